From an optimization exercise on the open Yosys and OpenROAD flow, aimed at small area, a short achievable clock period and few clock cycles; shortcuts taken in it are not production practice. At most, simulation tests tie the RTL to the original design; equivalence was not proved. Order is by start time. A run may have started before the one above it ended, and the first run may already hold edits. Not every run is shown, and edits may drop behaviour that the tests do not exercise. The RTL of runs 5 to 11, 14 to 17, 22, 23, 25, 26, 29, 31, 34, 35, 40 and 41 was laid out without a check of its function.

### run.sh
#!/bin/bash
# synth_recipe.tcl (not shown) runs the flow's synth.tcl, then flattens the netlist and writes it again
# the make line also repeats each setting of config.mk as NAME=value (left out here)
make -C /OpenROAD-flow-scripts/flow DESIGN_CONFIG=/design/flow/config.mk WORK_HOME=/design/flow/orfs CLKGATE_MAP_FILE= SYNTH_SCRIPT=/design/flow/synth_recipe.tcl finish
### config.mk
export PLATFORM = sky130hd
export DESIGN_NAME = qsc_decoder
export DESIGN_NICKNAME = qsc_decoder
export VERILOG_FILES = /design/flow/design.v
export SDC_FILE = /design/flow/constraint.sdc
export NUM_CORES = 4
export LEC_CHECK = 0
export CAP_MARGIN = 20
export CORE_MARGIN = 2
export CORE_UTILIZATION = 40
export SLEW_MARGIN = 20
### constraint.sdc
create_clock -name core_clock -period 12.0 [get_ports {clk}]
set_input_delay 2.4000 -clock core_clock [delete_from_list [all_inputs] [get_ports {clk}]]
set_output_delay 2.4000 -clock core_clock [all_outputs]
set_load 0.01 [all_outputs]
### design.v
module qsc_decoder (
    input  wire        clk,
    input  wire        rst,
    input  wire        cmd_valid,
    output wire        cmd_ready,
    input  wire [5:0]  cmd_width_m1,
    input  wire [5:0]  cmd_lines_m1,
    input  wire        cmd_hist_reset,
    input  wire [14:0] cmd_nbytes,
    input  wire [7:0]  cmd_fill,
    input  wire        in_valid,
    output wire        in_ready,
    input  wire [7:0]  in_data,
    output wire        out_valid,
    input  wire        out_ready,
    output wire [7:0]  out_pix,
    output wire        done,
    output wire [2:0]  status
);
    localparam [2:0] ST_OK       = 3'd0;
    localparam [2:0] ST_SHORT    = 3'd1;
    localparam [2:0] ST_TRAILING = 3'd2;
    localparam [2:0] ST_SYNTAX   = 3'd7;
    localparam [3:0] S_IDLE     = 4'd0;
    localparam [3:0] S_PIX      = 4'd1;
    localparam [3:0] S_KFOR     = 4'd2;
    localparam [3:0] S_UNARY    = 4'd3;
    localparam [3:0] S_BITS     = 4'd4;
    localparam [3:0] S_CHECK    = 4'd5;
    localparam [3:0] S_EMIT     = 4'd6;
    localparam [3:0] S_RUN      = 4'd7;
    localparam [3:0] S_FILL     = 4'd8;
    localparam [3:0] S_REM      = 4'd9;
    localparam [3:0] S_EOL      = 4'd10;
    localparam [3:0] S_TRAIL    = 4'd11;
    localparam [3:0] S_ERRFILL  = 4'd12;
    localparam [3:0] S_DRAIN    = 4'd13;
    localparam [3:0] S_DONE     = 4'd14;
    reg [3:0]  state;
    reg [5:0]  w_m1;
    reg [5:0]  l_m1;
    reg [7:0]  fill_val;
    reg [2:0]  stat;
    reg [7:0]  line_mem [0:63];    
    reg [15:0] acc [0:15];         
    reg [5:0]  cnt_n [0:15];       
    reg [4:0]  ri;
    reg [5:0]  j;                  
    reg [5:0]  ln;                 
    reg        j_end;              
    reg [7:0]  a_reg;              
    reg [7:0]  c_reg;              
    reg [7:0]  sr;                 
    reg [3:0]  sr_bits;            
    reg [14:0] bytes_left;
    reg [3:0]  ctx;
    reg [7:0]  pred;
    reg [2:0]  k;
    reg [4:0]  q;
    reg [11:0] val;                
    reg [3:0]  nb;                 
    reg        after_run;          
    reg [7:0]  pix;
    reg [7:0]  run_val;
    reg [6:0]  fill_cnt;
    reg        fill_full;          
    reg        fill_from_run;      
    integer i, kk;
    function [1:0] qz;
        input [7:0] d;
        begin
            if (d == 8'd0)       qz = 2'd0;
            else if (d <= 8'd3)  qz = 2'd1;
            else if (d <= 8'd15) qz = 2'd2;
            else                 qz = 2'd3;
        end
    endfunction
    function [7:0] absdiff;
        input [7:0] x;
        input [7:0] y;
        begin
            absdiff = (x > y) ? (x - y) : (y - x);
        end
    endfunction
    function [7:0] med;
        input [7:0] a;
        input [7:0] b;
        input [7:0] c;
        reg [7:0] mx, mn;
        begin
            mx = (a > b) ? a : b;
            mn = (a > b) ? b : a;
            if (c >= mx)      med = mn;
            else if (c <= mn) med = mx;
            else              med = a + b - c;
        end
    endfunction
    function [3:0] jtab;
        input [4:0] r;
        begin
            case (r)
                5'd0,  5'd1,  5'd2,  5'd3:  jtab = 4'd0;
                5'd4,  5'd5,  5'd6,  5'd7:  jtab = 4'd1;
                5'd8,  5'd9,  5'd10, 5'd11: jtab = 4'd2;
                5'd12, 5'd13, 5'd14, 5'd15: jtab = 4'd3;
                5'd16, 5'd17:               jtab = 4'd4;
                5'd18, 5'd19:               jtab = 4'd5;
                5'd20, 5'd21:               jtab = 4'd6;
                5'd22, 5'd23:               jtab = 4'd7;
                5'd24:                      jtab = 4'd8;
                5'd25:                      jtab = 4'd9;
                5'd26:                      jtab = 4'd10;
                5'd27:                      jtab = 4'd11;
                5'd28:                      jtab = 4'd12;
                5'd29:                      jtab = 4'd13;
                5'd30:                      jtab = 4'd14;
                default:                    jtab = 4'd15;
            endcase
        end
    endfunction
    wire [7:0] b_cur = line_mem[j];
    wire [7:0] a_cur = (j == 6'd0) ? b_cur : a_reg;
    wire [7:0] c_cur = (j == 6'd0) ? b_cur : c_reg;
    wire       flat  = (a_cur == b_cur) && (b_cur == c_cur);
    wire [3:0] ctx_cur = {qz(absdiff(b_cur, c_cur)), qz(absdiff(a_cur, c_cur))};
    wire [15:0] acc_c = acc[ctx];
    wire [15:0] n_c   = {10'd0, cnt_n[ctx]};
    reg  [2:0]  k_cur;
    always @(*) begin
        k_cur = 3'd7;
        for (kk = 6; kk >= 0; kk = kk - 1)
            if ((n_c << kk) >= acc_c) k_cur = kk[2:0];
    end
    wire       have_bit = (sr_bits != 4'd0);
    wire       bit_in   = sr[7];
    wire       no_bytes = (bytes_left == 15'd0);
    wire [3:0]  jr       = jtab(ri);
    wire [15:0] chunk    = 16'd1 << jr;
    wire [6:0]  left_pix = {1'b0, w_m1} - {1'b0, j} + 7'd1;    
    wire [8:0]  m9      = val[8:0];
    wire [7:0]  e_mag   = m9[0] ? ((m9[8:1]) + 8'd1) : m9[8:1];
    wire [7:0]  pix_cur = m9[0] ? (pred - e_mag) : (pred + e_mag);
    wire last_j    = (j == w_m1);
    wire last_line = (ln == l_m1);
    wire want_bit = (state == S_UNARY) || (state == S_BITS) || ((state == S_REM) && nb != 4'd0) ||
                    ((state == S_RUN) && !j_end);
    assign cmd_ready = (state == S_IDLE);
    assign in_ready  = (want_bit && !have_bit && !no_bytes) ||
                       ((state == S_DRAIN) && !no_bytes);
    assign out_valid = (state == S_EMIT) || (state == S_FILL) || (state == S_ERRFILL);
    assign out_pix   = (state == S_EMIT) ? pix :
                       (state == S_FILL) ? run_val : fill_val;
    assign done      = (state == S_DONE);
    assign status    = stat;
    always @(posedge clk) begin
        if (rst) begin
            state      <= S_IDLE;
            stat       <= ST_OK;
            sr_bits    <= 4'd0;
            bytes_left <= 15'd0;
        end else begin
            if (in_ready && in_valid) begin
                sr         <= in_data;
                sr_bits    <= 4'd8;
                bytes_left <= bytes_left - 15'd1;
            end
            case (state)
                S_IDLE: begin
                    if (cmd_valid) begin
                        w_m1       <= cmd_width_m1;
                        l_m1       <= cmd_lines_m1;
                        fill_val   <= cmd_fill;
                        bytes_left <= cmd_nbytes;
                        sr_bits    <= 4'd0;
                        sr         <= 8'd0;
                        stat       <= ST_OK;
                        j          <= 6'd0;
                        j_end      <= 1'b0;
                        ln         <= 6'd0;
                        after_run  <= 1'b0;
                        if (cmd_hist_reset) begin
                            for (i = 0; i < 64; i = i + 1) line_mem[i] <= 8'd0;
                            for (i = 0; i < 16; i = i + 1) begin
                                acc[i]   <= 16'd4;
                                cnt_n[i] <= 6'd1;
                            end
                            ri <= 5'd0;
                        end
                        state <= S_PIX;
                    end
                end
                S_PIX: begin
                    if (flat && !after_run) begin
                        run_val <= a_cur;
                        state   <= S_RUN;
                    end else begin
                        ctx   <= ctx_cur;
                        pred  <= med(a_cur, b_cur, c_cur);
                        state <= S_KFOR;
                    end
                end
                S_KFOR: begin
                    k     <= k_cur;
                    q     <= 5'd0;
                    state <= S_UNARY;
                end
                S_UNARY: begin
                    if (have_bit) begin
                        sr      <= {sr[6:0], 1'b0};
                        sr_bits <= sr_bits - 4'd1;
                        if (bit_in == 1'b0) begin
                            if (q == 5'd23) begin
                                stat  <= ST_SYNTAX;
                                state <= S_ERRFILL;
                            end else begin
                                q <= q + 5'd1;
                            end
                        end else if (q == 5'd23) begin
                            val    <= 12'd0;
                            nb     <= 4'd8;
                            state  <= S_BITS;
                        end else begin
                            val    <= {7'd0, q};
                            nb     <= {1'b0, k};
                            state  <= (k == 3'd0) ? S_CHECK : S_BITS;
                        end
                    end else if (no_bytes) begin
                        stat  <= ST_SHORT;
                        state <= S_ERRFILL;
                    end
                end
                S_BITS: begin
                    if (have_bit) begin
                        sr      <= {sr[6:0], 1'b0};
                        sr_bits <= sr_bits - 4'd1;
                        val     <= {val[10:0], bit_in};
                        nb      <= nb - 4'd1;
                        if (nb == 4'd1) state <= S_CHECK;
                    end else if (no_bytes) begin
                        stat  <= ST_SHORT;
                        state <= S_ERRFILL;
                    end
                end
                S_CHECK: begin
                    if (val > 12'd255) begin
                        stat  <= ST_SYNTAX;
                        state <= S_ERRFILL;
                    end else begin
                        if (cnt_n[ctx] == 6'd63) begin
                            acc[ctx]   <= (acc[ctx] + {8'd0, val[7:0]}) >> 1;
                            cnt_n[ctx] <= 6'd32;
                        end else begin
                            acc[ctx]   <= acc[ctx] + {8'd0, val[7:0]};
                            cnt_n[ctx] <= cnt_n[ctx] + 6'd1;
                        end
                        pix   <= pix_cur;
                        state <= S_EMIT;
                    end
                end
                S_EMIT: begin
                    if (out_ready) begin
                        line_mem[j] <= pix;
                        c_reg       <= b_cur;
                        a_reg       <= pix;
                        after_run   <= 1'b0;
                        if (last_j) begin
                            state <= S_EOL;
                        end else begin
                            j     <= j + 6'd1;
                            state <= S_PIX;
                        end
                    end
                end
                S_RUN: begin
                    if (j_end) begin
                        state <= S_EOL;
                    end else if (have_bit) begin
                        sr      <= {sr[6:0], 1'b0};
                        sr_bits <= sr_bits - 4'd1;
                        if (bit_in) begin
                            if ({9'd0, left_pix} <= chunk) begin
                                fill_cnt  <= left_pix;
                                fill_full <= ({9'd0, left_pix} == chunk);
                            end else begin
                                fill_cnt  <= chunk[6:0];
                                fill_full <= 1'b1;
                            end
                            fill_from_run <= 1'b1;
                            state         <= S_FILL;
                        end else begin
                            val   <= 12'd0;
                            nb    <= jr;
                            state <= S_REM;
                        end
                    end else if (no_bytes) begin
                        stat  <= ST_SHORT;
                        state <= S_ERRFILL;
                    end
                end
                S_REM: begin
                    if (nb == 4'd0) begin
                        if ({1'b0, val} + {7'd0, j} >= {7'd0, w_m1} + 13'd1) begin
                            stat  <= ST_SYNTAX;
                            state <= S_ERRFILL;
                        end else if (val == 12'd0) begin
                            if (ri != 5'd0) ri <= ri - 5'd1;
                            after_run <= 1'b1;
                            state     <= S_PIX;
                        end else begin
                            fill_cnt      <= val[6:0];
                            fill_full     <= 1'b0;
                            fill_from_run <= 1'b0;
                            state         <= S_FILL;
                        end
                    end else if (have_bit) begin
                        sr      <= {sr[6:0], 1'b0};
                        sr_bits <= sr_bits - 4'd1;
                        val     <= {val[10:0], bit_in};
                        nb      <= nb - 4'd1;
                    end else if (no_bytes) begin
                        stat  <= ST_SHORT;
                        state <= S_ERRFILL;
                    end
                end
                S_FILL: begin
                    if (out_ready) begin
                        line_mem[j] <= run_val;
                        c_reg       <= b_cur;
                        a_reg       <= run_val;
                        fill_cnt    <= fill_cnt - 7'd1;
                        if (last_j) j_end <= 1'b1;
                        else        j     <= j + 6'd1;
                        if (fill_cnt == 7'd1) begin
                            if (fill_from_run) begin
                                if (fill_full && ri != 5'd31) ri <= ri + 5'd1;
                                state <= S_RUN;
                            end else begin
                                if (ri != 5'd0) ri <= ri - 5'd1;
                                after_run <= 1'b1;
                                state     <= S_PIX;
                            end
                        end
                    end
                end
                S_EOL: begin
                    j         <= 6'd0;
                    j_end     <= 1'b0;
                    after_run <= 1'b0;
                    if (last_line) begin
                        state <= S_TRAIL;
                    end else begin
                        ln    <= ln + 6'd1;
                        state <= S_PIX;
                    end
                end
                S_TRAIL: begin
                    if (sr != 8'd0 || !no_bytes) stat <= ST_TRAILING;
                    state <= S_DRAIN;
                end
                S_ERRFILL: begin
                    if (out_ready) begin
                        if (last_j || j_end) begin
                            j     <= 6'd0;
                            j_end <= 1'b0;
                            if (last_line) state <= S_DRAIN;
                            else           ln    <= ln + 6'd1;
                        end else begin
                            j <= j + 6'd1;
                        end
                    end
                end
                S_DRAIN: begin
                    if (no_bytes) state <= S_DONE;
                end
                S_DONE: begin
                    state <= S_IDLE;
                end
                default: state <= S_IDLE;
            endcase
        end
    end
endmodule
==> impl_summary.log, run 1 <==
INFO  metric tritoncts_num_sinks = 1024
INFO  metric syn-num-nets = 4340
INFO  metric finalHoldViolCount = 0
INFO  metric wl_met3 = 11900 um
INFO  metric placementRows = 131
INFO  metric yosys.area.top_type = sky130_fd_sc_hd__edfxtp_1
INFO  metric insertion_delay_to_the_later_sink_of_the_worst_skew_pair = 0.77 ns
INFO  metric layout-area-overhead-vs-synth = 12.2%
INFO  metric largest_register_ff_count = 512
INFO  metric layout_top_registers = line_mem (512), acc (256), cnt_n (96)
INFO  metric crit_path_arrival_time = 9.32 ns
INFO  metric antenna_cells = 0
INFO  metric worstHoldStart = stat[1]
INFO  metric worstSetupEndpointType = flop
INFO  metric avg_synthesized_cell_area = 12.6 um^2
INFO  metric most_used_flip_flop_cell_after_synthesis = sky130_fd_sc_hd__edfxtp_1
INFO  metric worst_hold_path_type = reg2reg
INFO  metric largest_net_degree_at_the_start_of_global_routing = 84
INFO  metric num-nets-final = 4373
INFO  metric cts_hold_repair.buffers = 0
INFO  metric setup_clock_skew_after_layout = 0.101 ns
INFO  metric synth_seq_area_share = 0.589
INFO  metric postCtsResizedCells = 0
INFO  metric ys_warn_count = 1
INFO  metric timing.rr.end = pred[1]
INFO  metric timing_max_transition_violations_final = 0
INFO  metric drt_pass1_iterations = 5
INFO  metric route.detailed.vias_per_inst = 5.79
INFO  metric total_length_of_routed_met2_wires = 66400 um
INFO  metric post-cts-setup-buffer-count = 0
INFO  metric final_setup_violation_count = 0
INFO  metric startpoint_type = flop
INFO  metric fillcell_total = 11400
INFO  metric first_global_vias = 33600
INFO  metric async_reset_ff_frac = 0
INFO  metric detail_route.wirelength.met1 = 60400 um
INFO  metric hpwlAfterDp = 92600 um
INFO  metric drt-total-wl = 142000 um
INFO  metric initial_antenna_violation_count = 1
INFO  metric synth_area_leaders = sky130_fd_sc_hd__edfxtp_1 57%, sky130_fd_sc_hd__mux4_2 10%, sky130_fd_sc_hd__nor2_1 7.2%
INFO  metric clk_pin_slew_worst_paths = 0.06 ns
INFO  metric drv.max_cap_violation_count = 0
INFO  metric r2r.worst_path.cells = 24
INFO  metric tritoncts_clock_tree = built
INFO  metric postRouteAntennaNets = 0
INFO  metric sequential_cell_area = 0.0304 mm^2
INFO  metric num_vias = 34200
INFO  metric globalRouteOverflowTotal = 0
INFO  metric grt_use_total = 0.214
INFO  metric maxUsedRoutingLayer = met5
INFO  metric dieHeight = 363 um
INFO  metric grt_pass1_wl = 213000 um
INFO  metric synth_edf_count = 988
INFO  metric buffer_ports.inserted = 63
INFO  metric clk_root_buffer_cell = sky130_fd_sc_hd__clkbuf_16
INFO  metric regToRegSetupSlack = 3.19 ns
INFO  metric post-route-drc-count = 0
INFO  metric worstSetupPathType = reg2reg
INFO  metric clock_tree.htree_level_count = 3
INFO  metric period_share = 0.734
INFO  metric die_area = 0.132 mm^2
INFO  metric numCtsBuffers = 108
INFO  metric ys_ff_latch = 1024
INFO  metric worstPathRequired = 12.52 ns
INFO  metric initial_core_utilization = 0.404
INFO  metric netlist.area_leader.share = 0.575
INFO  metric design.portCount = 64
INFO  metric post_drt_wl_per_cell = 24.1 um
INFO  metric slew_headroom = 0.251
INFO  metric largest_register = line_mem
INFO  metric globalplace.congestion = 0.904
INFO  metric area_of_the_mapped_netlist = 0.0516 mm^2
INFO  metric whs_path_depth = 2
INFO  metric ys_types = 88
INFO  metric drt_first_iter_violations = 4079
INFO  metric worst_path_maximum_fanout = 32
INFO  metric fin_tns_setup = 0 ns
INFO  metric die-width = 363 um
INFO  metric floorplan.core_area = 0.128 mm^2
INFO  metric post-route-min-period = 8.81 ns
INFO  metric syn_inst = 4109
INFO  metric worst-slew-pin-transition = 1.11 ns
INFO  metric outcome = no timing/DRC/antenna violations
INFO  metric multiInputGateArea = 0.0199 mm^2
INFO  metric drive_above_1_share = 0.137
INFO  metric min_delay_worst_endpoint = stat[1]
INFO  metric grt_setup_unrepaired = false
INFO  metric clock.fmax = 114 MHz
INFO  metric clock_tree.buffer_depth = 3
==> layer usage <==
metal / GRT usage / up-vias
met5: 0 / -
met4: 0.0555 / 2
met3: 0.0350 / 234
met2: 0.343 / 1492
met1: 0.305 / 17200
li1: - / 15200
==> through the flow <==
stage               cells   util  worst slack [ns]  hold WS, ns  cell area [um^2]
global route         5894  0.453              2.49        0.549             57900
finish               5894  0.453              3.19        0.503             57900
detailed placement   5694  0.424              3.23        0.486             54200
floorplan            4109      -              4.73        0.481             51600
global placement     5694  0.424              3.38        0.473             54200
CTS                  5894  0.453              3.25        0.500             57900
==> layout make-up <==
| class | count | share of cell area |
|---|---|---|
| sequential | 1024 | 0.525 |
| multi-input combinational | 2721 | 0.343 |
| clock buffer | 132 | 0.0482 |
| tap | 1662 | 0.0359 |
| timing repair buffer | 170 | 0.0250 |
| clock inverter | 68 | 0.0153 |
| inverter | 117 | 0.00758 |
==> placed cells by master (no fill, tap or decap), drive strengths merged, types with 100 or more instances in the layout <==
cell type / instances
nor2: 1000
edfxtp: 988
nand2: 317
mux4: 248
ha: 167
clkbuf: 132
a21oi: 130
inv: 115
buf: 107
o21ai: 100
==> worst max-delay path, stage by stage (launching register included) <==
cell and delay, ns:
sky130_fd_sc_hd__dfxtp_4 0.77, sky130_fd_sc_hd__buf_4 0.49, sky130_fd_sc_hd__mux4_2 0.57, sky130_fd_sc_hd__mux4_2 0.57, sky130_fd_sc_hd__mux4_2 0.66, sky130_fd_sc_hd__inv_1 0.25, sky130_fd_sc_hd__nor2_1 0.08, sky130_fd_sc_hd__a21oi_1 0.39
sky130_fd_sc_hd__inv_1 0.20, sky130_fd_sc_hd__ha_1 0.34, sky130_fd_sc_hd__nor2b_1 0.14, sky130_fd_sc_hd__o21a_1 0.16, sky130_fd_sc_hd__o21a_1 0.16, sky130_fd_sc_hd__o211ai_1 0.17, sky130_fd_sc_hd__a31oi_1 0.28, sky130_fd_sc_hd__nor2_1 0.77
sky130_fd_sc_hd__a21oi_1 0.23, sky130_fd_sc_hd__ha_1 0.35, sky130_fd_sc_hd__nand4_1 0.13, sky130_fd_sc_hd__o21bai_1 0.18, sky130_fd_sc_hd__a22oi_1 0.59, sky130_fd_sc_hd__inv_1 0.25, sky130_fd_sc_hd__a21o_1 0.24, sky130_fd_sc_hd__and3_1 0.21
sky130_fd_sc_hd__a221o_1 0.36
==> logic make-up (layout without fill, tap and decap cells) <==
kind of cell | count (synthesis) | count (layout) | share of synthesized area
flops | 1024 | 1024 | 0.589
fa+ha+maj | 182 | 182 | 0.0463
xor+xnor | 88 | 88 | 0.0149
simple gates | 1635 | 1635 | 0.133
mux | 340 | 340 | 0.127
compound gates | 476 | 476 | 0.0611
buf+inv | 364 | 487 | 0.0291
==> worst max path at each step <==
stage	cells past startpoint	to	slack (ns)
after floorplan	26	pred[0]	4.73
after global placement	25	pred[1]	3.38
after detailed placement	26	pred[0]	3.23
after CTS	26	pred[0]	3.25
after global routing	25	pred[5]	2.49
final	24	pred[1]	3.19
==> cell usage after synthesis (10+ instances only) <==
cell and number:
sky130_fd_sc_hd__ha_1 167, sky130_fd_sc_hd__nand2_1 317, sky130_fd_sc_hd__or3_1 13, sky130_fd_sc_hd__clkbuf_1 175, sky130_fd_sc_hd__a31oi_1 17, sky130_fd_sc_hd__a22o_1 13
sky130_fd_sc_hd__nand2b_1 19, sky130_fd_sc_hd__and2_1 17, sky130_fd_sc_hd__edfxtp_1 988, sky130_fd_sc_hd__nand3_1 94, sky130_fd_sc_hd__o21ai_0 90, sky130_fd_sc_hd__o21ai_1 10
sky130_fd_sc_hd__and3_1 19, sky130_fd_sc_hd__mux2_2 29, sky130_fd_sc_hd__a21o_1 26, sky130_fd_sc_hd__nor2b_1 39, sky130_fd_sc_hd__nor3_1 45, sky130_fd_sc_hd__xnor2_1 49
sky130_fd_sc_hd__nor2_1 989, sky130_fd_sc_hd__nor4_1 19, sky130_fd_sc_hd__a311oi_1 10, sky130_fd_sc_hd__fa_1 15, sky130_fd_sc_hd__nor2_2 11, sky130_fd_sc_hd__o21bai_1 10
sky130_fd_sc_hd__buf_1 25, sky130_fd_sc_hd__a22oi_1 35, sky130_fd_sc_hd__a221o_1 10, sky130_fd_sc_hd__a21oi_1 129, sky130_fd_sc_hd__a211oi_1 23, sky130_fd_sc_hd__dfxtp_1 36
sky130_fd_sc_hd__buf_2 31, sky130_fd_sc_hd__o21a_1 10, sky130_fd_sc_hd__mux2i_1 63, sky130_fd_sc_hd__nand4_1 22, sky130_fd_sc_hd__mux4_2 239, sky130_fd_sc_hd__inv_1 111
sky130_fd_sc_hd__xor2_1 39, sky130_fd_sc_hd__o22ai_1 11
Testbench counts, summed over its fixed seeds: cycles 1,050,157.
Power of run 1 is not shown: the default activity estimate is doubtful for this run.
==> run 2, diff against run 1 <==
==> design.v (replaced) <==
module qsc_decoder (
    input  wire        clk,
    input  wire        rst,
    input  wire        cmd_valid,
    output wire        cmd_ready,
    input  wire [5:0]  cmd_width_m1,
    input  wire [5:0]  cmd_lines_m1,
    input  wire        cmd_hist_reset,
    input  wire [14:0] cmd_nbytes,
    input  wire [7:0]  cmd_fill,
    input  wire        in_valid,
    output wire        in_ready,
    input  wire [7:0]  in_data,
    output wire        out_valid,
    input  wire        out_ready,
    output wire [7:0]  out_pix,
    output wire        done,
    output wire [2:0]  status
);
    localparam [2:0] ST_OK       = 3'd0;
    localparam [2:0] ST_SHORT    = 3'd1;
    localparam [2:0] ST_TRAILING = 3'd2;
    localparam [2:0] ST_SYNTAX   = 3'd7;
    localparam [2:0] S_IDLE = 3'd0;    
    localparam [2:0] S_DEC  = 3'd1;    
    localparam [2:0] S_ERR  = 3'd2;    
    localparam [2:0] S_TAIL = 3'd3;    
    localparam [2:0] S_FIN  = 3'd4;    
    integer i;
    reg [2:0]  state;
    reg        cmd_ready_r;
    reg        in_ready_r;
    reg        done_r;
    reg [2:0]  stat;
    reg [5:0]  w_m1;
    reg [5:0]  l_m1;
    reg [7:0]  fill_val;
    reg [14:0] bytes_left;         
    reg [5:0]  j;
    reg [5:0]  ln;
    reg        zero_line;          
    reg [7:0]  a_r, b_r, c_r;
    reg [7:0]  lb [0:63];
    reg [13:0] acc [0:15];         
    reg [5:0]  cnt_n [0:15];       
    reg [2:0]  kr [0:15];          
    reg [3:0]  lctx;               
    reg [13:0] l_a;
    reg [5:0]  l_n;
    reg        l_v;
    reg [4:0]  ri;
    reg        in_run;             
    reg        after_run;          
    reg        run_is_rem;         
    reg [5:0]  run_left;           
    reg [39:0] bb;                 
    reg [5:0]  nbits;              
    reg [7:0]  ibyte;
    reg        ibyte_v;
    reg        ov;
    reg [7:0]  opix;
    reg        sv;
    reg [7:0]  spix;
    function [1:0] qz;
        input [7:0] d;
        begin
            if (d == 8'd0)       qz = 2'd0;
            else if (d <= 8'd3)  qz = 2'd1;
            else if (d <= 8'd15) qz = 2'd2;
            else                 qz = 2'd3;
        end
    endfunction
    function [7:0] absdiff;
        input [7:0] x;
        input [7:0] y;
        begin
            absdiff = (x > y) ? (x - y) : (y - x);
        end
    endfunction
    function [7:0] med;
        input [7:0] a;
        input [7:0] b;
        input [7:0] c;
        reg [7:0] mx, mn;
        begin
            mx = (a > b) ? a : b;
            mn = (a > b) ? b : a;
            if (c >= mx)      med = mn;
            else if (c <= mn) med = mx;
            else              med = a + b - c;
        end
    endfunction
    function [3:0] jtab;
        input [4:0] r;
        begin
            case (r)
                5'd0,  5'd1,  5'd2,  5'd3:  jtab = 4'd0;
                5'd4,  5'd5,  5'd6,  5'd7:  jtab = 4'd1;
                5'd8,  5'd9,  5'd10, 5'd11: jtab = 4'd2;
                5'd12, 5'd13, 5'd14, 5'd15: jtab = 4'd3;
                5'd16, 5'd17:               jtab = 4'd4;
                5'd18, 5'd19:               jtab = 4'd5;
                5'd20, 5'd21:               jtab = 4'd6;
                5'd22, 5'd23:               jtab = 4'd7;
                5'd24:                      jtab = 4'd8;
                5'd25:                      jtab = 4'd9;
                5'd26:                      jtab = 4'd10;
                5'd27:                      jtab = 4'd11;
                5'd28:                      jtab = 4'd12;
                5'd29:                      jtab = 4'd13;
                5'd30:                      jtab = 4'd14;
                default:                    jtab = 4'd15;
            endcase
        end
    endfunction
    function [2:0] kfor;
        input [13:0] av;
        input [5:0]  nv;
        integer kk;
        begin
            kfor = 3'd7;
            for (kk = 6; kk >= 0; kk = kk - 1)
                if (({8'd0, nv} << kk) >= av) kfor = kk[2:0];
        end
    endfunction
    wire       flat = (a_r == b_r) && (b_r == c_r);
    wire [3:0] ctx  = {qz(absdiff(b_r, c_r)), qz(absdiff(a_r, c_r))};
    wire       hit  = l_v && (lctx == ctx);
    wire [2:0] k_l  = kfor(l_a, l_n);
    wire [2:0] k    = hit ? k_l : kr[ctx];
    wire [13:0] a_cur = hit ? l_a : acc[ctx];
    wire [5:0]  n_cur = hit ? l_n : cnt_n[ctx];
    wire [7:0] pred = med(a_r, b_r, c_r);
    reg [4:0]  q;
    reg [39:0] v;
    always @(*) begin
        v = bb;
        q = 5'd0;
        if (v[39:24] == 16'd0) begin q[4] = 1'b1; v = {v[23:0], 16'd0}; end
        if (v[39:32] == 8'd0)  begin q[3] = 1'b1; v = {v[31:0], 8'd0};  end
        if (v[39:36] == 4'd0)  begin q[2] = 1'b1; v = {v[35:0], 4'd0};  end
        if (v[39:38] == 2'd0)  begin q[1] = 1'b1; v = {v[37:0], 2'd0};  end
        if (v[39] == 1'b0)     begin q[0] = 1'b1; v = {v[38:0], 1'd0};  end
    end
    wire        z24  = (bb[39:16] == 24'd0);   
    wire        esc  = (q == 5'd23);
    wire [7:0]  t    = v[38:31];               
    wire [12:0] m13  = {q, t} >> (4'd8 - {1'b0, k});
    wire [7:0]  m    = esc ? t : m13[7:0];
    wire        movf = !esc && (m13[12:8] != 5'd0);
    wire [5:0]  len_r = {1'b0, q} + 6'd1 + (esc ? 6'd8 : {3'd0, k});
    wire [5:0]  need_r = z24 ? 6'd24 : len_r;
    wire [5:0]  need_ub = z24 ? 6'd24 : esc ? 6'd32 : ({1'b0, q} + 6'd8);
    wire [7:0]  pix  = pred + ({1'b0, m[7:1]} ^ {8{m[0]}});
    wire        more   = ibyte_v || (bytes_left != 15'd0);
    wire        r_ok   = (nbits >= need_ub) || !more;
    wire        r_short  = (nbits < need_r);
    wire        r_syntax = z24 || movf;
    wire [14:0] a_sum = {1'b0, a_cur} + {7'd0, m};
    wire        halve = (n_cur == 6'd63);
    wire [13:0] a_new = halve ? a_sum[14:1] : a_sum[13:0];
    wire [5:0]  n_new = halve ? 6'd32 : n_cur + 6'd1;
    wire [3:0]  jr     = jtab(ri);
    wire        rbit   = bb[39];
    wire [14:0] rem    = bb[38:24] >> (4'd15 - jr);
    wire [5:0]  need_run = rbit ? 6'd1 : 6'd1 + {2'd0, jr};
    wire        u_ok   = (nbits >= need_run) || !more;
    wire        u_short = (nbits < need_run);
    wire [6:0]  left   = {1'b0, w_m1} - {1'b0, j} + 7'd1;    
    wire        full   = (jr <= 4'd6) && ((7'd1 << jr) <= left);
    wire [6:0]  chunk_cnt = full ? (7'd1 << jr) : left;
    wire        u_syntax = !rbit && ({8'd0, rem} >= {8'd0, left});
    wire in_fill = (run_left != 6'd0);
    wire at_top  = !in_fill && (in_run || (flat && !after_run));
    wire regular = !in_fill && !at_top;
    wire go    = (state == S_DEC) && !sv &&
                 (in_fill || (at_top ? u_ok : r_ok));
    wire fail  = at_top ? (u_short || u_syntax) : regular ? (r_short || r_syntax) : 1'b0;
    wire [2:0] fail_stat = (at_top ? u_short : r_short) ? ST_SHORT : ST_SYNTAX;
    wire no_pix = at_top && !rbit && (rem == 15'd0) && !fail;
    wire emit  = go && !no_pix;
    wire [7:0] value = regular ? pix : a_r;
    wire [7:0] ovalue = fail ? fill_val : value;
    wire [5:0] len = in_fill ? 6'd0 : at_top ? need_run : len_r;
    wire last_j    = (j == w_m1);
    wire last_line = (ln == l_m1);
    wire [7:0] tap    = lb[7'd64 - {1'b0, w_m1}];
    wire [7:0] b_next = (zero_line && !last_j) ? 8'd0 :
                        (w_m1 == 6'd0) ? value : tap;
    wire fill_go = (state == S_ERR) && !sv;
    wire        merge  = ibyte_v && (nbits <= 6'd32);
    wire [39:0] bbm    = merge ? (bb | ({ibyte, 32'd0} >> nbits)) : bb;
    wire [5:0]  nbm    = merge ? nbits + 6'd8 : nbits;
    wire [5:0]  ulen   = go ? len : 6'd0;
    wire        in_hs  = in_valid && in_ready_r;
    wire        pix_out = emit || fill_go;
    wire [7:0]  pix_val = fill_go ? fill_val : ovalue;
    assign cmd_ready = cmd_ready_r;
    assign in_ready  = in_ready_r;
    assign out_valid = ov;
    assign out_pix   = opix;
    assign done      = done_r;
    assign status    = stat;
    reg [2:0]  state_n;
    reg [14:0] bl_n;
    reg        ib_n;
    reg [5:0]  nb_n;
    always @(*) begin
        bl_n = bytes_left - (in_hs ? 15'd1 : 15'd0);
        ib_n = in_hs ? 1'b1 : (merge ? 1'b0 : ibyte_v);
        nb_n = nbm - ulen;
    end
    always @(posedge clk) begin
        if (l_v) begin
            acc[lctx]   <= l_a;
            cnt_n[lctx] <= l_n;
            kr[lctx]    <= k_l;
        end
        if (rst) begin
            state       <= S_IDLE;
            cmd_ready_r <= 1'b1;
            in_ready_r  <= 1'b0;
            done_r      <= 1'b0;
            stat        <= ST_OK;
            ov          <= 1'b0;
            sv          <= 1'b0;
            ibyte_v     <= 1'b0;
            bytes_left  <= 15'd0;
        end else begin
            done_r <= 1'b0;
            if (sv) begin
                if (out_ready) begin
                    opix <= spix;
                    sv   <= 1'b0;
                end
            end else if (pix_out) begin
                if (!ov || out_ready) begin
                    ov   <= 1'b1;
                    opix <= pix_val;
                end else begin
                    sv   <= 1'b1;
                    spix <= pix_val;
                end
            end else if (out_ready) begin
                ov <= 1'b0;
            end
            if (in_hs) begin
                ibyte <= in_data;
            end
            bytes_left <= bl_n;
            case (state)
                S_IDLE: begin
                    in_ready_r <= 1'b0;
                    if (cmd_valid && cmd_ready_r) begin
                        cmd_ready_r <= 1'b0;
                        w_m1       <= cmd_width_m1;
                        l_m1       <= cmd_lines_m1;
                        fill_val   <= cmd_fill;
                        bytes_left <= cmd_nbytes;
                        in_ready_r <= (cmd_nbytes != 15'd0);
                        ibyte_v    <= 1'b0;
                        bb         <= 40'd0;
                        nbits      <= 6'd0;
                        stat       <= ST_OK;
                        j          <= 6'd0;
                        ln         <= 6'd0;
                        in_run     <= 1'b0;
                        after_run  <= 1'b0;
                        run_left   <= 6'd0;
                        zero_line  <= cmd_hist_reset;
                        if (cmd_hist_reset) begin
                            a_r <= 8'd0;
                            b_r <= 8'd0;
                            c_r <= 8'd0;
                            for (i = 0; i < 16; i = i + 1) begin
                                acc[i]   <= 14'd4;
                                cnt_n[i] <= 6'd1;
                                kr[i]    <= 3'd2;
                            end
                            l_v <= 1'b0;
                            ri  <= 5'd0;
                        end
                        state <= S_DEC;
                    end
                end
                S_DEC: begin
                    ibyte_v    <= ib_n;
                    bb         <= bbm << ulen;
                    nbits      <= nb_n;
                    in_ready_r <= (bl_n != 15'd0) && (!ib_n || nb_n <= 6'd32);
                    if (go) begin
                        if (in_fill) begin
                            run_left <= run_left - 6'd1;
                            if (run_left == 6'd1 && run_is_rem) after_run <= 1'b1;
                        end else if (at_top) begin
                            if (rbit) begin
                                in_run     <= 1'b1;
                                run_is_rem <= 1'b0;
                                run_left   <= chunk_cnt[5:0] - 6'd1;
                                if (full && ri != 5'd31) ri <= ri + 5'd1;
                            end else begin
                                in_run     <= 1'b0;
                                run_is_rem <= 1'b1;
                                if (ri != 5'd0) ri <= ri - 5'd1;
                                if (rem <= 15'd1) after_run <= 1'b1;
                                if (rem != 15'd0) run_left <= rem[5:0] - 6'd1;
                            end
                        end else begin
                            after_run <= 1'b0;
                            lctx <= ctx;
                            l_a  <= a_new;
                            l_n  <= n_new;
                            l_v  <= 1'b1;
                        end
                        if (emit) begin
                            for (i = 0; i < 63; i = i + 1) lb[i] <= lb[i + 1];
                            lb[63] <= value;
                            b_r    <= b_next;
                            if (last_j) begin
                                a_r       <= b_next;
                                c_r       <= b_next;
                                j         <= 6'd0;
                                ln        <= ln + 6'd1;
                                zero_line <= 1'b0;
                                in_run    <= 1'b0;
                                after_run <= 1'b0;
                                run_left  <= 6'd0;
                            end else begin
                                a_r <= value;
                                c_r <= b_r;
                                j   <= j + 6'd1;
                            end
                        end
                        if (fail) begin
                            stat <= fail_stat;
                            if (last_j && last_line) state <= S_FIN;
                            else                     state <= S_ERR;
                            in_ready_r <= (bl_n != 15'd0);
                        end else if (emit && last_j && last_line) begin
                            state <= S_TAIL;
                        end
                    end
                end
                S_ERR: begin
                    in_ready_r <= (bl_n != 15'd0);
                    if (fill_go) begin
                        if (last_j) begin
                            j  <= 6'd0;
                            ln <= ln + 6'd1;
                            if (last_line) state <= S_FIN;
                        end else begin
                            j <= j + 6'd1;
                        end
                    end
                end
                S_TAIL: begin
                    in_ready_r <= (bl_n != 15'd0);
                    if (bytes_left != 15'd0 || ibyte_v || nbits >= 6'd8 || bb != 40'd0)
                        stat <= ST_TRAILING;
                    state <= S_FIN;
                end
                S_FIN: begin
                    in_ready_r <= (bl_n != 15'd0);
                    if (bl_n == 15'd0 && !sv && !pix_out && (!ov || out_ready)) begin
                        done_r      <= 1'b1;
                        cmd_ready_r <= 1'b1;
                        state       <= S_IDLE;
                    end
                end
                default: state <= S_IDLE;
            endcase
        end
    end
endmodule
==> run 2 against run 1 <==
Core utilization increased by 0.24 points. Die area increased by 6.0%. Maximum frequency decreased by 11%. Sequential cell count increased by 45. Still clean on timing, DRC and antenna. Highest routed layer unchanged.
==> impl_summary.log, run 2 <==
INFO  metric route.detailed.vias_per_inst = 6.04
INFO  metric netlist.area_leader.share = 0.367
INFO  metric postLayoutCellArea = 0.0618 mm^2
INFO  metric worst-slew-pin-transition = 1.25 ns
INFO  metric design.portCount = 64
INFO  metric post-place-cells = 7276
INFO  metric clock_tree.buffer_depth = 3
INFO  metric num_vias = 45300
INFO  metric synth_area_leaders = sky130_fd_sc_hd__edfxtp_1 37%, sky130_fd_sc_hd__dfxtp_1 15%, sky130_fd_sc_hd__nand2_1 8.2%
INFO  metric clk_root_buffer_cell = sky130_fd_sc_hd__clkbuf_16
INFO  metric detail_route.wirelength.met1 = 77300 um
INFO  metric grt_use_total = 0.256
INFO  metric num-nets-final = 5874
INFO  metric fillcell_total = 12700
INFO  metric period_share = 0.826
INFO  metric layout-area-overhead-vs-synth = 12.8%
INFO  metric postPlaceCellArea = 0.0576 mm^2
INFO  metric synth-simple-area-share = 0.164
INFO  metric insertion_delay_to_the_later_sink_of_the_worst_skew_pair = 0.81 ns
INFO  metric die_area = 0.140 mm^2
INFO  metric total_length_of_routed_met2_wires = 82600 um
INFO  metric fraction_of_the_mapped_netlist_area_in_compound_gates = 0.179
INFO  metric globalplace.congestion = 0.944
INFO  metric floorplan.core_area = 0.136 mm^2
INFO  metric clk_pin_slew_worst_paths = 0.07 ns
INFO  metric tritoncts_num_sinks = 1069
INFO  metric final_hold_slack = 0.392 ns
INFO  metric largest_register_ff_count = 504
INFO  metric initial_antenna_violation_count = 6
INFO  metric worstSetupEndpointType = flop
INFO  metric maxUsedRoutingLayer = met5
INFO  metric timing_max_transition_violations_final = 0
INFO  metric postRouteAntennaNets = 0
INFO  metric drt_first_iter_violations = 5991
INFO  metric drt_pass1_iterations = 8
INFO  metric largest_net_degree_at_the_start_of_global_routing = 237
INFO  metric initial_core_utilization = 0.404
INFO  metric final_setup_violation_count = 0
INFO  metric critical_path.top_delay_family = compound AO/OA/AOI/OAI gates
INFO  metric worst_hold_path_type = reg2reg
INFO  metric drv.max_cap_violation_count = 0
INFO  metric wl_met3 = 17100 um
INFO  metric worstSetupPathType = reg2reg
INFO  metric synth_comb_area_leader = compound AO/OA/AOI/OAI gates
INFO  metric post-route-drc-count = 0
INFO  metric slew_headroom = 0.163
INFO  metric numCtsBuffers = 116
INFO  metric postLayoutSetupSlackWorst = 2.09 ns
INFO  metric placement.setup.worst_slack = 2.18 ns
INFO  metric cts_hold_repair.buffers = 0
INFO  metric finalHoldViolCount = 0
INFO  metric grt_pass1_wl = 274000 um
INFO  metric ys_types = 111
INFO  metric synth_adder_area_share = 0.0503
INFO  metric worstPathRequired = 12.59 ns
INFO  metric die-width = 374 um
INFO  metric synth_seq_area_share = 0.513
INFO  metric placementRows = 135
INFO  metric clock.fmax = 101 MHz
INFO  metric setup_clock_skew_after_layout = 0.120 ns
INFO  metric syn_inst = 5654
INFO  metric yosys.area.top_type = sky130_fd_sc_hd__edfxtp_1
INFO  metric synth_edf_count = 670
INFO  metric drive_above_1_share = 0.0929
INFO  metric globalRouteOverflowTotal = 0
INFO  metric post_synth_mux_area_share = 0.0431
INFO  metric post-cts-setup-buffer-count = 0
INFO  metric tritoncts_clock_tree = built
INFO  metric drt-total-wl = 185000 um
INFO  metric stdcell_count = 7500
INFO  metric postCtsResizedCells = 0
INFO  metric avg_synthesized_cell_area = 9.69 um^2
INFO  metric hpwlAfterDp = 123000 um
INFO  metric ys_ff_latch = 1069
INFO  metric max_stage_delay = 0.84 ns
INFO  metric most_used_flip_flop_cell_after_synthesis = sky130_fd_sc_hd__edfxtp_1
INFO  metric outcome = no timing/DRC/antenna violations
INFO  metric syn-num-nets = 5912
INFO  metric async_reset_ff_frac = 0
INFO  metric layout_commonest_cell = sky130_fd_sc_hd__nand2_1
INFO  metric startpoint_type = flop
INFO  metric post-route-min-period = 9.91 ns
INFO  metric crit_path_arrival_time = 10.50 ns
INFO  metric buffer_ports.inserted = 63
INFO  metric most_frequent_cell_after_synthesis = sky130_fd_sc_hd__nand2_1
INFO  metric clock_tree.htree_level_count = 3
INFO  metric synth_xor_xnor_area_share = 0.0149
INFO  metric dieHeight = 374 um
INFO  metric synthTopCellsByCount = 1194 x sky130_fd_sc_hd__nand2_1, 670 x sky130_fd_sc_hd__edfxtp_1, 559 x sky130_fd_sc_hd__a21oi_1, 414 x sky130_fd_sc_hd__nor2_1, 399 x sky130_fd_sc_hd__dfxtp_1
INFO  metric area_of_the_mapped_netlist = 0.0548 mm^2
INFO  metric worst_path_maximum_fanout = 25
INFO  metric layout_top_registers = lb (504), acc (224), cnt_n (96)
INFO  metric grt_setup_unrepaired = false
INFO  metric first_global_vias = 42200
INFO  metric post_drt_wl_per_cell = 24.7 um
INFO  metric layout_common_cells = 1188 x sky130_fd_sc_hd__nand2_1, 670 x sky130_fd_sc_hd__edfxtp_1, 555 x sky130_fd_sc_hd__a21oi_1, 399 x sky130_fd_sc_hd__dfxtp_1, 384 x sky130_fd_sc_hd__nor2_1
INFO  metric cp_slowest_cell = sky130_fd_sc_hd__o31ai_2
INFO  metric largest_register = lb
INFO  metric buffering_stage_count_on_the_worst_path_with_inverters_included = 3
INFO  metric ys_warn_count = 2
[run 2: cell types whose count changed after synthesis, sizes merged, moves of 53 or more]
cell	previous run	this run
a311oi	10	63
dfxtp	36	399
mux2i	63	147
clkbuf	175	282
a21oi	130	560
mux4	248	6
nand2	317	1194
edfxtp	988	670
a211oi	24	81
o211ai	9	96
a22oi	35	168
nor2	1000	417
[run 2: final timing paths]
kind         startpoint         to  slack, ns  cells past startpoint
max              a_r[5]     c_r[6]       2.09                     32
min           lb[56][1]  lb[55][1]       0.39                      0
max reg2reg      a_r[5]     c_r[6]       2.09                     32
min reg2reg   lb[56][1]  lb[55][1]       0.39                      0
[run 2: routing by layer]
layer / vias to the layer above / track usage
li1: 20600 / -
met1: 22000 / 0.350
met2: 2252 / 0.397
met3: 476 / 0.0463
met4: 6 / 0.112
met5: - / 0
[run 2: cells by family (layout without fill, tap and decap cells)]
logic type,count (synthesis),after routing
compound gates,1473,1473
xor+xnor,93,93
fa+ha+maj,210,210
buf+inv,500,563
flops,1069,1069
mux,218,218
other cells,0,2
simple gates,2091,2091
[run 2: worst register-to-register path: cells and delay by family, from the launching register on]
kind	cells	cell delay (ns)
AOI/OAI and AO/OA	15	4.73
buffers and inverters	3	0.79
adders and majority gates	4	1.77
muxes	2	0.52
DFF	1	0.46
xor gates and xnor gates	2	0.30
and+or+nand+nor	6	1.18
[run 2: layout make-up]
cell class,instances,area [um^2],share of cell area
antenna,2,5.00,0.0000810
clock buffer,156,3280,0.0530
clock inverter,63,840,0.0136
inverter,142,533,0.00863
multi-input combinational,4085,25000,0.404
sequential,1069,28100,0.455
tap,1781,2230,0.0361
timing repair buffer,202,1800,0.0291
[run 2: metrics by stage]
stage / util / TNS [ns]
finish: 0.455 / 0
global route: 0.455 / 0
CTS: 0.455 / 0
detailed placement: 0.424 / 0
global placement: 0.424 / 0
floorplan: - / -924.96
Testbench counts for the RTL of run 2, summed over its fixed seeds: cycles 148,898.
Power of run 2 is not shown: the default activity estimate is doubtful for this run.
==> run 3, diff against run 2 <==
--- a/config.mk
+++ b/config.mk
@@ -6,6 +6,8 @@
 export NUM_CORES = 4
 export LEC_CHECK = 0
+export ABC_CLOCK_PERIOD_IN_PS = 5000
 export CAP_MARGIN = 20
 export CORE_MARGIN = 2
-export CORE_UTILIZATION = 40
+export CORE_UTILIZATION = 60
+export SETUP_SLACK_MARGIN = 5
 export SLEW_MARGIN = 20
==> run 3 against run 2 <==
Still clean. Worst hold slack improved by 0.0070 ns. Register-to-register slack improved by 1.9 ns. Final area increased by 9.6%. Cell count decreased by 3.2%. Sequential cell count unchanged. Global-route usage increased by 16 points.
==> impl_summary.log, run 3 <==
INFO  metric globalRouteOverflowTotal = 0
INFO  metric r2r.worst_path.cells = 37
INFO  metric syn-num-nets = 5912
INFO  metric worst_hold_path_type = reg2reg
INFO  metric hpwlAfterDp = 124000 um
INFO  metric grt_setup_unrepaired = true
INFO  metric postLayoutSetupSlackWorst = 4.02 ns
INFO  metric num-nets-final = 6243
INFO  metric clock_tree.buffer_depth = 3
INFO  metric slew_headroom = 0.0933
INFO  metric dieHeight = 306 um
INFO  metric cp_slowest_cell = sky130_fd_sc_hd__xnor2_1
INFO  metric synth_area_leaders = sky130_fd_sc_hd__edfxtp_1 37%, sky130_fd_sc_hd__dfxtp_1 15%, sky130_fd_sc_hd__nand2_1 8.2%
INFO  metric finalHoldViolCount = 0
INFO  metric synth_seq_area_share = 0.513
INFO  metric clk_pin_slew_worst_paths = 0.06 ns
INFO  metric placementRows = 110
INFO  metric clk_root_buffer_cell = sky130_fd_sc_hd__clkbuf_16
INFO  metric worst_setup_path_startpoint = b_r[0]
INFO  metric layout_commonest_cell = sky130_fd_sc_hd__nand2_1
INFO  metric most_frequent_cell_after_synthesis = sky130_fd_sc_hd__nand2_1
INFO  metric max_stage_delay = 0.55 ns
INFO  metric layout_top_registers = lb (504), acc (224), cnt_n (96)
INFO  metric largest_register = lb
INFO  metric netlist.area_leader.share = 0.367
INFO  metric crit_path_arrival_time = 8.42 ns
INFO  metric post-route-drc-count = 0
INFO  metric buffer_ports.inserted = 63
INFO  metric outcome = no timing/DRC/antenna violations
INFO  metric tritoncts_clock_tree = built
INFO  metric insertion_delay_to_the_later_sink_of_the_worst_skew_pair = 0.76 ns
INFO  metric regToRegSetupSlack = 4.02 ns
INFO  metric ys_types = 111
INFO  metric layout-area-overhead-vs-synth = 23.6%
INFO  metric worstSetupEndpointType = flop
INFO  metric drt-total-wl = 208000 um
INFO  metric ys_warn_count = 2
INFO  metric timing_max_transition_violations_final = 0
INFO  metric numCtsBuffers = 111
INFO  metric startpoint_type = flop
INFO  metric period_share = 0.665
INFO  metric design.portCount = 64
INFO  metric timing.rr.end = opix[4]
INFO  metric largest_net_degree_at_the_start_of_global_routing = 222
INFO  metric final_setup_violation_count = 0
INFO  metric drive_above_1_share = 0.174
INFO  metric die_area = 0.0937 mm^2
INFO  metric grt_pass1_wl = 293000 um
INFO  metric first_global_vias = 45300
INFO  metric worstSetupEndpoint = opix[4]
INFO  metric clock.fmax = 125 MHz
INFO  metric drv.max_cap_violation_count = 0
INFO  metric die-width = 306 um
INFO  metric critical_path.reg2reg.startpoint = b_r[0]
INFO  metric globalplace.congestion = 0.976
INFO  metric post-route-min-period = 7.98 ns
INFO  metric grt_use_total = 0.418
INFO  metric async_reset_ff_frac = 0
INFO  metric placement.setup.worst_slack = 1.96 ns
INFO  metric layout_common_cells = 1176 x sky130_fd_sc_hd__nand2_1, 670 x sky130_fd_sc_hd__edfxtp_1, 531 x sky130_fd_sc_hd__a21oi_1, 399 x sky130_fd_sc_hd__dfxtp_1, 383 x sky130_fd_sc_hd__nor2_1
INFO  metric largest_register_ff_count = 504
INFO  metric setup_clock_skew_after_layout = 0.0740 ns
INFO  metric final_hold_slack = 0.399 ns
INFO  metric worstPathRequired = 12.44 ns
INFO  metric post_drt_wl_per_cell = 28.7 um
INFO  metric route.detailed.vias_per_inst = 6.78
INFO  metric avg_synthesized_cell_area = 9.69 um^2
INFO  metric worst_path_maximum_fanout = 8
INFO  metric area_of_the_mapped_netlist = 0.0548 mm^2
INFO  metric initial_core_utilization = 0.607
INFO  metric yosys.area.top_type = sky130_fd_sc_hd__edfxtp_1
INFO  metric synth_edf_count = 670
INFO  metric postRouteAntennaNets = 0
INFO  metric clock_tree.htree_level_count = 3
INFO  metric worst-slew-pin-transition = 1.35 ns
INFO  metric drt_first_iter_violations = 8006
INFO  metric most_used_flip_flop_cell_after_synthesis = sky130_fd_sc_hd__edfxtp_1
INFO  metric floorplan.core_area = 0.0903 mm^2
INFO  metric tritoncts_num_sinks = 1069
INFO  metric worstSetupPathType = reg2reg
INFO  metric cpMostUsedCell = sky130_fd_sc_hd__a211oi_4
INFO  metric syn_inst = 5654
INFO  metric num_vias = 49300
INFO  metric synthTopCellsByCount = 1194 x sky130_fd_sc_hd__nand2_1, 670 x sky130_fd_sc_hd__edfxtp_1, 559 x sky130_fd_sc_hd__a21oi_1, 414 x sky130_fd_sc_hd__nor2_1, 399 x sky130_fd_sc_hd__dfxtp_1
INFO  metric initial_antenna_violation_count = 11
INFO  metric ys_ff_latch = 1069
INFO  metric drt_pass1_iterations = 10
[run 3: cell types whose count changed in the layout (fill, tap and decap cells not counted), moves of 25 or more]
cell,delta
sky130_fd_sc_hd__buf_4,+120
sky130_fd_sc_hd__buf_16,+72
sky130_fd_sc_hd__buf_6,+68
sky130_fd_sc_hd__buf_12,+52
sky130_fd_sc_hd__o21ai_0,-25
[run 3: worst min path at each step]
stage,from,endpoint,cells after the start
6_report,lb[48][1],lb[47][1],0
5_1_grt,lb[48][1],lb[47][1],0
4_1_cts,lb[48][1],lb[47][1],0
3_5_place_dp,lb[48][7],lb[47][7],0
3_3_place_gp,lb[28][0],lb[27][0],0
2_1_floorplan,lb[11][4],lb[10][4],0
[run 3: layout make-up]
| type | count | area (um^2) |
|---|---|---|
| repair inverters | 2 | 12.5 |
| clock inverters | 62 | 578 |
| fillers | 6169 | 22600 |
| diodes | 6 | 15.0 |
| repair buffers | 569 | 7640 |
| clock buffers | 145 | 3060 |
| flip-flops and latches | 1069 | 28100 |
| inverters | 142 | 553 |
| multi-input cells | 4090 | 26300 |
| well taps | 1176 | 1470 |
[run 3: kinds of logic (layout without fill, tap and decap cells)]
logic type | after synthesis | in the layout | share of synthesized area
AND/OR/NAND/NOR | 2091 | 2094 | 0.164
AO/OA/AOI/OAI | 1473 | 1474 | 0.179
flip-flops | 1069 | 1069 | 0.513
buffers and inverters | 500 | 920 | 0.0359
multiplexers | 218 | 219 | 0.0431
adder cells (fa/ha/maj) | 210 | 210 | 0.0503
XOR/XNOR | 93 | 93 | 0.0149
other | 0 | 6 | 0
[run 3: per-layer routing]
layer | GRT usage | share of wire | up-vias
li1 | - | - | 21300
met4 | 0.245 | 0.073 | 14
met3 | 0.129 | 0.15 | 976
met2 | 0.612 | 0.42 | 3706
met5 | 0.00413 | 0.00054 | -
met1 | 0.548 | 0.36 | 23300
[run 3: timing repair]
item / 4_1_cts / 5_1_grt
pin swaps: 82 / 50
hold buffers: 0 / 0
gates cloned: 81 / 28
resized for setup: 292 / 229
setup endpoints to repair: 732 / 682
setup buffers: 164 / 93
[run 3: critical path, delay by kind of cell, from the launching register on]
| family | cells | cell delay (ns) |
|---|---|---|
| fa+ha+maj | 5 | 1.34 |
| buf+inv | 6 | 0.61 |
| simple gates | 10 | 1.39 |
| flops | 1 | 0.38 |
| xor+xnor | 2 | 0.70 |
| mux | 3 | 0.74 |
| compound gates | 11 | 2.45 |
[run 3: stage by stage]
stage / cell area (um^2) / utilization / setup TNS, ns / cells
floorplan: 54800 / - / -924.96 / 5654
global placement: 56800 / 0.629 / 0 / 6679
detailed placement: 56800 / 0.629 / 0 / 6679
CTS: 65300 / 0.723 / 0 / 7131
global route: 67700 / 0.750 / 0 / 7255
finish: 67700 / 0.750 / 0 / 7261
Power of run 3 is not shown: the default activity estimate is doubtful for this run.
==> run 4, diff against run 3 <==
--- a/config.mk
+++ b/config.mk
@@ -6,8 +6,8 @@
 export NUM_CORES = 4
 export LEC_CHECK = 0
-export ABC_CLOCK_PERIOD_IN_PS = 5000
+export ABC_CLOCK_PERIOD_IN_PS = 6000
 export CAP_MARGIN = 20
 export CORE_MARGIN = 2
-export CORE_UTILIZATION = 60
-export SETUP_SLACK_MARGIN = 5
+export CORE_UTILIZATION = 40
+export SETUP_SLACK_MARGIN = 4
 export SLEW_MARGIN = 20
==> run 4 against run 3 <==
Still clean. Area after synthesis did not move. Worst setup slack got worse by 0.018 ns. First-iteration DRC count fell by 23%. Worst hold slack got worse by 0.0053 ns. Final area fell by 5.6%. Clock skew rose by 0.041 ns. Largest cell class unchanged. Highest routed layer unchanged.
==> impl_summary.log, run 4 <==
INFO  metric grt_pass1_wl = 278000 um
INFO  metric setup_clock_skew_after_layout = 0.115 ns
INFO  metric tritoncts_num_sinks = 1069
INFO  metric ys_warn_count = 2
INFO  metric design.portCount = 64
INFO  metric drt_first_iter_violations = 6162
INFO  metric placementRows = 135
INFO  metric drv.max_cap_violation_count = 0
INFO  metric min_delay_worst_endpoint = lb[60][3]
INFO  metric post-route-min-period = 7.99 ns
INFO  metric yosys.area.top_type = sky130_fd_sc_hd__edfxtp_1
INFO  metric outcome = no timing/DRC/antenna violations
INFO  metric clk_root_buffer_cell = sky130_fd_sc_hd__clkbuf_16
INFO  metric die_area = 0.140 mm^2
INFO  metric finalHoldViolCount = 0
INFO  metric avg_synthesized_cell_area = 9.69 um^2
INFO  metric die-width = 374 um
INFO  metric ys_types = 111
INFO  metric first_global_vias = 42800
INFO  metric insertion_delay_to_the_later_sink_of_the_worst_skew_pair = 0.80 ns
INFO  metric timing_max_transition_violations_final = 0
INFO  metric netlist.area_leader.share = 0.367
INFO  metric post-place-cells = 7276
INFO  metric layout-area-overhead-vs-synth = 16.6%
INFO  metric grt_setup_unrepaired = true
INFO  metric area_of_the_mapped_netlist = 0.0548 mm^2
INFO  metric layout_commonest_cell = sky130_fd_sc_hd__nand2_1
INFO  metric largest_register_ff_count = 504
INFO  metric startpoint_type = flop
INFO  metric globalRouteOverflowTotal = 0
INFO  metric timing.rr.end = opix[2]
INFO  metric post_drt_wl_per_cell = 25.1 um
INFO  metric postRouteAntennaNets = 0
INFO  metric slew_headroom = 0.208
INFO  metric floorplan.core_area = 0.136 mm^2
INFO  metric fillcell_total = 12500
INFO  metric synth_seq_area_share = 0.513
INFO  metric hpwlAfterDp = 123000 um
INFO  metric critical_path.reg2reg.startpoint = b_r[0]
INFO  metric post-route-util = 0.471
INFO  metric clock_tree.htree_level_count = 3
INFO  metric drt_pass1_iterations = 7
INFO  metric layout_top_registers = lb (504), acc (224), cnt_n (96)
INFO  metric initial_core_utilization = 0.404
INFO  metric dieHeight = 374 um
INFO  metric regToRegSetupSlack = 4.01 ns
INFO  metric cpMostUsedCell = sky130_fd_sc_hd__buf_6
INFO  metric cts_hold_repair.buffers = 0
INFO  metric worst-slew-pin-transition = 1.19 ns
INFO  metric drt-total-wl = 191000 um
INFO  metric whs_path_depth = 0
INFO  metric buffer_ports.inserted = 63
INFO  metric stdcell_count = 7621
INFO  metric worst_path_maximum_fanout = 6
INFO  metric final_hold_slack = 0.394 ns
INFO  metric globalplace.congestion = 0.944
INFO  metric syn-num-nets = 5912
INFO  metric worstSetupEndpointType = flop
INFO  metric layout_common_cells = 1182 x sky130_fd_sc_hd__nand2_1, 670 x sky130_fd_sc_hd__edfxtp_1, 542 x sky130_fd_sc_hd__a21oi_1, 399 x sky130_fd_sc_hd__dfxtp_1, 383 x sky130_fd_sc_hd__nor2_1
INFO  metric largest_register = lb
INFO  metric worst_hold_path_type = reg2reg
INFO  metric most_used_flip_flop_cell_after_synthesis = sky130_fd_sc_hd__edfxtp_1
INFO  metric ys_ff_latch = 1069
INFO  metric synth_area_leaders = sky130_fd_sc_hd__edfxtp_1 37%, sky130_fd_sc_hd__dfxtp_1 15%, sky130_fd_sc_hd__nand2_1 8.2%
INFO  metric clock_tree.buffer_depth = 3
INFO  metric async_reset_ff_frac = 0
INFO  metric numCtsBuffers = 116
INFO  metric synth_edf_count = 670
INFO  metric initial_antenna_violation_count = 5
INFO  metric tritoncts_clock_tree = built
INFO  metric max_stage_delay = 0.55 ns
INFO  metric cp_slowest_cell = sky130_fd_sc_hd__or4_4
INFO  metric crit_path_arrival_time = 8.54 ns
INFO  metric largest_net_degree_at_the_start_of_global_routing = 237
INFO  metric route.detailed.vias_per_inst = 6.06
INFO  metric grt_use_total = 0.260
INFO  metric r2r.worst_path.cells = 39
INFO  metric final_setup_violation_count = 0
INFO  metric synthTopCellsByCount = 1194 x sky130_fd_sc_hd__nand2_1, 670 x sky130_fd_sc_hd__edfxtp_1, 559 x sky130_fd_sc_hd__a21oi_1, 414 x sky130_fd_sc_hd__nor2_1, 399 x sky130_fd_sc_hd__dfxtp_1
INFO  metric num-nets-final = 5996
INFO  metric most_frequent_cell_after_synthesis = sky130_fd_sc_hd__nand2_1
INFO  metric syn_inst = 5654
INFO  metric worstSetupPathType = reg2reg
INFO  metric worstHoldStart = lb[61][3]
INFO  metric worstPathRequired = 12.55 ns
INFO  metric clock.fmax = 125 MHz
INFO  metric num_vias = 46200
INFO  metric clk_pin_slew_worst_paths = 0.06 ns
INFO  metric post-route-drc-count = 0
INFO  metric period_share = 0.666
INFO  metric drive_above_1_share = 0.129
run 4: cell count changes in the layout (fill, tap and decap cells not counted), moves of 12 or more:
cell,before,now
sky130_fd_sc_hd__buf_16,74,6
sky130_fd_sc_hd__mux2i_2,15,3
sky130_fd_sc_hd__mux2i_1,122,140
sky130_fd_sc_hd__buf_8,24,7
sky130_fd_sc_hd__buf_12,57,11
sky130_fd_sc_hd__buf_4,249,204
sky130_fd_sc_hd__buf_6,68,16
sky130_fd_sc_hd__o21ai_0,106,123
run 4: worst max-delay path by stage:
| stage | depth (start not counted) | to | startpoint |
|---|---|---|---|
| floorplan | 32 | lb[10][0] | b_r[0] |
| global placement | 34 | a_r[6] | a_r[5] |
| detailed placement | 32 | c_r[6] | a_r[5] |
| CTS | 37 | c_r[6] | b_r[0] |
| global route | 39 | l_a[11] | b_r[0] |
| finish | 39 | opix[2] | b_r[0] |
run 4: stage by stage:
| step | setup WS, ns | setup TNS (ns) | instance area, um^2 |
|---|---|---|---|
| after floorplan | -1.84 | -924.96 | 54800 |
| final | 4.01 | 0 | 63900 |
| after global routing | 3.74 | 0 | 63900 |
| after global placement | 2.35 | 0 | 57500 |
| after detailed placement | 2.18 | 0 | 57600 |
| after CTS | 3.99 | 0 | 62500 |
run 4: area by class of cell:
cell class | instances | area, um^2 | area share
Antenna cell | 1 | 2.50 | 0.0000392
Clock buffer | 156 | 3280 | 0.0513
Clock inverter | 63 | 840 | 0.0131
Inverter | 142 | 549 | 0.00860
Multi-Input combinational cell | 4089 | 25800 | 0.403
Sequential cell | 1069 | 28100 | 0.440
Tap cell | 1781 | 2230 | 0.0349
Timing Repair Buffer | 319 | 3120 | 0.0488
Timing Repair inverter | 1 | 5.00 | 0.0000783
run 4: cells by family after synthesis:
family,Yosys count,synth area share
buf+inv,500,0.0359
flops,1069,0.513
xor+xnor,93,0.0149
mux,218,0.0431
compound gates,1473,0.179
simple gates,2091,0.164
fa+ha+maj,210,0.0503
run 4: critical path: cells and delay by family, from the launching register on:
kind                       cells  cell delay (ns)
and+or+nand+nor               11             1.75
xor gates and xnor gates       2             0.30
muxes                          3             0.83
buffers and inverters          8             0.92
adders and majority gates      5             1.42
DFF                            1             0.40
AOI/OAI and AO/OA             10             2.15
run 4: timing repair:
action                                  CTS  global route
cloned                                    6            14
setup buffers                            44            58
gates resized for setup                  74           137
endpoints found under the setup margin  686           648
pin swaps                                18            69
run 4: routing by layer:
metal	share of wire	routed length, um	up-vias	track usage
met4	0.047	9010	6	0.118
met5	0.00013	25	-	0
li1	-	-	20800	-
met2	0.44	85100	2384	0.402
met3	0.094	18100	501	0.0487
met1	0.41	79200	22500	0.353
Power of run 4 is not shown: the default activity estimate is doubtful for this run.
==> run 5, diff against run 4 <==
--- a/design.v
+++ b/design.v
@@ -41,8 +41,15 @@
     reg        zero_line;          
     reg [7:0]  a_r, b_r, c_r;
-    reg [7:0]  lb [0:63];
+    reg [7:0]  r0;
+    reg [7:0]  s32 [0:31];
+    reg [7:0]  s16 [0:15];
+    reg [7:0]  s8  [0:7];
+    reg [7:0]  s4  [0:3];
+    reg [7:0]  s2  [0:1];
+    reg [7:0]  s1;
     reg [13:0] acc [0:15];         
     reg [5:0]  cnt_n [0:15];       
     reg [2:0]  kr [0:15];          
+    reg [15:0] cv;                 
     reg [3:0]  lctx;               
     reg [13:0] l_a;
@@ -60,6 +67,4 @@
     reg        ov;
     reg [7:0]  opix;
-    reg        sv;
-    reg [7:0]  spix;
     function [1:0] qz;
         input [7:0] d;
@@ -82,11 +87,14 @@
         input [7:0] b;
         input [7:0] c;
-        reg [7:0] mx, mn;
+        reg ab, ca, cb, ac, bc;
         begin
-            mx = (a > b) ? a : b;
-            mn = (a > b) ? b : a;
-            if (c >= mx)      med = mn;
-            else if (c <= mn) med = mx;
-            else              med = a + b - c;
+            ab = (a > b);
+            ca = (c >= a);
+            cb = (c >= b);
+            ac = (a >= c);
+            bc = (b >= c);
+            if (ca && cb)      med = ab ? b : a;       
+            else if (ac && bc) med = ab ? a : b;       
+            else               med = a + b - c;
         end
     endfunction
@@ -124,11 +132,19 @@
         end
     endfunction
+    function [7:0] addm;
+        input [7:0] p;
+        input [7:0] mv;
+        begin
+            addm = p + ({1'b0, mv[7:1]} ^ {8{mv[0]}});
+        end
+    endfunction
     wire       flat = (a_r == b_r) && (b_r == c_r);
     wire [3:0] ctx  = {qz(absdiff(b_r, c_r)), qz(absdiff(a_r, c_r))};
     wire       hit  = l_v && (lctx == ctx);
+    wire       cvx  = cv[ctx];
     wire [2:0] k_l  = kfor(l_a, l_n);
-    wire [2:0] k    = hit ? k_l : kr[ctx];
-    wire [13:0] a_cur = hit ? l_a : acc[ctx];
-    wire [5:0]  n_cur = hit ? l_n : cnt_n[ctx];
+    wire [2:0] k    = hit ? k_l : cvx ? kr[ctx] : 3'd2;
+    wire [13:0] a_cur = hit ? l_a : cvx ? acc[ctx] : 14'd4;
+    wire [5:0]  n_cur = hit ? l_n : cvx ? cnt_n[ctx] : 6'd1;
     wire [7:0] pred = med(a_r, b_r, c_r);
     reg [4:0]  q;
@@ -146,11 +162,24 @@
     wire        esc  = (q == 5'd23);
     wire [7:0]  t    = v[38:31];               
-    wire [12:0] m13  = {q, t} >> (4'd8 - {1'b0, k});
-    wire [7:0]  m    = esc ? t : m13[7:0];
-    wire        movf = !esc && (m13[12:8] != 5'd0);
+    reg [7:0]  m_k   [0:7];
+    reg [7:0]  pix_k [0:7];
+    reg [7:0]  ovf_k;
+    reg [15:0] qt;
+    integer kk;
+    always @(*) begin
+        qt = {3'd0, q, t};
+        for (kk = 0; kk < 8; kk = kk + 1) begin
+            m_k[kk]   = qt[(8 - kk) +: 8];
+            ovf_k[kk] = (qt >> (8 - kk)) > 16'd255;
+            pix_k[kk] = addm(pred, m_k[kk]);
+        end
+    end
+    wire [7:0]  pix_e = addm(pred, t);
+    wire [7:0]  m     = esc ? t : m_k[k];
+    wire        movf  = !esc && ovf_k[k];
+    wire [7:0]  pix   = esc ? pix_e : pix_k[k];
     wire [5:0]  len_r = {1'b0, q} + 6'd1 + (esc ? 6'd8 : {3'd0, k});
     wire [5:0]  need_r = z24 ? 6'd24 : len_r;
     wire [5:0]  need_ub = z24 ? 6'd24 : esc ? 6'd32 : ({1'b0, q} + 6'd8);
-    wire [7:0]  pix  = pred + ({1'b0, m[7:1]} ^ {8{m[0]}});
     wire        more   = ibyte_v || (bytes_left != 15'd0);
     wire        r_ok   = (nbits >= need_ub) || !more;
@@ -171,8 +200,9 @@
     wire [6:0]  chunk_cnt = full ? (7'd1 << jr) : left;
     wire        u_syntax = !rbit && ({8'd0, rem} >= {8'd0, left});
+    wire out_free = !ov || out_ready;
     wire in_fill = (run_left != 6'd0);
     wire at_top  = !in_fill && (in_run || (flat && !after_run));
     wire regular = !in_fill && !at_top;
-    wire go    = (state == S_DEC) && !sv &&
+    wire go    = (state == S_DEC) && out_free &&
                  (in_fill || (at_top ? u_ok : r_ok));
     wire fail  = at_top ? (u_short || u_syntax) : regular ? (r_short || r_syntax) : 1'b0;
@@ -181,12 +211,19 @@
     wire emit  = go && !no_pix;
     wire [7:0] value = regular ? pix : a_r;
-    wire [7:0] ovalue = fail ? fill_val : value;
     wire [5:0] len = in_fill ? 6'd0 : at_top ? need_run : len_r;
     wire last_j    = (j == w_m1);
     wire last_line = (ln == l_m1);
-    wire [7:0] tap    = lb[7'd64 - {1'b0, w_m1}];
-    wire [7:0] b_next = (zero_line && !last_j) ? 8'd0 :
-                        (w_m1 == 6'd0) ? value : tap;
-    wire fill_go = (state == S_ERR) && !sv;
+    wire [5:0] dsel = w_m1 - 6'd1;
+    wire [7:0] in32 = r0;
+    wire [7:0] in16 = dsel[5] ? s32[31] : in32;
+    wire [7:0] in8  = dsel[4] ? s16[15] : in16;
+    wire [7:0] in4  = dsel[3] ? s8[7]   : in8;
+    wire [7:0] in2  = dsel[2] ? s4[3]   : in4;
+    wire [7:0] in1  = dsel[1] ? s2[1]   : in2;
+    wire [7:0] tap  = dsel[0] ? s1      : in1;
+    wire       w1     = (w_m1 == 6'd0);
+    wire [7:0] up     = (zero_line && !last_j) ? 8'd0 : tap;    
+    wire [7:0] b_next = w1 ? value : up;
+    wire fill_go = (state == S_ERR) && out_free;
     wire        merge  = ibyte_v && (nbits <= 6'd32);
     wire [39:0] bbm    = merge ? (bb | ({ibyte, 32'd0} >> nbits)) : bb;
@@ -195,5 +232,5 @@
     wire        in_hs  = in_valid && in_ready_r;
     wire        pix_out = emit || fill_go;
-    wire [7:0]  pix_val = fill_go ? fill_val : ovalue;
+    wire [7:0]  pix_val = (fill_go || fail) ? fill_val : value;
     assign cmd_ready = cmd_ready_r;
     assign in_ready  = in_ready_r;
@@ -202,13 +239,7 @@
     assign done      = done_r;
     assign status    = stat;
-    reg [2:0]  state_n;
-    reg [14:0] bl_n;
-    reg        ib_n;
-    reg [5:0]  nb_n;
-    always @(*) begin
-        bl_n = bytes_left - (in_hs ? 15'd1 : 15'd0);
-        ib_n = in_hs ? 1'b1 : (merge ? 1'b0 : ibyte_v);
-        nb_n = nbm - ulen;
-    end
+    wire [14:0] bl_n = bytes_left - (in_hs ? 15'd1 : 15'd0);
+    wire        ib_n = in_hs ? 1'b1 : (merge ? 1'b0 : ibyte_v);
+    wire [5:0]  nb_n = nbm - ulen;
     always @(posedge clk) begin
         if (l_v) begin
@@ -217,4 +248,20 @@
             kr[lctx]    <= k_l;
         end
+        if (emit) begin
+            r0 <= value;
+            s32[0] <= in32;
+            for (i = 1; i < 32; i = i + 1) s32[i] <= s32[i - 1];
+            s16[0] <= in16;
+            for (i = 1; i < 16; i = i + 1) s16[i] <= s16[i - 1];
+            s8[0] <= in8;
+            for (i = 1; i < 8; i = i + 1) s8[i] <= s8[i - 1];
+            s4[0] <= in4;
+            for (i = 1; i < 4; i = i + 1) s4[i] <= s4[i - 1];
+            s2[0] <= in2;
+            s2[1] <= s2[0];
+            s1 <= in1;
+        end
+        if (pix_out) opix <= pix_val;
+        if (in_hs)   ibyte <= in_data;
         if (rst) begin
             state       <= S_IDLE;
@@ -224,29 +271,12 @@
             stat        <= ST_OK;
             ov          <= 1'b0;
-            sv          <= 1'b0;
             ibyte_v     <= 1'b0;
             bytes_left  <= 15'd0;
         end else begin
             done_r <= 1'b0;
-            if (sv) begin
-                if (out_ready) begin
-                    opix <= spix;
-                    sv   <= 1'b0;
-                end
-            end else if (pix_out) begin
-                if (!ov || out_ready) begin
-                    ov   <= 1'b1;
-                    opix <= pix_val;
-                end else begin
-                    sv   <= 1'b1;
-                    spix <= pix_val;
-                end
-            end else if (out_ready) begin
-                ov <= 1'b0;
-            end
-            if (in_hs) begin
-                ibyte <= in_data;
-            end
+            if (pix_out)        ov <= 1'b1;
+            else if (out_ready) ov <= 1'b0;
             bytes_left <= bl_n;
+            if (l_v) cv[lctx] <= 1'b1;
             case (state)
                 S_IDLE: begin
@@ -273,9 +303,5 @@
                             b_r <= 8'd0;
                             c_r <= 8'd0;
-                            for (i = 0; i < 16; i = i + 1) begin
-                                acc[i]   <= 14'd4;
-                                cnt_n[i] <= 6'd1;
-                                kr[i]    <= 3'd2;
-                            end
+                            cv  <= 16'd0;
                             l_v <= 1'b0;
                             ri  <= 5'd0;
@@ -314,10 +340,8 @@
                         end
                         if (emit) begin
-                            for (i = 0; i < 63; i = i + 1) lb[i] <= lb[i + 1];
-                            lb[63] <= value;
-                            b_r    <= b_next;
+                            b_r <= w1 ? value : up;
+                            a_r <= (last_j && !w1) ? up : value;
+                            c_r <= !last_j ? b_r : w1 ? value : up;
                             if (last_j) begin
-                                a_r       <= b_next;
-                                c_r       <= b_next;
                                 j         <= 6'd0;
                                 ln        <= ln + 6'd1;
@@ -327,6 +351,4 @@
                                 run_left  <= 6'd0;
                             end else begin
-                                a_r <= value;
-                                c_r <= b_r;
                                 j   <= j + 6'd1;
                             end
@@ -362,5 +384,5 @@
                 S_FIN: begin
                     in_ready_r <= (bl_n != 15'd0);
-                    if (bl_n == 15'd0 && !sv && !pix_out && (!ov || out_ready)) begin
+                    if (bl_n == 15'd0 && out_free) begin
                         done_r      <= 1'b1;
                         cmd_ready_r <= 1'b1;
==> run 5 against run 4 <==
Still clean. Cell count is 20% lower. Area after synthesis is 4.4% lower. Wire length is 30% lower. Register-to-register slack better by 0.18 ns. Clock-buffer cell count is 23 lower. Die area is 4.3% lower. First-iteration DRC count is 42% lower. Synthesized cell count is 27% lower. Worst setup slack better by 0.18 ns. Via count is 26% lower. Largest cell class unchanged.
==> impl_summary.log, run 5 <==
INFO  metric synthTopCellsByCount = 1054 x sky130_fd_sc_hd__edfxtp_1, 368 x sky130_fd_sc_hd__nor2_1, 269 x sky130_fd_sc_hd__nand2_1, 260 x sky130_fd_sc_hd__a21oi_1, 237 x sky130_fd_sc_hd__mux2i_1
INFO  metric yosys.area.top_type = sky130_fd_sc_hd__edfxtp_1
INFO  metric drt-total-wl = 134000 um
INFO  metric critical_path.top_delay_family = compound AO/OA/AOI/OAI gates
INFO  metric whs_path_depth = 0
INFO  metric max_stage_delay = 0.57 ns
INFO  metric synth_edf_count = 1054
INFO  metric ys_types = 99
INFO  metric worst-slew-pin-transition = 1.04 ns
INFO  metric postLayoutSetupSlackWorst = 4.19 ns
INFO  metric largest_register_ff_count = 256
INFO  metric postRouteAntennaNets = 0
INFO  metric numCtsBuffers = 112
INFO  metric post_drt_wl_per_cell = 21.9 um
INFO  metric most_used_flip_flop_cell_after_synthesis = sky130_fd_sc_hd__edfxtp_1
INFO  metric dieHeight = 366 um
INFO  metric worstSetupPathDepth = 38
INFO  metric drt_pass1_iterations = 5
INFO  metric startpoint_type = flop
INFO  metric synth-simple-area-share = 0.0894
INFO  metric timing_max_transition_violations_final = 0
INFO  metric final_setup_violation_count = 0
INFO  metric area_of_the_mapped_netlist = 0.0524 mm^2
INFO  metric initial_core_utilization = 0.404
INFO  metric globalRouteOverflowTotal = 0
INFO  metric stdcell_count = 6132
INFO  metric largest_register = s32
INFO  metric worst_path_maximum_fanout = 23
INFO  metric largest_net_degree_at_the_start_of_global_routing = 75
INFO  metric final_hold_slack = 0.378 ns
INFO  metric clk_root_buffer_cell = sky130_fd_sc_hd__clkbuf_16
INFO  metric clk_pin_slew_worst_paths = 0.06 ns
INFO  metric grt_setup_unrepaired = true
INFO  metric synth_area_leaders = sky130_fd_sc_hd__edfxtp_1 60%, sky130_fd_sc_hd__ha_1 4.6%, sky130_fd_sc_hd__mux2i_1 4.5%
INFO  metric slew_headroom = 0.299
INFO  metric worstSetupPathType = reg2reg
INFO  metric grt_pass1_wl = 201000 um
INFO  metric layout_top_registers = s32 (256), acc (224), s16 (128)
INFO  metric worst_hold_path_type = reg2reg
INFO  metric initial_antenna_violation_count = 1
INFO  metric async_reset_ff_frac = 0
INFO  metric layout_commonest_cell = sky130_fd_sc_hd__edfxtp_1
INFO  metric globalplace.congestion = 0.903
INFO  metric fillcell_total = 11600
INFO  metric drive_above_1_share = 0.148
INFO  metric clock_tree.htree_level_count = 3
INFO  metric syn-num-nets = 4382
INFO  metric outcome = no timing/DRC/antenna violations
INFO  metric most_frequent_cell_after_synthesis = sky130_fd_sc_hd__edfxtp_1
INFO  metric cpMostUsedCell = sky130_fd_sc_hd__a21o_1
INFO  metric die_area = 0.134 mm^2
INFO  metric worstPathRequired = 12.57 ns
INFO  metric tritoncts_num_sinks = 1084
INFO  metric insertion_delay_to_the_later_sink_of_the_worst_skew_pair = 0.76 ns
INFO  metric num_vias = 34400
INFO  metric buffering_stage_count_on_the_worst_path_with_inverters_included = 5
INFO  metric buffer_ports.inserted = 63
INFO  metric cp_slowest_cell = sky130_fd_sc_hd__or4_4
INFO  metric r2r.worst_path.cells = 38
INFO  metric synth_comb_area_leader = compound AO/OA/AOI/OAI gates
INFO  metric syn_inst = 4123
INFO  metric grt_use_total = 0.192
INFO  metric clock.fmax = 128 MHz
INFO  metric synth_seq_area_share = 0.616
INFO  metric die-width = 366 um
INFO  metric route.detailed.vias_per_inst = 5.61
INFO  metric avg_synthesized_cell_area = 12.7 um^2
INFO  metric clock_tree.buffer_depth = 3
INFO  metric drt_first_iter_violations = 3567
INFO  metric post-route-min-period = 7.81 ns
INFO  metric setup_clock_skew_after_layout = 0.0733 ns
INFO  metric synth_xor_xnor_area_share = 0.0202
INFO  metric layout-area-overhead-vs-synth = 16.5%
INFO  metric post_synth_mux_area_share = 0.0714
INFO  metric design.portCount = 64
INFO  metric finalHoldViolCount = 0
INFO  metric crit_path_arrival_time = 8.38 ns
INFO  metric multiInputGateArea = 0.0195 mm^2
INFO  metric netlist.area_leader.share = 0.604
INFO  metric synth_adder_area_share = 0.0526
INFO  metric fraction_of_the_mapped_netlist_area_in_compound_gates = 0.122
INFO  metric ys_ff_latch = 1084
INFO  metric drv.max_cap_violation_count = 0
INFO  metric period_share = 0.651
INFO  metric layout_common_cells = 1054 x sky130_fd_sc_hd__edfxtp_1, 351 x sky130_fd_sc_hd__nor2_1, 264 x sky130_fd_sc_hd__nand2_1, 249 x sky130_fd_sc_hd__a21oi_1, 233 x sky130_fd_sc_hd__mux2i_1
INFO  metric ys_warn_count = 8
INFO  metric floorplan.core_area = 0.130 mm^2
INFO  metric antenna_cells = 0
INFO  metric hpwlAfterDp = 85600 um
INFO  metric tritoncts_clock_tree = built
INFO  metric post-place-cells = 5807
INFO  metric sequential_cell_area = 0.0323 mm^2
INFO  metric first_global_vias = 32600
INFO  metric cts_hold_repair.buffers = 0
INFO  metric placement.setup.worst_slack = 1.72 ns
INFO  metric post-route-drc-count = 0
INFO  metric num-nets-final = 4553
INFO  metric worstSetupEndpointType = flop
INFO  metric placementRows = 132
## run 5: cell count changes in the layout (fill, tap and decap cells not counted), moves of 45 or more
| cell | delta |
|---|---|
| sky130_fd_sc_hd__a21oi_1 | -293 |
| sky130_fd_sc_hd__a22oi_1 | -145 |
| sky130_fd_sc_hd__a311oi_1 | -57 |
| sky130_fd_sc_hd__buf_4 | -50 |
| sky130_fd_sc_hd__dfxtp_1 | -369 |
| sky130_fd_sc_hd__edfxtp_1 | +384 |
| sky130_fd_sc_hd__mux2i_1 | +93 |
| sky130_fd_sc_hd__nand2_1 | -918 |
| sky130_fd_sc_hd__o211ai_1 | -45 |
## run 5: timing repair
item | 4_1_cts | 5_1_grt
endpoints found under the setup margin | 678 | 630
pin swaps | 15 | 27
gates cloned | 3 | 10
setup buffers | 38 | 64
resized for setup | 89 | 105
## run 5: path summary, 6_finish.rpt
kind / start / endpoint / slack [ns]
min reg2reg: s16[2][2] / s16[3][2] / 0.38
max reg2reg: bb[34] / in_ready_r / 4.19
max: bb[34] / in_ready_r / 4.19
min: s16[2][2] / s16[3][2] / 0.38
## run 5: layout make-up
cell class | instances | share of cell area
Tap cell | 1742 | 0.0357
Inverter | 170 | 0.0115
Timing Repair inverter | 2 | 0.000205
Multi-Input combinational cell | 2665 | 0.320
Sequential cell | 1084 | 0.528
Timing Repair Buffer | 259 | 0.0433
Clock inverter | 77 | 0.0138
Clock buffer | 133 | 0.0472
## run 5: stage by stage
step / area, um^2 / utilization / setup TNS, ns
after floorplan: 52600 / - / -1214.89
after CTS: 59800 / 0.461 / 0
after global placement: 55300 / 0.426 / 0
after global routing: 61000 / 0.470 / 0
after detailed placement: 55300 / 0.426 / 0
final: 61000 / 0.470 / 0
## run 5: routing by layer
layer,part of all wire,vias to the layer above,GRT usage
li1,-,16000,-
met1,0.46,17000,0.278
met2,0.44,1143,0.291
met3,0.060,254,0.0285
met4,0.036,2,0.0722
met5,0.000067,-,0
## run 5: logic make-up after synthesis
group,Yosys count
xor+xnor,121
compound gates,963
mux,352
fa+ha+maj,210
flops,1084
buf+inv,375
simple gates,1018
Power of run 5 is not shown: the default activity estimate is doubtful for this run.
==> run 6, diff against run 5 <==
--- a/config.mk
+++ b/config.mk
@@ -6,8 +6,8 @@
 export NUM_CORES = 4
 export LEC_CHECK = 0
-export ABC_CLOCK_PERIOD_IN_PS = 6000
+export ABC_CLOCK_PERIOD_IN_PS = 5000
 export CAP_MARGIN = 20
 export CORE_MARGIN = 2
 export CORE_UTILIZATION = 40
-export SETUP_SLACK_MARGIN = 4
+export SETUP_SLACK_MARGIN = 5
 export SLEW_MARGIN = 20
==> run 6 against run 5 <==
Highest routed layer is now met4. Non-clock buffer count up 331. Critical path depth increased by 1. Register-to-register slack improved by 0.44 ns. Maximum frequency is 5.9% higher. Clock-buffer cell count increased by 3. Critical path type unchanged. First-iteration DRC count increased by 9.9%. Critical endpoint is now s16[6][6].
==> impl_summary.log, run 6 <==
INFO  metric syn-num-nets = 4382
INFO  metric area_of_the_mapped_netlist = 0.0524 mm^2
INFO  metric syn_inst = 4123
INFO  metric post-route-min-period = 7.37 ns
INFO  metric cts_hold_repair.buffers = 0
INFO  metric post-route-drc-count = 0
INFO  metric initial_antenna_violation_count = 3
INFO  metric layout_commonest_cell = sky130_fd_sc_hd__edfxtp_1
INFO  metric cp_slowest_cell = sky130_fd_sc_hd__edfxtp_1
INFO  metric die-width = 366 um
INFO  metric globalRouteOverflowTotal = 0
INFO  metric ys_warn_count = 8
INFO  metric synth_edf_count = 1054
INFO  metric setup_clock_skew_after_layout = 0.0855 ns
INFO  metric clock_tree.buffer_depth = 3
INFO  metric finalHoldViolCount = 0
INFO  metric most_used_flip_flop_cell_after_synthesis = sky130_fd_sc_hd__edfxtp_1
INFO  metric most_frequent_cell_after_synthesis = sky130_fd_sc_hd__edfxtp_1
INFO  metric whs_path_depth = 0
INFO  metric async_reset_ff_frac = 0
INFO  metric largest_register_ff_count = 256
INFO  metric floorplan.core_area = 0.130 mm^2
INFO  metric crit_path_arrival_time = 7.85 ns
INFO  metric drt_pass1_iterations = 6
INFO  metric hpwlAfterDp = 85000 um
INFO  metric cpMostUsedCell = sky130_fd_sc_hd__buf_6
INFO  metric drv.max_cap_violation_count = 0
INFO  metric worst-slew-pin-transition = 1.16 ns
INFO  metric drt-total-wl = 152000 um
INFO  metric startpoint_type = flop
INFO  metric antenna_cells = 0
INFO  metric worst_path_maximum_fanout = 7
INFO  metric tritoncts_num_sinks = 1084
INFO  metric clock_tree.htree_level_count = 3
INFO  metric ys_ff_latch = 1084
INFO  metric placementRows = 132
INFO  metric insertion_delay_to_the_later_sink_of_the_worst_skew_pair = 0.77 ns
INFO  metric buffer_ports.inserted = 63
INFO  metric clock.fmax = 136 MHz
INFO  metric worstSetupPathDepth = 39
INFO  metric critical_path.reg2reg.startpoint = a_r[0]
INFO  metric avg_synthesized_cell_area = 12.7 um^2
INFO  metric synth_area_leaders = sky130_fd_sc_hd__edfxtp_1 60%, sky130_fd_sc_hd__ha_1 4.6%, sky130_fd_sc_hd__mux2i_1 4.5%
INFO  metric worst_setup_path_startpoint = a_r[0]
INFO  metric worstPathRequired = 12.47 ns
INFO  metric clk_root_buffer_cell = sky130_fd_sc_hd__clkbuf_16
INFO  metric post-route-util = 0.517
INFO  metric timing_max_transition_violations_final = 0
INFO  metric fillcell_total = 10800
INFO  metric tritoncts_clock_tree = built
INFO  metric largest_register = s32
INFO  metric grt_use_total = 0.211
INFO  metric design.portCount = 64
INFO  metric netlist.area_leader.share = 0.604
INFO  metric period_share = 0.614
INFO  metric ys_types = 99
INFO  metric initial_core_utilization = 0.404
INFO  metric final_setup_violation_count = 0
INFO  metric outcome = no timing/DRC/antenna violations
INFO  metric clk_pin_slew_worst_paths = 0.06 ns
INFO  metric grt_pass1_wl = 220000 um
INFO  metric grt_setup_unrepaired = true
INFO  metric dieHeight = 366 um
INFO  metric worstSetupEndpointType = flop
INFO  metric critical_path.top_delay_family = compound AO/OA/AOI/OAI gates
INFO  metric largest_net_degree_at_the_start_of_global_routing = 69
INFO  metric post_drt_wl_per_cell = 23.6 um
INFO  metric buffering_stage_count_on_the_worst_path_with_inverters_included = 12
INFO  metric numCtsBuffers = 112
INFO  metric synth_seq_area_share = 0.616
INFO  metric drt_first_iter_violations = 3921
INFO  metric synthTopCellsByCount = 1054 x sky130_fd_sc_hd__edfxtp_1, 368 x sky130_fd_sc_hd__nor2_1, 269 x sky130_fd_sc_hd__nand2_1, 260 x sky130_fd_sc_hd__a21oi_1, 237 x sky130_fd_sc_hd__mux2i_1
INFO  metric layout-area-overhead-vs-synth = 28.1%
INFO  metric max_stage_delay = 0.47 ns
INFO  metric postRouteAntennaNets = 0
INFO  metric first_global_vias = 35100
INFO  metric num_vias = 37200
INFO  metric die_area = 0.134 mm^2
INFO  metric layout_common_cells = 1054 x sky130_fd_sc_hd__edfxtp_1, 326 x sky130_fd_sc_hd__nor2_1, 321 x sky130_fd_sc_hd__buf_4, 252 x sky130_fd_sc_hd__nand2_1, 227 x sky130_fd_sc_hd__a21oi_1
INFO  metric globalplace.congestion = 0.949
INFO  metric drive_above_1_share = 0.256
INFO  metric layout_top_registers = s32 (256), acc (224), s16 (128)
INFO  metric worstSetupPathType = reg2reg
INFO  metric route.detailed.vias_per_inst = 5.75
INFO  metric r2r.worst_path.cells = 39
INFO  metric worstHoldStart = s4[2][7]
INFO  metric slew_headroom = 0.228
INFO  metric num-nets-final = 4889
INFO  metric worst_hold_path_type = reg2reg
INFO  metric yosys.area.top_type = sky130_fd_sc_hd__edfxtp_1
[run 6: changes by cell type in the layout (fill, tap and decap cells not counted), moves of 26 or more]
cell | before | now
sky130_fd_sc_hd__mux2_4 | 2 | 38
sky130_fd_sc_hd__buf_6 | 7 | 63
sky130_fd_sc_hd__buf_4 | 154 | 321
sky130_fd_sc_hd__mux2_2 | 101 | 68
sky130_fd_sc_hd__clkbuf_16 | 121 | 152
sky130_fd_sc_hd__mux2i_4 | 3 | 29
sky130_fd_sc_hd__mux2i_1 | 233 | 185
[run 6: cell families (layout without fill, tap and decap cells)]
| family | after synthesis | after routing | synth area share |
|---|---|---|---|
| AO/OA/AOI/OAI | 963 | 964 | 0.122 |
| XOR/XNOR | 121 | 121 | 0.0202 |
| adder cells (fa/ha/maj) | 210 | 210 | 0.0526 |
| buffers and inverters | 375 | 969 | 0.0284 |
| flip-flops | 1084 | 1084 | 0.616 |
| multiplexers | 352 | 354 | 0.0714 |
| AND/OR/NAND/NOR | 1018 | 1020 | 0.0894 |
[run 6: path summary, 6_finish.rpt]
| kind | slack, ns | end |
|---|---|---|
| worst max register to register | 4.63 | s16[6][6] |
| worst min register to register | 0.38 | s4[3][7] |
| worst min-delay path | 0.38 | s4[3][7] |
| worst max-delay path | 4.63 | s16[6][6] |
[run 6: layout make-up]
type | instances | area (um^2) | share of cell area
multi-input combinational | 2669 | 21200 | 0.316
clock inverter | 70 | 757 | 0.0113
timing repair buffer | 590 | 7000 | 0.104
sequential | 1084 | 32300 | 0.481
inverter | 170 | 759 | 0.0113
tap | 1742 | 2180 | 0.0325
clock buffer | 136 | 2960 | 0.0440
timing repair inverter | 3 | 22.5 | 0.000336
[run 6: per-stage QoR]
stage / hold slack [ns] / setup WS (ns) / TNS (ns) / std cells / area (um^2)
after floorplan: 0.400 / -2.37 / -1214.89 / 4123 / 52700
after global placement: 0.400 / 2.06 / 0 / 5799 / 55300
after detailed placement: 0.405 / 1.92 / 0 / 5800 / 55300
after CTS: 0.391 / 4.72 / 0 / 6267 / 63500
after global routing: 0.386 / 4.42 / 0 / 6464 / 67100
final: 0.384 / 4.63 / 0 / 6464 / 67100
[run 6: layer usage]
metal,part of all wire,GRT usage,vias up
met1,0.43,0.298,18400
met2,0.45,0.325,1633
li1,-,-,16700
met3,0.075,0.0351,432
met4,0.044,0.0856,0
met5,0,0,-
[run 6: what timing repair did]
| item | CTS | global route |
|---|---|---|
| pin swaps | 127 | 118 |
| cloned | 40 | 53 |
| setup buffers | 221 | 144 |
| gates resized for setup | 413 | 289 |
| setup endpoints to repair | 716 | 654 |
Power of run 6 is not shown: the default activity estimate is doubtful for this run.
==> run 7, diff against run 6 <==
--- a/design.v
+++ b/design.v
@@ -181,7 +181,11 @@
     wire [5:0]  len_r = {1'b0, q} + 6'd1 + (esc ? 6'd8 : {3'd0, k});
     wire [5:0]  need_r = z24 ? 6'd24 : len_r;
-    wire [5:0]  need_ub = z24 ? 6'd24 : esc ? 6'd32 : ({1'b0, q} + 6'd8);
     wire        more   = ibyte_v || (bytes_left != 15'd0);
-    wire        r_ok   = (nbits >= need_ub) || !more;
+    reg [22:0] okpos;              
+    always @(*) begin
+        for (i = 0; i < 23; i = i + 1) okpos[22 - i] = (nbits >= i + 8);
+    end
+    wire        r_ok   = (nbits >= 6'd32) || ((bb[39:17] & okpos) != 23'd0) ||
+                         (z24 && nbits >= 6'd24) || !more;
     wire        r_short  = (nbits < need_r);
     wire        r_syntax = z24 || movf;
@@ -211,5 +215,4 @@
     wire emit  = go && !no_pix;
     wire [7:0] value = regular ? pix : a_r;
-    wire [5:0] len = in_fill ? 6'd0 : at_top ? need_run : len_r;
     wire last_j    = (j == w_m1);
     wire last_line = (ln == l_m1);
@@ -229,5 +232,6 @@
     wire [39:0] bbm    = merge ? (bb | ({ibyte, 32'd0} >> nbits)) : bb;
     wire [5:0]  nbm    = merge ? nbits + 6'd8 : nbits;
-    wire [5:0]  ulen   = go ? len : 6'd0;
+    wire        hold   = !go || in_fill;
+    wire [39:0] bb_n   = hold ? bbm : at_top ? (bbm << need_run) : (bbm << len_r);
     wire        in_hs  = in_valid && in_ready_r;
     wire        pix_out = emit || fill_go;
@@ -241,5 +245,7 @@
     wire [14:0] bl_n = bytes_left - (in_hs ? 15'd1 : 15'd0);
     wire        ib_n = in_hs ? 1'b1 : (merge ? 1'b0 : ibyte_v);
-    wire [5:0]  nb_n = nbm - ulen;
+    wire [5:0]  nb_top = nbm - need_run;
+    wire [5:0]  nb_n = hold ? nbm : at_top ? nb_top : (nbm - len_r);
+    wire [5:0]  nb_lb = hold ? nbm : at_top ? nb_top : (nbm - {1'b0, q} - 6'd1);
     always @(posedge clk) begin
         if (l_v) begin
@@ -312,7 +318,7 @@
                 S_DEC: begin
                     ibyte_v    <= ib_n;
-                    bb         <= bbm << ulen;
+                    bb         <= bb_n;
                     nbits      <= nb_n;
-                    in_ready_r <= (bl_n != 15'd0) && (!ib_n || nb_n <= 6'd32);
+                    in_ready_r <= (bl_n != 15'd0) && (!ib_n || nb_lb <= 6'd32);
                     if (go) begin
                         if (in_fill) begin
==> run 7 against run 6 <==
Still clean. Global-route usage decreased by 0.28 points. Register-to-register slack got worse by 0.10 ns. First-iteration DRC count rose by 0.31%. Worst setup slack worse by 0.10 ns. Sequential cell count stayed put. Largest cell class unchanged.
==> impl_summary.log, run 7 <==
INFO  metric outcome = no timing/DRC/antenna violations
INFO  metric hpwlAfterDp = 89600 um
INFO  metric worst_path_maximum_fanout = 18
INFO  metric post_synth_mux_area_share = 0.0643
INFO  metric synth_area_leaders = sky130_fd_sc_hd__edfxtp_1 59%, sky130_fd_sc_hd__mux2i_1 4.6%, sky130_fd_sc_hd__ha_1 4.5%
INFO  metric clk_pin_slew_worst_paths = 0.07 ns
INFO  metric die-width = 369 um
INFO  metric drv.max_cap_violation_count = 0
INFO  metric ys_ff_latch = 1084
INFO  metric final_hold_slack = 0.383 ns
INFO  metric synth_comb_area_leader = compound AO/OA/AOI/OAI gates
INFO  metric worst-slew-pin-transition = 1.07 ns
INFO  metric tritoncts_clock_tree = built
INFO  metric use_met1 = 0.297
INFO  metric cts_hold_repair.buffers = 0
INFO  metric global_route.usage.met2 = 0.317
INFO  metric setup_clock_skew_after_layout = 0.0970 ns
INFO  metric timing_max_transition_violations_final = 0
INFO  metric tritoncts_num_sinks = 1084
INFO  metric worstPathRequired = 12.51 ns
INFO  metric design.portCount = 64
INFO  metric initial_core_utilization = 0.404
INFO  metric buffer_ports.inserted = 63
INFO  metric layout_commonest_cell = sky130_fd_sc_hd__edfxtp_1
INFO  metric yosys.area.top_type = sky130_fd_sc_hd__edfxtp_1
INFO  metric layout_top_registers = s32 (256), acc (224), s16 (128)
INFO  metric worst_hold_path_type = reg2reg
INFO  metric grt_use_total = 0.208
INFO  metric layout_common_cells = 1054 x sky130_fd_sc_hd__edfxtp_1, 388 x sky130_fd_sc_hd__nor2_1, 373 x sky130_fd_sc_hd__nand2_1, 237 x sky130_fd_sc_hd__buf_4, 230 x sky130_fd_sc_hd__mux2i_1
INFO  metric grt_util_met3 = 0.0376
INFO  metric cpMostUsedCell = sky130_fd_sc_hd__buf_4
INFO  metric worstHoldStart = s32[11][0]
INFO  metric ys_warn_count = 8
INFO  metric antenna_cells = 0
INFO  metric num_vias = 37300
INFO  metric num-nets-final = 4941
INFO  metric syn_inst = 4348
INFO  metric post_drt_wl_per_cell = 22.8 um
INFO  metric numCtsBuffers = 112
INFO  metric finalHoldViolCount = 0
INFO  metric synthTopCellsByCount = 1054 x sky130_fd_sc_hd__edfxtp_1, 419 x sky130_fd_sc_hd__nor2_1, 391 x sky130_fd_sc_hd__nand2_1, 260 x sky130_fd_sc_hd__a21oi_1, 247 x sky130_fd_sc_hd__mux2i_1
INFO  metric dieHeight = 369 um
INFO  metric most_used_flip_flop_cell_after_synthesis = sky130_fd_sc_hd__edfxtp_1
INFO  metric post-route-min-period = 7.47 ns
INFO  metric netlist.area_leader.share = 0.594
INFO  metric synth_adder_area_share = 0.0519
INFO  metric largest_register = s32
INFO  metric slew_headroom = 0.283
INFO  metric avg_synthesized_cell_area = 12.3 um^2
INFO  metric drt-total-wl = 149000 um
INFO  metric die_area = 0.136 mm^2
INFO  metric placementRows = 133
INFO  metric final_setup_violation_count = 0
INFO  metric cp_slowest_cell = sky130_fd_sc_hd__or4_4
INFO  metric area_of_the_mapped_netlist = 0.0533 mm^2
INFO  metric synth_seq_area_share = 0.605
INFO  metric startpoint_type = flop
INFO  metric globalplace.congestion = 0.957
INFO  metric post-route-drc-count = 0
INFO  metric drt_first_iter_violations = 3933
INFO  metric fillcell_total = 11400
INFO  metric layout-area-overhead-vs-synth = 22.4%
INFO  metric largest_net_degree_at_the_start_of_global_routing = 65
INFO  metric floorplan.core_area = 0.132 mm^2
INFO  metric insertion_delay_to_the_later_sink_of_the_worst_skew_pair = 0.78 ns
INFO  metric grt_busiest_layer = met2
INFO  metric synth_edf_count = 1054
INFO  metric clock_tree.buffer_depth = 3
INFO  metric worstSetupPathType = reg2reg
INFO  metric route.detailed.vias_per_inst = 5.72
INFO  metric most_frequent_cell_after_synthesis = sky130_fd_sc_hd__edfxtp_1
INFO  metric grt_setup_unrepaired = true
INFO  metric clock_tree.htree_level_count = 3
INFO  metric worst_setup_path_startpoint = c_r[0]
INFO  metric worstSetupEndpointType = flop
INFO  metric crit_path_arrival_time = 7.98 ns
INFO  metric postRouteAntennaNets = 0
INFO  metric grt_pass1_wl = 218000 um
INFO  metric syn-num-nets = 4606
INFO  metric clk_root_buffer_cell = sky130_fd_sc_hd__clkbuf_16
INFO  metric critical_path.reg2reg.startpoint = c_r[0]
INFO  metric async_reset_ff_frac = 0
INFO  metric ys_types = 116
INFO  metric fraction_of_the_mapped_netlist_area_in_compound_gates = 0.129
INFO  metric largest_register_ff_count = 256
INFO  metric clock.fmax = 134 MHz
INFO  metric globalRouteOverflowTotal = 0
INFO  metric drt_pass1_iterations = 6
INFO  metric period_share = 0.623
INFO  metric synth_xor_xnor_area_share = 0.0220
INFO  metric first_global_vias = 35200
INFO  metric synth-simple-area-share = 0.0987
INFO  metric drive_above_1_share = 0.197
INFO  metric max_stage_delay = 0.51 ns
INFO  metric initial_antenna_violation_count = 2
run 7: cells by family after synthesis:
family,count (synthesis)
AO/OA/AOI/OAI,1036
buffers and inverters,390
multiplexers,326
AND/OR/NAND/NOR,1168
XOR/XNOR,134
adder cells (fa/ha/maj),210
flip-flops,1084
run 7: critical path: cells and delay by family (launching register included):
kind                     cells  cell delay, ns
AO/OA/AOI/OAI               14            2.62
AND/OR/NAND/NOR              6            1.88
flip-flops                   1            0.38
buffers and inverters        8            1.10
multiplexers                 1            0.30
XOR/XNOR                     1            0.16
adder cells (fa/ha/maj)      3            0.80
run 7: worst paths after layout:
kind | cells past startpoint | to | slack [ns]
setup / recovery | 33 | a_r[7] | 4.53
hold / removal | 0 | s32[12][0] | 0.38
setup reg to reg | 33 | a_r[7] | 4.53
hold reg to reg | 0 | s32[12][0] | 0.38
run 7: cell type report:
class	count	area, um^2	share of cell area
clock inverter	59	681	0.0104
inverter	164	641	0.00982
clock buffer	140	2910	0.0446
timing repair buffer	438	5210	0.0800
multi-input combinational	2881	21300	0.327
sequential	1084	32300	0.495
tap	1755	2200	0.0337
timing repair inverter	2	12.5	0.000192
run 7: per-layer routing:
metal  wire length [um]  vias to the layer above  part of all wire
li1                   -                    17100                 -
met1              66400                    18400              0.45
met2              67000                     1510              0.45
met3              10300                      310             0.069
met4               5120                        0             0.034
met5                  0                        -                 0
run 7: through the flow:
step | instances | setup TNS, ns | area [um^2] | setup slack [ns] | util
after detailed placement | 6018 | 0 | 56200 | 1.64 | 0.426
after global routing | 6523 | 0 | 65200 | 4.29 | 0.495
after global placement | 6018 | 0 | 56200 | 1.89 | 0.426
after floorplan | 4348 | -1098.95 | 53600 | -2.15 | -
after CTS | 6402 | 0 | 63100 | 4.67 | 0.479
final | 6523 | 0 | 65200 | 4.53 | 0.495
run 7: timing repair:
action	in CTS	in global routing
pin swaps	71	96
resized for setup	276	179
endpoints found under the setup margin	672	652
setup buffers	149	82
cloned	36	38
Power of run 7 is not shown: the default activity estimate is doubtful for this run.
==> run 8, diff against run 7 <==
--- a/design.v
+++ b/design.v
@@ -41,4 +41,7 @@
     reg        zero_line;          
     reg [7:0]  a_r, b_r, c_r;
+    reg [1:0]  qb_r;               
+    reg        cb_r, bc_r;         
+    reg [7:0]  dbc_r;              
     reg [7:0]  r0;
     reg [7:0]  s32 [0:31];
@@ -87,14 +90,15 @@
         input [7:0] b;
         input [7:0] c;
-        reg ab, ca, cb, ac, bc;
+        input       cb;
+        input       bc;
+        input [7:0] dbc;
+        reg ab, ca, ac;
         begin
             ab = (a > b);
             ca = (c >= a);
-            cb = (c >= b);
             ac = (a >= c);
-            bc = (b >= c);
             if (ca && cb)      med = ab ? b : a;       
             else if (ac && bc) med = ab ? a : b;       
-            else               med = a + b - c;
+            else               med = a + dbc;
         end
     endfunction
@@ -139,6 +143,6 @@
         end
     endfunction
-    wire       flat = (a_r == b_r) && (b_r == c_r);
-    wire [3:0] ctx  = {qz(absdiff(b_r, c_r)), qz(absdiff(a_r, c_r))};
+    wire       flat = (a_r == b_r) && cb_r && bc_r;
+    wire [3:0] ctx  = {qb_r, qz(absdiff(a_r, c_r))};
     wire       hit  = l_v && (lctx == ctx);
     wire       cvx  = cv[ctx];
@@ -147,19 +151,21 @@
     wire [13:0] a_cur = hit ? l_a : cvx ? acc[ctx] : 14'd4;
     wire [5:0]  n_cur = hit ? l_n : cvx ? cnt_n[ctx] : 6'd1;
-    wire [7:0] pred = med(a_r, b_r, c_r);
+    wire [7:0] pred = med(a_r, b_r, c_r, cb_r, bc_r, dbc_r);
     reg [4:0]  q;
-    reg [39:0] v;
+    reg [7:0]  t;
+    reg [23:0] seen;               
+    reg        fi;
     always @(*) begin
-        v = bb;
         q = 5'd0;
-        if (v[39:24] == 16'd0) begin q[4] = 1'b1; v = {v[23:0], 16'd0}; end
-        if (v[39:32] == 8'd0)  begin q[3] = 1'b1; v = {v[31:0], 8'd0};  end
-        if (v[39:36] == 4'd0)  begin q[2] = 1'b1; v = {v[35:0], 4'd0};  end
-        if (v[39:38] == 2'd0)  begin q[1] = 1'b1; v = {v[37:0], 2'd0};  end
-        if (v[39] == 1'b0)     begin q[0] = 1'b1; v = {v[38:0], 1'd0};  end
+        t = 8'd0;
+        for (i = 0; i < 24; i = i + 1) begin
+            seen[i] = (i == 0) ? bb[39] : (seen[i - 1] | bb[39 - i]);
+            fi = bb[39 - i] & ((i == 0) ? 1'b1 : !seen[i - 1]);
+            q = q | ({5{fi}} & i[4:0]);
+            t = t | ({8{fi}} & bb[38 - i -: 8]);
+        end
     end
-    wire        z24  = (bb[39:16] == 24'd0);   
+    wire        z24  = !seen[23];              
     wire        esc  = (q == 5'd23);
-    wire [7:0]  t    = v[38:31];               
     reg [7:0]  m_k   [0:7];
     reg [7:0]  pix_k [0:7];
@@ -228,4 +234,8 @@
     wire [7:0] up     = (zero_line && !last_j) ? 8'd0 : tap;    
     wire [7:0] b_next = w1 ? value : up;
+    wire [1:0] qb_n  = last_j ? 2'd0 : qz(absdiff(up, b_r));
+    wire       cb_n  = last_j ? 1'b1 : (b_r >= up);
+    wire       bc_n  = last_j ? 1'b1 : (up >= b_r);
+    wire [7:0] dbc_n = last_j ? 8'd0 : (up - b_r);
     wire fill_go = (state == S_ERR) && out_free;
     wire        merge  = ibyte_v && (nbits <= 6'd32);
@@ -305,4 +315,8 @@
                         run_left   <= 6'd0;
                         zero_line  <= cmd_hist_reset;
+                        qb_r       <= 2'd0;
+                        cb_r       <= 1'b1;
+                        bc_r       <= 1'b1;
+                        dbc_r      <= 8'd0;
                         if (cmd_hist_reset) begin
                             a_r <= 8'd0;
@@ -346,4 +360,8 @@
                         end
                         if (emit) begin
+                            qb_r  <= qb_n;
+                            cb_r  <= cb_n;
+                            bc_r  <= bc_n;
+                            dbc_r <= dbc_n;
                             b_r <= w1 ? value : up;
                             a_r <= (last_j && !w1) ? up : value;
--- a/config.mk
+++ b/config.mk
@@ -6,8 +6,7 @@
 export NUM_CORES = 4
 export LEC_CHECK = 0
-export ABC_CLOCK_PERIOD_IN_PS = 5000
 export CAP_MARGIN = 20
 export CORE_MARGIN = 2
 export CORE_UTILIZATION = 40
-export SETUP_SLACK_MARGIN = 5
+export SETUP_SLACK_MARGIN = 3
 export SLEW_MARGIN = 20
==> run 8 against run 7 <==
Worst hold slack worse by 0.012 ns. Final area fell by 4.8%. Non-clock buffer count is 261 lower. Area after synthesis up 3.5%. Register-to-register slack got worse by 0.98 ns. Wire length is 3.8% lower. Via count shrank 1.8%. Worst setup slack got worse by 0.98 ns. Sequential share of layout area rose by 3.1 points. Global-route usage is 0.98 points lower. Core utilization decreased by 4.2 points. Critical path type unchanged.
==> impl_summary.log, run 8 <==
INFO  metric yosys.area.top_type = sky130_fd_sc_hd__edfxtp_1
INFO  metric layout_common_cells = 1066 x sky130_fd_sc_hd__edfxtp_1, 423 x sky130_fd_sc_hd__nor2_1, 342 x sky130_fd_sc_hd__a21oi_1, 294 x sky130_fd_sc_hd__nand2_1, 234 x sky130_fd_sc_hd__mux2i_1
INFO  metric period_share = 0.705
INFO  metric fin_tns_setup = 0 ns
INFO  metric first_global_vias = 35500
INFO  metric cpMostUsedCell = sky130_fd_sc_hd__a21oi_1
INFO  metric layout_top_registers = s32 (256), acc (224), s16 (128)
INFO  metric finalHoldViolCount = 0
INFO  metric clock_tree.buffer_depth = 3
INFO  metric largest_register = s32
INFO  metric fillcell_total = 12400
INFO  metric startpoint_type = flop
INFO  metric numCtsBuffers = 115
INFO  metric drv.max_cap_violation_count = 0
INFO  metric postPlaceCellArea = 0.0581 mm^2
INFO  metric netlist.area_leader.share = 0.580
INFO  metric synth_area_leaders = sky130_fd_sc_hd__edfxtp_1 58%, sky130_fd_sc_hd__ha_1 4.3%, sky130_fd_sc_hd__mux2i_1 4.3%
INFO  metric postLayoutCellArea = 0.0620 mm^2
INFO  metric crit_path_arrival_time = 8.95 ns
INFO  metric worst_hold_path_type = reg2reg
INFO  metric initial_antenna_violation_count = 1
INFO  metric post-route-min-period = 8.46 ns
INFO  metric worstPathRequired = 12.50 ns
INFO  metric area_of_the_mapped_netlist = 0.0552 mm^2
INFO  metric drt_first_iter_violations = 3855
INFO  metric die-width = 375 um
INFO  metric post-route-util = 0.452
INFO  metric drt-total-wl = 143000 um
INFO  metric synth_seq_area_share = 0.591
INFO  metric largest_net_degree_at_the_start_of_global_routing = 124
INFO  metric async_reset_ff_frac = 0
INFO  metric design.portCount = 64
INFO  metric worstSetupEndpointType = flop
INFO  metric final_setup_violation_count = 0
INFO  metric floorplan.core_area = 0.137 mm^2
INFO  metric ys_warn_count = 8
INFO  metric avg_synthesized_cell_area = 12.3 um^2
INFO  metric ys_types = 113
INFO  metric insertion_delay_to_the_later_sink_of_the_worst_skew_pair = 0.79 ns
INFO  metric most_used_flip_flop_cell_after_synthesis = sky130_fd_sc_hd__edfxtp_1
INFO  metric total_length_of_routed_met2_wires = 65600 um
INFO  metric tritoncts_num_sinks = 1096
INFO  metric syn-num-nets = 4729
INFO  metric post_drt_wl_per_cell = 22.3 um
INFO  metric most_frequent_cell_after_synthesis = sky130_fd_sc_hd__edfxtp_1
INFO  metric syn_inst = 4476
INFO  metric max_stage_delay = 0.49 ns
INFO  metric clk_root_buffer_cell = sky130_fd_sc_hd__clkbuf_16
INFO  metric drive_above_1_share = 0.112
INFO  metric die_area = 0.141 mm^2
INFO  metric initial_core_utilization = 0.402
INFO  metric worst_path_maximum_fanout = 43
INFO  metric largest_register_ff_count = 256
INFO  metric maxUsedRoutingLayer = met4
INFO  metric worst-slew-pin-transition = 1.05 ns
INFO  metric synthTopCellsByCount = 1066 x sky130_fd_sc_hd__edfxtp_1, 443 x sky130_fd_sc_hd__nor2_1, 346 x sky130_fd_sc_hd__a21oi_1, 298 x sky130_fd_sc_hd__nand2_1, 235 x sky130_fd_sc_hd__mux2i_1
INFO  metric timing_max_transition_violations_final = 0
INFO  metric postLayoutSetupSlackWorst = 3.54 ns
INFO  metric grt_pass1_wl = 217000 um
INFO  metric synth_edf_count = 1066
INFO  metric detail_route.wirelength.met1 = 64300 um
INFO  metric grt_use_total = 0.199
INFO  metric tritoncts_clock_tree = built
INFO  metric dieHeight = 375 um
INFO  metric outcome = no timing/DRC/antenna violations
INFO  metric layout-area-overhead-vs-synth = 12.5%
INFO  metric route.detailed.vias_per_inst = 5.71
INFO  metric hpwlAfterDp = 93200 um
INFO  metric num-nets-final = 4779
INFO  metric placementRows = 136
INFO  metric buffer_ports.inserted = 63
INFO  metric clk_pin_slew_worst_paths = 0.07 ns
INFO  metric clock.fmax = 118 MHz
INFO  metric worstSetupPathType = reg2reg
INFO  metric num_vias = 36600
INFO  metric setup_clock_skew_after_layout = 0.101 ns
INFO  metric ys_ff_latch = 1096
INFO  metric drt_pass1_iterations = 9
INFO  metric postRouteAntennaNets = 0
INFO  metric placement.setup.worst_slack = 2.74 ns
INFO  metric globalRouteOverflowTotal = 0
INFO  metric grt_setup_unrepaired = false
INFO  metric antenna_cells = 0
INFO  metric layout_commonest_cell = sky130_fd_sc_hd__edfxtp_1
INFO  metric post-route-drc-count = 0
INFO  metric globalplace.congestion = 0.938
INFO  metric cp_slowest_cell = sky130_fd_sc_hd__a222oi_1
INFO  metric wl_met3 = 8070 um
INFO  metric clock_tree.htree_level_count = 3
INFO  metric slew_headroom = 0.283
## run 8: changes by cell type after synthesis, sizes merged, moves of 19 or more
cell / change
mux4: +45
nor2b: +35
nor4b: +19
o21ai: -66
nand2: -94
a21oi: +87
inv: +19
nor2: +23
nor3: -19
## run 8: final timing paths
check / startpoint / endpoint / slack (ns) / depth (start not counted)
worst min-delay path: s32[16][6] / s32[17][6] / 0.37 / 0
worst min register to register: s32[16][6] / s32[17][6] / 0.37 / 0
worst max-delay path: a_r[3] / l_a[8] / 3.54 / 33
worst max register to register: a_r[3] / l_a[8] / 3.54 / 33
## run 8: cell type report
class / instances / area, um^2 / share of cell area
Sequential cell: 1096 / 32600 / 0.526
Multi-Input combinational cell: 2951 / 21100 / 0.341
Clock buffer: 147 / 3040 / 0.0490
Tap cell: 1794 / 2240 / 0.0362
Timing Repair Buffer: 177 / 1600 / 0.0257
Clock inverter: 60 / 714 / 0.0115
Inverter: 184 / 694 / 0.0112
Timing Repair inverter: 1 / 5.00 / 0.0000807
## run 8: cells by family (layout without fill, tap and decap cells)
group,after synthesis,count (layout),synth area share
AOI/OAI and AO/OA,1071,1071,0.129
xor gates and xnor gates,143,143,0.0227
adders and majority gates,205,205,0.0482
buffers and inverters,429,569,0.0306
DFF,1096,1096,0.591
muxes,362,362,0.0789
and+or+nand+nor,1170,1170,0.0995
## run 8: critical path, delay by kind of cell (launching register included)
family	cells	cell delay [ns]
simple gates	8	1.73
compound gates	14	3.19
xor+xnor	1	0.06
mux	4	1.25
flops	1	0.46
fa+ha+maj	2	0.66
buf+inv	4	0.77
## run 8: metal layers
| metal | vias up | GRT usage |
|---|---|---|
| met4 | 0 | 0.0743 |
| li1 | 17100 | - |
| met3 | 301 | 0.0290 |
| met1 | 18100 | 0.278 |
| met5 | - | 0 |
| met2 | 1176 | 0.313 |
## run 8: what timing repair did
| item | CTS | global route |
|---|---|---|
| pin swaps | 0 | 3 |
| setup buffers | 0 | 9 |
| setup endpoints to repair | 169 | 564 |
| hold buffers | 0 | 0 |
| gates resized for setup | 2 | 19 |
| cloned | 1 | 1 |
## run 8: through the flow
| step | instances | hold WS, ns |
|---|---|---|
| 3_5_place_dp | 6192 | 0.405 |
| 2_1_floorplan | 4476 | 0.400 |
| 3_3_place_gp | 6191 | 0.401 |
| 6_report | 6410 | 0.371 |
| 5_1_grt | 6410 | 0.360 |
| 4_1_cts | 6400 | 0.363 |
Power of run 8 is not shown: the default activity estimate is doubtful for this run.
==> run 9, diff against run 8 <==
--- a/config.mk
+++ b/config.mk
@@ -9,4 +9,4 @@
 export CORE_MARGIN = 2
 export CORE_UTILIZATION = 40
-export SETUP_SLACK_MARGIN = 3
+export SETUP_SLACK_MARGIN = 4
 export SLEW_MARGIN = 20
==> run 9 against run 8 <==
Non-clock buffer count grew 84. Largest cell class unchanged. Wire length grew 2.5%. Critical path depth grew 1. Maximum frequency grew 8.8%. Final area grew 2.2%. Via count grew 1.9%. Worst setup slack gained 0.69 ns. Cell count grew 1.4%. Clock-buffer cell count is the same. Core utilization grew 0.98 points.
==> impl_summary.log, run 9 <==
INFO  metric antenna_cells = 0
INFO  metric tritoncts_num_sinks = 1096
INFO  metric worst_path_maximum_fanout = 22
INFO  metric setup_clock_skew_after_layout = 0.102 ns
INFO  metric timing_max_transition_violations_final = 0
INFO  metric buffering_stage_count_on_the_worst_path_with_inverters_included = 7
INFO  metric grt_use_total = 0.201
INFO  metric drt_first_iter_violations = 3954
INFO  metric route.detailed.vias_per_inst = 5.74
INFO  metric num_vias = 37300
INFO  metric grt_setup_unrepaired = true
INFO  metric most_used_flip_flop_cell_after_synthesis = sky130_fd_sc_hd__edfxtp_1
INFO  metric clk_root_buffer_cell = sky130_fd_sc_hd__clkbuf_16
INFO  metric period_share = 0.648
INFO  metric design.portCount = 64
INFO  metric startpoint_type = flop
INFO  metric finalHoldViolCount = 0
INFO  metric max_stage_delay = 0.77 ns
INFO  metric slew_headroom = 0.198
INFO  metric largest_register = s32
INFO  metric outcome = no timing/DRC/antenna violations
INFO  metric cp_slowest_cell = sky130_fd_sc_hd__a21oi_2
INFO  metric drv.max_cap_violation_count = 0
INFO  metric largest_net_degree_at_the_start_of_global_routing = 124
INFO  metric crit_path_arrival_time = 8.17 ns
INFO  metric post-route-drc-count = 0
INFO  metric hpwlAfterDp = 93200 um
INFO  metric final_hold_slack = 0.370 ns
INFO  metric layout_commonest_cell = sky130_fd_sc_hd__edfxtp_1
INFO  metric initial_antenna_violation_count = 0
INFO  metric grt_pass1_wl = 220000 um
INFO  metric stdcell_count = 6499
INFO  metric die-width = 375 um
INFO  metric fillcell_total = 12300
INFO  metric globalplace.congestion = 0.938
INFO  metric syn_inst = 4476
INFO  metric postRouteAntennaNets = 0
INFO  metric dieHeight = 375 um
INFO  metric post-route-util = 0.462
INFO  metric worstSetupEndpointType = flop
INFO  metric num-nets-final = 4868
INFO  metric ys_types = 113
INFO  metric initial_core_utilization = 0.402
INFO  metric ys_warn_count = 8
INFO  metric avg_synthesized_cell_area = 12.3 um^2
INFO  metric largest_register_ff_count = 256
INFO  metric clk_pin_slew_worst_paths = 0.06 ns
INFO  metric ys_ff_latch = 1096
INFO  metric layout-area-overhead-vs-synth = 14.9%
INFO  metric buffer_ports.inserted = 63
INFO  metric die_area = 0.141 mm^2
INFO  metric synth_area_leaders = sky130_fd_sc_hd__edfxtp_1 58%, sky130_fd_sc_hd__ha_1 4.3%, sky130_fd_sc_hd__mux2i_1 4.3%
INFO  metric most_frequent_cell_after_synthesis = sky130_fd_sc_hd__edfxtp_1
INFO  metric layout_common_cells = 1066 x sky130_fd_sc_hd__edfxtp_1, 415 x sky130_fd_sc_hd__nor2_1, 338 x sky130_fd_sc_hd__a21oi_1, 293 x sky130_fd_sc_hd__nand2_1, 230 x sky130_fd_sc_hd__mux2i_1
INFO  metric floorplan.core_area = 0.137 mm^2
INFO  metric drive_above_1_share = 0.138
INFO  metric final_setup_violation_count = 0
INFO  metric globalRouteOverflowTotal = 0
INFO  metric synthTopCellsByCount = 1066 x sky130_fd_sc_hd__edfxtp_1, 443 x sky130_fd_sc_hd__nor2_1, 346 x sky130_fd_sc_hd__a21oi_1, 298 x sky130_fd_sc_hd__nand2_1, 235 x sky130_fd_sc_hd__mux2i_1
INFO  metric tritoncts_clock_tree = built
INFO  metric clock_tree.buffer_depth = 3
INFO  metric worst_hold_path_type = reg2reg
INFO  metric area_of_the_mapped_netlist = 0.0552 mm^2
INFO  metric synth_seq_area_share = 0.591
INFO  metric drt-total-wl = 147000 um
INFO  metric numCtsBuffers = 115
INFO  metric critical_path.top_delay_family = compound AO/OA/AOI/OAI gates
INFO  metric fin_tns_setup = 0 ns
INFO  metric yosys.area.top_type = sky130_fd_sc_hd__edfxtp_1
INFO  metric clock.fmax = 129 MHz
INFO  metric placementRows = 136
INFO  metric post_drt_wl_per_cell = 22.6 um
INFO  metric worst-slew-pin-transition = 1.19 ns
INFO  metric post-place-cells = 6192
INFO  metric async_reset_ff_frac = 0
INFO  metric worstPathRequired = 12.40 ns
INFO  metric insertion_delay_to_the_later_sink_of_the_worst_skew_pair = 0.79 ns
INFO  metric post-route-min-period = 7.77 ns
INFO  metric drt_pass1_iterations = 6
INFO  metric synth_edf_count = 1066
INFO  metric netlist.area_leader.share = 0.580
INFO  metric first_global_vias = 35800
INFO  metric syn-num-nets = 4729
INFO  metric layout_top_registers = s32 (256), acc (224), s16 (128)
INFO  metric clock_tree.htree_level_count = 3
INFO  metric worstSetupPathType = reg2reg
run 9: metal layers:
layer  wire length [um]  GRT usage
met1              64800      0.280
met2              67400      0.318
met3               8810     0.0296
met4               5680     0.0779
met5                  0          0
run 9: logic make-up after synthesis:
logic type,count (synthesis),share of synthesized area
xor+xnor,143,0.0227
simple gates,1170,0.0995
buf+inv,429,0.0306
mux,362,0.0789
flops,1096,0.591
fa+ha+maj,205,0.0482
compound gates,1071,0.129
run 9: layout make-up:
| cell class | instances | area [um^2] | area share |
|---|---|---|---|
| flip-flops and latches | 1096 | 32600 | 0.514 |
| inverters | 184 | 698 | 0.0110 |
| multi-input cells | 2956 | 21500 | 0.339 |
| well taps | 1794 | 2240 | 0.0354 |
| repair buffers | 261 | 2580 | 0.0407 |
| repair inverters | 1 | 7.51 | 0.000118 |
| clock inverters | 60 | 714 | 0.0113 |
| clock buffers | 147 | 3040 | 0.0479 |
run 9: repair_timing:
item | CTS | global route
hold buffers | 0 | 0
cloned | 7 | 12
pin swaps | 9 | 18
resized for setup | 45 | 66
endpoints found under the setup margin | 645 | 617
setup buffers | 21 | 60
run 9: path summary, 6_finish.rpt:
path | startpoint | end | slack (ns) | cells past startpoint
worst max-delay path | a_r[2] | b_r[5] | 4.23 | 34
worst min-delay path | s32[16][6] | s32[17][6] | 0.37 | 0
worst max register to register | a_r[2] | b_r[5] | 4.23 | 34
worst min register to register | s32[16][6] | s32[17][6] | 0.37 | 0
run 9: metrics by stage:
stage / area (um^2) / setup slack (ns)
after global placement: 58100 / 2.90
after CTS: 62400 / 3.98
after floorplan: 55300 / -2.24
final: 63400 / 4.23
after detailed placement: 58100 / 2.74
after global routing: 63400 / 3.92
Power of run 9 is not shown: the default activity estimate is doubtful for this run.
==> run 10, diff against run 9 <==
--- a/design.v
+++ b/design.v
@@ -184,5 +184,10 @@
     wire [7:0]  m     = esc ? t : m_k[k];
     wire        movf  = !esc && ovf_k[k];
-    wire [7:0]  pix   = esc ? pix_e : pix_k[k];
+    reg  [7:0]  pix;
+    always @(*) begin
+        pix = {8{esc}} & pix_e;
+        for (kk = 0; kk < 8; kk = kk + 1)
+            pix = pix | ({8{!esc && (k == kk)}} & pix_k[kk]);
+    end
     wire [5:0]  len_r = {1'b0, q} + 6'd1 + (esc ? 6'd8 : {3'd0, k});
     wire [5:0]  need_r = z24 ? 6'd24 : len_r;
==> run 10 against run 9 <==
Synthesized cell count is 0.27% higher. Critical endpoint is now l_a[8]. Highest routed layer unchanged. Critical path type unchanged. Clock skew decreased by 0.035 ns. Via count is 0.40% lower. Critical path depth is 7 lower. Core utilization decreased by 0.45 points. Register-to-register slack better by 0.13 ns. Largest cell class unchanged.
==> impl_summary.log, run 10 <==
INFO  metric outcome = no timing/DRC/antenna violations
INFO  metric tritoncts_clock_tree = built
INFO  metric cts_hold_repair.buffers = 0
INFO  metric placementRows = 137
INFO  metric worst_path_maximum_fanout = 13
INFO  metric clk_pin_slew_worst_paths = 0.07 ns
INFO  metric globalplace.congestion = 0.962
INFO  metric synth_area_leaders = sky130_fd_sc_hd__edfxtp_1 57%, sky130_fd_sc_hd__ha_1 5.5%, sky130_fd_sc_hd__mux2i_1 3.9%
INFO  metric period_share = 0.637
INFO  metric avg_synthesized_cell_area = 12.5 um^2
INFO  metric synth_edf_count = 1066
INFO  metric postRouteAntennaNets = 0
INFO  metric hpwlAfterDp = 95200 um
INFO  metric route.detailed.vias_per_inst = 5.66
INFO  metric area_of_the_mapped_netlist = 0.0563 mm^2
INFO  metric num-nets-final = 4908
INFO  metric die_area = 0.144 mm^2
INFO  metric final_setup_violation_count = 0
INFO  metric layout_common_cells = 1066 x sky130_fd_sc_hd__edfxtp_1, 330 x sky130_fd_sc_hd__nor2_1, 312 x sky130_fd_sc_hd__nand2_1, 283 x sky130_fd_sc_hd__a21oi_1, 244 x sky130_fd_sc_hd__ha_1
INFO  metric most_used_flip_flop_cell_after_synthesis = sky130_fd_sc_hd__edfxtp_1
INFO  metric worst-slew-pin-transition = 1.11 ns
INFO  metric drt_pass1_iterations = 6
INFO  metric async_reset_ff_frac = 0
INFO  metric ys_ff_latch = 1096
INFO  metric synthTopCellsByCount = 1066 x sky130_fd_sc_hd__edfxtp_1, 352 x sky130_fd_sc_hd__nor2_1, 314 x sky130_fd_sc_hd__nand2_1, 290 x sky130_fd_sc_hd__a21oi_1, 247 x sky130_fd_sc_hd__ha_1
INFO  metric post-route-drc-count = 0
INFO  metric largest_register = s32
INFO  metric netlist.area_leader.share = 0.569
INFO  metric layout-area-overhead-vs-synth = 13.5%
INFO  metric worst_hold_path_type = reg2reg
INFO  metric crit_path_arrival_time = 8.06 ns
INFO  metric drive_above_1_share = 0.139
INFO  metric syn_inst = 4488
INFO  metric globalRouteOverflowTotal = 0
INFO  metric die-width = 379 um
INFO  metric syn-num-nets = 4805
INFO  metric layout_commonest_cell = sky130_fd_sc_hd__edfxtp_1
INFO  metric grt_use_total = 0.200
INFO  metric critical_path.top_delay_family = compound AO/OA/AOI/OAI gates
INFO  metric num_vias = 37200
INFO  metric final_hold_slack = 0.400 ns
INFO  metric fin_tns_setup = 0 ns
INFO  metric grt_pass1_wl = 220000 um
INFO  metric clk_root_buffer_cell = sky130_fd_sc_hd__clkbuf_16
INFO  metric grt_setup_unrepaired = true
INFO  metric cp_slowest_cell = sky130_fd_sc_hd__or4_4
INFO  metric insertion_delay_to_the_later_sink_of_the_worst_skew_pair = 0.75 ns
INFO  metric post-route-util = 0.458
INFO  metric layout_top_registers = s32 (256), acc (224), s16 (128)
INFO  metric drv.max_cap_violation_count = 0
INFO  metric worstPathRequired = 12.42 ns
INFO  metric initial_antenna_violation_count = 1
INFO  metric clock_tree.buffer_depth = 3
INFO  metric most_frequent_cell_after_synthesis = sky130_fd_sc_hd__edfxtp_1
INFO  metric worstSetupEndpointType = flop
INFO  metric clock.fmax = 131 MHz
INFO  metric buffer_ports.inserted = 63
INFO  metric dieHeight = 379 um
INFO  metric largest_register_ff_count = 256
INFO  metric largest_net_degree_at_the_start_of_global_routing = 200
INFO  metric yosys.area.top_type = sky130_fd_sc_hd__edfxtp_1
INFO  metric post_drt_wl_per_cell = 22.4 um
INFO  metric design.portCount = 64
INFO  metric timing_max_transition_violations_final = 0
INFO  metric buffering_stage_count_on_the_worst_path_with_inverters_included = 5
INFO  metric tritoncts_num_sinks = 1096
INFO  metric ys_warn_count = 8
INFO  metric ys_types = 101
INFO  metric slew_headroom = 0.256
INFO  metric startpoint_type = flop
INFO  metric setup_clock_skew_after_layout = 0.0669 ns
INFO  metric drt-total-wl = 147000 um
INFO  metric finalHoldViolCount = 0
INFO  metric max_stage_delay = 0.54 ns
INFO  metric clock_tree.htree_level_count = 3
INFO  metric first_global_vias = 35500
INFO  metric synth_seq_area_share = 0.580
INFO  metric drt_first_iter_violations = 3759
INFO  metric floorplan.core_area = 0.140 mm^2
INFO  metric worstSetupPathType = reg2reg
INFO  metric numCtsBuffers = 113
INFO  metric post-route-min-period = 7.64 ns
INFO  metric initial_core_utilization = 0.403
[run 10: worst paths after layout]
path	depth (start not counted)	slack, ns	end	start
max reg2reg	27	4.36	l_a[8]	a_r[6]
max	27	4.36	l_a[8]	a_r[6]
min reg2reg	0	0.40	s32[10][4]	s32[9][4]
min	0	0.40	s32[10][4]	s32[9][4]
[run 10: kinds of logic after synthesis]
group | after synthesis | synth area share
DFF | 1096 | 0.580
and+or+nand+nor | 1057 | 0.0872
AOI/OAI and AO/OA | 1029 | 0.120
muxes | 414 | 0.0880
buffers and inverters | 409 | 0.0296
adders and majority gates | 269 | 0.0626
xor gates and xnor gates | 214 | 0.0333
[run 10: metal layers]
layer / part of all wire / GRT usage / vias up
li1: - / - / 17200
met1: 0.46 / 0.293 / 18300
met2: 0.44 / 0.299 / 1347
met3: 0.068 / 0.0349 / 275
met4: 0.030 / 0.0642 / 0
met5: 0 / 0 / -
[run 10: stage by stage]
stage,instance area (um^2),instances,setup WS [ns]
after floorplan,56300,4488,-1.48
after detailed placement,59200,6292,2.73
after global placement,59200,6292,2.80
final,63900,6565,4.36
after global routing,63900,6564,3.97
after CTS,63400,6519,4.02
[run 10: final cells by class]
cell class / instances / area, um^2
fillers: 12500 / 75700
flip-flops and latches: 1096 / 32600
multi-input cells: 2984 / 22400
clock buffers: 141 / 2990
well taps: 1876 / 2350
repair buffers: 211 / 1910
clock inverters: 71 / 846
inverters: 185 / 726
diodes: 1 / 2.50
[run 10: timing repair]
action,in CTS,in global routing
gates resized for setup,33,29
hold endpoints to repair,0,0
pin swaps,4,12
setup buffers,11,41
gates cloned,4,4
setup endpoints to repair,70,61
Power of run 10 is not shown: the default activity estimate is doubtful for this run.
==> run 11, diff against run 10 <==
--- a/design.v
+++ b/design.v
@@ -41,7 +41,4 @@
     reg        zero_line;          
     reg [7:0]  a_r, b_r, c_r;
-    reg [1:0]  qb_r;               
-    reg        cb_r, bc_r;         
-    reg [7:0]  dbc_r;              
     reg [7:0]  r0;
     reg [7:0]  s32 [0:31];
@@ -90,15 +87,14 @@
         input [7:0] b;
         input [7:0] c;
-        input       cb;
-        input       bc;
-        input [7:0] dbc;
-        reg ab, ca, ac;
+        reg ab, ca, cb, ac, bc;
         begin
             ab = (a > b);
             ca = (c >= a);
+            cb = (c >= b);
             ac = (a >= c);
+            bc = (b >= c);
             if (ca && cb)      med = ab ? b : a;       
             else if (ac && bc) med = ab ? a : b;       
-            else               med = a + dbc;
+            else               med = a + b - c;
         end
     endfunction
@@ -143,6 +139,6 @@
         end
     endfunction
-    wire       flat = (a_r == b_r) && cb_r && bc_r;
-    wire [3:0] ctx  = {qb_r, qz(absdiff(a_r, c_r))};
+    wire       flat = (a_r == b_r) && (b_r == c_r);
+    wire [3:0] ctx  = {qz(absdiff(b_r, c_r)), qz(absdiff(a_r, c_r))};
     wire       hit  = l_v && (lctx == ctx);
     wire       cvx  = cv[ctx];
@@ -151,21 +147,19 @@
     wire [13:0] a_cur = hit ? l_a : cvx ? acc[ctx] : 14'd4;
     wire [5:0]  n_cur = hit ? l_n : cvx ? cnt_n[ctx] : 6'd1;
-    wire [7:0] pred = med(a_r, b_r, c_r, cb_r, bc_r, dbc_r);
+    wire [7:0] pred = med(a_r, b_r, c_r);
     reg [4:0]  q;
-    reg [7:0]  t;
-    reg [23:0] seen;               
-    reg        fi;
+    reg [39:0] v;
     always @(*) begin
+        v = bb;
         q = 5'd0;
-        t = 8'd0;
-        for (i = 0; i < 24; i = i + 1) begin
-            seen[i] = (i == 0) ? bb[39] : (seen[i - 1] | bb[39 - i]);
-            fi = bb[39 - i] & ((i == 0) ? 1'b1 : !seen[i - 1]);
-            q = q | ({5{fi}} & i[4:0]);
-            t = t | ({8{fi}} & bb[38 - i -: 8]);
-        end
+        if (v[39:24] == 16'd0) begin q[4] = 1'b1; v = {v[23:0], 16'd0}; end
+        if (v[39:32] == 8'd0)  begin q[3] = 1'b1; v = {v[31:0], 8'd0};  end
+        if (v[39:36] == 4'd0)  begin q[2] = 1'b1; v = {v[35:0], 4'd0};  end
+        if (v[39:38] == 2'd0)  begin q[1] = 1'b1; v = {v[37:0], 2'd0};  end
+        if (v[39] == 1'b0)     begin q[0] = 1'b1; v = {v[38:0], 1'd0};  end
     end
-    wire        z24  = !seen[23];              
+    wire        z24  = (bb[39:16] == 24'd0);   
     wire        esc  = (q == 5'd23);
+    wire [7:0]  t    = v[38:31];               
     reg [7:0]  m_k   [0:7];
     reg [7:0]  pix_k [0:7];
@@ -239,8 +233,4 @@
     wire [7:0] up     = (zero_line && !last_j) ? 8'd0 : tap;    
     wire [7:0] b_next = w1 ? value : up;
-    wire [1:0] qb_n  = last_j ? 2'd0 : qz(absdiff(up, b_r));
-    wire       cb_n  = last_j ? 1'b1 : (b_r >= up);
-    wire       bc_n  = last_j ? 1'b1 : (up >= b_r);
-    wire [7:0] dbc_n = last_j ? 8'd0 : (up - b_r);
     wire fill_go = (state == S_ERR) && out_free;
     wire        merge  = ibyte_v && (nbits <= 6'd32);
@@ -320,8 +310,4 @@
                         run_left   <= 6'd0;
                         zero_line  <= cmd_hist_reset;
-                        qb_r       <= 2'd0;
-                        cb_r       <= 1'b1;
-                        bc_r       <= 1'b1;
-                        dbc_r      <= 8'd0;
                         if (cmd_hist_reset) begin
                             a_r <= 8'd0;
@@ -365,8 +351,4 @@
                         end
                         if (emit) begin
-                            qb_r  <= qb_n;
-                            cb_r  <= cb_n;
-                            bc_r  <= bc_n;
-                            dbc_r <= dbc_n;
                             b_r <= w1 ? value : up;
                             a_r <= (last_j && !w1) ? up : value;
==> run 11 against run 10 <==
Sequential share of layout area is 0.072 points lower. Die area is 1.5% lower. Core utilization is 0.24 points higher. Clock-buffer cell count is 4 lower. Synthesized cell count is 3.5% higher. Global-route usage is 2.2 points higher. Final area is 0.95% lower. Worst hold slack worse by 0.044 ns. Critical path depth is 4 higher. Register-to-register slack worse by 0.07 ns. First-iteration DRC count is 30% higher. Critical endpoint is now opix[7]. Highest routed layer unchanged.
==> impl_summary.log, run 11 <==
INFO  metric outcome = no timing/DRC/antenna violations
INFO  metric initial_core_utilization = 0.403
INFO  metric globalRouteOverflowTotal = 0
INFO  metric layout_commonest_cell = sky130_fd_sc_hd__edfxtp_1
INFO  metric whs_path_depth = 0
INFO  metric placementRows = 136
INFO  metric most_used_flip_flop_cell_after_synthesis = sky130_fd_sc_hd__edfxtp_1
INFO  metric drt_first_iter_violations = 4877
INFO  metric die-width = 376 um
INFO  metric synth_area_leaders = sky130_fd_sc_hd__edfxtp_1 57%, sky130_fd_sc_hd__ha_1 5.6%, sky130_fd_sc_hd__nand2_1 3.3%
INFO  metric layout_top_registers = s32 (256), acc (224), s16 (128)
INFO  metric largest_net_degree_at_the_start_of_global_routing = 212
INFO  metric grt_util_met3 = 0.0400
INFO  metric synth_seq_area_share = 0.582
INFO  metric hpwlAfterDp = 107000 um
INFO  metric fin_tns_setup = 0 ns
INFO  metric critical_path.reg2reg.startpoint = a_r[3]
INFO  metric synthTopCellsByCount = 1054 x sky130_fd_sc_hd__edfxtp_1, 490 x sky130_fd_sc_hd__nand2_1, 362 x sky130_fd_sc_hd__nor2_1, 326 x sky130_fd_sc_hd__a21oi_1, 247 x sky130_fd_sc_hd__ha_1
INFO  metric final_setup_violation_count = 0
INFO  metric netlist.area_leader.share = 0.571
INFO  metric synth_edf_count = 1054
INFO  metric clk_pin_slew_worst_paths = 0.07 ns
INFO  metric period_share = 0.643
INFO  metric num-nets-final = 5080
INFO  metric regToRegSetupSlack = 4.29 ns
INFO  metric max_stage_delay = 0.52 ns
INFO  metric first_global_vias = 36400
INFO  metric syn_inst = 4645
INFO  metric fillcell_total = 12400
INFO  metric clock_tree.buffer_depth = 3
INFO  metric async_reset_ff_frac = 0
INFO  metric drv.max_cap_violation_count = 0
INFO  metric insertion_delay_to_the_later_sink_of_the_worst_skew_pair = 0.77 ns
INFO  metric worstSetupEndpointType = flop
INFO  metric grt_pass1_wl = 238000 um
INFO  metric startpoint_type = flop
INFO  metric clock.fmax = 130 MHz
INFO  metric ys_ff_latch = 1084
INFO  metric layout_common_cells = 1054 x sky130_fd_sc_hd__edfxtp_1, 487 x sky130_fd_sc_hd__nand2_1, 337 x sky130_fd_sc_hd__nor2_1, 317 x sky130_fd_sc_hd__a21oi_1, 236 x sky130_fd_sc_hd__ha_1
INFO  metric post-route-drc-count = 0
INFO  metric timing_max_transition_violations_final = 0
INFO  metric route.detailed.vias_per_inst = 5.92
INFO  metric global_route.usage.met2 = 0.332
INFO  metric postRouteAntennaNets = 0
INFO  metric multiInputGateArea = 0.0224 mm^2
INFO  metric worstPathRequired = 12.49 ns
INFO  metric yosys.area.top_type = sky130_fd_sc_hd__edfxtp_1
INFO  metric use_met1 = 0.325
INFO  metric crit_path_arrival_time = 8.20 ns
INFO  metric buffer_ports.inserted = 63
INFO  metric post_drt_wl_per_cell = 24.5 um
INFO  metric num_vias = 39300
INFO  metric dieHeight = 376 um
INFO  metric worst_path_maximum_fanout = 17
INFO  metric largest_register = s32
INFO  metric setup_clock_skew_after_layout = 0.0805 ns
INFO  metric clock_tree.htree_level_count = 3
INFO  metric floorplan.core_area = 0.137 mm^2
INFO  metric post-route-min-period = 7.71 ns
INFO  metric ys_types = 113
INFO  metric clk_root_buffer_cell = sky130_fd_sc_hd__clkbuf_16
INFO  metric tritoncts_num_sinks = 1084
INFO  metric min_delay_worst_endpoint = s32[7][5]
INFO  metric avg_synthesized_cell_area = 11.9 um^2
INFO  metric worst_setup_path_startpoint = a_r[3]
INFO  metric slew_headroom = 0.265
INFO  metric drt_pass1_iterations = 7
INFO  metric antenna_cells = 0
INFO  metric globalplace.congestion = 0.957
INFO  metric tritoncts_clock_tree = built
INFO  metric grt_setup_unrepaired = false
INFO  metric r2r.worst_path.cells = 31
INFO  metric syn-num-nets = 4968
INFO  metric grt_busiest_layer = met2
INFO  metric worst_hold_path_type = reg2reg
INFO  metric drive_above_1_share = 0.127
INFO  metric drt-total-wl = 163000 um
INFO  metric worstSetupPathType = reg2reg
INFO  metric die_area = 0.142 mm^2
INFO  metric cp_slowest_cell = sky130_fd_sc_hd__fa_2
INFO  metric sequential_cell_area = 0.0323 mm^2
INFO  metric largest_register_ff_count = 256
INFO  metric timing.rr.end = opix[7]
INFO  metric layout-area-overhead-vs-synth = 14.2%
INFO  metric initial_antenna_violation_count = 1
INFO  metric design.portCount = 64
INFO  metric numCtsBuffers = 106
INFO  metric most_frequent_cell_after_synthesis = sky130_fd_sc_hd__edfxtp_1
INFO  metric finalHoldViolCount = 0
INFO  metric ys_warn_count = 8
INFO  metric area_of_the_mapped_netlist = 0.0554 mm^2
INFO  metric worstHoldStart = s32[6][5]
INFO  metric grt_use_total = 0.222
INFO  metric worst-slew-pin-transition = 1.10 ns
run 11: cell types whose count changed after synthesis, moves of 21 or more:
cell                       before  now
sky130_fd_sc_hd__a31oi_1       41   66
sky130_fd_sc_hd__mux4_2        50    8
sky130_fd_sc_hd__mux2i_1      220  146
sky130_fd_sc_hd__o211ai_1      37   58
sky130_fd_sc_hd__nand2_1      314  490
sky130_fd_sc_hd__a21oi_1      290  326
sky130_fd_sc_hd__a211oi_1      42   88
sky130_fd_sc_hd__mux2_2       142   89
sky130_fd_sc_hd__a21o_1        82   60
sky130_fd_sc_hd__nand3_1       82  119
sky130_fd_sc_hd__o21ai_0      196  175
run 11: critical path, delay by kind of cell, from the launching register on:
family | cells | cell delay [ns]
muxes | 1 | 0.33
AOI/OAI and AO/OA | 14 | 2.87
DFF | 1 | 0.49
adders and majority gates | 3 | 1.28
buffers and inverters | 5 | 0.79
and+or+nand+nor | 8 | 1.65
run 11: timing repair:
action	in CTS	in global routing
gates resized for setup	66	82
cloned	5	6
hold buffers	0	0
setup buffers	25	37
pin swaps	11	17
endpoints found under the hold margin	0	0
setup endpoints to repair	100	76
run 11: how the worst max path moves through the flow:
| stage | slack (ns) | to |
|---|---|---|
| 3_3_place_gp | 2.32 | opix[7] |
| 2_1_floorplan | 0.98 | r0[0] |
| 4_1_cts | 4.00 | opix[2] |
| 6_report | 4.29 | opix[7] |
| 5_1_grt | 3.96 | opix[7] |
| 3_5_place_dp | 2.10 | opix[7] |
run 11: layout make-up:
class / instances / share of cell area
repair buffers: 232 / 0.0344
clock buffers: 137 / 0.0449
clock inverters: 59 / 0.0103
multi-input cells: 3153 / 0.354
inverters: 180 / 0.0112
well taps: 1794 / 0.0355
flip-flops and latches: 1084 / 0.510
run 11: metrics by stage:
stage	std cells	hold slack (ns)	utilization	area, um^2	worst slack, ns
4_1_cts	6595	0.351	0.454	62500	4.00
3_5_place_dp	6369	0.405	0.424	58400	2.10
5_1_grt	6639	0.358	0.460	63300	3.96
6_report	6639	0.356	0.460	63300	4.29
3_3_place_gp	6368	0.400	0.424	58400	2.32
2_1_floorplan	4645	0.400	-	55500	0.983
run 11: layer usage:
layer	vias to the layer above	wire length, um
met3	371	13600
met2	1810	71100
li1	17800	-
met5	-	0
met4	0	5550
met1	19300	72700
run 11: logic make-up after synthesis:
| group | share of synthesized area |
|---|---|
| buffers and inverters | 0.0299 |
| and+or+nand+nor | 0.103 |
| muxes | 0.0484 |
| adders and majority gates | 0.0659 |
| AOI/OAI and AO/OA | 0.138 |
| DFF | 0.582 |
| xor gates and xnor gates | 0.0322 |
Power of run 11 is not shown: the default activity estimate is doubtful for this run.
==> run 12, diff against run 11 <==
--- a/design.v
+++ b/design.v
@@ -162,4 +162,7 @@
     wire        esc  = (q == 5'd23);
     wire [7:0]  t    = v[38:31];               
+    wire        sel_m1 = at_top && !rbit && (jr == 4'd0);
+    wire [4:0]  qe     = sel_m1 ? q - 5'd1 : q;
+    wire        comb   = sel_m1 && (q <= 5'd22) && !z24;
     reg [7:0]  m_k   [0:7];
     reg [7:0]  pix_k [0:7];
@@ -168,5 +171,5 @@
     integer kk;
     always @(*) begin
-        qt = {3'd0, q, t};
+        qt = {3'd0, qe, t};
         for (kk = 0; kk < 8; kk = kk + 1) begin
             m_k[kk]   = qt[(8 - kk) +: 8];
@@ -178,19 +181,10 @@
     wire [7:0]  m     = esc ? t : m_k[k];
     wire        movf  = !esc && ovf_k[k];
-    reg  [7:0]  pix;
-    always @(*) begin
-        pix = {8{esc}} & pix_e;
-        for (kk = 0; kk < 8; kk = kk + 1)
-            pix = pix | ({8{!esc && (k == kk)}} & pix_k[kk]);
-    end
+    wire [7:0]  pix   = esc ? pix_e : pix_k[k];
     wire [5:0]  len_r = {1'b0, q} + 6'd1 + (esc ? 6'd8 : {3'd0, k});
     wire [5:0]  need_r = z24 ? 6'd24 : len_r;
+    wire [5:0]  need_ub = z24 ? 6'd24 : esc ? 6'd32 : ({1'b0, q} + 6'd8);
     wire        more   = ibyte_v || (bytes_left != 15'd0);
-    reg [22:0] okpos;              
-    always @(*) begin
-        for (i = 0; i < 23; i = i + 1) okpos[22 - i] = (nbits >= i + 8);
-    end
-    wire        r_ok   = (nbits >= 6'd32) || ((bb[39:17] & okpos) != 23'd0) ||
-                         (z24 && nbits >= 6'd24) || !more;
+    wire        r_ok   = (nbits >= need_ub) || !more;
     wire        r_short  = (nbits < need_r);
     wire        r_syntax = z24 || movf;
@@ -213,11 +207,14 @@
     wire at_top  = !in_fill && (in_run || (flat && !after_run));
     wire regular = !in_fill && !at_top;
+    wire top_run = at_top && !comb;        
+    wire dec_reg = regular || comb;        
     wire go    = (state == S_DEC) && out_free &&
-                 (in_fill || (at_top ? u_ok : r_ok));
-    wire fail  = at_top ? (u_short || u_syntax) : regular ? (r_short || r_syntax) : 1'b0;
-    wire [2:0] fail_stat = (at_top ? u_short : r_short) ? ST_SHORT : ST_SYNTAX;
-    wire no_pix = at_top && !rbit && (rem == 15'd0) && !fail;
+                 (in_fill || (at_top ? (u_ok && (!comb || r_ok)) : r_ok));
+    wire fail  = top_run ? (u_short || u_syntax) : dec_reg ? (r_short || r_syntax) : 1'b0;
+    wire [2:0] fail_stat = (top_run ? u_short : r_short) ? ST_SHORT : ST_SYNTAX;
+    wire no_pix = top_run && !rbit && (rem == 15'd0) && !fail;
     wire emit  = go && !no_pix;
-    wire [7:0] value = regular ? pix : a_r;
+    wire [7:0] value = dec_reg ? pix : a_r;
+    wire [5:0] len = in_fill ? 6'd0 : top_run ? need_run : len_r;
     wire last_j    = (j == w_m1);
     wire last_line = (ln == l_m1);
@@ -237,6 +234,5 @@
     wire [39:0] bbm    = merge ? (bb | ({ibyte, 32'd0} >> nbits)) : bb;
     wire [5:0]  nbm    = merge ? nbits + 6'd8 : nbits;
-    wire        hold   = !go || in_fill;
-    wire [39:0] bb_n   = hold ? bbm : at_top ? (bbm << need_run) : (bbm << len_r);
+    wire [5:0]  ulen   = go ? len : 6'd0;
     wire        in_hs  = in_valid && in_ready_r;
     wire        pix_out = emit || fill_go;
@@ -250,7 +246,5 @@
     wire [14:0] bl_n = bytes_left - (in_hs ? 15'd1 : 15'd0);
     wire        ib_n = in_hs ? 1'b1 : (merge ? 1'b0 : ibyte_v);
-    wire [5:0]  nb_top = nbm - need_run;
-    wire [5:0]  nb_n = hold ? nbm : at_top ? nb_top : (nbm - len_r);
-    wire [5:0]  nb_lb = hold ? nbm : at_top ? nb_top : (nbm - {1'b0, q} - 6'd1);
+    wire [5:0]  nb_n = nbm - ulen;
     always @(posedge clk) begin
         if (l_v) begin
@@ -323,12 +317,12 @@
                 S_DEC: begin
                     ibyte_v    <= ib_n;
-                    bb         <= bb_n;
+                    bb         <= bbm << ulen;
                     nbits      <= nb_n;
-                    in_ready_r <= (bl_n != 15'd0) && (!ib_n || nb_lb <= 6'd32);
+                    in_ready_r <= (bl_n != 15'd0) && (!ib_n || nb_n <= 6'd32);
                     if (go) begin
                         if (in_fill) begin
                             run_left <= run_left - 6'd1;
                             if (run_left == 6'd1 && run_is_rem) after_run <= 1'b1;
-                        end else if (at_top) begin
+                        end else if (top_run) begin
                             if (rbit) begin
                                 in_run     <= 1'b1;
@@ -345,4 +339,8 @@
                         end else begin
                             after_run <= 1'b0;
+                            if (comb) begin
+                                in_run <= 1'b0;
+                                if (ri != 5'd0) ri <= ri - 5'd1;
+                            end
                             lctx <= ctx;
                             l_a  <= a_new;
==> run 12 against run 11 <==
Sequential share of layout area increased by 2.8 points. Maximum frequency is 0.58% higher. Non-clock buffer count is 34 lower. First-iteration DRC count decreased by 35%. Clock skew up 0.026 ns. Final area decreased by 5.2%. Sequential cell count unchanged. Critical endpoint is now in_ready_r.
==> impl_summary.log, run 12 <==
INFO  metric outcome = no timing/DRC/antenna violations
INFO  metric regToRegSetupSlack = 4.33 ns
INFO  metric synth_seq_area_share = 0.616
INFO  metric worst-slew-pin-transition = 1.12 ns
INFO  metric async_reset_ff_frac = 0
INFO  metric synthTopCellsByCount = 1054 x sky130_fd_sc_hd__edfxtp_1, 365 x sky130_fd_sc_hd__nor2_1, 315 x sky130_fd_sc_hd__nand2_1, 292 x sky130_fd_sc_hd__a21oi_1, 246 x sky130_fd_sc_hd__mux2i_1
INFO  metric tritoncts_clock_tree = built
INFO  metric crit_path_arrival_time = 8.27 ns
INFO  metric initial_core_utilization = 0.404
INFO  metric ys_types = 96
INFO  metric layout_top_registers = s32 (256), acc (224), s16 (128)
INFO  metric post-route-min-period = 7.67 ns
INFO  metric num_vias = 34200
INFO  metric tritoncts_num_sinks = 1084
INFO  metric first_global_vias = 32600
INFO  metric initial_antenna_violation_count = 0
INFO  metric startpoint_type = flop
INFO  metric drt-total-wl = 134000 um
INFO  metric most_frequent_cell_after_synthesis = sky130_fd_sc_hd__edfxtp_1
INFO  metric post_drt_wl_per_cell = 21.8 um
INFO  metric cpMostUsedCell = sky130_fd_sc_hd__a21oi_1
INFO  metric placementRows = 132
INFO  metric critical_path.top_delay_family = compound AO/OA/AOI/OAI gates
INFO  metric drive_above_1_share = 0.130
INFO  metric numCtsBuffers = 112
INFO  metric layout-area-overhead-vs-synth = 14.5%
INFO  metric worst_path_maximum_fanout = 43
INFO  metric period_share = 0.639
INFO  metric clock_tree.buffer_depth = 3
INFO  metric layout_common_cells = 1054 x sky130_fd_sc_hd__edfxtp_1, 345 x sky130_fd_sc_hd__nor2_1, 311 x sky130_fd_sc_hd__nand2_1, 277 x sky130_fd_sc_hd__a21oi_1, 238 x sky130_fd_sc_hd__o21ai_0
INFO  metric die_area = 0.134 mm^2
INFO  metric cp_slowest_cell = sky130_fd_sc_hd__or4_4
INFO  metric design.portCount = 64
INFO  metric finalHoldViolCount = 0
INFO  metric drt_pass1_iterations = 5
INFO  metric worstSetupPathType = reg2reg
INFO  metric grt_setup_unrepaired = false
INFO  metric whs_path_depth = 0
INFO  metric area_of_the_mapped_netlist = 0.0523 mm^2
INFO  metric clk_root_buffer_cell = sky130_fd_sc_hd__clkbuf_16
INFO  metric clock.fmax = 130 MHz
INFO  metric layout_commonest_cell = sky130_fd_sc_hd__edfxtp_1
INFO  metric ys_warn_count = 8
INFO  metric largest_register_ff_count = 256
INFO  metric timing_max_transition_violations_final = 0
INFO  metric syn_inst = 4176
INFO  metric r2r.worst_path.cells = 33
INFO  metric ys_ff_latch = 1084
INFO  metric final_setup_violation_count = 0
INFO  metric max_stage_delay = 0.67 ns
INFO  metric hpwlAfterDp = 87000 um
INFO  metric dieHeight = 366 um
INFO  metric worstSetupPathDepth = 33
INFO  metric largest_register = s32
INFO  metric drt_first_iter_violations = 3154
INFO  metric drv.max_cap_violation_count = 0
INFO  metric slew_headroom = 0.249
INFO  metric grt_pass1_wl = 200000 um
INFO  metric worst_hold_path_type = reg2reg
INFO  metric clock_tree.htree_level_count = 3
INFO  metric netlist.area_leader.share = 0.605
INFO  metric insertion_delay_to_the_later_sink_of_the_worst_skew_pair = 0.75 ns
INFO  metric die-width = 366 um
INFO  metric clk_pin_slew_worst_paths = 0.06 ns
INFO  metric yosys.area.top_type = sky130_fd_sc_hd__edfxtp_1
INFO  metric postRouteAntennaNets = 0
INFO  metric largest_net_degree_at_the_start_of_global_routing = 178
INFO  metric route.detailed.vias_per_inst = 5.57
INFO  metric final_hold_slack = 0.381 ns
INFO  metric cts_hold_repair.buffers = 0
INFO  metric globalplace.congestion = 0.934
INFO  metric floorplan.core_area = 0.130 mm^2
INFO  metric post-route-util = 0.462
INFO  metric syn-num-nets = 4433
INFO  metric post-route-drc-count = 0
INFO  metric globalRouteOverflowTotal = 0
INFO  metric synth_edf_count = 1054
INFO  metric buffering_stage_count_on_the_worst_path_with_inverters_included = 4
INFO  metric synth_area_leaders = sky130_fd_sc_hd__edfxtp_1 60%, sky130_fd_sc_hd__mux2i_1 4.7%, sky130_fd_sc_hd__ha_1 4.6%
INFO  metric num-nets-final = 4551
INFO  metric avg_synthesized_cell_area = 12.5 um^2
INFO  metric worstPathRequired = 12.61 ns
INFO  metric grt_use_total = 0.191
INFO  metric most_used_flip_flop_cell_after_synthesis = sky130_fd_sc_hd__edfxtp_1
INFO  metric buffer_ports.inserted = 63
INFO  metric worstSetupEndpointType = flop
INFO  metric setup_clock_skew_after_layout = 0.107 ns
## run 12: cell count changes in the layout (fill, tap and decap cells not counted), sizes merged, moves of 22 or more
cell / delta
a21oi: -38
xor2: -25
a31oi: -22
buf: -35
a221oi: -25
xnor2: -37
ha: -55
nand2: -175
nand3: -59
o21ai: +63
mux2i: +98
a211oi: -54
## run 12: cell type report
type | count | area, um^2
timing repair buffer | 198 | 1810
clock inverter | 74 | 812
multi-input combinational | 2724 | 19300
fill | 11600 | 69700
inverter | 174 | 673
tap | 1742 | 2180
antenna | 1 | 2.50
sequential | 1084 | 32300
clock buffer | 139 | 2970
## run 12: through the flow
step | TNS, ns | instances | instance area, um^2 | setup WS, ns
6_report | 0 | 6136 | 59900 | 4.33
5_1_grt | 0 | 6135 | 59900 | 4.00
4_1_cts | 0 | 6091 | 59300 | 3.98
3_5_place_dp | 0 | 5858 | 55100 | 2.08
3_3_place_gp | 0 | 5858 | 55100 | 2.25
2_1_floorplan | -272.58 | 4176 | 52500 | -0.531
## run 12: worst paths after layout
check / start / to
setup / recovery: a_r[3] / in_ready_r
hold / removal: s16[9][1] / s16[10][1]
setup reg to reg: a_r[3] / in_ready_r
hold reg to reg: s16[9][1] / s16[10][1]
## run 12: cell families (layout without fill, tap and decap cells)
group,Yosys count,count (layout),synth area share
AO/OA/AOI/OAI,1001,1001,0.120
XOR/XNOR,142,142,0.0239
adder cells (fa/ha/maj),208,208,0.0520
buffers and inverters,374,585,0.0289
flip-flops,1084,1084,0.616
multiplexers,349,350,0.0699
other,0,1,0
AND/OR/NAND/NOR,1018,1023,0.0887
## run 12: timing repair
item | in CTS | in global routing
pin swaps | 7 | 16
endpoints found under the setup margin | 96 | 54
gates resized for setup | 45 | 67
gates cloned | 3 | 7
setup buffers | 17 | 37
## run 12: routing by layer
| layer | global-route usage | vias up | wire length, um |
|---|---|---|---|
| met1 | 0.270 | 17000 | 60800 |
| met5 | 0 | - | 0 |
| met4 | 0.0639 | 0 | 4070 |
| li1 | - | 16000 | - |
| met2 | 0.306 | 976 | 62300 |
| met3 | 0.0240 | 253 | 6620 |
Testbench counts for the RTL of run 12, summed over its fixed seeds: cycles 146,773.
Power of run 12 is not shown: the default activity estimate is doubtful for this run.
==> run 13, diff against run 12 <==
--- a/config.mk
+++ b/config.mk
@@ -9,4 +9,6 @@
 export CORE_MARGIN = 2
 export CORE_UTILIZATION = 40
+export CTS_BUF_LIST = sky130_fd_sc_hd__clkbuf_4 sky130_fd_sc_hd__clkbuf_8
+export CTS_CLUSTER_SIZE = 20
 export SETUP_SLACK_MARGIN = 4
 export SLEW_MARGIN = 20
==> run 13 against run 12 <==
Largest cell class unchanged. Cell count grew 1.4%. Critical endpoint is now c_r[7]. Area after synthesis is the same. Non-clock buffer count is 19 lower. Sequential share of layout area up 0.23 points. Critical path depth down 1. Die area did not move. Worst setup slack lost 0.071 ns. Clock skew decreased by 0.055 ns. Maximum frequency shrank 0.92%. Still clean. Clock-buffer cell count grew 101. Final area down 0.43%. First-iteration DRC count rose by 3.3%.
==> impl_summary.log, run 13 <==
INFO  metric outcome = no timing/DRC/antenna violations
INFO  metric largest_register = s32
INFO  metric grt_use_total = 0.194
INFO  metric crit_path_arrival_time = 8.35 ns
INFO  metric route.detailed.vias_per_inst = 5.55
INFO  metric cp_slowest_cell = sky130_fd_sc_hd__or4_4
INFO  metric post-route-drc-count = 0
INFO  metric setup_clock_skew_after_layout = 0.0518 ns
INFO  metric async_reset_ff_frac = 0
INFO  metric postRouteAntennaNets = 0
INFO  metric layout_commonest_cell = sky130_fd_sc_hd__edfxtp_1
INFO  metric num_vias = 34500
INFO  metric avg_synthesized_cell_area = 12.5 um^2
INFO  metric cts_hold_repair.buffers = 0
INFO  metric hpwlAfterDp = 87000 um
INFO  metric drive_above_1_share = 0.149
INFO  metric area_of_the_mapped_netlist = 0.0523 mm^2
INFO  metric clock.fmax = 129 MHz
INFO  metric buffer_ports.inserted = 63
INFO  metric initial_core_utilization = 0.404
INFO  metric timing_max_transition_violations_final = 0
INFO  metric netlist.area_leader.share = 0.605
INFO  metric layout_top_registers = s32 (256), acc (224), s16 (128)
INFO  metric max_stage_delay = 0.67 ns
INFO  metric worst-slew-pin-transition = 1.11 ns
INFO  metric synth_area_leaders = sky130_fd_sc_hd__edfxtp_1 60%, sky130_fd_sc_hd__mux2i_1 4.7%, sky130_fd_sc_hd__ha_1 4.6%
INFO  metric synth_edf_count = 1054
INFO  metric fillcell_total = 11700
INFO  metric largest_net_degree_at_the_start_of_global_routing = 178
INFO  metric startpoint_type = flop
INFO  metric slew_headroom = 0.256
INFO  metric numCtsBuffers = 177
INFO  metric drt_first_iter_violations = 3259
INFO  metric most_frequent_cell_after_synthesis = sky130_fd_sc_hd__edfxtp_1
INFO  metric layout_common_cells = 1054 x sky130_fd_sc_hd__edfxtp_1, 346 x sky130_fd_sc_hd__nor2_1, 311 x sky130_fd_sc_hd__nand2_1, 278 x sky130_fd_sc_hd__a21oi_1, 238 x sky130_fd_sc_hd__o21ai_0
INFO  metric syn-num-nets = 4433
INFO  metric clk_pin_slew_worst_paths = 0.06 ns
INFO  metric period_share = 0.645
INFO  metric globalplace.congestion = 0.934
INFO  metric die_area = 0.134 mm^2
INFO  metric cpMostUsedCell = sky130_fd_sc_hd__a21oi_1
INFO  metric synthTopCellsByCount = 1054 x sky130_fd_sc_hd__edfxtp_1, 365 x sky130_fd_sc_hd__nor2_1, 315 x sky130_fd_sc_hd__nand2_1, 292 x sky130_fd_sc_hd__a21oi_1, 246 x sky130_fd_sc_hd__mux2i_1
INFO  metric worstSetupPathType = reg2reg
INFO  metric worst_path_maximum_fanout = 10
INFO  metric drt_pass1_iterations = 8
INFO  metric initial_antenna_violation_count = 1
INFO  metric final_hold_slack = 0.382 ns
INFO  metric clock_tree.buffer_depth = 3
INFO  metric largest_register_ff_count = 256
INFO  metric worst_hold_path_type = reg2reg
INFO  metric dieHeight = 366 um
INFO  metric worstPathRequired = 12.62 ns
INFO  metric finalHoldViolCount = 0
INFO  metric grt_pass1_wl = 202000 um
INFO  metric placementRows = 132
INFO  metric first_global_vias = 33100
INFO  metric final_setup_violation_count = 0
INFO  metric design.portCount = 64
INFO  metric ys_ff_latch = 1084
INFO  metric clk_root_buffer_cell = sky130_fd_sc_hd__clkbuf_8
INFO  metric die-width = 366 um
INFO  metric tritoncts_clock_tree = built
INFO  metric num-nets-final = 4598
INFO  metric globalRouteOverflowTotal = 0
INFO  metric worstSetupEndpointType = flop
INFO  metric insertion_delay_to_the_later_sink_of_the_worst_skew_pair = 0.91 ns
INFO  metric ys_warn_count = 8
INFO  metric yosys.area.top_type = sky130_fd_sc_hd__edfxtp_1
INFO  metric synth_seq_area_share = 0.616
INFO  metric layout-area-overhead-vs-synth = 14.1%
INFO  metric post_drt_wl_per_cell = 21.6 um
INFO  metric tritoncts_num_sinks = 1084
INFO  metric post-route-min-period = 7.74 ns
INFO  metric drv.max_cap_violation_count = 0
INFO  metric clock_tree.htree_level_count = 4
INFO  metric floorplan.core_area = 0.130 mm^2
INFO  metric most_used_flip_flop_cell_after_synthesis = sky130_fd_sc_hd__edfxtp_1
INFO  metric grt_setup_unrepaired = true
INFO  metric drt-total-wl = 135000 um
INFO  metric ys_types = 96
INFO  metric syn_inst = 4176
## run 13: final timing paths
check,start,endpoint,slack [ns],cells after the start
max,a_r[3],c_r[7],4.26,32
min,s32[5][6],s32[6][6],0.38,0
max reg2reg,a_r[3],c_r[7],4.26,32
min reg2reg,s32[5][6],s32[6][6],0.38,0
## run 13: layer usage
metal	track usage	part of all wire	wire length, um
met5	0	0	0
met1	0.270	0.45	60500
met3	0.0319	0.058	7820
met4	0.0662	0.029	3910
met2	0.307	0.46	62400
## run 13: layout make-up
type	instances	area, um^2	share of cell area
Sequential cell	1084	32300	0.540
Timing Repair Buffer	179	1600	0.0268
Multi-Input combinational cell	2725	19300	0.323
Clock inverter	77	793	0.0133
Clock buffer	240	2920	0.0488
Tap cell	1742	2180	0.0365
Inverter	174	669	0.0112
Antenna cell	2	5.00	0.0000838
## run 13: repair_timing
item	CTS	global route
setup buffers	14	25
setup endpoints to repair	94	54
pin swaps	8	17
gates cloned	3	4
gates resized for setup	38	74
## run 13: cell families (layout without fill, tap and decap cells)
group | after synthesis | in the layout | share of synthesized area
compound gates | 1001 | 1001 | 0.120
fa+ha+maj | 208 | 208 | 0.0520
other cells | 0 | 2 | 0
buf+inv | 374 | 670 | 0.0289
flops | 1084 | 1084 | 0.616
mux | 349 | 350 | 0.0699
simple gates | 1018 | 1024 | 0.0887
xor+xnor | 142 | 142 | 0.0239
## run 13: through the flow
| step | worst slack, ns | area, um^2 | utilization | cells | TNS [ns] |
|---|---|---|---|---|---|
| global placement | 2.25 | 55100 | 0.425 | 5858 | 0 |
| floorplan | -0.531 | 52500 | - | 4176 | -272.58 |
| detailed placement | 2.08 | 55100 | 0.425 | 5858 | 0 |
| global route | 3.91 | 59700 | 0.460 | 6222 | 0 |
| CTS | 3.98 | 59100 | 0.456 | 6192 | 0 |
| finish | 4.26 | 59700 | 0.460 | 6223 | 0 |
## run 13: critical path: cells and delay by family, from the launching register on
kind / cells / cell delay (ns)
AOI/OAI and AO/OA: 16 / 2.79
DFF: 1 / 0.44
xor gates and xnor gates: 2 / 0.28
buffers and inverters: 5 / 1.05
adders and majority gates: 2 / 0.61
muxes: 2 / 0.46
and+or+nand+nor: 5 / 1.83
Power of run 13 is not shown: the default activity estimate is doubtful for this run.
==> run 14, diff against run 13 <==
--- a/design.v
+++ b/design.v
@@ -32,4 +32,5 @@
     reg        in_ready_r;
     reg        done_r;
+    reg        done_pend;          
     reg [2:0]  stat;
     reg [5:0]  w_m1;
@@ -66,5 +67,5 @@
     reg        ibyte_v;
     reg        ov;
-    reg [7:0]  opix;
+    reg        ofill;              
     function [1:0] qz;
         input [7:0] d;
@@ -209,9 +210,9 @@
     wire top_run = at_top && !comb;        
     wire dec_reg = regular || comb;        
-    wire go    = (state == S_DEC) && out_free &&
+    wire go    = (state == S_DEC) && out_free && !done_pend &&
                  (in_fill || (at_top ? (u_ok && (!comb || r_ok)) : r_ok));
     wire fail  = top_run ? (u_short || u_syntax) : dec_reg ? (r_short || r_syntax) : 1'b0;
     wire [2:0] fail_stat = (top_run ? u_short : r_short) ? ST_SHORT : ST_SYNTAX;
-    wire no_pix = top_run && !rbit && (rem == 15'd0) && !fail;
+    wire no_pix = top_run && !rbit && (rem == 15'd0) && !u_short && !u_syntax;
     wire emit  = go && !no_pix;
     wire [7:0] value = dec_reg ? pix : a_r;
@@ -237,9 +238,8 @@
     wire        in_hs  = in_valid && in_ready_r;
     wire        pix_out = emit || fill_go;
-    wire [7:0]  pix_val = (fill_go || fail) ? fill_val : value;
     assign cmd_ready = cmd_ready_r;
     assign in_ready  = in_ready_r;
     assign out_valid = ov;
-    assign out_pix   = opix;
+    assign out_pix   = ofill ? fill_val : r0;
     assign done      = done_r;
     assign status    = stat;
@@ -267,5 +267,5 @@
             s1 <= in1;
         end
-        if (pix_out) opix <= pix_val;
+        if (pix_out) ofill <= fill_go || fail;
         if (in_hs)   ibyte <= in_data;
         if (rst) begin
@@ -274,4 +274,5 @@
             in_ready_r  <= 1'b0;
             done_r      <= 1'b0;
+            done_pend   <= 1'b0;
             stat        <= ST_OK;
             ov          <= 1'b0;
@@ -287,31 +288,4 @@
                 S_IDLE: begin
                     in_ready_r <= 1'b0;
-                    if (cmd_valid && cmd_ready_r) begin
-                        cmd_ready_r <= 1'b0;
-                        w_m1       <= cmd_width_m1;
-                        l_m1       <= cmd_lines_m1;
-                        fill_val   <= cmd_fill;
-                        bytes_left <= cmd_nbytes;
-                        in_ready_r <= (cmd_nbytes != 15'd0);
-                        ibyte_v    <= 1'b0;
-                        bb         <= 40'd0;
-                        nbits      <= 6'd0;
-                        stat       <= ST_OK;
-                        j          <= 6'd0;
-                        ln         <= 6'd0;
-                        in_run     <= 1'b0;
-                        after_run  <= 1'b0;
-                        run_left   <= 6'd0;
-                        zero_line  <= cmd_hist_reset;
-                        if (cmd_hist_reset) begin
-                            a_r <= 8'd0;
-                            b_r <= 8'd0;
-                            c_r <= 8'd0;
-                            cv  <= 16'd0;
-                            l_v <= 1'b0;
-                            ri  <= 5'd0;
-                        end
-                        state <= S_DEC;
-                    end
                 end
                 S_DEC: begin
@@ -369,7 +343,12 @@
                             in_ready_r <= (bl_n != 15'd0);
                         end else if (emit && last_j && last_line) begin
-                            state <= S_TAIL;
+                            state       <= S_TAIL;
+                            cmd_ready_r <= (bl_n == 15'd0);
                         end
                     end
+                    if (done_pend && out_free) begin
+                        done_r    <= 1'b1;
+                        done_pend <= 1'b0;
+                    end
                 end
                 S_ERR: begin
@@ -387,7 +366,14 @@
                 S_TAIL: begin
                     in_ready_r <= (bl_n != 15'd0);
-                    if (bytes_left != 15'd0 || ibyte_v || nbits >= 6'd8 || bb != 40'd0)
-                        stat <= ST_TRAILING;
-                    state <= S_FIN;
+                    stat <= (bytes_left != 15'd0 || ibyte_v || nbits >= 6'd8 || bb != 40'd0) ?
+                            ST_TRAILING : ST_OK;
+                    if (bl_n == 15'd0 && out_free) begin
+                        done_r      <= 1'b1;
+                        cmd_ready_r <= 1'b1;
+                        state       <= S_IDLE;
+                    end else begin
+                        cmd_ready_r <= 1'b0;
+                        state       <= S_FIN;
+                    end
                 end
                 S_FIN: begin
@@ -401,4 +387,31 @@
                 default: state <= S_IDLE;
             endcase
+            if (cmd_valid && cmd_ready_r) begin
+                cmd_ready_r <= 1'b0;
+                if (state == S_TAIL && !out_free) done_pend <= 1'b1;
+                w_m1       <= cmd_width_m1;
+                l_m1       <= cmd_lines_m1;
+                fill_val   <= cmd_fill;
+                bytes_left <= cmd_nbytes;
+                in_ready_r <= (cmd_nbytes != 15'd0);
+                ibyte_v    <= 1'b0;
+                bb         <= 40'd0;
+                nbits      <= 6'd0;
+                j          <= 6'd0;
+                ln         <= 6'd0;
+                in_run     <= 1'b0;
+                after_run  <= 1'b0;
+                run_left   <= 6'd0;
+                zero_line  <= cmd_hist_reset;
+                if (cmd_hist_reset) begin
+                    a_r <= 8'd0;
+                    b_r <= 8'd0;
+                    c_r <= 8'd0;
+                    cv  <= 16'd0;
+                    l_v <= 1'b0;
+                    ri  <= 5'd0;
+                end
+                state <= S_DEC;
+            end
         end
     end
--- a/config.mk
+++ b/config.mk
@@ -9,6 +9,4 @@
 export CORE_MARGIN = 2
 export CORE_UTILIZATION = 40
-export CTS_BUF_LIST = sky130_fd_sc_hd__clkbuf_4 sky130_fd_sc_hd__clkbuf_8
-export CTS_CLUSTER_SIZE = 20
-export SETUP_SLACK_MARGIN = 4
+export SETUP_SLACK_MARGIN = 4.3
 export SLEW_MARGIN = 20
==> run 14 against run 13 <==
Register-to-register slack gained 0.15 ns. Synthesized cell count grew 1.7%. Worst setup slack gained 0.15 ns. Final area grew 2.2%. Global-route usage shrank 0.18 points. Sequential cell count shrank 6. Highest routed layer unchanged.
==> impl_summary.log, run 14 <==
INFO  metric insertion_delay_to_the_later_sink_of_the_worst_skew_pair = 0.76 ns
INFO  metric largest_register = s32
INFO  metric worstSetupPathType = reg2reg
INFO  metric clk_root_buffer_cell = sky130_fd_sc_hd__clkbuf_16
INFO  metric clock.fmax = 132 MHz
INFO  metric critical_path.reg2reg.startpoint = c_r[5]
INFO  metric design.portCount = 64
INFO  metric globalRouteOverflowTotal = 0
INFO  metric most_used_flip_flop_cell_after_synthesis = sky130_fd_sc_hd__edfxtp_1
INFO  metric cp_slowest_cell = sky130_fd_sc_hd__edfxtp_1
INFO  metric tritoncts_num_sinks = 1078
INFO  metric synth_seq_area_share = 0.607
INFO  metric postRouteAntennaNets = 0
INFO  metric critical_path.top_delay_family = compound AO/OA/AOI/OAI gates
INFO  metric crit_path_arrival_time = 8.08 ns
INFO  metric post-place-cells = 5939
INFO  metric ys_ff_latch = 1078
INFO  metric buffer_ports.inserted = 63
INFO  metric buffering_stage_count_on_the_worst_path_with_inverters_included = 7
INFO  metric worstSetupEndpointType = flop
INFO  metric ys_types = 110
INFO  metric clock_tree.htree_level_count = 3
INFO  metric post_drt_wl_per_cell = 21.3 um
INFO  metric numCtsBuffers = 114
INFO  metric die-width = 367 um
INFO  metric route.detailed.vias_per_inst = 5.58
INFO  metric tritoncts_clock_tree = built
INFO  metric num_vias = 34900
INFO  metric finalHoldViolCount = 0
INFO  metric worst_setup_path_startpoint = c_r[5]
INFO  metric cts_hold_repair.buffers = 0
INFO  metric worst_path_maximum_fanout = 8
INFO  metric grt_setup_unrepaired = true
INFO  metric layout_common_cells = 1047 x sky130_fd_sc_hd__edfxtp_1, 386 x sky130_fd_sc_hd__nor2_1, 313 x sky130_fd_sc_hd__nand2_1, 307 x sky130_fd_sc_hd__a21oi_1, 245 x sky130_fd_sc_hd__mux2i_1
INFO  metric timing_max_transition_violations_final = 0
INFO  metric synthTopCellsByCount = 1047 x sky130_fd_sc_hd__edfxtp_1, 404 x sky130_fd_sc_hd__nor2_1, 317 x sky130_fd_sc_hd__a21oi_1, 315 x sky130_fd_sc_hd__nand2_1, 256 x sky130_fd_sc_hd__mux2i_1
INFO  metric final_hold_slack = 0.359 ns
INFO  metric synth_area_leaders = sky130_fd_sc_hd__edfxtp_1 60%, sky130_fd_sc_hd__mux2i_1 4.9%, sky130_fd_sc_hd__ha_1 4.6%
INFO  metric globalplace.congestion = 0.955
INFO  metric yosys.area.top_type = sky130_fd_sc_hd__edfxtp_1
INFO  metric fillcell_total = 11600
INFO  metric placementRows = 133
INFO  metric dieHeight = 367 um
INFO  metric floorplan.core_area = 0.131 mm^2
INFO  metric netlist.area_leader.share = 0.596
INFO  metric ys_warn_count = 8
INFO  metric grt_pass1_wl = 203000 um
INFO  metric outcome = no timing/DRC/antenna violations
INFO  metric slew_headroom = 0.295
INFO  metric final_setup_violation_count = 0
INFO  metric period_share = 0.632
INFO  metric grt_use_total = 0.192
INFO  metric drv.max_cap_violation_count = 0
INFO  metric startpoint_type = flop
INFO  metric stdcell_count = 6255
INFO  metric hpwlAfterDp = 83100 um
INFO  metric clock_tree.buffer_depth = 3
INFO  metric drt_first_iter_violations = 3688
INFO  metric syn-num-nets = 4504
INFO  metric layout_commonest_cell = sky130_fd_sc_hd__edfxtp_1
INFO  metric syn_inst = 4247
INFO  metric largest_register_ff_count = 256
INFO  metric num-nets-final = 4664
INFO  metric clk_pin_slew_worst_paths = 0.06 ns
INFO  metric initial_core_utilization = 0.402
INFO  metric worstPathRequired = 12.50 ns
INFO  metric worst-slew-pin-transition = 1.06 ns
INFO  metric post-route-drc-count = 0
INFO  metric max_stage_delay = 0.52 ns
INFO  metric worst_hold_path_type = reg2reg
INFO  metric cpMostUsedCell = sky130_fd_sc_hd__buf_6
INFO  metric synth_edf_count = 1047
INFO  metric setup_clock_skew_after_layout = 0.0664 ns
INFO  metric layout-area-overhead-vs-synth = 15.6%
INFO  metric drt-total-wl = 133000 um
INFO  metric avg_synthesized_cell_area = 12.4 um^2
INFO  metric worstHoldStart = s32[19][4]
INFO  metric die_area = 0.135 mm^2
INFO  metric post-route-min-period = 7.58 ns
INFO  metric drive_above_1_share = 0.141
INFO  metric most_frequent_cell_after_synthesis = sky130_fd_sc_hd__edfxtp_1
INFO  metric initial_antenna_violation_count = 1
INFO  metric postLayoutSetupSlackWorst = 4.42 ns
INFO  metric area_of_the_mapped_netlist = 0.0528 mm^2
INFO  metric drt_pass1_iterations = 6
INFO  metric async_reset_ff_frac = 0
INFO  metric layout_top_registers = s32 (256), acc (224), s16 (128)
INFO  metric placement.setup.worst_slack = 3.01 ns
INFO  metric first_global_vias = 33200
INFO  metric largest_net_degree_at_the_start_of_global_routing = 191
-- run 14: cell count changes after synthesis, sizes merged, moves of 12 or more --
cell / before / now
a211oi: 38 / 94
nor2: 369 / 408
o22ai: 52 / 24
a21oi: 293 / 320
o221ai: 23 / 4
inv: 168 / 151
mux2: 100 / 83
o21ai: 254 / 237
o211ai: 68 / 54
nor3: 64 / 76
-- run 14: layout make-up --
class / count / area, um^2 / share of cell area
diodes: 1 / 2.50 / 0.0000410
clock buffers: 136 / 2940 / 0.0481
clock inverters: 72 / 847 / 0.0139
inverters: 155 / 603 / 0.00988
multi-input cells: 2809 / 20100 / 0.329
flip-flops and latches: 1078 / 32100 / 0.525
well taps: 1755 / 2200 / 0.0360
repair buffers: 248 / 2320 / 0.0381
repair inverters: 1 / 5.00 / 0.0000820
-- run 14: final timing paths --
path | to | slack [ns] | cells past startpoint
worst max-delay path | b_r[7] | 4.42 | 36
worst min-delay path | s32[20][4] | 0.36 | 0
worst max register to register | b_r[7] | 4.42 | 36
worst min register to register | s32[20][4] | 0.36 | 0
-- run 14: metrics by stage --
stage	util	TNS (ns)	area (um^2)
CTS	0.458	0	60200
detailed placement	0.423	0	55500
floorplan	-	-213.04	52900
global placement	0.423	0	55500
global route	0.465	0	61000
finish	0.465	0	61000
-- run 14: cell families (layout without fill, tap and decap cells) --
family / after synthesis / after routing / synth area share
DFF: 1078 / 1078 / 0.607
other: 0 / 1 / 0
and+or+nand+nor: 1059 / 1060 / 0.0909
muxes: 345 / 347 / 0.0688
adders and majority gates: 208 / 208 / 0.0516
xor gates and xnor gates: 143 / 143 / 0.0237
buffers and inverters: 363 / 612 / 0.0285
AOI/OAI and AO/OA: 1051 / 1051 / 0.129
-- run 14: timing repair --
| item | in CTS | in global routing |
|---|---|---|
| pin swaps | 16 | 40 |
| resized for setup | 87 | 93 |
| gates cloned | 8 | 3 |
| setup buffers | 45 | 51 |
| setup endpoints to repair | 176 | 152 |
-- run 14: metal layers --
metal	vias to the layer above	GRT usage	part of all wire
met1	17300	0.282	0.47
met4	0	0.0632	0.029
met2	1022	0.293	0.45
li1	16300	-	-
met5	-	0	0
met3	262	0.0266	0.057
Power of run 14 is not shown: the default activity estimate is doubtful for this run.
==> run 15, diff against run 14 <==
--- a/config.mk
+++ b/config.mk
@@ -9,4 +9,4 @@
 export CORE_MARGIN = 2
 export CORE_UTILIZATION = 40
-export SETUP_SLACK_MARGIN = 4.3
+export SETUP_SLACK_MARGIN = 4
 export SLEW_MARGIN = 20
==> run 15 against run 14 <==
Maximum frequency is 0.86% lower. Largest cell class unchanged. Register-to-register slack worse by 0.07 ns. Final area decreased by 0.51%. Clock-buffer cell count unchanged. Non-clock buffer count down 19. Critical path depth up 1. Die area is the same. First-iteration DRC count shrank 3.2%. Clock skew increased by 0.0018 ns. Still clean on timing, DRC and antenna.
==> impl_summary.log, run 15 <==
INFO  metric outcome = no timing/DRC/antenna violations
INFO  metric clk_root_buffer_cell = sky130_fd_sc_hd__clkbuf_16
INFO  metric fin_tns_setup = 0 ns
INFO  metric drt_pass1_iterations = 6
INFO  metric clk_pin_slew_worst_paths = 0.06 ns
INFO  metric synth_area_leaders = sky130_fd_sc_hd__edfxtp_1 60%, sky130_fd_sc_hd__mux2i_1 4.9%, sky130_fd_sc_hd__ha_1 4.6%
INFO  metric first_global_vias = 33000
INFO  metric clock_tree.htree_level_count = 3
INFO  metric setup_clock_skew_after_layout = 0.0682 ns
INFO  metric grt_setup_unrepaired = true
INFO  metric worstSetupEndpointType = flop
INFO  metric initial_antenna_violation_count = 1
INFO  metric worst_hold_path_type = reg2reg
INFO  metric largest_register_ff_count = 256
INFO  metric post-route-util = 0.462
INFO  metric async_reset_ff_frac = 0
INFO  metric initial_core_utilization = 0.402
INFO  metric syn_inst = 4247
INFO  metric cp_slowest_cell = sky130_fd_sc_hd__edfxtp_1
INFO  metric layout_top_registers = s32 (256), acc (224), s16 (128)
INFO  metric finalHoldViolCount = 0
INFO  metric cpMostUsedCell = sky130_fd_sc_hd__buf_4
INFO  metric largest_register = s32
INFO  metric drt_first_iter_violations = 3570
INFO  metric dieHeight = 367 um
INFO  metric tritoncts_clock_tree = built
INFO  metric num-nets-final = 4645
INFO  metric drt-total-wl = 133000 um
INFO  metric post-place-cells = 5939
INFO  metric clock.fmax = 131 MHz
INFO  metric floorplan.core_area = 0.131 mm^2
INFO  metric design.portCount = 64
INFO  metric die-width = 367 um
INFO  metric num_vias = 34900
INFO  metric layout_commonest_cell = sky130_fd_sc_hd__edfxtp_1
INFO  metric syn-num-nets = 4504
INFO  metric synthTopCellsByCount = 1047 x sky130_fd_sc_hd__edfxtp_1, 404 x sky130_fd_sc_hd__nor2_1, 317 x sky130_fd_sc_hd__a21oi_1, 315 x sky130_fd_sc_hd__nand2_1, 256 x sky130_fd_sc_hd__mux2i_1
INFO  metric die_area = 0.135 mm^2
INFO  metric grt_use_total = 0.190
INFO  metric globalplace.congestion = 0.955
INFO  metric netlist.area_leader.share = 0.596
INFO  metric cts_hold_repair.buffers = 0
INFO  metric ys_ff_latch = 1078
INFO  metric synth_edf_count = 1047
INFO  metric postRouteAntennaNets = 0
INFO  metric grt_pass1_wl = 201000 um
INFO  metric tritoncts_num_sinks = 1078
INFO  metric sequential_cell_area = 0.0321 mm^2
INFO  metric worstSetupPathType = reg2reg
INFO  metric post_drt_wl_per_cell = 21.3 um
INFO  metric synth_seq_area_share = 0.607
INFO  metric ys_types = 110
INFO  metric buffering_stage_count_on_the_worst_path_with_inverters_included = 8
INFO  metric most_frequent_cell_after_synthesis = sky130_fd_sc_hd__edfxtp_1
INFO  metric timing_max_transition_violations_final = 0
INFO  metric area_of_the_mapped_netlist = 0.0528 mm^2
INFO  metric ys_warn_count = 8
INFO  metric largest_net_degree_at_the_start_of_global_routing = 191
INFO  metric drv.max_cap_violation_count = 0
INFO  metric worstPathRequired = 12.51 ns
INFO  metric drive_above_1_share = 0.133
INFO  metric buffer_ports.inserted = 63
INFO  metric route.detailed.vias_per_inst = 5.60
INFO  metric avg_synthesized_cell_area = 12.4 um^2
INFO  metric layout_common_cells = 1047 x sky130_fd_sc_hd__edfxtp_1, 387 x sky130_fd_sc_hd__nor2_1, 313 x sky130_fd_sc_hd__nand2_1, 312 x sky130_fd_sc_hd__a21oi_1, 247 x sky130_fd_sc_hd__mux2i_1
INFO  metric multiInputGateArea = 0.0199 mm^2
INFO  metric yosys.area.top_type = sky130_fd_sc_hd__edfxtp_1
INFO  metric clock_tree.buffer_depth = 3
INFO  metric numCtsBuffers = 114
INFO  metric worst-slew-pin-transition = 1.08 ns
INFO  metric crit_path_arrival_time = 8.16 ns
INFO  metric fillcell_total = 11700
INFO  metric stdcell_count = 6236
INFO  metric post-route-drc-count = 0
INFO  metric layout-area-overhead-vs-synth = 15.0%
INFO  metric globalRouteOverflowTotal = 0
INFO  metric period_share = 0.638
INFO  metric insertion_delay_to_the_later_sink_of_the_worst_skew_pair = 0.77 ns
INFO  metric max_stage_delay = 0.44 ns
INFO  metric placementRows = 133
INFO  metric hpwlAfterDp = 83100 um
INFO  metric startpoint_type = flop
INFO  metric worst_path_maximum_fanout = 8
INFO  metric post-route-min-period = 7.65 ns
INFO  metric critical_path.top_delay_family = compound AO/OA/AOI/OAI gates
INFO  metric most_used_flip_flop_cell_after_synthesis = sky130_fd_sc_hd__edfxtp_1
INFO  metric slew_headroom = 0.280
INFO  metric final_setup_violation_count = 0
run 15: cell types whose count changed in the layout (fill, tap and decap cells not counted), moves of 5 or more:
cell,before,now
sky130_fd_sc_hd__buf_4,152,135
sky130_fd_sc_hd__a21oi_1,307,312
sky130_fd_sc_hd__a21oi_2,12,7
sky130_fd_sc_hd__ha_4,10,5
sky130_fd_sc_hd__o21ai_0,205,210
sky130_fd_sc_hd__o21ai_1,24,19
run 15: cell type report:
class | instances | share of cell area
flip-flops and latches | 1078 | 0.528
inverters | 155 | 0.00987
diodes | 1 | 0.0000412
clock inverters | 72 | 0.0140
repair inverters | 1 | 0.0000824
repair buffers | 229 | 0.0353
clock buffers | 136 | 0.0483
well taps | 1755 | 0.0362
multi-input cells | 2809 | 0.328
run 15: path summary, 6_finish.rpt:
kind	startpoint	end	slack, ns	cells past startpoint
setup / recovery	a_r[5]	b_r[7]	4.35	37
hold / removal	s32[19][4]	s32[20][4]	0.36	0
setup reg to reg	a_r[5]	b_r[7]	4.35	37
hold reg to reg	s32[19][4]	s32[20][4]	0.36	0
run 15: cell families (layout without fill, tap and decap cells):
family | count (synthesis) | after routing | share of synthesized area
AO/OA/AOI/OAI | 1051 | 1051 | 0.129
XOR/XNOR | 143 | 143 | 0.0237
adder cells (fa/ha/maj) | 208 | 208 | 0.0516
buffers and inverters | 363 | 593 | 0.0285
flip-flops | 1078 | 1078 | 0.607
multiplexers | 345 | 347 | 0.0688
other | 0 | 1 | 0
AND/OR/NAND/NOR | 1059 | 1060 | 0.0909
run 15: per-stage QoR:
stage	cell area (um^2)	setup WS, ns	hold slack, ns
after floorplan	52900	-0.416	0.400
after global placement	55500	3.07	0.401
after detailed placement	55500	3.01	0.405
after CTS	59700	3.97	0.347
after global routing	60700	3.93	0.356
final	60700	4.35	0.358
run 15: timing repair:
item | CTS | global route
pin swaps | 7 | 28
setup buffers | 18 | 58
endpoints found under the setup margin | 83 | 150
cloned | 7 | 5
gates resized for setup | 41 | 100
run 15: routing by layer:
metal | wire, um | track usage
met1 | 61700 | 0.280
met5 | 0 | 0
met3 | 7900 | 0.0266
met4 | 3680 | 0.0620
met2 | 59500 | 0.289
Power of run 15 is not shown: the default activity estimate is doubtful for this run.
==> run 16, diff against run 15 <==
--- a/config.mk
+++ b/config.mk
@@ -9,4 +9,6 @@
 export CORE_MARGIN = 2
 export CORE_UTILIZATION = 40
+export CTS_CLUSTER_DIAMETER = 100
+export CTS_CLUSTER_SIZE = 30
 export SETUP_SLACK_MARGIN = 4
 export SLEW_MARGIN = 20
==> run 16 against run 15 <==
Still clean on timing, DRC and antenna. Cell count decreased by 2.5%. Worst hold slack improved by 0.023 ns. Global-route usage down 0.48 points.
==> impl_summary.log, run 16 <==
INFO  metric max_stage_delay = 0.38 ns
INFO  metric ys_warn_count = 8
INFO  metric worst_hold_path_type = reg2reg
INFO  metric post-place-cells = 5939
INFO  metric placementRows = 133
INFO  metric synth_seq_area_share = 0.607
INFO  metric regToRegSetupSlack = 4.32 ns
INFO  metric floorplan.core_area = 0.131 mm^2
INFO  metric drt-total-wl = 130000 um
INFO  metric final_setup_violation_count = 0
INFO  metric largest_register_ff_count = 256
INFO  metric netlist.area_leader.share = 0.596
INFO  metric first_global_vias = 32200
INFO  metric synthTopCellsByCount = 1047 x sky130_fd_sc_hd__edfxtp_1, 404 x sky130_fd_sc_hd__nor2_1, 317 x sky130_fd_sc_hd__a21oi_1, 315 x sky130_fd_sc_hd__nand2_1, 256 x sky130_fd_sc_hd__mux2i_1
INFO  metric clock.fmax = 130 MHz
INFO  metric crit_path_arrival_time = 8.12 ns
INFO  metric buffer_ports.inserted = 63
INFO  metric die-width = 367 um
INFO  metric startpoint_type = flop
INFO  metric worst_path_maximum_fanout = 6
INFO  metric worstSetupPathType = reg2reg
INFO  metric layout-area-overhead-vs-synth = 10.3%
INFO  metric largest_register = s32
INFO  metric worstSetupEndpointType = flop
INFO  metric cpMostUsedCell = sky130_fd_sc_hd__a21o_1
INFO  metric critical_path.reg2reg.startpoint = b_r[0]
INFO  metric worst_setup_path_startpoint = b_r[0]
INFO  metric hpwlAfterDp = 83100 um
INFO  metric tritoncts_num_sinks = 1078
INFO  metric syn-num-nets = 4504
INFO  metric post-route-drc-count = 0
INFO  metric async_reset_ff_frac = 0
INFO  metric drive_above_1_share = 0.113
INFO  metric cp_slowest_cell = sky130_fd_sc_hd__edfxtp_1
INFO  metric drt_first_iter_violations = 3473
INFO  metric synth_edf_count = 1047
INFO  metric ys_ff_latch = 1078
INFO  metric clock_tree.htree_level_count = 2
INFO  metric route.detailed.vias_per_inst = 5.64
INFO  metric postRouteAntennaNets = 0
INFO  metric clk_root_buffer_cell = sky130_fd_sc_hd__clkbuf_16
INFO  metric largest_net_degree_at_the_start_of_global_routing = 191
INFO  metric numCtsBuffers = 46
INFO  metric setup_clock_skew_after_layout = 0.0637 ns
INFO  metric timing_max_transition_violations_final = 0
INFO  metric worstPathRequired = 12.44 ns
INFO  metric avg_synthesized_cell_area = 12.4 um^2
INFO  metric grt_setup_unrepaired = true
INFO  metric grt_use_total = 0.185
INFO  metric stdcell_count = 6083
INFO  metric initial_antenna_violation_count = 1
INFO  metric layout_common_cells = 1047 x sky130_fd_sc_hd__edfxtp_1, 386 x sky130_fd_sc_hd__nor2_1, 312 x sky130_fd_sc_hd__nand2_1, 309 x sky130_fd_sc_hd__a21oi_1, 246 x sky130_fd_sc_hd__mux2i_1
INFO  metric worst-slew-pin-transition = 1.08 ns
INFO  metric globalplace.congestion = 0.955
INFO  metric dieHeight = 367 um
INFO  metric syn_inst = 4247
INFO  metric period_share = 0.640
INFO  metric postPlaceCellArea = 0.0555 mm^2
INFO  metric cts_hold_repair.buffers = 0
INFO  metric worstHoldStart = s32[2][7]
INFO  metric num-nets-final = 4571
INFO  metric grt_pass1_wl = 197000 um
INFO  metric post-route-util = 0.444
INFO  metric postLayoutCellArea = 0.0583 mm^2
INFO  metric post_drt_wl_per_cell = 21.4 um
INFO  metric num_vias = 34300
INFO  metric design.portCount = 64
INFO  metric antenna_cells = 0
INFO  metric area_of_the_mapped_netlist = 0.0528 mm^2
INFO  metric clk_pin_slew_worst_paths = 0.11 ns
INFO  metric tritoncts_clock_tree = built
INFO  metric yosys.area.top_type = sky130_fd_sc_hd__edfxtp_1
INFO  metric globalRouteOverflowTotal = 0
INFO  metric outcome = no timing/DRC/antenna violations
INFO  metric die_area = 0.135 mm^2
INFO  metric finalHoldViolCount = 0
INFO  metric insertion_delay_to_the_later_sink_of_the_worst_skew_pair = 0.70 ns
INFO  metric drt_pass1_iterations = 9
INFO  metric ys_types = 110
INFO  metric most_frequent_cell_after_synthesis = sky130_fd_sc_hd__edfxtp_1
INFO  metric layout_top_registers = s32 (256), acc (224), s16 (128)
INFO  metric post-route-min-period = 7.68 ns
INFO  metric synth_area_leaders = sky130_fd_sc_hd__edfxtp_1 60%, sky130_fd_sc_hd__mux2i_1 4.9%, sky130_fd_sc_hd__ha_1 4.6%
INFO  metric clock_tree.buffer_depth = 3
INFO  metric layout_commonest_cell = sky130_fd_sc_hd__edfxtp_1
INFO  metric slew_headroom = 0.283
INFO  metric drv.max_cap_violation_count = 0
INFO  metric most_used_flip_flop_cell_after_synthesis = sky130_fd_sc_hd__edfxtp_1
INFO  metric initial_core_utilization = 0.402
## run 16: cell counts after synthesis
No cell type changed its count.
## run 16: metal layers
| layer | GRT usage | wire length, um | vias up |
|---|---|---|---|
| met5 | 0 | 13 | - |
| met4 | 0.0512 | 3480 | 2 |
| met3 | 0.0218 | 6830 | 196 |
| met2 | 0.287 | 58500 | 1009 |
| met1 | 0.275 | 61200 | 17000 |
| li1 | - | - | 16100 |
## run 16: cells by family after synthesis
family                     after synthesis  share of synthesized area
xor gates and xnor gates               143                     0.0237
muxes                                  345                     0.0688
and+or+nand+nor                       1059                     0.0909
buffers and inverters                  363                     0.0285
adders and majority gates              208                     0.0516
DFF                                   1078                      0.607
AOI/OAI and AO/OA                     1051                      0.129
## run 16: final timing paths
kind	cells after the start	to
max	39	b_r[7]
min	0	s32[3][7]
min reg2reg	0	s32[3][7]
max reg2reg	39	b_r[7]
## run 16: area by class of cell
| class | instances | area [um^2] |
|---|---|---|
| Multi-Input combinational cell | 2810 | 19900 |
| Timing Repair inverter | 1 | 5.00 |
| Fill cell | 11900 | 73000 |
| Sequential cell | 1078 | 32100 |
| Timing Repair Buffer | 222 | 2040 |
| Tap cell | 1755 | 2200 |
| Inverter | 155 | 599 |
| Clock inverter | 16 | 298 |
| Clock buffer | 46 | 1150 |
## run 16: stage by stage
stage | setup WS, ns | hold WS, ns | TNS [ns]
after global routing | 3.90 | 0.376 | 0
after global placement | 3.07 | 0.401 | 0
after detailed placement | 3.01 | 0.405 | 0
after floorplan | -0.416 | 0.400 | -213.04
after CTS | 4.01 | 0.367 | 0
final | 4.32 | 0.381 | 0
## run 16: timing repair
item	in CTS	in global routing
gates cloned	7	5
resized for setup	43	98
pin swaps	10	26
endpoints found under the setup margin	161	138
setup buffers	23	47
## run 16: worst max-delay path: cells and delay by family, from the launching register on
kind / cells / cell delay, ns
AOI/OAI and AO/OA: 19 / 3.60
and+or+nand+nor: 7 / 1.00
buffers and inverters: 7 / 0.95
adders and majority gates: 3 / 0.75
muxes: 2 / 0.55
DFF: 1 / 0.38
xor gates and xnor gates: 1 / 0.19
Power of run 16 is not shown: the default activity estimate is doubtful for this run.
==> run 17, diff against run 16 <==
--- a/config.mk
+++ b/config.mk
@@ -8,7 +8,5 @@
 export CAP_MARGIN = 20
 export CORE_MARGIN = 2
-export CORE_UTILIZATION = 40
-export CTS_CLUSTER_DIAMETER = 100
-export CTS_CLUSTER_SIZE = 30
+export CORE_UTILIZATION = 55
 export SETUP_SLACK_MARGIN = 4
 export SLEW_MARGIN = 20
==> run 17 against run 16 <==
Register-to-register slack lost 0.03 ns. Wire length grew 2.8%. Final area grew 2.9%. Maximum frequency shrank 0.42%. Worst setup slack lost 0.032 ns. Area after synthesis is the same. Sequential share of layout area shrank 1.5 points. Worst hold slack gained 0.030 ns. Critical path type unchanged.
==> impl_summary.log, run 17 <==
INFO  metric outcome = no timing/DRC/antenna violations
INFO  metric drt_pass1_iterations = 6
INFO  metric drt-total-wl = 134000 um
INFO  metric cts_hold_repair.buffers = 0
INFO  metric worstSetupPathType = reg2reg
INFO  metric largest_net_degree_at_the_start_of_global_routing = 116
INFO  metric post-route-util = 0.631
INFO  metric most_used_flip_flop_cell_after_synthesis = sky130_fd_sc_hd__edfxtp_1
INFO  metric globalRouteOverflowTotal = 0
INFO  metric clock_tree.htree_level_count = 3
INFO  metric post-route-drc-count = 0
INFO  metric most_frequent_cell_after_synthesis = sky130_fd_sc_hd__edfxtp_1
INFO  metric grt_setup_unrepaired = true
INFO  metric design.portCount = 64
INFO  metric layout-area-overhead-vs-synth = 13.5%
INFO  metric period_share = 0.643
INFO  metric cpMostUsedCell = sky130_fd_sc_hd__a21o_1
INFO  metric drive_above_1_share = 0.128
INFO  metric antenna_cells = 0
INFO  metric insertion_delay_to_the_later_sink_of_the_worst_skew_pair = 0.72 ns
INFO  metric ys_warn_count = 8
INFO  metric startpoint_type = flop
INFO  metric worst-slew-pin-transition = 1.14 ns
INFO  metric drt_first_iter_violations = 3523
INFO  metric synthTopCellsByCount = 1047 x sky130_fd_sc_hd__edfxtp_1, 404 x sky130_fd_sc_hd__nor2_1, 317 x sky130_fd_sc_hd__a21oi_1, 315 x sky130_fd_sc_hd__nand2_1, 256 x sky130_fd_sc_hd__mux2i_1
INFO  metric syn-num-nets = 4504
INFO  metric slew_headroom = 0.219
INFO  metric num-nets-final = 4621
INFO  metric timing_max_transition_violations_final = 0
INFO  metric max_stage_delay = 0.43 ns
INFO  metric async_reset_ff_frac = 0
INFO  metric largest_register = s32
INFO  metric layout_common_cells = 1047 x sky130_fd_sc_hd__edfxtp_1, 385 x sky130_fd_sc_hd__nor2_1, 311 x sky130_fd_sc_hd__nand2_1, 311 x sky130_fd_sc_hd__a21oi_1, 246 x sky130_fd_sc_hd__mux2i_1
INFO  metric r2r.worst_path.cells = 37
INFO  metric globalplace.congestion = 0.961
INFO  metric first_global_vias = 32700
INFO  metric layout_top_registers = s32 (256), acc (224), s16 (128)
INFO  metric crit_path_arrival_time = 8.17 ns
INFO  metric clk_pin_slew_worst_paths = 0.06 ns
INFO  metric worstPathRequired = 12.46 ns
INFO  metric floorplan.core_area = 0.0950 mm^2
INFO  metric post_drt_wl_per_cell = 23.4 um
INFO  metric post-place-cells = 5449
INFO  metric final_setup_violation_count = 0
INFO  metric finalHoldViolCount = 0
INFO  metric ys_types = 110
INFO  metric syn_inst = 4247
INFO  metric worstSetupEndpointType = flop
INFO  metric area_of_the_mapped_netlist = 0.0528 mm^2
INFO  metric initial_antenna_violation_count = 0
INFO  metric ys_ff_latch = 1078
INFO  metric avg_synthesized_cell_area = 12.4 um^2
INFO  metric clock.fmax = 130 MHz
INFO  metric clk_root_buffer_cell = sky130_fd_sc_hd__clkbuf_16
INFO  metric dieHeight = 314 um
INFO  metric worst_path_maximum_fanout = 12
INFO  metric stdcell_count = 5723
INFO  metric die-width = 314 um
INFO  metric buffer_ports.inserted = 63
INFO  metric numCtsBuffers = 109
INFO  metric tritoncts_num_sinks = 1078
INFO  metric largest_register_ff_count = 256
INFO  metric setup_clock_skew_after_layout = 0.0399 ns
INFO  metric fin_tns_setup = 0 ns
INFO  metric grt_pass1_wl = 201000 um
INFO  metric die_area = 0.0985 mm^2
INFO  metric tritoncts_clock_tree = built
INFO  metric whs_path_depth = 0
INFO  metric synth_area_leaders = sky130_fd_sc_hd__edfxtp_1 60%, sky130_fd_sc_hd__mux2i_1 4.9%, sky130_fd_sc_hd__ha_1 4.6%
INFO  metric drv.max_cap_violation_count = 0
INFO  metric layout_commonest_cell = sky130_fd_sc_hd__edfxtp_1
INFO  metric cp_slowest_cell = sky130_fd_sc_hd__edfxtp_1
INFO  metric clock_tree.buffer_depth = 3
INFO  metric synth_edf_count = 1047
INFO  metric hpwlAfterDp = 84900 um
INFO  metric worst_hold_path_type = reg2reg
INFO  metric post-route-min-period = 7.71 ns
INFO  metric yosys.area.top_type = sky130_fd_sc_hd__edfxtp_1
INFO  metric postRouteAntennaNets = 0
INFO  metric final_hold_slack = 0.411 ns
INFO  metric synth_seq_area_share = 0.607
INFO  metric grt_use_total = 0.266
INFO  metric netlist.area_leader.share = 0.596
INFO  metric num_vias = 34700
INFO  metric route.detailed.vias_per_inst = 6.07
INFO  metric placementRows = 113
INFO  metric initial_core_utilization = 0.556
## run 17: changes by cell type in the layout (fill, tap and decap cells not counted), sizes merged
cell / delta
clkbuf: +81
clkinv: +40
bufinv: +20
buf: -12
bufbuf: +2
clkinvlp: +2
mux2: -2
clkdlybuf4s50: +1
inv: -1
o31a: -1
## run 17: final timing paths
| check | start | to | slack, ns |
|---|---|---|---|
| max | c_r[0] | b_r[7] | 4.29 |
| min | s32[27][0] | s32[28][0] | 0.41 |
| max reg2reg | c_r[0] | b_r[7] | 4.29 |
| min reg2reg | s32[27][0] | s32[28][0] | 0.41 |
## run 17: logic make-up after synthesis
group | Yosys count | synth area share
XOR/XNOR | 143 | 0.0237
AO/OA/AOI/OAI | 1051 | 0.129
multiplexers | 345 | 0.0688
adder cells (fa/ha/maj) | 208 | 0.0516
flip-flops | 1078 | 0.607
buffers and inverters | 363 | 0.0285
AND/OR/NAND/NOR | 1059 | 0.0909
## run 17: layer usage
layer	track usage	part of all wire	vias up
met2	0.412	0.45	1153
met1	0.393	0.46	17100
met4	0.0772	0.029	0
met3	0.0396	0.061	244
li1	-	-	16300
met5	0	0	-
## run 17: worst max-delay path: cells and delay by family, from the launching register on
family,cells,cell delay (ns)
DFF,1,0.43
xor gates and xnor gates,1,0.18
buffers and inverters,5,0.69
muxes,2,0.52
adders and majority gates,3,0.75
AOI/OAI and AO/OA,19,3.84
and+or+nand+nor,7,1.01
## run 17: repair_timing
action	4_1_cts	5_1_grt
gates cloned	5	3
pin swaps	7	20
setup endpoints to repair	65	288
resized for setup	40	95
setup buffers	13	48
## run 17: area by class of cell
| cell class | instances | area, um^2 |
|---|---|---|
| Clock buffer | 127 | 2840 |
| Clock inverter | 78 | 992 |
| Fill cell | 7392 | 35100 |
| Inverter | 155 | 607 |
| Multi-Input combinational cell | 2807 | 19800 |
| Sequential cell | 1078 | 32100 |
| Tap cell | 1265 | 1580 |
| Timing Repair Buffer | 213 | 2010 |
## run 17: through the flow
step                instance area [um^2]  setup WS, ns
global placement                   54900          3.35
detailed placement                 54900          3.25
CTS                                59100          3.97
floorplan                          52900        -0.416
finish                             59900          4.29
global route                       59900          3.90
Power of run 17 is not shown: the default activity estimate is doubtful for this run.
==> run 18, diff against run 17 <==
--- a/design.v
+++ b/design.v
@@ -42,4 +42,6 @@
     reg        zero_line;          
     reg [7:0]  a_r, b_r, c_r;
+    reg [1:0]  qb_r;               
+    reg [2:0]  kc [0:3];           
     reg [7:0]  r0;
     reg [7:0]  s32 [0:31];
@@ -141,9 +143,18 @@
     endfunction
     wire       flat = (a_r == b_r) && (b_r == c_r);
-    wire [3:0] ctx  = {qz(absdiff(b_r, c_r)), qz(absdiff(a_r, c_r))};
+    wire [8:0] dac  = {1'b0, a_r} - {1'b0, c_r};
+    wire       le3  = dac[8] ? ((dac[8:2] == 7'h7f) && (dac[1:0] != 2'd0)) : (dac[8:2] == 7'd0);
+    wire       le15 = dac[8] ? ((dac[8:4] == 5'h1f) && (dac[3:0] != 4'd0)) : (dac[8:4] == 5'd0);
+    wire [1:0] qa   = (a_r == c_r) ? 2'd0 : le3 ? 2'd1 : le15 ? 2'd2 : 2'd3;
+    wire [3:0] ctx  = {qb_r, qa};
     wire       hit  = l_v && (lctx == ctx);
     wire       cvx  = cv[ctx];
     wire [2:0] k_l  = kfor(l_a, l_n);
-    wire [2:0] k    = hit ? k_l : cvx ? kr[ctx] : 3'd2;
+    reg  [2:0] kq [0:3];           
+    always @(*) begin
+        for (i = 0; i < 4; i = i + 1)
+            kq[i] = (l_v && lctx == {qb_r, i[1:0]}) ? k_l : kc[i];
+    end
+    wire [2:0] k    = kq[qa];
     wire [13:0] a_cur = hit ? l_a : cvx ? acc[ctx] : 14'd4;
     wire [5:0]  n_cur = hit ? l_n : cvx ? cnt_n[ctx] : 6'd1;
@@ -231,4 +242,16 @@
     wire [7:0] up     = (zero_line && !last_j) ? 8'd0 : tap;    
     wire [7:0] b_next = w1 ? value : up;
+    wire [1:0] qb_n   = last_j ? 2'd0 : qz(absdiff(up, b_r));
+    wire       acc_go = cmd_valid && cmd_ready_r;
+    wire [1:0] qb_sel = acc_go ? 2'd0 : emit ? qb_n : qb_r;
+    reg  [2:0] kc_n [0:3];
+    always @(*) begin
+        for (i = 0; i < 4; i = i + 1) begin
+            if (acc_go && cmd_hist_reset)             kc_n[i] = 3'd2;
+            else if (l_v && lctx == {qb_sel, i[1:0]}) kc_n[i] = k_l;
+            else if (cv[{qb_sel, i[1:0]}])            kc_n[i] = kr[{qb_sel, i[1:0]}];
+            else                                      kc_n[i] = 3'd2;
+        end
+    end
     wire fill_go = (state == S_ERR) && out_free;
     wire        merge  = ibyte_v && (nbits <= 6'd32);
@@ -253,4 +276,6 @@
             kr[lctx]    <= k_l;
         end
+        for (i = 0; i < 4; i = i + 1) kc[i] <= kc_n[i];
+        qb_r <= qb_sel;
         if (emit) begin
             r0 <= value;
--- a/config.mk
+++ b/config.mk
@@ -8,5 +8,7 @@
 export CAP_MARGIN = 20
 export CORE_MARGIN = 2
-export CORE_UTILIZATION = 55
+export CORE_UTILIZATION = 40
+export CTS_CLUSTER_DIAMETER = 80
+export CTS_CLUSTER_SIZE = 24
 export SETUP_SLACK_MARGIN = 4
 export SLEW_MARGIN = 20
==> run 18 against run 17 <==
Still clean. Synthesized cell count increased by 2.0%. Final area decreased by 2.1%. Clock-buffer cell count decreased by 59. Largest cell class unchanged.
==> impl_summary.log, run 18 <==
INFO  metric outcome = no timing/DRC/antenna violations
INFO  metric syn_inst = 4333
INFO  metric largest_register = s32
INFO  metric syn-num-nets = 4588
INFO  metric num_vias = 36200
INFO  metric timing_max_transition_violations_final = 0
INFO  metric worstHoldStart = s32[8][6]
INFO  metric synth_comb_area_leader = compound AO/OA/AOI/OAI gates
INFO  metric hpwlAfterDp = 92900 um
INFO  metric post-route-drc-count = 0
INFO  metric netlist.area_leader.share = 0.588
INFO  metric post-place-cells = 6020
INFO  metric num-nets-final = 4620
INFO  metric tritoncts_clock_tree = built
INFO  metric fraction_of_the_mapped_netlist_area_in_compound_gates = 0.140
INFO  metric antenna_cells = 0
INFO  metric drive_above_1_share = 0.104
INFO  metric cpMostUsedCell = sky130_fd_sc_hd__a21o_1
INFO  metric clk_pin_slew_worst_paths = 0.10 ns
INFO  metric buffer_ports.inserted = 63
INFO  metric postRouteAntennaNets = 0
INFO  metric synth-simple-area-share = 0.0996
INFO  metric worst_hold_path_type = reg2reg
INFO  metric largest_register_ff_count = 256
INFO  metric clk_root_buffer_cell = sky130_fd_sc_hd__clkbuf_16
INFO  metric layout_common_cells = 1047 x sky130_fd_sc_hd__edfxtp_1, 395 x sky130_fd_sc_hd__nand2_1, 295 x sky130_fd_sc_hd__a21oi_1, 268 x sky130_fd_sc_hd__nor2_1, 214 x sky130_fd_sc_hd__o21ai_0
INFO  metric setup_clock_skew_after_layout = 0.0794 ns
INFO  metric die-width = 370 um
INFO  metric worst_setup_path_startpoint = bb[28]
INFO  metric initial_antenna_violation_count = 1
INFO  metric stdcell_count = 6163
INFO  metric post_synth_mux_area_share = 0.0532
INFO  metric avg_synthesized_cell_area = 12.3 um^2
INFO  metric grt_pass1_wl = 213000 um
INFO  metric ys_warn_count = 11
INFO  metric area_of_the_mapped_netlist = 0.0535 mm^2
INFO  metric crit_path_arrival_time = 8.23 ns
INFO  metric worstSetupPathType = reg2reg
INFO  metric cp_slowest_cell = sky130_fd_sc_hd__a2111o_1
INFO  metric worst-slew-pin-transition = 1.08 ns
INFO  metric finalHoldViolCount = 0
INFO  metric numCtsBuffers = 59
INFO  metric route.detailed.vias_per_inst = 5.87
INFO  metric drv.max_cap_violation_count = 0
INFO  metric startpoint_type = flop
INFO  metric worstPathRequired = 12.59 ns
INFO  metric grt_setup_unrepaired = false
INFO  metric yosys.area.top_type = sky130_fd_sc_hd__edfxtp_1
INFO  metric synth_area_leaders = sky130_fd_sc_hd__edfxtp_1 59%, sky130_fd_sc_hd__ha_1 4.5%, sky130_fd_sc_hd__nand2_1 2.8%
INFO  metric globalRouteOverflowTotal = 0
INFO  metric worst_path_maximum_fanout = 35
INFO  metric critical_path.top_delay_family = compound AO/OA/AOI/OAI gates
INFO  metric drt_first_iter_violations = 4235
INFO  metric drt-total-wl = 142000 um
INFO  metric post_drt_wl_per_cell = 23.0 um
INFO  metric synth_edf_count = 1047
INFO  metric final_setup_violation_count = 0
INFO  metric synthTopCellsByCount = 1047 x sky130_fd_sc_hd__edfxtp_1, 399 x sky130_fd_sc_hd__nand2_1, 299 x sky130_fd_sc_hd__a21oi_1, 287 x sky130_fd_sc_hd__nor2_1, 217 x sky130_fd_sc_hd__o21ai_0
INFO  metric most_used_flip_flop_cell_after_synthesis = sky130_fd_sc_hd__edfxtp_1
INFO  metric clock_tree.buffer_depth = 3
INFO  metric layout_commonest_cell = sky130_fd_sc_hd__edfxtp_1
INFO  metric r2r.worst_path.cells = 33
INFO  metric grt_use_total = 0.200
INFO  metric critical_path.reg2reg.startpoint = bb[28]
INFO  metric clock_tree.htree_level_count = 2
INFO  metric most_frequent_cell_after_synthesis = sky130_fd_sc_hd__edfxtp_1
INFO  metric design.portCount = 64
INFO  metric fillcell_total = 12200
INFO  metric slew_headroom = 0.283
INFO  metric layout-area-overhead-vs-synth = 9.74%
INFO  metric largest_net_degree_at_the_start_of_global_routing = 208
INFO  metric first_global_vias = 33900
INFO  metric whs_path_depth = 0
INFO  metric worstSetupPathDepth = 33
INFO  metric buffering_stage_count_on_the_worst_path_with_inverters_included = 5
INFO  metric post-route-min-period = 7.65 ns
INFO  metric period_share = 0.637
INFO  metric die_area = 0.137 mm^2
INFO  metric floorplan.core_area = 0.133 mm^2
INFO  metric synth_adder_area_share = 0.0503
INFO  metric cts_hold_repair.buffers = 0
INFO  metric ys_ff_latch = 1092
INFO  metric synth_xor_xnor_area_share = 0.0225
INFO  metric dieHeight = 370 um
INFO  metric tritoncts_num_sinks = 1092
INFO  metric ys_types = 108
INFO  metric placementRows = 134
INFO  metric fin_tns_setup = 0 ns
INFO  metric drt_pass1_iterations = 6
INFO  metric insertion_delay_to_the_later_sink_of_the_worst_skew_pair = 0.72 ns
INFO  metric max_stage_delay = 0.51 ns
INFO  metric layout_top_registers = s32 (256), acc (224), s16 (128)
INFO  metric async_reset_ff_frac = 0
INFO  metric worstSetupEndpointType = flop
INFO  metric globalplace.congestion = 0.954
INFO  metric initial_core_utilization = 0.402
INFO  metric clock.fmax = 131 MHz
INFO  metric synth_seq_area_share = 0.605
-- run 18: cell count changes after synthesis, moves of 16 or more --
cell,before,now
sky130_fd_sc_hd__nand2_1,315,399
sky130_fd_sc_hd__or3_1,13,33
sky130_fd_sc_hd__a211o_1,2,18
sky130_fd_sc_hd__a211oi_1,92,59
sky130_fd_sc_hd__nor2_1,404,287
sky130_fd_sc_hd__a21oi_1,317,299
sky130_fd_sc_hd__o221ai_1,3,60
sky130_fd_sc_hd__o22ai_1,22,66
sky130_fd_sc_hd__a22oi_1,39,20
sky130_fd_sc_hd__clkbuf_1,113,144
sky130_fd_sc_hd__mux2i_1,256,141
sky130_fd_sc_hd__nand3_1,51,70
-- run 18: area by class of cell --
class | instances | area, um^2 | area share
Clock buffer | 68 | 1510 | 0.0257
Inverter | 169 | 651 | 0.0111
Sequential cell | 1092 | 32300 | 0.551
Multi-Input combinational cell | 2847 | 19900 | 0.339
Timing Repair inverter | 1 | 5.00 | 0.0000853
Tap cell | 1768 | 2210 | 0.0377
Clock inverter | 23 | 323 | 0.00550
Timing Repair Buffer | 195 | 1710 | 0.0292
-- run 18: kinds of logic (layout without fill, tap and decap cells) --
logic type,Yosys count,after routing
and+or+nand+nor,1132,1133
AOI/OAI and AO/OA,1126,1126
DFF,1092,1092
buffers and inverters,395,456
muxes,247,247
adders and majority gates,206,206
xor gates and xnor gates,135,135
-- run 18: metal layers --
layer	up-vias	share of wire	routed length, um	track usage
li1	16600	-	-	-
met1	18100	0.46	65500	0.299
met2	1340	0.45	63500	0.307
met3	216	0.064	9130	0.0224
met4	0	0.028	3910	0.0558
met5	-	0	0	0
-- run 18: per-stage QoR --
step,instance area (um^2),worst slack [ns],utilization,hold slack [ns]
final,58700,4.35,0.441,0.372
after global routing,58700,3.94,0.441,0.360
after CTS,58200,4.00,0.437,0.367
after detailed placement,56200,2.47,0.422,0.405
after global placement,56200,2.68,0.422,0.401
after floorplan,53500,4.01,-,0.400
-- run 18: what timing repair did --
item	4_1_cts	5_1_grt
pin swaps	3	4
resized for setup	28	39
setup buffers	8	41
endpoints found under the setup margin	643	97
gates cloned	1	2
-- run 18: final timing paths --
| check | end | slack (ns) |
|---|---|---|
| worst max-delay path | in_ready_r | 4.35 |
| worst min-delay path | s32[9][6] | 0.37 |
| worst max register to register | in_ready_r | 4.35 |
| worst min register to register | s32[9][6] | 0.37 |
-- run 18: worst register-to-register path, delay by kind of cell, from the launching register on --
kind | cells | cell delay [ns]
AO/OA/AOI/OAI | 15 | 3.59
AND/OR/NAND/NOR | 8 | 1.78
buffers and inverters | 5 | 0.89
flip-flops | 1 | 0.50
adder cells (fa/ha/maj) | 2 | 0.46
XOR/XNOR | 2 | 0.25
multiplexers | 1 | 0.06
Testbench counts for the RTL of run 18, summed over its fixed seeds: cycles 146,447.
Power of run 18 is not shown: the default activity estimate is doubtful for this run.
==> run 19, diff against run 18 <==
--- a/config.mk
+++ b/config.mk
@@ -9,6 +9,6 @@
 export CORE_MARGIN = 2
 export CORE_UTILIZATION = 40
-export CTS_CLUSTER_DIAMETER = 80
-export CTS_CLUSTER_SIZE = 24
+export CTS_CLUSTER_DIAMETER = 100
+export CTS_CLUSTER_SIZE = 30
 export SETUP_SLACK_MARGIN = 4
 export SLEW_MARGIN = 20
==> run 19 against run 18 <==
Worst hold slack worse by 0.018 ns. Critical path depth is 4 lower. Global-route usage is 0.057 points lower. Sequential share of layout area is 0.34 points higher.
==> impl_summary.log, run 19 <==
INFO  metric post-route-min-period = 7.68 ns
INFO  metric die-width = 370 um
INFO  metric synthTopCellsByCount = 1047 x sky130_fd_sc_hd__edfxtp_1, 399 x sky130_fd_sc_hd__nand2_1, 299 x sky130_fd_sc_hd__a21oi_1, 287 x sky130_fd_sc_hd__nor2_1, 217 x sky130_fd_sc_hd__o21ai_0
INFO  metric hpwlAfterDp = 92900 um
INFO  metric initial_antenna_violation_count = 1
INFO  metric ys_ff_latch = 1092
INFO  metric layout_common_cells = 1047 x sky130_fd_sc_hd__edfxtp_1, 396 x sky130_fd_sc_hd__nand2_1, 295 x sky130_fd_sc_hd__a21oi_1, 268 x sky130_fd_sc_hd__nor2_1, 214 x sky130_fd_sc_hd__o21ai_0
INFO  metric clock_tree.htree_level_count = 2
INFO  metric ys_warn_count = 11
INFO  metric syn_inst = 4333
INFO  metric grt_pass1_wl = 212000 um
INFO  metric r2r.worst_path.cells = 29
INFO  metric placementRows = 134
INFO  metric synth_xor_xnor_area_share = 0.0225
INFO  metric worst_path_maximum_fanout = 35
INFO  metric drive_above_1_share = 0.0999
INFO  metric num_vias = 36200
INFO  metric worstPathRequired = 12.58 ns
INFO  metric whs_path_depth = 0
INFO  metric clk_root_buffer_cell = sky130_fd_sc_hd__clkbuf_16
INFO  metric postRouteAntennaNets = 0
INFO  metric timing_max_transition_violations_final = 0
INFO  metric dieHeight = 370 um
INFO  metric synth_edf_count = 1047
INFO  metric finalHoldViolCount = 0
INFO  metric initial_core_utilization = 0.402
INFO  metric buffer_ports.inserted = 63
INFO  metric design.portCount = 64
INFO  metric synth_area_leaders = sky130_fd_sc_hd__edfxtp_1 59%, sky130_fd_sc_hd__ha_1 4.5%, sky130_fd_sc_hd__nand2_1 2.8%
INFO  metric fraction_of_the_mapped_netlist_area_in_compound_gates = 0.140
INFO  metric synth_comb_area_leader = compound AO/OA/AOI/OAI gates
INFO  metric most_frequent_cell_after_synthesis = sky130_fd_sc_hd__edfxtp_1
INFO  metric grt_setup_unrepaired = false
INFO  metric largest_net_degree_at_the_start_of_global_routing = 139
INFO  metric floorplan.core_area = 0.133 mm^2
INFO  metric clk_pin_slew_worst_paths = 0.12 ns
INFO  metric syn-num-nets = 4588
INFO  metric regToRegSetupSlack = 4.32 ns
INFO  metric drv.max_cap_violation_count = 0
INFO  metric layout_commonest_cell = sky130_fd_sc_hd__edfxtp_1
INFO  metric insertion_delay_to_the_later_sink_of_the_worst_skew_pair = 0.71 ns
INFO  metric critical_path.reg2reg.startpoint = l_a[13]
INFO  metric crit_path_arrival_time = 8.26 ns
INFO  metric outcome = no timing/DRC/antenna violations
INFO  metric async_reset_ff_frac = 0
INFO  metric numCtsBuffers = 46
INFO  metric post-route-drc-count = 0
INFO  metric avg_synthesized_cell_area = 12.3 um^2
INFO  metric netlist.area_leader.share = 0.588
INFO  metric largest_register = s32
INFO  metric worst_setup_path_startpoint = l_a[13]
INFO  metric num-nets-final = 4610
INFO  metric fin_tns_setup = 0 ns
INFO  metric die_area = 0.137 mm^2
INFO  metric max_stage_delay = 0.68 ns
INFO  metric clock_tree.buffer_depth = 3
INFO  metric post_drt_wl_per_cell = 23.1 um
INFO  metric layout_top_registers = s32 (256), acc (224), s16 (128)
INFO  metric worstSetupEndpointType = flop
INFO  metric most_used_flip_flop_cell_after_synthesis = sky130_fd_sc_hd__edfxtp_1
INFO  metric globalplace.congestion = 0.954
INFO  metric drt-total-wl = 142000 um
INFO  metric startpoint_type = flop
INFO  metric largest_register_ff_count = 256
INFO  metric setup_clock_skew_after_layout = 0.0946 ns
INFO  metric min_delay_worst_endpoint = s32[9][6]
INFO  metric final_setup_violation_count = 0
INFO  metric globalRouteOverflowTotal = 0
INFO  metric clock.fmax = 130 MHz
INFO  metric tritoncts_num_sinks = 1092
INFO  metric timing.rr.end = in_ready_r
INFO  metric cp_slowest_cell = sky130_fd_sc_hd__edfxtp_1
INFO  metric drt_pass1_iterations = 6
INFO  metric route.detailed.vias_per_inst = 5.88
INFO  metric ys_types = 108
INFO  metric post_synth_mux_area_share = 0.0532
INFO  metric first_global_vias = 33800
INFO  metric tritoncts_clock_tree = built
INFO  metric period_share = 0.640
INFO  metric synth_seq_area_share = 0.605
INFO  metric yosys.area.top_type = sky130_fd_sc_hd__edfxtp_1
INFO  metric worst_hold_path_type = reg2reg
INFO  metric worstSetupPathType = reg2reg
INFO  metric synth_adder_area_share = 0.0503
INFO  metric layout-area-overhead-vs-synth = 9.06%
INFO  metric antenna_cells = 0
INFO  metric synth-simple-area-share = 0.0996
INFO  metric area_of_the_mapped_netlist = 0.0535 mm^2
INFO  metric cts_hold_repair.buffers = 0
INFO  metric worstHoldStart = s32[8][6]
INFO  metric worst-slew-pin-transition = 1.07 ns
INFO  metric drt_first_iter_violations = 4292
INFO  metric slew_headroom = 0.286
INFO  metric grt_use_total = 0.199
==> run 19: worst max-delay path by stage <==
| stage | end | slack, ns |
|---|---|---|
| 2_1_floorplan | in_ready_r | 4.01 |
| 3_3_place_gp | in_ready_r | 2.68 |
| 3_5_place_dp | in_ready_r | 2.47 |
| 4_1_cts | in_ready_r | 4.01 |
| 5_1_grt | c_r[7] | 3.96 |
| 6_report | in_ready_r | 4.32 |
==> run 19: per-layer routing <==
layer	vias to the layer above	track usage	share of wire
met5	-	0	0
met4	0	0.0546	0.027
met3	197	0.0215	0.066
met2	1333	0.307	0.45
met1	18100	0.298	0.46
li1	16600	-	-
==> run 19: logic make-up (layout without fill, tap and decap cells) <==
group                    count (synthesis)  after routing
multiplexers                           247            247
flip-flops                            1092           1092
buffers and inverters                  395            444
AND/OR/NAND/NOR                       1132           1133
XOR/XNOR                               135            135
AO/OA/AOI/OAI                         1126           1126
adder cells (fa/ha/maj)                206            206
==> run 19: critical path, delay by kind of cell, from the launching register on <==
family                   cells  cell delay, ns
AO/OA/AOI/OAI               12            2.73
XOR/XNOR                     2            0.25
adder cells (fa/ha/maj)      3            1.02
buffers and inverters        5            1.08
flip-flops                   1            0.68
multiplexers                 2            0.42
AND/OR/NAND/NOR              5            1.32
==> run 19: through the flow <==
stage | area, um^2 | hold slack [ns] | instances | util | setup WS, ns
4_1_cts | 57800 | 0.347 | 6104 | 0.434 | 4.01
5_1_grt | 58300 | 0.370 | 6151 | 0.438 | 3.96
3_5_place_dp | 56200 | 0.405 | 6020 | 0.422 | 2.47
6_report | 58300 | 0.353 | 6151 | 0.438 | 4.32
2_1_floorplan | 53500 | 0.400 | 4333 | - | 4.01
3_3_place_gp | 56200 | 0.401 | 6020 | 0.422 | 2.68
==> run 19: timing repair <==
action                                  in CTS  in global routing
gates cloned                                 2                  2
gates resized for setup                     29                 33
setup buffers                                6                 45
pin swaps                                    3                  5
endpoints found under the setup margin     642                 35
==> run 19: final cells by class <==
class                   count  area [um^2]
flip-flops and latches   1092        32300
inverters                 169          648
clock buffers              60         1200
repair buffers            198         1740
multi-input cells        2847        19900
fillers                 12200        74800
well taps                1768         2210
clock inverters            16          238
repair inverters            1         5.00
Power of run 19 is not shown: the default activity estimate is doubtful for this run.
==> run 20, diff against run 19 <==
--- a/config.mk
+++ b/config.mk
@@ -9,6 +9,6 @@
 export CORE_MARGIN = 2
 export CORE_UTILIZATION = 40
-export CTS_CLUSTER_DIAMETER = 100
-export CTS_CLUSTER_SIZE = 30
-export SETUP_SLACK_MARGIN = 4
+export CTS_CLUSTER_DIAMETER = 80
+export CTS_CLUSTER_SIZE = 24
+export SETUP_SLACK_MARGIN = 4.5
 export SLEW_MARGIN = 20
==> run 20 against run 19 <==
Still clean on timing, DRC and antenna. Die area did not move. Non-clock buffer count rose by 59. Cell count increased by 1.3%. Register-to-register slack improved by 0.36 ns. Area after synthesis unchanged. Clock-buffer cell count up 9. Critical path type unchanged. Highest routed layer unchanged.
==> impl_summary.log, run 20 <==
INFO  metric outcome = no timing/DRC/antenna violations
INFO  metric ys_types = 108
INFO  metric die_area = 0.137 mm^2
INFO  metric global_route.usage.met2 = 0.308
INFO  metric layout_top_registers = s32 (256), acc (224), s16 (128)
INFO  metric worst_setup_path_startpoint = bb[32]
INFO  metric tritoncts_num_sinks = 1092
INFO  metric first_global_vias = 34200
INFO  metric startpoint_type = flop
INFO  metric post-route-min-period = 7.32 ns
INFO  metric grt_util_met3 = 0.0243
INFO  metric synth_edf_count = 1047
INFO  metric floorplan.core_area = 0.133 mm^2
INFO  metric async_reset_ff_frac = 0
INFO  metric syn_inst = 4333
INFO  metric period_share = 0.610
INFO  metric synth_adder_area_share = 0.0503
INFO  metric final_setup_violation_count = 0
INFO  metric postLayoutSetupSlackWorst = 4.68 ns
INFO  metric fraction_of_the_mapped_netlist_area_in_compound_gates = 0.140
INFO  metric route.detailed.vias_per_inst = 5.87
INFO  metric finalHoldViolCount = 0
INFO  metric netlist.area_leader.share = 0.588
INFO  metric use_met1 = 0.300
INFO  metric timing_max_transition_violations_final = 0
INFO  metric globalRouteOverflowTotal = 0
INFO  metric initial_core_utilization = 0.402
INFO  metric most_used_flip_flop_cell_after_synthesis = sky130_fd_sc_hd__edfxtp_1
INFO  metric critical_path.reg2reg.startpoint = bb[32]
INFO  metric ys_warn_count = 11
INFO  metric num_vias = 36600
INFO  metric postPlaceCellArea = 0.0562 mm^2
INFO  metric buffer_ports.inserted = 63
INFO  metric grt_use_total = 0.201
INFO  metric postLayoutCellArea = 0.0596 mm^2
INFO  metric area_of_the_mapped_netlist = 0.0535 mm^2
INFO  metric tritoncts_clock_tree = built
INFO  metric most_frequent_cell_after_synthesis = sky130_fd_sc_hd__edfxtp_1
INFO  metric clock_tree.buffer_depth = 3
INFO  metric drt_first_iter_violations = 4173
INFO  metric die-width = 370 um
INFO  metric grt_setup_unrepaired = true
INFO  metric synth_xor_xnor_area_share = 0.0225
INFO  metric grt_pass1_wl = 213000 um
INFO  metric worstSetupPathType = reg2reg
INFO  metric drt_pass1_iterations = 7
INFO  metric clock_tree.htree_level_count = 2
INFO  metric slew_headroom = 0.255
INFO  metric layout_commonest_cell = sky130_fd_sc_hd__edfxtp_1
INFO  metric setup_clock_skew_after_layout = 0.0829 ns
INFO  metric placement.setup.worst_slack = 2.43 ns
INFO  metric initial_antenna_violation_count = 1
INFO  metric final_hold_slack = 0.385 ns
INFO  metric placementRows = 134
INFO  metric layout_common_cells = 1047 x sky130_fd_sc_hd__edfxtp_1, 392 x sky130_fd_sc_hd__nand2_1, 289 x sky130_fd_sc_hd__a21oi_1, 265 x sky130_fd_sc_hd__nor2_1, 211 x sky130_fd_sc_hd__o21ai_0
INFO  metric worstPathRequired = 12.44 ns
INFO  metric drive_above_1_share = 0.127
INFO  metric num-nets-final = 4684
INFO  metric synth_area_leaders = sky130_fd_sc_hd__edfxtp_1 59%, sky130_fd_sc_hd__ha_1 4.5%, sky130_fd_sc_hd__nand2_1 2.8%
INFO  metric drv.max_cap_violation_count = 0
INFO  metric cts_hold_repair.buffers = 0
INFO  metric worstSetupEndpointType = flop
INFO  metric globalplace.congestion = 0.968
INFO  metric worst_path_maximum_fanout = 19
INFO  metric yosys.area.top_type = sky130_fd_sc_hd__edfxtp_1
INFO  metric post_synth_mux_area_share = 0.0532
INFO  metric avg_synthesized_cell_area = 12.3 um^2
INFO  metric layout-area-overhead-vs-synth = 11.6%
INFO  metric design.portCount = 64
INFO  metric antenna_cells = 0
INFO  metric post_drt_wl_per_cell = 22.9 um
INFO  metric syn-num-nets = 4588
INFO  metric worst-slew-pin-transition = 1.12 ns
INFO  metric clock.fmax = 137 MHz
INFO  metric synth_comb_area_leader = compound AO/OA/AOI/OAI gates
INFO  metric largest_register = s32
INFO  metric drt-total-wl = 142000 um
INFO  metric postRouteAntennaNets = 0
INFO  metric worstHoldStart = s16[12][6]
INFO  metric ys_ff_latch = 1092
INFO  metric hpwlAfterDp = 92600 um
INFO  metric clk_root_buffer_cell = sky130_fd_sc_hd__clkbuf_16
INFO  metric synthTopCellsByCount = 1047 x sky130_fd_sc_hd__edfxtp_1, 399 x sky130_fd_sc_hd__nand2_1, 299 x sky130_fd_sc_hd__a21oi_1, 287 x sky130_fd_sc_hd__nor2_1, 217 x sky130_fd_sc_hd__o21ai_0
INFO  metric numCtsBuffers = 59
INFO  metric clk_pin_slew_worst_paths = 0.10 ns
INFO  metric worst_hold_path_type = reg2reg
INFO  metric synth_seq_area_share = 0.605
INFO  metric largest_register_ff_count = 256
INFO  metric fin_tns_setup = 0 ns
INFO  metric grt_busiest_layer = met2
INFO  metric synth-simple-area-share = 0.0996
INFO  metric largest_net_degree_at_the_start_of_global_routing = 211
INFO  metric post-route-drc-count = 0
INFO  metric insertion_delay_to_the_later_sink_of_the_worst_skew_pair = 0.73 ns
INFO  metric crit_path_arrival_time = 7.76 ns
INFO  metric dieHeight = 370 um
run 20: cell type report:
class	instances	area, um^2
clock buffers	69	1520
clock inverters	25	349
fillers	12200	73500
inverters	169	681
multi-input cells	2848	20200
flip-flops and latches	1092	32300
well taps	1768	2210
repair buffers	257	2310
repair inverters	2	10.0
run 20: layer usage:
metal	vias to the layer above	routed length (um)
li1	16700	-
met1	18100	64400
met2	1489	63600
met3	285	10200
met4	0	4270
met5	-	0
run 20: critical path, cell delays in order (launching register included):
cell	delay, ns
sky130_fd_sc_hd__edfxtp_1	0.54
sky130_fd_sc_hd__or4_4	0.64
sky130_fd_sc_hd__nor4_4	0.35
sky130_fd_sc_hd__buf_4	0.17
sky130_fd_sc_hd__nand2_4	0.14
sky130_fd_sc_hd__clkinvlp_4	0.27
sky130_fd_sc_hd__a221oi_2	0.11
sky130_fd_sc_hd__o31a_1	0.33
sky130_fd_sc_hd__nor2b_4	0.15
sky130_fd_sc_hd__inv_4	0.16
sky130_fd_sc_hd__or2_4	0.18
sky130_fd_sc_hd__nand3_1	0.09
sky130_fd_sc_hd__ha_1	0.29
sky130_fd_sc_hd__a21o_1	0.16
sky130_fd_sc_hd__a21o_1	0.16
sky130_fd_sc_hd__a21o_1	0.16
sky130_fd_sc_hd__a21o_1	0.20
sky130_fd_sc_hd__a211oi_4	0.31
sky130_fd_sc_hd__buf_4	0.20
sky130_fd_sc_hd__a2111oi_4	0.06
sky130_fd_sc_hd__or2_2	0.54
sky130_fd_sc_hd__buf_4	0.31
sky130_fd_sc_hd__mux2i_1	0.33
sky130_fd_sc_hd__mux2_2	0.28
sky130_fd_sc_hd__o22ai_1	0.08
sky130_fd_sc_hd__or3_1	0.43
sky130_fd_sc_hd__a32oi_1	0.21
sky130_fd_sc_hd__nand3_1	0.15
run 20: path summary, 6_finish.rpt:
path / to / slack [ns] / depth (start not counted)
hold reg to reg: s16[13][6] / 0.38 / 0
hold / removal: s16[13][6] / 0.38 / 0
setup / recovery: bb[36] / 4.68 / 27
setup reg to reg: bb[36] / 4.68 / 27
run 20: repair_timing:
action                     CTS  global route
resized for setup           64            89
pin swaps                    8            15
cloned                       2             5
setup endpoints to repair  689           137
setup buffers               35            73
run 20: stage by stage:
step,cells,utilization
after floorplan,4333,-
after global placement,6020,0.422
after detailed placement,6020,0.422
after CTS,6151,0.440
after global routing,6230,0.448
final,6230,0.448
run 20: cell families after synthesis:
| group | after synthesis |
|---|---|
| buf+inv | 395 |
| fa+ha+maj | 206 |
| flops | 1092 |
| mux | 247 |
| compound gates | 1126 |
| simple gates | 1132 |
| xor+xnor | 135 |
Power of run 20 is not shown: the default activity estimate is doubtful for this run.
==> run 21, diff against run 20 <==
--- a/config.mk
+++ b/config.mk
@@ -11,4 +11,4 @@
 export CTS_CLUSTER_DIAMETER = 80
 export CTS_CLUSTER_SIZE = 24
-export SETUP_SLACK_MARGIN = 4.5
+export SETUP_SLACK_MARGIN = 5
 export SLEW_MARGIN = 20
==> run 21 against run 20 <==
Clock-buffer cell count down 2. Maximum frequency rose by 4.5%. Critical endpoint is now l_a[10]. Wire length up 4.3%. Sequential cell count is the same. Cell count increased by 0.90%. Largest cell class unchanged. Worst setup slack better by 0.32 ns. Register-to-register slack better by 0.32 ns. Area after synthesis stayed put. Global-route usage rose by 0.73 points. Critical path depth grew 2. Worst hold slack got worse by 0.034 ns.
==> impl_summary.log, run 21 <==
INFO  metric worst_path_maximum_fanout = 32
INFO  metric layout_commonest_cell = sky130_fd_sc_hd__edfxtp_1
INFO  metric buffer_ports.inserted = 63
INFO  metric postRouteAntennaNets = 0
INFO  metric placementRows = 134
INFO  metric finalHoldViolCount = 0
INFO  metric yosys.area.top_type = sky130_fd_sc_hd__edfxtp_1
INFO  metric cpMostUsedCell = sky130_fd_sc_hd__a21oi_2
INFO  metric syn_inst = 4333
INFO  metric drt_pass1_iterations = 6
INFO  metric die_area = 0.137 mm^2
INFO  metric drive_above_1_share = 0.150
INFO  metric layout_common_cells = 1047 x sky130_fd_sc_hd__edfxtp_1, 391 x sky130_fd_sc_hd__nand2_1, 276 x sky130_fd_sc_hd__a21oi_1, 264 x sky130_fd_sc_hd__nor2_1, 211 x sky130_fd_sc_hd__buf_4
INFO  metric first_global_vias = 34400
INFO  metric drt_first_iter_violations = 3981
INFO  metric clk_root_buffer_cell = sky130_fd_sc_hd__clkbuf_16
INFO  metric clk_pin_slew_worst_paths = 0.09 ns
INFO  metric initial_core_utilization = 0.402
INFO  metric area_of_the_mapped_netlist = 0.0535 mm^2
INFO  metric period_share = 0.584
INFO  metric final_setup_violation_count = 0
INFO  metric num-nets-final = 4744
INFO  metric timing_max_transition_violations_final = 0
INFO  metric crit_path_arrival_time = 7.49 ns
INFO  metric clock.fmax = 143 MHz
INFO  metric floorplan.core_area = 0.133 mm^2
INFO  metric postPlaceCellArea = 0.0562 mm^2
INFO  metric globalplace.congestion = 0.940
INFO  metric hpwlAfterDp = 95200 um
INFO  metric avg_synthesized_cell_area = 12.3 um^2
INFO  metric layout-area-overhead-vs-synth = 13.5%
INFO  metric post_drt_wl_per_cell = 23.6 um
INFO  metric fin_tns_setup = 0 ns
INFO  metric drt-total-wl = 148000 um
INFO  metric postLayoutCellArea = 0.0607 mm^2
INFO  metric setup_clock_skew_after_layout = 0.0979 ns
INFO  metric grt_use_total = 0.208
INFO  metric largest_register = s32
INFO  metric antenna_cells = 0
INFO  metric post-route-min-period = 7.00 ns
INFO  metric worstSetupEndpointType = flop
INFO  metric synth_area_leaders = sky130_fd_sc_hd__edfxtp_1 59%, sky130_fd_sc_hd__ha_1 4.5%, sky130_fd_sc_hd__nand2_1 2.8%
INFO  metric netlist.area_leader.share = 0.588
INFO  metric route.detailed.vias_per_inst = 5.88
INFO  metric clock_tree.buffer_depth = 3
INFO  metric post-route-drc-count = 0
INFO  metric largest_register_ff_count = 256
INFO  metric worstPathRequired = 12.49 ns
INFO  metric synth_edf_count = 1047
INFO  metric cp_slowest_cell = sky130_fd_sc_hd__or4_4
INFO  metric syn-num-nets = 4588
INFO  metric largest_net_degree_at_the_start_of_global_routing = 216
INFO  metric outcome = no timing/DRC/antenna violations
INFO  metric tritoncts_clock_tree = built
INFO  metric die-width = 370 um
INFO  metric grt_pass1_wl = 220000 um
INFO  metric most_used_flip_flop_cell_after_synthesis = sky130_fd_sc_hd__edfxtp_1
INFO  metric num_vias = 36900
INFO  metric async_reset_ff_frac = 0
INFO  metric most_frequent_cell_after_synthesis = sky130_fd_sc_hd__edfxtp_1
INFO  metric initial_antenna_violation_count = 3
INFO  metric max_stage_delay = 0.57 ns
INFO  metric dieHeight = 370 um
INFO  metric drv.max_cap_violation_count = 0
INFO  metric numCtsBuffers = 58
INFO  metric ys_ff_latch = 1092
INFO  metric synthTopCellsByCount = 1047 x sky130_fd_sc_hd__edfxtp_1, 399 x sky130_fd_sc_hd__nand2_1, 299 x sky130_fd_sc_hd__a21oi_1, 287 x sky130_fd_sc_hd__nor2_1, 217 x sky130_fd_sc_hd__o21ai_0
INFO  metric synth_seq_area_share = 0.605
INFO  metric insertion_delay_to_the_later_sink_of_the_worst_skew_pair = 0.73 ns
INFO  metric slew_headroom = 0.280
INFO  metric ys_types = 108
INFO  metric ys_warn_count = 11
INFO  metric globalRouteOverflowTotal = 0
INFO  metric design.portCount = 64
INFO  metric layout_top_registers = s32 (256), acc (224), s16 (128)
INFO  metric startpoint_type = flop
INFO  metric worst-slew-pin-transition = 1.07 ns
INFO  metric worst_hold_path_type = reg2reg
INFO  metric grt_setup_unrepaired = true
INFO  metric clock_tree.htree_level_count = 2
INFO  metric worstSetupPathType = reg2reg
INFO  metric tritoncts_num_sinks = 1092
run 21: worst paths after layout:
kind | start | to | slack [ns] | depth (start not counted)
max | c_r[0] | l_a[10] | 5.00 | 29
min | s32[1][7] | s32[2][7] | 0.35 | 0
max reg2reg | c_r[0] | l_a[10] | 5.00 | 29
min reg2reg | s32[1][7] | s32[2][7] | 0.35 | 0
run 21: metrics by stage:
stage	instances	utilization	hold slack (ns)	setup slack (ns)
finish	6286	0.456	0.350	5.00
global route	6286	0.456	0.336	4.75
CTS	6204	0.446	0.325	4.84
detailed placement	6019	0.422	0.405	2.70
global placement	6018	0.422	0.401	2.81
floorplan	4333	-	0.400	4.66
run 21: layer usage:
metal / part of all wire / global-route usage / up-vias
met5: 0.000088 / 0 / -
met4: 0.029 / 0.0596 / 2
met3: 0.064 / 0.0258 / 244
met2: 0.45 / 0.323 / 1373
met1: 0.45 / 0.307 / 18500
li1: - / - / 16800
run 21: kinds of logic after synthesis:
family / share of synthesized area
simple gates: 0.0996
flops: 0.605
buf+inv: 0.0296
mux: 0.0532
compound gates: 0.140
xor+xnor: 0.0225
fa+ha+maj: 0.0503
run 21: layout make-up:
class | count | area [um^2]
fill | 12100 | 72500
sequential | 1092 | 32300
multi-input combinational | 2849 | 20600
timing repair buffer | 317 | 2920
tap | 1768 | 2210
clock buffer | 67 | 1500
inverter | 169 | 716
clock inverter | 22 | 352
timing repair inverter | 2 | 16.3
run 21: repair_timing:
item                                    CTS  global route
setup buffers                            92            74
pin swaps                                23            49
endpoints found under the hold margin     0             0
cloned                                    4             6
hold buffers                              0             0
endpoints found under the setup margin  693           323
gates resized for setup                 121           118
run 21: critical path: cells and delay by family (launching register included):
kind,cells,cell delay (ns)
AO/OA/AOI/OAI,13,2.50
XOR/XNOR,1,0.17
AND/OR/NAND/NOR,7,1.87
buffers and inverters,3,0.43
adder cells (fa/ha/maj),3,0.91
multiplexers,2,0.37
flip-flops,1,0.50
Power of run 21 is not shown: the default activity estimate is doubtful for this run.
==> run 22, diff against run 21 <==
--- a/design.v
+++ b/design.v
@@ -135,9 +135,38 @@
         end
     endfunction
+    function [8:0] add8;
+        input [7:0] x;
+        input [7:0] y;
+        input       ci;
+        reg [7:0] g, p, gg, pp, g2, p2;
+        reg [8:0] c;
+        integer n, d;
+        begin
+            g = x & y;
+            p = x ^ y;
+            gg = g;
+            pp = p;
+            for (d = 1; d < 8; d = d * 2) begin
+                g2 = gg;
+                p2 = pp;
+                for (n = d; n < 8; n = n + 1) begin
+                    g2[n] = gg[n] | (pp[n] & gg[n - d]);
+                    p2[n] = pp[n] & pp[n - d];
+                end
+                gg = g2;
+                pp = p2;
+            end
+            c[0] = ci;
+            for (n = 0; n < 8; n = n + 1) c[n + 1] = gg[n] | (pp[n] & ci);
+            add8 = {c[8], p ^ c[7:0]};
+        end
+    endfunction
     function [7:0] addm;
         input [7:0] p;
         input [7:0] mv;
+        reg [8:0] r;
         begin
-            addm = p + ({1'b0, mv[7:1]} ^ {8{mv[0]}});
+            r = add8(p, {1'b0, mv[7:1]} ^ {8{mv[0]}}, 1'b0);
+            addm = r[7:0];
         end
     endfunction
@@ -176,5 +205,5 @@
     wire        sel_m1 = at_top && !rbit && (jr == 4'd0);
     wire [4:0]  qe     = sel_m1 ? q - 5'd1 : q;
-    wire        comb   = sel_m1 && (q <= 5'd22) && !z24;
+    wire        comb   = sel_m1 && (bb[39:17] != 23'd0);       
     reg [7:0]  m_k   [0:7];
     reg [7:0]  pix_k [0:7];
@@ -196,10 +225,16 @@
     wire [5:0]  len_r = {1'b0, q} + 6'd1 + (esc ? 6'd8 : {3'd0, k});
     wire [5:0]  need_r = z24 ? 6'd24 : len_r;
-    wire [5:0]  need_ub = z24 ? 6'd24 : esc ? 6'd32 : ({1'b0, q} + 6'd8);
     wire        more   = ibyte_v || (bytes_left != 15'd0);
-    wire        r_ok   = (nbits >= need_ub) || !more;
+    reg [22:0] okpos;              
+    always @(*) begin
+        for (i = 0; i < 23; i = i + 1) okpos[22 - i] = (nbits >= i + 8);
+    end
+    wire        r_ok   = (nbits >= 6'd32) || ((bb[39:17] & okpos) != 23'd0) ||
+                         (z24 && nbits >= 6'd24) || !more;
     wire        r_short  = (nbits < need_r);
     wire        r_syntax = z24 || movf;
-    wire [14:0] a_sum = {1'b0, a_cur} + {7'd0, m};
+    wire [8:0]  a_lo  = add8(a_cur[7:0], m, 1'b0);
+    wire [6:0]  a_hi1 = {1'b0, a_cur[13:8]} + 7'd1;
+    wire [14:0] a_sum = {a_lo[8] ? a_hi1 : {1'b0, a_cur[13:8]}, a_lo[7:0]};
     wire        halve = (n_cur == 6'd63);
     wire [13:0] a_new = halve ? a_sum[14:1] : a_sum[13:0];
==> run 22 against run 21 <==
Still clean on timing, DRC and antenna. Critical path depth shrank 3. Sequential cell count unchanged. Clock skew shrank 0.0089 ns. Via count increased by 4.0%. Die area is 4.0% higher. Final area up 3.0%. First-iteration DRC count is 9.7% higher. Worst setup slack better by 0.16 ns. Cell count is 2.4% higher. Global-route usage shrank 0.066 points. Sequential share of layout area is 1.5 points lower. Largest cell class unchanged.
==> impl_summary.log, run 22 <==
INFO  metric design.portCount = 64
INFO  metric buffer_ports.inserted = 63
INFO  metric dieHeight = 377 um
INFO  metric worstSetupPathType = reg2reg
INFO  metric drv.max_cap_violation_count = 0
INFO  metric globalRouteOverflowTotal = 0
INFO  metric period_share = 0.571
INFO  metric async_reset_ff_frac = 0
INFO  metric drive_above_1_share = 0.143
INFO  metric area_of_the_mapped_netlist = 0.0556 mm^2
INFO  metric netlist.area_leader.share = 0.565
INFO  metric timing_max_transition_violations_final = 0
INFO  metric num-nets-final = 4924
INFO  metric layout_top_registers = s32 (256), acc (224), s16 (128)
INFO  metric num_vias = 38400
INFO  metric postRouteAntennaNets = 0
INFO  metric clock_tree.buffer_depth = 3
INFO  metric drt-total-wl = 155000 um
INFO  metric setup_clock_skew_after_layout = 0.0891 ns
INFO  metric die_area = 0.142 mm^2
INFO  metric route.detailed.vias_per_inst = 5.97
INFO  metric floorplan.core_area = 0.138 mm^2
INFO  metric largest_register = s32
INFO  metric clock.fmax = 146 MHz
INFO  metric finalHoldViolCount = 0
INFO  metric yosys.area.top_type = sky130_fd_sc_hd__edfxtp_1
INFO  metric syn-num-nets = 4770
INFO  metric grt_pass1_wl = 227000 um
INFO  metric layout_commonest_cell = sky130_fd_sc_hd__edfxtp_1
INFO  metric initial_antenna_violation_count = 1
INFO  metric worst_path_maximum_fanout = 14
INFO  metric cp_slowest_cell = sky130_fd_sc_hd__edfxtp_1
INFO  metric outcome = no timing/DRC/antenna violations
INFO  metric clk_pin_slew_worst_paths = 0.10 ns
INFO  metric numCtsBuffers = 59
INFO  metric synth_seq_area_share = 0.581
INFO  metric startpoint_type = flop
INFO  metric syn_inst = 4458
INFO  metric ys_ff_latch = 1092
INFO  metric crit_path_arrival_time = 7.42 ns
INFO  metric synth_area_leaders = sky130_fd_sc_hd__edfxtp_1 57%, sky130_fd_sc_hd__ha_1 5.4%, sky130_fd_sc_hd__mux2i_1 2.8%
INFO  metric slew_headroom = 0.213
INFO  metric grt_use_total = 0.208
INFO  metric clock_tree.htree_level_count = 2
INFO  metric clk_root_buffer_cell = sky130_fd_sc_hd__clkbuf_16
INFO  metric worstSetupEndpointType = flop
INFO  metric ys_warn_count = 11
INFO  metric layout-area-overhead-vs-synth = 12.3%
INFO  metric critical_path.top_delay_family = compound AO/OA/AOI/OAI gates
INFO  metric final_setup_violation_count = 0
INFO  metric drt_first_iter_violations = 4367
INFO  metric largest_net_degree_at_the_start_of_global_routing = 205
INFO  metric post-route-drc-count = 0
INFO  metric hpwlAfterDp = 98800 um
INFO  metric max_stage_delay = 0.57 ns
INFO  metric grt_setup_unrepaired = true
INFO  metric most_used_flip_flop_cell_after_synthesis = sky130_fd_sc_hd__edfxtp_1
INFO  metric ys_types = 125
INFO  metric fin_tns_setup = 0 ns
INFO  metric post_drt_wl_per_cell = 24.0 um
INFO  metric most_frequent_cell_after_synthesis = sky130_fd_sc_hd__edfxtp_1
INFO  metric layout_common_cells = 1047 x sky130_fd_sc_hd__edfxtp_1, 283 x sky130_fd_sc_hd__nor2_1, 248 x sky130_fd_sc_hd__nand2_1, 247 x sky130_fd_sc_hd__a21oi_1
INFO  metric first_global_vias = 35700
INFO  metric fillcell_total = 12200
INFO  metric worst_hold_path_type = reg2reg
INFO  metric insertion_delay_to_the_later_sink_of_the_worst_skew_pair = 0.74 ns
INFO  metric worstPathRequired = 12.57 ns
INFO  metric placementRows = 136
INFO  metric tritoncts_clock_tree = built
INFO  metric die-width = 377 um
INFO  metric drt_pass1_iterations = 6
INFO  metric avg_synthesized_cell_area = 12.5 um^2
INFO  metric initial_core_utilization = 0.404
INFO  metric post-route-min-period = 6.85 ns
INFO  metric globalplace.congestion = 0.952
INFO  metric tritoncts_num_sinks = 1092
INFO  metric synthTopCellsByCount = 1047 x sky130_fd_sc_hd__edfxtp_1, 291 x sky130_fd_sc_hd__nor2_1, 253 x sky130_fd_sc_hd__nand2_1, 251 x sky130_fd_sc_hd__a21oi_1, 240 x sky130_fd_sc_hd__ha_1
INFO  metric synth_edf_count = 1047
INFO  metric worst-slew-pin-transition = 1.17 ns
INFO  metric buffering_stage_count_on_the_worst_path_with_inverters_included = 5
INFO  metric largest_register_ff_count = 256
==> run 22: changes by cell type after synthesis, sizes merged, moves of 20 or more <==
cell    previous run  this run
ha               191       240
o21ai            226       127
a31oi             39        59
a21oi            300       256
xor2              43        65
nand2            400       255
o22ai             66       141
xnor2             92       128
o221ai            60        35
==> run 22: timing repair <==
action / CTS / global route
pin swaps: 18 / 50
cloned: 8 / 7
hold buffers: 0 / 0
resized for setup: 82 / 105
hold endpoints to repair: 0 / 0
endpoints found under the setup margin: 95 / 78
setup buffers: 48 / 108
==> run 22: cells by family (layout without fill, tap and decap cells) <==
kind of cell,Yosys count,in the layout,synth area share
buffers and inverters,429,606,0.0321
adder cells (fa/ha/maj),264,264,0.0625
AND/OR/NAND/NOR,1052,1056,0.0943
other,0,1,0
flip-flops,1092,1092,0.581
multiplexers,264,264,0.0531
AO/OA/AOI/OAI,1163,1165,0.146
XOR/XNOR,194,194,0.0309
==> run 22: metal layers <==
| metal | GRT usage | wire, um | vias up |
|---|---|---|---|
| met1 | 0.312 | 70900 | 19100 |
| li1 | - | - | 17500 |
| met3 | 0.0254 | 10900 | 284 |
| met5 | 0 | 0 | - |
| met4 | 0.0617 | 5180 | 0 |
| met2 | 0.314 | 67700 | 1515 |
==> run 22: path summary, 6_finish.rpt <==
path | start | end | slack (ns) | depth (start not counted)
setup / recovery | bb[30] | a_r[5] | 5.15 | 26
hold / removal | s32[11][6] | s32[12][6] | 0.37 | 0
setup reg to reg | bb[30] | a_r[5] | 5.15 | 26
hold reg to reg | s32[11][6] | s32[12][6] | 0.37 | 0
==> run 22: layout make-up <==
cell class | count | area, um^2 | share of cell area
Antenna cell | 1 | 2.50 | 0.0000401
Clock buffer | 69 | 1550 | 0.0248
Clock inverter | 21 | 343 | 0.00549
Inverter | 190 | 748 | 0.0120
Multi-Input combinational cell | 2943 | 22400 | 0.359
Sequential cell | 1092 | 32300 | 0.518
Tap cell | 1794 | 2240 | 0.0359
Timing Repair Buffer | 323 | 2810 | 0.0450
Timing Repair inverter | 3 | 22.5 | 0.000361
==> run 22: worst reg2reg max path: stages (launching register included) <==
cell	delay, ns
sky130_fd_sc_hd__edfxtp_1	0.57
sky130_fd_sc_hd__nor4_4	0.32
sky130_fd_sc_hd__buf_4	0.21
sky130_fd_sc_hd__nand4_4	0.22
sky130_fd_sc_hd__o21a_2	0.33
sky130_fd_sc_hd__nand2_4	0.15
sky130_fd_sc_hd__inv_4	0.10
sky130_fd_sc_hd__a221oi_2	0.28
sky130_fd_sc_hd__buf_6	0.22
sky130_fd_sc_hd__mux2_2	0.38
sky130_fd_sc_hd__mux2i_1	0.30
sky130_fd_sc_hd__mux2i_4	0.20
sky130_fd_sc_hd__buf_4	0.19
sky130_fd_sc_hd__buf_4	0.17
sky130_fd_sc_hd__ha_1	0.29
sky130_fd_sc_hd__ha_1	0.22
sky130_fd_sc_hd__a21o_1	0.19
sky130_fd_sc_hd__a21oi_1	0.21
sky130_fd_sc_hd__o21bai_1	0.09
sky130_fd_sc_hd__a21oi_1	0.24
sky130_fd_sc_hd__xnor2_1	0.10
sky130_fd_sc_hd__a211oi_1	0.36
sky130_fd_sc_hd__a211oi_1	0.09
sky130_fd_sc_hd__o21ai_0	0.40
sky130_fd_sc_hd__a31oi_1	0.36
sky130_fd_sc_hd__o31a_1	0.34
sky130_fd_sc_hd__a211oi_1	0.17
==> run 22: per-stage QoR <==
step	cell area [um^2]	hold WS, ns	cells	util	setup slack, ns
4_1_cts	61100	0.352	6320	0.444	4.93
2_1_floorplan	55600	0.400	4458	-	5.09
5_1_grt	62500	0.371	6436	0.454	4.87
3_5_place_dp	58300	0.405	6174	0.424	3.47
3_3_place_gp	58300	0.400	6174	0.423	3.63
6_report	62500	0.371	6436	0.454	5.15
Power of run 22 is not shown: the default activity estimate is doubtful for this run.
==> run 23, diff against run 22 <==
--- a/design.v
+++ b/design.v
@@ -203,9 +203,8 @@
     wire        esc  = (q == 5'd23);
     wire [7:0]  t    = v[38:31];               
-    wire        sel_m1 = at_top && !rbit && (jr == 4'd0);
-    wire [4:0]  qe     = sel_m1 ? q - 5'd1 : q;
-    wire        comb   = sel_m1 && (bb[39:17] != 23'd0);       
+    wire        sel_m1 = at_top && !rbit;
+    wire [4:0]  qe     = sel_m1 ? q - 5'd1 - {1'b0, jr} : q;
+    wire        comb   = sel_m1 && (rem == 15'd0) && (bb[39:17] != 23'd0);    
     reg [7:0]  m_k   [0:7];
-    reg [7:0]  pix_k [0:7];
     reg [7:0]  ovf_k;
     reg [15:0] qt;
@@ -216,11 +215,9 @@
             m_k[kk]   = qt[(8 - kk) +: 8];
             ovf_k[kk] = (qt >> (8 - kk)) > 16'd255;
-            pix_k[kk] = addm(pred, m_k[kk]);
         end
     end
-    wire [7:0]  pix_e = addm(pred, t);
     wire [7:0]  m     = esc ? t : m_k[k];
     wire        movf  = !esc && ovf_k[k];
-    wire [7:0]  pix   = esc ? pix_e : pix_k[k];
+    wire [7:0]  pix   = addm(pred, m);
     wire [5:0]  len_r = {1'b0, q} + 6'd1 + (esc ? 6'd8 : {3'd0, k});
     wire [5:0]  need_r = z24 ? 6'd24 : len_r;
==> run 23 against run 22 <==
Worst hold slack improved by 0.0090 ns. Register-to-register slack better by 0.02 ns. Clock skew decreased by 0.012 ns. Global-route usage grew 0.13 points. First-iteration DRC count shrank 7.0%. Via count decreased by 6.3%. Clock-buffer cell count up 2. Sequential cell count did not move. Wire length down 6.3%. Sequential share of layout area up 2.3 points. Cell count is 5.3% lower. Synthesized cell count fell by 7.3%. Critical path type unchanged.
==> impl_summary.log, run 23 <==
INFO  metric outcome = no timing/DRC/antenna violations
INFO  metric cp_slowest_cell = sky130_fd_sc_hd__or4_4
INFO  metric most_used_flip_flop_cell_after_synthesis = sky130_fd_sc_hd__edfxtp_1
INFO  metric period_share = 0.569
INFO  metric setup_clock_skew_after_layout = 0.0768 ns
INFO  metric worstSetupPathType = reg2reg
INFO  metric async_reset_ff_frac = 0
INFO  metric fin_tns_setup = 0 ns
INFO  metric slew_headroom = 0.281
INFO  metric ys_ff_latch = 1092
INFO  metric multiInputGateArea = 0.0196 mm^2
INFO  metric synth_area_leaders = sky130_fd_sc_hd__edfxtp_1 60%, sky130_fd_sc_hd__ha_1 4.3%, sky130_fd_sc_hd__mux2i_1 2.6%
INFO  metric drt_pass1_iterations = 9
INFO  metric postRouteAntennaNets = 0
INFO  metric largest_net_degree_at_the_start_of_global_routing = 192
INFO  metric clk_pin_slew_worst_paths = 0.09 ns
INFO  metric max_stage_delay = 0.65 ns
INFO  metric numCtsBuffers = 61
INFO  metric clock_tree.htree_level_count = 2
INFO  metric drt-total-wl = 145000 um
INFO  metric worst_hold_path_type = reg2reg
INFO  metric clock.fmax = 146 MHz
INFO  metric area_of_the_mapped_netlist = 0.0523 mm^2
INFO  metric placementRows = 132
INFO  metric synth_edf_count = 1047
INFO  metric post-route-min-period = 6.83 ns
INFO  metric netlist.area_leader.share = 0.601
INFO  metric grt_setup_unrepaired = true
INFO  metric worstPathRequired = 12.49 ns
INFO  metric drive_above_1_share = 0.162
INFO  metric grt_use_total = 0.209
INFO  metric largest_register_ff_count = 256
INFO  metric num-nets-final = 4566
INFO  metric layout_common_cells = 1047 x sky130_fd_sc_hd__edfxtp_1, 339 x sky130_fd_sc_hd__nor2_1, 273 x sky130_fd_sc_hd__nand2_1, 236 x sky130_fd_sc_hd__a21oi_1, 224 x sky130_fd_sc_hd__buf_4
INFO  metric initial_antenna_violation_count = 6
INFO  metric critical_path.top_delay_family = compound AO/OA/AOI/OAI gates
INFO  metric buffering_stage_count_on_the_worst_path_with_inverters_included = 6
INFO  metric layout-area-overhead-vs-synth = 14.3%
INFO  metric layout_commonest_cell = sky130_fd_sc_hd__edfxtp_1
INFO  metric synth_seq_area_share = 0.618
INFO  metric fillcell_total = 11600
INFO  metric worst_path_maximum_fanout = 58
INFO  metric avg_synthesized_cell_area = 12.7 um^2
INFO  metric syn_inst = 4132
INFO  metric cpMostUsedCell = sky130_fd_sc_hd__inv_2
INFO  metric drt_first_iter_violations = 4060
INFO  metric post-route-drc-count = 0
INFO  metric clock_tree.buffer_depth = 3
INFO  metric first_global_vias = 33200
INFO  metric worstSetupEndpointType = flop
INFO  metric globalplace.congestion = 0.944
INFO  metric layout_top_registers = s32 (256), acc (224), s16 (128)
INFO  metric sequential_cell_area = 0.0323 mm^2
INFO  metric clk_root_buffer_cell = sky130_fd_sc_hd__clkbuf_16
INFO  metric startpoint_type = flop
INFO  metric syn-num-nets = 4378
INFO  metric largest_register = s32
INFO  metric worst-slew-pin-transition = 1.08 ns
INFO  metric grt_pass1_wl = 213000 um
INFO  metric route.detailed.vias_per_inst = 5.91
INFO  metric postLayoutSetupSlackWorst = 5.17 ns
INFO  metric die_area = 0.134 mm^2
INFO  metric dieHeight = 366 um
INFO  metric crit_path_arrival_time = 7.32 ns
INFO  metric post_drt_wl_per_cell = 23.8 um
INFO  metric die-width = 366 um
INFO  metric most_frequent_cell_after_synthesis = sky130_fd_sc_hd__edfxtp_1
INFO  metric buffer_ports.inserted = 63
INFO  metric timing_max_transition_violations_final = 0
INFO  metric hpwlAfterDp = 89100 um
INFO  metric design.portCount = 64
INFO  metric ys_types = 103
INFO  metric placement.setup.worst_slack = 3.30 ns
INFO  metric synthTopCellsByCount = 1047 x sky130_fd_sc_hd__edfxtp_1, 351 x sky130_fd_sc_hd__nor2_1, 275 x sky130_fd_sc_hd__nand2_1, 251 x sky130_fd_sc_hd__a21oi_1, 181 x sky130_fd_sc_hd__ha_1
INFO  metric drv.max_cap_violation_count = 0
INFO  metric ys_warn_count = 10
INFO  metric globalRouteOverflowTotal = 0
INFO  metric final_setup_violation_count = 0
INFO  metric finalHoldViolCount = 0
INFO  metric initial_core_utilization = 0.403
INFO  metric num_vias = 36000
INFO  metric tritoncts_clock_tree = built
INFO  metric cts_hold_repair.buffers = 0
INFO  metric yosys.area.top_type = sky130_fd_sc_hd__edfxtp_1
INFO  metric insertion_delay_to_the_later_sink_of_the_worst_skew_pair = 0.75 ns
INFO  metric tritoncts_num_sinks = 1092
INFO  metric floorplan.core_area = 0.130 mm^2
[run 23: cell types whose count changed after synthesis, moves of 20 or more]
cell                       change
sky130_fd_sc_hd__xor2_1       -26
sky130_fd_sc_hd__xnor2_1      -67
sky130_fd_sc_hd__o22ai_1      -81
sky130_fd_sc_hd__buf_2        -27
sky130_fd_sc_hd__nor3_1       -21
sky130_fd_sc_hd__ha_1         -59
sky130_fd_sc_hd__o21ai_0      +54
sky130_fd_sc_hd__o21bai_1     -22
sky130_fd_sc_hd__nor2_1       +60
sky130_fd_sc_hd__nand2_1      +22
sky130_fd_sc_hd__mux2i_1      -21
sky130_fd_sc_hd__o32ai_1      -20
sky130_fd_sc_hd__o221a_2      +32
sky130_fd_sc_hd__o221ai_1     +38
[run 23: final cells by class]
class                      instances  area share
clock inverter                    24     0.00707
antenna                            2   0.0000837
timing repair buffer             327      0.0497
inverter                         184      0.0122
tap                             1742      0.0365
multi-input combinational       2654       0.327
clock buffer                      71      0.0263
sequential                      1092       0.541
[run 23: metal layers]
layer	GRT usage	part of all wire	up-vias
met3	0.0262	0.070	264
li1	-	-	16300
met2	0.323	0.45	1424
met4	0.0662	0.031	2
met1	0.306	0.45	18000
met5	0	0.000090	-
[run 23: timing repair]
action | CTS | global route
setup buffers | 94 | 92
pin swaps | 23 | 72
hold endpoints to repair | 0 | 0
setup endpoints to repair | 110 | 73
gates resized for setup | 114 | 168
cloned | 9 | 7
[run 23: cells by family after synthesis]
kind of cell	Yosys count	share of synthesized area
muxes	223	0.0472
xor gates and xnor gates	99	0.0166
AOI/OAI and AO/OA	1089	0.145
and+or+nand+nor	1040	0.0935
buffers and inverters	392	0.0300
DFF	1092	0.618
adders and majority gates	197	0.0494
[run 23: worst paths after layout]
path	endpoint	cells after the start	slack, ns	from
worst max register to register	bb[37]	26	5.17	a_r[0]
worst min register to register	s16[6][3]	0	0.38	s16[5][3]
worst min-delay path	s16[6][3]	0	0.38	s16[5][3]
worst max-delay path	bb[37]	26	5.17	a_r[0]
[run 23: stage by stage]
stage / hold WS, ns / utilization / area [um^2] / instances
global route: 0.393 / 0.461 / 59800 / 6095
CTS: 0.368 / 0.449 / 58200 / 5994
detailed placement: 0.405 / 0.423 / 54900 / 5796
finish: 0.380 / 0.461 / 59800 / 6096
floorplan: 0.400 / - / 52300 / 4132
global placement: 0.400 / 0.423 / 54900 / 5796
Power of run 23 is not shown: the default activity estimate is doubtful for this run.
==> run 24, diff against run 23 <==
--- a/design.v
+++ b/design.v
@@ -203,7 +203,7 @@
     wire        esc  = (q == 5'd23);
     wire [7:0]  t    = v[38:31];               
-    wire        sel_m1 = at_top && !rbit;
-    wire [4:0]  qe     = sel_m1 ? q - 5'd1 - {1'b0, jr} : q;
-    wire        comb   = sel_m1 && (rem == 15'd0) && (bb[39:17] != 23'd0);    
+    wire        sel_m1 = at_top && !rbit && (jr == 4'd0);
+    wire [4:0]  qe     = sel_m1 ? q - 5'd1 : q;
+    wire        comb   = sel_m1 && (bb[39:17] != 23'd0);       
     reg [7:0]  m_k   [0:7];
     reg [7:0]  ovf_k;
==> run 24 against run 23 <==
Highest routed layer unchanged. Final area shrank 2.2%. Core utilization decreased by 1.0 points. Still clean on timing, DRC and antenna. Largest cell class unchanged. First-iteration DRC count fell by 1.8%. Clock skew decreased by 0.0028 ns. Global-route usage decreased by 0.72 points. Clock-buffer cell count is the same.
==> impl_summary.log, run 24 <==
INFO  metric hpwlAfterDp = 88600 um
INFO  metric drt_pass1_iterations = 9
INFO  metric syn_inst = 4077
INFO  metric fin_tns_setup = 0 ns
INFO  metric num_vias = 35100
INFO  metric stdcell_count = 5963
INFO  metric sequential_cell_area = 0.0323 mm^2
INFO  metric ys_types = 115
INFO  metric buffering_stage_count_on_the_worst_path_with_inverters_included = 8
INFO  metric initial_core_utilization = 0.403
INFO  metric layout_common_cells = 1047 x sky130_fd_sc_hd__edfxtp_1, 308 x sky130_fd_sc_hd__nor2_1, 242 x sky130_fd_sc_hd__nand2_1, 218 x sky130_fd_sc_hd__a21oi_1, 178 x sky130_fd_sc_hd__inv_1
INFO  metric first_global_vias = 32600
INFO  metric clock.fmax = 147 MHz
INFO  metric clock_tree.buffer_depth = 3
INFO  metric setup_clock_skew_after_layout = 0.0740 ns
INFO  metric globalplace.congestion = 0.931
INFO  metric ys_warn_count = 10
INFO  metric crit_path_arrival_time = 7.43 ns
INFO  metric design.portCount = 64
INFO  metric worstSetupPathType = reg2reg
INFO  metric tritoncts_clock_tree = built
INFO  metric worst_path_maximum_fanout = 28
INFO  metric initial_antenna_violation_count = 2
INFO  metric ys_ff_latch = 1092
INFO  metric fillcell_total = 11700
INFO  metric post-route-min-period = 6.82 ns
INFO  metric layout-area-overhead-vs-synth = 11.8%
INFO  metric drt-total-wl = 140000 um
INFO  metric post-route-drc-count = 0
INFO  metric global_route.usage.met2 = 0.313
INFO  metric grt_busiest_layer = met2
INFO  metric largest_register_ff_count = 256
INFO  metric drv.max_cap_violation_count = 0
INFO  metric yosys.area.top_type = sky130_fd_sc_hd__edfxtp_1
INFO  metric drive_above_1_share = 0.129
INFO  metric route.detailed.vias_per_inst = 5.88
INFO  metric insertion_delay_to_the_later_sink_of_the_worst_skew_pair = 0.73 ns
INFO  metric async_reset_ff_frac = 0
INFO  metric synth_seq_area_share = 0.618
INFO  metric startpoint_type = flop
INFO  metric final_hold_slack = 0.391 ns
INFO  metric synth_edf_count = 1047
INFO  metric syn-num-nets = 4317
INFO  metric floorplan.core_area = 0.130 mm^2
INFO  metric dieHeight = 366 um
INFO  metric post-place-cells = 5744
INFO  metric grt_pass1_wl = 207000 um
INFO  metric most_used_flip_flop_cell_after_synthesis = sky130_fd_sc_hd__edfxtp_1
INFO  metric multiInputGateArea = 0.0191 mm^2
INFO  metric numCtsBuffers = 59
INFO  metric postRouteAntennaNets = 0
INFO  metric synth_area_leaders = sky130_fd_sc_hd__edfxtp_1 60%, sky130_fd_sc_hd__ha_1 4.2%, sky130_fd_sc_hd__mux2i_1 3.0%
INFO  metric area_of_the_mapped_netlist = 0.0523 mm^2
INFO  metric outcome = no timing/DRC/antenna violations
INFO  metric worst_hold_path_type = reg2reg
INFO  metric final_setup_violation_count = 0
INFO  metric grt_util_met3 = 0.0257
INFO  metric tritoncts_num_sinks = 1092
INFO  metric critical_path.top_delay_family = compound AO/OA/AOI/OAI gates
INFO  metric timing_max_transition_violations_final = 0
INFO  metric placementRows = 132
INFO  metric most_frequent_cell_after_synthesis = sky130_fd_sc_hd__edfxtp_1
INFO  metric num-nets-final = 4431
INFO  metric globalRouteOverflowTotal = 0
INFO  metric max_stage_delay = 0.45 ns
INFO  metric slew_headroom = 0.260
INFO  metric largest_net_degree_at_the_start_of_global_routing = 204
INFO  metric largest_register = s32
INFO  metric clk_root_buffer_cell = sky130_fd_sc_hd__clkbuf_16
INFO  metric cp_slowest_cell = sky130_fd_sc_hd__a2111oi_4
INFO  metric clock_tree.htree_level_count = 2
INFO  metric worstPathRequired = 12.61 ns
INFO  metric worstSetupEndpointType = flop
INFO  metric use_met1 = 0.297
INFO  metric post_drt_wl_per_cell = 23.5 um
INFO  metric buffer_ports.inserted = 63
INFO  metric finalHoldViolCount = 0
INFO  metric layout_commonest_cell = sky130_fd_sc_hd__edfxtp_1
INFO  metric grt_use_total = 0.202
INFO  metric clk_pin_slew_worst_paths = 0.09 ns
INFO  metric layout_top_registers = s32 (256), acc (224), s16 (128)
INFO  metric netlist.area_leader.share = 0.601
INFO  metric drt_first_iter_violations = 3985
INFO  metric synthTopCellsByCount = 1047 x sky130_fd_sc_hd__edfxtp_1, 316 x sky130_fd_sc_hd__nor2_1, 247 x sky130_fd_sc_hd__nand2_1, 232 x sky130_fd_sc_hd__a21oi_1, 181 x sky130_fd_sc_hd__inv_1
INFO  metric period_share = 0.568
INFO  metric avg_synthesized_cell_area = 12.8 um^2
INFO  metric die-width = 366 um
INFO  metric worst-slew-pin-transition = 1.11 ns
INFO  metric die_area = 0.134 mm^2
INFO  metric grt_setup_unrepaired = true
## run 24: changes by cell type after synthesis, sizes merged, moves of 17 or more
| cell | change |
|---|---|
| o221a | -33 |
| o221ai | +22 |
| o21ai | -20 |
| mux2i | +20 |
| nand2 | -27 |
| nor2 | -35 |
| o22ai | +41 |
| nor2b | -17 |
| a21oi | -20 |
## run 24: logic make-up after synthesis
logic type | count (synthesis) | share of synthesized area
flops | 1092 | 0.618
compound gates | 1065 | 0.141
simple gates | 978 | 0.0905
buf+inv | 390 | 0.0296
mux | 257 | 0.0546
fa+ha+maj | 191 | 0.0478
xor+xnor | 104 | 0.0177
## run 24: routing by layer
metal	vias up	wire length [um]
li1	16000	-
met1	17600	63600
met2	1250	63400
met3	219	9030
met4	4	3930
met5	-	30
## run 24: through the flow
| stage | utilization | setup slack [ns] | instance area [um^2] |
|---|---|---|---|
| 2_1_floorplan | - | 5.06 | 52300 |
| 3_3_place_gp | 0.423 | 3.81 | 54900 |
| 3_5_place_dp | 0.423 | 3.64 | 54900 |
| 4_1_cts | 0.443 | 4.86 | 57400 |
| 5_1_grt | 0.451 | 4.86 | 58500 |
| 6_report | 0.451 | 5.18 | 58500 |
## run 24: repair_timing
action	4_1_cts	5_1_grt
hold buffers	0	0
setup buffers	51	68
endpoints found under the setup margin	304	281
cloned	2	7
pin swaps	11	33
resized for setup	65	106
## run 24: path summary, 6_finish.rpt
| kind | slack, ns | to | cells after the start | startpoint |
|---|---|---|---|---|
| worst min-delay path | 0.39 | s8[2][5] | 0 | s8[1][5] |
| worst max register to register | 5.18 | in_ready_r | 32 | a_r[0] |
| worst min register to register | 0.39 | s8[2][5] | 0 | s8[1][5] |
| worst max-delay path | 5.18 | in_ready_r | 32 | a_r[0] |
## run 24: final cells by class
type	instances	share of cell area
well taps	1742	0.0373
repair buffers	252	0.0391
diodes	1	0.0000428
multi-input cells	2598	0.326
flip-flops and latches	1092	0.553
inverters	188	0.0125
clock inverters	19	0.00486
clock buffers	71	0.0267
## run 24: worst reg2reg max path: cells and delay by family, from the launching register on
kind / cells / cell delay [ns]
XOR/XNOR: 1 / 0.21
adder cells (fa/ha/maj): 5 / 1.49
buffers and inverters: 8 / 1.15
multiplexers: 1 / 0.26
AO/OA/AOI/OAI: 12 / 2.54
flip-flops: 1 / 0.39
AND/OR/NAND/NOR: 5 / 0.68
Testbench counts for the RTL of run 24, summed over its fixed seeds: cycles 146,447.
Power of run 24 is not shown: the default activity estimate is doubtful for this run.
==> run 25, diff against run 24 <==
--- a/design.v
+++ b/design.v
@@ -172,5 +172,6 @@
     endfunction
     wire       flat = (a_r == b_r) && (b_r == c_r);
-    wire [8:0] dac  = {1'b0, a_r} - {1'b0, c_r};
+    wire [8:0] dac_c = add8(a_r, ~c_r, 1'b1);              
+    wire [8:0] dac  = {!dac_c[8], dac_c[7:0]};
     wire       le3  = dac[8] ? ((dac[8:2] == 7'h7f) && (dac[1:0] != 2'd0)) : (dac[8:2] == 7'd0);
     wire       le15 = dac[8] ? ((dac[8:4] == 5'h1f) && (dac[3:0] != 4'd0)) : (dac[8:4] == 5'd0);
@@ -302,4 +303,5 @@
     wire        ib_n = in_hs ? 1'b1 : (merge ? 1'b0 : ibyte_v);
     wire [5:0]  nb_n = nbm - ulen;
+    wire [5:0]  nb_lb = (!go || in_fill) ? nbm : top_run ? (nbm - need_run) : (nbm - {1'b0, q} - 6'd1);
     always @(posedge clk) begin
         if (l_v) begin
@@ -350,5 +352,5 @@
                     bb         <= bbm << ulen;
                     nbits      <= nb_n;
-                    in_ready_r <= (bl_n != 15'd0) && (!ib_n || nb_n <= 6'd32);
+                    in_ready_r <= (bl_n != 15'd0) && (!ib_n || nb_lb <= 6'd32);
                     if (go) begin
                         if (in_fill) begin
==> run 25 against run 24 <==
Still clean on timing, DRC and antenna. Non-clock buffer count rose by 43. Clock skew fell by 0.011 ns. Global-route usage grew 0.22 points. First-iteration DRC count grew 0.85%. Sequential share of layout area down 0.94 points. Maximum frequency shrank 0.51%. Worst setup slack worse by 0.035 ns. Sequential cell count is the same. Die area grew 1.1%. Register-to-register slack worse by 0.04 ns. Wire length increased by 2.2%. Final area increased by 1.7%. Critical path type unchanged. Largest cell class unchanged.
==> impl_summary.log, run 25 <==
INFO  metric critical_path.top_delay_family = compound AO/OA/AOI/OAI gates
INFO  metric largest_net_degree_at_the_start_of_global_routing = 100
INFO  metric most_used_flip_flop_cell_after_synthesis = sky130_fd_sc_hd__edfxtp_1
INFO  metric drv.max_cap_violation_count = 0
INFO  metric ys_ff_latch = 1092
INFO  metric yosys.area.top_type = sky130_fd_sc_hd__edfxtp_1
INFO  metric layout_common_cells = 1047 x sky130_fd_sc_hd__edfxtp_1, 301 x sky130_fd_sc_hd__nand2_1, 285 x sky130_fd_sc_hd__nor2_1, 273 x sky130_fd_sc_hd__a21oi_1, 208 x sky130_fd_sc_hd__buf_4
INFO  metric ys_warn_count = 10
INFO  metric grt_pass1_wl = 214000 um
INFO  metric first_global_vias = 34200
INFO  metric clock.fmax = 146 MHz
INFO  metric min_delay_worst_endpoint = s16[5][4]
INFO  metric dieHeight = 368 um
INFO  metric post-route-util = 0.453
INFO  metric globalRouteOverflowTotal = 0
INFO  metric critical_path.reg2reg.startpoint = a_r[0]
INFO  metric drt_pass1_iterations = 7
INFO  metric outcome = no timing/DRC/antenna violations
INFO  metric postLayoutCellArea = 0.0595 mm^2
INFO  metric tritoncts_clock_tree = built
INFO  metric final_setup_violation_count = 0
INFO  metric worst_hold_path_type = reg2reg
INFO  metric numCtsBuffers = 61
INFO  metric crit_path_arrival_time = 7.34 ns
INFO  metric area_of_the_mapped_netlist = 0.0529 mm^2
INFO  metric regToRegSetupSlack = 5.15 ns
INFO  metric worstPathRequired = 12.49 ns
INFO  metric initial_antenna_violation_count = 2
INFO  metric async_reset_ff_frac = 0
INFO  metric antenna_cells = 0
INFO  metric fin_tns_setup = 0 ns
INFO  metric timing_max_transition_violations_final = 0
INFO  metric drive_above_1_share = 0.144
INFO  metric num_vias = 36000
INFO  metric most_frequent_cell_after_synthesis = sky130_fd_sc_hd__edfxtp_1
INFO  metric layout_top_registers = s32 (256), acc (224), s16 (128)
INFO  metric startpoint_type = flop
INFO  metric insertion_delay_to_the_later_sink_of_the_worst_skew_pair = 0.73 ns
INFO  metric design.portCount = 64
INFO  metric fillcell_total = 11900
INFO  metric synth_edf_count = 1047
INFO  metric drt_first_iter_violations = 4019
INFO  metric postLayoutSetupSlackWorst = 5.15 ns
INFO  metric worstSetupPathType = reg2reg
INFO  metric cp_slowest_cell = sky130_fd_sc_hd__or4_4
INFO  metric tritoncts_num_sinks = 1092
INFO  metric post-route-drc-count = 0
INFO  metric netlist.area_leader.share = 0.595
INFO  metric largest_register = s32
INFO  metric drt-total-wl = 143000 um
INFO  metric die_area = 0.135 mm^2
INFO  metric postRouteAntennaNets = 0
INFO  metric clk_root_buffer_cell = sky130_fd_sc_hd__clkbuf_16
INFO  metric worst_path_maximum_fanout = 7
INFO  metric syn_inst = 4177
INFO  metric clock_tree.htree_level_count = 2
INFO  metric buffer_ports.inserted = 63
INFO  metric max_stage_delay = 0.59 ns
INFO  metric initial_core_utilization = 0.403
INFO  metric route.detailed.vias_per_inst = 5.89
INFO  metric finalHoldViolCount = 0
INFO  metric clk_pin_slew_worst_paths = 0.10 ns
INFO  metric die-width = 368 um
INFO  metric postPlaceCellArea = 0.0555 mm^2
INFO  metric setup_clock_skew_after_layout = 0.0628 ns
INFO  metric worst-slew-pin-transition = 1.23 ns
INFO  metric placement.setup.worst_slack = 3.15 ns
INFO  metric r2r.worst_path.cells = 30
INFO  metric whs_path_depth = 0
INFO  metric buffering_stage_count_on_the_worst_path_with_inverters_included = 6
INFO  metric synth_seq_area_share = 0.612
INFO  metric avg_synthesized_cell_area = 12.7 um^2
INFO  metric hpwlAfterDp = 89800 um
INFO  metric period_share = 0.571
INFO  metric worstHoldStart = s16[4][4]
INFO  metric worstSetupEndpointType = flop
INFO  metric largest_register_ff_count = 256
INFO  metric globalplace.congestion = 0.938
INFO  metric ys_types = 115
INFO  metric timing.rr.end = l_a[12]
INFO  metric grt_setup_unrepaired = true
INFO  metric num-nets-final = 4581
INFO  metric cts_hold_repair.buffers = 0
INFO  metric synth_area_leaders = sky130_fd_sc_hd__edfxtp_1 59%, sky130_fd_sc_hd__ha_1 4.4%, sky130_fd_sc_hd__a21oi_1 2.7%
INFO  metric floorplan.core_area = 0.131 mm^2
INFO  metric layout-area-overhead-vs-synth = 12.5%
INFO  metric syn-num-nets = 4426
INFO  metric post-route-min-period = 6.85 ns
INFO  metric synthTopCellsByCount = 1047 x sky130_fd_sc_hd__edfxtp_1, 306 x sky130_fd_sc_hd__nand2_1, 304 x sky130_fd_sc_hd__nor2_1, 284 x sky130_fd_sc_hd__a21oi_1, 184 x sky130_fd_sc_hd__ha_1
INFO  metric placementRows = 133
INFO  metric post_drt_wl_per_cell = 23.4 um
INFO  metric grt_use_total = 0.204
INFO  metric layout_commonest_cell = sky130_fd_sc_hd__edfxtp_1
INFO  metric clock_tree.buffer_depth = 3
INFO  metric slew_headroom = 0.167
==> run 25: cell count changes after synthesis, moves of 19 or more <==
cell,delta
sky130_fd_sc_hd__nand2_1,+59
sky130_fd_sc_hd__o221ai_1,-57
sky130_fd_sc_hd__a21oi_1,+52
sky130_fd_sc_hd__a221oi_1,+30
sky130_fd_sc_hd__o22ai_1,-23
sky130_fd_sc_hd__nand3_1,+22
sky130_fd_sc_hd__mux2i_1,-21
sky130_fd_sc_hd__nor3_1,+21
sky130_fd_sc_hd__and2_1,-20
sky130_fd_sc_hd__clkbuf_1,-19
==> run 25: final cells by class <==
type	instances	area, um^2	area share
clock buffers	63	1530	0.0258
clock inverters	27	375	0.00631
inverters	180	708	0.0119
multi-input cells	2701	19700	0.331
flip-flops and latches	1092	32300	0.544
well taps	1755	2200	0.0369
repair buffers	295	2620	0.0440
repair inverters	1	5.00	0.0000841
==> run 25: cell families after synthesis <==
| group | share of synthesized area |
|---|---|
| multiplexers | 0.0532 |
| buffers and inverters | 0.0295 |
| XOR/XNOR | 0.0179 |
| AND/OR/NAND/NOR | 0.0937 |
| flip-flops | 0.612 |
| AO/OA/AOI/OAI | 0.144 |
| adder cells (fa/ha/maj) | 0.0496 |
==> run 25: per-stage QoR <==
stage / hold WS, ns / instances
global route: 0.389 / 6114
detailed placement: 0.405 / 5863
global placement: 0.401 / 5863
finish: 0.368 / 6114
CTS: 0.368 / 6027
floorplan: 0.400 / 4177
==> run 25: worst max-delay path by stage <==
stage / depth (start not counted) / to / startpoint / slack [ns]
2_1_floorplan: 31 / l_a[12] / a_r[2] / 5.19
3_3_place_gp: 31 / l_a[12] / a_r[0] / 3.28
3_5_place_dp: 31 / l_a[12] / a_r[0] / 3.15
4_1_cts: 29 / l_a[12] / c_r[5] / 4.95
5_1_grt: 28 / l_a[12] / c_r[0] / 4.91
6_report: 30 / l_a[12] / a_r[0] / 5.15
==> run 25: routing by layer <==
| metal | vias up | track usage | routed length [um] |
|---|---|---|---|
| met4 | 0 | 0.0648 | 4490 |
| met1 | 18000 | 0.299 | 65100 |
| met2 | 1322 | 0.313 | 64100 |
| met3 | 252 | 0.0275 | 9360 |
| li1 | 16400 | - | - |
| met5 | - | 0 | 0 |
==> run 25: repair_timing <==
item	in CTS	in global routing
setup buffers	70	82
cloned	4	5
pin swaps	19	37
endpoints found under the setup margin	110	73
gates resized for setup	71	87
Power of run 25 is not shown: the default activity estimate is doubtful for this run.
==> run 26, diff against run 25 <==
--- a/design.v
+++ b/design.v
@@ -172,6 +172,5 @@
     endfunction
     wire       flat = (a_r == b_r) && (b_r == c_r);
-    wire [8:0] dac_c = add8(a_r, ~c_r, 1'b1);              
-    wire [8:0] dac  = {!dac_c[8], dac_c[7:0]};
+    wire [8:0] dac  = {1'b0, a_r} - {1'b0, c_r};
     wire       le3  = dac[8] ? ((dac[8:2] == 7'h7f) && (dac[1:0] != 2'd0)) : (dac[8:2] == 7'd0);
     wire       le15 = dac[8] ? ((dac[8:4] == 5'h1f) && (dac[3:0] != 4'd0)) : (dac[8:4] == 5'd0);
@@ -204,7 +203,7 @@
     wire        esc  = (q == 5'd23);
     wire [7:0]  t    = v[38:31];               
-    wire        sel_m1 = at_top && !rbit && (jr == 4'd0);
-    wire [4:0]  qe     = sel_m1 ? q - 5'd1 : q;
-    wire        comb   = sel_m1 && (bb[39:17] != 23'd0);       
+    wire        sel_m1 = at_top && !rbit;
+    wire [4:0]  qe     = sel_m1 ? q - 5'd1 - {1'b0, jr} : q;
+    wire        comb   = sel_m1 && (rem == 15'd0) && (bb[39:17] != 23'd0);    
     reg [7:0]  m_k   [0:7];
     reg [7:0]  ovf_k;
@@ -258,5 +257,5 @@
     wire fail  = top_run ? (u_short || u_syntax) : dec_reg ? (r_short || r_syntax) : 1'b0;
     wire [2:0] fail_stat = (top_run ? u_short : r_short) ? ST_SHORT : ST_SYNTAX;
-    wire no_pix = top_run && !rbit && (rem == 15'd0) && !u_short && !u_syntax;
+    wire no_pix = top_run && !rbit && (rem == 15'd0) && !u_short;
     wire emit  = go && !no_pix;
     wire [7:0] value = dec_reg ? pix : a_r;
@@ -303,5 +302,4 @@
     wire        ib_n = in_hs ? 1'b1 : (merge ? 1'b0 : ibyte_v);
     wire [5:0]  nb_n = nbm - ulen;
-    wire [5:0]  nb_lb = (!go || in_fill) ? nbm : top_run ? (nbm - need_run) : (nbm - {1'b0, q} - 6'd1);
     always @(posedge clk) begin
         if (l_v) begin
@@ -352,5 +350,5 @@
                     bb         <= bbm << ulen;
                     nbits      <= nb_n;
-                    in_ready_r <= (bl_n != 15'd0) && (!ib_n || nb_lb <= 6'd32);
+                    in_ready_r <= (bl_n != 15'd0) && (!ib_n || nb_n <= 6'd32);
                     if (go) begin
                         if (in_fill) begin
==> run 26 against run 25 <==
Non-clock buffer count up 22. Clock-buffer cell count up 16. Clock skew up 0.025 ns. Area after synthesis down 0.83%. Global-route usage down 0.88 points. Die area down 0.82%. Core utilization up 0.39 points. Sequential share of layout area up 0.15 points. Synthesized cell count down 1.0%.
==> impl_summary.log, run 26 <==
INFO  metric worst-slew-pin-transition = 1.13 ns
INFO  metric route.detailed.vias_per_inst = 5.77
INFO  metric initial_core_utilization = 0.404
INFO  metric drv.max_cap_violation_count = 0
INFO  metric startpoint_type = flop
INFO  metric synthTopCellsByCount = 1047 x sky130_fd_sc_hd__edfxtp_1, 362 x sky130_fd_sc_hd__nor2_1, 255 x sky130_fd_sc_hd__a21oi_1, 252 x sky130_fd_sc_hd__nand2_1, 181 x sky130_fd_sc_hd__ha_1
INFO  metric first_global_vias = 32900
INFO  metric layout_top_registers = s32 (256), acc (224), s16 (128)
INFO  metric worstPathRequired = 12.54 ns
INFO  metric worst_hold_path_type = reg2reg
INFO  metric worstHoldStart = s32[23][6]
INFO  metric worst_setup_path_startpoint = a_r[0]
INFO  metric postLayoutCellArea = 0.0593 mm^2
INFO  metric worst_path_maximum_fanout = 6
INFO  metric synth_seq_area_share = 0.617
INFO  metric finalHoldViolCount = 0
INFO  metric post-place-cells = 5807
INFO  metric cp_slowest_cell = sky130_fd_sc_hd__or4_4
INFO  metric period_share = 0.573
INFO  metric die_area = 0.134 mm^2
INFO  metric postPlaceCellArea = 0.0550 mm^2
INFO  metric yosys.area.top_type = sky130_fd_sc_hd__edfxtp_1
INFO  metric syn_inst = 4135
INFO  metric dieHeight = 366 um
INFO  metric critical_path.top_delay_family = compound AO/OA/AOI/OAI gates
INFO  metric drive_above_1_share = 0.158
INFO  metric largest_register_ff_count = 256
INFO  metric buffer_ports.inserted = 63
INFO  metric drt_first_iter_violations = 3539
INFO  metric postRouteAntennaNets = 0
INFO  metric design.portCount = 64
INFO  metric grt_pass1_wl = 204000 um
INFO  metric layout_common_cells = 1047 x sky130_fd_sc_hd__edfxtp_1, 349 x sky130_fd_sc_hd__nor2_1, 243 x sky130_fd_sc_hd__nand2_1, 239 x sky130_fd_sc_hd__a21oi_1, 228 x sky130_fd_sc_hd__buf_4
INFO  metric critical_path.reg2reg.startpoint = a_r[0]
INFO  metric buffering_stage_count_on_the_worst_path_with_inverters_included = 6
INFO  metric drt-total-wl = 137000 um
INFO  metric setup_clock_skew_after_layout = 0.0879 ns
INFO  metric slew_headroom = 0.244
INFO  metric netlist.area_leader.share = 0.600
INFO  metric crit_path_arrival_time = 7.41 ns
INFO  metric globalRouteOverflowTotal = 0
INFO  metric max_stage_delay = 0.63 ns
INFO  metric ys_types = 115
INFO  metric hpwlAfterDp = 85000 um
INFO  metric clock_tree.htree_level_count = 2
INFO  metric worstSetupEndpointType = flop
INFO  metric numCtsBuffers = 61
INFO  metric layout-area-overhead-vs-synth = 13.1%
INFO  metric antenna_cells = 0
INFO  metric layout_commonest_cell = sky130_fd_sc_hd__edfxtp_1
INFO  metric worstSetupPathType = reg2reg
INFO  metric cts_hold_repair.buffers = 0
INFO  metric num-nets-final = 4558
INFO  metric most_frequent_cell_after_synthesis = sky130_fd_sc_hd__edfxtp_1
INFO  metric async_reset_ff_frac = 0
INFO  metric most_used_flip_flop_cell_after_synthesis = sky130_fd_sc_hd__edfxtp_1
INFO  metric ys_warn_count = 10
INFO  metric synth_edf_count = 1047
INFO  metric post-route-drc-count = 0
INFO  metric placementRows = 132
INFO  metric insertion_delay_to_the_later_sink_of_the_worst_skew_pair = 0.74 ns
INFO  metric syn-num-nets = 4381
INFO  metric post_drt_wl_per_cell = 22.5 um
INFO  metric largest_register = s32
INFO  metric synth_area_leaders = sky130_fd_sc_hd__edfxtp_1 60%, sky130_fd_sc_hd__ha_1 4.3%, sky130_fd_sc_hd__mux2i_1 2.7%
INFO  metric clock.fmax = 146 MHz
INFO  metric tritoncts_num_sinks = 1092
INFO  metric globalplace.congestion = 0.932
INFO  metric final_setup_violation_count = 0
INFO  metric avg_synthesized_cell_area = 12.7 um^2
INFO  metric stdcell_count = 6092
INFO  metric fin_tns_setup = 0 ns
INFO  metric drt_pass1_iterations = 8
INFO  metric clk_pin_slew_worst_paths = 0.09 ns
INFO  metric area_of_the_mapped_netlist = 0.0524 mm^2
INFO  metric cpMostUsedCell = sky130_fd_sc_hd__nor2_1
INFO  metric initial_antenna_violation_count = 0
INFO  metric tritoncts_clock_tree = built
INFO  metric ys_ff_latch = 1092
INFO  metric clk_root_buffer_cell = sky130_fd_sc_hd__clkbuf_16
INFO  metric largest_net_degree_at_the_start_of_global_routing = 93
INFO  metric floorplan.core_area = 0.130 mm^2
INFO  metric clock_tree.buffer_depth = 3
INFO  metric num_vias = 35200
INFO  metric post-route-min-period = 6.87 ns
INFO  metric grt_use_total = 0.195
INFO  metric timing_max_transition_violations_final = 0
INFO  metric grt_setup_unrepaired = true
INFO  metric outcome = no timing/DRC/antenna violations
INFO  metric die-width = 366 um
run 26: routing by layer:
layer,GRT usage,share of wire,up-vias
met5,0,0,-
met4,0.0665,0.038,0
met3,0.0244,0.064,293
met2,0.300,0.44,1283
met1,0.286,0.46,17400
li1,-,-,16200
run 26: cells by family (layout without fill, tap and decap cells):
| family | after synthesis | in the layout | share of synthesized area |
|---|---|---|---|
| DFF | 1092 | 1092 | 0.617 |
| xor gates and xnor gates | 100 | 100 | 0.0167 |
| muxes | 273 | 273 | 0.0578 |
| and+or+nand+nor | 1042 | 1046 | 0.0955 |
| adders and majority gates | 199 | 199 | 0.0497 |
| AOI/OAI and AO/OA | 1041 | 1041 | 0.133 |
| buffers and inverters | 388 | 599 | 0.0306 |
run 26: area by class of cell:
class | count | area [um^2]
Clock buffer | 79 | 1600
Clock inverter | 22 | 369
Fill cell | 11700 | 70500
Inverter | 180 | 723
Multi-Input combinational cell | 2659 | 19400
Sequential cell | 1092 | 32300
Tap cell | 1742 | 2180
Timing Repair Buffer | 317 | 2720
Timing Repair inverter | 1 | 3.75
run 26: worst paths after layout:
| check | end | slack, ns | depth (start not counted) |
|---|---|---|---|
| setup / recovery | c_r[6] | 5.13 | 34 |
| hold / removal | s32[24][6] | 0.39 | 0 |
| setup reg to reg | c_r[6] | 5.13 | 34 |
| hold reg to reg | s32[24][6] | 0.39 | 0 |
run 26: worst register-to-register path, delay by kind of cell, from the launching register on:
family | cells | cell delay (ns)
compound gates | 11 | 2.33
simple gates | 11 | 1.80
fa+ha+maj | 4 | 1.18
buf+inv | 6 | 0.79
flops | 1 | 0.42
xor+xnor | 2 | 0.17
run 26: what timing repair did:
item / in CTS / in global routing
gates cloned: 7 / 3
setup endpoints to repair: 111 / 199
resized for setup: 83 / 131
pin swaps: 11 / 43
setup buffers: 63 / 110
run 26: metrics by stage:
stage / utilization / setup slack [ns] / hold slack, ns
2_1_floorplan: - / 5.00 / 0.400
3_3_place_gp: 0.424 / 3.50 / 0.401
3_5_place_dp: 0.424 / 3.39 / 0.405
4_1_cts: 0.446 / 4.90 / 0.374
5_1_grt: 0.457 / 4.81 / 0.381
6_report: 0.457 / 5.13 / 0.394
Power of run 26 is not shown: the default activity estimate is doubtful for this run.
==> run 27, diff against run 26 <==
--- a/design.v
+++ b/design.v
@@ -203,7 +203,7 @@
     wire        esc  = (q == 5'd23);
     wire [7:0]  t    = v[38:31];               
-    wire        sel_m1 = at_top && !rbit;
-    wire [4:0]  qe     = sel_m1 ? q - 5'd1 - {1'b0, jr} : q;
-    wire        comb   = sel_m1 && (rem == 15'd0) && (bb[39:17] != 23'd0);    
+    wire        sel_m1 = at_top && !rbit && (jr == 4'd0);
+    wire [4:0]  qe     = sel_m1 ? q - 5'd1 : q;
+    wire        comb   = sel_m1 && (bb[39:17] != 23'd0);       
     reg [7:0]  m_k   [0:7];
     reg [7:0]  ovf_k;
==> run 27 against run 26 <==
Still clean on timing, DRC and antenna. Global-route usage is 0.29 points higher. Die area is 1.2% lower. Register-to-register slack better by 0.13 ns. Via count is 2.2% lower. Area after synthesis is 1.3% lower. Wire length hardly changed. Critical path type unchanged. Critical endpoint is now c_r[7].
==> impl_summary.log, run 27 <==
INFO  metric final_setup_violation_count = 0
INFO  metric use_met1 = 0.289
INFO  metric drt_pass1_iterations = 6
INFO  metric placementRows = 132
INFO  metric grt_setup_unrepaired = true
INFO  metric syn-num-nets = 4331
INFO  metric worst_setup_path_startpoint = l_n[0]
INFO  metric grt_busiest_layer = met2
INFO  metric fraction_of_the_mapped_netlist_area_in_compound_gates = 0.127
INFO  metric netlist.area_leader.share = 0.607
INFO  metric cp_slowest_cell = sky130_fd_sc_hd__edfxtp_1
INFO  metric largest_register_ff_count = 256
INFO  metric first_global_vias = 32300
INFO  metric clock_tree.htree_level_count = 2
INFO  metric post-route-drc-count = 0
INFO  metric synth_seq_area_share = 0.625
INFO  metric synth_area_leaders = sky130_fd_sc_hd__edfxtp_1 61%, sky130_fd_sc_hd__ha_1 4.3%, sky130_fd_sc_hd__mux2i_1 3.8%
INFO  metric design.portCount = 64
INFO  metric die_area = 0.132 mm^2
INFO  metric global_route.usage.met2 = 0.311
INFO  metric clk_root_buffer_cell = sky130_fd_sc_hd__clkbuf_16
INFO  metric syn_inst = 4091
INFO  metric grt_pass1_wl = 202000 um
INFO  metric post-place-cells = 5769
INFO  metric worst-slew-pin-transition = 1.08 ns
INFO  metric post_synth_mux_area_share = 0.0610
INFO  metric clk_pin_slew_worst_paths = 0.10 ns
INFO  metric initial_antenna_violation_count = 1
INFO  metric buffer_ports.inserted = 63
INFO  metric startpoint_type = flop
INFO  metric num-nets-final = 4459
INFO  metric crit_path_arrival_time = 7.31 ns
INFO  metric timing_max_transition_violations_final = 0
INFO  metric largest_register = s32
INFO  metric setup_clock_skew_after_layout = 0.0620 ns
INFO  metric async_reset_ff_frac = 0
INFO  metric synth_comb_area_leader = compound AO/OA/AOI/OAI gates
INFO  metric critical_path.reg2reg.startpoint = l_n[0]
INFO  metric multiInputGateArea = 0.0186 mm^2
INFO  metric hpwlAfterDp = 85200 um
INFO  metric drt_first_iter_violations = 4091
INFO  metric fillcell_total = 11700
INFO  metric drv.max_cap_violation_count = 0
INFO  metric worstHoldStart = s32[23][4]
INFO  metric postRouteAntennaNets = 0
INFO  metric ys_types = 103
INFO  metric most_frequent_cell_after_synthesis = sky130_fd_sc_hd__edfxtp_1
INFO  metric postLayoutCellArea = 0.0578 mm^2
INFO  metric synth-simple-area-share = 0.0940
INFO  metric ys_warn_count = 10
INFO  metric globalplace.congestion = 0.961
INFO  metric grt_util_met3 = 0.0236
INFO  metric worst_hold_path_type = reg2reg
INFO  metric layout_top_registers = s32 (256), acc (224), s16 (128)
INFO  metric most_used_flip_flop_cell_after_synthesis = sky130_fd_sc_hd__edfxtp_1
INFO  metric synth_xor_xnor_area_share = 0.0177
INFO  metric die-width = 364 um
INFO  metric synth_adder_area_share = 0.0483
INFO  metric area_of_the_mapped_netlist = 0.0518 mm^2
INFO  metric layout-area-overhead-vs-synth = 11.7%
INFO  metric numCtsBuffers = 58
INFO  metric globalRouteOverflowTotal = 0
INFO  metric sequential_cell_area = 0.0323 mm^2
INFO  metric clock_tree.buffer_depth = 3
INFO  metric initial_core_utilization = 0.401
INFO  metric avg_synthesized_cell_area = 12.7 um^2
INFO  metric worstSetupPathType = reg2reg
INFO  metric finalHoldViolCount = 0
INFO  metric worstPathRequired = 12.56 ns
INFO  metric synthTopCellsByCount = 1047 x sky130_fd_sc_hd__edfxtp_1, 348 x sky130_fd_sc_hd__nand2_1, 323 x sky130_fd_sc_hd__nor2_1, 293 x sky130_fd_sc_hd__a21oi_1, 195 x sky130_fd_sc_hd__mux2i_1
INFO  metric route.detailed.vias_per_inst = 5.74
INFO  metric tritoncts_clock_tree = built
INFO  metric grt_use_total = 0.198
INFO  metric post-route-min-period = 6.75 ns
INFO  metric slew_headroom = 0.276
INFO  metric dieHeight = 364 um
INFO  metric postPlaceCellArea = 0.0544 mm^2
INFO  metric insertion_delay_to_the_later_sink_of_the_worst_skew_pair = 0.71 ns
INFO  metric post_drt_wl_per_cell = 22.9 um
INFO  metric yosys.area.top_type = sky130_fd_sc_hd__edfxtp_1
INFO  metric synth_edf_count = 1047
INFO  metric fin_tns_setup = 0 ns
INFO  metric max_stage_delay = 0.50 ns
INFO  metric drt-total-wl = 137000 um
INFO  metric layout_commonest_cell = sky130_fd_sc_hd__edfxtp_1
INFO  metric stdcell_count = 5989
INFO  metric worstSetupEndpointType = flop
INFO  metric ys_ff_latch = 1092
INFO  metric antenna_cells = 0
INFO  metric worst_path_maximum_fanout = 10
INFO  metric tritoncts_num_sinks = 1092
INFO  metric period_share = 0.562
INFO  metric clock.fmax = 148 MHz
INFO  metric drive_above_1_share = 0.118
INFO  metric floorplan.core_area = 0.129 mm^2
INFO  metric layout_common_cells = 1047 x sky130_fd_sc_hd__edfxtp_1, 345 x sky130_fd_sc_hd__nand2_1, 313 x sky130_fd_sc_hd__nor2_1, 283 x sky130_fd_sc_hd__a21oi_1, 194 x sky130_fd_sc_hd__mux2i_1
INFO  metric largest_net_degree_at_the_start_of_global_routing = 93
INFO  metric final_hold_slack = 0.396 ns
INFO  metric outcome = no timing/DRC/antenna violations
INFO  metric num_vias = 34400
## run 27: worst paths after layout
path / depth (start not counted) / endpoint / slack (ns)
worst min-delay path: 0 / s32[24][4] / 0.40
worst min register to register: 0 / s32[24][4] / 0.40
worst max register to register: 30 / c_r[7] / 5.25
worst max-delay path: 30 / c_r[7] / 5.25
## run 27: final cells by class
type | count | share of cell area
clock buffer | 65 | 0.0256
clock inverter | 23 | 0.00511
inverter | 171 | 0.0114
multi-input combinational | 2638 | 0.322
sequential | 1092 | 0.559
tap | 1742 | 0.0377
timing repair buffer | 258 | 0.0392
## run 27: per-layer routing
layer,wire [um],vias up,share of wire
met3,8430,282,0.062
li1,-,15800,-
met5,7,-,0.000051
met2,62400,1229,0.46
met4,4250,2,0.031
met1,61800,17100,0.45
## run 27: worst max-delay path: cells and delay by family, from the launching register on
| family | cells | cell delay, ns |
|---|---|---|
| xor gates and xnor gates | 2 | 0.48 |
| adders and majority gates | 2 | 0.56 |
| and+or+nand+nor | 4 | 0.69 |
| buffers and inverters | 5 | 0.86 |
| AOI/OAI and AO/OA | 16 | 3.17 |
| DFF | 1 | 0.50 |
| muxes | 1 | 0.31 |
## run 27: logic make-up (layout without fill, tap and decap cells)
kind of cell,Yosys count,in the layout
XOR/XNOR,104,104
flip-flops,1092,1092
buffers and inverters,363,517
AO/OA/AOI/OAI,1008,1009
adder cells (fa/ha/maj),191,191
multiplexers,281,281
AND/OR/NAND/NOR,1052,1053
## run 27: timing repair
action                                  in CTS  in global routing
setup buffers                               40                 83
pin swaps                                    3                 17
endpoints found under the setup margin     100                 91
gates cloned                                 2                  5
hold buffers                                 0                  0
gates resized for setup                     52                 84
hold endpoints to repair                     0                  0
## run 27: metrics by stage
step            util  setup WS [ns]
3_3_place_gp   0.422           4.03
2_1_floorplan      -           5.23
4_1_cts        0.440           5.01
5_1_grt        0.448           4.84
3_5_place_dp   0.422           3.82
6_report       0.448           5.25
Testbench counts for the RTL of run 27, summed over its fixed seeds: cycles 146,447.
Power of run 27 is not shown: the default activity estimate is doubtful for this run.
==> run 28, diff against run 27 <==
--- a/config.mk
+++ b/config.mk
@@ -9,6 +9,6 @@
 export CORE_MARGIN = 2
 export CORE_UTILIZATION = 40
-export CTS_CLUSTER_DIAMETER = 80
-export CTS_CLUSTER_SIZE = 24
+export CTS_CLUSTER_DIAMETER = 70
+export CTS_CLUSTER_SIZE = 32
 export SETUP_SLACK_MARGIN = 5
 export SLEW_MARGIN = 20
==> run 28 against run 27 <==
Largest cell class unchanged. Global-route usage rose by 0.23 points. Still clean on timing, DRC and antenna. Sequential cell count did not move. Worst hold slack got worse by 0.0010 ns. Core utilization rose by 0.86 points. Highest routed layer unchanged. Area after synthesis did not move. Register-to-register slack improved by 0.02 ns.
==> impl_summary.log, run 28 <==
INFO  metric die_area = 0.132 mm^2
INFO  metric ys_ff_latch = 1092
INFO  metric area_of_the_mapped_netlist = 0.0518 mm^2
INFO  metric ys_warn_count = 10
INFO  metric clk_pin_slew_worst_paths = 0.11 ns
INFO  metric worstHoldStart = s16[7][7]
INFO  metric most_used_flip_flop_cell_after_synthesis = sky130_fd_sc_hd__edfxtp_1
INFO  metric crit_path_arrival_time = 7.26 ns
INFO  metric timing_max_transition_violations_final = 0
INFO  metric grt_pass1_wl = 203000 um
INFO  metric syn-num-nets = 4331
INFO  metric yosys.area.top_type = sky130_fd_sc_hd__edfxtp_1
INFO  metric clk_root_buffer_cell = sky130_fd_sc_hd__clkbuf_16
INFO  metric worst_hold_path_type = reg2reg
INFO  metric initial_core_utilization = 0.401
INFO  metric layout_top_registers = s32 (256), acc (224), s16 (128)
INFO  metric synth_area_leaders = sky130_fd_sc_hd__edfxtp_1 61%, sky130_fd_sc_hd__ha_1 4.3%, sky130_fd_sc_hd__mux2i_1 3.8%
INFO  metric drv.max_cap_violation_count = 0
INFO  metric largest_net_degree_at_the_start_of_global_routing = 93
INFO  metric worstSetupPathType = reg2reg
INFO  metric ys_types = 103
INFO  metric final_hold_slack = 0.395 ns
INFO  metric dieHeight = 364 um
INFO  metric cp_slowest_cell = sky130_fd_sc_hd__edfxtp_1
INFO  metric drt_first_iter_violations = 3938
INFO  metric clock.fmax = 149 MHz
INFO  metric insertion_delay_to_the_later_sink_of_the_worst_skew_pair = 0.72 ns
INFO  metric initial_antenna_violation_count = 1
INFO  metric fin_tns_setup = 0 ns
INFO  metric post-route-drc-count = 0
INFO  metric post-route-min-period = 6.72 ns
INFO  metric drt-total-wl = 138000 um
INFO  metric tritoncts_clock_tree = built
INFO  metric hpwlAfterDp = 85200 um
INFO  metric largest_register_ff_count = 256
INFO  metric outcome = no timing/DRC/antenna violations
INFO  metric worstSetupEndpointType = flop
INFO  metric floorplan.core_area = 0.129 mm^2
INFO  metric final_setup_violation_count = 0
INFO  metric critical_path.reg2reg.startpoint = a_r[6]
INFO  metric num_vias = 34600
INFO  metric layout_common_cells = 1047 x sky130_fd_sc_hd__edfxtp_1, 345 x sky130_fd_sc_hd__nand2_1, 313 x sky130_fd_sc_hd__nor2_1, 281 x sky130_fd_sc_hd__a21oi_1, 192 x sky130_fd_sc_hd__mux2i_1
INFO  metric worst_setup_path_startpoint = a_r[6]
INFO  metric finalHoldViolCount = 0
INFO  metric critical_path.top_delay_family = compound AO/OA/AOI/OAI gates
INFO  metric worst_path_maximum_fanout = 11
INFO  metric regToRegSetupSlack = 5.28 ns
INFO  metric synth_seq_area_share = 0.625
INFO  metric period_share = 0.560
INFO  metric worstPathRequired = 12.54 ns
INFO  metric post_drt_wl_per_cell = 22.8 um
INFO  metric grt_setup_unrepaired = true
INFO  metric placementRows = 132
INFO  metric numCtsBuffers = 75
INFO  metric tritoncts_num_sinks = 1092
INFO  metric synth_edf_count = 1047
INFO  metric first_global_vias = 32600
INFO  metric async_reset_ff_frac = 0
INFO  metric layout-area-overhead-vs-synth = 13.8%
INFO  metric worst-slew-pin-transition = 1.10 ns
INFO  metric num-nets-final = 4471
INFO  metric drive_above_1_share = 0.129
INFO  metric clock_tree.buffer_depth = 3
INFO  metric drt_pass1_iterations = 7
INFO  metric route.detailed.vias_per_inst = 5.73
INFO  metric max_stage_delay = 0.50 ns
INFO  metric antenna_cells = 0
INFO  metric avg_synthesized_cell_area = 12.7 um^2
INFO  metric startpoint_type = flop
INFO  metric postLayoutCellArea = 0.0589 mm^2
INFO  metric globalplace.congestion = 0.961
INFO  metric fillcell_total = 11600
INFO  metric setup_clock_skew_after_layout = 0.0498 ns
INFO  metric most_frequent_cell_after_synthesis = sky130_fd_sc_hd__edfxtp_1
INFO  metric design.portCount = 64
INFO  metric clock_tree.htree_level_count = 3
INFO  metric postRouteAntennaNets = 0
INFO  metric buffer_ports.inserted = 63
INFO  metric timing.rr.end = c_r[7]
INFO  metric r2r.worst_path.cells = 27
INFO  metric postPlaceCellArea = 0.0544 mm^2
INFO  metric grt_use_total = 0.200
INFO  metric netlist.area_leader.share = 0.607
INFO  metric worstSetupEndpoint = c_r[7]
INFO  metric layout_commonest_cell = sky130_fd_sc_hd__edfxtp_1
INFO  metric synthTopCellsByCount = 1047 x sky130_fd_sc_hd__edfxtp_1, 348 x sky130_fd_sc_hd__nand2_1, 323 x sky130_fd_sc_hd__nor2_1, 293 x sky130_fd_sc_hd__a21oi_1, 195 x sky130_fd_sc_hd__mux2i_1
INFO  metric worstSetupPathDepth = 27
INFO  metric slew_headroom = 0.258
INFO  metric cpMostUsedCell = sky130_fd_sc_hd__a21oi_2
INFO  metric largest_register = s32
INFO  metric die-width = 364 um
INFO  metric whs_path_depth = 0
INFO  metric syn_inst = 4091
INFO  metric buffering_stage_count_on_the_worst_path_with_inverters_included = 3
INFO  metric globalRouteOverflowTotal = 0
-- run 28: cell count changes in the layout (fill, tap and decap cells not counted), moves of 3 or more --
cell | before | now
sky130_fd_sc_hd__inv_16 | 2 | 5
sky130_fd_sc_hd__inv_12 | 2 | 7
sky130_fd_sc_hd__buf_4 | 168 | 161
sky130_fd_sc_hd__buf_2 | 5 | 9
sky130_fd_sc_hd__clkinv_8 | 4 | 13
sky130_fd_sc_hd__inv_6 | 6 | 11
sky130_fd_sc_hd__clkinv_16 | 2 | 7
sky130_fd_sc_hd__bufinv_16 | 0 | 6
sky130_fd_sc_hd__clkbuf_16 | 60 | 76
sky130_fd_sc_hd__clkbuf_1 | 6 | 1
sky130_fd_sc_hd__inv_8 | 3 | 6
-- run 28: logic make-up (layout without fill, tap and decap cells) --
family / after synthesis / in the layout / share of synthesized area
mux: 281 / 281 / 0.0610
compound gates: 1008 / 1008 / 0.127
fa+ha+maj: 191 / 191 / 0.0483
buf+inv: 363 / 564 / 0.0276
flops: 1092 / 1092 / 0.625
xor+xnor: 104 / 104 / 0.0177
simple gates: 1052 / 1053 / 0.0940
-- run 28: how the worst min path moves through the flow --
stage	slack, ns	endpoint
after floorplan	0.40	s16[10][0]
after detailed placement	0.40	s16[2][3]
after CTS	0.39	s2[1][0]
after global routing	0.40	s2[1][0]
after global placement	0.40	s16[10][4]
final	0.39	s16[8][7]
-- run 28: final cells by class --
type                            instances  area, um^2  share of cell area
Clock buffer                           77        1890              0.0321
Timing Repair Buffer                  254        2220              0.0376
Inverter                              171         658              0.0112
Multi-Input combinational cell       2637       18600               0.316
Clock inverter                         62        1020              0.0173
Sequential cell                      1092       32300               0.549
Tap cell                             1742        2180              0.0370
-- run 28: what timing repair did --
action                     in CTS  in global routing
resized for setup              51                 90
hold endpoints to repair        0                  0
cloned                          2                  5
setup endpoints to repair     100                175
pin swaps                       3                 25
setup buffers                  45                 73
hold buffers                    0                  0
-- run 28: metrics by stage --
step	setup slack, ns	util	cells
floorplan	5.23	-	4091
global placement	4.03	0.422	5769
detailed placement	3.82	0.422	5769
CTS	5.00	0.449	5955
global route	4.93	0.457	6035
finish	5.28	0.457	6035
-- run 28: routing by layer --
layer,vias to the layer above,share of wire,track usage
li1,15900,-,-
met1,17100,0.45,0.288
met2,1339,0.45,0.315
met3,276,0.067,0.0290
met4,2,0.030,0.0609
met5,-,0.000073,0
Power of run 28 is not shown: the default activity estimate is doubtful for this run.
==> run 29, diff against run 28 <==
--- a/design.v
+++ b/design.v
@@ -43,5 +43,4 @@
     reg [7:0]  a_r, b_r, c_r;
     reg [1:0]  qb_r;               
-    reg [2:0]  kc [0:3];           
     reg [7:0]  r0;
     reg [7:0]  s32 [0:31];
@@ -180,10 +179,5 @@
     wire       cvx  = cv[ctx];
     wire [2:0] k_l  = kfor(l_a, l_n);
-    reg  [2:0] kq [0:3];           
-    always @(*) begin
-        for (i = 0; i < 4; i = i + 1)
-            kq[i] = (l_v && lctx == {qb_r, i[1:0]}) ? k_l : kc[i];
-    end
-    wire [2:0] k    = kq[qa];
+    wire [2:0] k    = hit ? k_l : cvx ? kr[ctx] : 3'd2;
     wire [13:0] a_cur = hit ? l_a : cvx ? acc[ctx] : 14'd4;
     wire [5:0]  n_cur = hit ? l_n : cvx ? cnt_n[ctx] : 6'd1;
@@ -277,13 +271,4 @@
     wire       acc_go = cmd_valid && cmd_ready_r;
     wire [1:0] qb_sel = acc_go ? 2'd0 : emit ? qb_n : qb_r;
-    reg  [2:0] kc_n [0:3];
-    always @(*) begin
-        for (i = 0; i < 4; i = i + 1) begin
-            if (acc_go && cmd_hist_reset)             kc_n[i] = 3'd2;
-            else if (l_v && lctx == {qb_sel, i[1:0]}) kc_n[i] = k_l;
-            else if (cv[{qb_sel, i[1:0]}])            kc_n[i] = kr[{qb_sel, i[1:0]}];
-            else                                      kc_n[i] = 3'd2;
-        end
-    end
     wire fill_go = (state == S_ERR) && out_free;
     wire        merge  = ibyte_v && (nbits <= 6'd32);
@@ -308,5 +293,4 @@
             kr[lctx]    <= k_l;
         end
-        for (i = 0; i < 4; i = i + 1) kc[i] <= kc_n[i];
         qb_r <= qb_sel;
         if (emit) begin
--- a/config.mk
+++ b/config.mk
@@ -9,6 +9,6 @@
 export CORE_MARGIN = 2
 export CORE_UTILIZATION = 40
-export CTS_CLUSTER_DIAMETER = 70
-export CTS_CLUSTER_SIZE = 32
+export CTS_CLUSTER_DIAMETER = 80
+export CTS_CLUSTER_SIZE = 24
 export SETUP_SLACK_MARGIN = 5
 export SLEW_MARGIN = 20
==> run 29 against run 28 <==
Synthesized cell count down 1.8%. Sequential cell count down 12. Core utilization down 0.12 points. Cell count down 3.2%. Non-clock buffer count up 8.
==> impl_summary.log, run 29 <==
INFO  metric setup_clock_skew_after_layout = 0.0518 ns
INFO  metric layout-area-overhead-vs-synth = 13.4%
INFO  metric final_setup_violation_count = 0
INFO  metric worst-slew-pin-transition = 1.12 ns
INFO  metric buffer_ports.inserted = 63
INFO  metric netlist.area_leader.share = 0.615
INFO  metric largest_register = s32
INFO  metric placementRows = 131
INFO  metric startpoint_type = flop
INFO  metric worst_hold_path_type = reg2reg
INFO  metric largest_register_ff_count = 256
INFO  metric min_delay_worst_endpoint = s32[10][6]
INFO  metric fillcell_total = 11400
INFO  metric critical_path.top_delay_family = compound AO/OA/AOI/OAI gates
INFO  metric design.portCount = 64
INFO  metric area_of_the_mapped_netlist = 0.0511 mm^2
INFO  metric postPlaceCellArea = 0.0537 mm^2
INFO  metric cp_slowest_cell = sky130_fd_sc_hd__edfxtp_1
INFO  metric synth_edf_count = 1047
INFO  metric syn_inst = 4016
INFO  metric route.detailed.vias_per_inst = 5.74
INFO  metric die_area = 0.131 mm^2
INFO  metric grt_use_total = 0.194
INFO  metric most_used_flip_flop_cell_after_synthesis = sky130_fd_sc_hd__edfxtp_1
INFO  metric num-nets-final = 4392
INFO  metric antenna_cells = 0
INFO  metric timing_max_transition_violations_final = 0
INFO  metric clock_tree.htree_level_count = 3
INFO  metric grt_pass1_wl = 197000 um
INFO  metric drt-total-wl = 130000 um
INFO  metric tritoncts_num_sinks = 1080
INFO  metric insertion_delay_to_the_later_sink_of_the_worst_skew_pair = 0.68 ns
INFO  metric cpMostUsedCell = sky130_fd_sc_hd__a21o_1
INFO  metric post_drt_wl_per_cell = 22.3 um
INFO  metric fin_tns_setup = 0 ns
INFO  metric most_frequent_cell_after_synthesis = sky130_fd_sc_hd__edfxtp_1
INFO  metric numCtsBuffers = 67
INFO  metric synth_seq_area_share = 0.628
INFO  metric r2r.worst_path.cells = 35
INFO  metric ys_types = 108
INFO  metric period_share = 0.604
INFO  metric first_global_vias = 32100
INFO  metric clock_tree.buffer_depth = 3
INFO  metric drt_pass1_iterations = 6
INFO  metric clk_root_buffer_cell = sky130_fd_sc_hd__clkbuf_16
INFO  metric ys_ff_latch = 1080
INFO  metric layout_top_registers = s32 (256), acc (224), s16 (128)
INFO  metric regToRegSetupSlack = 4.75 ns
INFO  metric drt_first_iter_violations = 3551
INFO  metric outcome = no timing/DRC/antenna violations
INFO  metric worstPathRequired = 12.54 ns
INFO  metric async_reset_ff_frac = 0
INFO  metric worst_path_maximum_fanout = 6
INFO  metric layout_commonest_cell = sky130_fd_sc_hd__edfxtp_1
INFO  metric drive_above_1_share = 0.148
INFO  metric clk_pin_slew_worst_paths = 0.09 ns
INFO  metric globalplace.congestion = 0.893
INFO  metric whs_path_depth = 0
INFO  metric yosys.area.top_type = sky130_fd_sc_hd__edfxtp_1
INFO  metric initial_antenna_violation_count = 2
INFO  metric hpwlAfterDp = 78500 um
INFO  metric clock.fmax = 138 MHz
INFO  metric syn-num-nets = 4257
INFO  metric largest_net_degree_at_the_start_of_global_routing = 101
INFO  metric post-route-drc-count = 0
INFO  metric timing.rr.end = a_r[7]
INFO  metric final_hold_slack = 0.407 ns
INFO  metric ys_warn_count = 7
INFO  metric floorplan.core_area = 0.127 mm^2
INFO  metric max_stage_delay = 0.42 ns
INFO  metric dieHeight = 361 um
INFO  metric crit_path_arrival_time = 7.78 ns
INFO  metric worstSetupEndpointType = flop
INFO  metric tritoncts_clock_tree = built
INFO  metric avg_synthesized_cell_area = 12.7 um^2
INFO  metric worstSetupPathType = reg2reg
INFO  metric die-width = 361 um
INFO  metric synthTopCellsByCount = 1047 x sky130_fd_sc_hd__edfxtp_1, 335 x sky130_fd_sc_hd__nand2_1, 322 x sky130_fd_sc_hd__nor2_1, 289 x sky130_fd_sc_hd__a21oi_1, 229 x sky130_fd_sc_hd__o21ai_0
INFO  metric postLayoutCellArea = 0.0580 mm^2
INFO  metric globalRouteOverflowTotal = 0
INFO  metric buffering_stage_count_on_the_worst_path_with_inverters_included = 5
INFO  metric num_vias = 33500
INFO  metric grt_setup_unrepaired = true
INFO  metric initial_core_utilization = 0.402
INFO  metric worstHoldStart = s32[9][6]
INFO  metric postRouteAntennaNets = 0
INFO  metric post-route-min-period = 7.25 ns
INFO  metric finalHoldViolCount = 0
INFO  metric critical_path.reg2reg.startpoint = a_r[0]
INFO  metric cts_hold_repair.buffers = 0
INFO  metric synth_area_leaders = sky130_fd_sc_hd__edfxtp_1 62%, sky130_fd_sc_hd__ha_1 4.3%, sky130_fd_sc_hd__mux2i_1 3.0%
INFO  metric worst_setup_path_startpoint = a_r[0]
INFO  metric drv.max_cap_violation_count = 0
INFO  metric layout_common_cells = 1047 x sky130_fd_sc_hd__edfxtp_1, 331 x sky130_fd_sc_hd__nand2_1, 295 x sky130_fd_sc_hd__nor2_1, 264 x sky130_fd_sc_hd__a21oi_1, 214 x sky130_fd_sc_hd__o21ai_0
INFO  metric slew_headroom = 0.247
## run 29: changes by cell type after synthesis, moves of 21 or more
cell / previous run / this run
sky130_fd_sc_hd__o22ai_1: 91 / 26
sky130_fd_sc_hd__clkbuf_1: 133 / 154
sky130_fd_sc_hd__mux2_2: 60 / 90
sky130_fd_sc_hd__o21ai_0: 163 / 229
sky130_fd_sc_hd__a221oi_1: 12 / 75
sky130_fd_sc_hd__mux2i_1: 195 / 151
sky130_fd_sc_hd__nand3_1: 69 / 48
sky130_fd_sc_hd__and2_1: 47 / 21
## run 29: logic make-up after synthesis
group                      after synthesis  share of synthesized area
adders and majority gates              192                     0.0492
buffers and inverters                  352                     0.0272
AOI/OAI and AO/OA                     1008                      0.128
xor gates and xnor gates               105                     0.0184
and+or+nand+nor                       1020                     0.0924
DFF                                   1080                      0.628
muxes                                  259                     0.0567
## run 29: worst reg2reg max path, delay by kind of cell, from the launching register on
kind | cells | cell delay, ns
compound gates | 17 | 3.55
simple gates | 6 | 0.93
fa+ha+maj | 3 | 0.78
buf+inv | 5 | 0.61
xor+xnor | 2 | 0.43
flops | 1 | 0.42
mux | 2 | 0.41
## run 29: layout make-up
type / instances / area, um^2 / share of cell area
Timing Repair inverter: 1 / 8.76 / 0.000151
Clock inverter: 31 / 448 / 0.00773
Timing Repair Buffer: 262 / 2370 / 0.0409
Clock buffer: 69 / 1690 / 0.0292
Sequential cell: 1080 / 32100 / 0.554
Multi-Input combinational cell: 2590 / 18700 / 0.322
Inverter: 149 / 599 / 0.0103
Tap cell: 1662 / 2080 / 0.0359
## run 29: metrics by stage
| stage | worst slack, ns | util | cells |
|---|---|---|---|
| final | 4.75 | 0.456 | 5844 |
| after global routing | 4.47 | 0.456 | 5844 |
| after CTS | 4.91 | 0.450 | 5804 |
| after detailed placement | 2.75 | 0.423 | 5618 |
| after global placement | 2.76 | 0.422 | 5617 |
| after floorplan | 4.99 | - | 4016 |
## run 29: layer usage
metal  GRT usage  routed length (um)  share of wire  vias up
met1       0.273               58500           0.45    16700
met4      0.0691                4640          0.036        0
met3      0.0287                7770          0.060      275
met5           0                   0              0        -
met2       0.306               59200           0.46     1082
li1            -                   -              -    15500
## run 29: repair_timing
action | 4_1_cts | 5_1_grt
resized for setup | 129 | 92
setup buffers | 72 | 40
gates cloned | 14 | 0
pin swaps | 58 | 70
hold endpoints to repair | 0 | 0
setup endpoints to repair | 106 | 52
## run 29: worst max path at each step
stage                       to  slack, ns  depth (start not counted)
floorplan               c_r[7]       4.99                         33
global placement    in_ready_r       2.76                         35
detailed placement  in_ready_r       2.75                         35
CTS                 in_ready_r       4.91                         36
global route            a_r[7]       4.47                         35
finish                  a_r[7]       4.75                         35
Power of run 29 is not shown: the default activity estimate is doubtful for this run.
==> run 30, diff against run 29 <==
--- a/design.v
+++ b/design.v
@@ -43,4 +43,5 @@
     reg [7:0]  a_r, b_r, c_r;
     reg [1:0]  qb_r;               
+    reg [2:0]  kc [0:3];           
     reg [7:0]  r0;
     reg [7:0]  s32 [0:31];
@@ -179,5 +180,10 @@
     wire       cvx  = cv[ctx];
     wire [2:0] k_l  = kfor(l_a, l_n);
-    wire [2:0] k    = hit ? k_l : cvx ? kr[ctx] : 3'd2;
+    reg  [2:0] kq [0:3];           
+    always @(*) begin
+        for (i = 0; i < 4; i = i + 1)
+            kq[i] = (l_v && lctx == {qb_r, i[1:0]}) ? k_l : kc[i];
+    end
+    wire [2:0] k    = kq[qa];
     wire [13:0] a_cur = hit ? l_a : cvx ? acc[ctx] : 14'd4;
     wire [5:0]  n_cur = hit ? l_n : cvx ? cnt_n[ctx] : 6'd1;
@@ -271,4 +277,13 @@
     wire       acc_go = cmd_valid && cmd_ready_r;
     wire [1:0] qb_sel = acc_go ? 2'd0 : emit ? qb_n : qb_r;
+    reg  [2:0] kc_n [0:3];
+    always @(*) begin
+        for (i = 0; i < 4; i = i + 1) begin
+            if (acc_go && cmd_hist_reset)             kc_n[i] = 3'd2;
+            else if (l_v && lctx == {qb_sel, i[1:0]}) kc_n[i] = k_l;
+            else if (cv[{qb_sel, i[1:0]}])            kc_n[i] = kr[{qb_sel, i[1:0]}];
+            else                                      kc_n[i] = 3'd2;
+        end
+    end
     wire fill_go = (state == S_ERR) && out_free;
     wire        merge  = ibyte_v && (nbits <= 6'd32);
@@ -293,4 +308,5 @@
             kr[lctx]    <= k_l;
         end
+        for (i = 0; i < 4; i = i + 1) kc[i] <= kc_n[i];
         qb_r <= qb_sel;
         if (emit) begin
--- a/config.mk
+++ b/config.mk
@@ -11,4 +11,5 @@
 export CTS_CLUSTER_DIAMETER = 80
 export CTS_CLUSTER_SIZE = 24
+export PLACE_DENSITY = 0.75
 export SETUP_SLACK_MARGIN = 5
 export SLEW_MARGIN = 20
==> run 30 against run 29 <==
First-iteration DRC count increased by 27%. Final area decreased by 0.29%. Synthesized cell count increased by 1.9%. Global-route usage decreased by 0.30 points. Largest cell class unchanged. Highest routed layer is now met5.
==> impl_summary.log, run 30 <==
INFO  metric postRouteAntennaNets = 0
INFO  metric synthTopCellsByCount = 1047 x sky130_fd_sc_hd__edfxtp_1, 348 x sky130_fd_sc_hd__nand2_1, 323 x sky130_fd_sc_hd__nor2_1, 293 x sky130_fd_sc_hd__a21oi_1, 195 x sky130_fd_sc_hd__mux2i_1
INFO  metric area_of_the_mapped_netlist = 0.0518 mm^2
INFO  metric setup_clock_skew_after_layout = 0.0562 ns
INFO  metric largest_net_degree_at_the_start_of_global_routing = 217
INFO  metric layout_top_registers = s32 (256), acc (224), s16 (128)
INFO  metric largest_register = s32
INFO  metric outcome = no timing/DRC/antenna violations
INFO  metric drt-total-wl = 132000 um
INFO  metric syn_inst = 4091
INFO  metric clock_tree.htree_level_count = 2
INFO  metric worst_path_maximum_fanout = 14
INFO  metric floorplan.core_area = 0.129 mm^2
INFO  metric most_used_flip_flop_cell_after_synthesis = sky130_fd_sc_hd__edfxtp_1
INFO  metric die-width = 364 um
INFO  metric die_area = 0.132 mm^2
INFO  metric worstPathRequired = 12.52 ns
INFO  metric clock.fmax = 149 MHz
INFO  metric startpoint_type = flop
INFO  metric syn-num-nets = 4331
INFO  metric route.detailed.vias_per_inst = 5.84
INFO  metric largest_register_ff_count = 256
INFO  metric drt_first_iter_violations = 4508
INFO  metric worstSetupEndpointType = flop
INFO  metric layout_common_cells = 1047 x sky130_fd_sc_hd__edfxtp_1, 345 x sky130_fd_sc_hd__nand2_1, 312 x sky130_fd_sc_hd__nor2_1, 284 x sky130_fd_sc_hd__a21oi_1, 193 x sky130_fd_sc_hd__mux2i_1
INFO  metric critical_path.top_delay_family = compound AO/OA/AOI/OAI gates
INFO  metric cp_slowest_cell = sky130_fd_sc_hd__edfxtp_1
INFO  metric tritoncts_num_sinks = 1092
INFO  metric clk_root_buffer_cell = sky130_fd_sc_hd__clkbuf_16
INFO  metric finalHoldViolCount = 0
INFO  metric num-nets-final = 4445
INFO  metric initial_core_utilization = 0.401
INFO  metric globalRouteOverflowTotal = 0
INFO  metric layout_commonest_cell = sky130_fd_sc_hd__edfxtp_1
INFO  metric drv.max_cap_violation_count = 0
INFO  metric synth_seq_area_share = 0.625
INFO  metric netlist.area_leader.share = 0.607
INFO  metric max_stage_delay = 0.63 ns
INFO  metric drt_pass1_iterations = 6
INFO  metric layout-area-overhead-vs-synth = 11.6%
INFO  metric grt_setup_unrepaired = true
INFO  metric most_frequent_cell_after_synthesis = sky130_fd_sc_hd__edfxtp_1
INFO  metric post_drt_wl_per_cell = 22.1 um
INFO  metric grt_use_total = 0.191
INFO  metric dieHeight = 364 um
INFO  metric clk_pin_slew_worst_paths = 0.10 ns
INFO  metric numCtsBuffers = 59
INFO  metric worst-slew-pin-transition = 1.12 ns
INFO  metric synth_area_leaders = sky130_fd_sc_hd__edfxtp_1 61%, sky130_fd_sc_hd__ha_1 4.3%, sky130_fd_sc_hd__mux2i_1 3.8%
INFO  metric buffer_ports.inserted = 63
INFO  metric globalplace.congestion = 0.986
INFO  metric ys_warn_count = 10
INFO  metric avg_synthesized_cell_area = 12.7 um^2
INFO  metric placementRows = 132
INFO  metric drive_above_1_share = 0.115
INFO  metric cts_hold_repair.buffers = 0
INFO  metric synth_edf_count = 1047
INFO  metric yosys.area.top_type = sky130_fd_sc_hd__edfxtp_1
INFO  metric period_share = 0.559
INFO  metric worstSetupPathType = reg2reg
INFO  metric design.portCount = 64
INFO  metric hpwlAfterDp = 82900 um
INFO  metric timing_max_transition_violations_final = 0
INFO  metric ys_ff_latch = 1092
INFO  metric slew_headroom = 0.252
INFO  metric buffering_stage_count_on_the_worst_path_with_inverters_included = 3
INFO  metric first_global_vias = 32600
INFO  metric worst_hold_path_type = reg2reg
INFO  metric fin_tns_setup = 0 ns
INFO  metric grt_pass1_wl = 196000 um
INFO  metric async_reset_ff_frac = 0
INFO  metric num_vias = 34900
INFO  metric initial_antenna_violation_count = 2
INFO  metric post-route-drc-count = 0
INFO  metric final_setup_violation_count = 0
INFO  metric tritoncts_clock_tree = built
INFO  metric post-route-min-period = 6.71 ns
INFO  metric fillcell_total = 11400
INFO  metric ys_types = 103
INFO  metric clock_tree.buffer_depth = 3
INFO  metric crit_path_arrival_time = 7.23 ns
INFO  metric insertion_delay_to_the_later_sink_of_the_worst_skew_pair = 0.70 ns
run 30: changes by cell type after synthesis, sizes merged, moves of 20 or more:
cell / delta
o21ai: -68
o22ai: +62
a221oi: -63
clkbuf: -22
nand3: +22
inv: +20
and2: +24
mux2i: +44
mux2: -28
run 30: metrics by stage:
step / worst slack (ns) / cell area [um^2] / instances / hold slack (ns) / utilization
after global placement: 3.92 / 54400 / 5766 / 0.401 / 0.421
after floorplan: 5.23 / 51800 / 4091 / 0.400 / -
final: 5.29 / 57800 / 5987 / 0.396 / 0.448
after CTS: 4.97 / 56800 / 5900 / 0.398 / 0.440
after global routing: 4.89 / 57800 / 5986 / 0.412 / 0.448
after detailed placement: 3.82 / 54400 / 5766 / 0.405 / 0.421
run 30: layout make-up:
class | count | area, um^2 | area share
Sequential cell | 1092 | 32300 | 0.560
Multi-Input combinational cell | 2636 | 18600 | 0.322
Tap cell | 1742 | 2180 | 0.0377
Timing Repair Buffer | 244 | 2120 | 0.0367
Clock buffer | 82 | 1580 | 0.0274
Inverter | 171 | 661 | 0.0114
Clock inverter | 18 | 320 | 0.00554
Timing Repair inverter | 1 | 5.00 | 0.0000866
Antenna cell | 1 | 2.50 | 0.0000433
run 30: cell families (layout without fill, tap and decap cells):
family          count (synthesis)  in the layout  synth area share
flops                        1092           1092             0.625
simple gates                 1052           1052            0.0940
compound gates               1008           1008             0.127
buf+inv                       363            516            0.0276
mux                           281            281            0.0610
fa+ha+maj                     191            191            0.0483
xor+xnor                      104            104            0.0177
other cells                     0              1                 0
run 30: final timing paths:
check / from / endpoint / slack (ns) / cells after the start
setup reg to reg: bb[22] / c_r[6] / 5.29 / 28
hold reg to reg: s4[2][7] / s4[3][7] / 0.40 / 0
setup / recovery: bb[22] / c_r[6] / 5.29 / 28
hold / removal: s4[2][7] / s4[3][7] / 0.40 / 0
run 30: metal layers:
layer / vias to the layer above / routed length, um / global-route usage / share of wire
met3: 333 / 11600 / 0.0287 / 0.088
met5: - / 15 / 0 / 0.00011
met2: 1780 / 59300 / 0.296 / 0.45
met4: 2 / 4710 / 0.0658 / 0.036
met1: 17100 / 56700 / 0.274 / 0.43
li1: 15800 / - / - / -
run 30: what timing repair did:
action	in CTS	in global routing
cloned	1	2
gates resized for setup	53	77
endpoints found under the setup margin	107	246
pin swaps	5	18
setup buffers	33	84
Testbench counts for the RTL of run 30, summed over its fixed seeds: cycles 146,447.
Power of run 30 is not shown: the default activity estimate is doubtful for this run.
==> run 31, diff against run 30 <==
--- a/design.v
+++ b/design.v
@@ -125,12 +125,36 @@
         end
     endfunction
+    function ge14;
+        input [13:0] x;
+        input [13:0] y;
+        reg [13:0] gg, pp, g2, p2;
+        integer n, d;
+        begin
+            gg = x & ~y;
+            pp = x | ~y;
+            for (d = 1; d < 14; d = d * 2) begin
+                g2 = gg;
+                p2 = pp;
+                for (n = d; n < 14; n = n + 1) begin
+                    g2[n] = gg[n] | (pp[n] & gg[n - d]);
+                    p2[n] = pp[n] & pp[n - d];
+                end
+                gg = g2;
+                pp = p2;
+            end
+            ge14 = gg[13] | pp[13];
+        end
+    endfunction
     function [2:0] kfor;
         input [13:0] av;
         input [5:0]  nv;
         integer kk;
+        reg [13:0] nk;
         begin
             kfor = 3'd7;
-            for (kk = 6; kk >= 0; kk = kk - 1)
-                if (({8'd0, nv} << kk) >= av) kfor = kk[2:0];
+            for (kk = 6; kk >= 0; kk = kk - 1) begin
+                nk = {8'd0, nv} << kk;
+                if (ge14(nk, av)) kfor = kk[2:0];
+            end
         end
     endfunction
--- a/config.mk
+++ b/config.mk
@@ -11,5 +11,4 @@
 export CTS_CLUSTER_DIAMETER = 80
 export CTS_CLUSTER_SIZE = 24
-export PLACE_DENSITY = 0.75
 export SETUP_SLACK_MARGIN = 5
 export SLEW_MARGIN = 20
==> run 31 against run 30 <==
Sequential share of layout area decreased by 0.10 points. Final area increased by 0.18%. Cell count decreased by 1.9%.
==> impl_summary.log, run 31 <==
INFO  metric outcome = no timing/DRC/antenna violations
INFO  metric setup_clock_skew_after_layout = 0.0484 ns
INFO  metric clk_root_buffer_cell = sky130_fd_sc_hd__clkbuf_16
INFO  metric worst_path_maximum_fanout = 5
INFO  metric critical_path.top_delay_family = compound AO/OA/AOI/OAI gates
INFO  metric clock_tree.buffer_depth = 3
INFO  metric avg_synthesized_cell_area = 12.6 um^2
INFO  metric hpwlAfterDp = 82900 um
INFO  metric r2r.worst_path.cells = 33
INFO  metric post-route-min-period = 6.91 ns
INFO  metric num_vias = 33900
INFO  metric drt-total-wl = 133000 um
INFO  metric layout_common_cells = 1047 x sky130_fd_sc_hd__edfxtp_1, 392 x sky130_fd_sc_hd__nor2_1, 252 x sky130_fd_sc_hd__nand2_1, 229 x sky130_fd_sc_hd__a21oi_1, 166 x sky130_fd_sc_hd__inv_1
INFO  metric area_of_the_mapped_netlist = 0.0514 mm^2
INFO  metric synth_seq_area_share = 0.629
INFO  metric cp_slowest_cell = sky130_fd_sc_hd__mux4_2
INFO  metric layout-area-overhead-vs-synth = 12.6%
INFO  metric placement.setup.worst_slack = 3.61 ns
INFO  metric netlist.area_leader.share = 0.612
INFO  metric worstSetupPathDepth = 33
INFO  metric buffer_ports.inserted = 63
INFO  metric tritoncts_num_sinks = 1092
INFO  metric post-place-cells = 5667
INFO  metric synth_edf_count = 1047
INFO  metric ys_types = 105
INFO  metric antenna_cells = 0
INFO  metric dieHeight = 362 um
INFO  metric ys_warn_count = 10
INFO  metric clk_pin_slew_worst_paths = 0.09 ns
INFO  metric ys_ff_latch = 1092
INFO  metric fin_tns_setup = 0 ns
INFO  metric most_used_flip_flop_cell_after_synthesis = sky130_fd_sc_hd__edfxtp_1
INFO  metric grt_setup_unrepaired = true
INFO  metric design.portCount = 64
INFO  metric route.detailed.vias_per_inst = 5.78
INFO  metric max_stage_delay = 0.53 ns
INFO  metric largest_register = s32
INFO  metric buffering_stage_count_on_the_worst_path_with_inverters_included = 7
INFO  metric drt_pass1_iterations = 5
INFO  metric grt_use_total = 0.196
INFO  metric most_frequent_cell_after_synthesis = sky130_fd_sc_hd__edfxtp_1
INFO  metric cpMostUsedCell = sky130_fd_sc_hd__inv_1
INFO  metric insertion_delay_to_the_later_sink_of_the_worst_skew_pair = 0.70 ns
INFO  metric numCtsBuffers = 67
INFO  metric largest_register_ff_count = 256
INFO  metric postLayoutCellArea = 0.0579 mm^2
INFO  metric layout_commonest_cell = sky130_fd_sc_hd__edfxtp_1
INFO  metric period_share = 0.575
INFO  metric sequential_cell_area = 0.0323 mm^2
INFO  metric post_drt_wl_per_cell = 22.7 um
INFO  metric worstSetupEndpointType = flop
INFO  metric clock_tree.htree_level_count = 3
INFO  metric num-nets-final = 4371
INFO  metric finalHoldViolCount = 0
INFO  metric largest_net_degree_at_the_start_of_global_routing = 177
INFO  metric syn-num-nets = 4279
INFO  metric crit_path_arrival_time = 7.37 ns
INFO  metric synth_area_leaders = sky130_fd_sc_hd__edfxtp_1 61%, sky130_fd_sc_hd__ha_1 3.3%, sky130_fd_sc_hd__mux2i_1 3.2%
INFO  metric synthTopCellsByCount = 1047 x sky130_fd_sc_hd__edfxtp_1, 412 x sky130_fd_sc_hd__nor2_1, 262 x sky130_fd_sc_hd__nand2_1, 240 x sky130_fd_sc_hd__a21oi_1, 170 x sky130_fd_sc_hd__inv_1
INFO  metric first_global_vias = 31900
INFO  metric post-route-drc-count = 0
INFO  metric yosys.area.top_type = sky130_fd_sc_hd__edfxtp_1
INFO  metric worst-slew-pin-transition = 1.13 ns
INFO  metric layout_top_registers = s32 (256), acc (224), s16 (128)
INFO  metric drt_first_iter_violations = 3534
INFO  metric async_reset_ff_frac = 0
INFO  metric worst_hold_path_type = reg2reg
INFO  metric tritoncts_clock_tree = built
INFO  metric drv.max_cap_violation_count = 0
INFO  metric initial_core_utilization = 0.403
INFO  metric initial_antenna_violation_count = 0
INFO  metric drive_above_1_share = 0.137
INFO  metric clock.fmax = 145 MHz
INFO  metric grt_pass1_wl = 198000 um
INFO  metric final_setup_violation_count = 0
INFO  metric fillcell_total = 11500
INFO  metric placementRows = 131
INFO  metric timing_max_transition_violations_final = 0
INFO  metric cts_hold_repair.buffers = 0
INFO  metric worstSetupPathType = reg2reg
INFO  metric die_area = 0.131 mm^2
INFO  metric postRouteAntennaNets = 0
INFO  metric postLayoutSetupSlackWorst = 5.09 ns
INFO  metric globalRouteOverflowTotal = 0
INFO  metric floorplan.core_area = 0.128 mm^2
INFO  metric die-width = 362 um
INFO  metric startpoint_type = flop
INFO  metric syn_inst = 4081
INFO  metric worstPathRequired = 12.46 ns
INFO  metric whs_path_depth = 0
INFO  metric multiInputGateArea = 0.0184 mm^2
INFO  metric globalplace.congestion = 0.905
INFO  metric stdcell_count = 5871
INFO  metric postPlaceCellArea = 0.0540 mm^2
INFO  metric slew_headroom = 0.244
## run 31: worst paths after layout
check / start / slack (ns) / end
max: a_r[0] / 5.09 / l_a[12]
min: s32[11][2] / 0.41 / s32[12][2]
max reg2reg: a_r[0] / 5.09 / l_a[12]
min reg2reg: s32[11][2] / 0.41 / s32[12][2]
## run 31: area by class of cell
cell class                      count  share of cell area
Sequential cell                  1092               0.559
Multi-Input combinational cell   2605               0.318
Timing Repair inverter              2            0.000303
Clock inverter                     34             0.00916
Timing Repair Buffer              226              0.0367
Inverter                          179              0.0126
Clock buffer                       71              0.0292
Tap cell                         1662              0.0359
## run 31: per-stage QoR
stage,util,hold slack [ns]
floorplan,-,0.400
global placement,0.423,0.400
detailed placement,0.423,0.405
CTS,0.446,0.405
global route,0.454,0.408
finish,0.454,0.408
## run 31: cell families after synthesis
logic type | count (synthesis) | share of synthesized area
XOR/XNOR | 109 | 0.0186
flip-flops | 1092 | 0.629
AND/OR/NAND/NOR | 1109 | 0.102
multiplexers | 260 | 0.0542
AO/OA/AOI/OAI | 967 | 0.126
buffers and inverters | 386 | 0.0293
adder cells (fa/ha/maj) | 158 | 0.0403
## run 31: metal layers
layer  track usage  vias up  routed length [um]
met5             0        -                   0
met4        0.0575        0                3890
met3        0.0284      218                7790
met2         0.305     1116               60500
met1         0.284    16900               61300
li1              -    15700                   -
## run 31: repair_timing
| item | in CTS | in global routing |
|---|---|---|
| cloned | 4 | 9 |
| endpoints found under the hold margin | 0 | 0 |
| pin swaps | 13 | 53 |
| resized for setup | 73 | 106 |
| setup buffers | 29 | 57 |
| endpoints found under the setup margin | 110 | 51 |
Power of run 31 is not shown: the default activity estimate is doubtful for this run.
==> run 32, diff against run 31 <==
--- a/design.v
+++ b/design.v
@@ -125,36 +125,12 @@
         end
     endfunction
-    function ge14;
-        input [13:0] x;
-        input [13:0] y;
-        reg [13:0] gg, pp, g2, p2;
-        integer n, d;
-        begin
-            gg = x & ~y;
-            pp = x | ~y;
-            for (d = 1; d < 14; d = d * 2) begin
-                g2 = gg;
-                p2 = pp;
-                for (n = d; n < 14; n = n + 1) begin
-                    g2[n] = gg[n] | (pp[n] & gg[n - d]);
-                    p2[n] = pp[n] & pp[n - d];
-                end
-                gg = g2;
-                pp = p2;
-            end
-            ge14 = gg[13] | pp[13];
-        end
-    endfunction
     function [2:0] kfor;
         input [13:0] av;
         input [5:0]  nv;
         integer kk;
-        reg [13:0] nk;
         begin
             kfor = 3'd7;
-            for (kk = 6; kk >= 0; kk = kk - 1) begin
-                nk = {8'd0, nv} << kk;
-                if (ge14(nk, av)) kfor = kk[2:0];
-            end
+            for (kk = 6; kk >= 0; kk = kk - 1)
+                if (({8'd0, nv} << kk) >= av) kfor = kk[2:0];
         end
     endfunction
--- a/config.mk
+++ b/config.mk
@@ -6,5 +6,5 @@
 export NUM_CORES = 4
 export LEC_CHECK = 0
-export CAP_MARGIN = 20
+export CAP_MARGIN = 10
 export CORE_MARGIN = 2
 export CORE_UTILIZATION = 40
@@ -12,3 +12,3 @@
 export CTS_CLUSTER_SIZE = 24
 export SETUP_SLACK_MARGIN = 5
-export SLEW_MARGIN = 20
+export SLEW_MARGIN = 10
==> run 32 against run 31 <==
Register-to-register slack gained 0.13 ns. Cell count grew 1.9%. Sequential share of layout area grew 0.11 points. Highest routed layer is now met5. Global-route usage grew 0.23 points. Largest cell class unchanged.
==> impl_summary.log, run 32 <==
INFO  metric worst_path_maximum_fanout = 10
INFO  metric tritoncts_clock_tree = built
INFO  metric drt_pass1_iterations = 7
INFO  metric layout_top_registers = s32 (256), acc (224), s16 (128)
INFO  metric globalRouteOverflowTotal = 0
INFO  metric area_of_the_mapped_netlist = 0.0518 mm^2
INFO  metric ys_types = 103
INFO  metric period_share = 0.565
INFO  metric route.detailed.vias_per_inst = 5.75
INFO  metric buffer_ports.inserted = 63
INFO  metric num-nets-final = 4454
INFO  metric synth_seq_area_share = 0.625
INFO  metric fraction_of_the_mapped_netlist_area_in_compound_gates = 0.127
INFO  metric crit_path_arrival_time = 7.34 ns
INFO  metric synth_comb_area_leader = compound AO/OA/AOI/OAI gates
INFO  metric die_area = 0.132 mm^2
INFO  metric timing.rr.end = c_r[7]
INFO  metric antenna_cells = 0
INFO  metric synth-simple-area-share = 0.0940
INFO  metric timing_max_transition_violations_final = 0
INFO  metric post-route-min-period = 6.78 ns
INFO  metric syn_inst = 4091
INFO  metric worstSetupEndpointType = flop
INFO  metric min_delay_worst_endpoint = s32[24][4]
INFO  metric dieHeight = 364 um
INFO  metric ys_warn_count = 10
INFO  metric async_reset_ff_frac = 0
INFO  metric insertion_delay_to_the_later_sink_of_the_worst_skew_pair = 0.72 ns
INFO  metric largest_register = s32
INFO  metric critical_path.top_delay_family = compound AO/OA/AOI/OAI gates
INFO  metric synth_edf_count = 1047
INFO  metric largest_register_ff_count = 256
INFO  metric fin_tns_setup = 0 ns
INFO  metric grt_setup_unrepaired = true
INFO  metric placementRows = 132
INFO  metric max_stage_delay = 0.49 ns
INFO  metric fillcell_total = 11700
INFO  metric worstSetupPathType = reg2reg
INFO  metric clk_root_buffer_cell = sky130_fd_sc_hd__clkbuf_16
INFO  metric worst_hold_path_type = reg2reg
INFO  metric num_vias = 34400
INFO  metric drt_first_iter_violations = 3881
INFO  metric worstSetupPathDepth = 30
INFO  metric clock_tree.htree_level_count = 2
INFO  metric tritoncts_num_sinks = 1092
INFO  metric first_global_vias = 32300
INFO  metric netlist.area_leader.share = 0.607
INFO  metric outcome = no timing/DRC/antenna violations
INFO  metric grt_use_total = 0.198
INFO  metric synth_xor_xnor_area_share = 0.0177
INFO  metric initial_antenna_violation_count = 1
INFO  metric startpoint_type = flop
INFO  metric whs_path_depth = 0
INFO  metric setup_clock_skew_after_layout = 0.0642 ns
INFO  metric syn-num-nets = 4331
INFO  metric regToRegSetupSlack = 5.22 ns
INFO  metric avg_synthesized_cell_area = 12.7 um^2
INFO  metric layout-area-overhead-vs-synth = 11.6%
INFO  metric clock.fmax = 147 MHz
INFO  metric worstHoldStart = s32[23][4]
INFO  metric finalHoldViolCount = 0
INFO  metric post-route-drc-count = 0
INFO  metric ys_ff_latch = 1092
INFO  metric synth_area_leaders = sky130_fd_sc_hd__edfxtp_1 61%, sky130_fd_sc_hd__ha_1 4.3%, sky130_fd_sc_hd__mux2i_1 3.8%
INFO  metric layout_commonest_cell = sky130_fd_sc_hd__edfxtp_1
INFO  metric post_drt_wl_per_cell = 22.9 um
INFO  metric most_frequent_cell_after_synthesis = sky130_fd_sc_hd__edfxtp_1
INFO  metric numCtsBuffers = 58
INFO  metric synthTopCellsByCount = 1047 x sky130_fd_sc_hd__edfxtp_1, 348 x sky130_fd_sc_hd__nand2_1, 323 x sky130_fd_sc_hd__nor2_1, 293 x sky130_fd_sc_hd__a21oi_1, 195 x sky130_fd_sc_hd__mux2i_1
INFO  metric hpwlAfterDp = 85200 um
INFO  metric worst-slew-pin-transition = 1.11 ns
INFO  metric layout_common_cells = 1047 x sky130_fd_sc_hd__edfxtp_1, 345 x sky130_fd_sc_hd__nand2_1, 314 x sky130_fd_sc_hd__nor2_1, 284 x sky130_fd_sc_hd__a21oi_1, 194 x sky130_fd_sc_hd__mux2i_1
INFO  metric drt-total-wl = 137000 um
INFO  metric largest_net_degree_at_the_start_of_global_routing = 93
INFO  metric design.portCount = 64
INFO  metric critical_path.reg2reg.startpoint = l_n[0]
INFO  metric postRouteAntennaNets = 0
INFO  metric clock_tree.buffer_depth = 3
INFO  metric die-width = 364 um
INFO  metric buffering_stage_count_on_the_worst_path_with_inverters_included = 5
INFO  metric worstPathRequired = 12.56 ns
INFO  metric yosys.area.top_type = sky130_fd_sc_hd__edfxtp_1
INFO  metric grt_pass1_wl = 202000 um
INFO  metric synth_adder_area_share = 0.0483
INFO  metric post_synth_mux_area_share = 0.0610
INFO  metric most_used_flip_flop_cell_after_synthesis = sky130_fd_sc_hd__edfxtp_1
INFO  metric final_setup_violation_count = 0
INFO  metric floorplan.core_area = 0.129 mm^2
INFO  metric slew_headroom = 0.257
INFO  metric drive_above_1_share = 0.116
INFO  metric initial_core_utilization = 0.401
INFO  metric r2r.worst_path.cells = 30
INFO  metric drv.max_cap_violation_count = 0
INFO  metric globalplace.congestion = 0.961
INFO  metric cp_slowest_cell = sky130_fd_sc_hd__edfxtp_1
INFO  metric clk_pin_slew_worst_paths = 0.10 ns
## run 32: area by class of cell
type | instances | area (um^2) | share of cell area
Timing Repair Buffer | 253 | 2230 | 0.0386
Sequential cell | 1092 | 32300 | 0.560
Clock buffer | 65 | 1480 | 0.0256
Clock inverter | 23 | 295 | 0.00511
Tap cell | 1742 | 2180 | 0.0377
Inverter | 171 | 661 | 0.0114
Multi-Input combinational cell | 2638 | 18600 | 0.322
## run 32: cell families after synthesis
kind of cell / Yosys count
compound gates: 1008
xor+xnor: 104
fa+ha+maj: 191
buf+inv: 363
flops: 1092
mux: 281
simple gates: 1052
## run 32: worst max path at each step
stage / from / end
2_1_floorplan: w_m1[0] / kc[3][0]
5_1_grt: bb[17] / c_r[7]
6_report: l_n[0] / c_r[7]
4_1_cts: l_a[2] / c_r[7]
3_3_place_gp: w_m1[0] / kc[3][0]
3_5_place_dp: w_m1[0] / kc[2][1]
## run 32: through the flow
step	instances	hold WS [ns]	worst slack [ns]	util	instance area (um^2)
2_1_floorplan	4091	0.400	5.23	-	51800
3_3_place_gp	5769	0.401	4.03	0.422	54400
3_5_place_dp	5769	0.405	3.82	0.422	54400
4_1_cts	5899	0.397	5.01	0.440	56800
5_1_grt	5984	0.402	4.84	0.448	57800
6_report	5984	0.397	5.22	0.448	57800
## run 32: repair_timing
| item | in CTS | in global routing |
|---|---|---|
| setup buffers | 40 | 80 |
| pin swaps | 3 | 17 |
| cloned | 2 | 5 |
| resized for setup | 52 | 80 |
| endpoints found under the setup margin | 100 | 91 |
| hold buffers | 0 | 0 |
## run 32: layer usage
metal	wire (um)	vias up	part of all wire	GRT usage
li1	-	15800	-	-
met1	62000	17100	0.45	0.289
met2	62500	1280	0.46	0.311
met3	8480	261	0.062	0.0236
met4	4020	2	0.029	0.0577
met5	7	-	0.000051	0
Testbench counts for the RTL of run 32, summed over its fixed seeds: cycles 146,447.
Power of run 32 is not shown: the default activity estimate is doubtful for this run.
==> run 33, diff against run 32 <==
--- a/config.mk
+++ b/config.mk
@@ -6,5 +6,5 @@
 export NUM_CORES = 4
 export LEC_CHECK = 0
-export CAP_MARGIN = 10
+export CAP_MARGIN = 0
 export CORE_MARGIN = 2
 export CORE_UTILIZATION = 40
@@ -12,3 +12,3 @@
 export CTS_CLUSTER_SIZE = 24
 export SETUP_SLACK_MARGIN = 5
-export SLEW_MARGIN = 10
+export SLEW_MARGIN = 0
==> run 33 against run 32 <==
Clock skew unchanged. Critical path type unchanged. Critical endpoint unchanged. Final area unchanged. Sequential cell count unchanged. First-iteration DRC count unchanged.
==> impl_summary.log, run 33 <==
INFO  metric syn-num-nets = 4331
INFO  metric largest_register = s32
INFO  metric route.detailed.vias_per_inst = 5.75
INFO  metric post-route-drc-count = 0
INFO  metric globalRouteOverflowTotal = 0
INFO  metric antenna_cells = 0
INFO  metric timing.rr.end = c_r[7]
INFO  metric drt_first_iter_violations = 3881
INFO  metric worstPathRequired = 12.56 ns
INFO  metric initial_core_utilization = 0.401
INFO  metric timing_max_transition_violations_final = 0
INFO  metric r2r.worst_path.cells = 30
INFO  metric outcome = no timing/DRC/antenna violations
INFO  metric startpoint_type = flop
INFO  metric grt_pass1_wl = 202000 um
INFO  metric worstSetupPathType = reg2reg
INFO  metric most_frequent_cell_after_synthesis = sky130_fd_sc_hd__edfxtp_1
INFO  metric critical_path.reg2reg.startpoint = l_n[0]
INFO  metric grt_setup_unrepaired = true
INFO  metric post-route-min-period = 6.78 ns
INFO  metric worstHoldStart = s32[23][4]
INFO  metric final_setup_violation_count = 0
INFO  metric avg_synthesized_cell_area = 12.7 um^2
INFO  metric postPlaceCellArea = 0.0544 mm^2
INFO  metric tritoncts_num_sinks = 1092
INFO  metric clock_tree.buffer_depth = 3
INFO  metric clk_root_buffer_cell = sky130_fd_sc_hd__clkbuf_16
INFO  metric period_share = 0.565
INFO  metric worst_hold_path_type = reg2reg
INFO  metric max_stage_delay = 0.49 ns
INFO  metric synthTopCellsByCount = 1047 x sky130_fd_sc_hd__edfxtp_1, 348 x sky130_fd_sc_hd__nand2_1, 323 x sky130_fd_sc_hd__nor2_1, 293 x sky130_fd_sc_hd__a21oi_1, 195 x sky130_fd_sc_hd__mux2i_1
INFO  metric worst_path_maximum_fanout = 10
INFO  metric cts_hold_repair.buffers = 0
INFO  metric tritoncts_clock_tree = built
INFO  metric ys_warn_count = 10
INFO  metric globalplace.congestion = 0.961
INFO  metric worst_setup_path_startpoint = l_n[0]
INFO  metric drive_above_1_share = 0.116
INFO  metric drv.max_cap_violation_count = 0
INFO  metric setup_clock_skew_after_layout = 0.0642 ns
INFO  metric finalHoldViolCount = 0
INFO  metric die-width = 364 um
INFO  metric layout-area-overhead-vs-synth = 11.6%
INFO  metric most_used_flip_flop_cell_after_synthesis = sky130_fd_sc_hd__edfxtp_1
INFO  metric synth_seq_area_share = 0.625
INFO  metric drt-total-wl = 137000 um
INFO  metric placementRows = 132
INFO  metric slew_headroom = 0.257
INFO  metric layout_common_cells = 1047 x sky130_fd_sc_hd__edfxtp_1, 345 x sky130_fd_sc_hd__nand2_1, 314 x sky130_fd_sc_hd__nor2_1, 284 x sky130_fd_sc_hd__a21oi_1, 194 x sky130_fd_sc_hd__mux2i_1
INFO  metric design.portCount = 64
INFO  metric netlist.area_leader.share = 0.607
INFO  metric layout_commonest_cell = sky130_fd_sc_hd__edfxtp_1
INFO  metric fin_tns_setup = 0 ns
INFO  metric die_area = 0.132 mm^2
INFO  metric postLayoutCellArea = 0.0578 mm^2
INFO  metric postRouteAntennaNets = 0
INFO  metric drt_pass1_iterations = 7
INFO  metric post-route-util = 0.448
INFO  metric synth_edf_count = 1047
INFO  metric cp_slowest_cell = sky130_fd_sc_hd__edfxtp_1
INFO  metric yosys.area.top_type = sky130_fd_sc_hd__edfxtp_1
INFO  metric ys_types = 103
INFO  metric initial_antenna_violation_count = 1
INFO  metric post_drt_wl_per_cell = 22.9 um
INFO  metric syn_inst = 4091
INFO  metric crit_path_arrival_time = 7.34 ns
INFO  metric area_of_the_mapped_netlist = 0.0518 mm^2
INFO  metric hpwlAfterDp = 85200 um
INFO  metric regToRegSetupSlack = 5.22 ns
INFO  metric async_reset_ff_frac = 0
INFO  metric buffer_ports.inserted = 63
INFO  metric first_global_vias = 32300
INFO  metric grt_use_total = 0.198
INFO  metric clock.fmax = 147 MHz
INFO  metric dieHeight = 364 um
INFO  metric insertion_delay_to_the_later_sink_of_the_worst_skew_pair = 0.72 ns
INFO  metric worstSetupEndpointType = flop
INFO  metric numCtsBuffers = 58
INFO  metric num_vias = 34400
INFO  metric clk_pin_slew_worst_paths = 0.10 ns
INFO  metric largest_net_degree_at_the_start_of_global_routing = 93
INFO  metric clock_tree.htree_level_count = 2
INFO  metric floorplan.core_area = 0.129 mm^2
INFO  metric ys_ff_latch = 1092
INFO  metric worst-slew-pin-transition = 1.11 ns
INFO  metric num-nets-final = 4454
INFO  metric largest_register_ff_count = 256
INFO  metric worstSetupEndpoint = c_r[7]
INFO  metric layout_top_registers = s32 (256), acc (224), s16 (128)
INFO  metric synth_area_leaders = sky130_fd_sc_hd__edfxtp_1 61%, sky130_fd_sc_hd__ha_1 4.3%, sky130_fd_sc_hd__mux2i_1 3.8%
-- run 33: final cells by class --
cell class	count	area, um^2
timing repair buffer	253	2230
clock buffer	65	1480
tap	1742	2180
clock inverter	23	295
fill	11700	71200
inverter	171	661
multi-input combinational	2638	18600
sequential	1092	32300
-- run 33: logic make-up (layout without fill, tap and decap cells) --
group                    Yosys count  count (layout)  share of synthesized area
buffers and inverters            363             512                     0.0276
XOR/XNOR                         104             104                     0.0177
adder cells (fa/ha/maj)          191             191                     0.0483
flip-flops                      1092            1092                      0.625
AND/OR/NAND/NOR                 1052            1053                     0.0940
AO/OA/AOI/OAI                   1008            1009                      0.127
multiplexers                     281             281                     0.0610
-- run 33: critical path: cells and delay by family, from the launching register on --
family | cells | cell delay, ns
compound gates | 16 | 3.22
xor+xnor | 2 | 0.50
fa+ha+maj | 2 | 0.56
simple gates | 4 | 0.70
buf+inv | 5 | 0.84
flops | 1 | 0.49
mux | 1 | 0.31
-- run 33: per-stage QoR --
step / hold slack (ns) / cells / worst slack (ns)
after floorplan: 0.400 / 4091 / 5.23
after global placement: 0.401 / 5769 / 4.03
after detailed placement: 0.405 / 5769 / 3.82
after CTS: 0.397 / 5899 / 5.01
after global routing: 0.402 / 5984 / 4.84
final: 0.397 / 5984 / 5.22
-- run 33: repair_timing --
| action | CTS | global route |
|---|---|---|
| pin swaps | 3 | 17 |
| gates resized for setup | 52 | 80 |
| endpoints found under the setup margin | 100 | 91 |
| cloned | 2 | 5 |
| setup buffers | 40 | 80 |
-- run 33: layer usage --
metal	global-route usage	up-vias	share of wire
met2	0.311	1280	0.46
met1	0.289	17100	0.45
met5	0	-	0.000051
met4	0.0577	2	0.029
met3	0.0236	261	0.062
li1	-	15800	-
-- run 33: how the worst min path moves through the flow --
stage                             to  slack (ns)  cells past startpoint
after global routing      s32[24][3]        0.40                      0
after global placement    s16[10][4]        0.40                      0
after CTS                  s32[3][2]        0.40                      0
after floorplan           s16[10][0]        0.40                      0
final                     s32[24][4]        0.40                      0
after detailed placement   s16[2][3]        0.40                      0
Power of run 33 is not shown: the default activity estimate is doubtful for this run.
==> run 34, diff against run 33 <==
--- a/design.v
+++ b/design.v
@@ -66,6 +66,4 @@
     reg [39:0] bb;                 
     reg [5:0]  nbits;              
-    reg [7:0]  ibyte;
-    reg        ibyte_v;
     reg        ov;
     reg        ofill;              
@@ -125,12 +123,36 @@
         end
     endfunction
+    function ge14;
+        input [13:0] x;
+        input [13:0] y;
+        reg [13:0] gg, pp, g2, p2;
+        integer n, d;
+        begin
+            gg = x & ~y;
+            pp = x | ~y;
+            for (d = 1; d < 14; d = d * 2) begin
+                g2 = gg;
+                p2 = pp;
+                for (n = d; n < 14; n = n + 1) begin
+                    g2[n] = gg[n] | (pp[n] & gg[n - d]);
+                    p2[n] = pp[n] & pp[n - d];
+                end
+                gg = g2;
+                pp = p2;
+            end
+            ge14 = gg[13] | pp[13];
+        end
+    endfunction
     function [2:0] kfor;
         input [13:0] av;
         input [5:0]  nv;
         integer kk;
+        reg [13:0] nk;
         begin
             kfor = 3'd7;
-            for (kk = 6; kk >= 0; kk = kk - 1)
-                if (({8'd0, nv} << kk) >= av) kfor = kk[2:0];
+            for (kk = 6; kk >= 0; kk = kk - 1) begin
+                nk = {8'd0, nv} << kk;
+                if (ge14(nk, av)) kfor = kk[2:0];
+            end
         end
     endfunction
@@ -222,5 +244,5 @@
     wire [5:0]  len_r = {1'b0, q} + 6'd1 + (esc ? 6'd8 : {3'd0, k});
     wire [5:0]  need_r = z24 ? 6'd24 : len_r;
-    wire        more   = ibyte_v || (bytes_left != 15'd0);
+    wire        more   = (bytes_left != 15'd0);
     reg [22:0] okpos;              
     always @(*) begin
@@ -287,9 +309,9 @@
     end
     wire fill_go = (state == S_ERR) && out_free;
-    wire        merge  = ibyte_v && (nbits <= 6'd32);
-    wire [39:0] bbm    = merge ? (bb | ({ibyte, 32'd0} >> nbits)) : bb;
+    wire        in_hs  = in_valid && in_ready_r;
+    wire        merge  = in_hs && (state == S_DEC);
+    wire [39:0] bbm    = merge ? (bb | ({in_data, 32'd0} >> nbits)) : bb;
     wire [5:0]  nbm    = merge ? nbits + 6'd8 : nbits;
     wire [5:0]  ulen   = go ? len : 6'd0;
-    wire        in_hs  = in_valid && in_ready_r;
     wire        pix_out = emit || fill_go;
     assign cmd_ready = cmd_ready_r;
@@ -300,5 +322,4 @@
     assign status    = stat;
     wire [14:0] bl_n = bytes_left - (in_hs ? 15'd1 : 15'd0);
-    wire        ib_n = in_hs ? 1'b1 : (merge ? 1'b0 : ibyte_v);
     wire [5:0]  nb_n = nbm - ulen;
     always @(posedge clk) begin
@@ -325,5 +346,4 @@
         end
         if (pix_out) ofill <= fill_go || fail;
-        if (in_hs)   ibyte <= in_data;
         if (rst) begin
             state       <= S_IDLE;
@@ -334,5 +354,4 @@
             stat        <= ST_OK;
             ov          <= 1'b0;
-            ibyte_v     <= 1'b0;
             bytes_left  <= 15'd0;
         end else begin
@@ -347,8 +366,7 @@
                 end
                 S_DEC: begin
-                    ibyte_v    <= ib_n;
                     bb         <= bbm << ulen;
                     nbits      <= nb_n;
-                    in_ready_r <= (bl_n != 15'd0) && (!ib_n || nb_n <= 6'd32);
+                    in_ready_r <= (bl_n != 15'd0) && (nb_n <= 6'd32);
                     if (go) begin
                         if (in_fill) begin
@@ -423,5 +441,5 @@
                 S_TAIL: begin
                     in_ready_r <= (bl_n != 15'd0);
-                    stat <= (bytes_left != 15'd0 || ibyte_v || nbits >= 6'd8 || bb != 40'd0) ?
+                    stat <= (bytes_left != 15'd0 || nbits >= 6'd8 || bb != 40'd0) ?
                             ST_TRAILING : ST_OK;
                     if (bl_n == 15'd0 && out_free) begin
@@ -452,5 +470,4 @@
                 bytes_left <= cmd_nbytes;
                 in_ready_r <= (cmd_nbytes != 15'd0);
-                ibyte_v    <= 1'b0;
                 bb         <= 40'd0;
                 nbits      <= 6'd0;
--- a/config.mk
+++ b/config.mk
@@ -6,5 +6,5 @@
 export NUM_CORES = 4
 export LEC_CHECK = 0
-export CAP_MARGIN = 0
+export CAP_MARGIN = 20
 export CORE_MARGIN = 2
 export CORE_UTILIZATION = 40
@@ -12,3 +12,3 @@
 export CTS_CLUSTER_SIZE = 24
 export SETUP_SLACK_MARGIN = 5
-export SLEW_MARGIN = 0
+export SLEW_MARGIN = 20
==> run 34 against run 33 <==
Synthesized cell count decreased by 1.7%. Die area decreased by 0.69%. Cell count decreased by 2.4%. Sequential cell count decreased by 9. Area after synthesis decreased by 0.70%. Worst hold slack improved by 0.0083 ns. Register-to-register slack got worse by 0.02 ns. Critical path depth decreased by 2. Largest cell class unchanged. Wire length increased by 1.3%. Worst setup slack got worse by 0.024 ns. Clock skew decreased by 0.0045 ns. Non-clock buffer count increased by 4.
==> impl_summary.log, run 34 <==
INFO  metric stdcell_count = 5841
INFO  metric async_reset_ff_frac = 0
INFO  metric max_stage_delay = 0.52 ns
INFO  metric postLayoutCellArea = 0.0581 mm^2
INFO  metric placementRows = 131
INFO  metric clock_tree.buffer_depth = 3
INFO  metric tritoncts_num_sinks = 1083
INFO  metric most_used_flip_flop_cell_after_synthesis = sky130_fd_sc_hd__edfxtp_1
INFO  metric clock_tree.htree_level_count = 3
INFO  metric route.detailed.vias_per_inst = 5.95
INFO  metric worst_path_maximum_fanout = 7
INFO  metric crit_path_arrival_time = 7.28 ns
INFO  metric final_setup_violation_count = 0
INFO  metric syn_inst = 4021
INFO  metric total_length_of_routed_met2_wires = 62300 um
INFO  metric worstSetupPathType = reg2reg
INFO  metric worstPathRequired = 12.47 ns
INFO  metric finalHoldViolCount = 0
INFO  metric grt_use_total = 0.202
INFO  metric worst_setup_path_startpoint = a_r[0]
INFO  metric insertion_delay_to_the_later_sink_of_the_worst_skew_pair = 0.71 ns
INFO  metric ys_types = 96
INFO  metric synth_area_leaders = sky130_fd_sc_hd__edfxtp_1 61%, sky130_fd_sc_hd__mux2i_1 3.5%, sky130_fd_sc_hd__ha_1 3.3%
INFO  metric postRouteAntennaNets = 0
INFO  metric postPlaceCellArea = 0.0540 mm^2
INFO  metric floorplan.core_area = 0.128 mm^2
INFO  metric drv.max_cap_violation_count = 0
INFO  metric drt_pass1_iterations = 5
INFO  metric yosys.area.top_type = sky130_fd_sc_hd__edfxtp_1
INFO  metric globalRouteOverflowTotal = 0
INFO  metric drt_first_iter_violations = 3857
INFO  metric numCtsBuffers = 66
INFO  metric post-route-drc-count = 0
INFO  metric critical_path.top_delay_family = compound AO/OA/AOI/OAI gates
INFO  metric detail_route.wirelength.met1 = 62900 um
INFO  metric setup_clock_skew_after_layout = 0.0597 ns
INFO  metric synth_edf_count = 1039
INFO  metric grt_setup_unrepaired = true
INFO  metric wl_met3 = 9400 um
INFO  metric timing_max_transition_violations_final = 0
INFO  metric ys_ff_latch = 1083
INFO  metric layout_common_cells = 1039 x sky130_fd_sc_hd__edfxtp_1, 312 x sky130_fd_sc_hd__nor2_1, 252 x sky130_fd_sc_hd__nand2_1, 226 x sky130_fd_sc_hd__a21oi_1
INFO  metric synth_seq_area_share = 0.624
INFO  metric drt-total-wl = 139000 um
INFO  metric buffering_stage_count_on_the_worst_path_with_inverters_included = 3
INFO  metric cp_slowest_cell = sky130_fd_sc_hd__fa_2
INFO  metric fin_tns_setup = 0 ns
INFO  metric die_area = 0.131 mm^2
INFO  metric maxUsedRoutingLayer = met4
INFO  metric post-place-cells = 5606
INFO  metric hpwlAfterDp = 85900 um
INFO  metric post_drt_wl_per_cell = 23.8 um
INFO  metric drive_above_1_share = 0.152
INFO  metric buffer_ports.inserted = 63
INFO  metric final_hold_slack = 0.406 ns
INFO  metric dieHeight = 363 um
INFO  metric startpoint_type = flop
INFO  metric syn-num-nets = 4219
INFO  metric most_frequent_cell_after_synthesis = sky130_fd_sc_hd__edfxtp_1
INFO  metric design.portCount = 64
INFO  metric layout_commonest_cell = sky130_fd_sc_hd__edfxtp_1
INFO  metric avg_synthesized_cell_area = 12.8 um^2
INFO  metric post-route-min-period = 6.80 ns
INFO  metric critical_path.reg2reg.startpoint = a_r[0]
INFO  metric largest_register_ff_count = 256
INFO  metric netlist.area_leader.share = 0.607
INFO  metric first_global_vias = 32900
INFO  metric synthTopCellsByCount = 1039 x sky130_fd_sc_hd__edfxtp_1, 330 x sky130_fd_sc_hd__nor2_1, 258 x sky130_fd_sc_hd__nand2_1, 242 x sky130_fd_sc_hd__a21oi_1, 182 x sky130_fd_sc_hd__mux2i_1
INFO  metric clk_root_buffer_cell = sky130_fd_sc_hd__clkbuf_16
INFO  metric worstHoldStart = s4[2][6]
INFO  metric clk_pin_slew_worst_paths = 0.09 ns
INFO  metric num-nets-final = 4340
INFO  metric initial_antenna_violation_count = 1
INFO  metric die-width = 363 um
INFO  metric ys_warn_count = 10
INFO  metric area_of_the_mapped_netlist = 0.0514 mm^2
INFO  metric globalplace.congestion = 0.918
INFO  metric num_vias = 34800
INFO  metric period_share = 0.567
INFO  metric tritoncts_clock_tree = built
INFO  metric largest_net_degree_at_the_start_of_global_routing = 190
INFO  metric grt_pass1_wl = 205000 um
INFO  metric layout-area-overhead-vs-synth = 12.9%
INFO  metric slew_headroom = 0.250
INFO  metric worst_hold_path_type = reg2reg
INFO  metric cpMostUsedCell = sky130_fd_sc_hd__a21oi_2
INFO  metric worstSetupEndpointType = flop
INFO  metric outcome = no timing/DRC/antenna violations
INFO  metric clock.fmax = 147 MHz
INFO  metric largest_register = s32
INFO  metric worst-slew-pin-transition = 1.13 ns
INFO  metric cts_hold_repair.buffers = 0
INFO  metric layout_top_registers = s32 (256), acc (224), s16 (128)
INFO  metric initial_core_utilization = 0.403
run 34: repair_timing:
action / 4_1_cts / 5_1_grt
endpoints found under the setup margin: 110 / 86
hold endpoints to repair: 0 / 0
resized for setup: 79 / 125
setup buffers: 49 / 70
cloned: 4 / 6
pin swaps: 18 / 47
run 34: path summary, 6_finish.rpt:
path | end | slack (ns) | cells after the start
max reg2reg | c_r[7] | 5.20 | 28
min reg2reg | s4[3][6] | 0.41 | 0
min | s4[3][6] | 0.41 | 0
max | c_r[7] | 5.20 | 28
run 34: cell families (layout without fill, tap and decap cells):
group                    after synthesis  in the layout  synth area share
AO/OA/AOI/OAI                        989            991             0.132
XOR/XNOR                             105            105            0.0179
adder cells (fa/ha/maj)              156            156            0.0398
buffers and inverters                383            533            0.0293
flip-flops                          1083           1083             0.624
multiplexers                         282            282            0.0615
other                                  0              2                 0
AND/OR/NAND/NOR                     1023           1027            0.0952
run 34: stage by stage:
stage | utilization | setup WS, ns
after floorplan | - | 5.02
after global placement | 0.423 | 3.39
after detailed placement | 0.423 | 3.28
after CTS | 0.446 | 5.00
after global routing | 0.455 | 4.95
final | 0.455 | 5.20
run 34: area by class of cell:
type,count,area [um^2]
Sequential cell,1083,32100
Inverter,171,666
Tap cell,1662,2080
Antenna cell,2,5.00
Timing Repair inverter,2,10.0
Multi-Input combinational cell,2561,18900
Clock inverter,31,444
Fill cell,11500,69500
Clock buffer,72,1700
Timing Repair Buffer,257,2230
run 34: metal layers:
layer / up-vias / GRT usage
met2: 1318 / 0.311
li1: 15800 / -
met5: - / 0
met4: 0 / 0.0626
met1: 17400 / 0.296
met3: 234 / 0.0289
Power of run 34 is not shown: the default activity estimate is doubtful for this run.
==> run 35, diff against run 34 <==
--- a/design.v
+++ b/design.v
@@ -123,36 +123,12 @@
         end
     endfunction
-    function ge14;
-        input [13:0] x;
-        input [13:0] y;
-        reg [13:0] gg, pp, g2, p2;
-        integer n, d;
-        begin
-            gg = x & ~y;
-            pp = x | ~y;
-            for (d = 1; d < 14; d = d * 2) begin
-                g2 = gg;
-                p2 = pp;
-                for (n = d; n < 14; n = n + 1) begin
-                    g2[n] = gg[n] | (pp[n] & gg[n - d]);
-                    p2[n] = pp[n] & pp[n - d];
-                end
-                gg = g2;
-                pp = p2;
-            end
-            ge14 = gg[13] | pp[13];
-        end
-    endfunction
     function [2:0] kfor;
         input [13:0] av;
         input [5:0]  nv;
         integer kk;
-        reg [13:0] nk;
         begin
             kfor = 3'd7;
-            for (kk = 6; kk >= 0; kk = kk - 1) begin
-                nk = {8'd0, nv} << kk;
-                if (ge14(nk, av)) kfor = kk[2:0];
-            end
+            for (kk = 6; kk >= 0; kk = kk - 1)
+                if (({8'd0, nv} << kk) >= av) kfor = kk[2:0];
         end
     endfunction
==> run 35 against run 34 <==
Register-to-register slack got worse by 0.22 ns. Critical path type unchanged. Worst hold slack got worse by 0.021 ns. Area after synthesis rose by 1.3%. Still clean. Largest cell class unchanged.
==> impl_summary.log, run 35 <==
INFO  metric drt-total-wl = 137000 um
INFO  metric largest_net_degree_at_the_start_of_global_routing = 179
INFO  metric worstPathRequired = 12.55 ns
INFO  metric async_reset_ff_frac = 0
INFO  metric largest_register_ff_count = 256
INFO  metric largest_register = s32
INFO  metric synth_edf_count = 1039
INFO  metric synth_area_leaders = sky130_fd_sc_hd__edfxtp_1 60%, sky130_fd_sc_hd__ha_1 4.2%, sky130_fd_sc_hd__mux2i_1 3.0%
INFO  metric route.detailed.vias_per_inst = 5.81
INFO  metric syn-num-nets = 4352
INFO  metric postRouteAntennaNets = 0
INFO  metric worstSetupPathType = reg2reg
INFO  metric floorplan.core_area = 0.129 mm^2
INFO  metric fin_tns_setup = 0 ns
INFO  metric layout_commonest_cell = sky130_fd_sc_hd__edfxtp_1
INFO  metric num_vias = 35000
INFO  metric die_area = 0.133 mm^2
INFO  metric finalHoldViolCount = 0
INFO  metric initial_core_utilization = 0.403
INFO  metric post-route-drc-count = 0
INFO  metric syn_inst = 4112
INFO  metric clock_tree.buffer_depth = 3
INFO  metric initial_antenna_violation_count = 1
INFO  metric setup_clock_skew_after_layout = 0.0590 ns
INFO  metric first_global_vias = 32700
INFO  metric drive_above_1_share = 0.142
INFO  metric ys_types = 125
INFO  metric tritoncts_num_sinks = 1083
INFO  metric buffer_ports.inserted = 63
INFO  metric sequential_cell_area = 0.0321 mm^2
INFO  metric area_of_the_mapped_netlist = 0.0521 mm^2
INFO  metric most_used_flip_flop_cell_after_synthesis = sky130_fd_sc_hd__edfxtp_1
INFO  metric slew_headroom = 0.313
INFO  metric worst-slew-pin-transition = 1.03 ns
INFO  metric num-nets-final = 4488
INFO  metric fillcell_total = 11600
INFO  metric post-route-min-period = 7.03 ns
INFO  metric avg_synthesized_cell_area = 12.7 um^2
INFO  metric globalRouteOverflowTotal = 0
INFO  metric globalplace.congestion = 0.931
INFO  metric max_stage_delay = 0.57 ns
INFO  metric cts_hold_repair.buffers = 0
INFO  metric startpoint_type = flop
INFO  metric post_drt_wl_per_cell = 22.7 um
INFO  metric synthTopCellsByCount = 1039 x sky130_fd_sc_hd__edfxtp_1, 385 x sky130_fd_sc_hd__nor2_1, 274 x sky130_fd_sc_hd__a21oi_1, 250 x sky130_fd_sc_hd__nand2_1, 176 x sky130_fd_sc_hd__ha_1
INFO  metric drv.max_cap_violation_count = 0
INFO  metric drt_pass1_iterations = 9
INFO  metric grt_use_total = 0.198
INFO  metric worst_hold_path_type = reg2reg
INFO  metric final_setup_violation_count = 0
INFO  metric multiInputGateArea = 0.0192 mm^2
INFO  metric ys_ff_latch = 1083
INFO  metric ys_warn_count = 10
INFO  metric yosys.area.top_type = sky130_fd_sc_hd__edfxtp_1
INFO  metric worstSetupEndpointType = flop
INFO  metric grt_pass1_wl = 204000 um
INFO  metric die-width = 365 um
INFO  metric layout_top_registers = s32 (256), acc (224), s16 (128)
INFO  metric tritoncts_clock_tree = built
INFO  metric layout-area-overhead-vs-synth = 12.7%
INFO  metric insertion_delay_to_the_later_sink_of_the_worst_skew_pair = 0.72 ns
INFO  metric synth_seq_area_share = 0.616
INFO  metric netlist.area_leader.share = 0.599
INFO  metric clock.fmax = 142 MHz
INFO  metric hpwlAfterDp = 85500 um
INFO  metric drt_first_iter_violations = 3840
INFO  metric clk_pin_slew_worst_paths = 0.10 ns
INFO  metric worst_path_maximum_fanout = 6
INFO  metric dieHeight = 365 um
INFO  metric period_share = 0.585
INFO  metric clock_tree.htree_level_count = 2
INFO  metric placementRows = 132
INFO  metric timing_max_transition_violations_final = 0
INFO  metric cpMostUsedCell = sky130_fd_sc_hd__inv_2
INFO  metric cp_slowest_cell = sky130_fd_sc_hd__or4b_4
INFO  metric clk_root_buffer_cell = sky130_fd_sc_hd__clkbuf_16
INFO  metric outcome = no timing/DRC/antenna violations
INFO  metric numCtsBuffers = 60
INFO  metric design.portCount = 64
INFO  metric most_frequent_cell_after_synthesis = sky130_fd_sc_hd__edfxtp_1
INFO  metric crit_path_arrival_time = 7.57 ns
INFO  metric layout_common_cells = 1039 x sky130_fd_sc_hd__edfxtp_1, 378 x sky130_fd_sc_hd__nor2_1, 251 x sky130_fd_sc_hd__a21oi_1, 247 x sky130_fd_sc_hd__nand2_1, 195 x sky130_fd_sc_hd__buf_4
INFO  metric grt_setup_unrepaired = true
==> run 35: cell types whose count changed after synthesis, moves of 20 or more <==
cell / delta
sky130_fd_sc_hd__and2_1: +22
sky130_fd_sc_hd__ha_1: +42
sky130_fd_sc_hd__mux2i_1: -25
sky130_fd_sc_hd__clkbuf_1: -29
sky130_fd_sc_hd__o221a_2: -35
sky130_fd_sc_hd__buf_2: +24
sky130_fd_sc_hd__a21oi_1: +32
sky130_fd_sc_hd__mux2_2: -20
sky130_fd_sc_hd__a211oi_1: +24
sky130_fd_sc_hd__o22ai_1: -49
sky130_fd_sc_hd__nor2_1: +55
==> run 35: repair_timing <==
| action | in CTS | in global routing |
|---|---|---|
| setup buffers | 70 | 81 |
| pin swaps | 20 | 34 |
| setup endpoints to repair | 103 | 59 |
| resized for setup | 90 | 91 |
| gates cloned | 8 | 3 |
==> run 35: cell type report <==
class | count | area share
multi-input cells | 2641 | 0.327
repair inverters | 1 | 0.000277
flip-flops and latches | 1083 | 0.546
well taps | 1742 | 0.0371
repair buffers | 292 | 0.0439
clock buffers | 76 | 0.0271
diodes | 1 | 0.0000426
inverters | 169 | 0.0120
clock inverters | 20 | 0.00609
==> run 35: path summary, 6_finish.rpt <==
kind / from / end / slack, ns / cells after the start
setup reg to reg: a_r[0] / in_ready_r / 4.97 / 33
hold / removal: s32[9][2] / s32[10][2] / 0.39 / 0
setup / recovery: a_r[0] / in_ready_r / 4.97 / 33
hold reg to reg: s32[9][2] / s32[10][2] / 0.39 / 0
==> run 35: worst max-delay path, delay by kind of cell (launching register included) <==
family	cells	cell delay, ns
compound gates	15	3.12
xor+xnor	2	0.25
fa+ha+maj	5	1.39
buf+inv	8	0.74
flops	1	0.41
mux	1	0.29
simple gates	2	0.69
==> run 35: logic make-up (layout without fill, tap and decap cells) <==
| group | after synthesis | after routing | share of synthesized area |
|---|---|---|---|
| adder cells (fa/ha/maj) | 191 | 191 | 0.0480 |
| flip-flops | 1083 | 1083 | 0.616 |
| AND/OR/NAND/NOR | 1081 | 1083 | 0.0986 |
| buffers and inverters | 391 | 558 | 0.0310 |
| XOR/XNOR | 105 | 105 | 0.0178 |
| multiplexers | 242 | 242 | 0.0525 |
| other | 0 | 1 | 0 |
| AO/OA/AOI/OAI | 1019 | 1020 | 0.136 |
==> run 35: metrics by stage <==
| stage | hold slack, ns | cell area (um^2) | setup WS [ns] | cells | util |
|---|---|---|---|---|---|
| after floorplan | 0.400 | 52200 | 4.88 | 4112 | - |
| final | 0.385 | 58700 | 4.97 | 6025 | 0.454 |
| after global placement | 0.400 | 54700 | 3.45 | 5766 | 0.423 |
| after CTS | 0.400 | 57700 | 4.91 | 5940 | 0.446 |
| after detailed placement | 0.405 | 54700 | 3.36 | 5766 | 0.423 |
| after global routing | 0.400 | 58700 | 4.78 | 6024 | 0.454 |
==> run 35: routing by layer <==
| layer | routed length, um | track usage |
|---|---|---|
| met1 | 63000 | 0.296 |
| met2 | 60700 | 0.301 |
| met5 | 0 | 0 |
| met4 | 3940 | 0.0585 |
| met3 | 8950 | 0.0219 |
Power of run 35 is not shown: the default activity estimate is doubtful for this run.
==> run 36, diff against run 35 <==
==> design.v: back to that of run 27 <==
==> flow/run.sh (new file) <==
#!/bin/bash
set -euo pipefail
sed -E 's/SETUP_SLACK_MARGIN=[-0-9.]+/SETUP_SLACK_MARGIN=6.5/' standard.sh > standard_margin.sh
grep -q 'SETUP_SLACK_MARGIN=6.5' standard_margin.sh
bash standard_margin.sh > standard.log 2>&1
==> standard.sh (new file) <==
#!/bin/bash
# synth_recipe.tcl (not shown) runs the flow's synth.tcl, then flattens the netlist and writes it again
# the make line also repeats each setting of config.mk as NAME=value (left out here)
make -C /OpenROAD-flow-scripts/flow DESIGN_CONFIG=/design/flow/config.mk WORK_HOME=/design/flow/orfs CLKGATE_MAP_FILE= SYNTH_SCRIPT=/design/flow/synth_recipe.tcl "${@:-finish}"
removed: run.sh
==> run 36 against run 35 <==
Still clean on timing, DRC and antenna. Final area up 7.9%. Core utilization up 3.7 points. Register-to-register slack better by 0.60 ns. Critical path depth down 1. Wire length up 5.4%. Cell count up 3.6%. Clock-buffer cell count up 16. Maximum frequency up 9.4%. Critical endpoint is now kc[2][2].
==> impl_summary.log, run 36 <==
INFO  metric largest_register = s32
INFO  metric worst-slew-pin-transition = 1.13 ns
INFO  metric initial_antenna_violation_count = 1
INFO  metric clock.fmax = 156 MHz
INFO  metric grt_use_total = 0.208
INFO  metric cpMostUsedCell = sky130_fd_sc_hd__mux2_4
INFO  metric route.detailed.vias_per_inst = 5.78
INFO  metric period_share = 0.535
INFO  metric outcome = no timing/DRC/antenna violations
INFO  metric crit_path_arrival_time = 7.05 ns
INFO  metric largest_net_degree_at_the_start_of_global_routing = 203
INFO  metric post_drt_wl_per_cell = 23.1 um
INFO  metric area_of_the_mapped_netlist = 0.0518 mm^2
INFO  metric drt-total-wl = 144000 um
INFO  metric globalRouteOverflowTotal = 0
INFO  metric largest_register_ff_count = 256
INFO  metric setup_clock_skew_after_layout = 0.0824 ns
INFO  metric postRouteAntennaNets = 0
INFO  metric post-route-min-period = 6.42 ns
INFO  metric final_setup_violation_count = 0
INFO  metric fin_tns_setup = 0 ns
INFO  metric fillcell_total = 11000
INFO  metric layout-area-overhead-vs-synth = 22.4%
INFO  metric ys_warn_count = 10
INFO  metric timing.rr.end = kc[2][2]
INFO  metric worstHoldStart = s16[13][7]
INFO  metric layout_commonest_cell = sky130_fd_sc_hd__edfxtp_1
INFO  metric tritoncts_clock_tree = built
INFO  metric antenna_cells = 0
INFO  metric cts_hold_repair.buffers = 0
INFO  metric num-nets-final = 4686
INFO  metric syn_inst = 4091
INFO  metric yosys.area.top_type = sky130_fd_sc_hd__edfxtp_1
INFO  metric syn-num-nets = 4331
INFO  metric globalplace.congestion = 0.925
INFO  metric drt_pass1_iterations = 5
INFO  metric insertion_delay_to_the_later_sink_of_the_worst_skew_pair = 0.73 ns
INFO  metric regToRegSetupSlack = 5.58 ns
INFO  metric finalHoldViolCount = 0
INFO  metric design.portCount = 64
INFO  metric critical_path.reg2reg.startpoint = w_m1[0]
INFO  metric dieHeight = 364 um
INFO  metric die_area = 0.132 mm^2
INFO  metric drt_first_iter_violations = 4224
INFO  metric cp_slowest_cell = sky130_fd_sc_hd__edfxtp_1
INFO  metric layout_top_registers = s32 (256), acc (224), s16 (128)
INFO  metric r2r.worst_path.cells = 32
INFO  metric drive_above_1_share = 0.254
INFO  metric buffer_ports.inserted = 63
INFO  metric min_delay_worst_endpoint = s16[14][7]
INFO  metric post-route-drc-count = 0
INFO  metric async_reset_ff_frac = 0
INFO  metric drv.max_cap_violation_count = 0
INFO  metric clock_tree.htree_level_count = 2
INFO  metric hpwlAfterDp = 85200 um
INFO  metric worst_path_maximum_fanout = 5
INFO  metric worstPathRequired = 12.62 ns
INFO  metric synthTopCellsByCount = 1047 x sky130_fd_sc_hd__edfxtp_1, 348 x sky130_fd_sc_hd__nand2_1, 323 x sky130_fd_sc_hd__nor2_1, 293 x sky130_fd_sc_hd__a21oi_1, 195 x sky130_fd_sc_hd__mux2i_1
INFO  metric worst_hold_path_type = reg2reg
INFO  metric ys_types = 103
INFO  metric slew_headroom = 0.243
INFO  metric layout_common_cells = 1047 x sky130_fd_sc_hd__edfxtp_1, 319 x sky130_fd_sc_hd__nand2_1, 314 x sky130_fd_sc_hd__buf_4, 284 x sky130_fd_sc_hd__nor2_1, 231 x sky130_fd_sc_hd__a21oi_1
INFO  metric most_frequent_cell_after_synthesis = sky130_fd_sc_hd__edfxtp_1
INFO  metric clk_root_buffer_cell = sky130_fd_sc_hd__clkbuf_16
INFO  metric synth_seq_area_share = 0.625
INFO  metric die-width = 364 um
INFO  metric clk_pin_slew_worst_paths = 0.10 ns
INFO  metric tritoncts_num_sinks = 1092
INFO  metric placementRows = 132
INFO  metric netlist.area_leader.share = 0.607
INFO  metric floorplan.core_area = 0.129 mm^2
INFO  metric grt_setup_unrepaired = true
INFO  metric max_stage_delay = 0.43 ns
INFO  metric synth_area_leaders = sky130_fd_sc_hd__edfxtp_1 61%, sky130_fd_sc_hd__ha_1 4.3%, sky130_fd_sc_hd__mux2i_1 3.8%
INFO  metric first_global_vias = 33700
INFO  metric grt_pass1_wl = 212000 um
INFO  metric timing_max_transition_violations_final = 0
INFO  metric num_vias = 36000
INFO  metric synth_edf_count = 1047
INFO  metric worstSetupEndpointType = flop
INFO  metric worstSetupPathType = reg2reg
INFO  metric whs_path_depth = 0
INFO  metric clock_tree.buffer_depth = 3
INFO  metric initial_core_utilization = 0.401
INFO  metric ys_ff_latch = 1092
INFO  metric most_used_flip_flop_cell_after_synthesis = sky130_fd_sc_hd__edfxtp_1
INFO  metric numCtsBuffers = 61
INFO  metric startpoint_type = flop
INFO  metric avg_synthesized_cell_area = 12.7 um^2
[run 36: cell count changes in the layout (fill, tap and decap cells not counted), moves of 25 or more]
cell / delta
sky130_fd_sc_hd__buf_6: +35
sky130_fd_sc_hd__buf_4: +119
sky130_fd_sc_hd__or3_1: -25
sky130_fd_sc_hd__a21oi_2: +29
sky130_fd_sc_hd__nor2_1: -94
sky130_fd_sc_hd__nor3_1: -40
sky130_fd_sc_hd__o221ai_1: -48
sky130_fd_sc_hd__a211oi_1: -50
sky130_fd_sc_hd__o22ai_1: +53
sky130_fd_sc_hd__mux2i_4: +38
sky130_fd_sc_hd__nand2_1: +72
[run 36: worst max path at each step]
stage / slack, ns / startpoint / to / cells past startpoint
detailed placement: 3.69 / a_r[3] / in_ready_r / 29
floorplan: 6.02 / w_m1[4] / kc[3][0] / 30
CTS: 5.64 / w_m1[0] / kc[3][2] / 32
finish: 5.58 / w_m1[0] / kc[2][2] / 32
global placement: 3.75 / a_r[0] / in_ready_r / 32
global route: 5.30 / w_m1[0] / kc[2][2] / 29
[run 36: kinds of logic (layout without fill, tap and decap cells)]
| kind of cell | after synthesis | count (layout) | share of synthesized area |
|---|---|---|---|
| AOI/OAI and AO/OA | 1008 | 1008 | 0.127 |
| xor gates and xnor gates | 104 | 104 | 0.0177 |
| adders and majority gates | 191 | 191 | 0.0483 |
| buffers and inverters | 363 | 769 | 0.0276 |
| DFF | 1092 | 1092 | 0.625 |
| muxes | 281 | 281 | 0.0610 |
| and+or+nand+nor | 1052 | 1054 | 0.0940 |
[run 36: metrics by stage]
stage / worst slack (ns) / instance area [um^2] / hold WS [ns] / util / instances
global route: 5.30 / 63400 / 0.382 / 0.491 / 6241
CTS: 5.64 / 61000 / 0.369 / 0.473 / 6133
finish: 5.58 / 63400 / 0.378 / 0.491 / 6241
detailed placement: 3.69 / 55000 / 0.405 / 0.426 / 5766
floorplan: 6.02 / 52700 / 0.400 / - / 4091
global placement: 3.75 / 55000 / 0.401 / 0.426 / 5766
[run 36: timing repair]
item	4_1_cts	5_1_grt
resized for setup	407	289
setup buffers	240	101
gates cloned	11	7
endpoints found under the setup margin	209	413
pin swaps	142	147
[run 36: layout make-up]
class / count / area (um^2) / share of cell area
clock buffer: 92 / 1660 / 0.0262
timing repair inverter: 6 / 106 / 0.00168
timing repair buffer: 476 / 4480 / 0.0708
tap: 1742 / 2180 / 0.0344
multi-input combinational: 2638 / 21400 / 0.338
clock inverter: 24 / 413 / 0.00651
sequential: 1092 / 32300 / 0.510
inverter: 171 / 738 / 0.0116
[run 36: worst max-delay path: cells and delay by family (launching register included)]
family | cells | cell delay (ns)
AO/OA/AOI/OAI | 9 | 1.73
multiplexers | 6 | 1.64
AND/OR/NAND/NOR | 7 | 1.01
buffers and inverters | 6 | 0.73
adder cells (fa/ha/maj) | 2 | 0.49
flip-flops | 1 | 0.43
XOR/XNOR | 2 | 0.27
[run 36: per-layer routing]
layer	wire (um)	track usage	part of all wire	vias to the layer above
met1	63800	0.303	0.44	18000
met3	9980	0.0251	0.069	309
met2	65500	0.327	0.45	1480
li1	-	-	-	16300
met4	4680	0.0567	0.032	2
met5	7	0	0.000049	-
Testbench counts for the RTL of run 36, summed over its fixed seeds: cycles 146,447.
Power of run 36 is not shown: the default activity estimate is doubtful for this run.
==> run 37, diff against run 36 <==
==> run.sh (new file) <==
#!/bin/bash
# synth_recipe.tcl (not shown) runs the flow's synth.tcl, then flattens the netlist and writes it again
# the make line also repeats each setting of config.mk as NAME=value (left out here)
make -C /OpenROAD-flow-scripts/flow DESIGN_CONFIG=/design/flow/config.mk WORK_HOME=/design/flow/orfs CLKGATE_MAP_FILE= SYNTH_SCRIPT=/design/flow/synth_recipe.tcl finish
--- a/config.mk
+++ b/config.mk
@@ -13,2 +13,3 @@
 export SETUP_SLACK_MARGIN = 5
 export SLEW_MARGIN = 20
+export TNS_END_PERCENT = 5
removed: flow/run.sh
removed: standard.sh
==> run 37 against run 36 <==
Still clean on timing, DRC and antenna. Core utilization down 4.5 points. Critical path depth down 4. Via count is 4.5% lower. Final area decreased by 9.1%. Global-route usage fell by 1.0 points. Area after synthesis stayed put.
==> impl_summary.log, run 37 <==
INFO  metric outcome = no timing/DRC/antenna violations
INFO  metric timing_max_transition_violations_final = 0
INFO  metric wl_met3 = 8580 um
INFO  metric ys_types = 103
INFO  metric post-route-drc-count = 0
INFO  metric tritoncts_num_sinks = 1092
INFO  metric drt_first_iter_violations = 4054
INFO  metric most_used_flip_flop_cell_after_synthesis = sky130_fd_sc_hd__edfxtp_1
INFO  metric cts_hold_repair.buffers = 0
INFO  metric synth_seq_area_share = 0.625
INFO  metric grt_use_total = 0.197
INFO  metric async_reset_ff_frac = 0
INFO  metric worstSetupPathType = reg2reg
INFO  metric drv.max_cap_violation_count = 0
INFO  metric whs_path_depth = 0
INFO  metric ys_ff_latch = 1092
INFO  metric postRouteAntennaNets = 0
INFO  metric postLayoutSetupSlackWorst = 5.19 ns
INFO  metric worst_path_maximum_fanout = 13
INFO  metric numCtsBuffers = 58
INFO  metric detail_route.wirelength.met1 = 61400 um
INFO  metric initial_core_utilization = 0.401
INFO  metric design.portCount = 64
INFO  metric clk_root_buffer_cell = sky130_fd_sc_hd__clkbuf_16
INFO  metric dieHeight = 364 um
INFO  metric floorplan.core_area = 0.129 mm^2
INFO  metric worst_hold_path_type = reg2reg
INFO  metric fin_tns_setup = 0 ns
INFO  metric clock_tree.htree_level_count = 2
INFO  metric syn_inst = 4091
INFO  metric largest_register = s32
INFO  metric max_stage_delay = 0.66 ns
INFO  metric setup_clock_skew_after_layout = 0.0628 ns
INFO  metric placement.setup.worst_slack = 3.82 ns
INFO  metric r2r.worst_path.cells = 28
INFO  metric placementRows = 132
INFO  metric most_frequent_cell_after_synthesis = sky130_fd_sc_hd__edfxtp_1
INFO  metric post_drt_wl_per_cell = 22.8 um
INFO  metric layout_commonest_cell = sky130_fd_sc_hd__edfxtp_1
INFO  metric globalRouteOverflowTotal = 0
INFO  metric globalplace.congestion = 0.961
INFO  metric area_of_the_mapped_netlist = 0.0518 mm^2
INFO  metric period_share = 0.568
INFO  metric die-width = 364 um
INFO  metric hpwlAfterDp = 85200 um
INFO  metric worstSetupEndpointType = flop
INFO  metric startpoint_type = flop
INFO  metric final_hold_slack = 0.397 ns
INFO  metric clock_tree.buffer_depth = 3
INFO  metric fillcell_total = 11800
INFO  metric tritoncts_clock_tree = built
INFO  metric slew_headroom = 0.264
INFO  metric synth_edf_count = 1047
INFO  metric grt_setup_unrepaired = true
INFO  metric clock.fmax = 147 MHz
INFO  metric crit_path_arrival_time = 7.25 ns
INFO  metric post-route-min-period = 6.81 ns
INFO  metric final_setup_violation_count = 0
INFO  metric yosys.area.top_type = sky130_fd_sc_hd__edfxtp_1
INFO  metric maxUsedRoutingLayer = met5
INFO  metric ys_warn_count = 10
INFO  metric insertion_delay_to_the_later_sink_of_the_worst_skew_pair = 0.71 ns
INFO  metric largest_net_degree_at_the_start_of_global_routing = 93
INFO  metric buffer_ports.inserted = 63
INFO  metric grt_pass1_wl = 201000 um
INFO  metric synth_area_leaders = sky130_fd_sc_hd__edfxtp_1 61%, sky130_fd_sc_hd__ha_1 4.3%, sky130_fd_sc_hd__mux2i_1 3.8%
INFO  metric drt_pass1_iterations = 6
INFO  metric num_vias = 34400
INFO  metric num-nets-final = 4444
INFO  metric drt-total-wl = 136000 um
INFO  metric die_area = 0.132 mm^2
INFO  metric layout-area-overhead-vs-synth = 11.3%
INFO  metric finalHoldViolCount = 0
INFO  metric initial_antenna_violation_count = 2
INFO  metric route.detailed.vias_per_inst = 5.76
INFO  metric avg_synthesized_cell_area = 12.7 um^2
INFO  metric worstPathRequired = 12.44 ns
INFO  metric first_global_vias = 32200
INFO  metric synthTopCellsByCount = 1047 x sky130_fd_sc_hd__edfxtp_1, 348 x sky130_fd_sc_hd__nand2_1, 323 x sky130_fd_sc_hd__nor2_1, 293 x sky130_fd_sc_hd__a21oi_1, 195 x sky130_fd_sc_hd__mux2i_1
INFO  metric total_length_of_routed_met2_wires = 62400 um
INFO  metric drive_above_1_share = 0.112
INFO  metric netlist.area_leader.share = 0.607
INFO  metric layout_common_cells = 1047 x sky130_fd_sc_hd__edfxtp_1, 345 x sky130_fd_sc_hd__nand2_1, 315 x sky130_fd_sc_hd__nor2_1, 284 x sky130_fd_sc_hd__a21oi_1, 193 x sky130_fd_sc_hd__mux2i_1
INFO  metric layout_top_registers = s32 (256), acc (224), s16 (128)
INFO  metric clk_pin_slew_worst_paths = 0.09 ns
INFO  metric worst-slew-pin-transition = 1.10 ns
INFO  metric syn-num-nets = 4331
INFO  metric cp_slowest_cell = sky130_fd_sc_hd__edfxtp_1
INFO  metric largest_register_ff_count = 256
## run 37: final cells by class
cell class	instances	area (um^2)	share of cell area
clock buffer	65	1480	0.0257
inverter	171	658	0.0114
timing repair buffer	244	2130	0.0371
tap	1742	2180	0.0378
sequential	1092	32300	0.561
clock inverter	23	295	0.00513
antenna	1	2.50	0.0000434
multi-input combinational	2637	18500	0.321
## run 37: worst paths after layout
path                      to  slack [ns]  startpoint
hold reg to reg   s32[24][4]        0.40  s32[23][4]
hold / removal    s32[24][4]        0.40  s32[23][4]
setup reg to reg     l_a[11]        5.19      bb[25]
setup / recovery     l_a[11]        5.19      bb[25]
## run 37: logic make-up (layout without fill, tap and decap cells)
| family | count (synthesis) | in the layout | share of synthesized area |
|---|---|---|---|
| AO/OA/AOI/OAI | 1008 | 1008 | 0.127 |
| XOR/XNOR | 104 | 104 | 0.0177 |
| adder cells (fa/ha/maj) | 191 | 191 | 0.0483 |
| buffers and inverters | 363 | 503 | 0.0276 |
| flip-flops | 1092 | 1092 | 0.625 |
| multiplexers | 281 | 281 | 0.0610 |
| other | 0 | 1 | 0 |
| AND/OR/NAND/NOR | 1052 | 1053 | 0.0940 |
## run 37: layer usage
layer  track usage  vias up
met5             0        -
li1              -    15800
met2         0.311     1309
met4        0.0542        2
met1         0.288    17100
met3        0.0233      241
## run 37: worst max-delay path, delay by kind of cell (launching register included)
| kind | cells | cell delay, ns |
|---|---|---|
| multiplexers | 2 | 0.44 |
| buffers and inverters | 4 | 0.55 |
| flip-flops | 1 | 0.66 |
| AND/OR/NAND/NOR | 6 | 1.34 |
| XOR/XNOR | 1 | 0.14 |
| adder cells (fa/ha/maj) | 1 | 0.46 |
| AO/OA/AOI/OAI | 14 | 2.94 |
## run 37: metrics by stage
step	utilization	instance area (um^2)	std cells
global placement	0.422	54400	5769
global route	0.447	57600	5974
floorplan	-	51800	4091
detailed placement	0.422	54400	5769
finish	0.447	57600	5975
CTS	0.439	56600	5890
## run 37: what timing repair did
action | 4_1_cts | 5_1_grt
pin swaps | 2 | 17
cloned | 1 | 4
endpoints found under the setup margin | 100 | 270
setup buffers | 32 | 78
gates resized for setup | 39 | 77
Power of run 37 is not shown: the default activity estimate is doubtful for this run.
==> run 38, diff against run 37 <==
--- a/config.mk
+++ b/config.mk
@@ -13,3 +13,3 @@
 export SETUP_SLACK_MARGIN = 5
 export SLEW_MARGIN = 20
-export TNS_END_PERCENT = 5
+export TNS_END_PERCENT = 30
==> run 38 against run 37 <==
Still clean. Clock-buffer cell count stayed put. Synthesized cell count is the same. Die area stayed put. First-iteration DRC count shrank 3.5%. Wire length grew 0.46%.
==> impl_summary.log, run 38 <==
INFO  metric startpoint_type = flop
INFO  metric worst-slew-pin-transition = 1.08 ns
INFO  metric clock.fmax = 148 MHz
INFO  metric die-width = 364 um
INFO  metric num_vias = 34400
INFO  metric most_used_flip_flop_cell_after_synthesis = sky130_fd_sc_hd__edfxtp_1
INFO  metric drive_above_1_share = 0.118
INFO  metric yosys.area.top_type = sky130_fd_sc_hd__edfxtp_1
INFO  metric cp_slowest_cell = sky130_fd_sc_hd__edfxtp_1
INFO  metric largest_register_ff_count = 256
INFO  metric netlist.area_leader.share = 0.607
INFO  metric hpwlAfterDp = 85200 um
INFO  metric first_global_vias = 32300
INFO  metric postRouteAntennaNets = 0
INFO  metric grt_pass1_wl = 202000 um
INFO  metric placementRows = 132
INFO  metric globalRouteOverflowTotal = 0
INFO  metric fin_tns_setup = 0 ns
INFO  metric worst_path_maximum_fanout = 10
INFO  metric timing_max_transition_violations_final = 0
INFO  metric avg_synthesized_cell_area = 12.7 um^2
INFO  metric synth_seq_area_share = 0.625
INFO  metric clock_tree.htree_level_count = 2
INFO  metric synth_xor_xnor_area_share = 0.0177
INFO  metric largest_register = s32
INFO  metric setup_clock_skew_after_layout = 0.0611 ns
INFO  metric layout-area-overhead-vs-synth = 11.7%
INFO  metric cts_hold_repair.buffers = 0
INFO  metric clk_pin_slew_worst_paths = 0.10 ns
INFO  metric clk_root_buffer_cell = sky130_fd_sc_hd__clkbuf_16
INFO  metric post-route-drc-count = 0
INFO  metric worstSetupEndpointType = flop
INFO  metric r2r.worst_path.cells = 30
INFO  metric design.portCount = 64
INFO  metric grt_setup_unrepaired = true
INFO  metric layout_commonest_cell = sky130_fd_sc_hd__edfxtp_1
INFO  metric drt_first_iter_violations = 3914
INFO  metric ys_warn_count = 10
INFO  metric max_stage_delay = 0.49 ns
INFO  metric die_area = 0.132 mm^2
INFO  metric synthTopCellsByCount = 1047 x sky130_fd_sc_hd__edfxtp_1, 348 x sky130_fd_sc_hd__nand2_1, 323 x sky130_fd_sc_hd__nor2_1, 293 x sky130_fd_sc_hd__a21oi_1, 195 x sky130_fd_sc_hd__mux2i_1
INFO  metric drv.max_cap_violation_count = 0
INFO  metric syn_inst = 4091
INFO  metric route.detailed.vias_per_inst = 5.75
INFO  metric initial_core_utilization = 0.401
INFO  metric dieHeight = 364 um
INFO  metric syn-num-nets = 4331
INFO  metric post_synth_mux_area_share = 0.0610
INFO  metric post-route-min-period = 6.77 ns
INFO  metric most_frequent_cell_after_synthesis = sky130_fd_sc_hd__edfxtp_1
INFO  metric drt_pass1_iterations = 6
INFO  metric final_setup_violation_count = 0
INFO  metric largest_net_degree_at_the_start_of_global_routing = 93
INFO  metric globalplace.congestion = 0.961
INFO  metric ys_types = 103
INFO  metric floorplan.core_area = 0.129 mm^2
INFO  metric synth_comb_area_leader = compound AO/OA/AOI/OAI gates
INFO  metric numCtsBuffers = 58
INFO  metric worst_hold_path_type = reg2reg
INFO  metric num-nets-final = 4459
INFO  metric initial_antenna_violation_count = 1
INFO  metric buffer_ports.inserted = 63
INFO  metric synth_adder_area_share = 0.0483
INFO  metric tritoncts_clock_tree = built
INFO  metric layout_common_cells = 1047 x sky130_fd_sc_hd__edfxtp_1, 345 x sky130_fd_sc_hd__nand2_1, 313 x sky130_fd_sc_hd__nor2_1, 283 x sky130_fd_sc_hd__a21oi_1, 194 x sky130_fd_sc_hd__mux2i_1
INFO  metric ys_ff_latch = 1092
INFO  metric outcome = no timing/DRC/antenna violations
INFO  metric worstSetupPathType = reg2reg
INFO  metric crit_path_arrival_time = 7.33 ns
INFO  metric area_of_the_mapped_netlist = 0.0518 mm^2
INFO  metric grt_use_total = 0.198
INFO  metric finalHoldViolCount = 0
INFO  metric slew_headroom = 0.280
INFO  metric worstPathRequired = 12.56 ns
INFO  metric synth_area_leaders = sky130_fd_sc_hd__edfxtp_1 61%, sky130_fd_sc_hd__ha_1 4.3%, sky130_fd_sc_hd__mux2i_1 3.8%
INFO  metric insertion_delay_to_the_later_sink_of_the_worst_skew_pair = 0.71 ns
INFO  metric post_drt_wl_per_cell = 22.8 um
INFO  metric tritoncts_num_sinks = 1092
INFO  metric drt-total-wl = 137000 um
INFO  metric whs_path_depth = 0
INFO  metric fraction_of_the_mapped_netlist_area_in_compound_gates = 0.127
INFO  metric synth-simple-area-share = 0.0940
INFO  metric period_share = 0.564
INFO  metric async_reset_ff_frac = 0
INFO  metric clock_tree.buffer_depth = 3
INFO  metric antenna_cells = 0
INFO  metric synth_edf_count = 1047
INFO  metric layout_top_registers = s32 (256), acc (224), s16 (128)
[run 38: cell counts after synthesis]
Identical to the previous run, type by type.
[run 38: layout make-up]
cell class | count | area, um^2
timing repair buffer | 258 | 2270
tap | 1742 | 2180
clock buffer | 65 | 1480
multi-input combinational | 2638 | 18600
fill | 11700 | 71200
clock inverter | 23 | 295
sequential | 1092 | 32300
inverter | 171 | 661
[run 38: layer usage]
metal  part of all wire  wire length, um  vias to the layer above  track usage
li1                   -                -                    15800            -
met1               0.45            61700                    17100        0.289
met2               0.46            62400                     1269        0.311
met3              0.063             8660                      265       0.0236
met4              0.030             4120                        2       0.0577
met5           0.000051                7                        -            0
[run 38: logic make-up (layout without fill, tap and decap cells)]
kind of cell	after synthesis	after routing
simple gates	1052	1053
compound gates	1008	1009
mux	281	281
buf+inv	363	517
xor+xnor	104	104
flops	1092	1092
fa+ha+maj	191	191
[run 38: worst paths after layout]
path | end | slack [ns] | start
min | s32[12][3] | 0.39 | s32[11][3]
min reg2reg | s32[12][3] | 0.39 | s32[11][3]
max reg2reg | c_r[7] | 5.23 | l_n[0]
max | c_r[7] | 5.23 | l_n[0]
[run 38: timing repair]
action,in CTS,in global routing
gates cloned,2,5
resized for setup,52,83
setup buffers,40,83
endpoints found under the setup margin,100,91
pin swaps,3,17
[run 38: worst max-delay path, delay by kind of cell (launching register included)]
kind            cells  cell delay [ns]
compound gates     16             3.19
buf+inv             5             0.86
simple gates        4             0.70
fa+ha+maj           2             0.56
xor+xnor            2             0.50
flops               1             0.49
mux                 1             0.31
[run 38: stage by stage]
stage / cells / util / hold WS (ns) / cell area, um^2 / setup WS [ns]
after global placement: 5769 / 0.422 / 0.401 / 54400 / 4.03
final: 5989 / 0.448 / 0.395 / 57800 / 5.23
after detailed placement: 5769 / 0.422 / 0.405 / 54400 / 3.82
after CTS: 5899 / 0.440 / 0.397 / 56800 / 5.01
after floorplan: 4091 / - / 0.400 / 51800 / 5.23
after global routing: 5989 / 0.448 / 0.402 / 57800 / 4.84
Power of run 38 is not shown: the default activity estimate is doubtful for this run.
==> run 39, diff against run 38 <==
--- a/config.mk
+++ b/config.mk
@@ -9,7 +9,7 @@
 export CORE_MARGIN = 2
 export CORE_UTILIZATION = 40
-export CTS_CLUSTER_DIAMETER = 80
-export CTS_CLUSTER_SIZE = 24
+export CTS_BUF_LIST = sky130_fd_sc_hd__clkbuf_8 sky130_fd_sc_hd__clkbuf_16
+export CTS_CLUSTER_DIAMETER = 60
+export CTS_CLUSTER_SIZE = 30
 export SETUP_SLACK_MARGIN = 5
 export SLEW_MARGIN = 20
-export TNS_END_PERCENT = 30
==> run 39 against run 38 <==
Die area stayed put. Via count rose by 0.90%. Maximum frequency decreased by 0.13%. Synthesized cell count stayed put. Global-route usage up 0.33 points. Register-to-register slack hardly changed. Largest cell class unchanged. Worst setup slack got worse by 0.0089 ns. Non-clock buffer count down 6. Clock-buffer cell count grew 26.
==> impl_summary.log, run 39 <==
INFO  metric post-route-util = 0.460
INFO  metric placementRows = 132
INFO  metric layout_common_cells = 1047 x sky130_fd_sc_hd__edfxtp_1, 345 x sky130_fd_sc_hd__nand2_1, 315 x sky130_fd_sc_hd__nor2_1, 280 x sky130_fd_sc_hd__a21oi_1, 193 x sky130_fd_sc_hd__mux2i_1
INFO  metric slew_headroom = 0.243
INFO  metric finalHoldViolCount = 0
INFO  metric worstSetupEndpointType = flop
INFO  metric floorplan.core_area = 0.129 mm^2
INFO  metric most_frequent_cell_after_synthesis = sky130_fd_sc_hd__edfxtp_1
INFO  metric worst-slew-pin-transition = 1.12 ns
INFO  metric worstSetupPathDepth = 30
INFO  metric die-width = 364 um
INFO  metric design.portCount = 64
INFO  metric dieHeight = 364 um
INFO  metric syn_inst = 4091
INFO  metric post_drt_wl_per_cell = 22.8 um
INFO  metric synth_area_leaders = sky130_fd_sc_hd__edfxtp_1 61%, sky130_fd_sc_hd__ha_1 4.3%, sky130_fd_sc_hd__mux2i_1 3.8%
INFO  metric tritoncts_clock_tree = built
INFO  metric die_area = 0.132 mm^2
INFO  metric async_reset_ff_frac = 0
INFO  metric postRouteAntennaNets = 0
INFO  metric drv.max_cap_violation_count = 0
INFO  metric crit_path_arrival_time = 7.32 ns
INFO  metric worstHoldStart = s2[0][0]
INFO  metric yosys.area.top_type = sky130_fd_sc_hd__edfxtp_1
INFO  metric worst_path_maximum_fanout = 8
INFO  metric worstPathRequired = 12.55 ns
INFO  metric synthTopCellsByCount = 1047 x sky130_fd_sc_hd__edfxtp_1, 348 x sky130_fd_sc_hd__nand2_1, 323 x sky130_fd_sc_hd__nor2_1, 293 x sky130_fd_sc_hd__a21oi_1, 195 x sky130_fd_sc_hd__mux2i_1
INFO  metric drive_above_1_share = 0.133
INFO  metric largest_net_degree_at_the_start_of_global_routing = 93
INFO  metric area_of_the_mapped_netlist = 0.0518 mm^2
INFO  metric clk_root_buffer_cell = sky130_fd_sc_hd__clkbuf_16
INFO  metric min_delay_worst_endpoint = s2[1][0]
INFO  metric largest_register_ff_count = 256
INFO  metric ys_types = 103
INFO  metric largest_register = s32
INFO  metric clock_tree.htree_level_count = 3
INFO  metric final_setup_violation_count = 0
INFO  metric avg_synthesized_cell_area = 12.7 um^2
INFO  metric globalRouteOverflowTotal = 0
INFO  metric clock.fmax = 148 MHz
INFO  metric syn-num-nets = 4331
INFO  metric startpoint_type = flop
INFO  metric num-nets-final = 4483
INFO  metric route.detailed.vias_per_inst = 5.73
INFO  metric drt_pass1_iterations = 7
INFO  metric r2r.worst_path.cells = 30
INFO  metric critical_path.top_delay_family = compound AO/OA/AOI/OAI gates
INFO  metric timing_max_transition_violations_final = 0
INFO  metric netlist.area_leader.share = 0.607
INFO  metric num_vias = 34700
INFO  metric hpwlAfterDp = 85200 um
INFO  metric numCtsBuffers = 89
INFO  metric initial_antenna_violation_count = 1
INFO  metric clk_pin_slew_worst_paths = 0.08 ns
INFO  metric setup_clock_skew_after_layout = 0.0510 ns
INFO  metric worstSetupPathType = reg2reg
INFO  metric first_global_vias = 32700
INFO  metric ys_warn_count = 10
INFO  metric layout_top_registers = s32 (256), acc (224), s16 (128)
INFO  metric drt_first_iter_violations = 3964
INFO  metric most_used_flip_flop_cell_after_synthesis = sky130_fd_sc_hd__edfxtp_1
INFO  metric initial_core_utilization = 0.401
INFO  metric cts_hold_repair.buffers = 0
INFO  metric buffer_ports.inserted = 63
INFO  metric globalplace.congestion = 0.961
INFO  metric buffering_stage_count_on_the_worst_path_with_inverters_included = 5
INFO  metric layout_commonest_cell = sky130_fd_sc_hd__edfxtp_1
INFO  metric drt-total-wl = 138000 um
INFO  metric fin_tns_setup = 0 ns
INFO  metric regToRegSetupSlack = 5.22 ns
INFO  metric grt_setup_unrepaired = true
INFO  metric max_stage_delay = 0.49 ns
INFO  metric ys_ff_latch = 1092
INFO  metric synth_edf_count = 1047
INFO  metric tritoncts_num_sinks = 1092
INFO  metric period_share = 0.565
INFO  metric timing.rr.end = c_r[7]
INFO  metric grt_pass1_wl = 205000 um
INFO  metric insertion_delay_to_the_later_sink_of_the_worst_skew_pair = 0.73 ns
INFO  metric synth_seq_area_share = 0.625
INFO  metric clock_tree.buffer_depth = 3
INFO  metric post-route-drc-count = 0
INFO  metric worst_hold_path_type = reg2reg
INFO  metric grt_use_total = 0.201
INFO  metric outcome = no timing/DRC/antenna violations
INFO  metric whs_path_depth = 0
INFO  metric post-route-min-period = 6.78 ns
INFO  metric layout-area-overhead-vs-synth = 14.5%
INFO  metric cp_slowest_cell = sky130_fd_sc_hd__edfxtp_1
INFO  metric critical_path.reg2reg.startpoint = l_n[0]
run 39: cell counts after synthesis:
No cell type changed its count.
run 39: cell type report:
class	count	area, um^2
inverter	171	661
multi-input combinational	2637	18600
tap	1742	2180
timing repair buffer	252	2230
clock buffer	91	2280
sequential	1092	32300
clock inverter	77	998
antenna	1	2.50
fill	11600	69700
run 39: per-stage QoR:
stage	setup WS [ns]	hold WS [ns]	std cells	cell area [um^2]
after floorplan	5.23	0.400	4091	51800
after global placement	4.03	0.401	5769	54400
after detailed placement	3.82	0.405	5769	54400
after CTS	5.01	0.398	5986	58300
after global routing	4.96	0.399	6062	59300
final	5.22	0.392	6063	59300
run 39: how the worst max path moves through the flow:
stage | from | slack (ns) | to
after floorplan | w_m1[0] | 5.23 | kc[3][0]
after global placement | w_m1[0] | 4.03 | kc[3][0]
after detailed placement | w_m1[0] | 3.82 | kc[2][1]
after CTS | l_a[13] | 5.01 | c_r[7]
after global routing | bb[33] | 4.96 | c_r[7]
final | l_n[0] | 5.22 | c_r[7]
run 39: worst reg2reg max path, delay by kind of cell, from the launching register on:
| kind | cells | cell delay (ns) |
|---|---|---|
| compound gates | 16 | 3.19 |
| xor+xnor | 2 | 0.50 |
| fa+ha+maj | 2 | 0.56 |
| buf+inv | 5 | 0.82 |
| flops | 1 | 0.49 |
| mux | 1 | 0.32 |
| simple gates | 4 | 0.70 |
run 39: per-layer routing:
| metal | part of all wire | GRT usage |
|---|---|---|
| met5 | 0 | 0 |
| met4 | 0.029 | 0.0598 |
| met3 | 0.063 | 0.0287 |
| met2 | 0.46 | 0.316 |
| met1 | 0.45 | 0.291 |
run 39: cell families (layout without fill, tap and decap cells):
group / Yosys count / count (layout) / synth area share
compound gates: 1008 / 1008 / 0.127
mux: 281 / 281 / 0.0610
flops: 1092 / 1092 / 0.625
fa+ha+maj: 191 / 191 / 0.0483
simple gates: 1052 / 1053 / 0.0940
xor+xnor: 104 / 104 / 0.0177
other cells: 0 / 1 / 0
buf+inv: 363 / 591 / 0.0276
run 39: timing repair:
action                     4_1_cts  5_1_grt
gates cloned                     2        4
setup buffers                   47       70
setup endpoints to repair      100      182
resized for setup               50       87
pin swaps                        3       28
Power of run 39 is not shown: the default activity estimate is doubtful for this run.
==> run 40, diff against run 39 <==
--- a/design.v
+++ b/design.v
@@ -260,5 +260,7 @@
     wire emit  = go && !no_pix;
     wire [7:0] value = dec_reg ? pix : a_r;
-    wire [5:0] len = in_fill ? 6'd0 : top_run ? need_run : len_r;
+    wire pre   = in_fill && (run_left == 6'd1) && !run_is_rem && !last_j &&
+                 !rbit && (rem == 15'd0) && (jr != 4'd0) && (nbits >= need_run);
+    wire [5:0] len = in_fill ? (pre ? need_run : 6'd0) : top_run ? need_run : len_r;
     wire last_j    = (j == w_m1);
     wire last_line = (ln == l_m1);
@@ -355,4 +357,9 @@
                             run_left <= run_left - 6'd1;
                             if (run_left == 6'd1 && run_is_rem) after_run <= 1'b1;
+                            if (pre) begin
+                                in_run    <= 1'b0;
+                                after_run <= 1'b1;
+                                ri        <= ri - 5'd1;
+                            end
                         end else if (top_run) begin
                             if (rbit) begin
--- a/config.mk
+++ b/config.mk
@@ -9,7 +9,7 @@
 export CORE_MARGIN = 2
 export CORE_UTILIZATION = 40
-export CTS_BUF_LIST = sky130_fd_sc_hd__clkbuf_8 sky130_fd_sc_hd__clkbuf_16
-export CTS_CLUSTER_DIAMETER = 60
-export CTS_CLUSTER_SIZE = 30
+export CTS_BUF_LIST = sky130_fd_sc_hd__clkbuf_8
+export CTS_CLUSTER_DIAMETER = 50
+export CTS_CLUSTER_SIZE = 14
 export SETUP_SLACK_MARGIN = 5
 export SLEW_MARGIN = 20
==> run 40 against run 39 <==
Still clean on timing, DRC and antenna. Sequential cell count stayed put. Sequential share of layout area is 0.79 points higher. Clock skew is 0.047 ns higher. Core utilization is 0.71 points lower. Global-route usage is 0.19 points lower. Area after synthesis is 0.25% higher. Via count is 1.1% higher. Worst hold slack worse by 0.027 ns. Register-to-register slack worse by 0.39 ns. Maximum frequency is 5.4% lower. Highest routed layer unchanged.
==> impl_summary.log, run 40 <==
INFO  metric outcome = no timing/DRC/antenna violations
INFO  metric ys_ff_latch = 1092
INFO  metric layout_top_registers = s32 (256), acc (224), s16 (128)
INFO  metric ys_warn_count = 10
INFO  metric synth_edf_count = 1047
INFO  metric most_used_flip_flop_cell_after_synthesis = sky130_fd_sc_hd__edfxtp_1
INFO  metric most_frequent_cell_after_synthesis = sky130_fd_sc_hd__edfxtp_1
INFO  metric layout-area-overhead-vs-synth = 12.6%
INFO  metric worstSetupEndpoint = c_r[7]
INFO  metric r2r.worst_path.cells = 33
INFO  metric max_stage_delay = 0.55 ns
INFO  metric whs_path_depth = 0
INFO  metric initial_core_utilization = 0.402
INFO  metric area_of_the_mapped_netlist = 0.0519 mm^2
INFO  metric worst_setup_path_startpoint = c_r[0]
INFO  metric drive_above_1_share = 0.142
INFO  metric netlist.area_leader.share = 0.606
INFO  metric avg_synthesized_cell_area = 12.6 um^2
INFO  metric numCtsBuffers = 112
INFO  metric async_reset_ff_frac = 0
INFO  metric yosys.area.top_type = sky130_fd_sc_hd__edfxtp_1
INFO  metric post-route-min-period = 7.16 ns
INFO  metric buffering_stage_count_on_the_worst_path_with_inverters_included = 3
INFO  metric startpoint_type = flop
INFO  metric insertion_delay_to_the_later_sink_of_the_worst_skew_pair = 0.87 ns
INFO  metric tritoncts_clock_tree = built
INFO  metric critical_path.reg2reg.startpoint = c_r[0]
INFO  metric period_share = 0.597
INFO  metric drv.max_cap_violation_count = 0
INFO  metric synth_area_leaders = sky130_fd_sc_hd__edfxtp_1 61%, sky130_fd_sc_hd__ha_1 4.2%, sky130_fd_sc_hd__a21oi_1 2.7%
INFO  metric clock_tree.htree_level_count = 3
INFO  metric post_drt_wl_per_cell = 22.1 um
INFO  metric slew_headroom = 0.267
INFO  metric post-route-drc-count = 0
INFO  metric regToRegSetupSlack = 4.84 ns
INFO  metric worstSetupPathDepth = 33
INFO  metric synthTopCellsByCount = 1047 x sky130_fd_sc_hd__edfxtp_1, 343 x sky130_fd_sc_hd__nand2_1, 327 x sky130_fd_sc_hd__nor2_1, 279 x sky130_fd_sc_hd__a21oi_1, 176 x sky130_fd_sc_hd__ha_1
INFO  metric layout_common_cells = 1047 x sky130_fd_sc_hd__edfxtp_1, 336 x sky130_fd_sc_hd__nand2_1, 300 x sky130_fd_sc_hd__nor2_1, 269 x sky130_fd_sc_hd__a21oi_1, 173 x sky130_fd_sc_hd__ha_1
INFO  metric fin_tns_setup = 0 ns
INFO  metric drt-total-wl = 135000 um
INFO  metric worstPathRequired = 12.61 ns
INFO  metric critical_path.top_delay_family = compound AO/OA/AOI/OAI gates
INFO  metric setup_clock_skew_after_layout = 0.0982 ns
INFO  metric num_vias = 35100
INFO  metric crit_path_arrival_time = 7.77 ns
INFO  metric tritoncts_num_sinks = 1092
INFO  metric dieHeight = 364 um
INFO  metric hpwlAfterDp = 84400 um
INFO  metric drt_pass1_iterations = 6
INFO  metric placementRows = 132
INFO  metric synth_seq_area_share = 0.623
INFO  metric syn-num-nets = 4366
INFO  metric timing_max_transition_violations_final = 0
INFO  metric postRouteAntennaNets = 0
INFO  metric worstSetupEndpointType = flop
INFO  metric first_global_vias = 33600
INFO  metric initial_antenna_violation_count = 3
INFO  metric clock_tree.buffer_depth = 3
INFO  metric largest_register_ff_count = 256
INFO  metric largest_net_degree_at_the_start_of_global_routing = 161
INFO  metric clk_pin_slew_worst_paths = 0.08 ns
INFO  metric grt_use_total = 0.200
INFO  metric ys_types = 105
INFO  metric globalRouteOverflowTotal = 0
INFO  metric grt_setup_unrepaired = true
INFO  metric globalplace.congestion = 0.924
INFO  metric grt_pass1_wl = 205000 um
INFO  metric die-width = 364 um
INFO  metric num-nets-final = 4511
INFO  metric drt_first_iter_violations = 3742
INFO  metric design.portCount = 64
INFO  metric worst-slew-pin-transition = 1.09 ns
INFO  metric postLayoutCellArea = 0.0585 mm^2
INFO  metric syn_inst = 4126
INFO  metric postPlaceCellArea = 0.0545 mm^2
INFO  metric buffer_ports.inserted = 63
INFO  metric worstSetupPathType = reg2reg
INFO  metric cts_hold_repair.buffers = 0
INFO  metric final_setup_violation_count = 0
INFO  metric die_area = 0.133 mm^2
INFO  metric cpMostUsedCell = sky130_fd_sc_hd__a21o_1
INFO  metric finalHoldViolCount = 0
INFO  metric worst_path_maximum_fanout = 6
INFO  metric floorplan.core_area = 0.129 mm^2
INFO  metric worst_hold_path_type = reg2reg
INFO  metric largest_register = s32
INFO  metric timing.rr.end = c_r[7]
INFO  metric clock.fmax = 140 MHz
INFO  metric cp_slowest_cell = sky130_fd_sc_hd__a2111o_2
INFO  metric clk_root_buffer_cell = sky130_fd_sc_hd__clkbuf_8
INFO  metric layout_commonest_cell = sky130_fd_sc_hd__edfxtp_1
INFO  metric route.detailed.vias_per_inst = 5.76
==> run 40: per-layer routing <==
layer	wire length, um	vias up	global-route usage	part of all wire
li1	-	16100	-	-
met1	62200	17400	0.291	0.46
met2	60300	1280	0.307	0.45
met3	8020	254	0.0245	0.060
met4	4150	0	0.0699	0.031
met5	0	-	0	0
==> run 40: cell families after synthesis <==
group,count (synthesis),synth area share
fa+ha+maj,192,0.0484
mux,226,0.0486
xor+xnor,104,0.0175
compound gates,1088,0.140
flops,1092,0.623
simple gates,1042,0.0929
buf+inv,382,0.0291
==> run 40: cell type report <==
class	instances	area (um^2)
clock buffer	113	1560
antenna	2	5.00
multi-input combinational	2656	18800
timing repair buffer	241	2130
clock inverter	76	817
sequential	1092	32300
tap	1742	2180
inverter	168	648
fill	11800	70700
==> run 40: how the worst min path moves through the flow <==
stage	from	endpoint	slack [ns]
finish	s32[1][1]	s32[2][1]	0.36
detailed placement	s16[11][7]	s16[12][7]	0.40
floorplan	s16[9][0]	s16[10][0]	0.40
global placement	s4[0][6]	s4[1][6]	0.40
global route	s16[14][7]	s16[15][7]	0.39
CTS	s16[9][2]	s16[10][2]	0.37
==> run 40: stage by stage <==
stage / setup slack, ns / hold slack, ns / instances / utilization
2_1_floorplan: 5.01 / 0.400 / 4126 / -
3_3_place_gp: 3.28 / 0.400 / 5781 / 0.422
3_5_place_dp: 3.08 / 0.405 / 5782 / 0.422
4_1_cts: 5.00 / 0.368 / 6072 / 0.450
5_1_grt: 4.52 / 0.391 / 6090 / 0.453
6_report: 4.84 / 0.364 / 6090 / 0.453
==> run 40: what timing repair did <==
action	in CTS	in global routing
pin swaps	24	41
gates cloned	8	0
setup buffers	93	16
gates resized for setup	100	55
endpoints found under the setup margin	207	63
Power of run 40 is not shown: the default activity estimate is doubtful for this run.
==> run 41, diff against run 40 <==
--- a/config.mk
+++ b/config.mk
@@ -9,7 +9,6 @@
 export CORE_MARGIN = 2
 export CORE_UTILIZATION = 40
-export CTS_BUF_LIST = sky130_fd_sc_hd__clkbuf_8
-export CTS_CLUSTER_DIAMETER = 50
-export CTS_CLUSTER_SIZE = 14
+export CTS_CLUSTER_DIAMETER = 80
+export CTS_CLUSTER_SIZE = 24
 export SETUP_SLACK_MARGIN = 5
 export SLEW_MARGIN = 20
==> run 41 against run 40 <==
Still clean. Clock-buffer cell count down 44. Clock skew down 0.013 ns. Register-to-register slack better by 0.13 ns. Maximum frequency up 1.9%. Wire length up 0.18%. Critical endpoint unchanged.
==> impl_summary.log, run 41 <==
INFO  metric grt_setup_unrepaired = true
INFO  metric design.portCount = 64
INFO  metric placementRows = 132
INFO  metric die-width = 364 um
INFO  metric cp_slowest_cell = sky130_fd_sc_hd__or4b_4
INFO  metric syn-num-nets = 4366
INFO  metric worstPathRequired = 12.43 ns
INFO  metric regToRegSetupSlack = 4.97 ns
INFO  metric post-route-drc-count = 0
INFO  metric clock_tree.buffer_depth = 3
INFO  metric ys_ff_latch = 1092
INFO  metric grt_pass1_wl = 203000 um
INFO  metric synth_area_leaders = sky130_fd_sc_hd__edfxtp_1 61%, sky130_fd_sc_hd__ha_1 4.2%, sky130_fd_sc_hd__a21oi_1 2.7%
INFO  metric buffer_ports.inserted = 63
INFO  metric setup_clock_skew_after_layout = 0.0857 ns
INFO  metric most_used_flip_flop_cell_after_synthesis = sky130_fd_sc_hd__edfxtp_1
INFO  metric synth_xor_xnor_area_share = 0.0175
INFO  metric dieHeight = 364 um
INFO  metric startpoint_type = flop
INFO  metric post-place-cells = 5782
INFO  metric ys_warn_count = 10
INFO  metric hpwlAfterDp = 84400 um
INFO  metric yosys.area.top_type = sky130_fd_sc_hd__edfxtp_1
INFO  metric grt_use_total = 0.197
INFO  metric fillcell_total = 11700
INFO  metric tritoncts_num_sinks = 1092
INFO  metric sequential_cell_area = 0.0323 mm^2
INFO  metric post_drt_wl_per_cell = 22.4 um
INFO  metric final_setup_violation_count = 0
INFO  metric first_global_vias = 33100
INFO  metric die_area = 0.133 mm^2
INFO  metric timing_max_transition_violations_final = 0
INFO  metric globalRouteOverflowTotal = 0
INFO  metric drv.max_cap_violation_count = 0
INFO  metric slew_headroom = 0.207
INFO  metric drt_first_iter_violations = 4069
INFO  metric timing.rr.end = c_r[7]
INFO  metric fin_tns_setup = 0 ns
INFO  metric insertion_delay_to_the_later_sink_of_the_worst_skew_pair = 0.72 ns
INFO  metric cpMostUsedCell = sky130_fd_sc_hd__a21o_1
INFO  metric fraction_of_the_mapped_netlist_area_in_compound_gates = 0.140
INFO  metric cts_hold_repair.buffers = 0
INFO  metric layout_common_cells = 1047 x sky130_fd_sc_hd__edfxtp_1, 336 x sky130_fd_sc_hd__nand2_1, 300 x sky130_fd_sc_hd__nor2_1, 265 x sky130_fd_sc_hd__a21oi_1, 174 x sky130_fd_sc_hd__buf_4
INFO  metric drt-total-wl = 135000 um
INFO  metric worst-slew-pin-transition = 1.19 ns
INFO  metric floorplan.core_area = 0.129 mm^2
INFO  metric ys_types = 105
INFO  metric postRouteAntennaNets = 0
INFO  metric most_frequent_cell_after_synthesis = sky130_fd_sc_hd__edfxtp_1
INFO  metric synth_seq_area_share = 0.623
INFO  metric largest_net_degree_at_the_start_of_global_routing = 161
INFO  metric worst_path_maximum_fanout = 8
INFO  metric synth_adder_area_share = 0.0484
INFO  metric post_synth_mux_area_share = 0.0486
INFO  metric crit_path_arrival_time = 7.46 ns
INFO  metric clk_root_buffer_cell = sky130_fd_sc_hd__clkbuf_16
INFO  metric period_share = 0.586
INFO  metric clock.fmax = 142 MHz
INFO  metric route.detailed.vias_per_inst = 5.81
INFO  metric globalplace.congestion = 0.924
INFO  metric tritoncts_clock_tree = built
INFO  metric finalHoldViolCount = 0
INFO  metric synth-simple-area-share = 0.0929
INFO  metric multiInputGateArea = 0.0190 mm^2
INFO  metric drive_above_1_share = 0.134
INFO  metric critical_path.reg2reg.startpoint = a_r[2]
INFO  metric clk_pin_slew_worst_paths = 0.10 ns
INFO  metric num-nets-final = 4482
INFO  metric synthTopCellsByCount = 1047 x sky130_fd_sc_hd__edfxtp_1, 343 x sky130_fd_sc_hd__nand2_1, 327 x sky130_fd_sc_hd__nor2_1, 279 x sky130_fd_sc_hd__a21oi_1, 176 x sky130_fd_sc_hd__ha_1
INFO  metric netlist.area_leader.share = 0.606
INFO  metric worst_hold_path_type = reg2reg
INFO  metric r2r.worst_path.cells = 31
INFO  metric numCtsBuffers = 59
INFO  metric layout_top_registers = s32 (256), acc (224), s16 (128)
INFO  metric num_vias = 35000
INFO  metric area_of_the_mapped_netlist = 0.0519 mm^2
INFO  metric antenna_cells = 0
INFO  metric drt_pass1_iterations = 6
INFO  metric stdcell_count = 6013
INFO  metric synth_edf_count = 1047
INFO  metric outcome = no timing/DRC/antenna violations
INFO  metric post-route-min-period = 7.03 ns
INFO  metric layout-area-overhead-vs-synth = 12.6%
INFO  metric synth_comb_area_leader = compound AO/OA/AOI/OAI gates
INFO  metric initial_core_utilization = 0.402
INFO  metric initial_antenna_violation_count = 1
INFO  metric async_reset_ff_frac = 0
INFO  metric largest_register = s32
INFO  metric syn_inst = 4126
INFO  metric post-route-util = 0.452
INFO  metric largest_register_ff_count = 256
INFO  metric worstSetupEndpointType = flop
INFO  metric min_delay_worst_endpoint = s8[5][2]
INFO  metric avg_synthesized_cell_area = 12.6 um^2
INFO  metric worstSetupPathType = reg2reg
INFO  metric clock_tree.htree_level_count = 2
INFO  metric whs_path_depth = 0
INFO  metric worstHoldStart = s8[4][2]
INFO  metric layout_commonest_cell = sky130_fd_sc_hd__edfxtp_1
INFO  metric max_stage_delay = 0.52 ns
-- run 41: worst max-delay path, delay by kind of cell, from the launching register on --
family	cells	cell delay, ns
compound gates	13	2.54
xor+xnor	1	0.13
fa+ha+maj	2	0.70
buf+inv	4	0.54
flops	1	0.47
mux	1	0.32
simple gates	10	2.04
-- run 41: worst max path at each step --
stage,from,to,cells past startpoint
after global routing,a_r[1],c_r[7],32
after detailed placement,a_r[0],in_ready_r,30
after global placement,a_r[0],in_ready_r,30
after CTS,a_r[0],in_ready_r,32
after floorplan,a_r[0],b_r[7],33
final,a_r[2],c_r[7],31
-- run 41: area by class of cell --
type	instances	share of cell area
clock buffers	69	0.0263
clock inverters	21	0.00613
inverters	168	0.0111
multi-input cells	2658	0.326
flip-flops and latches	1092	0.554
well taps	1742	0.0373
repair buffers	263	0.0401
-- run 41: per-stage QoR --
step	hold WS, ns	area (um^2)	worst slack (ns)
6_report	0.390	58400	4.97
5_1_grt	0.406	58400	4.71
4_1_cts	0.382	57700	4.97
3_5_place_dp	0.405	54500	3.08
3_3_place_gp	0.400	54500	3.28
2_1_floorplan	0.400	51900	5.01
-- run 41: layer usage --
metal | up-vias | share of wire | global-route usage
met4 | 2 | 0.031 | 0.0569
met1 | 17400 | 0.46 | 0.288
li1 | 16100 | - | -
met2 | 1266 | 0.45 | 0.307
met3 | 254 | 0.063 | 0.0243
met5 | - | 0.000067 | 0
-- run 41: repair_timing --
| action | 4_1_cts | 5_1_grt |
|---|---|---|
| cloned | 8 | 3 |
| pin swaps | 35 | 39 |
| setup buffers | 93 | 37 |
| endpoints found under the setup margin | 207 | 53 |
| gates resized for setup | 118 | 83 |
-- run 41: cell families (layout without fill, tap and decap cells) --
group	Yosys count	in the layout
XOR/XNOR	104	104
adder cells (fa/ha/maj)	192	192
buffers and inverters	382	521
AO/OA/AOI/OAI	1088	1091
flip-flops	1092	1092
multiplexers	226	226
AND/OR/NAND/NOR	1042	1045
Power of run 41 is not shown: the default activity estimate is doubtful for this run.

==> afterwards: timing with drivers on the ports <==
Ports are ideal in the flow. The routed layouts listed here were re-timed in OpenROAD. Step 1 assumes that a clkbuf_16 drives the clock port and a buf_2 every other input. Step 2 moves the port delays by t, midway between the first and last clock arrival at a register: inputs arrive t later, outputs are due t later. That takes back most of the time a late clock gives input paths. a / b / c = no drivers / after step 1 / after step 2; a / b = the first two.
run | t, ns | setup slack, ns | latest minus earliest clock arrival (ns)
run 1 | 0.786 | 3.192 / 3.192 / 3.192 | 0.101 / 0.101
run 2 | 0.827 | 2.088 / 2.088 / 2.088 | 0.125 / 0.124
run 3 | 0.793 | 4.024 / 4.024 / 4.024 | 0.074 / 0.075
run 4 | 0.816 | 4.006 / 4.006 / 4.006 | 0.119 / 0.119
run 5 | 0.796 | 4.191 / 4.191 / 4.191 | 0.073 / 0.073
run 6 | 0.799 | 4.627 / 4.627 / 4.627 | 0.086 / 0.086
run 7 | 0.801 | 4.527 / 4.527 / 4.527 | 0.097 / 0.097
run 8 | 0.812 | 3.545 / 3.545 / 3.545 | 0.101 / 0.101
run 9 | 0.813 | 4.230 / 4.230 / 4.230 | 0.102 / 0.102
run 10 | 0.794 | 4.355 / 4.355 / 4.355 | 0.070 / 0.069
run 11 | 0.791 | 4.290 / 4.290 / 4.290 | 0.080 / 0.080
run 12 | 0.767 | 4.334 / 4.334 / 4.334 | 0.106 / 0.106
run 13 | 0.951 | 4.263 / 4.263 / 4.263 | 0.055 / 0.054
run 14 | 0.801 | 4.415 / 4.415 / 4.415 | 0.082 / 0.082
run 15 | 0.801 | 4.350 / 4.350 / 4.350 | 0.085 / 0.084
run 16 | 0.734 | 4.320 / 4.320 / 4.320 | 0.065 / 0.065
run 17 | 0.768 | 4.288 / 4.288 / 4.288 | 0.040 / 0.040
run 18 | 0.763 | 4.353 / 4.353 / 4.353 | 0.080 / 0.080
run 19 | 0.740 | 4.321 / 4.321 / 4.321 | 0.095 / 0.095
run 20 | 0.758 | 4.677 / 4.677 / 4.603 | 0.085 / 0.084
run 21 | 0.763 | 4.995 / 4.995 / 4.886 | 0.100 / 0.101
run 22 | 0.768 | 5.153 / 5.153 / 5.041 | 0.102 / 0.103
run 23 | 0.780 | 5.173 / 5.173 / 5.173 | 0.079 / 0.079
run 24 | 0.766 | 5.181 / 5.181 / 4.931 | 0.076 / 0.077
run 25 | 0.768 | 5.146 / 5.146 / 5.146 | 0.066 / 0.067
run 26 | 0.766 | 5.127 / 5.127 / 5.127 | 0.088 / 0.088
run 27 | 0.762 | 5.254 / 5.254 / 5.254 | 0.065 / 0.065
run 28 | 0.780 | 5.276 / 5.276 / 5.276 | 0.052 / 0.051
run 29 | 0.726 | 4.754 / 4.754 / 4.754 | 0.052 / 0.052
run 30 | 0.754 | 5.287 / 5.287 / 5.287 | 0.056 / 0.056
run 31 | 0.758 | 5.094 / 5.094 / 4.868 | 0.054 / 0.053
run 32 | 0.764 | 5.220 / 5.220 / 5.220 | 0.066 / 0.065
run 33 | 0.764 | 5.220 / 5.220 / 5.220 | 0.066 / 0.065
run 34 | 0.754 | 5.196 / 5.196 / 4.709 | 0.059 / 0.059
run 35 | 0.764 | 4.974 / 4.974 / 4.848 | 0.067 / 0.067
run 36 | 0.770 | 5.575 / 5.575 / 5.530 | 0.083 / 0.083
run 37 | 0.762 | 5.190 / 5.190 / 5.190 | 0.065 / 0.065
run 38 | 0.762 | 5.234 / 5.234 / 5.222 | 0.064 / 0.064
run 39 | 0.787 | 5.225 / 5.225 / 5.225 | 0.052 / 0.052
run 40 | 0.897 | 4.835 / 4.835 / 4.593 | 0.104 / 0.103
run 41 | 0.754 | 4.966 / 4.966 / 4.543 | 0.086 / 0.085
After both steps every run listed still meets setup and hold. For run 34, which loses most, drivers alone change the setup slack by 0.000 ns; drivers and shift together by -0.487 ns.
